From an optimization exercise on the open Yosys and OpenROAD flow, aimed at small area, a short achievable clock period and few clock cycles per item; shortcuts taken in it are not production practice.
In this exercise RTL edits were held to simulation tests only and were not proved equivalent to the original.
The runs stand in the order in which they began. Some may have run side by side, so a run need not build on the results above it, and the first need not be the original design.
Some runs may be left out. An edit can pass the tests and still lose a function that they never use.

==> design.v <==
module rs_beat_decode (
  input  wire [159:0] sym,         
  input  wire         mark_a_vld,
  input  wire [4:0]   mark_a,
  input  wire         mark_b_vld,
  input  wire [4:0]   mark_b,
  output reg  [127:0] data,        
  output reg  [1:0]   status,      
  output reg  [19:0]  changed,     
  output reg          unmarked_vld,
  output reg  [4:0]   unmarked,    
  output wire [31:0]  synd         
);
  function [7:0] gf_mul;
    input [7:0] a;
    input [7:0] b;
    integer k;
    reg [7:0] p;
    reg [7:0] aa;
    begin
      p  = 8'h00;
      aa = a;
      for (k = 0; k < 8; k = k + 1) begin
        if (b[k]) p = p ^ aa;
        aa = aa[7] ? ({aa[6:0], 1'b0} ^ 8'h1D) : {aa[6:0], 1'b0};
      end
      gf_mul = p;
    end
  endfunction
  function [7:0] gf_alpha_pow;
    input integer n;
    integer k;
    reg [7:0] v;
    begin
      v = 8'h01;
      for (k = 0; k < n; k = k + 1)
        v = v[7] ? ({v[6:0], 1'b0} ^ 8'h1D) : {v[6:0], 1'b0};
      gf_alpha_pow = v;
    end
  endfunction
  function [7:0] gf_inv;
    input [7:0] a;
    begin
      case (a)
      8'h01: gf_inv = 8'h01;
      8'h02: gf_inv = 8'h8E;
      8'h03: gf_inv = 8'hF4;
      8'h04: gf_inv = 8'h47;
      8'h05: gf_inv = 8'hA7;
      8'h06: gf_inv = 8'h7A;
      8'h07: gf_inv = 8'hBA;
      8'h08: gf_inv = 8'hAD;
      8'h09: gf_inv = 8'h9D;
      8'h0A: gf_inv = 8'hDD;
      8'h0B: gf_inv = 8'h98;
      8'h0C: gf_inv = 8'h3D;
      8'h0D: gf_inv = 8'hAA;
      8'h0E: gf_inv = 8'h5D;
      8'h0F: gf_inv = 8'h96;
      8'h10: gf_inv = 8'hD8;
      8'h11: gf_inv = 8'h72;
      8'h12: gf_inv = 8'hC0;
      8'h13: gf_inv = 8'h58;
      8'h14: gf_inv = 8'hE0;
      8'h15: gf_inv = 8'h3E;
      8'h16: gf_inv = 8'h4C;
      8'h17: gf_inv = 8'h66;
      8'h18: gf_inv = 8'h90;
      8'h19: gf_inv = 8'hDE;
      8'h1A: gf_inv = 8'h55;
      8'h1B: gf_inv = 8'h80;
      8'h1C: gf_inv = 8'hA0;
      8'h1D: gf_inv = 8'h83;
      8'h1E: gf_inv = 8'h4B;
      8'h1F: gf_inv = 8'h2A;
      8'h20: gf_inv = 8'h6C;
      8'h21: gf_inv = 8'hED;
      8'h22: gf_inv = 8'h39;
      8'h23: gf_inv = 8'h51;
      8'h24: gf_inv = 8'h60;
      8'h25: gf_inv = 8'h56;
      8'h26: gf_inv = 8'h2C;
      8'h27: gf_inv = 8'h8A;
      8'h28: gf_inv = 8'h70;
      8'h29: gf_inv = 8'hD0;
      8'h2A: gf_inv = 8'h1F;
      8'h2B: gf_inv = 8'h4A;
      8'h2C: gf_inv = 8'h26;
      8'h2D: gf_inv = 8'h8B;
      8'h2E: gf_inv = 8'h33;
      8'h2F: gf_inv = 8'h6E;
      8'h30: gf_inv = 8'h48;
      8'h31: gf_inv = 8'h89;
      8'h32: gf_inv = 8'h6F;
      8'h33: gf_inv = 8'h2E;
      8'h34: gf_inv = 8'hA4;
      8'h35: gf_inv = 8'hC3;
      8'h36: gf_inv = 8'h40;
      8'h37: gf_inv = 8'h5E;
      8'h38: gf_inv = 8'h50;
      8'h39: gf_inv = 8'h22;
      8'h3A: gf_inv = 8'hCF;
      8'h3B: gf_inv = 8'hA9;
      8'h3C: gf_inv = 8'hAB;
      8'h3D: gf_inv = 8'h0C;
      8'h3E: gf_inv = 8'h15;
      8'h3F: gf_inv = 8'hE1;
      8'h40: gf_inv = 8'h36;
      8'h41: gf_inv = 8'h5F;
      8'h42: gf_inv = 8'hF8;
      8'h43: gf_inv = 8'hD5;
      8'h44: gf_inv = 8'h92;
      8'h45: gf_inv = 8'h4E;
      8'h46: gf_inv = 8'hA6;
      8'h47: gf_inv = 8'h04;
      8'h48: gf_inv = 8'h30;
      8'h49: gf_inv = 8'h88;
      8'h4A: gf_inv = 8'h2B;
      8'h4B: gf_inv = 8'h1E;
      8'h4C: gf_inv = 8'h16;
      8'h4D: gf_inv = 8'h67;
      8'h4E: gf_inv = 8'h45;
      8'h4F: gf_inv = 8'h93;
      8'h50: gf_inv = 8'h38;
      8'h51: gf_inv = 8'h23;
      8'h52: gf_inv = 8'h68;
      8'h53: gf_inv = 8'h8C;
      8'h54: gf_inv = 8'h81;
      8'h55: gf_inv = 8'h1A;
      8'h56: gf_inv = 8'h25;
      8'h57: gf_inv = 8'h61;
      8'h58: gf_inv = 8'h13;
      8'h59: gf_inv = 8'hC1;
      8'h5A: gf_inv = 8'hCB;
      8'h5B: gf_inv = 8'h63;
      8'h5C: gf_inv = 8'h97;
      8'h5D: gf_inv = 8'h0E;
      8'h5E: gf_inv = 8'h37;
      8'h5F: gf_inv = 8'h41;
      8'h60: gf_inv = 8'h24;
      8'h61: gf_inv = 8'h57;
      8'h62: gf_inv = 8'hCA;
      8'h63: gf_inv = 8'h5B;
      8'h64: gf_inv = 8'hB9;
      8'h65: gf_inv = 8'hC4;
      8'h66: gf_inv = 8'h17;
      8'h67: gf_inv = 8'h4D;
      8'h68: gf_inv = 8'h52;
      8'h69: gf_inv = 8'h8D;
      8'h6A: gf_inv = 8'hEF;
      8'h6B: gf_inv = 8'hB3;
      8'h6C: gf_inv = 8'h20;
      8'h6D: gf_inv = 8'hEC;
      8'h6E: gf_inv = 8'h2F;
      8'h6F: gf_inv = 8'h32;
      8'h70: gf_inv = 8'h28;
      8'h71: gf_inv = 8'hD1;
      8'h72: gf_inv = 8'h11;
      8'h73: gf_inv = 8'hD9;
      8'h74: gf_inv = 8'hE9;
      8'h75: gf_inv = 8'hFB;
      8'h76: gf_inv = 8'hDA;
      8'h77: gf_inv = 8'h79;
      8'h78: gf_inv = 8'hDB;
      8'h79: gf_inv = 8'h77;
      8'h7A: gf_inv = 8'h06;
      8'h7B: gf_inv = 8'hBB;
      8'h7C: gf_inv = 8'h84;
      8'h7D: gf_inv = 8'hCD;
      8'h7E: gf_inv = 8'hFE;
      8'h7F: gf_inv = 8'hFC;
      8'h80: gf_inv = 8'h1B;
      8'h81: gf_inv = 8'h54;
      8'h82: gf_inv = 8'hA1;
      8'h83: gf_inv = 8'h1D;
      8'h84: gf_inv = 8'h7C;
      8'h85: gf_inv = 8'hCC;
      8'h86: gf_inv = 8'hE4;
      8'h87: gf_inv = 8'hB0;
      8'h88: gf_inv = 8'h49;
      8'h89: gf_inv = 8'h31;
      8'h8A: gf_inv = 8'h27;
      8'h8B: gf_inv = 8'h2D;
      8'h8C: gf_inv = 8'h53;
      8'h8D: gf_inv = 8'h69;
      8'h8E: gf_inv = 8'h02;
      8'h8F: gf_inv = 8'hF5;
      8'h90: gf_inv = 8'h18;
      8'h91: gf_inv = 8'hDF;
      8'h92: gf_inv = 8'h44;
      8'h93: gf_inv = 8'h4F;
      8'h94: gf_inv = 8'h9B;
      8'h95: gf_inv = 8'hBC;
      8'h96: gf_inv = 8'h0F;
      8'h97: gf_inv = 8'h5C;
      8'h98: gf_inv = 8'h0B;
      8'h99: gf_inv = 8'hDC;
      8'h9A: gf_inv = 8'hBD;
      8'h9B: gf_inv = 8'h94;
      8'h9C: gf_inv = 8'hAC;
      8'h9D: gf_inv = 8'h09;
      8'h9E: gf_inv = 8'hC7;
      8'h9F: gf_inv = 8'hA2;
      8'hA0: gf_inv = 8'h1C;
      8'hA1: gf_inv = 8'h82;
      8'hA2: gf_inv = 8'h9F;
      8'hA3: gf_inv = 8'hC6;
      8'hA4: gf_inv = 8'h34;
      8'hA5: gf_inv = 8'hC2;
      8'hA6: gf_inv = 8'h46;
      8'hA7: gf_inv = 8'h05;
      8'hA8: gf_inv = 8'hCE;
      8'hA9: gf_inv = 8'h3B;
      8'hAA: gf_inv = 8'h0D;
      8'hAB: gf_inv = 8'h3C;
      8'hAC: gf_inv = 8'h9C;
      8'hAD: gf_inv = 8'h08;
      8'hAE: gf_inv = 8'hBE;
      8'hAF: gf_inv = 8'hB7;
      8'hB0: gf_inv = 8'h87;
      8'hB1: gf_inv = 8'hE5;
      8'hB2: gf_inv = 8'hEE;
      8'hB3: gf_inv = 8'h6B;
      8'hB4: gf_inv = 8'hEB;
      8'hB5: gf_inv = 8'hF2;
      8'hB6: gf_inv = 8'hBF;
      8'hB7: gf_inv = 8'hAF;
      8'hB8: gf_inv = 8'hC5;
      8'hB9: gf_inv = 8'h64;
      8'hBA: gf_inv = 8'h07;
      8'hBB: gf_inv = 8'h7B;
      8'hBC: gf_inv = 8'h95;
      8'hBD: gf_inv = 8'h9A;
      8'hBE: gf_inv = 8'hAE;
      8'hBF: gf_inv = 8'hB6;
      8'hC0: gf_inv = 8'h12;
      8'hC1: gf_inv = 8'h59;
      8'hC2: gf_inv = 8'hA5;
      8'hC3: gf_inv = 8'h35;
      8'hC4: gf_inv = 8'h65;
      8'hC5: gf_inv = 8'hB8;
      8'hC6: gf_inv = 8'hA3;
      8'hC7: gf_inv = 8'h9E;
      8'hC8: gf_inv = 8'hD2;
      8'hC9: gf_inv = 8'hF7;
      8'hCA: gf_inv = 8'h62;
      8'hCB: gf_inv = 8'h5A;
      8'hCC: gf_inv = 8'h85;
      8'hCD: gf_inv = 8'h7D;
      8'hCE: gf_inv = 8'hA8;
      8'hCF: gf_inv = 8'h3A;
      8'hD0: gf_inv = 8'h29;
      8'hD1: gf_inv = 8'h71;
      8'hD2: gf_inv = 8'hC8;
      8'hD3: gf_inv = 8'hF6;
      8'hD4: gf_inv = 8'hF9;
      8'hD5: gf_inv = 8'h43;
      8'hD6: gf_inv = 8'hD7;
      8'hD7: gf_inv = 8'hD6;
      8'hD8: gf_inv = 8'h10;
      8'hD9: gf_inv = 8'h73;
      8'hDA: gf_inv = 8'h76;
      8'hDB: gf_inv = 8'h78;
      8'hDC: gf_inv = 8'h99;
      8'hDD: gf_inv = 8'h0A;
      8'hDE: gf_inv = 8'h19;
      8'hDF: gf_inv = 8'h91;
      8'hE0: gf_inv = 8'h14;
      8'hE1: gf_inv = 8'h3F;
      8'hE2: gf_inv = 8'hE6;
      8'hE3: gf_inv = 8'hF0;
      8'hE4: gf_inv = 8'h86;
      8'hE5: gf_inv = 8'hB1;
      8'hE6: gf_inv = 8'hE2;
      8'hE7: gf_inv = 8'hF1;
      8'hE8: gf_inv = 8'hFA;
      8'hE9: gf_inv = 8'h74;
      8'hEA: gf_inv = 8'hF3;
      8'hEB: gf_inv = 8'hB4;
      8'hEC: gf_inv = 8'h6D;
      8'hED: gf_inv = 8'h21;
      8'hEE: gf_inv = 8'hB2;
      8'hEF: gf_inv = 8'h6A;
      8'hF0: gf_inv = 8'hE3;
      8'hF1: gf_inv = 8'hE7;
      8'hF2: gf_inv = 8'hB5;
      8'hF3: gf_inv = 8'hEA;
      8'hF4: gf_inv = 8'h03;
      8'hF5: gf_inv = 8'h8F;
      8'hF6: gf_inv = 8'hD3;
      8'hF7: gf_inv = 8'hC9;
      8'hF8: gf_inv = 8'h42;
      8'hF9: gf_inv = 8'hD4;
      8'hFA: gf_inv = 8'hE8;
      8'hFB: gf_inv = 8'h75;
      8'hFC: gf_inv = 8'h7F;
      8'hFD: gf_inv = 8'hFF;
      8'hFE: gf_inv = 8'h7E;
      8'hFF: gf_inv = 8'hFD;
      default: gf_inv = 8'h00;
    endcase
    end
  endfunction
  function [7:0] chip_loc;
    input [4:0] c;
    begin
      case (c)
      5'd0: chip_loc = 8'h5A;
      5'd1: chip_loc = 8'h2D;
      5'd2: chip_loc = 8'h98;
      5'd3: chip_loc = 8'h4C;
      5'd4: chip_loc = 8'h26;
      5'd5: chip_loc = 8'h13;
      5'd6: chip_loc = 8'h87;
      5'd7: chip_loc = 8'hCD;
      5'd8: chip_loc = 8'hE8;
      5'd9: chip_loc = 8'h74;
      5'd10: chip_loc = 8'h3A;
      5'd11: chip_loc = 8'h1D;
      5'd12: chip_loc = 8'h80;
      5'd13: chip_loc = 8'h40;
      5'd14: chip_loc = 8'h20;
      5'd15: chip_loc = 8'h10;
      5'd16: chip_loc = 8'h08;
      5'd17: chip_loc = 8'h04;
      5'd18: chip_loc = 8'h02;
      5'd19: chip_loc = 8'h01;
      default: chip_loc = 8'h00;
    endcase
    end
  endfunction
  function [5:0] find_chip;
    input [7:0] x;
    reg       loc_chip_ok;
    reg [4:0] loc_chip;
    begin
      case (x)
      8'h01: begin loc_chip_ok = 1'b1; loc_chip = 5'd19; end
      8'h02: begin loc_chip_ok = 1'b1; loc_chip = 5'd18; end
      8'h04: begin loc_chip_ok = 1'b1; loc_chip = 5'd17; end
      8'h08: begin loc_chip_ok = 1'b1; loc_chip = 5'd16; end
      8'h10: begin loc_chip_ok = 1'b1; loc_chip = 5'd15; end
      8'h20: begin loc_chip_ok = 1'b1; loc_chip = 5'd14; end
      8'h40: begin loc_chip_ok = 1'b1; loc_chip = 5'd13; end
      8'h80: begin loc_chip_ok = 1'b1; loc_chip = 5'd12; end
      8'h1D: begin loc_chip_ok = 1'b1; loc_chip = 5'd11; end
      8'h3A: begin loc_chip_ok = 1'b1; loc_chip = 5'd10; end
      8'h74: begin loc_chip_ok = 1'b1; loc_chip = 5'd9; end
      8'hE8: begin loc_chip_ok = 1'b1; loc_chip = 5'd8; end
      8'hCD: begin loc_chip_ok = 1'b1; loc_chip = 5'd7; end
      8'h87: begin loc_chip_ok = 1'b1; loc_chip = 5'd6; end
      8'h13: begin loc_chip_ok = 1'b1; loc_chip = 5'd5; end
      8'h26: begin loc_chip_ok = 1'b1; loc_chip = 5'd4; end
      8'h4C: begin loc_chip_ok = 1'b1; loc_chip = 5'd3; end
      8'h98: begin loc_chip_ok = 1'b1; loc_chip = 5'd2; end
      8'h2D: begin loc_chip_ok = 1'b1; loc_chip = 5'd1; end
      8'h5A: begin loc_chip_ok = 1'b1; loc_chip = 5'd0; end
      default: begin loc_chip_ok = 1'b0; loc_chip = 5'd0; end
      endcase
      find_chip = {loc_chip_ok, loc_chip};
    end
  endfunction
  reg [7:0] s [0:3];
  integer i, j;
  always @* begin
    for (j = 0; j < 4; j = j + 1) begin
      s[j] = 8'h00;
      for (i = 0; i < 20; i = i + 1)
        s[j] = s[j] ^ gf_mul(sym[8*i +: 8], gf_alpha_pow((j * (19 - i)) % 255));
    end
  end
  assign synd = {s[3], s[2], s[1], s[0]};
  wire clean = (synd == 32'd0);
  reg       n0_ok;
  reg [4:0] n0_chip;
  reg [7:0] n0_x;
  reg       n0_found;
  reg [4:0] n0_loc;
  always @* begin
    n0_x = gf_mul(s[1], gf_inv(s[0]));
    {n0_found, n0_loc} = find_chip(n0_x);
    n0_chip = n0_loc;
    n0_ok   = (s[0] != 8'h00) &&
              (gf_mul(s[1], s[1]) == gf_mul(s[0], s[2])) &&
              (gf_mul(s[2], s[2]) == gf_mul(s[1], s[3])) &&
              n0_found;
  end
  wire [4:0] m1_chip = mark_a_vld ? mark_a : mark_b;
  wire [7:0] m1_x    = chip_loc(m1_chip);
  reg  [7:0] m1_t0, m1_t1, m1_t2, m1_xp, m1_yp, m1_ym;
  reg        m1_only;    
  reg        m1_ok;      
  reg  [4:0] m1_p;
  reg        m1_found;
  reg  [4:0] m1_loc;
  always @* begin
    m1_t0 = s[1] ^ gf_mul(m1_x, s[0]);
    m1_t1 = s[2] ^ gf_mul(m1_x, s[1]);
    m1_t2 = s[3] ^ gf_mul(m1_x, s[2]);
    m1_only = (m1_t0 == 8'h00) && (m1_t1 == 8'h00) && (m1_t2 == 8'h00);
    m1_xp = gf_mul(m1_t1, gf_inv(m1_t0));
    {m1_found, m1_loc} = find_chip(m1_xp);
    m1_p  = m1_loc;
    m1_ok = (m1_t0 != 8'h00) &&
            (gf_mul(m1_t1, m1_t1) == gf_mul(m1_t0, m1_t2)) &&
            m1_found && (m1_loc != m1_chip);
    m1_yp = gf_mul(m1_t0, gf_inv(m1_xp ^ m1_x));
    m1_ym = m1_only ? s[0] : (s[0] ^ m1_yp);
  end
  wire [7:0] m2_xa = chip_loc(mark_a);
  wire [7:0] m2_xb = chip_loc(mark_b);
  reg  [7:0] m2_sum, m2_prod, m2_t0, m2_t1, m2_xp, m2_yp;
  reg  [7:0] m2_r0, m2_r1, m2_ya, m2_yb;
  reg        m2_only;
  reg        m2_ok;
  reg  [4:0] m2_p;
  reg        m2_found;
  reg  [4:0] m2_loc;
  always @* begin
    m2_sum  = m2_xa ^ m2_xb;
    m2_prod = gf_mul(m2_xa, m2_xb);
    m2_t0 = s[2] ^ gf_mul(m2_sum, s[1]) ^ gf_mul(m2_prod, s[0]);
    m2_t1 = s[3] ^ gf_mul(m2_sum, s[2]) ^ gf_mul(m2_prod, s[1]);
    m2_only = (m2_t0 == 8'h00) && (m2_t1 == 8'h00);
    m2_xp = gf_mul(m2_t1, gf_inv(m2_t0));
    {m2_found, m2_loc} = find_chip(m2_xp);
    m2_p  = m2_loc;
    m2_ok = (m2_t0 != 8'h00) && m2_found &&
            (m2_loc != mark_a) && (m2_loc != mark_b);
    m2_yp = m2_only ? 8'h00 :
            gf_mul(m2_t0, gf_inv(gf_mul(m2_xp ^ m2_xa, m2_xp ^ m2_xb)));
    m2_r0 = s[0] ^ m2_yp;
    m2_r1 = s[1] ^ gf_mul(m2_yp, m2_xp);
    m2_ya = gf_mul(m2_r1 ^ gf_mul(m2_xb, m2_r0), gf_inv(m2_sum));
    m2_yb = m2_r0 ^ m2_ya;
  end
  reg [4:0] c0_chip, c1_chip, c2_chip;
  reg [7:0] c0_mag,  c1_mag,  c2_mag;
  always @* begin
    status       = 2'd3;
    unmarked_vld = 1'b0;
    unmarked     = 5'd0;
    c0_chip = 5'd0;  c0_mag = 8'h00;
    c1_chip = 5'd0;  c1_mag = 8'h00;
    c2_chip = 5'd0;  c2_mag = 8'h00;
    if (clean) begin
      status = 2'd0;
    end else if (!mark_a_vld && !mark_b_vld) begin
      if (n0_ok) begin
        status       = 2'd1;
        c0_chip      = n0_chip;
        c0_mag       = s[0];
        unmarked_vld = 1'b1;
        unmarked     = n0_chip;
      end
    end else if (mark_a_vld != mark_b_vld) begin
      if (m1_only || m1_ok) begin
        status  = 2'd1;
        c0_chip = m1_chip;
        c0_mag  = m1_ym;
        if (!m1_only) begin
          c1_chip      = m1_p;
          c1_mag       = m1_yp;
          unmarked_vld = 1'b1;
          unmarked     = m1_p;
        end
      end
    end else begin
      if (m2_only || m2_ok) begin
        status  = 2'd1;
        c0_chip = mark_a;
        c0_mag  = m2_ya;
        c1_chip = mark_b;
        c1_mag  = m2_yb;
        if (!m2_only) begin
          c2_chip      = m2_p;
          c2_mag       = m2_yp;
          unmarked_vld = 1'b1;
          unmarked     = m2_p;
        end
      end
    end
  end
  reg [7:0] err;
  integer c;
  always @* begin
    changed = 20'd0;
    data    = 128'd0;
    for (c = 0; c < 20; c = c + 1) begin
      err = 8'h00;
      if (c0_chip == c) err = err ^ c0_mag;
      if (c1_chip == c) err = err ^ c1_mag;
      if (c2_chip == c) err = err ^ c2_mag;
      changed[c] = (err != 8'h00);
      if (c < 16) data[8*c +: 8] = sym[8*c +: 8] ^ err;
    end
  end
endmodule
module dc_rs_decoder (
  input  wire         clk,
  input  wire         rst,           
  input  wire         in_valid,
  output wire         in_ready,
  input  wire [159:0] in_sym,        
  input  wire         in_mark_a_vld,
  input  wire [4:0]   in_mark_a,
  input  wire         in_mark_b_vld,
  input  wire [4:0]   in_mark_b,
  output reg          out_valid,
  input  wire         out_ready,
  output reg  [127:0] out_data,      
  output reg  [1:0]   out_status,    
  output reg  [19:0]  out_changed,
  output reg          out_unmarked_vld,
  output reg  [4:0]   out_unmarked,
  output reg  [31:0]  out_synd
);
  wire advance = !out_valid || out_ready;
  assign in_ready = advance;
  reg         s1_valid;
  reg [159:0] s1_sym;
  reg         s1_mark_a_vld, s1_mark_b_vld;
  reg [4:0]   s1_mark_a, s1_mark_b;
  always @(posedge clk) begin
    if (rst) begin
      s1_valid <= 1'b0;
    end else if (advance) begin
      s1_valid <= in_valid;
    end
  end
  always @(posedge clk) begin
    if (advance && in_valid) begin
      s1_sym        <= in_sym;
      s1_mark_a_vld <= in_mark_a_vld;
      s1_mark_a     <= in_mark_a;
      s1_mark_b_vld <= in_mark_b_vld;
      s1_mark_b     <= in_mark_b;
    end
  end
  wire [127:0] dec_data;
  wire [1:0]   dec_status;
  wire [19:0]  dec_changed;
  wire         dec_unmarked_vld;
  wire [4:0]   dec_unmarked;
  wire [31:0]  dec_synd;
  rs_beat_decode u_dec (
    .sym          (s1_sym),
    .mark_a_vld   (s1_mark_a_vld),
    .mark_a       (s1_mark_a),
    .mark_b_vld   (s1_mark_b_vld),
    .mark_b       (s1_mark_b),
    .data         (dec_data),
    .status       (dec_status),
    .changed      (dec_changed),
    .unmarked_vld (dec_unmarked_vld),
    .unmarked     (dec_unmarked),
    .synd         (dec_synd)
  );
  always @(posedge clk) begin
    if (rst) begin
      out_valid <= 1'b0;
    end else if (advance) begin
      out_valid <= s1_valid;
    end
  end
  always @(posedge clk) begin
    if (advance && s1_valid) begin
      out_data         <= dec_data;
      out_status       <= dec_status;
      out_changed      <= dec_changed;
      out_unmarked_vld <= dec_unmarked_vld;
      out_unmarked     <= dec_unmarked;
      out_synd         <= dec_synd;
    end
  end
endmodule
==> run.sh <==
#!/bin/bash
# synth_recipe.tcl (not shown) runs the flow's synth.tcl, then flattens the netlist and writes it again
# the make line also repeats each setting of config.mk as NAME=value (left out here)
make -C /OpenROAD-flow-scripts/flow DESIGN_CONFIG=/design/flow/config.mk WORK_HOME=/design/flow/orfs CLKGATE_MAP_FILE= SYNTH_SCRIPT=/design/flow/synth_recipe.tcl finish
==> config.mk <==
export PLATFORM = sky130hd
export DESIGN_NAME = dc_rs_decoder
export DESIGN_NICKNAME = dc_rs_decoder
export VERILOG_FILES = /design/flow/design.v
export SDC_FILE = /design/flow/constraint.sdc
export NUM_CORES = 4
export LEC_CHECK = 0
export CAP_MARGIN = 20
export CORE_MARGIN = 2
export CORE_UTILIZATION = 40
export PLACE_DENSITY = 0.6
export SLEW_MARGIN = 20
==> constraint.sdc <==
create_clock -name core_clock -period 22.0 [get_ports {clk}]
set_input_delay 4.4000 -clock core_clock [delete_from_list [all_inputs] [get_ports {clk}]]
set_output_delay 4.4000 -clock core_clock [all_outputs]
set_load 0.01 [all_outputs]
==> qor.yml, run 1 <==
post_dp_cell_area_um2: 89900
ioPinCount: 366
async_flop_share: 0
cts_buffers: 47
cp_num_buf_inv: 8
netlist_area_um2: 80400
cp_top_family: "XOR/XNOR gates"
vias_per_cell: 6.49
synth_edf_count: 360
whs_ns: 0.475
cp_data_arrival_time_ns: 20.88
max_cap_violations: 0
h-tree-depth: 2
cp_slowest_cell: "edfxtp_1"
grt_pass1_vias: 80600
wire_per_inst_um: 32.3
start_kind: "register"
grt_max_degree: 84
final_antenna_net_count: 0
hold_path_class: "reg -> reg"
final_nets: 11000
setup_viol: 0
track_usage: 0.405
worstPathMaxFanout: 30
layout-drive-gt1-share: 0.104
drv_slew: 0
io_buffers: 365
fin_area_um2: 91700
cts-root-buf: "clkbuf_16"
worstPathRequired_ns: 22.37
critPathKind: "reg -> reg"
ys_warn_count: 3
clock_skew_ns: 0.0664
clock-sinks: 378
period_share: 0.932
synthFlopType: "edfxtp_1"
syn_to_final_growth_pct: 14.1
dieHeight_um: 452
hold_viol: 0
first_pass_iters: 9
rsz0062_at_grt: "no"
first_iter_violations: 15300
clockBufferDepth: 3
gp_congestion: 1.05
cts_setup_buffers: 0
synth.net_count: 10800
syn_inst: 10600
cts_tree: "built"
synth_seq_area_share: 0.139
drt_drc_violations_left: 0
slew_headroom: 0.107
insertion_delay_ns: 0.71
die_w_um: 452
ys_ff_latch: 378
core-area_um2: 200000
place_hpwl_um: 327000
dieArea_um2: 205000
clkTransAtPathRegs_ns: 0.06
max_stage_delay_ns: 1.08
synth_cell_types: 126
fin_tns_setup_ns: 0
tightest_slew_ns: 1.34
max_freq_ghz: 0.0488
synth_area_per_cell_um2: 7.62
cp-end-kind: "register"
path_common_cell: "xnor2_1"
drt-total-wl_um: 435000
start_util: 0.402
row_count: 164
grt_pass1_wl_um: 608000
grt_overflow: 0
status: "no timing/DRC/antenna violations"
period_minus_slack_ns: 20.51
antenna_found_initial: 6
postCtsHoldBufs: 0
vias: 87400
cts_resized: 0
[sequential cells by signal (all words and copies together), names as in the netlist, 2 cells and up]
name	flops
out_synd	32
out_data	128
out_status	2
u_dec.m2_xa	8
out_unmarked	5
u_dec.m2_xb	8
s1_mark_a	5
out_changed	20
s1_sym	160
s1_mark_b	5
[through the flow]
stage               utilization  instances  worst slack [ns]
floorplan                     -      10600              5.60
CTS                       0.459      13500              1.91
finish                    0.459      13500              1.49
detailed placement        0.450      13400              2.02
global route              0.459      13500             0.905
global placement          0.450      13400              2.04
[placed cells by master (no fill, tap or decap), drive strengths merged, types with 28 or more instances in the layout]
cell           netlist  routed
xnor2             2034    2034
nor2              1500    1500
nand2             1062    1062
buf                320     695
o21ai              607     607
a21oi              590     590
xor2               540     540
clkdlybuf4s50        0     365
edfxtp             360     360
xnor3              290     290
nand3              281     281
nor3               224     224
inv                164     170
o211ai             146     146
a211oi             131     131
mux2i              130     130
o22ai              116     116
ha                 101     101
a31oi              100     100
a311oi              80      80
and2                69      69
nand2b              66      66
o31ai               58      58
o311ai              56      56
nor2b               55      55
nand4               53      53
clkbuf             580      53
o221ai              51      51
a221oi              51      51
o2111ai             46      46
a22oi               46      46
or3                 41      41
clkinv              21      39
and3                36      36
nor4                34      34
a2111oi             32      32
or2                 28      28
[tightest hold or removal path, cell delays in order (launching register included)]
cell and delay [ns]:
dfxtp_1 0.31, inv_1 0.06, a21oi_1 0.06
[cells by family (layout without fill, tap and decap cells)]
group,Yosys count,after routing,synth area share
AO/OA/AOI/OAI,2413,2413,0.197
adder cells (fa/ha/maj),101,101,0.0157
other,0,3,0
buffers and inverters,1085,1333,0.0564
XOR/XNOR,2890,2890,0.378
AND/OR/NAND/NOR,3516,3516,0.188
multiplexers,174,174,0.0253
flip-flops,378,378,0.139
[Yosys cell counts, types with 28 or more instances]
| cell type | count | area, um^2 |
|---|---|---|
| o31ai_1 | 58 | 435 |
| buf_1 | 101 | 379 |
| a211oi_1 | 128 | 961 |
| nand2_1 | 1057 | 3970 |
| buf_2 | 166 | 831 |
| inv_1 | 150 | 563 |
| xnor2_1 | 1981 | 17400 |
| and2_1 | 66 | 413 |
| edfxtp_1 | 360 | 10800 |
| nand4_1 | 53 | 332 |
| clkbuf_1 | 577 | 2170 |
| a2111oi_0 | 28 | 245 |
| buf_4 | 39 | 293 |
| nor3_1 | 221 | 1110 |
| a21oi_1 | 588 | 2940 |
| a22oi_1 | 42 | 315 |
| a221oi_1 | 50 | 438 |
| nand3_1 | 280 | 1400 |
| nor2_1 | 1494 | 5610 |
| a311oi_1 | 78 | 683 |
| xor2_1 | 520 | 4550 |
| and3_1 | 35 | 219 |
| o311ai_0 | 48 | 420 |
| a31oi_1 | 99 | 619 |
| o21ai_0 | 582 | 2910 |
| or3_1 | 41 | 257 |
| o221ai_1 | 50 | 438 |
| nor2b_1 | 55 | 344 |
| o2111ai_1 | 45 | 394 |
| o22ai_1 | 115 | 719 |
| o211ai_1 | 146 | 1100 |
| mux2i_1 | 130 | 1300 |
| xnor3_1 | 270 | 6080 |
| ha_1 | 101 | 1260 |
| nor4_1 | 33 | 206 |
| nand2b_1 | 66 | 413 |
| xnor2_2 | 43 | 699 |
[path summary, 6_finish.rpt]
kind                                  from     endpoint  slack, ns  cells after the start
worst min-delay path              s1_valid    out_valid       0.48                      2
worst max register to register  s1_sym[68]  out_data[6]       1.49                     56
worst max-delay path            s1_sym[68]  out_data[6]       1.49                     56
worst min register to register    s1_valid    out_valid       0.48                      2
[area by class of cell]
class                      count  area (um^2)
clock inverter                35          484
timing repair buffer        1060         9200
inverter                     185          699
clock buffer                  53         1220
sequential                   378        11200
tap                         2656         3320
multi-input combinational   9094        65600
antenna                        3         7.51
fill                       19800       108000
[metal layers]
| metal | global-route usage | up-vias | part of all wire |
|---|---|---|---|
| li1 | - | 37200 | - |
| met1 | 0.554 | 42100 | 0.40 |
| met2 | 0.597 | 6768 | 0.42 |
| met3 | 0.0978 | 1349 | 0.13 |
| met4 | 0.188 | 2 | 0.059 |
| met5 | 0 | - | 0.000016 |
Testbench counts, summed over its fixed seeds: cycles 16,016, items 16,000.
Power of run 1 is not shown: default switching activity piles up to over one toggle a cycle in this logic, so the estimate is an artifact.
==> inputs of run 2 (changes only) <==
==> design.v (replaced) <==
module rs_stage_a (
  input  wire [159:0] sym,
  input  wire         va,
  input  wire [4:0]   ma,
  input  wire         vb,
  input  wire [4:0]   mb,
  output wire [31:0]  synd,
  output wire [7:0]   fa, fb, fc,
  output wire [7:0]   q,
  output wire [7:0]   il
);
  function [7:0] gf_mul;
    input [7:0] a;
    input [7:0] b;
    integer k;
    reg [7:0] p;
    reg [7:0] aa;
    begin
      p  = 8'h00;
      aa = a;
      for (k = 0; k < 8; k = k + 1) begin
        if (b[k]) p = p ^ aa;
        aa = aa[7] ? ({aa[6:0], 1'b0} ^ 8'h1D) : {aa[6:0], 1'b0};
      end
      gf_mul = p;
    end
  endfunction
  function [7:0] gf_inv;
    input [7:0] a;
    begin
      case (a)
      8'h00: gf_inv = 8'h00;
      8'h01: gf_inv = 8'h01;
      8'h02: gf_inv = 8'h8E;
      8'h03: gf_inv = 8'hF4;
      8'h04: gf_inv = 8'h47;
      8'h05: gf_inv = 8'hA7;
      8'h06: gf_inv = 8'h7A;
      8'h07: gf_inv = 8'hBA;
      8'h08: gf_inv = 8'hAD;
      8'h09: gf_inv = 8'h9D;
      8'h0A: gf_inv = 8'hDD;
      8'h0B: gf_inv = 8'h98;
      8'h0C: gf_inv = 8'h3D;
      8'h0D: gf_inv = 8'hAA;
      8'h0E: gf_inv = 8'h5D;
      8'h0F: gf_inv = 8'h96;
      8'h10: gf_inv = 8'hD8;
      8'h11: gf_inv = 8'h72;
      8'h12: gf_inv = 8'hC0;
      8'h13: gf_inv = 8'h58;
      8'h14: gf_inv = 8'hE0;
      8'h15: gf_inv = 8'h3E;
      8'h16: gf_inv = 8'h4C;
      8'h17: gf_inv = 8'h66;
      8'h18: gf_inv = 8'h90;
      8'h19: gf_inv = 8'hDE;
      8'h1A: gf_inv = 8'h55;
      8'h1B: gf_inv = 8'h80;
      8'h1C: gf_inv = 8'hA0;
      8'h1D: gf_inv = 8'h83;
      8'h1E: gf_inv = 8'h4B;
      8'h1F: gf_inv = 8'h2A;
      8'h20: gf_inv = 8'h6C;
      8'h21: gf_inv = 8'hED;
      8'h22: gf_inv = 8'h39;
      8'h23: gf_inv = 8'h51;
      8'h24: gf_inv = 8'h60;
      8'h25: gf_inv = 8'h56;
      8'h26: gf_inv = 8'h2C;
      8'h27: gf_inv = 8'h8A;
      8'h28: gf_inv = 8'h70;
      8'h29: gf_inv = 8'hD0;
      8'h2A: gf_inv = 8'h1F;
      8'h2B: gf_inv = 8'h4A;
      8'h2C: gf_inv = 8'h26;
      8'h2D: gf_inv = 8'h8B;
      8'h2E: gf_inv = 8'h33;
      8'h2F: gf_inv = 8'h6E;
      8'h30: gf_inv = 8'h48;
      8'h31: gf_inv = 8'h89;
      8'h32: gf_inv = 8'h6F;
      8'h33: gf_inv = 8'h2E;
      8'h34: gf_inv = 8'hA4;
      8'h35: gf_inv = 8'hC3;
      8'h36: gf_inv = 8'h40;
      8'h37: gf_inv = 8'h5E;
      8'h38: gf_inv = 8'h50;
      8'h39: gf_inv = 8'h22;
      8'h3A: gf_inv = 8'hCF;
      8'h3B: gf_inv = 8'hA9;
      8'h3C: gf_inv = 8'hAB;
      8'h3D: gf_inv = 8'h0C;
      8'h3E: gf_inv = 8'h15;
      8'h3F: gf_inv = 8'hE1;
      8'h40: gf_inv = 8'h36;
      8'h41: gf_inv = 8'h5F;
      8'h42: gf_inv = 8'hF8;
      8'h43: gf_inv = 8'hD5;
      8'h44: gf_inv = 8'h92;
      8'h45: gf_inv = 8'h4E;
      8'h46: gf_inv = 8'hA6;
      8'h47: gf_inv = 8'h04;
      8'h48: gf_inv = 8'h30;
      8'h49: gf_inv = 8'h88;
      8'h4A: gf_inv = 8'h2B;
      8'h4B: gf_inv = 8'h1E;
      8'h4C: gf_inv = 8'h16;
      8'h4D: gf_inv = 8'h67;
      8'h4E: gf_inv = 8'h45;
      8'h4F: gf_inv = 8'h93;
      8'h50: gf_inv = 8'h38;
      8'h51: gf_inv = 8'h23;
      8'h52: gf_inv = 8'h68;
      8'h53: gf_inv = 8'h8C;
      8'h54: gf_inv = 8'h81;
      8'h55: gf_inv = 8'h1A;
      8'h56: gf_inv = 8'h25;
      8'h57: gf_inv = 8'h61;
      8'h58: gf_inv = 8'h13;
      8'h59: gf_inv = 8'hC1;
      8'h5A: gf_inv = 8'hCB;
      8'h5B: gf_inv = 8'h63;
      8'h5C: gf_inv = 8'h97;
      8'h5D: gf_inv = 8'h0E;
      8'h5E: gf_inv = 8'h37;
      8'h5F: gf_inv = 8'h41;
      8'h60: gf_inv = 8'h24;
      8'h61: gf_inv = 8'h57;
      8'h62: gf_inv = 8'hCA;
      8'h63: gf_inv = 8'h5B;
      8'h64: gf_inv = 8'hB9;
      8'h65: gf_inv = 8'hC4;
      8'h66: gf_inv = 8'h17;
      8'h67: gf_inv = 8'h4D;
      8'h68: gf_inv = 8'h52;
      8'h69: gf_inv = 8'h8D;
      8'h6A: gf_inv = 8'hEF;
      8'h6B: gf_inv = 8'hB3;
      8'h6C: gf_inv = 8'h20;
      8'h6D: gf_inv = 8'hEC;
      8'h6E: gf_inv = 8'h2F;
      8'h6F: gf_inv = 8'h32;
      8'h70: gf_inv = 8'h28;
      8'h71: gf_inv = 8'hD1;
      8'h72: gf_inv = 8'h11;
      8'h73: gf_inv = 8'hD9;
      8'h74: gf_inv = 8'hE9;
      8'h75: gf_inv = 8'hFB;
      8'h76: gf_inv = 8'hDA;
      8'h77: gf_inv = 8'h79;
      8'h78: gf_inv = 8'hDB;
      8'h79: gf_inv = 8'h77;
      8'h7A: gf_inv = 8'h06;
      8'h7B: gf_inv = 8'hBB;
      8'h7C: gf_inv = 8'h84;
      8'h7D: gf_inv = 8'hCD;
      8'h7E: gf_inv = 8'hFE;
      8'h7F: gf_inv = 8'hFC;
      8'h80: gf_inv = 8'h1B;
      8'h81: gf_inv = 8'h54;
      8'h82: gf_inv = 8'hA1;
      8'h83: gf_inv = 8'h1D;
      8'h84: gf_inv = 8'h7C;
      8'h85: gf_inv = 8'hCC;
      8'h86: gf_inv = 8'hE4;
      8'h87: gf_inv = 8'hB0;
      8'h88: gf_inv = 8'h49;
      8'h89: gf_inv = 8'h31;
      8'h8A: gf_inv = 8'h27;
      8'h8B: gf_inv = 8'h2D;
      8'h8C: gf_inv = 8'h53;
      8'h8D: gf_inv = 8'h69;
      8'h8E: gf_inv = 8'h02;
      8'h8F: gf_inv = 8'hF5;
      8'h90: gf_inv = 8'h18;
      8'h91: gf_inv = 8'hDF;
      8'h92: gf_inv = 8'h44;
      8'h93: gf_inv = 8'h4F;
      8'h94: gf_inv = 8'h9B;
      8'h95: gf_inv = 8'hBC;
      8'h96: gf_inv = 8'h0F;
      8'h97: gf_inv = 8'h5C;
      8'h98: gf_inv = 8'h0B;
      8'h99: gf_inv = 8'hDC;
      8'h9A: gf_inv = 8'hBD;
      8'h9B: gf_inv = 8'h94;
      8'h9C: gf_inv = 8'hAC;
      8'h9D: gf_inv = 8'h09;
      8'h9E: gf_inv = 8'hC7;
      8'h9F: gf_inv = 8'hA2;
      8'hA0: gf_inv = 8'h1C;
      8'hA1: gf_inv = 8'h82;
      8'hA2: gf_inv = 8'h9F;
      8'hA3: gf_inv = 8'hC6;
      8'hA4: gf_inv = 8'h34;
      8'hA5: gf_inv = 8'hC2;
      8'hA6: gf_inv = 8'h46;
      8'hA7: gf_inv = 8'h05;
      8'hA8: gf_inv = 8'hCE;
      8'hA9: gf_inv = 8'h3B;
      8'hAA: gf_inv = 8'h0D;
      8'hAB: gf_inv = 8'h3C;
      8'hAC: gf_inv = 8'h9C;
      8'hAD: gf_inv = 8'h08;
      8'hAE: gf_inv = 8'hBE;
      8'hAF: gf_inv = 8'hB7;
      8'hB0: gf_inv = 8'h87;
      8'hB1: gf_inv = 8'hE5;
      8'hB2: gf_inv = 8'hEE;
      8'hB3: gf_inv = 8'h6B;
      8'hB4: gf_inv = 8'hEB;
      8'hB5: gf_inv = 8'hF2;
      8'hB6: gf_inv = 8'hBF;
      8'hB7: gf_inv = 8'hAF;
      8'hB8: gf_inv = 8'hC5;
      8'hB9: gf_inv = 8'h64;
      8'hBA: gf_inv = 8'h07;
      8'hBB: gf_inv = 8'h7B;
      8'hBC: gf_inv = 8'h95;
      8'hBD: gf_inv = 8'h9A;
      8'hBE: gf_inv = 8'hAE;
      8'hBF: gf_inv = 8'hB6;
      8'hC0: gf_inv = 8'h12;
      8'hC1: gf_inv = 8'h59;
      8'hC2: gf_inv = 8'hA5;
      8'hC3: gf_inv = 8'h35;
      8'hC4: gf_inv = 8'h65;
      8'hC5: gf_inv = 8'hB8;
      8'hC6: gf_inv = 8'hA3;
      8'hC7: gf_inv = 8'h9E;
      8'hC8: gf_inv = 8'hD2;
      8'hC9: gf_inv = 8'hF7;
      8'hCA: gf_inv = 8'h62;
      8'hCB: gf_inv = 8'h5A;
      8'hCC: gf_inv = 8'h85;
      8'hCD: gf_inv = 8'h7D;
      8'hCE: gf_inv = 8'hA8;
      8'hCF: gf_inv = 8'h3A;
      8'hD0: gf_inv = 8'h29;
      8'hD1: gf_inv = 8'h71;
      8'hD2: gf_inv = 8'hC8;
      8'hD3: gf_inv = 8'hF6;
      8'hD4: gf_inv = 8'hF9;
      8'hD5: gf_inv = 8'h43;
      8'hD6: gf_inv = 8'hD7;
      8'hD7: gf_inv = 8'hD6;
      8'hD8: gf_inv = 8'h10;
      8'hD9: gf_inv = 8'h73;
      8'hDA: gf_inv = 8'h76;
      8'hDB: gf_inv = 8'h78;
      8'hDC: gf_inv = 8'h99;
      8'hDD: gf_inv = 8'h0A;
      8'hDE: gf_inv = 8'h19;
      8'hDF: gf_inv = 8'h91;
      8'hE0: gf_inv = 8'h14;
      8'hE1: gf_inv = 8'h3F;
      8'hE2: gf_inv = 8'hE6;
      8'hE3: gf_inv = 8'hF0;
      8'hE4: gf_inv = 8'h86;
      8'hE5: gf_inv = 8'hB1;
      8'hE6: gf_inv = 8'hE2;
      8'hE7: gf_inv = 8'hF1;
      8'hE8: gf_inv = 8'hFA;
      8'hE9: gf_inv = 8'h74;
      8'hEA: gf_inv = 8'hF3;
      8'hEB: gf_inv = 8'hB4;
      8'hEC: gf_inv = 8'h6D;
      8'hED: gf_inv = 8'h21;
      8'hEE: gf_inv = 8'hB2;
      8'hEF: gf_inv = 8'h6A;
      8'hF0: gf_inv = 8'hE3;
      8'hF1: gf_inv = 8'hE7;
      8'hF2: gf_inv = 8'hB5;
      8'hF3: gf_inv = 8'hEA;
      8'hF4: gf_inv = 8'h03;
      8'hF5: gf_inv = 8'h8F;
      8'hF6: gf_inv = 8'hD3;
      8'hF7: gf_inv = 8'hC9;
      8'hF8: gf_inv = 8'h42;
      8'hF9: gf_inv = 8'hD4;
      8'hFA: gf_inv = 8'hE8;
      8'hFB: gf_inv = 8'h75;
      8'hFC: gf_inv = 8'h7F;
      8'hFD: gf_inv = 8'hFF;
      8'hFE: gf_inv = 8'h7E;
      8'hFF: gf_inv = 8'hFD;
      endcase
    end
  endfunction
  function [7:0] chip_loc;
    input [4:0] c;
    begin
      case (c)
      5'd0: chip_loc = 8'h5A;
      5'd1: chip_loc = 8'h2D;
      5'd2: chip_loc = 8'h98;
      5'd3: chip_loc = 8'h4C;
      5'd4: chip_loc = 8'h26;
      5'd5: chip_loc = 8'h13;
      5'd6: chip_loc = 8'h87;
      5'd7: chip_loc = 8'hCD;
      5'd8: chip_loc = 8'hE8;
      5'd9: chip_loc = 8'h74;
      5'd10: chip_loc = 8'h3A;
      5'd11: chip_loc = 8'h1D;
      5'd12: chip_loc = 8'h80;
      5'd13: chip_loc = 8'h40;
      5'd14: chip_loc = 8'h20;
      5'd15: chip_loc = 8'h10;
      5'd16: chip_loc = 8'h08;
      5'd17: chip_loc = 8'h04;
      5'd18: chip_loc = 8'h02;
      5'd19: chip_loc = 8'h01;
      default: chip_loc = 8'h00;
      endcase
    end
  endfunction
  function [7:0] lam2_of;
    input [5:0] sm;
    begin
      case (sm)
      6'd0: lam2_of = 8'h94;
      6'd1: lam2_of = 8'h4A;
      6'd2: lam2_of = 8'h25;
      6'd3: lam2_of = 8'h9C;
      6'd4: lam2_of = 8'h4E;
      6'd5: lam2_of = 8'h27;
      6'd6: lam2_of = 8'h9D;
      6'd7: lam2_of = 8'hC0;
      6'd8: lam2_of = 8'h60;
      6'd9: lam2_of = 8'h30;
      6'd10: lam2_of = 8'h18;
      6'd11: lam2_of = 8'h0C;
      6'd12: lam2_of = 8'h06;
      6'd13: lam2_of = 8'h03;
      6'd14: lam2_of = 8'h8F;
      6'd15: lam2_of = 8'hC9;
      6'd16: lam2_of = 8'hEA;
      6'd17: lam2_of = 8'h75;
      6'd18: lam2_of = 8'hB4;
      6'd19: lam2_of = 8'h5A;
      6'd20: lam2_of = 8'h2D;
      6'd21: lam2_of = 8'h98;
      6'd22: lam2_of = 8'h4C;
      6'd23: lam2_of = 8'h26;
      6'd24: lam2_of = 8'h13;
      6'd25: lam2_of = 8'h87;
      6'd26: lam2_of = 8'hCD;
      6'd27: lam2_of = 8'hE8;
      6'd28: lam2_of = 8'h74;
      6'd29: lam2_of = 8'h3A;
      6'd30: lam2_of = 8'h1D;
      6'd31: lam2_of = 8'h80;
      6'd32: lam2_of = 8'h40;
      6'd33: lam2_of = 8'h20;
      6'd34: lam2_of = 8'h10;
      6'd35: lam2_of = 8'h08;
      6'd36: lam2_of = 8'h04;
      6'd37: lam2_of = 8'h02;
      6'd38: lam2_of = 8'h01;
      default: lam2_of = 8'h00;
      endcase
    end
  endfunction
  wire t160 = sym[5] ^ sym[14];
  wire t161 = sym[4] ^ sym[15];
  wire t162 = sym[22] ^ sym[74];
  wire t163 = sym[44] ^ sym[110];
  wire t164 = sym[0] ^ sym[3];
  wire t165 = sym[11] ^ sym[38];
  wire t166 = sym[12] ^ sym[64];
  wire t167 = sym[23] ^ sym[119];
  wire t168 = sym[47] ^ sym[99];
  wire t169 = sym[56] ^ sym[115];
  wire t170 = sym[65] ^ sym[124];
  wire t171 = sym[86] ^ sym[134];
  wire t172 = sym[88] ^ sym[142];
  wire t173 = sym[1] ^ sym[10];
  wire t174 = sym[2] ^ sym[108];
  wire t175 = sym[6] ^ sym[94];
  wire t176 = sym[7] ^ sym[63];
  wire t177 = sym[21] ^ sym[30];
  wire t178 = sym[25] ^ sym[55];
  wire t179 = sym[31] ^ sym[83];
  wire t180 = sym[42] ^ sym[53];
  wire t181 = sym[66] ^ sym[76];
  wire t182 = sym[92] ^ t160;
  wire t183 = sym[106] ^ sym[151];
  wire t184 = sym[8] ^ sym[35];
  wire t185 = sym[9] ^ sym[36];
  wire t186 = sym[13] ^ sym[73];
  wire t187 = sym[18] ^ sym[45];
  wire t188 = sym[19] ^ sym[46];
  wire t189 = sym[20] ^ sym[72];
  wire t190 = sym[24] ^ sym[54];
  wire t191 = sym[29] ^ sym[81];
  wire t192 = sym[39] ^ sym[91];
  wire t193 = sym[40] ^ sym[85];
  wire t194 = sym[41] ^ sym[107];
  wire t195 = sym[49] ^ sym[97];
  wire t196 = sym[51] ^ sym[62];
  wire t197 = sym[52] ^ sym[118];
  wire t198 = sym[71] ^ t167;
  wire t199 = sym[75] ^ sym[111];
  wire t200 = sym[77] ^ sym[125];
  wire t201 = sym[87] ^ sym[135];
  wire t202 = sym[89] ^ sym[143];
  wire t203 = sym[90] ^ t165;
  wire t204 = sym[93] ^ sym[103];
  wire t205 = t163 ^ t172;
  wire t206 = sym[16] ^ sym[79];
  wire t207 = sym[17] ^ sym[26];
  wire t208 = sym[27] ^ sym[34];
  wire t209 = sym[28] ^ sym[117];
  wire t210 = sym[33] ^ sym[133];
  wire t211 = sym[37] ^ sym[109];
  wire t212 = sym[48] ^ sym[59];
  wire t213 = sym[57] ^ sym[105];
  wire t214 = sym[68] ^ sym[116];
  wire t215 = sym[78] ^ sym[126];
  wire t216 = sym[80] ^ sym[98];
  wire t217 = sym[82] ^ sym[127];
  wire t218 = sym[84] ^ sym[95];
  wire t219 = sym[100] ^ t166;
  wire t220 = sym[101] ^ t162;
  wire t221 = sym[102] ^ t182;
  wire t222 = sym[104] ^ sym[120];
  wire t223 = sym[121] ^ sym[131];
  wire t224 = sym[50] ^ sym[130];
  wire t225 = sym[58] ^ t193;
  wire t226 = sym[60] ^ sym[140];
  wire t227 = sym[61] ^ sym[70];
  wire t228 = sym[67] ^ t169;
  wire t229 = sym[96] ^ t161;
  wire t230 = sym[112] ^ sym[132];
  wire t231 = sym[113] ^ t170;
  wire t232 = sym[114] ^ sym[150];
  wire t233 = t164 ^ t177;
  wire t234 = t168 ^ t174;
  wire t235 = t171 ^ t181;
  wire t236 = t179 ^ t187;
  wire t237 = t188 ^ t191;
  wire t238 = t192 ^ t220;
  wire t239 = sym[32] ^ t194;
  wire t240 = sym[43] ^ t186;
  wire t241 = sym[69] ^ t196;
  wire t242 = sym[122] ^ t204;
  wire t243 = sym[123] ^ t175;
  wire t244 = sym[128] ^ t180;
  wire t245 = sym[141] ^ t178;
  wire t246 = t173 ^ t189;
  wire t247 = t176 ^ t197;
  wire t248 = t183 ^ t198;
  wire t249 = t184 ^ t203;
  wire t250 = t185 ^ t238;
  wire t251 = t190 ^ t208;
  wire t252 = t202 ^ t216;
  wire t253 = t205 ^ t207;
  wire t254 = t217 ^ t219;
  wire t255 = sym[12] ^ t214;
  wire t256 = sym[21] ^ sym[149];
  wire t257 = sym[37] ^ t209;
  wire t258 = sym[50] ^ t212;
  wire t259 = sym[55] ^ t210;
  wire t260 = sym[116] ^ t227;
  wire t261 = sym[127] ^ t201;
  wire t262 = sym[129] ^ t195;
  wire t263 = sym[138] ^ t247;
  wire t264 = sym[141] ^ t226;
  wire t265 = t161 ^ t195;
  wire t266 = t199 ^ t218;
  wire t267 = t206 ^ t232;
  wire t268 = t215 ^ t228;
  wire t269 = t222 ^ t235;
  wire t270 = t230 ^ t242;
  wire t271 = t234 ^ t237;
  wire t272 = sym[1] ^ sym[73];
  wire t273 = sym[2] ^ sym[84];
  wire t274 = sym[3] ^ t211;
  wire t275 = sym[4] ^ sym[92];
  wire t276 = sym[5] ^ sym[35];
  wire t277 = sym[10] ^ sym[74];
  wire t278 = sym[11] ^ sym[139];
  wire t279 = sym[13] ^ sym[53];
  wire t280 = sym[14] ^ sym[70];
  wire t281 = sym[17] ^ sym[44];
  wire t282 = sym[22] ^ sym[150];
  wire t283 = sym[24] ^ sym[64];
  wire t284 = sym[26] ^ sym[98];
  wire t285 = sym[27] ^ sym[131];
  wire t286 = sym[33] ^ sym[109];
  wire t287 = sym[34] ^ t229;
  wire t288 = sym[36] ^ sym[108];
  wire t289 = sym[41] ^ sym[101];
  wire t290 = sym[48] ^ sym[96];
  wire t291 = sym[52] ^ sym[76];
  wire t292 = sym[54] ^ t185;
  wire t293 = sym[60] ^ t244;
  wire t294 = sym[63] ^ t236;
  wire t295 = sym[65] ^ t213;
  wire t296 = sym[66] ^ t241;
  wire t297 = sym[69] ^ sym[118];
  wire t298 = sym[82] ^ sym[146];
  wire t299 = sym[85] ^ t200;
  wire t300 = sym[97] ^ sym[137];
  wire t301 = sym[104] ^ t189;
  wire t302 = sym[107] ^ sym[125];
  wire t303 = sym[110] ^ t254;
  wire t304 = sym[120] ^ t224;
  wire t305 = sym[126] ^ t246;
  wire t306 = sym[140] ^ t178;
  wire t307 = sym[143] ^ t223;
  wire t308 = sym[154] ^ t253;
  wire t309 = sym[156] ^ t260;
  wire t310 = t162 ^ t245;
  wire t311 = t168 ^ t231;
  wire t312 = t169 ^ t251;
  wire t313 = t170 ^ t248;
  wire t314 = t171 ^ t282;
  wire t315 = t179 ^ t221;
  wire t316 = t183 ^ t225;
  wire t317 = t186 ^ t233;
  wire t318 = t198 ^ t261;
  wire t319 = t221 ^ t249;
  wire t320 = t252 ^ t271;
  wire t321 = t257 ^ t308;
  wire t322 = t269 ^ t306;
  wire t323 = sym[0] ^ sym[88];
  wire t324 = sym[3] ^ sym[83];
  wire t325 = sym[4] ^ t197;
  wire t326 = sym[5] ^ sym[61];
  wire t327 = sym[6] ^ sym[23];
  wire t328 = sym[7] ^ sym[126];
  wire t329 = sym[8] ^ sym[128];
  wire t330 = sym[9] ^ t262;
  wire t331 = sym[11] ^ t304;
  wire t332 = sym[13] ^ t259;
  wire t333 = sym[15] ^ sym[16];
  wire t334 = sym[15] ^ sym[39];
  wire t335 = sym[18] ^ sym[138];
  wire t336 = sym[19] ^ t278;
  wire t337 = sym[20] ^ sym[132];
  wire t338 = sym[21] ^ sym[80];
  wire t339 = sym[23] ^ t266;
  wire t340 = sym[28] ^ sym[84];
  wire t341 = sym[29] ^ sym[93];
  wire t342 = sym[30] ^ sym[102];
  wire t343 = sym[31] ^ sym[159];
  wire t344 = sym[32] ^ sym[114];
  wire t345 = sym[32] ^ sym[136];
  wire t346 = sym[34] ^ sym[66];
  wire t347 = sym[40] ^ sym[112];
  wire t348 = sym[42] ^ sym[113];
  wire t349 = sym[43] ^ sym[67];
  wire t350 = sym[43] ^ t202;
  wire t351 = sym[44] ^ sym[148];
  wire t352 = sym[45] ^ sym[86];
  wire t353 = sym[46] ^ sym[100];
  wire t354 = sym[47] ^ t265;
  wire t355 = sym[51] ^ sym[91];
  wire t356 = sym[54] ^ t280;
  wire t357 = sym[55] ^ sym[95];
  wire t358 = sym[56] ^ sym[119];
  wire t359 = sym[56] ^ t290;
  wire t360 = sym[57] ^ t175;
  wire t361 = sym[59] ^ sym[155];
  wire t362 = sym[61] ^ t300;
  wire t363 = sym[62] ^ sym[118];
  wire t364 = sym[68] ^ t246;
  wire t365 = sym[71] ^ sym[121];
  wire t366 = sym[72] ^ sym[142];
  wire t367 = sym[74] ^ t259;
  wire t368 = sym[75] ^ sym[123];
  wire t369 = sym[75] ^ sym[130];
  wire t370 = sym[77] ^ t180;
  wire t371 = sym[78] ^ t302;
  wire t372 = sym[79] ^ sym[151];
  wire t373 = sym[80] ^ t283;
  wire t374 = sym[81] ^ sym[89];
  wire t375 = sym[85] ^ t210;
  wire t376 = sym[87] ^ t206;
  wire t377 = sym[90] ^ t224;
  wire t378 = sym[94] ^ sym[147];
  wire t379 = sym[98] ^ t180;
  wire t380 = sym[99] ^ sym[122];
  wire t381 = sym[101] ^ t256;
  wire t382 = sym[102] ^ t258;
  wire t383 = sym[103] ^ sym[115];
  wire t384 = sym[105] ^ sym[129];
  wire t385 = sym[106] ^ t160;
  wire t386 = sym[109] ^ t184;
  wire t387 = sym[111] ^ t223;
  wire t388 = sym[114] ^ t277;
  wire t389 = sym[117] ^ sym[157];
  wire t390 = sym[117] ^ t200;
  wire t391 = sym[123] ^ t199;
  wire t392 = sym[124] ^ sym[135];
  wire t393 = sym[130] ^ sym[144];
  wire t394 = sym[132] ^ t173;
  wire t395 = sym[133] ^ sym[151];
  wire t396 = sym[133] ^ t279;
  wire t397 = sym[134] ^ t172;
  wire t398 = sym[135] ^ sym[139];
  wire t399 = sym[136] ^ t229;
  wire t400 = sym[139] ^ t265;
  wire t401 = sym[145] ^ t258;
  wire t402 = sym[148] ^ t240;
  wire t403 = sym[149] ^ t275;
  wire t404 = sym[152] ^ t199;
  wire t405 = sym[153] ^ t176;
  wire t406 = sym[155] ^ t293;
  wire t407 = sym[157] ^ t209;
  wire t408 = sym[158] ^ t174;
  wire t409 = sym[158] ^ t215;
  wire t410 = sym[159] ^ t167;
  wire t411 = t164 ^ t205;
  wire t412 = t164 ^ t243;
  wire t413 = t165 ^ t181;
  wire t414 = t166 ^ t237;
  wire t415 = t173 ^ t213;
  wire t416 = t177 ^ t188;
  wire t417 = t182 ^ t233;
  wire t418 = t187 ^ t292;
  wire t419 = t190 ^ t201;
  wire t420 = t191 ^ t285;
  wire t421 = t193 ^ t219;
  wire t422 = t194 ^ t263;
  wire t423 = t196 ^ t212;
  wire t424 = t200 ^ t239;
  wire t425 = t201 ^ t321;
  wire t426 = t203 ^ t208;
  wire t427 = t204 ^ t225;
  wire t428 = t207 ^ t320;
  wire t429 = t211 ^ t251;
  wire t430 = t214 ^ t276;
  wire t431 = t216 ^ t267;
  wire t432 = t218 ^ t379;
  wire t433 = t222 ^ t256;
  wire t434 = t223 ^ t421;
  wire t435 = t231 ^ t243;
  wire t436 = t234 ^ t286;
  wire t437 = t236 ^ t270;
  wire t438 = t239 ^ t366;
  wire t439 = t240 ^ t325;
  wire t440 = t248 ^ t264;
  wire t441 = t250 ^ t294;
  wire t442 = t250 ^ t333;
  wire t443 = t253 ^ t313;
  wire t444 = t255 ^ t288;
  wire t445 = t262 ^ t378;
  wire t446 = t263 ^ t284;
  wire t447 = t268 ^ t287;
  wire t448 = t272 ^ t338;
  wire t449 = t274 ^ t394;
  wire t450 = t281 ^ t309;
  wire t451 = t291 ^ t426;
  wire t452 = t295 ^ t391;
  wire t453 = t296 ^ t401;
  wire t454 = t297 ^ t317;
  wire t455 = t298 ^ t440;
  wire t456 = t299 ^ t328;
  wire t457 = t301 ^ t403;
  wire t458 = t303 ^ t348;
  wire t459 = t307 ^ t310;
  wire t460 = t312 ^ t371;
  wire t461 = t316 ^ t422;
  wire t462 = t318 ^ t372;
  wire t463 = t319 ^ t364;
  wire t464 = t341 ^ t389;
  wire t465 = t344 ^ t402;
  wire t466 = t360 ^ t427;
  wire t467 = t362 ^ t459;
  wire t468 = t370 ^ t425;
  wire t469 = t393 ^ t431;
  wire t470 = t414 ^ t442;
  wire t471 = t423 ^ t447;
  assign synd[0] = sym[16] ^ sym[72] ^ sym[144] ^ sym[152] ^ t222 ^ t323 ^ t329 ^ t345 ^ t347 ^ t359 ^ t373;
  assign synd[1] = sym[17] ^ sym[25] ^ sym[33] ^ sym[41] ^ sym[113] ^ sym[121] ^ sym[137] ^ sym[145] ^ sym[153] ^ t272 ^ t295 ^ t330 ^ t374;
  assign synd[2] = sym[2] ^ sym[42] ^ sym[58] ^ sym[106] ^ sym[122] ^ sym[154] ^ t284 ^ t298 ^ t335 ^ t346 ^ t377 ^ t388;
  assign synd[3] = sym[35] ^ sym[99] ^ sym[107] ^ sym[115] ^ sym[147] ^ t285 ^ t324 ^ t336 ^ t349 ^ t355 ^ t361 ^ t368;
  assign synd[4] = sym[100] ^ sym[124] ^ sym[156] ^ t226 ^ t275 ^ t291 ^ t337 ^ t340 ^ t351 ^ t444;
  assign synd[5] = sym[45] ^ sym[69] ^ sym[141] ^ t211 ^ t299 ^ t326 ^ t381 ^ t396 ^ t464;
  assign synd[6] = sym[38] ^ sym[46] ^ sym[110] ^ sym[142] ^ t175 ^ t314 ^ t342 ^ t356 ^ t363 ^ t409;
  assign synd[7] = sym[47] ^ sym[103] ^ sym[111] ^ sym[143] ^ t176 ^ t334 ^ t343 ^ t357 ^ t462;
  assign synd[8] = sym[20] ^ sym[29] ^ sym[48] ^ sym[62] ^ t184 ^ t220 ^ t228 ^ t273 ^ t315 ^ t354 ^ t396 ^ t404 ^ t413 ^ t443 ^ t466;
  assign synd[9] = sym[27] ^ sym[49] ^ sym[67] ^ sym[144] ^ t160 ^ t233 ^ t235 ^ t252 ^ t255 ^ t334 ^ t339 ^ t382 ^ t405 ^ t418 ^ t424 ^ t466;
  assign synd[10] = sym[7] ^ sym[24] ^ sym[57] ^ sym[60] ^ sym[83] ^ sym[86] ^ sym[93] ^ sym[97] ^ t169 ^ t215 ^ t266 ^ t271 ^ t289 ^ t313 ^ t345 ^ t367 ^ t453 ^ t463 ^ t468;
  assign synd[11] = sym[25] ^ sym[134] ^ sym[146] ^ t210 ^ t241 ^ t252 ^ t254 ^ t260 ^ t300 ^ t376 ^ t386 ^ t406 ^ t417 ^ t439 ^ t441 ^ t443 ^ t460;
  assign synd[12] = sym[0] ^ sym[63] ^ sym[120] ^ sym[133] ^ sym[138] ^ t178 ^ t206 ^ t257 ^ t302 ^ t305 ^ t309 ^ t316 ^ t320 ^ t349 ^ t383 ^ t392 ^ t397 ^ t418 ^ t445 ^ t451;
  assign synd[13] = sym[53] ^ sym[59] ^ sym[73] ^ sym[112] ^ t171 ^ t177 ^ t192 ^ t214 ^ t224 ^ t249 ^ t254 ^ t274 ^ t305 ^ t351 ^ t357 ^ t363 ^ t365 ^ t398 ^ t407 ^ t424 ^ t428;
  assign synd[14] = sym[51] ^ sym[65] ^ sym[117] ^ sym[122] ^ t203 ^ t226 ^ t358 ^ t409 ^ t419 ^ t420 ^ t436 ^ t441 ^ t454 ^ t457 ^ t458;
  assign synd[15] = sym[93] ^ t227 ^ t238 ^ t245 ^ t267 ^ t303 ^ t315 ^ t340 ^ t346 ^ t359 ^ t410 ^ t416 ^ t439 ^ t449 ^ t452;
  assign synd[16] = sym[28] ^ sym[95] ^ sym[100] ^ sym[116] ^ sym[152] ^ t163 ^ t170 ^ t204 ^ t213 ^ t228 ^ t232 ^ t236 ^ t249 ^ t287 ^ t322 ^ t369 ^ t385 ^ t419 ^ t448 ^ t456;
  assign synd[17] = sym[26] ^ sym[58] ^ sym[97] ^ sym[107] ^ sym[153] ^ t175 ^ t181 ^ t183 ^ t213 ^ t245 ^ t261 ^ t268 ^ t273 ^ t290 ^ t352 ^ t387 ^ t390 ^ t430 ^ t470;
  assign synd[18] = sym[58] ^ sym[105] ^ t212 ^ t217 ^ t288 ^ t321 ^ t322 ^ t327 ^ t353 ^ t354 ^ t392 ^ t437 ^ t454 ^ t460 ^ t463 ^ t469;
  assign synd[19] = sym[49] ^ sym[70] ^ sym[88] ^ sym[145] ^ t163 ^ t250 ^ t264 ^ t266 ^ t267 ^ t269 ^ t297 ^ t358 ^ t361 ^ t377 ^ t395 ^ t428 ^ t429 ^ t434 ^ t435;
  assign synd[20] = sym[40] ^ sym[142] ^ sym[150] ^ t168 ^ t270 ^ t289 ^ t305 ^ t315 ^ t317 ^ t331 ^ t355 ^ t374 ^ t387 ^ t399 ^ t429 ^ t450 ^ t455;
  assign synd[21] = sym[52] ^ sym[71] ^ sym[147] ^ t161 ^ t196 ^ t243 ^ t273 ^ t319 ^ t395 ^ t407 ^ t437 ^ t438 ^ t448 ^ t458 ^ t467;
  assign synd[22] = sym[5] ^ sym[62] ^ sym[104] ^ sym[143] ^ t244 ^ t270 ^ t324 ^ t339 ^ t375 ^ t397 ^ t408 ^ t435 ^ t446 ^ t465 ^ t470;
  assign synd[23] = sym[14] ^ sym[64] ^ sym[75] ^ sym[82] ^ sym[125] ^ t176 ^ t211 ^ t218 ^ t235 ^ t279 ^ t281 ^ t311 ^ t312 ^ t342 ^ t350 ^ t375 ^ t384 ^ t388 ^ t398 ^ t410 ^ t412 ^ t457;
  assign synd[24] = t205 ^ t239 ^ t327 ^ t350 ^ t352 ^ t356 ^ t367 ^ t380 ^ t404 ^ t433 ^ t434 ^ t446 ^ t449 ^ t471;
  assign synd[25] = sym[45] ^ sym[119] ^ sym[127] ^ t163 ^ t174 ^ t202 ^ t230 ^ t283 ^ t289 ^ t293 ^ t314 ^ t323 ^ t332 ^ t353 ^ t365 ^ t376 ^ t380 ^ t400 ^ t405 ^ t430 ^ t451 ^ t452;
  assign synd[26] = sym[33] ^ sym[36] ^ sym[46] ^ sym[90] ^ sym[129] ^ t192 ^ t227 ^ t229 ^ t230 ^ t241 ^ t268 ^ t276 ^ t277 ^ t307 ^ t311 ^ t322 ^ t368 ^ t373 ^ t381 ^ t382 ^ t461 ^ t468;
  assign synd[27] = sym[91] ^ t221 ^ t286 ^ t310 ^ t311 ^ t318 ^ t335 ^ t383 ^ t400 ^ t406 ^ t411 ^ t413 ^ t415 ^ t420 ^ t433 ^ t444 ^ t456 ^ t469;
  assign synd[28] = sym[2] ^ sym[10] ^ sym[39] ^ sym[81] ^ sym[96] ^ sym[140] ^ sym[149] ^ t162 ^ t200 ^ t209 ^ t217 ^ t232 ^ t242 ^ t329 ^ t332 ^ t336 ^ t384 ^ t417 ^ t450 ^ t453 ^ t461;
  assign synd[29] = sym[1] ^ sym[108] ^ t166 ^ t194 ^ t197 ^ t244 ^ t278 ^ t280 ^ t294 ^ t301 ^ t314 ^ t330 ^ t347 ^ t369 ^ t412 ^ t455 ^ t464 ^ t471;
  assign synd[30] = sym[76] ^ sym[83] ^ sym[131] ^ t190 ^ t231 ^ t240 ^ t247 ^ t255 ^ t264 ^ t304 ^ t326 ^ t386 ^ t399 ^ t408 ^ t415 ^ t416 ^ t432 ^ t438 ^ t445 ^ t462;
  assign synd[31] = sym[6] ^ sym[119] ^ t225 ^ t292 ^ t296 ^ t331 ^ t337 ^ t343 ^ t385 ^ t390 ^ t411 ^ t432 ^ t436 ^ t465 ^ t467;
  wire [7:0] s0 = synd[7:0];
  wire [7:0] s1 = synd[15:8];
  wire [7:0] s2 = synd[23:16];
  wire [7:0] s3 = synd[31:24];
  wire       e2 = va & vb;
  wire       e1 = va ^ vb;
  wire [7:0] xa = chip_loc(ma);
  wire [7:0] xb = chip_loc(mb);
  wire [7:0] l1 = e2 ? (xa ^ xb) : (va ? xa : xb);
  wire [7:0] l2 = lam2_of({1'b0, ma} + {1'b0, mb});
  wire [7:0] p10 = gf_mul(l1, s0);
  wire [7:0] p11 = gf_mul(l1, s1);
  wire [7:0] p12 = gf_mul(l1, s2);
  wire [7:0] p20 = gf_mul(l2, s0);
  wire [7:0] p21 = gf_mul(l2, s1);
  assign fa = e2 ? (s2 ^ p11 ^ p20) : e1 ? (s1 ^ p10) : s0;
  assign fb = e2 ? (s3 ^ p12 ^ p21) : e1 ? (s2 ^ p11) : s1;
  assign fc = e1 ? (s3 ^ p12) : s2;
  assign q  = s1 ^ gf_mul(xb, s0);
  assign il = gf_inv(xa ^ xb);
endmodule
module rs_stage_b1 (
  input  wire [31:0]  synd,
  input  wire [7:0]   fa, fb, fc,
  input  wire [7:0]   q,
  input  wire [7:0]   il,
  input  wire         va,
  input  wire [4:0]   ma,
  input  wire         vb,
  input  wire [4:0]   mb,
  output wire [1:0]   status,
  output wire         en_p,      
  output wire         corr,      
  output wire [4:0]   p,
  output wire [7:0]   yp,
  output wire [7:0]   k,
  output wire [7:0]   qil
);
  function [7:0] gf_mul;
    input [7:0] a;
    input [7:0] b;
    integer k;
    reg [7:0] p;
    reg [7:0] aa;
    begin
      p  = 8'h00;
      aa = a;
      for (k = 0; k < 8; k = k + 1) begin
        if (b[k]) p = p ^ aa;
        aa = aa[7] ? ({aa[6:0], 1'b0} ^ 8'h1D) : {aa[6:0], 1'b0};
      end
      gf_mul = p;
    end
  endfunction
  function [7:0] gf_sqr;
    input [7:0] a;
    begin
      gf_sqr = gf_mul(a, a);
    end
  endfunction
  function [7:0] gf_inv;
    input [7:0] a;
    begin
      case (a)
      8'h00: gf_inv = 8'h00;
      8'h01: gf_inv = 8'h01;
      8'h02: gf_inv = 8'h8E;
      8'h03: gf_inv = 8'hF4;
      8'h04: gf_inv = 8'h47;
      8'h05: gf_inv = 8'hA7;
      8'h06: gf_inv = 8'h7A;
      8'h07: gf_inv = 8'hBA;
      8'h08: gf_inv = 8'hAD;
      8'h09: gf_inv = 8'h9D;
      8'h0A: gf_inv = 8'hDD;
      8'h0B: gf_inv = 8'h98;
      8'h0C: gf_inv = 8'h3D;
      8'h0D: gf_inv = 8'hAA;
      8'h0E: gf_inv = 8'h5D;
      8'h0F: gf_inv = 8'h96;
      8'h10: gf_inv = 8'hD8;
      8'h11: gf_inv = 8'h72;
      8'h12: gf_inv = 8'hC0;
      8'h13: gf_inv = 8'h58;
      8'h14: gf_inv = 8'hE0;
      8'h15: gf_inv = 8'h3E;
      8'h16: gf_inv = 8'h4C;
      8'h17: gf_inv = 8'h66;
      8'h18: gf_inv = 8'h90;
      8'h19: gf_inv = 8'hDE;
      8'h1A: gf_inv = 8'h55;
      8'h1B: gf_inv = 8'h80;
      8'h1C: gf_inv = 8'hA0;
      8'h1D: gf_inv = 8'h83;
      8'h1E: gf_inv = 8'h4B;
      8'h1F: gf_inv = 8'h2A;
      8'h20: gf_inv = 8'h6C;
      8'h21: gf_inv = 8'hED;
      8'h22: gf_inv = 8'h39;
      8'h23: gf_inv = 8'h51;
      8'h24: gf_inv = 8'h60;
      8'h25: gf_inv = 8'h56;
      8'h26: gf_inv = 8'h2C;
      8'h27: gf_inv = 8'h8A;
      8'h28: gf_inv = 8'h70;
      8'h29: gf_inv = 8'hD0;
      8'h2A: gf_inv = 8'h1F;
      8'h2B: gf_inv = 8'h4A;
      8'h2C: gf_inv = 8'h26;
      8'h2D: gf_inv = 8'h8B;
      8'h2E: gf_inv = 8'h33;
      8'h2F: gf_inv = 8'h6E;
      8'h30: gf_inv = 8'h48;
      8'h31: gf_inv = 8'h89;
      8'h32: gf_inv = 8'h6F;
      8'h33: gf_inv = 8'h2E;
      8'h34: gf_inv = 8'hA4;
      8'h35: gf_inv = 8'hC3;
      8'h36: gf_inv = 8'h40;
      8'h37: gf_inv = 8'h5E;
      8'h38: gf_inv = 8'h50;
      8'h39: gf_inv = 8'h22;
      8'h3A: gf_inv = 8'hCF;
      8'h3B: gf_inv = 8'hA9;
      8'h3C: gf_inv = 8'hAB;
      8'h3D: gf_inv = 8'h0C;
      8'h3E: gf_inv = 8'h15;
      8'h3F: gf_inv = 8'hE1;
      8'h40: gf_inv = 8'h36;
      8'h41: gf_inv = 8'h5F;
      8'h42: gf_inv = 8'hF8;
      8'h43: gf_inv = 8'hD5;
      8'h44: gf_inv = 8'h92;
      8'h45: gf_inv = 8'h4E;
      8'h46: gf_inv = 8'hA6;
      8'h47: gf_inv = 8'h04;
      8'h48: gf_inv = 8'h30;
      8'h49: gf_inv = 8'h88;
      8'h4A: gf_inv = 8'h2B;
      8'h4B: gf_inv = 8'h1E;
      8'h4C: gf_inv = 8'h16;
      8'h4D: gf_inv = 8'h67;
      8'h4E: gf_inv = 8'h45;
      8'h4F: gf_inv = 8'h93;
      8'h50: gf_inv = 8'h38;
      8'h51: gf_inv = 8'h23;
      8'h52: gf_inv = 8'h68;
      8'h53: gf_inv = 8'h8C;
      8'h54: gf_inv = 8'h81;
      8'h55: gf_inv = 8'h1A;
      8'h56: gf_inv = 8'h25;
      8'h57: gf_inv = 8'h61;
      8'h58: gf_inv = 8'h13;
      8'h59: gf_inv = 8'hC1;
      8'h5A: gf_inv = 8'hCB;
      8'h5B: gf_inv = 8'h63;
      8'h5C: gf_inv = 8'h97;
      8'h5D: gf_inv = 8'h0E;
      8'h5E: gf_inv = 8'h37;
      8'h5F: gf_inv = 8'h41;
      8'h60: gf_inv = 8'h24;
      8'h61: gf_inv = 8'h57;
      8'h62: gf_inv = 8'hCA;
      8'h63: gf_inv = 8'h5B;
      8'h64: gf_inv = 8'hB9;
      8'h65: gf_inv = 8'hC4;
      8'h66: gf_inv = 8'h17;
      8'h67: gf_inv = 8'h4D;
      8'h68: gf_inv = 8'h52;
      8'h69: gf_inv = 8'h8D;
      8'h6A: gf_inv = 8'hEF;
      8'h6B: gf_inv = 8'hB3;
      8'h6C: gf_inv = 8'h20;
      8'h6D: gf_inv = 8'hEC;
      8'h6E: gf_inv = 8'h2F;
      8'h6F: gf_inv = 8'h32;
      8'h70: gf_inv = 8'h28;
      8'h71: gf_inv = 8'hD1;
      8'h72: gf_inv = 8'h11;
      8'h73: gf_inv = 8'hD9;
      8'h74: gf_inv = 8'hE9;
      8'h75: gf_inv = 8'hFB;
      8'h76: gf_inv = 8'hDA;
      8'h77: gf_inv = 8'h79;
      8'h78: gf_inv = 8'hDB;
      8'h79: gf_inv = 8'h77;
      8'h7A: gf_inv = 8'h06;
      8'h7B: gf_inv = 8'hBB;
      8'h7C: gf_inv = 8'h84;
      8'h7D: gf_inv = 8'hCD;
      8'h7E: gf_inv = 8'hFE;
      8'h7F: gf_inv = 8'hFC;
      8'h80: gf_inv = 8'h1B;
      8'h81: gf_inv = 8'h54;
      8'h82: gf_inv = 8'hA1;
      8'h83: gf_inv = 8'h1D;
      8'h84: gf_inv = 8'h7C;
      8'h85: gf_inv = 8'hCC;
      8'h86: gf_inv = 8'hE4;
      8'h87: gf_inv = 8'hB0;
      8'h88: gf_inv = 8'h49;
      8'h89: gf_inv = 8'h31;
      8'h8A: gf_inv = 8'h27;
      8'h8B: gf_inv = 8'h2D;
      8'h8C: gf_inv = 8'h53;
      8'h8D: gf_inv = 8'h69;
      8'h8E: gf_inv = 8'h02;
      8'h8F: gf_inv = 8'hF5;
      8'h90: gf_inv = 8'h18;
      8'h91: gf_inv = 8'hDF;
      8'h92: gf_inv = 8'h44;
      8'h93: gf_inv = 8'h4F;
      8'h94: gf_inv = 8'h9B;
      8'h95: gf_inv = 8'hBC;
      8'h96: gf_inv = 8'h0F;
      8'h97: gf_inv = 8'h5C;
      8'h98: gf_inv = 8'h0B;
      8'h99: gf_inv = 8'hDC;
      8'h9A: gf_inv = 8'hBD;
      8'h9B: gf_inv = 8'h94;
      8'h9C: gf_inv = 8'hAC;
      8'h9D: gf_inv = 8'h09;
      8'h9E: gf_inv = 8'hC7;
      8'h9F: gf_inv = 8'hA2;
      8'hA0: gf_inv = 8'h1C;
      8'hA1: gf_inv = 8'h82;
      8'hA2: gf_inv = 8'h9F;
      8'hA3: gf_inv = 8'hC6;
      8'hA4: gf_inv = 8'h34;
      8'hA5: gf_inv = 8'hC2;
      8'hA6: gf_inv = 8'h46;
      8'hA7: gf_inv = 8'h05;
      8'hA8: gf_inv = 8'hCE;
      8'hA9: gf_inv = 8'h3B;
      8'hAA: gf_inv = 8'h0D;
      8'hAB: gf_inv = 8'h3C;
      8'hAC: gf_inv = 8'h9C;
      8'hAD: gf_inv = 8'h08;
      8'hAE: gf_inv = 8'hBE;
      8'hAF: gf_inv = 8'hB7;
      8'hB0: gf_inv = 8'h87;
      8'hB1: gf_inv = 8'hE5;
      8'hB2: gf_inv = 8'hEE;
      8'hB3: gf_inv = 8'h6B;
      8'hB4: gf_inv = 8'hEB;
      8'hB5: gf_inv = 8'hF2;
      8'hB6: gf_inv = 8'hBF;
      8'hB7: gf_inv = 8'hAF;
      8'hB8: gf_inv = 8'hC5;
      8'hB9: gf_inv = 8'h64;
      8'hBA: gf_inv = 8'h07;
      8'hBB: gf_inv = 8'h7B;
      8'hBC: gf_inv = 8'h95;
      8'hBD: gf_inv = 8'h9A;
      8'hBE: gf_inv = 8'hAE;
      8'hBF: gf_inv = 8'hB6;
      8'hC0: gf_inv = 8'h12;
      8'hC1: gf_inv = 8'h59;
      8'hC2: gf_inv = 8'hA5;
      8'hC3: gf_inv = 8'h35;
      8'hC4: gf_inv = 8'h65;
      8'hC5: gf_inv = 8'hB8;
      8'hC6: gf_inv = 8'hA3;
      8'hC7: gf_inv = 8'h9E;
      8'hC8: gf_inv = 8'hD2;
      8'hC9: gf_inv = 8'hF7;
      8'hCA: gf_inv = 8'h62;
      8'hCB: gf_inv = 8'h5A;
      8'hCC: gf_inv = 8'h85;
      8'hCD: gf_inv = 8'h7D;
      8'hCE: gf_inv = 8'hA8;
      8'hCF: gf_inv = 8'h3A;
      8'hD0: gf_inv = 8'h29;
      8'hD1: gf_inv = 8'h71;
      8'hD2: gf_inv = 8'hC8;
      8'hD3: gf_inv = 8'hF6;
      8'hD4: gf_inv = 8'hF9;
      8'hD5: gf_inv = 8'h43;
      8'hD6: gf_inv = 8'hD7;
      8'hD7: gf_inv = 8'hD6;
      8'hD8: gf_inv = 8'h10;
      8'hD9: gf_inv = 8'h73;
      8'hDA: gf_inv = 8'h76;
      8'hDB: gf_inv = 8'h78;
      8'hDC: gf_inv = 8'h99;
      8'hDD: gf_inv = 8'h0A;
      8'hDE: gf_inv = 8'h19;
      8'hDF: gf_inv = 8'h91;
      8'hE0: gf_inv = 8'h14;
      8'hE1: gf_inv = 8'h3F;
      8'hE2: gf_inv = 8'hE6;
      8'hE3: gf_inv = 8'hF0;
      8'hE4: gf_inv = 8'h86;
      8'hE5: gf_inv = 8'hB1;
      8'hE6: gf_inv = 8'hE2;
      8'hE7: gf_inv = 8'hF1;
      8'hE8: gf_inv = 8'hFA;
      8'hE9: gf_inv = 8'h74;
      8'hEA: gf_inv = 8'hF3;
      8'hEB: gf_inv = 8'hB4;
      8'hEC: gf_inv = 8'h6D;
      8'hED: gf_inv = 8'h21;
      8'hEE: gf_inv = 8'hB2;
      8'hEF: gf_inv = 8'h6A;
      8'hF0: gf_inv = 8'hE3;
      8'hF1: gf_inv = 8'hE7;
      8'hF2: gf_inv = 8'hB5;
      8'hF3: gf_inv = 8'hEA;
      8'hF4: gf_inv = 8'h03;
      8'hF5: gf_inv = 8'h8F;
      8'hF6: gf_inv = 8'hD3;
      8'hF7: gf_inv = 8'hC9;
      8'hF8: gf_inv = 8'h42;
      8'hF9: gf_inv = 8'hD4;
      8'hFA: gf_inv = 8'hE8;
      8'hFB: gf_inv = 8'h75;
      8'hFC: gf_inv = 8'h7F;
      8'hFD: gf_inv = 8'hFF;
      8'hFE: gf_inv = 8'h7E;
      8'hFF: gf_inv = 8'hFD;
      endcase
    end
  endfunction
  function [7:0] chip_loc;
    input [4:0] c;
    begin
      case (c)
      5'd0: chip_loc = 8'h5A;
      5'd1: chip_loc = 8'h2D;
      5'd2: chip_loc = 8'h98;
      5'd3: chip_loc = 8'h4C;
      5'd4: chip_loc = 8'h26;
      5'd5: chip_loc = 8'h13;
      5'd6: chip_loc = 8'h87;
      5'd7: chip_loc = 8'hCD;
      5'd8: chip_loc = 8'hE8;
      5'd9: chip_loc = 8'h74;
      5'd10: chip_loc = 8'h3A;
      5'd11: chip_loc = 8'h1D;
      5'd12: chip_loc = 8'h80;
      5'd13: chip_loc = 8'h40;
      5'd14: chip_loc = 8'h20;
      5'd15: chip_loc = 8'h10;
      5'd16: chip_loc = 8'h08;
      5'd17: chip_loc = 8'h04;
      5'd18: chip_loc = 8'h02;
      5'd19: chip_loc = 8'h01;
      default: chip_loc = 8'h00;
      endcase
    end
  endfunction
  wire [7:0] xp;
  wire [7:0] fk [0:19];
  assign fk[0] = fa;
  assign fk[1] = {fk[0][6:0], 1'b0} ^ (fk[0][7] ? 8'h1D : 8'h00);
  assign fk[2] = {fk[1][6:0], 1'b0} ^ (fk[1][7] ? 8'h1D : 8'h00);
  assign fk[3] = {fk[2][6:0], 1'b0} ^ (fk[2][7] ? 8'h1D : 8'h00);
  assign fk[4] = {fk[3][6:0], 1'b0} ^ (fk[3][7] ? 8'h1D : 8'h00);
  assign fk[5] = {fk[4][6:0], 1'b0} ^ (fk[4][7] ? 8'h1D : 8'h00);
  assign fk[6] = {fk[5][6:0], 1'b0} ^ (fk[5][7] ? 8'h1D : 8'h00);
  assign fk[7] = {fk[6][6:0], 1'b0} ^ (fk[6][7] ? 8'h1D : 8'h00);
  assign fk[8] = {fk[7][6:0], 1'b0} ^ (fk[7][7] ? 8'h1D : 8'h00);
  assign fk[9] = {fk[8][6:0], 1'b0} ^ (fk[8][7] ? 8'h1D : 8'h00);
  assign fk[10] = {fk[9][6:0], 1'b0} ^ (fk[9][7] ? 8'h1D : 8'h00);
  assign fk[11] = {fk[10][6:0], 1'b0} ^ (fk[10][7] ? 8'h1D : 8'h00);
  assign fk[12] = {fk[11][6:0], 1'b0} ^ (fk[11][7] ? 8'h1D : 8'h00);
  assign fk[13] = {fk[12][6:0], 1'b0} ^ (fk[12][7] ? 8'h1D : 8'h00);
  assign fk[14] = {fk[13][6:0], 1'b0} ^ (fk[13][7] ? 8'h1D : 8'h00);
  assign fk[15] = {fk[14][6:0], 1'b0} ^ (fk[14][7] ? 8'h1D : 8'h00);
  assign fk[16] = {fk[15][6:0], 1'b0} ^ (fk[15][7] ? 8'h1D : 8'h00);
  assign fk[17] = {fk[16][6:0], 1'b0} ^ (fk[16][7] ? 8'h1D : 8'h00);
  assign fk[18] = {fk[17][6:0], 1'b0} ^ (fk[17][7] ? 8'h1D : 8'h00);
  assign fk[19] = {fk[18][6:0], 1'b0} ^ (fk[18][7] ? 8'h1D : 8'h00);
  wire [19:0] hit;
  assign hit[0] = (fb == fk[19]);
  assign hit[1] = (fb == fk[18]);
  assign hit[2] = (fb == fk[17]);
  assign hit[3] = (fb == fk[16]);
  assign hit[4] = (fb == fk[15]);
  assign hit[5] = (fb == fk[14]);
  assign hit[6] = (fb == fk[13]);
  assign hit[7] = (fb == fk[12]);
  assign hit[8] = (fb == fk[11]);
  assign hit[9] = (fb == fk[10]);
  assign hit[10] = (fb == fk[9]);
  assign hit[11] = (fb == fk[8]);
  assign hit[12] = (fb == fk[7]);
  assign hit[13] = (fb == fk[6]);
  assign hit[14] = (fb == fk[5]);
  assign hit[15] = (fb == fk[4]);
  assign hit[16] = (fb == fk[3]);
  assign hit[17] = (fb == fk[2]);
  assign hit[18] = (fb == fk[1]);
  assign hit[19] = (fb == fk[0]);
  assign p[0] = hit[1] | hit[3] | hit[5] | hit[7] | hit[9] | hit[11] | hit[13] | hit[15] | hit[17] | hit[19];
  assign p[1] = hit[2] | hit[3] | hit[6] | hit[7] | hit[10] | hit[11] | hit[14] | hit[15] | hit[18] | hit[19];
  assign p[2] = hit[4] | hit[5] | hit[6] | hit[7] | hit[12] | hit[13] | hit[14] | hit[15];
  assign p[3] = hit[8] | hit[9] | hit[10] | hit[11] | hit[12] | hit[13] | hit[14] | hit[15];
  assign p[4] = hit[16] | hit[17] | hit[18] | hit[19];
  assign xp[0] = hit[1] | hit[5] | hit[6] | hit[7] | hit[11] | hit[19];
  assign xp[1] = hit[0] | hit[4] | hit[5] | hit[6] | hit[10] | hit[18];
  assign xp[2] = hit[1] | hit[3] | hit[4] | hit[6] | hit[7] | hit[9] | hit[11] | hit[17];
  assign xp[3] = hit[0] | hit[1] | hit[2] | hit[3] | hit[7] | hit[8] | hit[10] | hit[11] | hit[16];
  assign xp[4] = hit[0] | hit[2] | hit[5] | hit[9] | hit[10] | hit[11] | hit[15];
  assign xp[5] = hit[1] | hit[4] | hit[8] | hit[9] | hit[10] | hit[14];
  assign xp[6] = hit[0] | hit[3] | hit[7] | hit[8] | hit[9] | hit[13];
  assign xp[7] = hit[2] | hit[6] | hit[7] | hit[8] | hit[12];
  wire [7:0] s3 = synd[31:24];
  wire       e2 = va & vb;
  wire       e1 = va ^ vb;
  wire       e0 = ~va & ~vb;
  wire [7:0] xa = chip_loc(ma);
  wire [7:0] xb = chip_loc(mb);
  wire [7:0] x1 = va ? xa : xb;
  wire       clean = (synd == 32'd0);
  wire       anz   = (fa != 8'd0);
  wire       allz  = ~anz & (fb == 8'd0) & (e2 | (fc == 8'd0));
  wire       fnd   = |hit;
  wire       cons  = e2 | ((gf_sqr(fb) == gf_mul(fa, fc)) &
                           (e1 | (gf_sqr(fc) == gf_mul(fb, s3))));
  wire       notm  = ~(va & hit[ma]) & ~(vb & hit[mb]);
  wire       ok    = anz & fnd & cons & notm;
  wire [7:0] g1  = e0 ? 8'h01 : (xp ^ x1);
  wire [7:0] g2  = e2 ? (xp ^ xb) : 8'h01;
  assign yp   = gf_mul(fa, gf_inv(gf_mul(g1, g2)));
  assign k    = gf_mul(xp ^ xb, il);
  assign qil  = gf_mul(q, il);
  assign corr = ~clean & (ok | allz);
  assign en_p = corr & ok;
  assign status = clean ? 2'd0 : corr ? 2'd1 : 2'd3;
endmodule
module rs_stage_b2 (
  input  wire [127:0] dat,
  input  wire [7:0]   s0,
  input  wire         va,
  input  wire [4:0]   ma,
  input  wire         vb,
  input  wire [4:0]   mb,
  input  wire         en_p,
  input  wire         corr,
  input  wire [4:0]   p,
  input  wire [7:0]   yp,
  input  wire [7:0]   k,
  input  wire [7:0]   qil,
  output wire [127:0] data,
  output wire [19:0]  changed
);
  function [7:0] gf_mul;
    input [7:0] a;
    input [7:0] b;
    integer k;
    reg [7:0] p;
    reg [7:0] aa;
    begin
      p  = 8'h00;
      aa = a;
      for (k = 0; k < 8; k = k + 1) begin
        if (b[k]) p = p ^ aa;
        aa = aa[7] ? ({aa[6:0], 1'b0} ^ 8'h1D) : {aa[6:0], 1'b0};
      end
      gf_mul = p;
    end
  endfunction
  wire       e2 = va & vb;
  wire [7:0] ya2 = qil ^ gf_mul(yp, k);
  wire [7:0] y1  = s0 ^ yp;
  wire [7:0] mag_a = e2 ? ya2 : y1;
  wire [7:0] mag_b = e2 ? (y1 ^ ya2) : y1;
  genvar c;
  generate
    for (c = 0; c < 20; c = c + 1) begin : g_chip
      wire [7:0] err = ({8{en_p & (p == c)}} & yp) |
                       ({8{corr & va & (ma == c)}} & mag_a) |
                       ({8{corr & vb & (mb == c)}} & mag_b);
      assign changed[c] = |err;
      if (c < 16) begin : g_dat
        assign data[8*c +: 8] = dat[8*c +: 8] ^ err;
      end
    end
  endgenerate
endmodule
module dc_rs_decoder (
  input  wire         clk,
  input  wire         rst,           
  input  wire         in_valid,
  output wire         in_ready,
  input  wire [159:0] in_sym,        
  input  wire         in_mark_a_vld,
  input  wire [4:0]   in_mark_a,
  input  wire         in_mark_b_vld,
  input  wire [4:0]   in_mark_b,
  output reg          out_valid,
  input  wire         out_ready,
  output wire [127:0] out_data,      
  output wire [1:0]   out_status,    
  output wire [19:0]  out_changed,
  output wire         out_unmarked_vld,
  output wire [4:0]   out_unmarked,
  output wire [31:0]  out_synd
);
  reg  r1_valid;
  wire adv2 = !out_valid || out_ready;
  wire adv1 = !r1_valid || adv2;
  assign in_ready = adv1;
  wire [31:0] a_synd;
  wire [7:0]  a_fa, a_fb, a_fc, a_q, a_il;
  rs_stage_a u_a (
    .sym  (in_sym),
    .va   (in_mark_a_vld), .ma (in_mark_a),
    .vb   (in_mark_b_vld), .mb (in_mark_b),
    .synd (a_synd),
    .fa   (a_fa), .fb (a_fb), .fc (a_fc),
    .q    (a_q),  .il (a_il)
  );
  reg [127:0] r1_dat;
  reg [31:0]  r1_synd;
  reg [7:0]   r1_fa, r1_fb, r1_fc, r1_q, r1_il;
  reg         r1_va, r1_vb;
  reg [4:0]   r1_ma, r1_mb;
  always @(posedge clk) begin
    if (rst) begin
      r1_valid <= 1'b0;
    end else if (adv1) begin
      r1_valid <= in_valid;
    end
  end
  always @(posedge clk) begin
    if (adv1 && in_valid) begin
      r1_dat  <= in_sym[127:0];
      r1_synd <= a_synd;
      r1_fa   <= a_fa;  r1_fb <= a_fb;  r1_fc <= a_fc;
      r1_q    <= a_q;   r1_il <= a_il;
      r1_va   <= in_mark_a_vld;  r1_ma <= in_mark_a;
      r1_vb   <= in_mark_b_vld;  r1_mb <= in_mark_b;
    end
  end
  wire [1:0] b_status;
  wire       b_en_p, b_corr;
  wire [4:0] b_p;
  wire [7:0] b_yp, b_k, b_qil;
  rs_stage_b1 u_b1 (
    .synd (r1_synd),
    .fa   (r1_fa), .fb (r1_fb), .fc (r1_fc),
    .q    (r1_q),  .il (r1_il),
    .va   (r1_va), .ma (r1_ma), .vb (r1_vb), .mb (r1_mb),
    .status (b_status), .en_p (b_en_p), .corr (b_corr), .p (b_p),
    .yp   (b_yp), .k (b_k), .qil (b_qil)
  );
  reg [127:0] r2_dat;
  reg [31:0]  r2_synd;
  reg [1:0]   r2_status;
  reg         r2_en_p, r2_corr;
  reg [4:0]   r2_p;
  reg [7:0]   r2_yp, r2_k, r2_qil;
  reg         r2_va, r2_vb;
  reg [4:0]   r2_ma, r2_mb;
  always @(posedge clk) begin
    if (rst) begin
      out_valid <= 1'b0;
    end else if (adv2) begin
      out_valid <= r1_valid;
    end
  end
  always @(posedge clk) begin
    if (adv2 && r1_valid) begin
      r2_dat    <= r1_dat;
      r2_synd   <= r1_synd;
      r2_status <= b_status;
      r2_en_p   <= b_en_p;  r2_corr <= b_corr;
      r2_p      <= b_p;
      r2_yp     <= b_yp;  r2_k <= b_k;  r2_qil <= b_qil;
      r2_va     <= r1_va;  r2_ma <= r1_ma;
      r2_vb     <= r1_vb;  r2_mb <= r1_mb;
    end
  end
  rs_stage_b2 u_b2 (
    .dat  (r2_dat), .s0 (r2_synd[7:0]),
    .va   (r2_va), .ma (r2_ma), .vb (r2_vb), .mb (r2_mb),
    .en_p (r2_en_p), .corr (r2_corr), .p (r2_p),
    .yp   (r2_yp), .k (r2_k), .qil (r2_qil),
    .data (out_data), .changed (out_changed)
  );
  assign out_status       = r2_status;
  assign out_unmarked_vld = r2_en_p;
  assign out_unmarked     = r2_p;
  assign out_synd         = r2_synd;
endmodule
==> run 2 against run 1 <==
  * Still clean on timing, DRC and antenna
  * First-iteration DRC count shrank 39%
  * Die area shrank 31%
  * Flip-flop and latch count grew 57
  * Global-route usage is 6.1 points lower
  * Register-to-register slack better by 10 ns
  * Clock-buffer cell count up 8
  * Critical path depth shrank 40
  * Via count fell by 39%
  * Fmax grew 92%
  * Utilization barely moved
  * Non-clock buffer count fell by 512
  * Critical endpoint is now out_changed[18]
==> qor.yml, run 2 <==
path_common_cell: "xnor2_1"
final_cell_mix: "1581 x xnor2_1, 732 x nand2_1, 705 x nor2_1, 423 x xor2_1, 417 x edfxtp_1"
wire_per_inst_um: 29.5  # -8.8%
place_hpwl_um: 187000  # -43%
reg2reg_depth: 26  # -54%
yosys.area_share.simple: 0.159  # -0.0291
cp_data_arrival_time_ns: 6.27  # -14.61 ns
fin_tns_setup_ns: 0  # unchanged
nFillCells: 13500  # -32%
critPathKind: "reg -> out"
fin_area_um2: 62400  # -32%
period_minus_slack_ns: 10.67  # -9.84 ns
antenna_found_initial: 23  # +17
cp-end-kind: "output pin"
yosysMostFrequentCell: "xnor2_1"
max_cap_violations: 0  # unchanged
vias: 53200  # -39%
io_buffers: 365  # unchanged
rsz0062_at_grt: "no"
clockBufferDepth: 3  # unchanged
postCtsHoldBufs: 0  # unchanged
layout_commonest_cell: "xnor2_1"
r2r_start: "r1_fa[4]"
whs_path_depth: 0  # -2
finalNonFillerCells: 8538  # -37%
grt_max_degree: 142  # +69%
grt_pass1_vias: 48300  # -40%
status: "no timing/DRC/antenna violations"
first_iter_violations: 9317  # -39%
dieHeight_um: 375  # -17%
drv_slew: 0  # unchanged
netlist_area_um2: 54900  # -32%
ys_top_cells_by_count: "1604 x xnor2_1, 732 x nand2_1, 708 x nor2_1"
synth_top_area_cell: "xnor2_1"
grt_overflow: 0  # unchanged
worstPathMaxFanout: 32  # +6.7%
ys_warn_count: 4  # +1
hold_viol: 0  # unchanged
first_pass_iters: 7  # -2
cts_buffers: 53  # +13%
cts-root-buf: "clkbuf_16"
synth-compound-area-share: 0.153  # -0.0445
synth_xor_area_frac: 0.367  # -0.0113
clkTransAtPathRegs_ns: 0.07  # about the same
placedCellCount: 8434  # -37%
hold_path.startpoint: "r1_dat[76]"
hold_end: "r2_dat[76]"
detailedPlace.worstSlack_ns: 11.20  # +9.18 ns
max_freq_ghz: 0.0937  # +92%
async_flop_share: 0  # unchanged
die_w_um: 375  # -17%
synthMuxAreaShare: 0.0293  # +0.00397
ioPinCount: 366  # unchanged
track_usage: 0.344  # -0.0614
worstPathRequired_ns: 17.60  # -4.77 ns
top_regs: "r1_dat: 128 flops, r2_dat: 128 flops"
register_area_um2: 12900  # +15%
gp_congestion: 1.07  # +1.8%
synth_top_area_share: 0.256  # +0.0400
synth_area_leaders: "xnor2_1 26%, edfxtp_1 23%, xor2_1 6.9%"
synth_area_per_cell_um2: 8.35  # +9.7%
clock_skew_ns: 0.0499  # -0.0165 ns
grt_pass1_wl_um: 356000  # -41%
final.setup.worst_slack_ns: 11.33  # +9.84 ns
multi_input_area_um2: 40100  # -39%
start_util: 0.404  # +0.00208
hold_path_class: "reg -> reg"
cts_setup_buffers: 0  # unchanged
synth.net_count: 6815  # -37%
layout-drive-gt1-share: 0.0649  # -0.0393
cts_tree: "built"
insertion_delay_ns: 0.69  # -0.02 ns
ff2ff_setup_slack_ns: 11.95  # +10.46 ns
synth-adder-area-share: 0.0149  # -0.000771
core-area_um2: 136000  # -32%
tightest_slew_ns: 1.19  # -0.154 ns
vias_per_cell: 6.23  # -4.0%
period_share: 0.485  # -0.447
synthFlopType: "edfxtp_1"
synth_edf_count: 417  # +16%
dieArea_um2: 140000  # -31%
syn_inst: 6574  # -38%
slew_headroom: 0.210  # +0.103
clock-sinks: 435  # +15%
max_stage_delay_ns: 0.84  # -0.24 ns
row_count: 135  # -18%
final_antenna_net_count: 0  # unchanged
startpoint: "r2_yp[5]"
syn_to_final_growth_pct: 13.6
synth_cell_types: 109  # -13%
synth_seq_area_share: 0.235  # +0.0956
cp_slowest_cell: "xnor2_1"
h-tree-depth: 2  # unchanged
drt_drc_violations_left: 0  # unchanged
drt-total-wl_um: 251000  # -42%
ys_ff_latch: 435  # +15%
path_cells: "buf_4, xnor2_1, xnor2_1, nand2_1, xnor2_1, xnor2_1, nand3_1, xnor2_1, buf_4, nor3_1, nand2_1, nor4_1, nor3_1, a32oi_1, o21ai_0, clkdlybuf4s50_1"
setup_viol: 0  # unchanged
cts_resized: 0  # unchanged
start_kind: "register"
synth_comb_area_leader: "XOR/XNOR gates"
rr_endpoint: "r2_yp[4]"
post_dp_cell_area_um2: 60500  # -33%
final_nets: 6949  # -37%
run 2: changes by cell type in the layout (fill, tap and decap cells not counted), moves of 62 or more:
cell / change
a21oi_1: -234
o211ai_1: -100
xnor2_1: -360
nor2_1: -788
o21ai_0: -332
inv_1: -67
buf_4: -488
xnor3_1: -189
nand3_1: -149
nor3_1: -92
nand2_1: -325
a221oi_1: +62
xor2_1: -68
run 2: worst max path at each step:
| stage | end | slack [ns] | cells after the start |
|---|---|---|---|
| global route | out_changed[18] | 11.14 | 16 |
| floorplan | r2_corr | 7.68 | 2 |
| global placement | r1_fa[7] | 11.20 | 24 |
| finish | out_changed[18] | 11.33 | 16 |
| CTS | out_changed[18] | 11.37 | 16 |
| detailed placement | r1_fa[7] | 11.20 | 24 |
run 2: logic make-up (layout without fill, tap and decap cells):
kind of cell | count (synthesis) | after routing
mux | 130 | 130
fa+ha+maj | 65 | 65
simple gates | 1998 | 1998
other cells | 0 | 6
flops | 435 | 435
buf+inv | 558 | 735
compound gates | 1249 | 1249
xor+xnor | 2139 | 2139
run 2: layout make-up:
type | instances | area share
flip-flops and latches | 435 | 0.207
clock inverters | 37 | 0.00700
multi-input cells | 5581 | 0.642
repair buffers | 548 | 0.0808
well taps | 1781 | 0.0357
clock buffers | 61 | 0.0217
inverters | 89 | 0.00550
diodes | 6 | 0.000241
run 2: per-stage QoR:
| stage | hold slack [ns] | utilization |
|---|---|---|
| CTS | 0.410 | 0.459 |
| detailed placement | 0.405 | 0.446 |
| floorplan | 0.400 | - |
| global placement | 0.400 | 0.446 |
| finish | 0.409 | 0.459 |
| global route | 0.423 | 0.459 |
run 2: layer usage:
layer | GRT usage | vias to the layer above | wire [um]
met5 | 0 | - | 52
met4 | 0.131 | 8 | 12300
met3 | 0.0804 | 718 | 31900
met2 | 0.507 | 3876 | 105000
met1 | 0.484 | 25500 | 102000
li1 | - | 23100 | -
run 2: critical path, delay by kind of cell, from the launching register on:
family / cells / cell delay [ns]
xor gates and xnor gates: 5 / 2.20
DFF: 1 / 0.47
AOI/OAI and AO/OA: 2 / 0.45
buffers and inverters: 3 / 1.49
and+or+nand+nor: 6 / 0.95
Testbench counts for the RTL of run 2, summed over its fixed seeds: cycles 16,016, items 16,000.
Power of run 2 is left out for the same reason.
==> inputs of run 3 (changes only) <==
==> design.v (replaced) <==
module rs_stage_a (
  input  wire [159:0] sym,
  output wire [31:0]  synd
);
  wire t160 = sym[5] ^ sym[14];
  wire t161 = sym[4] ^ sym[15];
  wire t162 = sym[22] ^ sym[74];
  wire t163 = sym[44] ^ sym[110];
  wire t164 = sym[0] ^ sym[3];
  wire t165 = sym[11] ^ sym[38];
  wire t166 = sym[12] ^ sym[64];
  wire t167 = sym[23] ^ sym[119];
  wire t168 = sym[47] ^ sym[99];
  wire t169 = sym[56] ^ sym[115];
  wire t170 = sym[65] ^ sym[124];
  wire t171 = sym[86] ^ sym[134];
  wire t172 = sym[88] ^ sym[142];
  wire t173 = sym[1] ^ sym[10];
  wire t174 = sym[2] ^ sym[108];
  wire t175 = sym[6] ^ sym[94];
  wire t176 = sym[7] ^ sym[63];
  wire t177 = sym[21] ^ sym[30];
  wire t178 = sym[25] ^ sym[55];
  wire t179 = sym[31] ^ sym[83];
  wire t180 = sym[42] ^ sym[53];
  wire t181 = sym[66] ^ sym[76];
  wire t182 = sym[92] ^ t160;
  wire t183 = sym[106] ^ sym[151];
  wire t184 = sym[8] ^ sym[35];
  wire t185 = sym[9] ^ sym[36];
  wire t186 = sym[13] ^ sym[73];
  wire t187 = sym[18] ^ sym[45];
  wire t188 = sym[19] ^ sym[46];
  wire t189 = sym[20] ^ sym[72];
  wire t190 = sym[24] ^ sym[54];
  wire t191 = sym[29] ^ sym[81];
  wire t192 = sym[39] ^ sym[91];
  wire t193 = sym[40] ^ sym[85];
  wire t194 = sym[41] ^ sym[107];
  wire t195 = sym[49] ^ sym[97];
  wire t196 = sym[51] ^ sym[62];
  wire t197 = sym[52] ^ sym[118];
  wire t198 = sym[71] ^ t167;
  wire t199 = sym[75] ^ sym[111];
  wire t200 = sym[77] ^ sym[125];
  wire t201 = sym[87] ^ sym[135];
  wire t202 = sym[89] ^ sym[143];
  wire t203 = sym[90] ^ t165;
  wire t204 = sym[93] ^ sym[103];
  wire t205 = t163 ^ t172;
  wire t206 = sym[16] ^ sym[79];
  wire t207 = sym[17] ^ sym[26];
  wire t208 = sym[27] ^ sym[34];
  wire t209 = sym[28] ^ sym[117];
  wire t210 = sym[33] ^ sym[133];
  wire t211 = sym[37] ^ sym[109];
  wire t212 = sym[48] ^ sym[59];
  wire t213 = sym[57] ^ sym[105];
  wire t214 = sym[68] ^ sym[116];
  wire t215 = sym[78] ^ sym[126];
  wire t216 = sym[80] ^ sym[98];
  wire t217 = sym[82] ^ sym[127];
  wire t218 = sym[84] ^ sym[95];
  wire t219 = sym[100] ^ t166;
  wire t220 = sym[101] ^ t162;
  wire t221 = sym[102] ^ t182;
  wire t222 = sym[104] ^ sym[120];
  wire t223 = sym[121] ^ sym[131];
  wire t224 = sym[50] ^ sym[130];
  wire t225 = sym[58] ^ t193;
  wire t226 = sym[60] ^ sym[140];
  wire t227 = sym[61] ^ sym[70];
  wire t228 = sym[67] ^ t169;
  wire t229 = sym[96] ^ t161;
  wire t230 = sym[112] ^ sym[132];
  wire t231 = sym[113] ^ t170;
  wire t232 = sym[114] ^ sym[150];
  wire t233 = t164 ^ t177;
  wire t234 = t168 ^ t174;
  wire t235 = t171 ^ t181;
  wire t236 = t179 ^ t187;
  wire t237 = t188 ^ t191;
  wire t238 = t192 ^ t220;
  wire t239 = sym[32] ^ t194;
  wire t240 = sym[43] ^ t186;
  wire t241 = sym[69] ^ t196;
  wire t242 = sym[122] ^ t204;
  wire t243 = sym[123] ^ t175;
  wire t244 = sym[128] ^ t180;
  wire t245 = sym[141] ^ t178;
  wire t246 = t173 ^ t189;
  wire t247 = t176 ^ t197;
  wire t248 = t183 ^ t198;
  wire t249 = t184 ^ t203;
  wire t250 = t185 ^ t238;
  wire t251 = t190 ^ t208;
  wire t252 = t202 ^ t216;
  wire t253 = t205 ^ t207;
  wire t254 = t217 ^ t219;
  wire t255 = sym[12] ^ t214;
  wire t256 = sym[21] ^ sym[149];
  wire t257 = sym[37] ^ t209;
  wire t258 = sym[50] ^ t212;
  wire t259 = sym[55] ^ t210;
  wire t260 = sym[116] ^ t227;
  wire t261 = sym[127] ^ t201;
  wire t262 = sym[129] ^ t195;
  wire t263 = sym[138] ^ t247;
  wire t264 = sym[141] ^ t226;
  wire t265 = t161 ^ t195;
  wire t266 = t199 ^ t218;
  wire t267 = t206 ^ t232;
  wire t268 = t215 ^ t228;
  wire t269 = t222 ^ t235;
  wire t270 = t230 ^ t242;
  wire t271 = t234 ^ t237;
  wire t272 = sym[1] ^ sym[73];
  wire t273 = sym[2] ^ sym[84];
  wire t274 = sym[3] ^ t211;
  wire t275 = sym[4] ^ sym[92];
  wire t276 = sym[5] ^ sym[35];
  wire t277 = sym[10] ^ sym[74];
  wire t278 = sym[11] ^ sym[139];
  wire t279 = sym[13] ^ sym[53];
  wire t280 = sym[14] ^ sym[70];
  wire t281 = sym[17] ^ sym[44];
  wire t282 = sym[22] ^ sym[150];
  wire t283 = sym[24] ^ sym[64];
  wire t284 = sym[26] ^ sym[98];
  wire t285 = sym[27] ^ sym[131];
  wire t286 = sym[33] ^ sym[109];
  wire t287 = sym[34] ^ t229;
  wire t288 = sym[36] ^ sym[108];
  wire t289 = sym[41] ^ sym[101];
  wire t290 = sym[48] ^ sym[96];
  wire t291 = sym[52] ^ sym[76];
  wire t292 = sym[54] ^ t185;
  wire t293 = sym[60] ^ t244;
  wire t294 = sym[63] ^ t236;
  wire t295 = sym[65] ^ t213;
  wire t296 = sym[66] ^ t241;
  wire t297 = sym[69] ^ sym[118];
  wire t298 = sym[82] ^ sym[146];
  wire t299 = sym[85] ^ t200;
  wire t300 = sym[97] ^ sym[137];
  wire t301 = sym[104] ^ t189;
  wire t302 = sym[107] ^ sym[125];
  wire t303 = sym[110] ^ t254;
  wire t304 = sym[120] ^ t224;
  wire t305 = sym[126] ^ t246;
  wire t306 = sym[140] ^ t178;
  wire t307 = sym[143] ^ t223;
  wire t308 = sym[154] ^ t253;
  wire t309 = sym[156] ^ t260;
  wire t310 = t162 ^ t245;
  wire t311 = t168 ^ t231;
  wire t312 = t169 ^ t251;
  wire t313 = t170 ^ t248;
  wire t314 = t171 ^ t282;
  wire t315 = t179 ^ t221;
  wire t316 = t183 ^ t225;
  wire t317 = t186 ^ t233;
  wire t318 = t198 ^ t261;
  wire t319 = t221 ^ t249;
  wire t320 = t252 ^ t271;
  wire t321 = t257 ^ t308;
  wire t322 = t269 ^ t306;
  wire t323 = sym[0] ^ sym[88];
  wire t324 = sym[3] ^ sym[83];
  wire t325 = sym[4] ^ t197;
  wire t326 = sym[5] ^ sym[61];
  wire t327 = sym[6] ^ sym[23];
  wire t328 = sym[7] ^ sym[126];
  wire t329 = sym[8] ^ sym[128];
  wire t330 = sym[9] ^ t262;
  wire t331 = sym[11] ^ t304;
  wire t332 = sym[13] ^ t259;
  wire t333 = sym[15] ^ sym[16];
  wire t334 = sym[15] ^ sym[39];
  wire t335 = sym[18] ^ sym[138];
  wire t336 = sym[19] ^ t278;
  wire t337 = sym[20] ^ sym[132];
  wire t338 = sym[21] ^ sym[80];
  wire t339 = sym[23] ^ t266;
  wire t340 = sym[28] ^ sym[84];
  wire t341 = sym[29] ^ sym[93];
  wire t342 = sym[30] ^ sym[102];
  wire t343 = sym[31] ^ sym[159];
  wire t344 = sym[32] ^ sym[114];
  wire t345 = sym[32] ^ sym[136];
  wire t346 = sym[34] ^ sym[66];
  wire t347 = sym[40] ^ sym[112];
  wire t348 = sym[42] ^ sym[113];
  wire t349 = sym[43] ^ sym[67];
  wire t350 = sym[43] ^ t202;
  wire t351 = sym[44] ^ sym[148];
  wire t352 = sym[45] ^ sym[86];
  wire t353 = sym[46] ^ sym[100];
  wire t354 = sym[47] ^ t265;
  wire t355 = sym[51] ^ sym[91];
  wire t356 = sym[54] ^ t280;
  wire t357 = sym[55] ^ sym[95];
  wire t358 = sym[56] ^ sym[119];
  wire t359 = sym[56] ^ t290;
  wire t360 = sym[57] ^ t175;
  wire t361 = sym[59] ^ sym[155];
  wire t362 = sym[61] ^ t300;
  wire t363 = sym[62] ^ sym[118];
  wire t364 = sym[68] ^ t246;
  wire t365 = sym[71] ^ sym[121];
  wire t366 = sym[72] ^ sym[142];
  wire t367 = sym[74] ^ t259;
  wire t368 = sym[75] ^ sym[123];
  wire t369 = sym[75] ^ sym[130];
  wire t370 = sym[77] ^ t180;
  wire t371 = sym[78] ^ t302;
  wire t372 = sym[79] ^ sym[151];
  wire t373 = sym[80] ^ t283;
  wire t374 = sym[81] ^ sym[89];
  wire t375 = sym[85] ^ t210;
  wire t376 = sym[87] ^ t206;
  wire t377 = sym[90] ^ t224;
  wire t378 = sym[94] ^ sym[147];
  wire t379 = sym[98] ^ t180;
  wire t380 = sym[99] ^ sym[122];
  wire t381 = sym[101] ^ t256;
  wire t382 = sym[102] ^ t258;
  wire t383 = sym[103] ^ sym[115];
  wire t384 = sym[105] ^ sym[129];
  wire t385 = sym[106] ^ t160;
  wire t386 = sym[109] ^ t184;
  wire t387 = sym[111] ^ t223;
  wire t388 = sym[114] ^ t277;
  wire t389 = sym[117] ^ sym[157];
  wire t390 = sym[117] ^ t200;
  wire t391 = sym[123] ^ t199;
  wire t392 = sym[124] ^ sym[135];
  wire t393 = sym[130] ^ sym[144];
  wire t394 = sym[132] ^ t173;
  wire t395 = sym[133] ^ sym[151];
  wire t396 = sym[133] ^ t279;
  wire t397 = sym[134] ^ t172;
  wire t398 = sym[135] ^ sym[139];
  wire t399 = sym[136] ^ t229;
  wire t400 = sym[139] ^ t265;
  wire t401 = sym[145] ^ t258;
  wire t402 = sym[148] ^ t240;
  wire t403 = sym[149] ^ t275;
  wire t404 = sym[152] ^ t199;
  wire t405 = sym[153] ^ t176;
  wire t406 = sym[155] ^ t293;
  wire t407 = sym[157] ^ t209;
  wire t408 = sym[158] ^ t174;
  wire t409 = sym[158] ^ t215;
  wire t410 = sym[159] ^ t167;
  wire t411 = t164 ^ t205;
  wire t412 = t164 ^ t243;
  wire t413 = t165 ^ t181;
  wire t414 = t166 ^ t237;
  wire t415 = t173 ^ t213;
  wire t416 = t177 ^ t188;
  wire t417 = t182 ^ t233;
  wire t418 = t187 ^ t292;
  wire t419 = t190 ^ t201;
  wire t420 = t191 ^ t285;
  wire t421 = t193 ^ t219;
  wire t422 = t194 ^ t263;
  wire t423 = t196 ^ t212;
  wire t424 = t200 ^ t239;
  wire t425 = t201 ^ t321;
  wire t426 = t203 ^ t208;
  wire t427 = t204 ^ t225;
  wire t428 = t207 ^ t320;
  wire t429 = t211 ^ t251;
  wire t430 = t214 ^ t276;
  wire t431 = t216 ^ t267;
  wire t432 = t218 ^ t379;
  wire t433 = t222 ^ t256;
  wire t434 = t223 ^ t421;
  wire t435 = t231 ^ t243;
  wire t436 = t234 ^ t286;
  wire t437 = t236 ^ t270;
  wire t438 = t239 ^ t366;
  wire t439 = t240 ^ t325;
  wire t440 = t248 ^ t264;
  wire t441 = t250 ^ t294;
  wire t442 = t250 ^ t333;
  wire t443 = t253 ^ t313;
  wire t444 = t255 ^ t288;
  wire t445 = t262 ^ t378;
  wire t446 = t263 ^ t284;
  wire t447 = t268 ^ t287;
  wire t448 = t272 ^ t338;
  wire t449 = t274 ^ t394;
  wire t450 = t281 ^ t309;
  wire t451 = t291 ^ t426;
  wire t452 = t295 ^ t391;
  wire t453 = t296 ^ t401;
  wire t454 = t297 ^ t317;
  wire t455 = t298 ^ t440;
  wire t456 = t299 ^ t328;
  wire t457 = t301 ^ t403;
  wire t458 = t303 ^ t348;
  wire t459 = t307 ^ t310;
  wire t460 = t312 ^ t371;
  wire t461 = t316 ^ t422;
  wire t462 = t318 ^ t372;
  wire t463 = t319 ^ t364;
  wire t464 = t341 ^ t389;
  wire t465 = t344 ^ t402;
  wire t466 = t360 ^ t427;
  wire t467 = t362 ^ t459;
  wire t468 = t370 ^ t425;
  wire t469 = t393 ^ t431;
  wire t470 = t414 ^ t442;
  wire t471 = t423 ^ t447;
  wire t472 = sym[16] ^ sym[72];
  wire t473 = sym[144] ^ sym[152];
  wire t474 = t222 ^ t323;
  wire t475 = t329 ^ t345;
  wire t476 = t347 ^ t472;
  wire t477 = t473 ^ t359;
  wire t478 = t373 ^ t474;
  wire t479 = t475 ^ t476;
  wire t480 = t477 ^ t478;
  wire t481 = t479 ^ t480;
  assign synd[0] = t481;
  wire t482 = sym[17] ^ sym[25];
  wire t483 = sym[33] ^ sym[41];
  wire t484 = sym[113] ^ sym[121];
  wire t485 = sym[137] ^ sym[145];
  wire t486 = sym[153] ^ t272;
  wire t487 = t374 ^ t482;
  wire t488 = t483 ^ t484;
  wire t489 = t485 ^ t295;
  wire t490 = t486 ^ t487;
  wire t491 = t488 ^ t330;
  wire t492 = t489 ^ t490;
  wire t493 = t491 ^ t492;
  assign synd[1] = t493;
  wire t494 = sym[2] ^ sym[42];
  wire t495 = sym[58] ^ sym[106];
  wire t496 = sym[122] ^ sym[154];
  wire t497 = t284 ^ t298;
  wire t498 = t335 ^ t346;
  wire t499 = t494 ^ t495;
  wire t500 = t496 ^ t377;
  wire t501 = t388 ^ t497;
  wire t502 = t498 ^ t499;
  wire t503 = t500 ^ t501;
  wire t504 = t502 ^ t503;
  assign synd[2] = t504;
  wire t505 = sym[35] ^ sym[99];
  wire t506 = sym[107] ^ sym[115];
  wire t507 = sym[147] ^ t285;
  wire t508 = t324 ^ t349;
  wire t509 = t355 ^ t361;
  wire t510 = t368 ^ t505;
  wire t511 = t506 ^ t336;
  wire t512 = t507 ^ t508;
  wire t513 = t509 ^ t510;
  wire t514 = t511 ^ t512;
  wire t515 = t513 ^ t514;
  assign synd[3] = t515;
  wire t516 = sym[100] ^ sym[124];
  wire t517 = sym[156] ^ t226;
  wire t518 = t275 ^ t291;
  wire t519 = t337 ^ t340;
  wire t520 = t351 ^ t516;
  wire t521 = t517 ^ t518;
  wire t522 = t519 ^ t520;
  wire t523 = t444 ^ t521;
  wire t524 = t522 ^ t523;
  assign synd[4] = t524;
  wire t525 = sym[45] ^ sym[69];
  wire t526 = sym[141] ^ t211;
  wire t527 = t326 ^ t525;
  wire t528 = t299 ^ t381;
  wire t529 = t396 ^ t464;
  wire t530 = t526 ^ t527;
  wire t531 = t528 ^ t529;
  wire t532 = t530 ^ t531;
  assign synd[5] = t532;
  wire t533 = sym[38] ^ sym[46];
  wire t534 = sym[110] ^ sym[142];
  wire t535 = t175 ^ t342;
  wire t536 = t363 ^ t533;
  wire t537 = t534 ^ t314;
  wire t538 = t356 ^ t409;
  wire t539 = t535 ^ t536;
  wire t540 = t537 ^ t538;
  wire t541 = t539 ^ t540;
  assign synd[6] = t541;
  wire t542 = sym[47] ^ sym[103];
  wire t543 = sym[111] ^ sym[143];
  wire t544 = t176 ^ t334;
  wire t545 = t343 ^ t357;
  wire t546 = t542 ^ t543;
  wire t547 = t544 ^ t545;
  wire t548 = t546 ^ t547;
  wire t549 = t462 ^ t548;
  assign synd[7] = t549;
  wire t550 = sym[20] ^ sym[29];
  wire t551 = sym[48] ^ sym[62];
  wire t552 = t184 ^ t273;
  wire t553 = t550 ^ t551;
  wire t554 = t220 ^ t228;
  wire t555 = t396 ^ t404;
  wire t556 = t413 ^ t552;
  wire t557 = t553 ^ t354;
  wire t558 = t554 ^ t555;
  wire t559 = t556 ^ t315;
  wire t560 = t466 ^ t557;
  wire t561 = t558 ^ t443;
  wire t562 = t559 ^ t560;
  wire t563 = t561 ^ t562;
  assign synd[8] = t563;
  wire t564 = sym[27] ^ sym[49];
  wire t565 = sym[67] ^ sym[144];
  wire t566 = t160 ^ t334;
  wire t567 = t564 ^ t565;
  wire t568 = t233 ^ t235;
  wire t569 = t252 ^ t255;
  wire t570 = t405 ^ t566;
  wire t571 = t567 ^ t339;
  wire t572 = t382 ^ t418;
  wire t573 = t424 ^ t568;
  wire t574 = t569 ^ t570;
  wire t575 = t466 ^ t571;
  wire t576 = t572 ^ t573;
  wire t577 = t574 ^ t575;
  wire t578 = t576 ^ t577;
  assign synd[9] = t578;
  wire t579 = sym[7] ^ sym[24];
  wire t580 = sym[57] ^ sym[60];
  wire t581 = sym[83] ^ sym[86];
  wire t582 = sym[93] ^ sym[97];
  wire t583 = t169 ^ t215;
  wire t584 = t289 ^ t345;
  wire t585 = t579 ^ t580;
  wire t586 = t581 ^ t582;
  wire t587 = t266 ^ t583;
  wire t588 = t584 ^ t585;
  wire t589 = t586 ^ t271;
  wire t590 = t367 ^ t587;
  wire t591 = t588 ^ t313;
  wire t592 = t453 ^ t589;
  wire t593 = t590 ^ t463;
  wire t594 = t591 ^ t592;
  wire t595 = t593 ^ t594;
  wire t596 = t468 ^ t595;
  assign synd[10] = t596;
  wire t597 = sym[25] ^ sym[134];
  wire t598 = sym[146] ^ t210;
  wire t599 = t300 ^ t597;
  wire t600 = t241 ^ t252;
  wire t601 = t260 ^ t376;
  wire t602 = t386 ^ t598;
  wire t603 = t599 ^ t254;
  wire t604 = t417 ^ t439;
  wire t605 = t600 ^ t601;
  wire t606 = t602 ^ t406;
  wire t607 = t460 ^ t603;
  wire t608 = t604 ^ t605;
  wire t609 = t441 ^ t443;
  wire t610 = t606 ^ t607;
  wire t611 = t608 ^ t609;
  wire t612 = t610 ^ t611;
  assign synd[11] = t612;
  wire t613 = sym[0] ^ sym[63];
  wire t614 = sym[120] ^ sym[133];
  wire t615 = sym[138] ^ t178;
  wire t616 = t206 ^ t302;
  wire t617 = t349 ^ t383;
  wire t618 = t392 ^ t613;
  wire t619 = t614 ^ t257;
  wire t620 = t397 ^ t615;
  wire t621 = t616 ^ t617;
  wire t622 = t618 ^ t305;
  wire t623 = t309 ^ t316;
  wire t624 = t418 ^ t445;
  wire t625 = t619 ^ t620;
  wire t626 = t621 ^ t320;
  wire t627 = t451 ^ t622;
  wire t628 = t623 ^ t624;
  wire t629 = t625 ^ t626;
  wire t630 = t627 ^ t628;
  wire t631 = t629 ^ t630;
  assign synd[12] = t631;
  wire t632 = sym[53] ^ sym[59];
  wire t633 = sym[73] ^ sym[112];
  wire t634 = t171 ^ t177;
  wire t635 = t192 ^ t214;
  wire t636 = t224 ^ t351;
  wire t637 = t357 ^ t363;
  wire t638 = t365 ^ t398;
  wire t639 = t632 ^ t633;
  wire t640 = t274 ^ t407;
  wire t641 = t634 ^ t635;
  wire t642 = t636 ^ t637;
  wire t643 = t638 ^ t639;
  wire t644 = t249 ^ t254;
  wire t645 = t305 ^ t424;
  wire t646 = t640 ^ t641;
  wire t647 = t642 ^ t643;
  wire t648 = t644 ^ t645;
  wire t649 = t646 ^ t647;
  wire t650 = t428 ^ t648;
  wire t651 = t649 ^ t650;
  assign synd[13] = t651;
  wire t652 = sym[51] ^ sym[65];
  wire t653 = sym[117] ^ sym[122];
  wire t654 = t226 ^ t358;
  wire t655 = t652 ^ t653;
  wire t656 = t203 ^ t409;
  wire t657 = t419 ^ t420;
  wire t658 = t654 ^ t655;
  wire t659 = t436 ^ t457;
  wire t660 = t656 ^ t657;
  wire t661 = t658 ^ t454;
  wire t662 = t659 ^ t660;
  wire t663 = t441 ^ t458;
  wire t664 = t661 ^ t662;
  wire t665 = t663 ^ t664;
  assign synd[14] = t665;
  wire t666 = sym[93] ^ t227;
  wire t667 = t340 ^ t346;
  wire t668 = t245 ^ t267;
  wire t669 = t359 ^ t410;
  wire t670 = t416 ^ t666;
  wire t671 = t667 ^ t238;
  wire t672 = t439 ^ t449;
  wire t673 = t452 ^ t668;
  wire t674 = t669 ^ t670;
  wire t675 = t303 ^ t315;
  wire t676 = t671 ^ t672;
  wire t677 = t673 ^ t674;
  wire t678 = t675 ^ t676;
  wire t679 = t677 ^ t678;
  assign synd[15] = t679;
  wire t680 = sym[28] ^ sym[95];
  wire t681 = sym[100] ^ sym[116];
  wire t682 = sym[152] ^ t163;
  wire t683 = t170 ^ t204;
  wire t684 = t213 ^ t232;
  wire t685 = t369 ^ t680;
  wire t686 = t681 ^ t228;
  wire t687 = t236 ^ t385;
  wire t688 = t419 ^ t448;
  wire t689 = t682 ^ t683;
  wire t690 = t684 ^ t685;
  wire t691 = t249 ^ t287;
  wire t692 = t456 ^ t686;
  wire t693 = t687 ^ t688;
  wire t694 = t689 ^ t690;
  wire t695 = t322 ^ t691;
  wire t696 = t692 ^ t693;
  wire t697 = t694 ^ t695;
  wire t698 = t696 ^ t697;
  assign synd[16] = t698;
  wire t699 = sym[26] ^ sym[58];
  wire t700 = sym[97] ^ sym[107];
  wire t701 = sym[153] ^ t175;
  wire t702 = t181 ^ t183;
  wire t703 = t213 ^ t273;
  wire t704 = t290 ^ t352;
  wire t705 = t699 ^ t700;
  wire t706 = t245 ^ t261;
  wire t707 = t387 ^ t390;
  wire t708 = t430 ^ t701;
  wire t709 = t702 ^ t703;
  wire t710 = t704 ^ t705;
  wire t711 = t268 ^ t706;
  wire t712 = t707 ^ t708;
  wire t713 = t709 ^ t710;
  wire t714 = t711 ^ t712;
  wire t715 = t713 ^ t714;
  wire t716 = t470 ^ t715;
  assign synd[17] = t716;
  wire t717 = sym[58] ^ sym[105];
  wire t718 = t212 ^ t217;
  wire t719 = t288 ^ t327;
  wire t720 = t353 ^ t392;
  wire t721 = t717 ^ t718;
  wire t722 = t719 ^ t720;
  wire t723 = t354 ^ t721;
  wire t724 = t722 ^ t322;
  wire t725 = t437 ^ t454;
  wire t726 = t460 ^ t469;
  wire t727 = t723 ^ t321;
  wire t728 = t463 ^ t724;
  wire t729 = t725 ^ t726;
  wire t730 = t727 ^ t728;
  wire t731 = t729 ^ t730;
  assign synd[18] = t731;
  wire t732 = sym[49] ^ sym[70];
  wire t733 = sym[88] ^ sym[145];
  wire t734 = t163 ^ t297;
  wire t735 = t358 ^ t361;
  wire t736 = t395 ^ t732;
  wire t737 = t733 ^ t264;
  wire t738 = t266 ^ t267;
  wire t739 = t377 ^ t734;
  wire t740 = t735 ^ t736;
  wire t741 = t269 ^ t429;
  wire t742 = t435 ^ t737;
  wire t743 = t738 ^ t739;
  wire t744 = t740 ^ t250;
  wire t745 = t434 ^ t741;
  wire t746 = t742 ^ t743;
  wire t747 = t428 ^ t744;
  wire t748 = t745 ^ t746;
  wire t749 = t747 ^ t748;
  assign synd[19] = t749;
  wire t750 = sym[40] ^ sym[142];
  wire t751 = sym[150] ^ t168;
  wire t752 = t289 ^ t355;
  wire t753 = t374 ^ t750;
  wire t754 = t387 ^ t751;
  wire t755 = t752 ^ t753;
  wire t756 = t270 ^ t305;
  wire t757 = t317 ^ t331;
  wire t758 = t399 ^ t429;
  wire t759 = t754 ^ t755;
  wire t760 = t315 ^ t450;
  wire t761 = t756 ^ t757;
  wire t762 = t758 ^ t759;
  wire t763 = t455 ^ t760;
  wire t764 = t761 ^ t762;
  wire t765 = t763 ^ t764;
  assign synd[20] = t765;
  wire t766 = sym[52] ^ sym[71];
  wire t767 = sym[147] ^ t161;
  wire t768 = t196 ^ t273;
  wire t769 = t395 ^ t766;
  wire t770 = t243 ^ t407;
  wire t771 = t448 ^ t767;
  wire t772 = t768 ^ t769;
  wire t773 = t438 ^ t770;
  wire t774 = t771 ^ t772;
  wire t775 = t319 ^ t437;
  wire t776 = t773 ^ t774;
  wire t777 = t458 ^ t467;
  wire t778 = t775 ^ t776;
  wire t779 = t777 ^ t778;
  assign synd[21] = t779;
  wire t780 = sym[5] ^ sym[62];
  wire t781 = sym[104] ^ sym[143];
  wire t782 = t324 ^ t780;
  wire t783 = t781 ^ t244;
  wire t784 = t375 ^ t397;
  wire t785 = t408 ^ t782;
  wire t786 = t270 ^ t339;
  wire t787 = t435 ^ t783;
  wire t788 = t784 ^ t785;
  wire t789 = t446 ^ t465;
  wire t790 = t786 ^ t787;
  wire t791 = t788 ^ t789;
  wire t792 = t790 ^ t470;
  wire t793 = t791 ^ t792;
  assign synd[22] = t793;
  wire t794 = sym[14] ^ sym[64];
  wire t795 = sym[75] ^ sym[82];
  wire t796 = sym[125] ^ t176;
  wire t797 = t211 ^ t218;
  wire t798 = t279 ^ t281;
  wire t799 = t342 ^ t384;
  wire t800 = t398 ^ t794;
  wire t801 = t795 ^ t235;
  wire t802 = t350 ^ t375;
  wire t803 = t388 ^ t410;
  wire t804 = t796 ^ t797;
  wire t805 = t798 ^ t799;
  wire t806 = t800 ^ t311;
  wire t807 = t312 ^ t412;
  wire t808 = t457 ^ t801;
  wire t809 = t802 ^ t803;
  wire t810 = t804 ^ t805;
  wire t811 = t806 ^ t807;
  wire t812 = t808 ^ t809;
  wire t813 = t810 ^ t811;
  wire t814 = t812 ^ t813;
  assign synd[23] = t814;
  wire t815 = t327 ^ t352;
  wire t816 = t380 ^ t205;
  wire t817 = t239 ^ t350;
  wire t818 = t356 ^ t404;
  wire t819 = t433 ^ t815;
  wire t820 = t367 ^ t449;
  wire t821 = t816 ^ t817;
  wire t822 = t818 ^ t819;
  wire t823 = t434 ^ t446;
  wire t824 = t820 ^ t821;
  wire t825 = t822 ^ t471;
  wire t826 = t823 ^ t824;
  wire t827 = t825 ^ t826;
  assign synd[24] = t827;
  wire t828 = sym[45] ^ sym[119];
  wire t829 = sym[127] ^ t163;
  wire t830 = t174 ^ t202;
  wire t831 = t230 ^ t283;
  wire t832 = t289 ^ t323;
  wire t833 = t353 ^ t365;
  wire t834 = t380 ^ t828;
  wire t835 = t314 ^ t376;
  wire t836 = t405 ^ t430;
  wire t837 = t829 ^ t830;
  wire t838 = t831 ^ t832;
  wire t839 = t833 ^ t834;
  wire t840 = t293 ^ t332;
  wire t841 = t400 ^ t452;
  wire t842 = t835 ^ t836;
  wire t843 = t837 ^ t838;
  wire t844 = t839 ^ t451;
  wire t845 = t840 ^ t841;
  wire t846 = t842 ^ t843;
  wire t847 = t844 ^ t845;
  wire t848 = t846 ^ t847;
  assign synd[25] = t848;
  wire t849 = sym[33] ^ sym[36];
  wire t850 = sym[46] ^ sym[90];
  wire t851 = sym[129] ^ t192;
  wire t852 = t227 ^ t230;
  wire t853 = t276 ^ t277;
  wire t854 = t368 ^ t849;
  wire t855 = t850 ^ t229;
  wire t856 = t241 ^ t307;
  wire t857 = t373 ^ t381;
  wire t858 = t851 ^ t852;
  wire t859 = t853 ^ t854;
  wire t860 = t268 ^ t311;
  wire t861 = t382 ^ t855;
  wire t862 = t856 ^ t857;
  wire t863 = t858 ^ t859;
  wire t864 = t322 ^ t860;
  wire t865 = t861 ^ t862;
  wire t866 = t863 ^ t461;
  wire t867 = t864 ^ t865;
  wire t868 = t866 ^ t867;
  wire t869 = t468 ^ t868;
  assign synd[26] = t869;
  wire t870 = sym[91] ^ t286;
  wire t871 = t335 ^ t383;
  wire t872 = t413 ^ t415;
  wire t873 = t420 ^ t433;
  wire t874 = t870 ^ t871;
  wire t875 = t221 ^ t310;
  wire t876 = t311 ^ t318;
  wire t877 = t400 ^ t411;
  wire t878 = t444 ^ t456;
  wire t879 = t872 ^ t873;
  wire t880 = t874 ^ t406;
  wire t881 = t469 ^ t875;
  wire t882 = t876 ^ t877;
  wire t883 = t878 ^ t879;
  wire t884 = t880 ^ t881;
  wire t885 = t882 ^ t883;
  wire t886 = t884 ^ t885;
  assign synd[27] = t886;
  wire t887 = sym[2] ^ sym[10];
  wire t888 = sym[39] ^ sym[81];
  wire t889 = sym[96] ^ sym[140];
  wire t890 = sym[149] ^ t162;
  wire t891 = t200 ^ t209;
  wire t892 = t217 ^ t232;
  wire t893 = t329 ^ t384;
  wire t894 = t887 ^ t888;
  wire t895 = t889 ^ t242;
  wire t896 = t336 ^ t890;
  wire t897 = t891 ^ t892;
  wire t898 = t893 ^ t894;
  wire t899 = t332 ^ t417;
  wire t900 = t895 ^ t896;
  wire t901 = t897 ^ t898;
  wire t902 = t450 ^ t453;
  wire t903 = t899 ^ t900;
  wire t904 = t901 ^ t461;
  wire t905 = t902 ^ t903;
  wire t906 = t904 ^ t905;
  assign synd[28] = t906;
  wire t907 = sym[1] ^ sym[108];
  wire t908 = t166 ^ t194;
  wire t909 = t197 ^ t278;
  wire t910 = t280 ^ t347;
  wire t911 = t369 ^ t907;
  wire t912 = t244 ^ t301;
  wire t913 = t314 ^ t464;
  wire t914 = t908 ^ t909;
  wire t915 = t910 ^ t911;
  wire t916 = t294 ^ t330;
  wire t917 = t412 ^ t912;
  wire t918 = t913 ^ t914;
  wire t919 = t915 ^ t916;
  wire t920 = t917 ^ t918;
  wire t921 = t455 ^ t471;
  wire t922 = t919 ^ t920;
  wire t923 = t921 ^ t922;
  assign synd[29] = t923;
  wire t924 = sym[76] ^ sym[83];
  wire t925 = sym[131] ^ t190;
  wire t926 = t326 ^ t924;
  wire t927 = t231 ^ t240;
  wire t928 = t247 ^ t255;
  wire t929 = t264 ^ t304;
  wire t930 = t386 ^ t408;
  wire t931 = t415 ^ t416;
  wire t932 = t925 ^ t926;
  wire t933 = t399 ^ t432;
  wire t934 = t438 ^ t445;
  wire t935 = t927 ^ t928;
  wire t936 = t929 ^ t930;
  wire t937 = t931 ^ t932;
  wire t938 = t462 ^ t933;
  wire t939 = t934 ^ t935;
  wire t940 = t936 ^ t937;
  wire t941 = t938 ^ t939;
  wire t942 = t940 ^ t941;
  assign synd[30] = t942;
  wire t943 = sym[6] ^ sym[119];
  wire t944 = t337 ^ t343;
  wire t945 = t943 ^ t225;
  wire t946 = t292 ^ t385;
  wire t947 = t390 ^ t944;
  wire t948 = t296 ^ t331;
  wire t949 = t411 ^ t432;
  wire t950 = t436 ^ t945;
  wire t951 = t946 ^ t947;
  wire t952 = t465 ^ t948;
  wire t953 = t949 ^ t950;
  wire t954 = t951 ^ t467;
  wire t955 = t952 ^ t953;
  wire t956 = t954 ^ t955;
  assign synd[31] = t956;
endmodule
module rs_stage_b1 (
  input  wire [31:0]  synd,
  input  wire         va,
  input  wire [4:0]   ma,
  input  wire         vb,
  input  wire [4:0]   mb,
  output wire [1:0]   status,
  output wire         en_p,      
  output wire         corr,      
  output wire [4:0]   p,
  output wire [7:0]   q,
  output wire [7:0]   f1,
  output wire [7:0]   il
);
  function [7:0] gf_mul;
    input [7:0] a;
    input [7:0] b;
    integer k;
    reg [7:0] p;
    reg [7:0] aa;
    begin
      p  = 8'h00;
      aa = a;
      for (k = 0; k < 8; k = k + 1) begin
        if (b[k]) p = p ^ aa;
        aa = aa[7] ? ({aa[6:0], 1'b0} ^ 8'h1D) : {aa[6:0], 1'b0};
      end
      gf_mul = p;
    end
  endfunction
  function [7:0] gf_sqr;
    input [7:0] a;
    begin
      gf_sqr[0] = a[0] ^ a[4] ^ a[6] ^ a[7];
      gf_sqr[1] = a[7];
      gf_sqr[2] = a[1] ^ a[4] ^ a[5] ^ a[6];
      gf_sqr[3] = a[4] ^ a[6];
      gf_sqr[4] = a[2] ^ a[4] ^ a[5] ^ a[7];
      gf_sqr[5] = a[5];
      gf_sqr[6] = a[3] ^ a[5] ^ a[6];
      gf_sqr[7] = a[6];
    end
  endfunction
  function [7:0] chip_loc;
    input [4:0] x;
    begin
      chip_loc[0] = (x == 5'd1) | (x == 5'd5) | (x == 5'd6) | (x == 5'd7) | (x == 5'd11) | (x == 5'd19);
      chip_loc[1] = (x == 5'd0) | (x == 5'd4) | (x == 5'd5) | (x == 5'd6) | (x == 5'd10) | (x == 5'd18);
      chip_loc[2] = (x == 5'd1) | (x == 5'd3) | (x == 5'd4) | (x == 5'd6) | (x == 5'd7) | (x == 5'd9) | (x == 5'd11) | (x == 5'd17);
      chip_loc[3] = (x == 5'd0) | (x == 5'd1) | (x == 5'd2) | (x == 5'd3) | (x == 5'd7) | (x == 5'd8) | (x == 5'd10) | (x == 5'd11) | (x == 5'd16);
      chip_loc[4] = (x == 5'd0) | (x == 5'd2) | (x == 5'd5) | (x == 5'd9) | (x == 5'd10) | (x == 5'd11) | (x == 5'd15);
      chip_loc[5] = (x == 5'd1) | (x == 5'd4) | (x == 5'd8) | (x == 5'd9) | (x == 5'd10) | (x == 5'd14);
      chip_loc[6] = (x == 5'd0) | (x == 5'd3) | (x == 5'd7) | (x == 5'd8) | (x == 5'd9) | (x == 5'd13);
      chip_loc[7] = (x == 5'd2) | (x == 5'd6) | (x == 5'd7) | (x == 5'd8) | (x == 5'd12);
    end
  endfunction
  function [7:0] loc_inv;
    input [4:0] x;
    begin
      loc_inv[0] = (x == 5'd0) | (x == 5'd1) | (x == 5'd2) | (x == 5'd7) | (x == 5'd9) | (x == 5'd10) | (x == 5'd11) | (x == 5'd12) | (x == 5'd16) | (x == 5'd17) | (x == 5'd19);
      loc_inv[1] = (x == 5'd0) | (x == 5'd1) | (x == 5'd2) | (x == 5'd3) | (x == 5'd8) | (x == 5'd10) | (x == 5'd11) | (x == 5'd12) | (x == 5'd13) | (x == 5'd17) | (x == 5'd18);
      loc_inv[2] = (x == 5'd3) | (x == 5'd4) | (x == 5'd7) | (x == 5'd10) | (x == 5'd13) | (x == 5'd14) | (x == 5'd16) | (x == 5'd17) | (x == 5'd18);
      loc_inv[3] = (x == 5'd0) | (x == 5'd1) | (x == 5'd2) | (x == 5'd4) | (x == 5'd5) | (x == 5'd7) | (x == 5'd8) | (x == 5'd9) | (x == 5'd10) | (x == 5'd12) | (x == 5'd14) | (x == 5'd15) | (x == 5'd16) | (x == 5'd18);
      loc_inv[4] = (x == 5'd3) | (x == 5'd5) | (x == 5'd6) | (x == 5'd7) | (x == 5'd8) | (x == 5'd12) | (x == 5'd13) | (x == 5'd15);
      loc_inv[5] = (x == 5'd4) | (x == 5'd6) | (x == 5'd7) | (x == 5'd8) | (x == 5'd9) | (x == 5'd13) | (x == 5'd14) | (x == 5'd16);
      loc_inv[6] = (x == 5'd0) | (x == 5'd5) | (x == 5'd7) | (x == 5'd8) | (x == 5'd9) | (x == 5'd10) | (x == 5'd14) | (x == 5'd15) | (x == 5'd17);
      loc_inv[7] = (x == 5'd0) | (x == 5'd1) | (x == 5'd6) | (x == 5'd8) | (x == 5'd9) | (x == 5'd10) | (x == 5'd11) | (x == 5'd15) | (x == 5'd16) | (x == 5'd18);
    end
  endfunction
  function [7:0] lam2_of;
    input [5:0] x;
    begin
      lam2_of[0] = (x == 6'd2) | (x == 6'd5) | (x == 6'd6) | (x == 6'd13) | (x == 6'd14) | (x == 6'd15) | (x == 6'd17) | (x == 6'd20) | (x == 6'd24) | (x == 6'd25) | (x == 6'd26) | (x == 6'd30) | (x == 6'd38);
      lam2_of[1] = (x == 6'd1) | (x == 6'd4) | (x == 6'd5) | (x == 6'd12) | (x == 6'd13) | (x == 6'd14) | (x == 6'd16) | (x == 6'd19) | (x == 6'd23) | (x == 6'd24) | (x == 6'd25) | (x == 6'd29) | (x == 6'd37);
      lam2_of[2] = (x == 6'd0) | (x == 6'd2) | (x == 6'd3) | (x == 6'd4) | (x == 6'd5) | (x == 6'd6) | (x == 6'd11) | (x == 6'd12) | (x == 6'd14) | (x == 6'd17) | (x == 6'd18) | (x == 6'd20) | (x == 6'd22) | (x == 6'd23) | (x == 6'd25) | (x == 6'd26) | (x == 6'd28) | (x == 6'd30) | (x == 6'd36);
      lam2_of[3] = (x == 6'd1) | (x == 6'd3) | (x == 6'd4) | (x == 6'd6) | (x == 6'd10) | (x == 6'd11) | (x == 6'd14) | (x == 6'd15) | (x == 6'd16) | (x == 6'd19) | (x == 6'd20) | (x == 6'd21) | (x == 6'd22) | (x == 6'd26) | (x == 6'd27) | (x == 6'd29) | (x == 6'd30) | (x == 6'd35);
      lam2_of[4] = (x == 6'd0) | (x == 6'd3) | (x == 6'd6) | (x == 6'd9) | (x == 6'd10) | (x == 6'd17) | (x == 6'd18) | (x == 6'd19) | (x == 6'd21) | (x == 6'd24) | (x == 6'd28) | (x == 6'd29) | (x == 6'd30) | (x == 6'd34);
      lam2_of[5] = (x == 6'd2) | (x == 6'd5) | (x == 6'd8) | (x == 6'd9) | (x == 6'd16) | (x == 6'd17) | (x == 6'd18) | (x == 6'd20) | (x == 6'd23) | (x == 6'd27) | (x == 6'd28) | (x == 6'd29) | (x == 6'd33);
      lam2_of[6] = (x == 6'd1) | (x == 6'd4) | (x == 6'd7) | (x == 6'd8) | (x == 6'd15) | (x == 6'd16) | (x == 6'd17) | (x == 6'd19) | (x == 6'd22) | (x == 6'd26) | (x == 6'd27) | (x == 6'd28) | (x == 6'd32);
      lam2_of[7] = (x == 6'd0) | (x == 6'd3) | (x == 6'd6) | (x == 6'd7) | (x == 6'd14) | (x == 6'd15) | (x == 6'd16) | (x == 6'd18) | (x == 6'd21) | (x == 6'd25) | (x == 6'd26) | (x == 6'd27) | (x == 6'd31);
    end
  endfunction
  function [7:0] zi_of;
    input [5:0] x;
    begin
      zi_of[0] = (x == 6'd46) | (x == 6'd47) | (x == 6'd49) | (x == 6'd50) | (x == 6'd51) | (x == 6'd53) | (x == 6'd56) | (x == 6'd57) | (x == 6'd60) | (x == 6'd63) | (x == 6'd2) | (x == 6'd3) | (x == 6'd5) | (x == 6'd6) | (x == 6'd9) | (x == 6'd10) | (x == 6'd12) | (x == 6'd16) | (x == 6'd19);
      zi_of[1] = (x == 6'd45) | (x == 6'd46) | (x == 6'd48) | (x == 6'd49) | (x == 6'd54) | (x == 6'd58) | (x == 6'd60) | (x == 6'd62) | (x == 6'd2) | (x == 6'd4) | (x == 6'd6) | (x == 6'd10) | (x == 6'd15) | (x == 6'd16) | (x == 6'd18) | (x == 6'd19);
      zi_of[2] = (x == 6'd46) | (x == 6'd47) | (x == 6'd48) | (x == 6'd51) | (x == 6'd52) | (x == 6'd53) | (x == 6'd57) | (x == 6'd58) | (x == 6'd59) | (x == 6'd61) | (x == 6'd62) | (x == 6'd63) | (x == 6'd1) | (x == 6'd2) | (x == 6'd3) | (x == 6'd5) | (x == 6'd6) | (x == 6'd7) | (x == 6'd11) | (x == 6'd12) | (x == 6'd13) | (x == 6'd16) | (x == 6'd17) | (x == 6'd18);
      zi_of[3] = (x == 6'd47) | (x == 6'd49) | (x == 6'd54) | (x == 6'd55) | (x == 6'd58) | (x == 6'd59) | (x == 6'd61) | (x == 6'd3) | (x == 6'd5) | (x == 6'd6) | (x == 6'd9) | (x == 6'd10) | (x == 6'd15) | (x == 6'd17);
      zi_of[4] = (x == 6'd47) | (x == 6'd53) | (x == 6'd54) | (x == 6'd57) | (x == 6'd58) | (x == 6'd60) | (x == 6'd61) | (x == 6'd63) | (x == 6'd1) | (x == 6'd3) | (x == 6'd4) | (x == 6'd6) | (x == 6'd7) | (x == 6'd10) | (x == 6'd11) | (x == 6'd17);
      zi_of[5] = (x == 6'd45) | (x == 6'd46) | (x == 6'd48) | (x == 6'd51) | (x == 6'd53) | (x == 6'd54) | (x == 6'd55) | (x == 6'd56) | (x == 6'd59) | (x == 6'd60) | (x == 6'd62) | (x == 6'd63) | (x == 6'd1) | (x == 6'd2) | (x == 6'd4) | (x == 6'd5) | (x == 6'd8) | (x == 6'd9) | (x == 6'd10) | (x == 6'd11) | (x == 6'd13) | (x == 6'd16) | (x == 6'd18) | (x == 6'd19);
      zi_of[6] = (x == 6'd45) | (x == 6'd47) | (x == 6'd48) | (x == 6'd50) | (x == 6'd51) | (x == 6'd53) | (x == 6'd54) | (x == 6'd57) | (x == 6'd58) | (x == 6'd59) | (x == 6'd60) | (x == 6'd63) | (x == 6'd1) | (x == 6'd4) | (x == 6'd5) | (x == 6'd6) | (x == 6'd7) | (x == 6'd10) | (x == 6'd11) | (x == 6'd13) | (x == 6'd14) | (x == 6'd16) | (x == 6'd17) | (x == 6'd19);
      zi_of[7] = (x == 6'd47) | (x == 6'd49) | (x == 6'd50) | (x == 6'd51) | (x == 6'd52) | (x == 6'd54) | (x == 6'd55) | (x == 6'd56) | (x == 6'd59) | (x == 6'd61) | (x == 6'd62) | (x == 6'd63) | (x == 6'd1) | (x == 6'd2) | (x == 6'd3) | (x == 6'd5) | (x == 6'd8) | (x == 6'd9) | (x == 6'd10) | (x == 6'd12) | (x == 6'd13) | (x == 6'd14) | (x == 6'd15) | (x == 6'd17);
    end
  endfunction
  wire [7:0] s0 = synd[7:0];
  wire [7:0] s1 = synd[15:8];
  wire [7:0] s2 = synd[23:16];
  wire [7:0] s3 = synd[31:24];
  wire       e2 = va & vb;
  wire       e1 = va ^ vb;
  wire [4:0] m1 = va ? ma : mb;
  wire [7:0] xa = chip_loc(ma);
  wire [7:0] xb = chip_loc(mb);
  wire [7:0] l1 = e2 ? (xa ^ xb) : chip_loc(m1);
  wire [7:0] l2 = lam2_of({1'b0, ma} + {1'b0, mb});
  wire [7:0] p10 = gf_mul(e2 ? xb : l1, s0);
  wire [7:0] p11 = gf_mul(l1, s1);
  wire [7:0] p12 = gf_mul(l1, s2);
  wire [7:0] p20 = gf_mul(l2, s0);
  wire [7:0] p21 = gf_mul(l2, s1);
  wire [7:0] fa = e2 ? (s2 ^ p11 ^ p20) : e1 ? (s1 ^ p10) : s0;
  wire [7:0] fb = e2 ? (s3 ^ p12 ^ p21) : e1 ? (s2 ^ p11) : s1;
  wire [7:0] fc = e1 ? (s3 ^ p12) : s2;
  assign q  = s1 ^ p10;
  assign f1 = gf_mul(fa, loc_inv(m1));
  assign il = gf_mul(loc_inv(mb), zi_of({1'b0, mb} - {1'b0, ma}));
  wire [7:0] fk [0:19];
  assign fk[0] = fa;
  assign fk[1] = {fk[0][6:0], 1'b0} ^ (fk[0][7] ? 8'h1D : 8'h00);
  assign fk[2] = {fk[1][6:0], 1'b0} ^ (fk[1][7] ? 8'h1D : 8'h00);
  assign fk[3] = {fk[2][6:0], 1'b0} ^ (fk[2][7] ? 8'h1D : 8'h00);
  assign fk[4] = {fk[3][6:0], 1'b0} ^ (fk[3][7] ? 8'h1D : 8'h00);
  assign fk[5] = {fk[4][6:0], 1'b0} ^ (fk[4][7] ? 8'h1D : 8'h00);
  assign fk[6] = {fk[5][6:0], 1'b0} ^ (fk[5][7] ? 8'h1D : 8'h00);
  assign fk[7] = {fk[6][6:0], 1'b0} ^ (fk[6][7] ? 8'h1D : 8'h00);
  assign fk[8] = {fk[7][6:0], 1'b0} ^ (fk[7][7] ? 8'h1D : 8'h00);
  assign fk[9] = {fk[8][6:0], 1'b0} ^ (fk[8][7] ? 8'h1D : 8'h00);
  assign fk[10] = {fk[9][6:0], 1'b0} ^ (fk[9][7] ? 8'h1D : 8'h00);
  assign fk[11] = {fk[10][6:0], 1'b0} ^ (fk[10][7] ? 8'h1D : 8'h00);
  assign fk[12] = {fk[11][6:0], 1'b0} ^ (fk[11][7] ? 8'h1D : 8'h00);
  assign fk[13] = {fk[12][6:0], 1'b0} ^ (fk[12][7] ? 8'h1D : 8'h00);
  assign fk[14] = {fk[13][6:0], 1'b0} ^ (fk[13][7] ? 8'h1D : 8'h00);
  assign fk[15] = {fk[14][6:0], 1'b0} ^ (fk[14][7] ? 8'h1D : 8'h00);
  assign fk[16] = {fk[15][6:0], 1'b0} ^ (fk[15][7] ? 8'h1D : 8'h00);
  assign fk[17] = {fk[16][6:0], 1'b0} ^ (fk[16][7] ? 8'h1D : 8'h00);
  assign fk[18] = {fk[17][6:0], 1'b0} ^ (fk[17][7] ? 8'h1D : 8'h00);
  assign fk[19] = {fk[18][6:0], 1'b0} ^ (fk[18][7] ? 8'h1D : 8'h00);
  wire [19:0] hit;
  assign hit[0] = (fb == fk[19]);
  assign hit[1] = (fb == fk[18]);
  assign hit[2] = (fb == fk[17]);
  assign hit[3] = (fb == fk[16]);
  assign hit[4] = (fb == fk[15]);
  assign hit[5] = (fb == fk[14]);
  assign hit[6] = (fb == fk[13]);
  assign hit[7] = (fb == fk[12]);
  assign hit[8] = (fb == fk[11]);
  assign hit[9] = (fb == fk[10]);
  assign hit[10] = (fb == fk[9]);
  assign hit[11] = (fb == fk[8]);
  assign hit[12] = (fb == fk[7]);
  assign hit[13] = (fb == fk[6]);
  assign hit[14] = (fb == fk[5]);
  assign hit[15] = (fb == fk[4]);
  assign hit[16] = (fb == fk[3]);
  assign hit[17] = (fb == fk[2]);
  assign hit[18] = (fb == fk[1]);
  assign hit[19] = (fb == fk[0]);
  assign p[0] = hit[1] | hit[3] | hit[5] | hit[7] | hit[9] | hit[11] | hit[13] | hit[15] | hit[17] | hit[19];
  assign p[1] = hit[2] | hit[3] | hit[6] | hit[7] | hit[10] | hit[11] | hit[14] | hit[15] | hit[18] | hit[19];
  assign p[2] = hit[4] | hit[5] | hit[6] | hit[7] | hit[12] | hit[13] | hit[14] | hit[15];
  assign p[3] = hit[8] | hit[9] | hit[10] | hit[11] | hit[12] | hit[13] | hit[14] | hit[15];
  assign p[4] = hit[16] | hit[17] | hit[18] | hit[19];
  wire       clean = (synd == 32'd0);
  wire       anz   = (fa != 8'd0);
  wire       allz  = ~anz & (fb == 8'd0) & (e2 | (fc == 8'd0));
  wire       fnd   = |hit;
  wire       cons  = e2 | ((gf_sqr(fb) == gf_mul(fa, fc)) &
                           (e1 | (gf_sqr(fc) == gf_mul(fb, s3))));
  wire       notm  = ~(va & hit[ma]) & ~(vb & hit[mb]);
  wire       ok    = anz & fnd & cons & notm;
  assign corr   = ~clean & (ok | allz);
  assign en_p   = corr & ok;
  assign status = clean ? 2'd0 : corr ? 2'd1 : 2'd3;
endmodule
module rs_stage_b2 (
  input  wire [127:0] dat,
  input  wire [7:0]   s0,
  input  wire         va,
  input  wire [4:0]   ma,
  input  wire         vb,
  input  wire [4:0]   mb,
  input  wire         en_p,
  input  wire         corr,
  input  wire [4:0]   p,
  input  wire [7:0]   q,
  input  wire [7:0]   f1,
  input  wire [7:0]   il,
  output wire [127:0] data,
  output wire [19:0]  changed
);
  function [7:0] gf_mul;
    input [7:0] a;
    input [7:0] b;
    integer k;
    reg [7:0] p;
    reg [7:0] aa;
    begin
      p  = 8'h00;
      aa = a;
      for (k = 0; k < 8; k = k + 1) begin
        if (b[k]) p = p ^ aa;
        aa = aa[7] ? ({aa[6:0], 1'b0} ^ 8'h1D) : {aa[6:0], 1'b0};
      end
      gf_mul = p;
    end
  endfunction
  function [7:0] loc_inv;
    input [4:0] x;
    begin
      loc_inv[0] = (x == 5'd0) | (x == 5'd1) | (x == 5'd2) | (x == 5'd7) | (x == 5'd9) | (x == 5'd10) | (x == 5'd11) | (x == 5'd12) | (x == 5'd16) | (x == 5'd17) | (x == 5'd19);
      loc_inv[1] = (x == 5'd0) | (x == 5'd1) | (x == 5'd2) | (x == 5'd3) | (x == 5'd8) | (x == 5'd10) | (x == 5'd11) | (x == 5'd12) | (x == 5'd13) | (x == 5'd17) | (x == 5'd18);
      loc_inv[2] = (x == 5'd3) | (x == 5'd4) | (x == 5'd7) | (x == 5'd10) | (x == 5'd13) | (x == 5'd14) | (x == 5'd16) | (x == 5'd17) | (x == 5'd18);
      loc_inv[3] = (x == 5'd0) | (x == 5'd1) | (x == 5'd2) | (x == 5'd4) | (x == 5'd5) | (x == 5'd7) | (x == 5'd8) | (x == 5'd9) | (x == 5'd10) | (x == 5'd12) | (x == 5'd14) | (x == 5'd15) | (x == 5'd16) | (x == 5'd18);
      loc_inv[4] = (x == 5'd3) | (x == 5'd5) | (x == 5'd6) | (x == 5'd7) | (x == 5'd8) | (x == 5'd12) | (x == 5'd13) | (x == 5'd15);
      loc_inv[5] = (x == 5'd4) | (x == 5'd6) | (x == 5'd7) | (x == 5'd8) | (x == 5'd9) | (x == 5'd13) | (x == 5'd14) | (x == 5'd16);
      loc_inv[6] = (x == 5'd0) | (x == 5'd5) | (x == 5'd7) | (x == 5'd8) | (x == 5'd9) | (x == 5'd10) | (x == 5'd14) | (x == 5'd15) | (x == 5'd17);
      loc_inv[7] = (x == 5'd0) | (x == 5'd1) | (x == 5'd6) | (x == 5'd8) | (x == 5'd9) | (x == 5'd10) | (x == 5'd11) | (x == 5'd15) | (x == 5'd16) | (x == 5'd18);
    end
  endfunction
  function [7:0] zi_of;
    input [5:0] x;
    begin
      zi_of[0] = (x == 6'd46) | (x == 6'd47) | (x == 6'd49) | (x == 6'd50) | (x == 6'd51) | (x == 6'd53) | (x == 6'd56) | (x == 6'd57) | (x == 6'd60) | (x == 6'd63) | (x == 6'd2) | (x == 6'd3) | (x == 6'd5) | (x == 6'd6) | (x == 6'd9) | (x == 6'd10) | (x == 6'd12) | (x == 6'd16) | (x == 6'd19);
      zi_of[1] = (x == 6'd45) | (x == 6'd46) | (x == 6'd48) | (x == 6'd49) | (x == 6'd54) | (x == 6'd58) | (x == 6'd60) | (x == 6'd62) | (x == 6'd2) | (x == 6'd4) | (x == 6'd6) | (x == 6'd10) | (x == 6'd15) | (x == 6'd16) | (x == 6'd18) | (x == 6'd19);
      zi_of[2] = (x == 6'd46) | (x == 6'd47) | (x == 6'd48) | (x == 6'd51) | (x == 6'd52) | (x == 6'd53) | (x == 6'd57) | (x == 6'd58) | (x == 6'd59) | (x == 6'd61) | (x == 6'd62) | (x == 6'd63) | (x == 6'd1) | (x == 6'd2) | (x == 6'd3) | (x == 6'd5) | (x == 6'd6) | (x == 6'd7) | (x == 6'd11) | (x == 6'd12) | (x == 6'd13) | (x == 6'd16) | (x == 6'd17) | (x == 6'd18);
      zi_of[3] = (x == 6'd47) | (x == 6'd49) | (x == 6'd54) | (x == 6'd55) | (x == 6'd58) | (x == 6'd59) | (x == 6'd61) | (x == 6'd3) | (x == 6'd5) | (x == 6'd6) | (x == 6'd9) | (x == 6'd10) | (x == 6'd15) | (x == 6'd17);
      zi_of[4] = (x == 6'd47) | (x == 6'd53) | (x == 6'd54) | (x == 6'd57) | (x == 6'd58) | (x == 6'd60) | (x == 6'd61) | (x == 6'd63) | (x == 6'd1) | (x == 6'd3) | (x == 6'd4) | (x == 6'd6) | (x == 6'd7) | (x == 6'd10) | (x == 6'd11) | (x == 6'd17);
      zi_of[5] = (x == 6'd45) | (x == 6'd46) | (x == 6'd48) | (x == 6'd51) | (x == 6'd53) | (x == 6'd54) | (x == 6'd55) | (x == 6'd56) | (x == 6'd59) | (x == 6'd60) | (x == 6'd62) | (x == 6'd63) | (x == 6'd1) | (x == 6'd2) | (x == 6'd4) | (x == 6'd5) | (x == 6'd8) | (x == 6'd9) | (x == 6'd10) | (x == 6'd11) | (x == 6'd13) | (x == 6'd16) | (x == 6'd18) | (x == 6'd19);
      zi_of[6] = (x == 6'd45) | (x == 6'd47) | (x == 6'd48) | (x == 6'd50) | (x == 6'd51) | (x == 6'd53) | (x == 6'd54) | (x == 6'd57) | (x == 6'd58) | (x == 6'd59) | (x == 6'd60) | (x == 6'd63) | (x == 6'd1) | (x == 6'd4) | (x == 6'd5) | (x == 6'd6) | (x == 6'd7) | (x == 6'd10) | (x == 6'd11) | (x == 6'd13) | (x == 6'd14) | (x == 6'd16) | (x == 6'd17) | (x == 6'd19);
      zi_of[7] = (x == 6'd47) | (x == 6'd49) | (x == 6'd50) | (x == 6'd51) | (x == 6'd52) | (x == 6'd54) | (x == 6'd55) | (x == 6'd56) | (x == 6'd59) | (x == 6'd61) | (x == 6'd62) | (x == 6'd63) | (x == 6'd1) | (x == 6'd2) | (x == 6'd3) | (x == 6'd5) | (x == 6'd8) | (x == 6'd9) | (x == 6'd10) | (x == 6'd12) | (x == 6'd13) | (x == 6'd14) | (x == 6'd15) | (x == 6'd17);
    end
  endfunction
  wire       e2 = va & vb;
  wire       e1 = va ^ vb;
  wire [4:0] m1 = va ? ma : mb;
  wire [7:0] w   = gf_mul(f1, zi_of({1'b0, m1} - {1'b0, p}));
  wire [7:0] g   = gf_mul(loc_inv(mb), zi_of({1'b0, mb} - {1'b0, p}));
  wire [7:0] yp2 = gf_mul(w, g);
  wire [7:0] yp  = e2 ? yp2 : e1 ? w : s0;
  wire [7:0] ya2 = gf_mul(q ^ w, il);
  wire [7:0] y1  = s0 ^ yp;
  wire [7:0] mag_a = e2 ? ya2 : y1;
  wire [7:0] mag_b = e2 ? (y1 ^ ya2) : y1;
  genvar c;
  generate
    for (c = 0; c < 20; c = c + 1) begin : g_chip
      wire [7:0] err = ({8{en_p & (p == c)}} & yp) |
                       ({8{corr & va & (ma == c)}} & mag_a) |
                       ({8{corr & vb & (mb == c)}} & mag_b);
      assign changed[c] = |err;
      if (c < 16) begin : g_dat
        assign data[8*c +: 8] = dat[8*c +: 8] ^ err;
      end
    end
  endgenerate
endmodule
module dc_rs_decoder (
  input  wire         clk,
  input  wire         rst,           
  input  wire         in_valid,
  output wire         in_ready,
  input  wire [159:0] in_sym,        
  input  wire         in_mark_a_vld,
  input  wire [4:0]   in_mark_a,
  input  wire         in_mark_b_vld,
  input  wire [4:0]   in_mark_b,
  output reg          out_valid,
  input  wire         out_ready,
  output reg  [127:0] out_data,      
  output reg  [1:0]   out_status,    
  output reg  [19:0]  out_changed,
  output reg          out_unmarked_vld,
  output reg  [4:0]   out_unmarked,
  output reg  [31:0]  out_synd
);
  reg  r1_valid, r2_valid, sk_valid;
  wire adv3 = !out_valid || out_ready;
  wire adv2 = !r2_valid || adv3;
  wire adv1 = !r1_valid || adv2;
  wire take = in_valid && !sk_valid;
  assign in_ready = !sk_valid;
  wire [31:0]  a_synd;
  rs_stage_a u_a (.sym (in_sym), .synd (a_synd));
  wire [171:0] a_beat = {in_mark_b_vld, in_mark_b, in_mark_a_vld, in_mark_a,
                         a_synd, in_sym[127:0]};
  reg  [171:0] sk_beat;
  always @(posedge clk) begin
    if (rst) begin
      sk_valid <= 1'b0;
    end else if (take && !adv1) begin
      sk_valid <= 1'b1;
    end else if (adv1) begin
      sk_valid <= 1'b0;
    end
  end
  always @(posedge clk) begin
    if (take && !adv1) begin
      sk_beat <= a_beat;
    end
  end
  reg [127:0] r1_dat;
  reg [31:0]  r1_synd;
  reg         r1_va, r1_vb;
  reg [4:0]   r1_ma, r1_mb;
  always @(posedge clk) begin
    if (rst) begin
      r1_valid <= 1'b0;
    end else if (adv1) begin
      r1_valid <= sk_valid || take;
    end
  end
  always @(posedge clk) begin
    if (adv1 && (sk_valid || take)) begin
      {r1_vb, r1_mb, r1_va, r1_ma, r1_synd, r1_dat} <= sk_valid ? sk_beat : a_beat;
    end
  end
  wire [1:0] b1_status;
  wire       b1_en_p, b1_corr;
  wire [4:0] b1_p;
  wire [7:0] b1_q, b1_f1, b1_il;
  rs_stage_b1 u_b1 (
    .synd (r1_synd),
    .va (r1_va), .ma (r1_ma), .vb (r1_vb), .mb (r1_mb),
    .status (b1_status), .en_p (b1_en_p), .corr (b1_corr), .p (b1_p),
    .q (b1_q), .f1 (b1_f1), .il (b1_il)
  );
  reg [127:0] r2_dat;
  reg [31:0]  r2_synd;
  reg [7:0]   r2_il, r2_q, r2_f1;
  reg [1:0]   r2_status;
  reg         r2_en_p, r2_corr;
  reg [4:0]   r2_p;
  reg         r2_va, r2_vb;
  reg [4:0]   r2_ma, r2_mb;
  always @(posedge clk) begin
    if (rst) begin
      r2_valid <= 1'b0;
    end else if (adv2) begin
      r2_valid <= r1_valid;
    end
  end
  always @(posedge clk) begin
    if (adv2 && r1_valid) begin
      r2_dat    <= r1_dat;
      r2_synd   <= r1_synd;
      r2_il     <= b1_il;
      r2_q      <= b1_q;
      r2_f1     <= b1_f1;
      r2_status <= b1_status;
      r2_en_p   <= b1_en_p;  r2_corr <= b1_corr;
      r2_p      <= b1_p;
      r2_va     <= r1_va;  r2_ma <= r1_ma;
      r2_vb     <= r1_vb;  r2_mb <= r1_mb;
    end
  end
  wire [127:0] b2_data;
  wire [19:0]  b2_changed;
  rs_stage_b2 u_b2 (
    .dat (r2_dat), .s0 (r2_synd[7:0]),
    .va (r2_va), .ma (r2_ma), .vb (r2_vb), .mb (r2_mb),
    .en_p (r2_en_p), .corr (r2_corr), .p (r2_p),
    .q (r2_q), .f1 (r2_f1), .il (r2_il),
    .data (b2_data), .changed (b2_changed)
  );
  always @(posedge clk) begin
    if (rst) begin
      out_valid <= 1'b0;
    end else if (adv3) begin
      out_valid <= r2_valid;
    end
  end
  always @(posedge clk) begin
    if (adv3 && r2_valid) begin
      out_data         <= b2_data;
      out_changed      <= b2_changed;
      out_status       <= r2_status;
      out_unmarked_vld <= r2_en_p;
      out_unmarked     <= r2_p;
      out_synd         <= r2_synd;
    end
  end
endmodule
--- a/config.mk
+++ b/config.mk
@@ -6,4 +6,5 @@
 export NUM_CORES = 4
 export LEC_CHECK = 0
+export ABC_AREA = 1
 export CAP_MARGIN = 20
 export CORE_MARGIN = 2
==> run 3 against run 2 <==
  * Clock-buffer cell count grew 37
  * Critical path depth grew 31
  * Worst hold slack lost 0.019 ns
  * Register-to-register slack gained 0.32 ns
  * Utilization shrank 0.30 points
  * Sequential share of layout area grew 9.7 points
  * Non-clock buffer count shrank 120
  * Flip-flop and latch count grew 306
  * Fmax grew 9.6%
  * Wire length grew 14%
  * Critical endpoint is now r2_status[1]
==> qor.yml, run 3 <==
max_freq_ghz: 0.103  # +9.6%
drt_drc_violations_left: 0  # unchanged
track_usage: 0.337  # -0.00623
antenna_found_initial: 19  # -17%
rsz0062_at_grt: "no"
critPathKind: "reg -> reg"
die_w_um: 406  # +8.3%
largest_register_ffs: 172
postCtsHoldBufs: 0  # unchanged
slew_headroom: 0.240  # +0.0306
cts_buffers: 85  # +60%
core-area_um2: 160000  # +18%
ioPinCount: 366  # unchanged
path_common_cell: "nand2_1"
status: "no timing/DRC/antenna violations"
hold_path_class: "reg -> reg"
cp_data_arrival_time_ns: 10.12  # +3.85 ns
insertion_delay_ns: 0.71  # +0.02 ns
cp-end-kind: "register"
synth.net_count: 9094  # +33%
synth_area_leaders: "edfxtp_1 34%, nand2_1 17%, xor2_1 12%"
max_stage_delay_ns: 0.65  # -0.19 ns
clockBufferDepth: 3  # unchanged
cp_slowest_cell: "edfxtp_1"
synth_top_area_share: 0.343  # +0.0872
hold_viol: 0  # unchanged
h-tree-depth: 3  # +1
grt_max_degree: 148  # +4.2%
start_kind: "register"
gp_congestion: 1.04  # -3.0%
max_cap_violations: 0  # unchanged
cts-root-buf: "clkbuf_16"
grt_overflow: 0  # unchanged
vias: 62400  # +17%
ys_warn_count: 3  # -1
period_minus_slack_ns: 9.73  # -0.937 ns
period_share: 0.442  # -0.0426
layout-drive-gt1-share: 0.0529  # -0.0120
worstPathRequired_ns: 22.38  # +4.78 ns
layout_commonest_cell: "nand2_1"
setup_viol: 0  # unchanged
clock-sinks: 741  # +70%
ff2ff_setup_slack_ns: 12.27  # +0.32 ns
cts_resized: 0  # unchanged
io_buffers: 365  # unchanged
tightest_slew_ns: 1.14  # -0.0459 ns
final_nets: 9383  # +35%
start_util: 0.402  # -0.00207
fin_tns_setup_ns: 0  # unchanged
final_cell_mix: "2879 x nand2_1, 1083 x nor2_1, 904 x xor2_1, 744 x nand3_1, 737 x edfxtp_1"
synth_edf_count: 737  # +77%
dieHeight_um: 406  # +8.3%
syn_inst: 8892  # +35%
clkTransAtPathRegs_ns: 0.07  # about the same
top_register: "sk_beat"
nFillCells: 16400  # +22%
worstPathMaxFanout: 30  # -6.3%
grt_pass1_wl_um: 405000  # +14%
synth_seq_area_share: 0.344  # +0.110
grt_pass1_vias: 57100  # +18%
cts_setup_buffers: 0  # unchanged
final_antenna_net_count: 0  # unchanged
vias_per_cell: 5.46  # -12%
async_flop_share: 0  # unchanged
drv_slew: 0  # unchanged
synthFlopType: "edfxtp_1"
synth_top_area_cell: "edfxtp_1"
wire_per_inst_um: 25.1  # -15%
row_count: 147  # +8.9%
first_pass_iters: 6  # -1
netlist_area_um2: 64500  # +17%
cts_tree: "built"
place_hpwl_um: 224000  # +20%
yosysMostFrequentCell: "nand2_1"
synth_cell_types: 64  # -41%
clock_skew_ns: 0.0570  # +0.00710 ns
drt-total-wl_um: 286000  # +14%
dieArea_um2: 165000  # +17%
synth_area_per_cell_um2: 7.26  # -13%
syn_to_final_growth_pct: 13.4
ys_ff_latch: 741  # +70%
ys_top_cells_by_count: "2879 x nand2_1, 1085 x nor2_1, 904 x xor2_1"
first_iter_violations: 7802  # -16%
## run 3: cell count changes after synthesis, sizes merged, moves of 83 or more
cell    change
mux2i      -83
inv       +633
edfxtp    +320
a221oi    -112
xor2      +474
nor2      +400
a21oi     -269
nand2    +2270
clkbuf    -211
xnor2     -970
nand3     +651
## run 3: per-stage QoR
stage | hold WS [ns] | std cells | setup WS, ns | cell area (um^2) | util
floorplan | 0.400 | 8892 | 8.93 | 64500 | -
global placement | 0.400 | 11300 | 12.60 | 70300 | 0.438
detailed placement | 0.405 | 11300 | 12.54 | 70300 | 0.439
CTS | 0.390 | 11400 | 12.49 | 73100 | 0.456
global route | 0.409 | 11400 | 11.45 | 73200 | 0.456
finish | 0.390 | 11400 | 12.27 | 73200 | 0.456
## run 3: final cells by class
class                   instances  area [um^2]  share of cell area
flip-flops and latches        741        22200               0.304
clock buffers                  98         2180              0.0297
repair buffers                428         4190              0.0573
well taps                    2160         2700              0.0369
diodes                          4         10.0            0.000137
multi-input cells            7191        38500               0.526
clock inverters                59          632             0.00863
inverters                     734         2770              0.0379
## run 3: path summary, 6_finish.rpt
path	startpoint	endpoint	cells past startpoint
min	r1_dat[124]	r2_dat[124]	0
max	r1_ma[0]	r2_status[1]	47
max reg2reg	r1_ma[0]	r2_status[1]	47
min reg2reg	r1_dat[124]	r2_dat[124]	0
## run 3: per-layer routing
metal	global-route usage	up-vias	wire length, um
met2	0.508	3156	123000
met1	0.491	29800	126000
met5	0	-	21
li1	-	29000	-
met3	0.0483	461	25600
met4	0.119	4	11200
## run 3: cells by family (layout without fill, tap and decap cells)
kind of cell,after synthesis,count (layout),share of synthesized area
xor gates and xnor gates,1566,1566,0.214
and+or+nand+nor,5217,5217,0.342
DFF,741,741,0.344
AOI/OAI and AO/OA,381,381,0.0344
buffers and inverters,960,1319,0.0598
adders and majority gates,26,26,0.00551
other,0,4,0
muxes,1,1,0.000155
## run 3: critical path, delay by kind of cell, from the launching register on
kind / cells / cell delay (ns)
compound gates: 1 / 0.10
xor+xnor: 3 / 0.79
fa+ha+maj: 2 / 0.84
flops: 1 / 0.65
simple gates: 35 / 5.22
buf+inv: 6 / 1.78
Testbench counts for the RTL of run 3, summed over its fixed seeds: cycles 16,024, items 16,000.
Power of run 3 is left out for the same reason.
==> inputs of run 4 (changes only) <==
--- a/config.mk
+++ b/config.mk
@@ -9,5 +9,5 @@
 export CAP_MARGIN = 20
 export CORE_MARGIN = 2
-export CORE_UTILIZATION = 40
-export PLACE_DENSITY = 0.6
+export CORE_UTILIZATION = 55
+export PLACE_DENSITY = 0.7
 export SLEW_MARGIN = 20
==> run 4 against run 3 <==
  * Still clean
  * Global-route usage rose by 9.8 points
  * Sequential share of layout area rose by 0.52 points
  * Synthesized cell count did not move
  * Non-clock buffer count fell by 12
  * Clock-buffer cell count fell by 7
  * First-iteration DRC count rose by 41%
  * Via count rose by 4.9%
  * Die area fell by 27%
  * Wire length fell by 5.3%
  * Utilization rose by 16 points
  * Critical endpoint is now out_changed[14]
==> qor.yml, run 4 <==
hold_end: "r2_dat[113]"
clock_skew_ns: 0.0409  # -0.0161 ns
synth-adder-area-share: 0.00551  # unchanged
synth_xor_area_frac: 0.214  # unchanged
r2r_start: "r2_p[2]"
rsz0062_at_grt: "no"
synth_area_per_cell_um2: 7.26  # unchanged
cp_num_buf_inv: 4  # -2
ys_warn_count: 3  # unchanged
max_cap_violations: 0  # unchanged
cts_resized: 0  # unchanged
cp_data_arrival_time_ns: 9.90  # -0.22 ns
first_pass_iters: 10  # +4
synth_area_leaders: "edfxtp_1 34%, nand2_1 17%, xor2_1 12%"
hold_viol: 0  # unchanged
final_antenna_net_count: 0  # unchanged
io_buffers: 365  # unchanged
layout-drive-gt1-share: 0.0501  # -0.00278
synthFlopType: "edfxtp_1"
clkTransAtPathRegs_ns: 0.07  # about the same
dieArea_um2: 120000  # -27%
vias_per_cell: 6.08  # +11%
largest_register_ffs: 172  # unchanged
period_minus_slack_ns: 9.51  # -0.220 ns
core-area_um2: 116000  # -28%
cp-end-kind: "register"
start_util: 0.555  # +0.153
clock-sinks: 741  # unchanged
whs_path_depth: 0  # unchanged
final_cell_mix: "2878 x nand2_1, 1083 x nor2_1, 904 x xor2_1, 745 x nand3_1, 737 x edfxtp_1"
worstPathMaxFanout: 19  # -37%
ys_top_cells_by_count: "2879 x nand2_1, 1085 x nor2_1, 904 x xor2_1"
ys_ff_latch: 741  # unchanged
h-tree-depth: 3  # unchanged
yosysMostFrequentCell: "nand2_1"
syn_inst: 8892  # unchanged
fin_tns_setup_ns: 0  # unchanged
drt-total-wl_um: 271000  # -5.3%
place_hpwl_um: 207000  # -7.2%
synth_top_area_cell: "edfxtp_1"
synth-compound-area-share: 0.0344  # unchanged
antenna_found_initial: 16  # -3
tightest_slew_ns: 1.12  # -0.0166 ns
track_usage: 0.436  # +0.0984
hold_path_class: "reg -> reg"
row_count: 125  # -15%
max_stage_delay_ns: 0.71  # +0.06 ns
vias: 65400  # +4.9%
wl_met3_um: 38600  # +51%
max_freq_ghz: 0.105  # +2.3%
grt_pass1_vias: 60000  # +5.1%
post-route-util: 0.619  # +0.163
path_common_cell: "nand2_1"
synth_seq_area_share: 0.344  # unchanged
status: "no timing/DRC/antenna violations"
dieHeight_um: 347  # -15%
cts_tree: "built"
clockBufferDepth: 3  # unchanged
wire_per_inst_um: 25.2  # +0.48%
syn_to_final_growth_pct: 11.5
route.met2.wl_um: 113000  # -8.0%
insertion_delay_ns: 0.67  # -0.04 ns
gp_congestion: 1.06  # +2.2%
cts_buffers: 80  # -5.9%
synth.net_count: 9094  # unchanged
first_iter_violations: 11000  # +41%
worstPathRequired_ns: 22.38  # about the same
yosys.area_share.simple: 0.342  # unchanged
ioPinCount: 366  # unchanged
critPathKind: "reg -> reg"
slew_headroom: 0.246  # +0.00606
grt_max_degree: 173  # +17%
start_kind: "register"
synth_top_area_share: 0.343  # unchanged
drt_drc_violations_left: 0  # unchanged
synth_cell_types: 64  # unchanged
synth_comb_area_leader: "simple AND/OR/NAND/NOR gates"
grt_pass1_wl_um: 391000  # -3.4%
synthMuxAreaShare: 0.000155  # unchanged
ff2ff_setup_slack_ns: 12.49  # +0.22 ns
highest_layer: "met5"
async_flop_share: 0  # unchanged
die_w_um: 347  # -15%
cts-root-buf: "clkbuf_16"
setup_viol: 0  # unchanged
postCtsHoldBufs: 0  # unchanged
reg2reg_depth: 37  # -21%
period_share: 0.432  # -0.0100
cts_setup_buffers: 0  # unchanged
grt_overflow: 0  # unchanged
top_register: "sk_beat"
drv_slew: 0  # unchanged
layout_commonest_cell: "nand2_1"
rr_endpoint: "out_changed[14]"
cp_top_family: "simple AND/OR/NAND/NOR gates"
cp_slowest_cell: "nand2_2"
wl_met1_um: 101000  # -20%
synth_edf_count: 737  # unchanged
netlist_area_um2: 64500  # unchanged
hold_path.startpoint: "r1_dat[113]"
final_nets: 9366  # -0.18%
-- run 4: cell counts after synthesis --
Identical to the previous run, type by type.
-- run 4: worst register-to-register path: cells and delay by family, from the launching register on --
kind	cells	cell delay, ns
adder cells (fa/ha/maj)	1	0.48
AO/OA/AOI/OAI	3	0.59
AND/OR/NAND/NOR	26	5.45
flip-flops	1	0.70
buffers and inverters	4	1.15
XOR/XNOR	3	0.87
-- run 4: layer usage --
layer,vias up,global-route usage
met5,-,0
met3,1077,0.115
met2,5297,0.645
met4,14,0.226
li1,28900,-
met1,30100,0.585
-- run 4: stage by stage --
step	cell area (um^2)	worst slack (ns)	hold slack (ns)	instances
floorplan	64500	8.93	0.400	8892
detailed placement	69400	12.94	0.405	10600
global placement	69400	12.90	0.400	10600
CTS	71900	12.88	0.401	10700
finish	71900	12.49	0.399	10800
global route	71900	11.90	0.416	10700
-- run 4: cell families after synthesis --
| kind of cell | count (synthesis) |
|---|---|
| flops | 741 |
| compound gates | 381 |
| simple gates | 5217 |
| fa+ha+maj | 26 |
| buf+inv | 960 |
| mux | 1 |
| xor+xnor | 1566 |
-- run 4: layout make-up --
cell class,instances,area [um^2]
Fill cell,10100,44300
Multi-Input combinational cell,7191,38500
Sequential cell,741,22200
Clock buffer,91,2060
Timing Repair Buffer,416,4060
Tap cell,1524,1910
Clock inverter,52,418
Inverter,734,2770
Antenna cell,9,22.5
-- run 4: how the worst max path moves through the flow --
stage                         start         endpoint  slack (ns)  depth (start not counted)
final                       r2_p[2]  out_changed[14]       12.49                         37
after global routing       r1_ma[0]          r2_corr       11.90                         50
after CTS                   r2_p[0]  out_changed[14]       12.88                         36
after detailed placement   r1_ma[0]     r2_status[1]       12.94                         46
after global placement        r1_va     r2_status[1]       12.90                         44
after floorplan           out_ready   out_changed[0]        8.93                          2
Power of run 4 is left out for the same reason.
==> inputs of run 5 (changes only) <==
--- a/design.v
+++ b/design.v
@@ -1,6 +1,39 @@
 module rs_stage_a (
   input  wire [159:0] sym,
-  output wire [31:0]  synd
+  input  wire         va,
+  input  wire [4:0]   ma,
+  input  wire         vb,
+  input  wire [4:0]   mb,
+  output wire [31:0]  synd,
+  output wire [7:0]   l1,
+  output wire [7:0]   l2,
+  output wire [7:0]   lx
 );
+  function [7:0] chip_loc;
+    input [4:0] x;
+    begin
+      chip_loc[0] = (x == 5'd1) | (x == 5'd5) | (x == 5'd6) | (x == 5'd7) | (x == 5'd11) | (x == 5'd19);
+      chip_loc[1] = (x == 5'd0) | (x == 5'd4) | (x == 5'd5) | (x == 5'd6) | (x == 5'd10) | (x == 5'd18);
+      chip_loc[2] = (x == 5'd1) | (x == 5'd3) | (x == 5'd4) | (x == 5'd6) | (x == 5'd7) | (x == 5'd9) | (x == 5'd11) | (x == 5'd17);
+      chip_loc[3] = (x == 5'd0) | (x == 5'd1) | (x == 5'd2) | (x == 5'd3) | (x == 5'd7) | (x == 5'd8) | (x == 5'd10) | (x == 5'd11) | (x == 5'd16);
+      chip_loc[4] = (x == 5'd0) | (x == 5'd2) | (x == 5'd5) | (x == 5'd9) | (x == 5'd10) | (x == 5'd11) | (x == 5'd15);
+      chip_loc[5] = (x == 5'd1) | (x == 5'd4) | (x == 5'd8) | (x == 5'd9) | (x == 5'd10) | (x == 5'd14);
+      chip_loc[6] = (x == 5'd0) | (x == 5'd3) | (x == 5'd7) | (x == 5'd8) | (x == 5'd9) | (x == 5'd13);
+      chip_loc[7] = (x == 5'd2) | (x == 5'd6) | (x == 5'd7) | (x == 5'd8) | (x == 5'd12);
+    end
+  endfunction
+  function [7:0] lam2_of;
+    input [5:0] x;
+    begin
+      lam2_of[0] = (x == 6'd2) | (x == 6'd5) | (x == 6'd6) | (x == 6'd13) | (x == 6'd14) | (x == 6'd15) | (x == 6'd17) | (x == 6'd20) | (x == 6'd24) | (x == 6'd25) | (x == 6'd26) | (x == 6'd30) | (x == 6'd38);
+      lam2_of[1] = (x == 6'd1) | (x == 6'd4) | (x == 6'd5) | (x == 6'd12) | (x == 6'd13) | (x == 6'd14) | (x == 6'd16) | (x == 6'd19) | (x == 6'd23) | (x == 6'd24) | (x == 6'd25) | (x == 6'd29) | (x == 6'd37);
+      lam2_of[2] = (x == 6'd0) | (x == 6'd2) | (x == 6'd3) | (x == 6'd4) | (x == 6'd5) | (x == 6'd6) | (x == 6'd11) | (x == 6'd12) | (x == 6'd14) | (x == 6'd17) | (x == 6'd18) | (x == 6'd20) | (x == 6'd22) | (x == 6'd23) | (x == 6'd25) | (x == 6'd26) | (x == 6'd28) | (x == 6'd30) | (x == 6'd36);
+      lam2_of[3] = (x == 6'd1) | (x == 6'd3) | (x == 6'd4) | (x == 6'd6) | (x == 6'd10) | (x == 6'd11) | (x == 6'd14) | (x == 6'd15) | (x == 6'd16) | (x == 6'd19) | (x == 6'd20) | (x == 6'd21) | (x == 6'd22) | (x == 6'd26) | (x == 6'd27) | (x == 6'd29) | (x == 6'd30) | (x == 6'd35);
+      lam2_of[4] = (x == 6'd0) | (x == 6'd3) | (x == 6'd6) | (x == 6'd9) | (x == 6'd10) | (x == 6'd17) | (x == 6'd18) | (x == 6'd19) | (x == 6'd21) | (x == 6'd24) | (x == 6'd28) | (x == 6'd29) | (x == 6'd30) | (x == 6'd34);
+      lam2_of[5] = (x == 6'd2) | (x == 6'd5) | (x == 6'd8) | (x == 6'd9) | (x == 6'd16) | (x == 6'd17) | (x == 6'd18) | (x == 6'd20) | (x == 6'd23) | (x == 6'd27) | (x == 6'd28) | (x == 6'd29) | (x == 6'd33);
+      lam2_of[6] = (x == 6'd1) | (x == 6'd4) | (x == 6'd7) | (x == 6'd8) | (x == 6'd15) | (x == 6'd16) | (x == 6'd17) | (x == 6'd19) | (x == 6'd22) | (x == 6'd26) | (x == 6'd27) | (x == 6'd28) | (x == 6'd32);
+      lam2_of[7] = (x == 6'd0) | (x == 6'd3) | (x == 6'd6) | (x == 6'd7) | (x == 6'd14) | (x == 6'd15) | (x == 6'd16) | (x == 6'd18) | (x == 6'd21) | (x == 6'd25) | (x == 6'd26) | (x == 6'd27) | (x == 6'd31);
+    end
+  endfunction
   wire t160 = sym[5] ^ sym[14];
   wire t161 = sym[4] ^ sym[15];
@@ -832,4 +865,10 @@
   wire t956 = t954 ^ t955;
   assign synd[31] = t956;
+  wire       e2 = va & vb;
+  wire [7:0] xa = chip_loc(ma);
+  wire [7:0] xb = chip_loc(mb);
+  assign l1 = e2 ? (xa ^ xb) : (va ? xa : xb);
+  assign l2 = lam2_of({1'b0, ma} + {1'b0, mb});
+  assign lx = e2 ? xb : l1;
 endmodule
 module rs_stage_b1 (
@@ -839,4 +878,7 @@
   input  wire         vb,
   input  wire [4:0]   mb,
+  input  wire [7:0]   l1,
+  input  wire [7:0]   l2,
+  input  wire [7:0]   lx,
   output wire [1:0]   status,
   output wire         en_p,      
@@ -876,17 +918,4 @@
     end
   endfunction
-  function [7:0] chip_loc;
-    input [4:0] x;
-    begin
-      chip_loc[0] = (x == 5'd1) | (x == 5'd5) | (x == 5'd6) | (x == 5'd7) | (x == 5'd11) | (x == 5'd19);
-      chip_loc[1] = (x == 5'd0) | (x == 5'd4) | (x == 5'd5) | (x == 5'd6) | (x == 5'd10) | (x == 5'd18);
-      chip_loc[2] = (x == 5'd1) | (x == 5'd3) | (x == 5'd4) | (x == 5'd6) | (x == 5'd7) | (x == 5'd9) | (x == 5'd11) | (x == 5'd17);
-      chip_loc[3] = (x == 5'd0) | (x == 5'd1) | (x == 5'd2) | (x == 5'd3) | (x == 5'd7) | (x == 5'd8) | (x == 5'd10) | (x == 5'd11) | (x == 5'd16);
-      chip_loc[4] = (x == 5'd0) | (x == 5'd2) | (x == 5'd5) | (x == 5'd9) | (x == 5'd10) | (x == 5'd11) | (x == 5'd15);
-      chip_loc[5] = (x == 5'd1) | (x == 5'd4) | (x == 5'd8) | (x == 5'd9) | (x == 5'd10) | (x == 5'd14);
-      chip_loc[6] = (x == 5'd0) | (x == 5'd3) | (x == 5'd7) | (x == 5'd8) | (x == 5'd9) | (x == 5'd13);
-      chip_loc[7] = (x == 5'd2) | (x == 5'd6) | (x == 5'd7) | (x == 5'd8) | (x == 5'd12);
-    end
-  endfunction
   function [7:0] loc_inv;
     input [4:0] x;
@@ -902,17 +931,4 @@
     end
   endfunction
-  function [7:0] lam2_of;
-    input [5:0] x;
-    begin
-      lam2_of[0] = (x == 6'd2) | (x == 6'd5) | (x == 6'd6) | (x == 6'd13) | (x == 6'd14) | (x == 6'd15) | (x == 6'd17) | (x == 6'd20) | (x == 6'd24) | (x == 6'd25) | (x == 6'd26) | (x == 6'd30) | (x == 6'd38);
-      lam2_of[1] = (x == 6'd1) | (x == 6'd4) | (x == 6'd5) | (x == 6'd12) | (x == 6'd13) | (x == 6'd14) | (x == 6'd16) | (x == 6'd19) | (x == 6'd23) | (x == 6'd24) | (x == 6'd25) | (x == 6'd29) | (x == 6'd37);
-      lam2_of[2] = (x == 6'd0) | (x == 6'd2) | (x == 6'd3) | (x == 6'd4) | (x == 6'd5) | (x == 6'd6) | (x == 6'd11) | (x == 6'd12) | (x == 6'd14) | (x == 6'd17) | (x == 6'd18) | (x == 6'd20) | (x == 6'd22) | (x == 6'd23) | (x == 6'd25) | (x == 6'd26) | (x == 6'd28) | (x == 6'd30) | (x == 6'd36);
-      lam2_of[3] = (x == 6'd1) | (x == 6'd3) | (x == 6'd4) | (x == 6'd6) | (x == 6'd10) | (x == 6'd11) | (x == 6'd14) | (x == 6'd15) | (x == 6'd16) | (x == 6'd19) | (x == 6'd20) | (x == 6'd21) | (x == 6'd22) | (x == 6'd26) | (x == 6'd27) | (x == 6'd29) | (x == 6'd30) | (x == 6'd35);
-      lam2_of[4] = (x == 6'd0) | (x == 6'd3) | (x == 6'd6) | (x == 6'd9) | (x == 6'd10) | (x == 6'd17) | (x == 6'd18) | (x == 6'd19) | (x == 6'd21) | (x == 6'd24) | (x == 6'd28) | (x == 6'd29) | (x == 6'd30) | (x == 6'd34);
-      lam2_of[5] = (x == 6'd2) | (x == 6'd5) | (x == 6'd8) | (x == 6'd9) | (x == 6'd16) | (x == 6'd17) | (x == 6'd18) | (x == 6'd20) | (x == 6'd23) | (x == 6'd27) | (x == 6'd28) | (x == 6'd29) | (x == 6'd33);
-      lam2_of[6] = (x == 6'd1) | (x == 6'd4) | (x == 6'd7) | (x == 6'd8) | (x == 6'd15) | (x == 6'd16) | (x == 6'd17) | (x == 6'd19) | (x == 6'd22) | (x == 6'd26) | (x == 6'd27) | (x == 6'd28) | (x == 6'd32);
-      lam2_of[7] = (x == 6'd0) | (x == 6'd3) | (x == 6'd6) | (x == 6'd7) | (x == 6'd14) | (x == 6'd15) | (x == 6'd16) | (x == 6'd18) | (x == 6'd21) | (x == 6'd25) | (x == 6'd26) | (x == 6'd27) | (x == 6'd31);
-    end
-  endfunction
   function [7:0] zi_of;
     input [5:0] x;
@@ -935,9 +951,5 @@
   wire       e1 = va ^ vb;
   wire [4:0] m1 = va ? ma : mb;
-  wire [7:0] xa = chip_loc(ma);
-  wire [7:0] xb = chip_loc(mb);
-  wire [7:0] l1 = e2 ? (xa ^ xb) : chip_loc(m1);
-  wire [7:0] l2 = lam2_of({1'b0, ma} + {1'b0, mb});
-  wire [7:0] p10 = gf_mul(e2 ? xb : l1, s0);
+  wire [7:0] p10 = gf_mul(lx, s0);
   wire [7:0] p11 = gf_mul(l1, s1);
   wire [7:0] p12 = gf_mul(l1, s2);
@@ -1010,5 +1022,4 @@
 endmodule
 module rs_stage_b2 (
-  input  wire [127:0] dat,
   input  wire [7:0]   s0,
   input  wire         va,
@@ -1016,12 +1027,11 @@
   input  wire         vb,
   input  wire [4:0]   mb,
-  input  wire         en_p,
-  input  wire         corr,
   input  wire [4:0]   p,
   input  wire [7:0]   q,
   input  wire [7:0]   f1,
   input  wire [7:0]   il,
-  output wire [127:0] data,
-  output wire [19:0]  changed
+  output wire [7:0]   yp,
+  output wire [7:0]   mag_a,
+  output wire [7:0]   mag_b
 );
   function [7:0] gf_mul;
@@ -1073,18 +1083,38 @@
   wire [7:0] g   = gf_mul(loc_inv(mb), zi_of({1'b0, mb} - {1'b0, p}));
   wire [7:0] yp2 = gf_mul(w, g);
-  wire [7:0] yp  = e2 ? yp2 : e1 ? w : s0;
+  assign yp = e2 ? yp2 : e1 ? w : s0;
   wire [7:0] ya2 = gf_mul(q ^ w, il);
   wire [7:0] y1  = s0 ^ yp;
-  wire [7:0] mag_a = e2 ? ya2 : y1;
-  wire [7:0] mag_b = e2 ? (y1 ^ ya2) : y1;
+  assign mag_a = e2 ? ya2 : y1;
+  assign mag_b = e2 ? (y1 ^ ya2) : y1;
+endmodule
+module rs_stage_b3 (
+  input  wire [127:0] dat,
+  input  wire         va,
+  input  wire [4:0]   ma,
+  input  wire         vb,
+  input  wire [4:0]   mb,
+  input  wire         en_p,
+  input  wire         corr,
+  input  wire [4:0]   p,
+  input  wire [7:0]   yp,
+  input  wire [7:0]   mag_a,
+  input  wire [7:0]   mag_b,
+  output wire [127:0] data,
+  output wire [19:0]  changed
+);
+  wire yp_nz = |yp;
+  wire ma_nz = |mag_a;
+  wire mb_nz = |mag_b;
   genvar c;
   generate
     for (c = 0; c < 20; c = c + 1) begin : g_chip
-      wire [7:0] err = ({8{en_p & (p == c)}} & yp) |
-                       ({8{corr & va & (ma == c)}} & mag_a) |
-                       ({8{corr & vb & (mb == c)}} & mag_b);
-      assign changed[c] = |err;
+      wire sel_p = en_p & (p == c);
+      wire sel_a = corr & va & (ma == c);
+      wire sel_b = corr & vb & (mb == c);
+      assign changed[c] = (sel_p & yp_nz) | (sel_a & ma_nz) | (sel_b & mb_nz);
       if (c < 16) begin : g_dat
-        assign data[8*c +: 8] = dat[8*c +: 8] ^ err;
+        assign data[8*c +: 8] = dat[8*c +: 8] ^ ({8{sel_p}} & yp) ^
+                                ({8{sel_a}} & mag_a) ^ ({8{sel_b}} & mag_b);
       end
     end
@@ -1103,10 +1133,10 @@
   output reg          out_valid,
   input  wire         out_ready,
-  output reg  [127:0] out_data,      
-  output reg  [1:0]   out_status,    
-  output reg  [19:0]  out_changed,
-  output reg          out_unmarked_vld,
-  output reg  [4:0]   out_unmarked,
-  output reg  [31:0]  out_synd
+  output wire [127:0] out_data,      
+  output wire [1:0]   out_status,    
+  output wire [19:0]  out_changed,
+  output wire         out_unmarked_vld,
+  output wire [4:0]   out_unmarked,
+  output wire [31:0]  out_synd
 );
   reg  r1_valid, r2_valid, sk_valid;
@@ -1116,9 +1146,15 @@
   wire take = in_valid && !sk_valid;
   assign in_ready = !sk_valid;
-  wire [31:0]  a_synd;
-  rs_stage_a u_a (.sym (in_sym), .synd (a_synd));
-  wire [171:0] a_beat = {in_mark_b_vld, in_mark_b, in_mark_a_vld, in_mark_a,
+  wire [31:0] a_synd;
+  wire [7:0]  a_l1, a_l2, a_lx;
+  rs_stage_a u_a (
+    .sym (in_sym),
+    .va (in_mark_a_vld), .ma (in_mark_a), .vb (in_mark_b_vld), .mb (in_mark_b),
+    .synd (a_synd), .l1 (a_l1), .l2 (a_l2), .lx (a_lx)
+  );
+  wire [195:0] a_beat = {a_l1, a_l2, a_lx,
+                         in_mark_b_vld, in_mark_b, in_mark_a_vld, in_mark_a,
                          a_synd, in_sym[127:0]};
-  reg  [171:0] sk_beat;
+  reg  [195:0] sk_beat;
   always @(posedge clk) begin
     if (rst) begin
@@ -1137,4 +1173,5 @@
   reg [127:0] r1_dat;
   reg [31:0]  r1_synd;
+  reg [7:0]   r1_l1, r1_l2, r1_lx;
   reg         r1_va, r1_vb;
   reg [4:0]   r1_ma, r1_mb;
@@ -1148,5 +1185,6 @@
   always @(posedge clk) begin
     if (adv1 && (sk_valid || take)) begin
-      {r1_vb, r1_mb, r1_va, r1_ma, r1_synd, r1_dat} <= sk_valid ? sk_beat : a_beat;
+      {r1_l1, r1_l2, r1_lx, r1_vb, r1_mb, r1_va, r1_ma, r1_synd, r1_dat} <=
+        sk_valid ? sk_beat : a_beat;
     end
   end
@@ -1158,4 +1196,5 @@
     .synd (r1_synd),
     .va (r1_va), .ma (r1_ma), .vb (r1_vb), .mb (r1_mb),
+    .l1 (r1_l1), .l2 (r1_l2), .lx (r1_lx),
     .status (b1_status), .en_p (b1_en_p), .corr (b1_corr), .p (b1_p),
     .q (b1_q), .f1 (b1_f1), .il (b1_il)
@@ -1190,13 +1229,19 @@
     end
   end
-  wire [127:0] b2_data;
-  wire [19:0]  b2_changed;
+  wire [7:0] b2_yp, b2_mag_a, b2_mag_b;
   rs_stage_b2 u_b2 (
-    .dat (r2_dat), .s0 (r2_synd[7:0]),
+    .s0 (r2_synd[7:0]),
     .va (r2_va), .ma (r2_ma), .vb (r2_vb), .mb (r2_mb),
-    .en_p (r2_en_p), .corr (r2_corr), .p (r2_p),
-    .q (r2_q), .f1 (r2_f1), .il (r2_il),
-    .data (b2_data), .changed (b2_changed)
+    .p (r2_p), .q (r2_q), .f1 (r2_f1), .il (r2_il),
+    .yp (b2_yp), .mag_a (b2_mag_a), .mag_b (b2_mag_b)
   );
+  reg [127:0] r3_dat;
+  reg [31:0]  r3_synd;
+  reg [7:0]   r3_yp, r3_mag_a, r3_mag_b;
+  reg [1:0]   r3_status;
+  reg         r3_en_p, r3_corr;
+  reg [4:0]   r3_p;
+  reg         r3_va, r3_vb;
+  reg [4:0]   r3_ma, r3_mb;
   always @(posedge clk) begin
     if (rst) begin
@@ -1208,11 +1253,26 @@
   always @(posedge clk) begin
     if (adv3 && r2_valid) begin
-      out_data         <= b2_data;
-      out_changed      <= b2_changed;
-      out_status       <= r2_status;
-      out_unmarked_vld <= r2_en_p;
-      out_unmarked     <= r2_p;
-      out_synd         <= r2_synd;
+      r3_dat    <= r2_dat;
+      r3_synd   <= r2_synd;
+      r3_yp     <= b2_yp;
+      r3_mag_a  <= b2_mag_a;
+      r3_mag_b  <= b2_mag_b;
+      r3_status <= r2_status;
+      r3_en_p   <= r2_en_p;  r3_corr <= r2_corr;
+      r3_p      <= r2_p;
+      r3_va     <= r2_va;  r3_ma <= r2_ma;
+      r3_vb     <= r2_vb;  r3_mb <= r2_mb;
     end
   end
+  rs_stage_b3 u_b3 (
+    .dat (r3_dat),
+    .va (r3_va), .ma (r3_ma), .vb (r3_vb), .mb (r3_mb),
+    .en_p (r3_en_p), .corr (r3_corr), .p (r3_p),
+    .yp (r3_yp), .mag_a (r3_mag_a), .mag_b (r3_mag_b),
+    .data (out_data), .changed (out_changed)
+  );
+  assign out_status       = r3_status;
+  assign out_unmarked_vld = r3_en_p;
+  assign out_unmarked     = r3_p;
+  assign out_synd         = r3_synd;
 endmodule
==> flow/run.sh (new file) <==
#!/bin/bash
set -e
export BUFFER_PORTS_ARGS="-buffer_cell sky130_fd_sc_hd__buf_2"
export SETUP_SLACK_MARGIN=14.5
bash standard.sh > standard.log 2>&1
==> standard.sh (new file) <==
#!/bin/bash
# synth_recipe.tcl (not shown) runs the flow's synth.tcl, then flattens the netlist and writes it again
# the make line also repeats each setting of config.mk as NAME=value (left out here)
make -C /OpenROAD-flow-scripts/flow DESIGN_CONFIG=/design/flow/config.mk WORK_HOME=/design/flow/orfs CLKGATE_MAP_FILE= SYNTH_SCRIPT=/design/flow/synth_recipe.tcl "${@:-finish}"
--- a/config.mk
+++ b/config.mk
@@ -9,5 +9,5 @@
 export CAP_MARGIN = 20
 export CORE_MARGIN = 2
-export CORE_UTILIZATION = 55
-export PLACE_DENSITY = 0.7
+export CORE_UTILIZATION = 60
+export PLACE_DENSITY = 0.75
 export SLEW_MARGIN = 20
removed: run.sh
==> run 5 against run 4 <==
  * Die area is 3.8% lower
  * Setup slack better by 2.0 ns
  * Clock skew is 0.0098 ns higher
  * Synthesized area is 4.9% higher
  * Sequential share of layout area is 1.6 points higher
  * Flip-flop and latch count is 65 higher
  * Clock-buffer cell count is 5 higher
  * Final cell count is 1.7% higher
  * Worst hold slack worse by 0.014 ns
  * Design area is 3.3% higher
  * Still clean
  * Largest cell class unchanged
  * First-iteration DRC count is 15% lower
  * Critical path depth is 30 lower
==> qor.yml, run 5 <==
top_register: "sk_beat"
place_hpwl_um: 197000  # -5.1%
max_freq_ghz: 0.132  # +26%
cp_slowest_cell: "nor2_2"
final_cell_mix: "3105 x nand2_1, 954 x xor2_1, 802 x edfxtp_1, 801 x xnor2_1, 744 x inv_1"
h-tree-depth: 3  # unchanged
synth_top_area_cell: "edfxtp_1"
core-area_um2: 112000  # -3.5%
cts_buffers: 81  # +1.3%
synth_area_per_cell_um2: 7.47  # +2.9%
syn_to_final_growth_pct: 9.74
vias_per_cell: 5.97  # -1.8%
synth_edf_count: 802  # +8.8%
synth_cell_types: 69  # +7.8%
clock-sinks: 806  # +8.8%
startpoint: "r3_ma[4]"
wire_per_inst_um: 24.0  # -5.0%
grt_pass1_vias: 60000  # +0.012%
drv_slew: 0  # unchanged
hold_path_class: "reg -> reg"
cts-root-buf: "clkbuf_16"
insertion_delay_ns: 0.70  # +0.03 ns
grt_overflow: 0  # unchanged
grt_pass1_wl_um: 378000  # -3.3%
clkTransAtPathRegs_ns: 0.06  # about the same
async_flop_share: 0  # unchanged
register_area_um2: 24200  # +8.8%
track_usage: 0.437  # +0.00164
worstPathMaxFanout: 9  # -10
hold_viol: 0  # unchanged
dieHeight_um: 340  # -1.9%
cp_data_arrival_time_ns: 3.15  # -6.75 ns
layout-drive-gt1-share: 0.0967  # +0.0467
synthFlopType: "edfxtp_1"
final_nets: 9576  # +2.2%
hold_path.startpoint: "r1_dat[106]"
setup_viol: 0  # unchanged
die_w_um: 340  # -1.9%
synth.net_count: 9269  # +1.9%
crit_end: "out_data[67]"
slew_headroom: 0.161  # -0.0851
status: "no timing/DRC/antenna violations"
clock_skew_ns: 0.0508  # +0.00984 ns
vias: 65300  # -0.15%
finalNonFillerCells: 10900  # +1.7%
layout_commonest_cell: "nand2_1"
yosysMostFrequentCell: "nand2_1"
ys_top_cells_by_count: "3107 x nand2_1, 969 x xor2_1, 804 x xnor2_1"
drt_drc_violations_left: 0  # unchanged
ys_warn_count: 4  # +1
rr_endpoint: "r2_corr"
placedCellCount: 10700  # +1.3%
fin_tns_setup_ns: 0  # unchanged
cp-end-kind: "output pin"
netlist_area_um2: 67700  # +4.9%
syn_inst: 9066  # +2.0%
synth_top_area_share: 0.356  # +0.0127
rsz0062_at_grt: "yes"
r2r_start: "r1_l2[5]"
clockBufferDepth: 3  # unchanged
ys_ff_latch: 806  # +8.8%
gp_congestion: 1.11  # +4.4%
tightest_slew_ns: 1.26  # +0.135 ns
ff2ff_setup_slack_ns: 14.84  # +2.35 ns
drt-total-wl_um: 262000  # -3.3%
start_kind: "register"
worstPathRequired_ns: 17.60  # -4.78 ns
cts_tree: "built"
synth_area_leaders: "edfxtp_1 36%, nand2_1 17%, xor2_1 13%"
first_iter_violations: 9357  # -15%
critPathKind: "reg -> out"
reg2reg_depth: 34  # -8.1%
row_count: 123  # -1.6%
nFillCells: 9241  # -8.6%
detailedPlace.worstSlack_ns: 14.05  # +1.10 ns
multi_input_area_um2: 39800  # +3.4%
final_antenna_net_count: 0  # unchanged
io_buffers: 365  # unchanged
synth_seq_area_share: 0.357  # +0.0126
period_minus_slack_ns: 7.55  # -1.96 ns
dieArea_um2: 116000  # -3.8%
max_cap_violations: 0  # unchanged
antenna_found_initial: 18  # +2
final.setup.worst_slack_ns: 14.45  # +1.96 ns
start_util: 0.604  # +0.0483
grt_max_degree: 161  # -6.9%
ioPinCount: 366  # unchanged
period_share: 0.343  # -0.0892
largest_register_ffs: 196  # +14%
max_stage_delay_ns: 0.56  # -0.15 ns
first_pass_iters: 9  # -1
path_cells: "inv_1, nand3_1, nor2_2, nand2_1, xnor2_1, xor2_1, buf_2"
## run 5: cell count changes after synthesis, moves of 30 or more
cell / delta
xor2_1: +65
buf_1: +30
nand3_1: -57
nor2_1: -310
nand2_1: +228
edfxtp_1: +65
xnor2_1: +154
inv_1: +81
## run 5: worst min-delay path by stage
stage                        endpoint  slack, ns  cells past startpoint
after CTS                 r2_dat[106]       0.39                      0
after global routing      r3_dat[100]       0.39                      0
after global placement     r3_dat[82]       0.40                      0
after floorplan             r2_dat[0]       0.40                      0
final                     r2_dat[106]       0.38                      0
after detailed placement  r2_dat[127]       0.40                      0
## run 5: repair_timing
action,in CTS,in global routing
setup buffers,2,38
gates cloned,0,1
hold buffers,0,0
gates resized for setup,12,67
pin swaps,1,6
setup endpoints to repair,58,139
## run 5: cells by family (layout without fill, tap and decap cells)
group                      count (synthesis)  count (layout)  share of synthesized area
AOI/OAI and AO/OA                        366             366                     0.0310
xor gates and xnor gates                1786            1786                      0.233
adders and majority gates                 27              27                    0.00543
buffers and inverters                   1049            1419                     0.0612
DFF                                      806             806                      0.357
other                                      0               6                          0
and+or+nand+nor                         5032            5033                      0.313
## run 5: through the flow
| stage | util | hold slack (ns) | area [um^2] |
|---|---|---|---|
| global route | 0.662 | 0.394 | 74300 |
| detailed placement | 0.631 | 0.405 | 70800 |
| global placement | 0.631 | 0.401 | 70800 |
| floorplan | - | 0.400 | 67800 |
| finish | 0.662 | 0.385 | 74300 |
| CTS | 0.656 | 0.385 | 73600 |
## run 5: layout make-up
type                    count  area share
well taps                1500      0.0253
diodes                      6    0.000202
multi-input cells        7212       0.535
flip-flops and latches    806       0.325
clock inverters            51     0.00889
clock buffers              96      0.0280
repair buffers            470      0.0362
inverters                 802      0.0408
## run 5: critical path: cells and delay by family, from the launching register on
family,cells,cell delay (ns)
AND/OR/NAND/NOR,3,1.12
XOR/XNOR,2,0.59
flip-flops,1,0.45
buffers and inverters,2,0.32
## run 5: routing by layer
layer | GRT usage | wire length (um) | part of all wire
met2 | 0.661 | 112000 | 0.43
met5 | 0 | 105 | 0.00040
met3 | 0.108 | 34800 | 0.13
met1 | 0.560 | 94800 | 0.36
met4 | 0.282 | 20600 | 0.079
Testbench counts for the RTL of run 5, summed over its fixed seeds: cycles 16,024, items 16,000.
Power of run 5 is left out for the same reason.
==> inputs of run 6 (changes only) <==
==> run.sh (new file) <==
#!/bin/bash
# synth_recipe.tcl (not shown) runs the flow's synth.tcl, then flattens the netlist and writes it again
# the make line also repeats each setting of config.mk as NAME=value (left out here)
make -C /OpenROAD-flow-scripts/flow DESIGN_CONFIG=/design/flow/config.mk WORK_HOME=/design/flow/orfs CLKGATE_MAP_FILE= SYNTH_SCRIPT=/design/flow/synth_recipe.tcl finish
removed: flow/run.sh
removed: standard.sh
==> run 6 against run 5 <==
  * Still clean
  * Register-to-register slack lost 0.24 ns
  * Sequential share of layout area shrank 0.52 points
  * Setup slack lost 1.1 ns
  * Die area is the same
  * Non-clock buffer count shrank 42
  * Clock-buffer cell count shrank 7
  * Wire length grew 2.4%
  * Synthesized area is the same
  * Global-route usage grew 1.4 points
  * Synthesized cell count is the same
  * Worst hold slack gained 0.017 ns
  * Largest cell class unchanged
  * Highest routed layer unchanged
==> qor.yml, run 6 <==
crit_end: "out_data[103]"
syn_inst: 9066  # unchanged
track_usage: 0.451  # +0.0138
core-area_um2: 112000  # unchanged
worstPathMaxFanout: 9  # unchanged
synth_seq_area_share: 0.357  # unchanged
hold_viol: 0  # unchanged
slew_headroom: 0.159  # -0.00185
drt-total-wl_um: 268000  # +2.4%
insertion_delay_ns: 0.71  # about the same
cts_tree: "built"
synth-adder-area-share: 0.00543  # unchanged
cts_setup_buffers: 0  # -2
synth_top_area_cell: "edfxtp_1"
vias_per_cell: 6.08  # +1.8%
max_freq_ghz: 0.115  # -13%
clkTransAtPathRegs_ns: 0.06  # about the same
setup_viol: 0  # unchanged
r2r_start: "r2_mb[0]"
layout_commonest_cell: "nand2_1"
postCtsHoldBufs: 0  # unchanged
worstPathRequired_ns: 17.60  # about the same
ys_warn_count: 4  # unchanged
critPathKind: "reg -> out"
fin_area_um2: 75500  # +1.6%
antenna_found_initial: 17  # -1
synth_area_leaders: "edfxtp_1 36%, nand2_1 17%, xor2_1 13%"
synth_top_area_share: 0.356  # unchanged
rr_endpoint: "r3_mag_b[5]"
ioPinCount: 366  # unchanged
post_dp_cell_area_um2: 72700  # +2.6%
grt_max_degree: 174  # +8.1%
first_pass_iters: 10  # +1
synth_area_per_cell_um2: 7.47  # unchanged
synth_xor_area_frac: 0.233  # unchanged
cp-end-kind: "output pin"
layout-drive-gt1-share: 0.0474  # -0.0494
grt_overflow: 0  # unchanged
synth_edf_count: 802  # unchanged
clock-sinks: 806  # unchanged
place_hpwl_um: 202000  # +2.9%
yosysMostFrequentCell: "nand2_1"
tightest_slew_ns: 1.26  # +0.00278 ns
cts-root-buf: "clkbuf_16"
period_share: 0.395  # +0.0515
ys_ff_latch: 806  # unchanged
row_count: 123  # unchanged
synth-compound-area-share: 0.0310  # unchanged
top_register: "sk_beat"
reg2reg_depth: 41  # +21%
cts_resized: 0  # -12
synthFlopType: "edfxtp_1"
clockBufferDepth: 3  # unchanged
io_buffers: 365  # unchanged
post-route-util: 0.673  # +0.0108
hold_path_class: "reg -> reg"
fin_tns_setup_ns: 0  # unchanged
synth_comb_area_leader: "simple AND/OR/NAND/NOR gates"
startpoint: "r3_ma[1]"
cp_data_arrival_time_ns: 4.28  # +1.13 ns
cts_buffers: 83  # +2.5%
max_cap_violations: 0  # unchanged
final_nets: 9535  # -0.43%
status: "no timing/DRC/antenna violations"
final_cell_mix: "3107 x nand2_1, 969 x xor2_1, 804 x xnor2_1, 802 x edfxtp_1, 772 x nor2_1"
clock_skew_ns: 0.0472  # -0.00362 ns
drv_slew: 0  # unchanged
start_util: 0.604  # unchanged
dieHeight_um: 340  # unchanged
synth_cell_types: 69  # unchanged
largest_register_ffs: 196  # unchanged
rsz0062_at_grt: "no"
ff2ff_setup_slack_ns: 14.60  # -0.24 ns
syn_to_final_growth_pct: 11.5
wire_per_inst_um: 24.6  # +2.8%
vias: 66300  # +1.4%
detailedPlace.worstSlack_ns: 13.81  # -0.240 ns
async_flop_share: 0  # unchanged
yosys.area_share.simple: 0.313  # unchanged
final_antenna_net_count: 0  # unchanged
first_iter_violations: 10400  # +11%
start_kind: "register"
dieArea_um2: 116000  # unchanged
h-tree-depth: 3  # unchanged
gp_congestion: 1.13  # +1.8%
period_minus_slack_ns: 8.68  # +1.13 ns
die_w_um: 340  # unchanged
netlist_area_um2: 67700  # unchanged
ys_top_cells_by_count: "3107 x nand2_1, 969 x xor2_1, 804 x xnor2_1"
drt_drc_violations_left: 0  # unchanged
grt_pass1_wl_um: 390000  # +3.2%
nFillCells: 9057  # -2.0%
grt_pass1_vias: 61600  # +2.7%
synthMuxAreaShare: 0  # unchanged
final.setup.worst_slack_ns: 13.32  # -1.13 ns
synth.net_count: 9269  # unchanged
-- run 6: cell types whose count changed in the layout (fill, tap and decap cells not counted), moves of 9 or more --
cell	before	now
clkbuf_1	15	6
clkdlybuf4s50_1	0	365
buf_4	97	60
nor2_4	21	3
nor2_2	28	9
buf_2	365	1
nor2_1	736	772
clkinv_1	24	34
xor2_2	23	8
xor2_1	954	969
-- run 6: worst min path at each step --
stage	startpoint	end	slack (ns)	cells past startpoint
4_1_cts	r2_dat[101]	r3_dat[101]	0.41	0
3_5_place_dp	r2_dat[101]	r3_dat[101]	0.40	0
5_1_grt	r2_dat[60]	r3_dat[60]	0.42	0
6_report	r1_dat[115]	r2_dat[115]	0.40	0
3_3_place_gp	r1_dat[98]	r2_dat[98]	0.40	0
2_1_floorplan	r1_dat[0]	r2_dat[0]	0.40	0
-- run 6: worst max-delay path, stage by stage, from the launching register on --
cell and delay [ns]:
edfxtp_1 0.47, nor2_1 0.19, nand3_1 0.16, nor2_1 0.95, nand2_1 0.22, xnor2_1 0.27
xor2_1 0.64, clkdlybuf4s50_1 0.69
-- run 6: cell families (layout without fill, tap and decap cells) --
| logic type | Yosys count | after routing |
|---|---|---|
| XOR/XNOR | 1786 | 1786 |
| adder cells (fa/ha/maj) | 27 | 27 |
| other | 0 | 5 |
| flip-flops | 806 | 806 |
| AND/OR/NAND/NOR | 5032 | 5032 |
| AO/OA/AOI/OAI | 366 | 366 |
| buffers and inverters | 1049 | 1379 |
-- run 6: cell type report --
class	instances	area (um^2)	share of cell area
sequential	806	24200	0.320
clock buffer	89	2100	0.0278
inverter	802	3030	0.0401
timing repair buffer	428	4150	0.0549
antenna	5	12.5	0.000166
tap	1500	1880	0.0249
clock inverter	60	754	0.00999
multi-input combinational	7211	39400	0.522
-- run 6: stage by stage --
step                      hold WS [ns]  std cells
final                            0.401      10900
after global routing             0.416      10900
after CTS                        0.405      10900
after detailed placement         0.405      10700
after global placement           0.400      10700
after floorplan                  0.400       9066
-- run 6: metal layers --
layer / up-vias / track usage / routed length, um
met4: 16 / 0.303 / 23000
met2: 5230 / 0.683 / 114000
met1: 30300 / 0.569 / 94500
met3: 1366 / 0.117 / 36700
li1: 29300 / - / -
met5: - / 0 / 114
Power of run 6 is left out for the same reason.
==> inputs of run 7 (changes only) <==
--- a/design.v
+++ b/design.v
@@ -1115,6 +1115,6 @@
       assign changed[c] = (sel_p & yp_nz) | (sel_a & ma_nz) | (sel_b & mb_nz);
       if (c < 16) begin : g_dat
-        assign data[8*c +: 8] = dat[8*c +: 8] ^ ({8{sel_p}} & yp) ^
-                                ({8{sel_a}} & mag_a) ^ ({8{sel_b}} & mag_b);
+        assign data[8*c +: 8] = dat[8*c +: 8] ^ (({8{sel_p}} & yp) |
+                                ({8{sel_a}} & mag_a) | ({8{sel_b}} & mag_b));
       end
     end
==> flow/run.sh (new file) <==
#!/bin/bash
set -e
export BUFFER_PORTS_ARGS="-buffer_cell sky130_fd_sc_hd__buf_2"
export SETUP_SLACK_MARGIN=15
bash standard.sh > standard.log 2>&1
==> standard.sh (new file) <==
#!/bin/bash
# synth_recipe.tcl (not shown) runs the flow's synth.tcl, then flattens the netlist and writes it again
# the make line also repeats each setting of config.mk as NAME=value (left out here)
make -C /OpenROAD-flow-scripts/flow DESIGN_CONFIG=/design/flow/config.mk WORK_HOME=/design/flow/orfs CLKGATE_MAP_FILE= SYNTH_SCRIPT=/design/flow/synth_recipe.tcl "${@:-finish}"
--- a/config.mk
+++ b/config.mk
@@ -9,5 +9,5 @@
 export CAP_MARGIN = 20
 export CORE_MARGIN = 2
-export CORE_UTILIZATION = 60
-export PLACE_DENSITY = 0.75
+export CORE_UTILIZATION = 70
+export PLACE_DENSITY = 0.85
 export SLEW_MARGIN = 20
removed: run.sh
==> run 7 against run 6 <==
  * The run now fails in 5_1_grt
  * Synthesized cell count down 4.8%
  * Synthesized area down 3.5%
==> qor.yml, run 7 <==
synth_top_area_share: 0.369  # +0.0130
gp_congestion: 1.18  # +4.5%
synth_area_per_cell_um2: 7.57  # +1.3%
cts-root-buf: "clkbuf_16"
grt_overflow: 63
track_usage: 0.592
row_count: 112  # -8.9%
io_buffers: 365  # unchanged
status: "aborted with a tool error"
grt_max_degree: 194
synthFlopType: "edfxtp_1"
ys_warn_count: 4  # unchanged
die_w_um: 309  # -9.0%
synth_seq_area_share: 0.370  # +0.0130
error_line: "[ERROR GRT-0232] Routing congestion too high. Check the congestion heatmap in the GUI."
synth_cell_types: 75  # +8.7%
ioPinCount: 366  # unchanged
synth_edf_count: 802  # unchanged
synth_area_leaders: "edfxtp_1 37%, nand2_1 17%, xor2_1 12%"
start_util: 0.703  # +0.0996
dieHeight_um: 309  # -9.0%
yosysMostFrequentCell: "nand2_1"
clockBufferDepth: 3  # unchanged
postCtsHoldBufs: 0  # unchanged
place_hpwl_um: 181000  # -11%
syn_inst: 8631  # -4.8%
netlist_area_um2: 65300  # -3.5%
clock-sinks: 806  # unchanged
synth_top_area_cell: "edfxtp_1"
ys_ff_latch: 806  # unchanged
h-tree-depth: 3  # unchanged
cts_buffers: 83  # unchanged
async_flop_share: 0  # unchanged
synth.net_count: 8834  # -4.7%
failing_step: "5_1_grt"
ys_top_cells_by_count: "2918 x nand2_1, 892 x xor2_1, 802 x edfxtp_1"
-- run 7: changes by cell type after synthesis, moves of 14 or more --
cell	before	now
clkbuf_1	118	138
buf_1	53	17
o22ai_1	16	36
o221ai_1	4	22
a21oi_1	96	116
xor2_1	969	892
xnor2_1	804	669
nor3_1	76	90
inv_1	747	727
nor2_1	775	688
nand2_1	3107	2918
-- run 7: metal layers --
layer / overflow / track usage
met1: 8 / 0.671
met2: 33 / 0.805
met3: 0 / 0.333
met4: 21 / 0.471
met5: 1 / 0.100
-- run 7: kinds of logic after synthesis --
group	synth area share
adders and majority gates	0.00563
buffers and inverters	0.0616
DFF	0.370
AOI/OAI and AO/OA	0.0377
xor gates and xnor gates	0.211
and+or+nand+nor	0.314
-- run 7: metrics by stage --
step,area (um^2),setup slack [ns],instances
after global placement,68000,14.25,10100
after floorplan,65400,13.75,8631
after detailed placement,68000,14.13,10100
after CTS,72200,14.86,10300
-- run 7: timing repair --
action / 4_1_cts
resized for setup: 169
endpoints found under the setup margin: 296
setup buffers: 64
cloned: 1
pin swaps: 35
-- run 7: how the worst min path moves through the flow --
stage | startpoint | to | slack [ns] | depth (start not counted)
after CTS | r2_dat[85] | r3_dat[85] | 0.39 | 0
after detailed placement | r1_dat[55] | r2_dat[55] | 0.40 | 0
after global placement | r1_dat[40] | r2_dat[40] | 0.40 | 0
after floorplan | r1_dat[0] | r2_dat[0] | 0.40 | 0
Testbench counts for the RTL of run 7, summed over its fixed seeds: cycles 16,024, items 16,000.
==> inputs of run 8 (changes only) <==
==> flow/run.sh (replaced) <==
#!/bin/bash
set -e
export BUFFER_PORTS_ARGS="-buffer_cell sky130_fd_sc_hd__buf_2"
export SETUP_SLACK_MARGIN=14.5
bash standard.sh > standard.log 2>&1
--- a/config.mk
+++ b/config.mk
@@ -9,5 +9,5 @@
 export CAP_MARGIN = 20
 export CORE_MARGIN = 2
-export CORE_UTILIZATION = 70
-export PLACE_DENSITY = 0.85
+export CORE_UTILIZATION = 55
+export PLACE_DENSITY = 0.7
 export SLEW_MARGIN = 20
==> run 8 against run 7 <==
  * The run now finishes clean
  * Synthesized area unchanged
  * Synthesized cell count is the same
==> qor.yml, run 8 <==
period_share: 0.342
ioPinCount: 366  # unchanged
synth_area_per_cell_um2: 7.57  # unchanged
grt_max_degree: 221
final_nets: 9133
route.met2.wl_um: 109000
layout_commonest_cell: "nand2_1"
syn_to_final_growth_pct: 10.2
cp_slowest_cell: "edfxtp_1"
hold_viol: 0
track_usage: 0.404
cp_data_arrival_time_ns: 3.13
cts-root-buf: "clkbuf_16"
dieArea_um2: 122000
startpoint: "r3_yp[6]"
place_hpwl_um: 192000  # +6.4%
critPathKind: "reg -> out"
antenna_found_initial: 19
cts_buffers: 86  # +3.6%
syn_inst: 8631  # unchanged
drv_slew: 0
top_register: "sk_beat"
tightest_slew_ns: 1.43
setup_viol: 0
row_count: 126  # +13%
wl_met1_um: 98400
register_area_um2: 24200
max_stage_delay_ns: 0.82
netlist_area_um2: 65300  # unchanged
clock-sinks: 806  # unchanged
rsz0062_at_grt: "yes"
synth_seq_area_share: 0.370  # unchanged
start_kind: "register"
async_flop_share: 0  # unchanged
synth.net_count: 8834  # unchanged
ys_ff_latch: 806  # unchanged
synth_top_area_cell: "edfxtp_1"
synth-adder-area-share: 0.00563  # unchanged
h-tree-depth: 3  # unchanged
first_pass_iters: 9
ys_warn_count: 4  # unchanged
die_w_um: 349  # +13%
synthFlopType: "edfxtp_1"
layout-drive-gt1-share: 0.101
path_cells: "nor4_1, nand2_1, nand3_1, o221ai_1, buf_2"
synth_edf_count: 802  # unchanged
grt_pass1_vias: 56600
highest_layer: "met5"
cp_num_buf_inv: 1
cp-end-kind: "output pin"
first_iter_violations: 8775
grt_overflow: 0
wire_per_inst_um: 24.0
clockBufferDepth: 3  # unchanged
ys_top_cells_by_count: "2918 x nand2_1, 892 x xor2_1, 802 x edfxtp_1"
worstPathMaxFanout: 20
multi_input_area_um2: 37500
hold_path.startpoint: "r2_dat[4]"
drt-total-wl_um: 253000
synth_xor_area_frac: 0.211  # unchanged
slew_headroom: 0.0471
insertion_delay_ns: 0.71
hold_path_class: "reg -> reg"
cts_tree: "built"
drt_drc_violations_left: 0
final_cell_mix: "2911 x nand2_1, 879 x xor2_1, 802 x edfxtp_1, 722 x inv_1, 693 x nand3_1"
nFillCells: 10300
synth_comb_area_leader: "simple AND/OR/NAND/NOR gates"
vias_per_cell: 5.90
start_util: 0.554  # -0.149
synth-compound-area-share: 0.0377  # unchanged
core-area_um2: 118000
worstPathRequired_ns: 17.60
io_buffers: 365  # unchanged
dieHeight_um: 349  # +13%
gp_congestion: 1.05  # -11%
synth_cell_types: 75  # unchanged
largest_register_ffs: 196
max_freq_ghz: 0.133
clock_skew_ns: 0.0761
status: "no timing/DRC/antenna violations"
synth_area_leaders: "edfxtp_1 37%, nand2_1 17%, xor2_1 12%"
postCtsHoldBufs: 0  # unchanged
synth_top_area_share: 0.369  # unchanged
synthMuxAreaShare: 0  # unchanged
yosys.area_share.simple: 0.314  # unchanged
wl_met3_um: 30600
grt_pass1_wl_um: 364000
clkTransAtPathRegs_ns: 0.06
max_cap_violations: 0
fin_tns_setup_ns: 0
period_minus_slack_ns: 7.53
yosysMostFrequentCell: "nand2_1"
r2r_start: "r1_l1[7]"
final_antenna_net_count: 0
cp_top_family: "simple AND/OR/NAND/NOR gates"
vias: 62200
-- run 8: layout make-up --
class / count / area share
Clock inverter: 60 / 0.0103
Clock buffer: 96 / 0.0304
Timing Repair Buffer: 442 / 0.0343
Timing Repair inverter: 1 / 0.0000695
Antenna cell: 7 / 0.000243
Tap cell: 1536 / 0.0267
Inverter: 780 / 0.0409
Sequential cell: 806 / 0.336
Multi-Input combinational cell: 6813 / 0.521
-- run 8: path summary, 6_finish.rpt --
check                   endpoint  slack, ns  depth (start not counted)
setup reg to reg         r2_corr      14.83                         36
hold / removal         r3_dat[4]       0.39                          0
setup / recovery  out_changed[0]      14.47                          5
hold reg to reg        r3_dat[4]       0.39                          0
-- run 8: what timing repair did --
action / 4_1_cts / 5_1_grt
pin swaps: 2 / 2
resized for setup: 25 / 45
gates cloned: 0 / 1
endpoints found under the setup margin: 57 / 151
setup buffers: 4 / 17
-- run 8: metal layers --
layer  global-route usage  vias up
li1                     -    28300
met1                0.552    28900
met2                0.610     4275
met3               0.0810      774
met4                0.199       12
met5                    0        -
-- run 8: cell families (layout without fill, tap and decap cells) --
group | Yosys count | in the layout
AO/OA/AOI/OAI | 415 | 415
XOR/XNOR | 1569 | 1569
adder cells (fa/ha/maj) | 27 | 27
buffers and inverters | 1012 | 1379
flip-flops | 806 | 806
other | 0 | 7
AND/OR/NAND/NOR | 4802 | 4802
-- run 8: metrics by stage --
| step | hold slack (ns) | setup slack [ns] | std cells | cell area, um^2 | utilization |
|---|---|---|---|---|---|
| final | 0.388 | 14.47 | 10500 | 72000 | 0.610 |
| after global routing | 0.396 | 14.44 | 10500 | 72000 | 0.610 |
| after global placement | 0.400 | 13.98 | 10400 | 68500 | 0.581 |
| after detailed placement | 0.405 | 13.89 | 10400 | 68500 | 0.581 |
| after floorplan | 0.400 | 13.75 | 8631 | 65400 | - |
| after CTS | 0.385 | 14.47 | 10500 | 71600 | 0.607 |
Power of run 8 is left out for the same reason.
==> inputs of run 9 (changes only) <==
--- a/design.v
+++ b/design.v
@@ -883,9 +883,7 @@
   output wire [1:0]   status,
   output wire         en_p,      
-  output wire         corr,      
   output wire [4:0]   p,
   output wire [7:0]   q,
-  output wire [7:0]   f1,
-  output wire [7:0]   il
+  output wire [7:0]   f1
 );
   function [7:0] gf_mul;
@@ -931,17 +929,4 @@
     end
   endfunction
-  function [7:0] zi_of;
-    input [5:0] x;
-    begin
-      zi_of[0] = (x == 6'd46) | (x == 6'd47) | (x == 6'd49) | (x == 6'd50) | (x == 6'd51) | (x == 6'd53) | (x == 6'd56) | (x == 6'd57) | (x == 6'd60) | (x == 6'd63) | (x == 6'd2) | (x == 6'd3) | (x == 6'd5) | (x == 6'd6) | (x == 6'd9) | (x == 6'd10) | (x == 6'd12) | (x == 6'd16) | (x == 6'd19);
-      zi_of[1] = (x == 6'd45) | (x == 6'd46) | (x == 6'd48) | (x == 6'd49) | (x == 6'd54) | (x == 6'd58) | (x == 6'd60) | (x == 6'd62) | (x == 6'd2) | (x == 6'd4) | (x == 6'd6) | (x == 6'd10) | (x == 6'd15) | (x == 6'd16) | (x == 6'd18) | (x == 6'd19);
-      zi_of[2] = (x == 6'd46) | (x == 6'd47) | (x == 6'd48) | (x == 6'd51) | (x == 6'd52) | (x == 6'd53) | (x == 6'd57) | (x == 6'd58) | (x == 6'd59) | (x == 6'd61) | (x == 6'd62) | (x == 6'd63) | (x == 6'd1) | (x == 6'd2) | (x == 6'd3) | (x == 6'd5) | (x == 6'd6) | (x == 6'd7) | (x == 6'd11) | (x == 6'd12) | (x == 6'd13) | (x == 6'd16) | (x == 6'd17) | (x == 6'd18);
-      zi_of[3] = (x == 6'd47) | (x == 6'd49) | (x == 6'd54) | (x == 6'd55) | (x == 6'd58) | (x == 6'd59) | (x == 6'd61) | (x == 6'd3) | (x == 6'd5) | (x == 6'd6) | (x == 6'd9) | (x == 6'd10) | (x == 6'd15) | (x == 6'd17);
-      zi_of[4] = (x == 6'd47) | (x == 6'd53) | (x == 6'd54) | (x == 6'd57) | (x == 6'd58) | (x == 6'd60) | (x == 6'd61) | (x == 6'd63) | (x == 6'd1) | (x == 6'd3) | (x == 6'd4) | (x == 6'd6) | (x == 6'd7) | (x == 6'd10) | (x == 6'd11) | (x == 6'd17);
-      zi_of[5] = (x == 6'd45) | (x == 6'd46) | (x == 6'd48) | (x == 6'd51) | (x == 6'd53) | (x == 6'd54) | (x == 6'd55) | (x == 6'd56) | (x == 6'd59) | (x == 6'd60) | (x == 6'd62) | (x == 6'd63) | (x == 6'd1) | (x == 6'd2) | (x == 6'd4) | (x == 6'd5) | (x == 6'd8) | (x == 6'd9) | (x == 6'd10) | (x == 6'd11) | (x == 6'd13) | (x == 6'd16) | (x == 6'd18) | (x == 6'd19);
-      zi_of[6] = (x == 6'd45) | (x == 6'd47) | (x == 6'd48) | (x == 6'd50) | (x == 6'd51) | (x == 6'd53) | (x == 6'd54) | (x == 6'd57) | (x == 6'd58) | (x == 6'd59) | (x == 6'd60) | (x == 6'd63) | (x == 6'd1) | (x == 6'd4) | (x == 6'd5) | (x == 6'd6) | (x == 6'd7) | (x == 6'd10) | (x == 6'd11) | (x == 6'd13) | (x == 6'd14) | (x == 6'd16) | (x == 6'd17) | (x == 6'd19);
-      zi_of[7] = (x == 6'd47) | (x == 6'd49) | (x == 6'd50) | (x == 6'd51) | (x == 6'd52) | (x == 6'd54) | (x == 6'd55) | (x == 6'd56) | (x == 6'd59) | (x == 6'd61) | (x == 6'd62) | (x == 6'd63) | (x == 6'd1) | (x == 6'd2) | (x == 6'd3) | (x == 6'd5) | (x == 6'd8) | (x == 6'd9) | (x == 6'd10) | (x == 6'd12) | (x == 6'd13) | (x == 6'd14) | (x == 6'd15) | (x == 6'd17);
-    end
-  endfunction
   wire [7:0] s0 = synd[7:0];
   wire [7:0] s1 = synd[15:8];
@@ -961,5 +946,4 @@
   assign q  = s1 ^ p10;
   assign f1 = gf_mul(fa, loc_inv(m1));
-  assign il = gf_mul(loc_inv(mb), zi_of({1'b0, mb} - {1'b0, ma}));
   wire [7:0] fk [0:19];
   assign fk[0] = fa;
@@ -1017,5 +1001,5 @@
   wire       notm  = ~(va & hit[ma]) & ~(vb & hit[mb]);
   wire       ok    = anz & fnd & cons & notm;
-  assign corr   = ~clean & (ok | allz);
+  wire       corr = ~clean & (ok | allz);
   assign en_p   = corr & ok;
   assign status = clean ? 2'd0 : corr ? 2'd1 : 2'd3;
@@ -1030,5 +1014,4 @@
   input  wire [7:0]   q,
   input  wire [7:0]   f1,
-  input  wire [7:0]   il,
   output wire [7:0]   yp,
   output wire [7:0]   mag_a,
@@ -1084,4 +1067,5 @@
   wire [7:0] yp2 = gf_mul(w, g);
   assign yp = e2 ? yp2 : e1 ? w : s0;
+  wire [7:0] il  = gf_mul(loc_inv(mb), zi_of({1'b0, mb} - {1'b0, ma}));
   wire [7:0] ya2 = gf_mul(q ^ w, il);
   wire [7:0] y1  = s0 ^ yp;
@@ -1096,5 +1080,5 @@
   input  wire [4:0]   mb,
   input  wire         en_p,
-  input  wire         corr,
+  input  wire         corr,      
   input  wire [4:0]   p,
   input  wire [7:0]   yp,
@@ -1190,19 +1174,19 @@
   end
   wire [1:0] b1_status;
-  wire       b1_en_p, b1_corr;
+  wire       b1_en_p;
   wire [4:0] b1_p;
-  wire [7:0] b1_q, b1_f1, b1_il;
+  wire [7:0] b1_q, b1_f1;
   rs_stage_b1 u_b1 (
     .synd (r1_synd),
     .va (r1_va), .ma (r1_ma), .vb (r1_vb), .mb (r1_mb),
     .l1 (r1_l1), .l2 (r1_l2), .lx (r1_lx),
-    .status (b1_status), .en_p (b1_en_p), .corr (b1_corr), .p (b1_p),
-    .q (b1_q), .f1 (b1_f1), .il (b1_il)
+    .status (b1_status), .en_p (b1_en_p), .p (b1_p),
+    .q (b1_q), .f1 (b1_f1)
   );
   reg [127:0] r2_dat;
   reg [31:0]  r2_synd;
-  reg [7:0]   r2_il, r2_q, r2_f1;
+  reg [7:0]   r2_q, r2_f1;
   reg [1:0]   r2_status;
-  reg         r2_en_p, r2_corr;
+  reg         r2_en_p;
   reg [4:0]   r2_p;
   reg         r2_va, r2_vb;
@@ -1219,9 +1203,8 @@
       r2_dat    <= r1_dat;
       r2_synd   <= r1_synd;
-      r2_il     <= b1_il;
       r2_q      <= b1_q;
       r2_f1     <= b1_f1;
       r2_status <= b1_status;
-      r2_en_p   <= b1_en_p;  r2_corr <= b1_corr;
+      r2_en_p   <= b1_en_p;
       r2_p      <= b1_p;
       r2_va     <= r1_va;  r2_ma <= r1_ma;
@@ -1233,5 +1216,5 @@
     .s0 (r2_synd[7:0]),
     .va (r2_va), .ma (r2_ma), .vb (r2_vb), .mb (r2_mb),
-    .p (r2_p), .q (r2_q), .f1 (r2_f1), .il (r2_il),
+    .p (r2_p), .q (r2_q), .f1 (r2_f1),
     .yp (b2_yp), .mag_a (b2_mag_a), .mag_b (b2_mag_b)
   );
@@ -1240,5 +1223,5 @@
   reg [7:0]   r3_yp, r3_mag_a, r3_mag_b;
   reg [1:0]   r3_status;
-  reg         r3_en_p, r3_corr;
+  reg         r3_en_p;
   reg [4:0]   r3_p;
   reg         r3_va, r3_vb;
@@ -1259,5 +1242,5 @@
       r3_mag_b  <= b2_mag_b;
       r3_status <= r2_status;
-      r3_en_p   <= r2_en_p;  r3_corr <= r2_corr;
+      r3_en_p   <= r2_en_p;
       r3_p      <= r2_p;
       r3_va     <= r2_va;  r3_ma <= r2_ma;
@@ -1268,5 +1251,5 @@
     .dat (r3_dat),
     .va (r3_va), .ma (r3_ma), .vb (r3_vb), .mb (r3_mb),
-    .en_p (r3_en_p), .corr (r3_corr), .p (r3_p),
+    .en_p (r3_en_p), .corr (r3_status == 2'd1), .p (r3_p),
     .yp (r3_yp), .mag_a (r3_mag_a), .mag_b (r3_mag_b),
     .data (out_data), .changed (out_changed)
==> run 9 against run 8 <==
  * Still clean
  * Fmax shrank 0.34%
  * Register-to-register slack better by 0.09 ns
  * Global-route usage up 0.74 points
  * Clock-buffer cell count increased by 4
  * Wire length barely moved
  * Setup slack got worse by 0.026 ns
  * Sequential share of layout area rose by 0.080 points
  * Highest routed layer unchanged
==> qor.yml, run 9 <==
cp_data_arrival_time_ns: 3.16  # +0.03 ns
period_minus_slack_ns: 7.56  # +0.0258 ns
synth_xor_area_frac: 0.213  # +0.00199
synth_edf_count: 792  # -1.2%
ys_warn_count: 4  # unchanged
synth-adder-area-share: 0.00571  # +0.0000794
yosys.area_share.simple: 0.306  # -0.00765
gp_congestion: 1.10  # +4.1%
synth_area_per_cell_um2: 7.65  # +1.1%
clkTransAtPathRegs_ns: 0.06  # about the same
cts_buffers: 85  # -1.2%
hold_path.startpoint: "r2_dat[4]"
start_util: 0.554  # about the same
clock-sinks: 796  # -1.2%
hold_viol: 0  # unchanged
final_antenna_net_count: 0  # unchanged
finalNonFillerCells: 10300  # -2.2%
synthFlopType: "edfxtp_1"
grt_max_degree: 161  # -27%
slew_headroom: 0.169  # +0.122
max_freq_ghz: 0.132  # -0.34%
clock_skew_ns: 0.0627  # -0.0134 ns
grt_overflow: 0  # unchanged
syn_to_final_growth_pct: 10.1  # about the same
final_nets: 8926  # -2.3%
io_buffers: 365  # unchanged
critPathKind: "reg -> out"
layout-drive-gt1-share: 0.104  # +0.00266
synthMuxAreaShare: 0  # unchanged
drt-total-wl_um: 253000  # about the same
max_cap_violations: 0  # unchanged
first_iter_violations: 8679  # -1.1%
antenna_found_initial: 15  # -4
syn_inst: 8421  # -2.4%
ys_ff_latch: 796  # -1.2%
drv_slew: 0  # unchanged
grt_pass1_wl_um: 366000  # +0.52%
synth_top_area_share: 0.369  # +0.000537
die_w_um: 346  # -0.69%
synth_comb_area_leader: "simple AND/OR/NAND/NOR gates"
synth-compound-area-share: 0.0446  # +0.00696
core-area_um2: 116000  # -1.5%
grt_pass1_vias: 56300  # -0.53%
period_share: 0.343  # +0.00117
fin_tns_setup_ns: 0  # unchanged
drt_drc_violations_left: 0  # unchanged
ys_top_cells_by_count: "2793 x nand2_1, 892 x xor2_1, 792 x edfxtp_1"
rr_endpoint: "r3_mag_a[3]"
h-tree-depth: 3  # unchanged
yosysMostFrequentCell: "nand2_1"
clockBufferDepth: 3  # unchanged
synth_top_area_cell: "edfxtp_1"
cts-root-buf: "clkbuf_16"
hold_end: "r3_dat[4]"
whs_path_depth: 0  # unchanged
first_pass_iters: 19  # +10
async_flop_share: 0  # unchanged
start_kind: "register"
wire_per_inst_um: 24.6  # +2.2%
tightest_slew_ns: 1.23  # -0.196 ns
insertion_delay_ns: 0.72  # about the same
final_cell_mix: "2791 x nand2_1, 881 x xor2_1, 792 x edfxtp_1, 675 x inv_1, 644 x xnor2_1"
setup_viol: 0  # unchanged
postCtsHoldBufs: 0  # unchanged
netlist_area_um2: 64400  # -1.4%
synth_area_leaders: "edfxtp_1 37%, nand2_1 16%, xor2_1 12%"
synth_seq_area_share: 0.370  # +0.000554
hold_path_class: "reg -> reg"
synth.net_count: 8624  # -2.4%
vias: 61200  # -1.7%
rsz0062_at_grt: "yes"
row_count: 125  # -0.79%
cts_tree: "built"
synth_cell_types: 70  # -6.7%
dieHeight_um: 346  # -0.69%
dieArea_um2: 120000  # -1.4%
ff2ff_setup_slack_ns: 14.92  # +0.09 ns
status: "no timing/DRC/antenna violations"
track_usage: 0.411  # +0.00743
vias_per_cell: 5.93  # +0.50%
cp-end-kind: "output pin"
largest_register_ffs: 196  # unchanged
r2r_start: "r2_mb[4]"
layout_commonest_cell: "nand2_1"
worstPathMaxFanout: 4  # -80%
reg2reg_depth: 32  # -11%
ioPinCount: 366  # unchanged
worstPathRequired_ns: 17.60  # about the same
place_hpwl_um: 197000  # +2.3%
top_register: "sk_beat"
placedCellCount: 10100  # -2.1%
-- run 9: cell types whose count changed after synthesis, sizes merged, moves of 8 or more --
| cell | change |
|---|---|
| nand2 | -132 |
| nand3 | -61 |
| inv | -33 |
| o221ai | +33 |
| o21ai | +31 |
| nand3b | +23 |
| nor2 | -23 |
| xnor2 | -12 |
| edfxtp | -10 |
| nor4 | -9 |
| o211ai | -9 |
| or2 | +8 |
-- run 9: area by class of cell --
cell class,instances,area [um^2]
antenna,2,5.00
tap,1524,1910
sequential,796,23900
clock buffer,100,2180
fill,10200,45300
clock inverter,51,581
inverter,744,2820
timing repair buffer,437,2390
multi-input combinational,6659,37200
-- run 9: logic make-up after synthesis --
logic type	Yosys count
flops	796
compound gates	478
xor+xnor	1559
fa+ha+maj	27
simple gates	4595
buf+inv	966
-- run 9: how the worst max path moves through the flow --
| stage | startpoint | endpoint | slack (ns) | depth (start not counted) |
|---|---|---|---|---|
| after floorplan | out_ready | r1_dat[0] | 13.82 | 6 |
| after global placement | out_ready | r1_dat[107] | 14.05 | 10 |
| after detailed placement | out_ready | r1_dat[35] | 14.01 | 10 |
| after CTS | r3_status[1] | out_data[100] | 14.38 | 12 |
| after global routing | r3_status[1] | out_data[100] | 14.38 | 12 |
| final | r3_status[1] | out_data[100] | 14.44 | 12 |
-- run 9: metrics by stage --
step                setup slack [ns]  hold slack, ns   util  instance area [um^2]
floorplan                      13.82           0.400      -                 64500
global placement               14.05           0.400  0.582                 67600
detailed placement             14.01           0.405  0.582                 67600
CTS                            14.38           0.396  0.607                 70500
global route                   14.38           0.400  0.610                 70900
finish                         14.44           0.395  0.610                 70900
-- run 9: critical path: stages, from the launching register on --
cell,delay (ns)
edfxtp_1,0.38
inv_1,0.08
nand3_1,0.16
inv_2,0.13
nand2_1,0.08
nor2_1,0.08
inv_1,0.14
nor2_4,0.21
inv_1,0.11
o22ai_1,0.12
a21oi_1,0.16
xnor2_2,0.58
buf_2,0.23
-- run 9: layer usage --
metal | global-route usage | up-vias | routed length (um)
met3 | 0.0879 | 917 | 29100
met2 | 0.626 | 4077 | 109000
met4 | 0.248 | 12 | 19000
met5 | 0 | - | 80
li1 | - | 27700 | -
met1 | 0.537 | 28400 | 95500
-- run 9: what timing repair did --
item                                    in CTS  in global routing
gates cloned                                 0                  0
endpoints found under the setup margin      47                 96
resized for setup                           22                 60
setup buffers                                6                 13
pin swaps                                    4                 10
Testbench counts for the RTL of run 9, summed over its fixed seeds: cycles 16,024, items 16,000.
Power of run 9 is left out for the same reason.
==> inputs of run 10 (changes only) <==
--- a/design.v
+++ b/design.v
@@ -881,7 +881,8 @@
   input  wire [7:0]   l2,
   input  wire [7:0]   lx,
-  output wire [1:0]   status,
-  output wire         en_p,      
-  output wire [4:0]   p,
+  output wire         clean,     
+  output wire         allz,      
+  output wire         okp,       
+  output wire [4:0]   p,         
   output wire [7:0]   q,
   output wire [7:0]   f1
@@ -993,15 +994,11 @@
   assign p[3] = hit[8] | hit[9] | hit[10] | hit[11] | hit[12] | hit[13] | hit[14] | hit[15];
   assign p[4] = hit[16] | hit[17] | hit[18] | hit[19];
-  wire       clean = (synd == 32'd0);
   wire       anz   = (fa != 8'd0);
-  wire       allz  = ~anz & (fb == 8'd0) & (e2 | (fc == 8'd0));
   wire       fnd   = |hit;
   wire       cons  = e2 | ((gf_sqr(fb) == gf_mul(fa, fc)) &
                            (e1 | (gf_sqr(fc) == gf_mul(fb, s3))));
-  wire       notm  = ~(va & hit[ma]) & ~(vb & hit[mb]);
-  wire       ok    = anz & fnd & cons & notm;
-  wire       corr = ~clean & (ok | allz);
-  assign en_p   = corr & ok;
-  assign status = clean ? 2'd0 : corr ? 2'd1 : 2'd3;
+  assign clean = (synd == 32'd0);
+  assign allz  = ~anz & (fb == 8'd0) & (e2 | (fc == 8'd0));
+  assign okp   = anz & fnd & cons;
 endmodule
 module rs_stage_b2 (
@@ -1014,7 +1011,13 @@
   input  wire [7:0]   q,
   input  wire [7:0]   f1,
+  input  wire         clean,
+  input  wire         allz,
+  input  wire         okp,
+  output wire [1:0]   status,
+  output wire         en_p,      
   output wire [7:0]   yp,
   output wire [7:0]   mag_a,
-  output wire [7:0]   mag_b
+  output wire [7:0]   mag_b,
+  output wire [2:0]   nz         
 );
   function [7:0] gf_mul;
@@ -1072,4 +1075,9 @@
   assign mag_a = e2 ? ya2 : y1;
   assign mag_b = e2 ? (y1 ^ ya2) : y1;
+  assign nz    = {|mag_b, |mag_a, |yp};
+  wire       ok   = okp & ~(va & (p == ma)) & ~(vb & (p == mb));
+  wire       corr = ~clean & (ok | allz);
+  assign en_p   = corr & ok;
+  assign status = clean ? 2'd0 : corr ? 2'd1 : 2'd3;
 endmodule
 module rs_stage_b3 (
@@ -1085,10 +1093,11 @@
   input  wire [7:0]   mag_a,
   input  wire [7:0]   mag_b,
+  input  wire [2:0]   nz,
   output wire [127:0] data,
   output wire [19:0]  changed
 );
-  wire yp_nz = |yp;
-  wire ma_nz = |mag_a;
-  wire mb_nz = |mag_b;
+  wire yp_nz = nz[0];
+  wire ma_nz = nz[1];
+  wire mb_nz = nz[2];
   genvar c;
   generate
@@ -1173,6 +1182,5 @@
     end
   end
-  wire [1:0] b1_status;
-  wire       b1_en_p;
+  wire       b1_clean, b1_allz, b1_okp;
   wire [4:0] b1_p;
   wire [7:0] b1_q, b1_f1;
@@ -1181,5 +1189,5 @@
     .va (r1_va), .ma (r1_ma), .vb (r1_vb), .mb (r1_mb),
     .l1 (r1_l1), .l2 (r1_l2), .lx (r1_lx),
-    .status (b1_status), .en_p (b1_en_p), .p (b1_p),
+    .clean (b1_clean), .allz (b1_allz), .okp (b1_okp), .p (b1_p),
     .q (b1_q), .f1 (b1_f1)
   );
@@ -1187,6 +1195,5 @@
   reg [31:0]  r2_synd;
   reg [7:0]   r2_q, r2_f1;
-  reg [1:0]   r2_status;
-  reg         r2_en_p;
+  reg         r2_clean, r2_allz, r2_okp;
   reg [4:0]   r2_p;
   reg         r2_va, r2_vb;
@@ -1205,6 +1212,5 @@
       r2_q      <= b1_q;
       r2_f1     <= b1_f1;
-      r2_status <= b1_status;
-      r2_en_p   <= b1_en_p;
+      r2_clean  <= b1_clean;  r2_allz <= b1_allz;  r2_okp <= b1_okp;
       r2_p      <= b1_p;
       r2_va     <= r1_va;  r2_ma <= r1_ma;
@@ -1212,14 +1218,20 @@
     end
   end
+  wire [1:0] b2_status;
+  wire       b2_en_p;
   wire [7:0] b2_yp, b2_mag_a, b2_mag_b;
+  wire [2:0] b2_nz;
   rs_stage_b2 u_b2 (
     .s0 (r2_synd[7:0]),
     .va (r2_va), .ma (r2_ma), .vb (r2_vb), .mb (r2_mb),
     .p (r2_p), .q (r2_q), .f1 (r2_f1),
-    .yp (b2_yp), .mag_a (b2_mag_a), .mag_b (b2_mag_b)
+    .clean (r2_clean), .allz (r2_allz), .okp (r2_okp),
+    .status (b2_status), .en_p (b2_en_p),
+    .yp (b2_yp), .mag_a (b2_mag_a), .mag_b (b2_mag_b), .nz (b2_nz)
   );
   reg [127:0] r3_dat;
   reg [31:0]  r3_synd;
   reg [7:0]   r3_yp, r3_mag_a, r3_mag_b;
+  reg [2:0]   r3_nz;
   reg [1:0]   r3_status;
   reg         r3_en_p;
@@ -1241,6 +1253,7 @@
       r3_mag_a  <= b2_mag_a;
       r3_mag_b  <= b2_mag_b;
-      r3_status <= r2_status;
-      r3_en_p   <= r2_en_p;
+      r3_nz     <= b2_nz;
+      r3_status <= b2_status;
+      r3_en_p   <= b2_en_p;
       r3_p      <= r2_p;
       r3_va     <= r2_va;  r3_ma <= r2_ma;
@@ -1252,5 +1265,5 @@
     .va (r3_va), .ma (r3_ma), .vb (r3_vb), .mb (r3_mb),
     .en_p (r3_en_p), .corr (r3_status == 2'd1), .p (r3_p),
-    .yp (r3_yp), .mag_a (r3_mag_a), .mag_b (r3_mag_b),
+    .yp (r3_yp), .mag_a (r3_mag_a), .mag_b (r3_mag_b), .nz (r3_nz),
     .data (out_data), .changed (out_changed)
   );
==> run 10 against run 9 <==
  * Highest routed layer unchanged
  * Utilization fell by 0.24 points
  * Setup slack got worse by 0.069 ns
  * Final cell count increased by 9.5%
  * Via count rose by 8.6%
  * Critical path depth shrank 5
  * Largest cell class unchanged
  * Fmax down 0.91%
  * Die area up 4.9%
  * Register-to-register slack improved by 0.06 ns
  * Synthesized area up 5.0%
  * Sequential share of layout area is 1.3 points lower
==> qor.yml, run 10 <==
status: "no timing/DRC/antenna violations"
wire_per_inst_um: 24.0  # -2.1%
grt_pass1_wl_um: 391000  # +6.6%
ys_ff_latch: 799  # +0.38%
register_area_um2: 24000  # +0.38%
fin_tns_setup_ns: 0  # unchanged
worstPathRequired_ns: 17.60  # about the same
top_register: "sk_beat"
row_count: 128  # +2.4%
place_hpwl_um: 209000  # +6.1%
core-area_um2: 122000  # +4.9%
max_freq_ghz: 0.131  # -0.91%
synth.net_count: 9553  # +11%
cts_tree: "built"
ff2ff_setup_slack_ns: 14.98  # +0.06 ns
period_share: 0.347  # +0.00315
multi_input_area_um2: 39800  # +7.2%
dieArea_um2: 126000  # +4.9%
synth_top_area_share: 0.353  # -0.0162
setup_viol: 0  # unchanged
drv_slew: 0  # unchanged
cp_data_arrival_time_ns: 3.23  # +0.07 ns
clock_skew_ns: 0.0619  # -0.000723 ns
antenna_found_initial: 14  # -1
layout_commonest_cell: "nand2_1"
grt_max_degree: 149  # -7.5%
layout-drive-gt1-share: 0.107  # +0.00366
drt-total-wl_um: 271000  # +7.2%
period_minus_slack_ns: 7.63  # +0.0694 ns
max_cap_violations: 0  # unchanged
rsz0062_at_grt: "yes"
slew_headroom: 0.174  # +0.00532
start_kind: "register"
start_util: 0.555  # about the same
cts-root-buf: "clkbuf_16"
ys_top_cells_by_count: "3469 x nand2_1, 857 x nand3_1, 795 x edfxtp_1"
nFillCells: 10800  # +5.8%
clkTransAtPathRegs_ns: 0.07  # about the same
yosysMostFrequentCell: "nand2_1"
synth_seq_area_share: 0.354  # -0.0163
gp_congestion: 1.10  # +0.60%
first_pass_iters: 10  # -9
final_cell_mix: "3467 x nand2_1, 855 x nand3_1, 795 x edfxtp_1, 767 x xor2_1, 762 x inv_1"
grt_overflow: 0  # unchanged
insertion_delay_ns: 0.71  # about the same
track_usage: 0.417  # +0.00618
synth_area_per_cell_um2: 7.23  # -5.4%
syn_inst: 9350  # +11%
hold_path_class: "reg -> reg"
synth_top_area_cell: "edfxtp_1"
cp-end-kind: "output pin"
die_w_um: 355  # +2.4%
tightest_slew_ns: 1.22  # -0.0105 ns
ioPinCount: 366  # unchanged
synth_cell_types: 73  # +4.3%
worstPathMaxFanout: 9  # +5
netlist_area_um2: 67600  # +5.0%
final_antenna_net_count: 0  # unchanged
grt_pass1_vias: 60300  # +7.2%
synth_edf_count: 795  # +0.38%
io_buffers: 365  # unchanged
cts_buffers: 80  # -5.9%
syn_to_final_growth_pct: 9.54
drt_drc_violations_left: 0  # unchanged
ys_warn_count: 4  # unchanged
largest_register_ffs: 196  # unchanged
synthFlopType: "edfxtp_1"
vias: 66400  # +8.6%
final_nets: 9799  # +9.8%
dieHeight_um: 355  # +2.4%
vias_per_cell: 5.88  # -0.80%
synth_area_leaders: "edfxtp_1 35%, nand2_1 19%, xor2_1 10%"
async_flop_share: 0  # unchanged
critPathKind: "reg -> out"
first_iter_violations: 9423  # +8.6%
hold_viol: 0  # unchanged
h-tree-depth: 3  # unchanged
clock-sinks: 799  # +0.38%
clockBufferDepth: 3  # unchanged
run 10: path summary, 6_finish.rpt:
check / start / end / depth (start not counted)
worst min-delay path: r2_dat[44] / r3_dat[44] / 0
worst max-delay path: r3_p[1] / out_data[0] / 7
worst max register to register: r2_mb[0] / r3_nz[1] / 36
worst min register to register: r2_dat[44] / r3_dat[44] / 0
run 10: area by class of cell:
class,count,area share
timing repair inverter,2,0.000135
tap,1625,0.0274
timing repair buffer,421,0.0308
clock buffer,94,0.0279
multi-input combinational,7435,0.538
inverter,857,0.0441
antenna,3,0.000101
sequential,799,0.323
clock inverter,52,0.00858
run 10: what timing repair did:
item | in CTS | in global routing
setup endpoints to repair | 27 | 113
cloned | 0 | 2
pin swaps | 1 | 9
hold buffers | 0 | 0
resized for setup | 54 | 65
setup buffers | 1 | 12
run 10: per-stage QoR:
stage	cell area, um^2	hold WS [ns]	setup WS, ns	util	std cells
finish	74100	0.375	14.37	0.608	11300
global route	74100	0.381	14.38	0.608	11300
CTS	73600	0.370	14.40	0.604	11300
detailed placement	70600	0.405	13.98	0.579	11100
global placement	70600	0.401	14.04	0.579	11100
floorplan	67700	0.400	13.82	-	9350
run 10: metal layers:
metal  wire (um)  up-vias  track usage
li1            -    30300            -
met1      103000    30800        0.545
met2      118000     4351        0.645
met3       30200      935       0.0821
met4       19500        8        0.242
met5         224        -            0
run 10: critical path: stages (launching register included):
cell	delay [ns]
edfxtp_1	0.62
nor2_1	0.22
nand2_1	0.19
nor2_2	0.42
nand2_1	0.19
o221ai_2	0.21
xor2_2	0.47
buf_2	0.24
run 10: cell families after synthesis:
group	Yosys count	share of synthesized area
DFF	799	0.354
adders and majority gates	27	0.00544
and+or+nand+nor	5608	0.354
AOI/OAI and AO/OA	417	0.0384
buffers and inverters	1116	0.0671
xor gates and xnor gates	1383	0.181
Testbench counts for the RTL of run 10, summed over its fixed seeds: cycles 16,024, items 16,000.
Power of run 10 is left out for the same reason.
==> inputs of run 11 (changes only) <==
==> design.v: back to that of run 9 <==
==> run.sh (new file) <==
#!/bin/bash
# synth_recipe.tcl (not shown) runs the flow's synth.tcl, then flattens the netlist and writes it again
# the make line also repeats each setting of config.mk as NAME=value (left out here)
make -C /OpenROAD-flow-scripts/flow DESIGN_CONFIG=/design/flow/config.mk WORK_HOME=/design/flow/orfs CLKGATE_MAP_FILE= SYNTH_SCRIPT=/design/flow/synth_recipe.tcl finish
removed: flow/run.sh
removed: standard.sh
==> run 11 against run 10 <==
  * Highest routed layer unchanged
  * Register-to-register slack got worse by 0.69 ns
  * Critical path type unchanged
  * Clock-buffer cell count did not move
  * Synthesized cell count fell by 9.9%
  * Fmax fell by 12%
  * Setup slack got worse by 1.0 ns
  * Via count fell by 8.2%
==> qor.yml, run 11 <==
status: "no timing/DRC/antenna violations"
clkTransAtPathRegs_ns: 0.06  # about the same
max_freq_ghz: 0.116  # -12%
ioPinCount: 366  # unchanged
period_share: 0.393  # +0.0467
syn_to_final_growth_pct: 12.2
wire_per_inst_um: 24.6  # +2.1%
ys_top_cells_by_count: "2793 x nand2_1, 892 x xor2_1, 792 x edfxtp_1"
grt_pass1_vias: 56300  # -6.7%
hold_path_class: "reg -> reg"
first_iter_violations: 8078  # -14%
grt_max_degree: 94  # -37%
largest_register_ffs: 196  # unchanged
placedCellCount: 10100  # -8.9%
worstPathRequired_ns: 17.60  # about the same
track_usage: 0.409  # -0.00787
layout_commonest_cell: "nand2_1"
grt_overflow: 0  # unchanged
place_hpwl_um: 197000  # -5.7%
tightest_slew_ns: 1.25  # +0.0256 ns
drv_slew: 0  # unchanged
r2r_start: "r2_mb[1]"
row_count: 125  # -2.3%
antenna_found_initial: 17  # +3
cts_resized: 0  # -100%
synth_cell_types: 70  # -4.1%
hold_end: "r3_dat[94]"
vias_per_cell: 5.92  # +0.61%
synth_top_area_cell: "edfxtp_1"
synth_seq_area_share: 0.370  # +0.0163
period_minus_slack_ns: 8.65  # +1.03 ns
layout-drive-gt1-share: 0.0536  # -0.0539
slew_headroom: 0.146  # -0.0283
final_nets: 8903  # -9.1%
finalNonFillerCells: 10300  # -8.7%
synth_area_per_cell_um2: 7.65  # +5.8%
start_kind: "register"
dieHeight_um: 346  # -2.4%
cts_setup_buffers: 0  # -1
synth_edf_count: 792  # -0.38%
fin_tns_setup_ns: 0  # unchanged
max_cap_violations: 0  # unchanged
insertion_delay_ns: 0.72  # about the same
top_register: "sk_beat"
die_w_um: 346  # -2.4%
reg2reg_depth: 35  # -2.8%
start_util: 0.554  # about the same
vias: 61000  # -8.2%
first_pass_iters: 9  # -1
core-area_um2: 116000  # -4.7%
hold_path.startpoint: "r2_dat[94]"
cts_buffers: 85  # +6.3%
netlist_area_um2: 64400  # -4.7%
drt-total-wl_um: 253000  # -6.8%
cts-root-buf: "clkbuf_16"
yosysMostFrequentCell: "nand2_1"
drt_drc_violations_left: 0  # unchanged
syn_inst: 8421  # -9.9%
gp_congestion: 1.11  # +0.58%
dieArea_um2: 120000  # -4.7%
synth_top_area_share: 0.369  # +0.0162
ff2ff_setup_slack_ns: 14.29  # -0.69 ns
synthFlopType: "edfxtp_1"
clock_skew_ns: 0.0526  # -0.00930 ns
whs_path_depth: 0  # unchanged
io_buffers: 365  # unchanged
final_cell_mix: "2793 x nand2_1, 892 x xor2_1, 792 x edfxtp_1, 679 x inv_1, 661 x nor2_1"
ys_ff_latch: 796  # -0.38%
synth.net_count: 8624  # -9.7%
postCtsHoldBufs: 0  # unchanged
worstPathMaxFanout: 6  # -3
synth_area_leaders: "edfxtp_1 37%, nand2_1 16%, xor2_1 12%"
clockBufferDepth: 3  # unchanged
cp_data_arrival_time_ns: 4.25  # +1.02 ns
setup_viol: 0  # unchanged
clock-sinks: 796  # -0.38%
async_flop_share: 0  # unchanged
rr_endpoint: "r3_mag_b[5]"
rsz0062_at_grt: "no"
final_antenna_net_count: 0  # unchanged
hold_viol: 0  # unchanged
cts_tree: "built"
h-tree-depth: 3  # unchanged
ys_warn_count: 4  # unchanged
grt_pass1_wl_um: 366000  # -6.4%
cp-end-kind: "output pin"
critPathKind: "reg -> out"
## run 11: critical path: stages (launching register included)
cell             delay, ns
edfxtp_1              0.39
inv_1                 0.08
nand3_1               0.17
inv_1                 0.16
nand2_1               0.08
nor2_1                0.09
inv_1                 0.09
nor2_1                0.52
inv_1                 0.23
o22ai_1               0.16
a21oi_1               0.12
xnor2_1               0.76
clkdlybuf4s50_1       0.69
## run 11: worst max-delay path by stage
stage	from	end	slack (ns)
after global routing	r3_status[1]	out_data[6]	13.25
after detailed placement	in_sym[5]	r1_synd[8]	13.51
final	r3_status[1]	out_data[37]	13.35
after global placement	in_sym[5]	r1_synd[8]	13.52
after CTS	r3_status[1]	out_data[37]	13.55
after floorplan	out_ready	r3_dat[0]	8.23
## run 11: layout make-up
type                    instances  area, um^2
inverters                     744        2820
fillers                     10100       43900
diodes                          5        12.5
clock inverters                65         754
clock buffers                  94        2180
multi-input cells            6659       36700
flip-flops and latches        796       23900
repair buffers                414        4020
well taps                    1524        1910
## run 11: cells by family (layout without fill, tap and decap cells)
kind of cell               after synthesis  after routing  synth area share
DFF                                    796            796             0.370
xor gates and xnor gates              1559           1559             0.213
AOI/OAI and AO/OA                      478            478            0.0446
adders and majority gates               27             27           0.00571
other                                    0              5                 0
and+or+nand+nor                       4595           4595             0.306
buffers and inverters                  966           1317            0.0596
## run 11: metal layers
metal	vias to the layer above	GRT usage	share of wire
met5	-	0	0.00019
met3	819	0.0810	0.12
li1	27700	-	-
met2	4103	0.623	0.43
met4	6	0.251	0.074
met1	28300	0.538	0.38
## run 11: stage by stage
step | area, um^2 | hold WS [ns] | setup WS, ns | utilization
2_1_floorplan | 64400 | 0.400 | 8.23 | -
3_3_place_gp | 69300 | 0.400 | 13.52 | 0.597
3_5_place_dp | 69300 | 0.405 | 13.51 | 0.597
4_1_cts | 72300 | 0.416 | 13.55 | 0.622
5_1_grt | 72300 | 0.421 | 13.25 | 0.622
6_report | 72300 | 0.410 | 13.35 | 0.622
Testbench counts for the RTL of run 11, summed over its fixed seeds: cycles 16,024, items 16,000.
Power of run 11 is left out for the same reason.
==> inputs of run 12 (changes only) <==
==> flow/run.sh (new file) <==
#!/bin/bash
set -e
export BUFFER_PORTS_ARGS="-buffer_cell sky130_fd_sc_hd__buf_2"
export SETUP_SLACK_MARGIN=15
bash standard.sh > standard.log 2>&1
==> standard.sh (new file) <==
#!/bin/bash
# synth_recipe.tcl (not shown) runs the flow's synth.tcl, then flattens the netlist and writes it again
# the make line also repeats each setting of config.mk as NAME=value (left out here)
make -C /OpenROAD-flow-scripts/flow DESIGN_CONFIG=/design/flow/config.mk WORK_HOME=/design/flow/orfs CLKGATE_MAP_FILE= SYNTH_SCRIPT=/design/flow/synth_recipe.tcl "${@:-finish}"
removed: run.sh
==> run 12 against run 11 <==
  * Still clean on timing, DRC and antenna
  * Global-route usage is 1.2 points higher
  * Final cell count is 1.8% higher
  * First-iteration DRC count is 15% higher
  * Clock skew is 0.0069 ns higher
  * Non-clock buffer count is 188 higher
  * Utilization is 2.0 points higher
  * Sequential share of layout area is 1.0 points lower
  * Worst hold slack worse by 0.020 ns
  * Synthesized cell count stayed put
  * Clock-buffer cell count is 6 higher
==> qor.yml, run 12 <==
status: "no timing/DRC/antenna violations"
postCtsHoldBufs: 0  # unchanged
layout_commonest_cell: "nand2_1"
async_flop_share: 0  # unchanged
finalNonFillerCells: 10500  # +1.8%
synth_edf_count: 792  # unchanged
first_pass_iters: 14  # +5
clkTransAtPathRegs_ns: 0.07  # about the same
layout-drive-gt1-share: 0.150  # +0.0964
grt_pass1_vias: 57200  # +1.5%
final_antenna_net_count: 0  # unchanged
largest_register_ffs: 196  # unchanged
drt-total-wl_um: 264000  # +4.2%
synth_seq_area_share: 0.370  # unchanged
hold_viol: 0  # unchanged
insertion_delay_ns: 0.72  # about the same
syn_inst: 8421  # unchanged
setup_viol: 0  # unchanged
syn_to_final_growth_pct: 15.9
rsz0062_at_grt: "yes"
max_freq_ghz: 0.136  # +18%
final_cell_mix: "2751 x nand2_1, 851 x xor2_1, 792 x edfxtp_1, 643 x inv_1, 639 x xnor2_1"
max_cap_violations: 0  # unchanged
hold_path_class: "reg -> reg"
worstPathMaxFanout: 5  # -1
dieArea_um2: 120000  # unchanged
period_minus_slack_ns: 7.33  # -1.32 ns
vias: 62800  # +2.9%
clock_skew_ns: 0.0596  # +0.00694 ns
cp-end-kind: "output pin"
startpoint: "r3_ma[1]"
placedCellCount: 10100  # +0.039%
final_nets: 9099  # +2.2%
cp_slowest_cell: "edfxtp_1"
max_stage_delay_ns: 0.45  # -0.31 ns
synth_area_leaders: "edfxtp_1 37%, nand2_1 16%, xor2_1 12%"
synth_top_area_share: 0.369  # unchanged
synth.net_count: 8624  # unchanged
gp_congestion: 1.10  # -1.2%
fin_tns_setup_ns: 0  # unchanged
antenna_found_initial: 20  # +3
grt_overflow: 0  # unchanged
drt_drc_violations_left: 0  # unchanged
synth_area_per_cell_um2: 7.65  # unchanged
track_usage: 0.421  # +0.0117
synthFlopType: "edfxtp_1"
ys_ff_latch: 796  # unchanged
tightest_slew_ns: 1.12  # -0.134 ns
cts_tree: "built"
start_kind: "register"
period_share: 0.333  # -0.0602
synth_top_area_cell: "edfxtp_1"
core-area_um2: 116000  # unchanged
critPathKind: "reg -> out"
io_buffers: 365  # unchanged
top_register: "sk_beat"
cts-root-buf: "clkbuf_16"
vias_per_cell: 5.98  # +1.1%
cts_buffers: 85  # unchanged
first_iter_violations: 9264  # +15%
r2r_start: "r2_mb[0]"
clock-sinks: 796  # unchanged
netlist_area_um2: 64400  # unchanged
clockBufferDepth: 3  # unchanged
slew_headroom: 0.249  # +0.103
grt_pass1_wl_um: 375000  # +2.5%
grt_max_degree: 161  # +71%
h-tree-depth: 3  # unchanged
cp_data_arrival_time_ns: 2.93  # -1.32 ns
synth_cell_types: 70  # unchanged
dieHeight_um: 346  # unchanged
die_w_um: 346  # unchanged
hold_path.startpoint: "r2_dat[4]"
row_count: 125  # unchanged
wire_per_inst_um: 25.1  # +2.4%
place_hpwl_um: 197000  # about the same
ys_top_cells_by_count: "2793 x nand2_1, 892 x xor2_1, 792 x edfxtp_1"
ioPinCount: 366  # unchanged
path_cells: "inv_2, nand2_1, nor2_2, inv_2, nor2_4, inv_4, nor2_4, clkinv_4, buf_6, o22ai_2, a21oi_2, xnor2_2, buf_2"
start_util: 0.554  # unchanged
ys_warn_count: 4  # unchanged
worstPathRequired_ns: 17.60  # about the same
yosysMostFrequentCell: "nand2_1"
drv_slew: 0  # unchanged
-- run 12: cell counts after synthesis --
Identical to the previous run, type by type.
-- run 12: logic make-up (layout without fill, tap and decap cells) --
group / count (synthesis) / in the layout / synth area share
AND/OR/NAND/NOR: 4595 / 4603 / 0.306
XOR/XNOR: 1559 / 1559 / 0.213
AO/OA/AOI/OAI: 478 / 478 / 0.0446
other: 0 / 5 / 0
buffers and inverters: 966 / 1497 / 0.0596
adder cells (fa/ha/maj): 27 / 27 / 0.00571
flip-flops: 796 / 796 / 0.370
-- run 12: final timing paths --
kind / endpoint / slack (ns) / depth (start not counted)
max: out_data[15] / 14.67 / 13
min: r3_dat[4] / 0.39 / 0
max reg2reg: r3_mag_b[0] / 15.38 / 29
min reg2reg: r3_dat[4] / 0.39 / 0
-- run 12: area by class of cell --
class	count	area (um^2)
Inverter	744	2880
Multi-Input combinational cell	6667	39200
Timing Repair Buffer	602	4000
Sequential cell	796	23900
Clock inverter	51	581
Fill cell	9714	41600
Antenna cell	5	12.5
Clock buffer	100	2180
Tap cell	1524	1910
-- run 12: metrics by stage --
| step | cell area (um^2) | setup WS, ns | hold WS [ns] | utilization |
|---|---|---|---|---|
| 6_report | 74600 | 14.67 | 0.390 | 0.642 |
| 3_5_place_dp | 67600 | 14.01 | 0.405 | 0.582 |
| 3_3_place_gp | 67600 | 14.05 | 0.400 | 0.582 |
| 4_1_cts | 72700 | 14.88 | 0.396 | 0.626 |
| 5_1_grt | 74600 | 14.66 | 0.393 | 0.642 |
| 2_1_floorplan | 64500 | 13.82 | 0.400 | - |
-- run 12: what timing repair did --
action	in CTS	in global routing
endpoints found under the setup margin	215	193
gates cloned	4	4
setup buffers	108	76
gates resized for setup	294	243
pin swaps	71	96
-- run 12: critical path, delay by kind of cell, from the launching register on --
kind | cells | cell delay (ns)
simple gates | 4 | 0.56
xor+xnor | 1 | 0.29
buf+inv | 6 | 0.69
flops | 1 | 0.45
compound gates | 2 | 0.23
-- run 12: layer usage --
| layer | track usage | part of all wire | wire (um) | vias to the layer above |
|---|---|---|---|---|
| met2 | 0.641 | 0.43 | 114000 | 4350 |
| met5 | 0 | 0.00047 | 125 | - |
| met1 | 0.553 | 0.37 | 98700 | 29300 |
| met3 | 0.0905 | 0.12 | 31800 | 1025 |
| met4 | 0.247 | 0.073 | 19300 | 18 |
| li1 | - | - | - | 28100 |
Power of run 12 is left out for the same reason.
==> inputs of run 13 (changes only) <==
--- a/design.v
+++ b/design.v
@@ -1,26 +1,9 @@
 module rs_stage_a (
   input  wire [159:0] sym,
-  input  wire         va,
   input  wire [4:0]   ma,
-  input  wire         vb,
   input  wire [4:0]   mb,
   output wire [31:0]  synd,
-  output wire [7:0]   l1,
-  output wire [7:0]   l2,
-  output wire [7:0]   lx
+  output wire [7:0]   l2
 );
-  function [7:0] chip_loc;
-    input [4:0] x;
-    begin
-      chip_loc[0] = (x == 5'd1) | (x == 5'd5) | (x == 5'd6) | (x == 5'd7) | (x == 5'd11) | (x == 5'd19);
-      chip_loc[1] = (x == 5'd0) | (x == 5'd4) | (x == 5'd5) | (x == 5'd6) | (x == 5'd10) | (x == 5'd18);
-      chip_loc[2] = (x == 5'd1) | (x == 5'd3) | (x == 5'd4) | (x == 5'd6) | (x == 5'd7) | (x == 5'd9) | (x == 5'd11) | (x == 5'd17);
-      chip_loc[3] = (x == 5'd0) | (x == 5'd1) | (x == 5'd2) | (x == 5'd3) | (x == 5'd7) | (x == 5'd8) | (x == 5'd10) | (x == 5'd11) | (x == 5'd16);
-      chip_loc[4] = (x == 5'd0) | (x == 5'd2) | (x == 5'd5) | (x == 5'd9) | (x == 5'd10) | (x == 5'd11) | (x == 5'd15);
-      chip_loc[5] = (x == 5'd1) | (x == 5'd4) | (x == 5'd8) | (x == 5'd9) | (x == 5'd10) | (x == 5'd14);
-      chip_loc[6] = (x == 5'd0) | (x == 5'd3) | (x == 5'd7) | (x == 5'd8) | (x == 5'd9) | (x == 5'd13);
-      chip_loc[7] = (x == 5'd2) | (x == 5'd6) | (x == 5'd7) | (x == 5'd8) | (x == 5'd12);
-    end
-  endfunction
   function [7:0] lam2_of;
     input [5:0] x;
@@ -865,10 +848,5 @@
   wire t956 = t954 ^ t955;
   assign synd[31] = t956;
-  wire       e2 = va & vb;
-  wire [7:0] xa = chip_loc(ma);
-  wire [7:0] xb = chip_loc(mb);
-  assign l1 = e2 ? (xa ^ xb) : (va ? xa : xb);
   assign l2 = lam2_of({1'b0, ma} + {1'b0, mb});
-  assign lx = e2 ? xb : l1;
 endmodule
 module rs_stage_b1 (
@@ -878,10 +856,9 @@
   input  wire         vb,
   input  wire [4:0]   mb,
-  input  wire [7:0]   l1,
   input  wire [7:0]   l2,
-  input  wire [7:0]   lx,
-  output wire [1:0]   status,
-  output wire         en_p,      
-  output wire [4:0]   p,
+  output wire         clean,     
+  output wire         allz,      
+  output wire         okp,       
+  output wire [4:0]   p,         
   output wire [7:0]   q,
   output wire [7:0]   f1
@@ -916,4 +893,17 @@
     end
   endfunction
+  function [7:0] chip_loc;
+    input [4:0] x;
+    begin
+      chip_loc[0] = (x == 5'd1) | (x == 5'd5) | (x == 5'd6) | (x == 5'd7) | (x == 5'd11) | (x == 5'd19);
+      chip_loc[1] = (x == 5'd0) | (x == 5'd4) | (x == 5'd5) | (x == 5'd6) | (x == 5'd10) | (x == 5'd18);
+      chip_loc[2] = (x == 5'd1) | (x == 5'd3) | (x == 5'd4) | (x == 5'd6) | (x == 5'd7) | (x == 5'd9) | (x == 5'd11) | (x == 5'd17);
+      chip_loc[3] = (x == 5'd0) | (x == 5'd1) | (x == 5'd2) | (x == 5'd3) | (x == 5'd7) | (x == 5'd8) | (x == 5'd10) | (x == 5'd11) | (x == 5'd16);
+      chip_loc[4] = (x == 5'd0) | (x == 5'd2) | (x == 5'd5) | (x == 5'd9) | (x == 5'd10) | (x == 5'd11) | (x == 5'd15);
+      chip_loc[5] = (x == 5'd1) | (x == 5'd4) | (x == 5'd8) | (x == 5'd9) | (x == 5'd10) | (x == 5'd14);
+      chip_loc[6] = (x == 5'd0) | (x == 5'd3) | (x == 5'd7) | (x == 5'd8) | (x == 5'd9) | (x == 5'd13);
+      chip_loc[7] = (x == 5'd2) | (x == 5'd6) | (x == 5'd7) | (x == 5'd8) | (x == 5'd12);
+    end
+  endfunction
   function [7:0] loc_inv;
     input [4:0] x;
@@ -936,5 +926,8 @@
   wire       e1 = va ^ vb;
   wire [4:0] m1 = va ? ma : mb;
-  wire [7:0] p10 = gf_mul(lx, s0);
+  wire [7:0] xa = chip_loc(ma);
+  wire [7:0] xb = chip_loc(mb);
+  wire [7:0] l1 = e2 ? (xa ^ xb) : (va ? xa : xb);
+  wire [7:0] p10 = gf_mul(e2 ? xb : l1, s0);
   wire [7:0] p11 = gf_mul(l1, s1);
   wire [7:0] p12 = gf_mul(l1, s2);
@@ -993,15 +986,11 @@
   assign p[3] = hit[8] | hit[9] | hit[10] | hit[11] | hit[12] | hit[13] | hit[14] | hit[15];
   assign p[4] = hit[16] | hit[17] | hit[18] | hit[19];
-  wire       clean = (synd == 32'd0);
   wire       anz   = (fa != 8'd0);
-  wire       allz  = ~anz & (fb == 8'd0) & (e2 | (fc == 8'd0));
   wire       fnd   = |hit;
   wire       cons  = e2 | ((gf_sqr(fb) == gf_mul(fa, fc)) &
                            (e1 | (gf_sqr(fc) == gf_mul(fb, s3))));
-  wire       notm  = ~(va & hit[ma]) & ~(vb & hit[mb]);
-  wire       ok    = anz & fnd & cons & notm;
-  wire       corr = ~clean & (ok | allz);
-  assign en_p   = corr & ok;
-  assign status = clean ? 2'd0 : corr ? 2'd1 : 2'd3;
+  assign clean = (synd == 32'd0);
+  assign allz  = ~anz & (fb == 8'd0) & (e2 | (fc == 8'd0));
+  assign okp   = anz & fnd & cons;
 endmodule
 module rs_stage_b2 (
@@ -1014,7 +1003,13 @@
   input  wire [7:0]   q,
   input  wire [7:0]   f1,
+  input  wire         clean,
+  input  wire         allz,
+  input  wire         okp,
+  output wire [1:0]   status,
+  output wire         en_p,      
   output wire [7:0]   yp,
   output wire [7:0]   mag_a,
-  output wire [7:0]   mag_b
+  output wire [7:0]   mag_b,
+  output wire [2:0]   nz         
 );
   function [7:0] gf_mul;
@@ -1072,4 +1067,9 @@
   assign mag_a = e2 ? ya2 : y1;
   assign mag_b = e2 ? (y1 ^ ya2) : y1;
+  assign nz    = {|mag_b, |mag_a, |yp};
+  wire       ok   = okp & ~(va & (p == ma)) & ~(vb & (p == mb));
+  wire       corr = ~clean & (ok | allz);
+  assign en_p   = corr & ok;
+  assign status = clean ? 2'd0 : corr ? 2'd1 : 2'd3;
 endmodule
 module rs_stage_b3 (
@@ -1085,10 +1085,11 @@
   input  wire [7:0]   mag_a,
   input  wire [7:0]   mag_b,
+  input  wire [2:0]   nz,
   output wire [127:0] data,
   output wire [19:0]  changed
 );
-  wire yp_nz = |yp;
-  wire ma_nz = |mag_a;
-  wire mb_nz = |mag_b;
+  wire yp_nz = nz[0];
+  wire ma_nz = nz[1];
+  wire mb_nz = nz[2];
   genvar c;
   generate
@@ -1130,15 +1131,7 @@
   wire take = in_valid && !sk_valid;
   assign in_ready = !sk_valid;
-  wire [31:0] a_synd;
-  wire [7:0]  a_l1, a_l2, a_lx;
-  rs_stage_a u_a (
-    .sym (in_sym),
-    .va (in_mark_a_vld), .ma (in_mark_a), .vb (in_mark_b_vld), .mb (in_mark_b),
-    .synd (a_synd), .l1 (a_l1), .l2 (a_l2), .lx (a_lx)
-  );
-  wire [195:0] a_beat = {a_l1, a_l2, a_lx,
-                         in_mark_b_vld, in_mark_b, in_mark_a_vld, in_mark_a,
-                         a_synd, in_sym[127:0]};
-  reg  [195:0] sk_beat;
+  reg  [171:0] sk_raw;
+  wire [171:0] in_raw = {in_mark_b_vld, in_mark_b, in_mark_a_vld, in_mark_a, in_sym};
+  wire [171:0] a_raw  = sk_valid ? sk_raw : in_raw;
   always @(posedge clk) begin
     if (rst) begin
@@ -1152,10 +1145,16 @@
   always @(posedge clk) begin
     if (take && !adv1) begin
-      sk_beat <= a_beat;
+      sk_raw <= in_raw;
     end
   end
+  wire [31:0] a_synd;
+  wire [7:0]  a_l2;
+  rs_stage_a u_a (
+    .sym (a_raw[159:0]), .ma (a_raw[164:160]), .mb (a_raw[170:166]),
+    .synd (a_synd), .l2 (a_l2)
+  );
   reg [127:0] r1_dat;
   reg [31:0]  r1_synd;
-  reg [7:0]   r1_l1, r1_l2, r1_lx;
+  reg [7:0]   r1_l2;
   reg         r1_va, r1_vb;
   reg [4:0]   r1_ma, r1_mb;
@@ -1169,10 +1168,11 @@
   always @(posedge clk) begin
     if (adv1 && (sk_valid || take)) begin
-      {r1_l1, r1_l2, r1_lx, r1_vb, r1_mb, r1_va, r1_ma, r1_synd, r1_dat} <=
-        sk_valid ? sk_beat : a_beat;
+      {r1_vb, r1_mb, r1_va, r1_ma} <= a_raw[171:160];
+      r1_dat  <= a_raw[127:0];
+      r1_synd <= a_synd;
+      r1_l2   <= a_l2;
     end
   end
-  wire [1:0] b1_status;
-  wire       b1_en_p;
+  wire       b1_clean, b1_allz, b1_okp;
   wire [4:0] b1_p;
   wire [7:0] b1_q, b1_f1;
@@ -1180,6 +1180,6 @@
     .synd (r1_synd),
     .va (r1_va), .ma (r1_ma), .vb (r1_vb), .mb (r1_mb),
-    .l1 (r1_l1), .l2 (r1_l2), .lx (r1_lx),
-    .status (b1_status), .en_p (b1_en_p), .p (b1_p),
+    .l2 (r1_l2),
+    .clean (b1_clean), .allz (b1_allz), .okp (b1_okp), .p (b1_p),
     .q (b1_q), .f1 (b1_f1)
   );
@@ -1187,6 +1187,5 @@
   reg [31:0]  r2_synd;
   reg [7:0]   r2_q, r2_f1;
-  reg [1:0]   r2_status;
-  reg         r2_en_p;
+  reg         r2_clean, r2_allz, r2_okp;
   reg [4:0]   r2_p;
   reg         r2_va, r2_vb;
@@ -1205,6 +1204,5 @@
       r2_q      <= b1_q;
       r2_f1     <= b1_f1;
-      r2_status <= b1_status;
-      r2_en_p   <= b1_en_p;
+      r2_clean  <= b1_clean;  r2_allz <= b1_allz;  r2_okp <= b1_okp;
       r2_p      <= b1_p;
       r2_va     <= r1_va;  r2_ma <= r1_ma;
@@ -1212,14 +1210,20 @@
     end
   end
+  wire [1:0] b2_status;
+  wire       b2_en_p;
   wire [7:0] b2_yp, b2_mag_a, b2_mag_b;
+  wire [2:0] b2_nz;
   rs_stage_b2 u_b2 (
     .s0 (r2_synd[7:0]),
     .va (r2_va), .ma (r2_ma), .vb (r2_vb), .mb (r2_mb),
     .p (r2_p), .q (r2_q), .f1 (r2_f1),
-    .yp (b2_yp), .mag_a (b2_mag_a), .mag_b (b2_mag_b)
+    .clean (r2_clean), .allz (r2_allz), .okp (r2_okp),
+    .status (b2_status), .en_p (b2_en_p),
+    .yp (b2_yp), .mag_a (b2_mag_a), .mag_b (b2_mag_b), .nz (b2_nz)
   );
   reg [127:0] r3_dat;
   reg [31:0]  r3_synd;
   reg [7:0]   r3_yp, r3_mag_a, r3_mag_b;
+  reg [2:0]   r3_nz;
   reg [1:0]   r3_status;
   reg         r3_en_p;
@@ -1241,6 +1245,7 @@
       r3_mag_a  <= b2_mag_a;
       r3_mag_b  <= b2_mag_b;
-      r3_status <= r2_status;
-      r3_en_p   <= r2_en_p;
+      r3_nz     <= b2_nz;
+      r3_status <= b2_status;
+      r3_en_p   <= b2_en_p;
       r3_p      <= r2_p;
       r3_va     <= r2_va;  r3_ma <= r2_ma;
@@ -1252,5 +1257,5 @@
     .va (r3_va), .ma (r3_ma), .vb (r3_vb), .mb (r3_mb),
     .en_p (r3_en_p), .corr (r3_status == 2'd1), .p (r3_p),
-    .yp (r3_yp), .mag_a (r3_mag_a), .mag_b (r3_mag_b),
+    .yp (r3_yp), .mag_a (r3_mag_a), .mag_b (r3_mag_b), .nz (r3_nz),
     .data (out_data), .changed (out_changed)
   );
==> flow/run.sh (replaced) <==
#!/bin/bash
set -e
export BUFFER_PORTS_ARGS="-buffer_cell sky130_fd_sc_hd__buf_2"
export SETUP_SLACK_MARGIN=14.5
bash standard.sh > standard.log 2>&1
==> run 13 against run 12 <==
  * Still clean on timing, DRC and antenna
  * Utilization decreased by 1.6 points
  * Synthesized area decreased by 1.9%
  * Register-to-register slack got worse by 0.55 ns
  * First-iteration DRC count decreased by 4.4%
  * Flip-flop and latch count decreased by 37
  * Clock-buffer cell count decreased by 10
  * Setup slack got worse by 0.17 ns
  * Final cell count decreased by 1.2%
  * Critical endpoint is now out_data[127]
==> qor.yml, run 13 <==
status: "no timing/DRC/antenna violations"
insertion_delay_ns: 0.72  # about the same
row_count: 124  # -0.80%
synth_seq_area_share: 0.360  # -0.0103
max_cap_violations: 0  # unchanged
synthFlopType: "edfxtp_1"
wire_per_inst_um: 25.6  # +1.7%
layout_commonest_cell: "nand2_1"
place_hpwl_um: 203000  # +3.3%
hold_path_class: "reg -> reg"
max_freq_ghz: 0.133  # -2.3%
slew_headroom: 0.159  # -0.0899
final_nets: 8986  # -1.2%
cp-end-kind: "output pin"
startpoint: "r3_status[1]"
grt_pass1_vias: 57500  # +0.63%
ys_warn_count: 4  # unchanged
first_iter_violations: 8853  # -4.4%
grt_pass1_wl_um: 378000  # +0.75%
io_buffers: 365  # unchanged
synth_edf_count: 755  # -4.7%
largest_register_ffs: 172  # -12%
clockBufferDepth: 3  # unchanged
drt-total-wl_um: 265000  # +0.49%
gp_congestion: 1.08  # -1.8%
vias_per_cell: 5.98  # about the same
postCtsHoldBufs: 0  # unchanged
worstPathRequired_ns: 17.60  # about the same
track_usage: 0.438  # +0.0167
synth_area_leaders: "edfxtp_1 36%, nand2_1 15%, xor2_1 13%"
top_register: "sk_raw"
yosysMostFrequentCell: "nand2_1"
cts_tree: "built"
hold_path.startpoint: "r2_dat[24]"
ioPinCount: 366  # unchanged
grt_max_degree: 160  # -0.62%
dieArea_um2: 118000  # -1.9%
cts-root-buf: "clkbuf_16"
core-area_um2: 114000  # -1.7%
final_antenna_net_count: 0  # unchanged
fin_tns_setup_ns: 0  # unchanged
layout-drive-gt1-share: 0.129  # -0.0208
ys_top_cells_by_count: "2551 x nand2_1, 953 x xor2_1, 755 x edfxtp_1"
drt_drc_violations_left: 0  # unchanged
clock_skew_ns: 0.0972  # +0.0376 ns
synth.net_count: 8579  # -0.52%
final_cell_mix: "2530 x nand2_1, 918 x xor2_1, 755 x edfxtp_1, 738 x inv_1, 729 x nand3_1"
vias: 62000  # -1.2%
period_share: 0.341  # +0.00794
h-tree-depth: 3  # unchanged
setup_viol: 0  # unchanged
dieHeight_um: 343  # -0.96%
first_pass_iters: 13  # -1
ys_ff_latch: 759  # -4.6%
synth_top_area_cell: "edfxtp_1"
cp_data_arrival_time_ns: 3.10  # +0.17 ns
synth_top_area_share: 0.359  # -0.0103
cts_buffers: 80  # -5.9%
synth_area_per_cell_um2: 7.54  # -1.4%
async_flop_share: 0  # unchanged
start_kind: "register"
synth_cell_types: 58  # -17%
syn_to_final_growth_pct: 13.1
rsz0062_at_grt: "yes"
syn_inst: 8376  # -0.53%
antenna_found_initial: 12  # -40%
critPathKind: "reg -> out"
netlist_area_um2: 63200  # -1.9%
period_minus_slack_ns: 7.50  # +0.175 ns
grt_overflow: 0  # unchanged
drv_slew: 0  # unchanged
tightest_slew_ns: 1.25  # +0.133 ns
worstPathMaxFanout: 8  # +3
clock-sinks: 759  # -4.6%
r2r_start: "r1_vb"
die_w_um: 343  # -0.96%
hold_viol: 0  # unchanged
start_util: 0.553  # -0.00117
clkTransAtPathRegs_ns: 0.06  # about the same
## run 13: cell types whose count changed in the layout (fill, tap and decap cells not counted), moves of 67 or more
cell,change
nand2_1,-221
nand3_1,+128
nor2_1,+104
xnor2_1,-98
inv_1,+95
xor2_1,+67
## run 13: per-stage QoR
step / utilization / instances / hold slack [ns] / setup slack, ns / instance area [um^2]
after floorplan: - / 8376 / 0.400 / 13.89 / 63200
after global placement: 0.583 / 10100 / 0.400 / 13.48 / 66600
after detailed placement: 0.584 / 10100 / 0.405 / 13.79 / 66700
after CTS: 0.618 / 10300 / 0.386 / 14.33 / 70500
after global routing: 0.626 / 10400 / 0.405 / 14.36 / 71500
final: 0.626 / 10400 / 0.391 / 14.50 / 71500
## run 13: cells by family after synthesis
family	Yosys count	synth area share
AND/OR/NAND/NOR	4541	0.310
adder cells (fa/ha/maj)	27	0.00582
multiplexers	21	0.00333
AO/OA/AOI/OAI	499	0.0469
XOR/XNOR	1516	0.210
buffers and inverters	1013	0.0632
flip-flops	759	0.360
## run 13: worst paths after layout
kind	endpoint	slack (ns)	cells after the start
hold / removal	r3_dat[24]	0.39	0
hold reg to reg	r3_dat[24]	0.39	0
setup / recovery	out_data[127]	14.50	11
setup reg to reg	r2_okp	14.83	37
## run 13: critical path, stage by stage (launching register included)
cell,delay [ns]
edfxtp_1,0.38
inv_1,0.15
nand3_4,0.13
nor2_4,0.13
inv_1,0.10
nor2_1,0.17
inv_1,0.12
nor2_4,0.29
buf_4,0.17
a21oi_1,0.14
xnor2_2,0.40
buf_2,0.22
## run 13: layout make-up
type	count	area (um^2)
Antenna cell	6	15.0
Clock buffer	90	2040
Clock inverter	57	689
Fill cell	9863	42700
Inverter	811	3130
Multi-Input combinational cell	6604	37700
Sequential cell	759	22800
Tap cell	1512	1890
Timing Repair Buffer	526	3190
Timing Repair inverter	1	5.00
## run 13: what timing repair did
action	in CTS	in global routing
setup buffers	36	48
cloned	0	1
pin swaps	15	16
gates resized for setup	138	103
setup endpoints to repair	110	112
## run 13: routing by layer
| metal | global-route usage | up-vias | part of all wire |
|---|---|---|---|
| li1 | - | 27800 | - |
| met1 | 0.550 | 28800 | 0.36 |
| met2 | 0.674 | 4377 | 0.44 |
| met3 | 0.0829 | 1001 | 0.11 |
| met4 | 0.324 | 4 | 0.090 |
| met5 | 0 | - | 0.000091 |
Testbench counts for the RTL of run 13, summed over its fixed seeds: cycles 16,024, items 16,000.
Power of run 13 is left out for the same reason.
==> inputs of run 14 (changes only) <==
==> flow/run.sh (replaced) <==
#!/bin/bash
set -e
export BUFFER_PORTS_ARGS="-buffer_cell sky130_fd_sc_hd__buf_2"
export SETUP_SLACK_MARGIN=14
bash standard.sh > standard.log 2>&1
==> run 14 against run 13 <==
  * Synthesized cell count unchanged
  * Non-clock buffer count is 55 lower
  * Critical path type unchanged
  * Synthesized area is the same
  * Largest cell class unchanged
  * Final cell count shrank 0.56%
  * Flip-flop and latch count is the same
  * Fmax decreased by 7.2%
  * Register-to-register slack got worse by 0.52 ns
  * Die area unchanged
  * Design area shrank 2.1%
  * Global-route usage shrank 0.94 points
  * Highest routed layer unchanged
  * Clock skew is 0.019 ns lower
==> qor.yml, run 14 <==
clock-sinks: 759  # unchanged
synth_area_leaders: "edfxtp_1 36%, nand2_1 15%, xor2_1 13%"
synth_cell_types: 58  # unchanged
clkTransAtPathRegs_ns: 0.06  # about the same
reg2reg_depth: 38  # +2.7%
final_antenna_net_count: 0  # unchanged
synth_edf_count: 755  # unchanged
fin_area_um2: 70000  # -2.1%
start_util: 0.553  # unchanged
cts-root-buf: "clkbuf_16"
io_buffers: 365  # unchanged
drt-total-wl_um: 260000  # -2.0%
grt_pass1_vias: 55900  # -2.9%
syn_inst: 8376  # unchanged
max_cap_violations: 0  # unchanged
async_flop_share: 0  # unchanged
slew_headroom: 0.245  # +0.0858
grt_overflow: 0  # unchanged
ioPinCount: 366  # unchanged
largest_register_ffs: 172  # unchanged
wire_per_inst_um: 25.2  # -1.5%
hold_path.startpoint: "r2_dat[55]"
post_dp_cell_area_um2: 66600  # about the same
cp_data_arrival_time_ns: 3.68  # +0.58 ns
rr_endpoint: "r2_okp"
setup_viol: 0  # unchanged
synth_seq_area_share: 0.360  # unchanged
tightest_slew_ns: 1.13  # -0.119 ns
ff2ff_setup_slack_ns: 14.31  # -0.52 ns
dieArea_um2: 118000  # unchanged
cp-end-kind: "output pin"
ys_ff_latch: 759  # unchanged
hold_viol: 0  # unchanged
drv_slew: 0  # unchanged
synthFlopType: "edfxtp_1"
layout-drive-gt1-share: 0.109  # -0.0200
row_count: 124  # unchanged
synth_top_area_share: 0.359  # unchanged
layout_commonest_cell: "nand2_1"
dieHeight_um: 343  # unchanged
insertion_delay_ns: 0.70  # -0.02 ns
worstPathRequired_ns: 17.60  # about the same
gp_congestion: 1.11  # +2.8%
h-tree-depth: 3  # unchanged
hold_end: "r3_dat[55]"
rsz0062_at_grt: "yes"
ys_warn_count: 4  # unchanged
clock_skew_ns: 0.0780  # -0.0192 ns
grt_pass1_wl_um: 370000  # -2.1%
synth.net_count: 8579  # unchanged
yosysMostFrequentCell: "nand2_1"
synth_area_per_cell_um2: 7.54  # unchanged
hold_path_class: "reg -> reg"
period_minus_slack_ns: 8.08  # +0.581 ns
place_hpwl_um: 202000  # -0.66%
cts_buffers: 80  # unchanged
final_cell_mix: "2545 x nand2_1, 940 x xor2_1, 755 x edfxtp_1, 742 x inv_1, 736 x nand3_1"
clockBufferDepth: 3  # unchanged
critPathKind: "reg -> out"
drt_drc_violations_left: 0  # unchanged
first_pass_iters: 9  # -4
fin_tns_setup_ns: 0  # unchanged
status: "no timing/DRC/antenna violations"
r2r_start: "r1_ma[2]"
ys_top_cells_by_count: "2551 x nand2_1, 953 x xor2_1, 755 x edfxtp_1"
vias_per_cell: 5.92  # -1.0%
track_usage: 0.428  # -0.00945
synth_top_area_cell: "edfxtp_1"
core-area_um2: 114000  # unchanged
top_register: "sk_raw"
final_nets: 8930  # -0.62%
start_kind: "register"
cts_tree: "built"
netlist_area_um2: 63200  # unchanged
first_iter_violations: 8330  # -5.9%
whs_path_depth: 0  # unchanged
worstPathMaxFanout: 9  # +1
grt_max_degree: 162  # +1.3%
period_share: 0.367  # +0.0264
vias: 61000  # -1.6%
die_w_um: 343  # unchanged
syn_to_final_growth_pct: 10.8
antenna_found_initial: 11  # -1
max_freq_ghz: 0.124  # -7.2%
run 14: cell counts after synthesis:
Identical to the previous run, type by type.
run 14: cell type report:
cell class / count / area [um^2]
Antenna cell: 2 / 5.00
Fill cell: 10200 / 44200
Inverter: 811 / 3080
Timing Repair Buffer: 471 / 2710
Clock buffer: 94 / 2050
Tap cell: 1512 / 1890
Sequential cell: 759 / 22800
Multi-Input combinational cell: 6604 / 36800
Clock inverter: 55 / 683
run 14: repair_timing:
| action | in CTS | in global routing |
|---|---|---|
| setup buffers | 0 | 30 |
| pin swaps | 0 | 5 |
| endpoints found under the setup margin | 14 | 63 |
| gates resized for setup | 7 | 48 |
| endpoints found under the hold margin | 0 | 0 |
| hold buffers | 0 | 0 |
run 14: worst max-delay path by stage:
| stage | from | to | slack [ns] |
|---|---|---|---|
| after floorplan | out_ready | r2_allz | 13.89 |
| after global placement | in_sym[42] | r1_synd[27] | 13.50 |
| after detailed placement | r1_va | r2_okp | 13.71 |
| after CTS | r1_va | r2_okp | 13.91 |
| after global routing | r3_status[1] | out_data[36] | 13.81 |
| final | r3_status[1] | out_data[64] | 13.92 |
run 14: stage by stage:
stage | hold slack [ns] | utilization | cells | worst slack, ns
2_1_floorplan | 0.400 | - | 8376 | 13.89
3_3_place_gp | 0.400 | 0.583 | 10100 | 13.50
3_5_place_dp | 0.405 | 0.584 | 10100 | 13.71
4_1_cts | 0.371 | 0.608 | 10300 | 13.91
5_1_grt | 0.379 | 0.613 | 10300 | 13.81
6_report | 0.371 | 0.613 | 10300 | 13.92
run 14: per-layer routing:
metal | track usage | wire, um
met1 | 0.545 | 95500
met2 | 0.666 | 114000
met3 | 0.0716 | 27500
met4 | 0.301 | 22400
met5 | 0 | 20
run 14: logic make-up after synthesis:
kind of cell    Yosys count  share of synthesized area
mux                      21                    0.00333
simple gates           4541                      0.310
fa+ha+maj                27                    0.00582
compound gates          499                     0.0469
flops                   759                      0.360
buf+inv                1013                     0.0632
xor+xnor               1516                      0.210
run 14: critical path, stage by stage, from the launching register on:
cell	delay [ns]
edfxtp_1	0.37
inv_1	0.08
nand3_1	0.22
nor2_1	0.24
inv_1	0.12
nor2_1	0.21
nand3_1	0.48
o22ai_1	0.32
a21oi_1	0.13
xnor2_1	0.59
buf_2	0.26
Power of run 14 is left out for the same reason.
==> inputs of run 15 (changes only) <==
==> flow/run.sh (replaced) <==
#!/bin/bash
set -e
export BUFFER_PORTS_ARGS="-buffer_cell sky130_fd_sc_hd__buf_2"
export SETUP_SLACK_MARGIN=14.5
bash standard.sh > standard.log 2>&1
--- a/config.mk
+++ b/config.mk
@@ -9,5 +9,5 @@
 export CAP_MARGIN = 20
 export CORE_MARGIN = 2
-export CORE_UTILIZATION = 55
-export PLACE_DENSITY = 0.7
+export CORE_UTILIZATION = 50
+export PLACE_DENSITY = 0.65
 export SLEW_MARGIN = 20
==> run 15 against run 14 <==
  * Fmax up 7.5%
  * Clock skew grew 0.0026 ns
  * Clock-buffer cell count increased by 2
  * Global-route usage decreased by 2.2 points
  * Highest routed layer is now met4
==> qor.yml, run 15 <==
row_count: 130  # +4.8%
ys_warn_count: 4  # unchanged
synth_area_per_cell_um2: 7.54  # unchanged
vias: 61400  # +0.66%
cp_data_arrival_time_ns: 3.12  # -0.56 ns
grt_pass1_wl_um: 385000  # +4.3%
ioPinCount: 366  # unchanged
clockBufferDepth: 3  # unchanged
tightest_slew_ns: 1.27  # +0.144 ns
h-tree-depth: 3  # unchanged
max_stage_delay_ns: 0.65  # +0.06 ns
dieArea_um2: 129000  # +9.9%
vias_per_cell: 5.84  # -1.3%
start_kind: "register"
fin_tns_setup_ns: 0  # unchanged
antenna_found_initial: 5  # -6
core-area_um2: 126000  # +10%
top_register: "sk_raw"
synth_top_area_cell: "edfxtp_1"
first_pass_iters: 9  # unchanged
clkTransAtPathRegs_ns: 0.06  # about the same
worstPathRequired_ns: 17.60  # about the same
cts_buffers: 83  # +3.8%
postCtsHoldBufs: 0  # unchanged
place_hpwl_um: 211000  # +4.4%
path_cells: "inv_1, o22ai_1, a21oi_1, xnor2_1, buf_2"
critPathKind: "reg -> out"
gp_congestion: 1.10  # -0.93%
largest_register_ffs: 172  # unchanged
io_buffers: 365  # unchanged
worstPathMaxFanout: 12  # +3
synth_seq_area_share: 0.360  # unchanged
slew_headroom: 0.142  # -0.102
grt_pass1_vias: 56900  # +1.8%
cp_slowest_cell: "a21oi_1"
layout-drive-gt1-share: 0.129  # +0.0203
dieHeight_um: 359  # +4.8%
netlist_area_um2: 63200  # unchanged
final_nets: 8991  # +0.68%
ff2ff_setup_slack_ns: 14.66  # +0.35 ns
drt_drc_violations_left: 0  # unchanged
synth_top_area_share: 0.359  # unchanged
drv_slew: 0  # unchanged
yosysMostFrequentCell: "nand2_1"
final_cell_mix: "2531 x nand2_1, 927 x xor2_1, 755 x edfxtp_1, 734 x inv_1, 727 x nand3_1"
wire_per_inst_um: 25.9  # +2.8%
insertion_delay_ns: 0.75  # +0.05 ns
cts_tree: "built"
grt_overflow: 0  # unchanged
drt-total-wl_um: 272000  # +4.8%
synthFlopType: "edfxtp_1"
die_w_um: 359  # +4.8%
max_cap_violations: 0  # unchanged
start_util: 0.503  # -0.0501
status: "no timing/DRC/antenna violations"
cp_top_family: "compound AO/OA/AOI/OAI gates"
final_antenna_net_count: 0  # unchanged
hold_viol: 0  # unchanged
max_freq_ghz: 0.133  # +7.5%
setup_viol: 0  # unchanged
track_usage: 0.406  # -0.0224
synth_cell_types: 58  # unchanged
grt_max_degree: 166  # +2.5%
syn_inst: 8376  # unchanged
hold_path_class: "reg -> reg"
cts-root-buf: "clkbuf_16"
cp-end-kind: "output pin"
async_flop_share: 0  # unchanged
synth.net_count: 8579  # unchanged
clock-sinks: 759  # unchanged
rsz0062_at_grt: "yes"
period_minus_slack_ns: 7.52  # -0.562 ns
period_share: 0.342  # -0.0255
cp_num_buf_inv: 2  # -1
clock_skew_ns: 0.0806  # +0.00263 ns
first_iter_violations: 8471  # +1.7%
synth_area_leaders: "edfxtp_1 36%, nand2_1 15%, xor2_1 13%"
syn_to_final_growth_pct: 13.0
ys_top_cells_by_count: "2551 x nand2_1, 953 x xor2_1, 755 x edfxtp_1"
layout_commonest_cell: "nand2_1"
ys_ff_latch: 759  # unchanged
synth_edf_count: 755  # unchanged
run 15: cell counts after synthesis:
Identical to the previous run, type by type.
run 15: final timing paths:
path	depth (start not counted)	to	from
max	5	out_data[79]	r3_mag_a[7]
min	0	r2_dat[59]	r1_dat[59]
max reg2reg	33	r2_okp	r1_l2[7]
min reg2reg	0	r2_dat[59]	r1_dat[59]
run 15: cell type report:
type,count,area [um^2]
diodes,6,15.0
clock buffers,96,2160
clock inverters,56,601
fillers,11600,54200
inverters,811,3180
multi-input cells,6605,37500
flip-flops and latches,759,22800
well taps,1650,2060
repair buffers,526,3120
repair inverters,2,10.0
run 15: cells by family (layout without fill, tap and decap cells):
family | Yosys count | after routing | synth area share
compound gates | 499 | 499 | 0.0469
fa+ha+maj | 27 | 27 | 0.00582
flops | 759 | 759 | 0.360
other cells | 0 | 6 | 0
simple gates | 4541 | 4542 | 0.310
mux | 21 | 21 | 0.00333
xor+xnor | 1516 | 1516 | 0.210
buf+inv | 1013 | 1491 | 0.0632
run 15: worst register-to-register path, delay by kind of cell, from the launching register on:
kind | cells | cell delay (ns)
compound gates | 1 | 0.20
xor+xnor | 5 | 1.99
buf+inv | 5 | 0.99
flops | 1 | 0.62
simple gates | 22 | 3.43
run 15: what timing repair did:
action                                  CTS  global route
pin swaps                                10            16
endpoints found under the setup margin  118           125
cloned                                    2             1
gates resized for setup                 118           105
setup buffers                            17            53
run 15: through the flow:
| stage | setup slack (ns) | area (um^2) | util | hold WS (ns) | instances |
|---|---|---|---|---|---|
| CTS | 14.33 | 70400 | 0.561 | 0.412 | 10500 |
| finish | 14.48 | 71400 | 0.569 | 0.413 | 10500 |
| floorplan | 13.89 | 63200 | - | 0.400 | 8376 |
| global placement | 13.51 | 66900 | 0.533 | 0.401 | 10300 |
| detailed placement | 13.72 | 66900 | 0.533 | 0.405 | 10300 |
| global route | 14.34 | 71400 | 0.569 | 0.411 | 10500 |
run 15: per-layer routing:
layer | GRT usage | up-vias | share of wire
met4 | 0.277 | 0 | 0.081
met3 | 0.0695 | 803 | 0.10
met5 | 0 | - | 0
li1 | - | 27900 | -
met1 | 0.522 | 28800 | 0.38
met2 | 0.626 | 3968 | 0.44
Power of run 15 is left out for the same reason.
==> inputs of run 16 (changes only) <==
==> flow/run.sh (replaced) <==
#!/bin/bash
set -e
export BUFFER_PORTS_ARGS="-buffer_cell sky130_fd_sc_hd__buf_2"
export SETUP_SLACK_MARGIN=14.75
bash standard.sh > standard.log 2>&1
==> run 16 against run 15 <==
  * Synthesized cell count is the same
  * Worst hold slack got worse by 0.0053 ns
  * Setup slack improved by 0.23 ns
==> qor.yml, run 16 <==
layout_commonest_cell: "nand2_1"
synth.net_count: 8579  # unchanged
rsz0062_at_grt: "yes"
final_nets: 9045  # +0.60%
yosysMostFrequentCell: "nand2_1"
final_antenna_net_count: 0  # unchanged
worstPathRequired_ns: 17.60  # about the same
synth_area_leaders: "edfxtp_1 36%, nand2_1 15%, xor2_1 13%"
layout-drive-gt1-share: 0.146  # +0.0167
nFillCells: 11500  # -1.4%
final.setup.worst_slack_ns: 14.71  # +0.229 ns
cts_buffers: 83  # unchanged
cts_tree: "built"
ff2ff_setup_slack_ns: 14.86  # +0.20 ns
wire_per_inst_um: 25.9  # about the same
hold_path.startpoint: "r2_dat[100]"
tightest_slew_ns: 1.27  # -0.00204 ns
top_register: "sk_raw"
largest_register_ffs: 172  # unchanged
vias_per_cell: 5.84  # about the same
synth_seq_area_share: 0.360  # unchanged
clkTransAtPathRegs_ns: 0.06  # about the same
cp-end-kind: "output pin"
synth_top_area_cell: "edfxtp_1"
period_share: 0.331  # -0.0104
max_cap_violations: 0  # unchanged
gp_congestion: 1.10  # unchanged
rr_endpoint: "r2_okp"
hold_path_class: "reg -> reg"
row_count: 130  # unchanged
first_pass_iters: 12  # +3
detailedPlace.worstSlack_ns: 13.72  # unchanged
cp_num_buf_inv: 2  # unchanged
start_kind: "register"
synth_cell_types: 58  # unchanged
fin_tns_setup_ns: 0  # unchanged
clockBufferDepth: 3  # unchanged
register_area_um2: 22800  # unchanged
drv_slew: 0  # unchanged
syn_to_final_growth_pct: 15.3
worstPathMaxFanout: 12  # unchanged
ys_ff_latch: 759  # unchanged
drt_drc_violations_left: 0  # unchanged
track_usage: 0.408  # +0.00209
reg2reg_depth: 39  # +18%
final_cell_mix: "2522 x nand2_1, 922 x xor2_1, 755 x edfxtp_1, 720 x nand3_1, 715 x inv_1"
setup_viol: 0  # unchanged
dieHeight_um: 359  # unchanged
postCtsHoldBufs: 0  # unchanged
hold_viol: 0  # unchanged
grt_pass1_vias: 57200  # +0.59%
clock_skew_ns: 0.0806  # -0.0000160 ns
synth_edf_count: 755  # unchanged
grt_pass1_wl_um: 387000  # +0.52%
clock-sinks: 759  # unchanged
multi_input_area_um2: 38400  # +2.3%
grt_max_degree: 166  # unchanged
synthFlopType: "edfxtp_1"
core-area_um2: 126000  # unchanged
synth_area_per_cell_um2: 7.54  # unchanged
dieArea_um2: 129000  # unchanged
drt-total-wl_um: 274000  # +0.56%
path_cells: "clkinvlp_4, o22ai_1, a21oi_2, xnor2_2, buf_2"
netlist_area_um2: 63200  # unchanged
hold_end: "r3_dat[100]"
max_freq_ghz: 0.137  # +3.1%
synth_top_area_share: 0.359  # unchanged
critPathKind: "reg -> out"
insertion_delay_ns: 0.74  # about the same
vias: 61700  # +0.51%
async_flop_share: 0  # unchanged
place_hpwl_um: 211000  # unchanged
status: "no timing/DRC/antenna violations"
antenna_found_initial: 6  # +1
slew_headroom: 0.128  # -0.0139
whs_path_depth: 0  # unchanged
syn_inst: 8376  # unchanged
cp_slowest_cell: "edfxtp_1"
grt_overflow: 0  # unchanged
max_stage_delay_ns: 0.65  # about the same
first_iter_violations: 8129  # -4.0%
ys_top_cells_by_count: "2551 x nand2_1, 953 x xor2_1, 755 x edfxtp_1"
period_minus_slack_ns: 7.29  # -0.229 ns
cp_top_family: "buffers and inverters"
r2r_start: "r1_vb"
cp_data_arrival_time_ns: 2.89  # -0.23 ns
h-tree-depth: 3  # unchanged
start_util: 0.503  # unchanged
die_w_um: 359  # unchanged
io_buffers: 365  # unchanged
cts-root-buf: "clkbuf_16"
ys_warn_count: 4  # unchanged
ioPinCount: 366  # unchanged
==> run 16: cell counts after synthesis <==
No cell type changed its count.
==> run 16: what timing repair did <==
action,4_1_cts,5_1_grt
cloned,2,3
pin swaps,35,50
setup buffers,70,52
gates resized for setup,225,179
endpoints found under the setup margin,163,134
hold endpoints to repair,0,0
==> run 16: worst register-to-register path: cells and delay by family, from the launching register on <==
family | cells | cell delay (ns)
simple gates | 32 | 4.33
compound gates | 2 | 0.87
fa+ha+maj | 1 | 0.33
buf+inv | 4 | 0.88
flops | 1 | 0.63
==> run 16: kinds of logic after synthesis <==
group,synth area share
fa+ha+maj,0.00582
buf+inv,0.0632
xor+xnor,0.210
compound gates,0.0469
flops,0.360
simple gates,0.310
mux,0.00333
==> run 16: layout make-up <==
type | count | area share
repair inverters | 5 | 0.000361
inverters | 811 | 0.0444
diodes | 5 | 0.000172
clock buffers | 96 | 0.0296
multi-input cells | 6604 | 0.527
repair buffers | 578 | 0.0493
well taps | 1650 | 0.0284
flip-flops and latches | 759 | 0.313
clock inverters | 56 | 0.00825
==> run 16: through the flow <==
| stage | area (um^2) | utilization | std cells | hold WS (ns) |
|---|---|---|---|---|
| floorplan | 63200 | - | 8376 | 0.400 |
| global placement | 66900 | 0.533 | 10300 | 0.401 |
| detailed placement | 66900 | 0.533 | 10300 | 0.405 |
| CTS | 71400 | 0.569 | 10500 | 0.412 |
| global route | 72800 | 0.580 | 10600 | 0.411 |
| finish | 72800 | 0.580 | 10600 | 0.408 |
==> run 16: worst max-delay path by stage <==
stage | start | to | depth (start not counted) | slack [ns]
after floorplan | out_ready | r2_allz | 6 | 13.89
after global placement | in_sym[44] | r1_synd[26] | 12 | 13.51
after detailed placement | r1_va | r2_okp | 37 | 13.72
after CTS | r1_vb | r2_okp | 40 | 14.70
after global routing | r1_ma[0] | r2_okp | 46 | 14.56
final | r3_mag_a[7] | out_data[127] | 5 | 14.71
==> run 16: layer usage <==
layer  global-route usage  share of wire
met5                    0       0.000033
met4                0.275          0.085
met3               0.0622          0.099
met2                0.630           0.43
met1                0.530           0.38
Power of run 16 is left out for the same reason.
==> inputs of run 17 (changes only) <==
==> flow/run.sh (replaced) <==
#!/bin/bash
set -e
export BUFFER_PORTS_ARGS="-buffer_cell sky130_fd_sc_hd__buf_2"
export SETUP_SLACK_MARGIN=15
bash standard.sh > standard.log 2>&1
==> run 17 against run 16 <==
  * Synthesized area stayed put
  * Setup slack worse by 0.34 ns
  * Sequential share of layout area is 1.8 points lower
  * Critical path type unchanged
  * Still clean on timing, DRC and antenna
  * Non-clock buffer count is 173 higher
  * Via count is 3.6% higher
==> qor.yml, run 17 <==
clockBufferDepth: 3  # unchanged
h-tree-depth: 3  # unchanged
synth_edf_count: 755  # unchanged
wire_per_inst_um: 27.2  # +4.9%
clkTransAtPathRegs_ns: 0.06  # about the same
cp-end-kind: "output pin"
slew_headroom: 0.190  # +0.0619
multi_input_area_um2: 40900  # +6.5%
critPathKind: "reg -> out"
cp_top_family: "buffers and inverters"
layout_commonest_cell: "nand2_1"
synthFlopType: "edfxtp_1"
insertion_delay_ns: 0.75  # about the same
yosysMostFrequentCell: "nand2_1"
synth.net_count: 8579  # unchanged
first_iter_violations: 9223  # +13%
cp_data_arrival_time_ns: 3.23  # +0.34 ns
cp_num_buf_inv: 6  # +4
synth_cell_types: 58  # unchanged
netlist_area_um2: 63200  # unchanged
fin_tns_setup_ns: 0  # unchanged
drv_slew: 0  # unchanged
synth_seq_area_share: 0.360  # unchanged
drt-total-wl_um: 292000  # +6.7%
cts-root-buf: "clkbuf_16"
worstPathRequired_ns: 17.60  # about the same
ioPinCount: 366  # unchanged
dieHeight_um: 359  # unchanged
worstPathMaxFanout: 5  # -7
grt_pass1_vias: 58500  # +2.2%
async_flop_share: 0  # unchanged
tightest_slew_ns: 1.21  # -0.0566 ns
die_w_um: 359  # unchanged
setup_viol: 0  # unchanged
synth_top_area_cell: "edfxtp_1"
max_cap_violations: 0  # unchanged
dieArea_um2: 129000  # unchanged
drt_drc_violations_left: 0  # unchanged
synth_area_per_cell_um2: 7.54  # unchanged
io_buffers: 365  # unchanged
syn_inst: 8376  # unchanged
start_util: 0.503  # unchanged
row_count: 130  # unchanged
grt_max_degree: 166  # unchanged
period_share: 0.347  # +0.0154
hold_path_class: "reg -> reg"
hold_viol: 0  # unchanged
final_nets: 9224  # +2.0%
final_antenna_net_count: 0  # unchanged
path_cells: "inv_2, nand3_4, nor2_4, buf_4, buf_4, nand4_1, buf_6, buf_12, o22ai_4, a21oi_2, xnor2_2, buf_2"
grt_overflow: 0  # unchanged
vias: 64000  # +3.6%
antenna_found_initial: 8  # +2
grt_pass1_wl_um: 396000  # +2.2%
layout-drive-gt1-share: 0.195  # +0.0488
place_hpwl_um: 211000  # unchanged
clock-sinks: 759  # unchanged
first_pass_iters: 10  # -2
cts_tree: "built"
ys_top_cells_by_count: "2551 x nand2_1, 953 x xor2_1, 755 x edfxtp_1"
start_kind: "register"
cts_buffers: 83  # unchanged
synth_area_leaders: "edfxtp_1 36%, nand2_1 15%, xor2_1 13%"
period_minus_slack_ns: 7.63  # +0.339 ns
vias_per_cell: 5.95  # +1.9%
largest_register_ffs: 172  # unchanged
rsz0062_at_grt: "yes"
path_common_cell: "buf_4"
max_stage_delay_ns: 0.46  # -0.19 ns
register_area_um2: 22800  # unchanged
core-area_um2: 126000  # unchanged
synth_top_area_share: 0.359  # unchanged
max_freq_ghz: 0.131  # -4.4%
ys_warn_count: 4  # unchanged
track_usage: 0.417  # +0.00901
final_cell_mix: "2482 x nand2_1, 894 x xor2_1, 755 x edfxtp_1, 702 x nand3_1, 692 x inv_1"
gp_congestion: 1.10  # unchanged
nFillCells: 10800  # -6.0%
clock_skew_ns: 0.0732  # -0.00746 ns
status: "no timing/DRC/antenna violations"
ys_ff_latch: 759  # unchanged
syn_to_final_growth_pct: 22.2
top_register: "sk_raw"
cp_slowest_cell: "xnor2_2"
## run 17: changes by cell type in the layout (fill, tap and decap cells not counted), moves of 24 or more
cell,delta
buf_6,+81
buf_4,+102
o22ai_4,+24
xnor2_1,-26
o22ai_1,-58
a21oi_1,-40
nand2_1,-40
buf_2,-27
xor2_1,-28
o22ai_2,+34
## run 17: kinds of logic (layout without fill, tap and decap cells)
| group | count (synthesis) | count (layout) | synth area share |
|---|---|---|---|
| buf+inv | 1013 | 1721 | 0.0632 |
| fa+ha+maj | 27 | 27 | 0.00582 |
| xor+xnor | 1516 | 1516 | 0.210 |
| flops | 759 | 759 | 0.360 |
| simple gates | 4541 | 4545 | 0.310 |
| mux | 21 | 21 | 0.00333 |
| compound gates | 499 | 499 | 0.0469 |
| other cells | 0 | 5 | 0 |
## run 17: layout make-up
cell class                 instances  share of cell area
multi-input combinational       6608               0.529
clock inverter                    56             0.00778
inverter                         811              0.0420
timing repair inverter             7            0.000762
tap                             1650              0.0267
antenna                            5            0.000162
clock buffer                      96              0.0279
timing repair buffer             751              0.0705
sequential                       759               0.295
## run 17: path summary, 6_finish.rpt
check,startpoint,to,slack [ns],cells past startpoint
setup / recovery,r3_status[1],out_data[110],14.37,12
hold reg to reg,r2_dat[120],r3_dat[120],0.41,0
setup reg to reg,r1_ma[0],r2_okp,15.05,41
hold / removal,r2_dat[120],r3_dat[120],0.41,0
## run 17: what timing repair did
item	4_1_cts	5_1_grt
endpoints found under the setup margin	189	191
endpoints found under the hold margin	0	0
hold buffers	0	0
cloned	7	4
resized for setup	542	410
pin swaps	109	187
setup buffers	159	136
## run 17: worst register-to-register path: cells and delay by family, from the launching register on
family | cells | cell delay [ns]
flops | 1 | 0.58
buf+inv | 6 | 1.00
compound gates | 2 | 0.58
simple gates | 33 | 4.72
## run 17: per-layer routing
layer | wire [um] | up-vias | track usage
met5 | 264 | - | 0
met4 | 27500 | 12 | 0.301
met3 | 32600 | 1148 | 0.0740
met2 | 124000 | 4566 | 0.635
met1 | 107000 | 29900 | 0.535
li1 | - | 28300 | -
## run 17: stage by stage
step / cells / utilization / hold WS, ns / instance area [um^2] / setup WS, ns
6_report: 10700 / 0.615 / 0.412 / 77200 / 14.37
2_1_floorplan: 8376 / - / 0.400 / 63200 / 13.89
4_1_cts: 10600 / 0.589 / 0.412 / 73900 / 14.80
3_3_place_gp: 10300 / 0.533 / 0.401 / 66900 / 13.51
5_1_grt: 10700 / 0.615 / 0.418 / 77200 / 14.32
3_5_place_dp: 10300 / 0.533 / 0.405 / 66900 / 13.72
Power of run 17 is left out for the same reason.

## static timing again, ports no longer ideal
The results above use ideal ports. As a check the final layouts listed here were re-extracted and re-timed, cells and wires unchanged.
Step 1: set_driving_cell puts a clkbuf_16 on clk and a buf_2 on each other input, an assumption about the parent block.
Step 2 moves the port delays by t, midway between the first and last clock arrival at a register: inputs arrive t later, outputs are due t later. That takes back most of the time a late clock gives input paths.
Three values: ideal, step 1, step 2; two values: the first two.
| run | t, ns | slack for setup (ns) | worst register clock-pin slew, ns |
|---|---|---|---|
| run 1 | 0.776 | 1.492 / 1.492 / 1.492 | 0.09 / 0.09 |
| run 2 | 0.743 | 11.329 / 11.252 / 11.127 | 0.08 / 0.08 |
| run 3 | 0.774 | 12.266 / 12.266 / 12.266 | 0.07 / 0.07 |
| run 4 | 0.732 | 12.486 / 12.486 / 12.486 | 0.08 / 0.08 |
| run 5 | 0.758 | 14.448 / 14.367 / 14.030 | 0.08 / 0.08 |
| run 6 | 0.765 | 13.317 / 13.233 / 13.718 | 0.08 / 0.08 |
| run 8 | 0.764 | 14.470 / 14.386 / 14.244 | 0.07 / 0.07 |
| run 9 | 0.768 | 14.444 / 14.360 / 14.014 | 0.07 / 0.07 |
| run 10 | 0.768 | 14.375 / 14.292 / 14.204 | 0.08 / 0.08 |
| run 11 | 0.764 | 13.347 / 13.267 / 13.320 | 0.07 / 0.07 |
| run 12 | 0.768 | 14.671 / 14.584 / 14.207 | 0.07 / 0.07 |
| run 13 | 0.756 | 14.497 / 14.412 / 13.836 | 0.08 / 0.08 |
| run 14 | 0.734 | 13.916 / 13.840 / 14.006 | 0.07 / 0.07 |
| run 15 | 0.789 | 14.478 / 14.391 / 13.941 | 0.09 / 0.09 |
| run 16 | 0.788 | 14.707 / 14.620 / 13.995 | 0.09 / 0.09 |
| run 17 | 0.795 | 14.368 / 14.284 / 14.236 | 0.09 / 0.09 |
After both steps setup and hold are still met in every run listed. For run 16, which loses most, drivers alone change the setup slack by -0.087 ns; drivers and shift together by -0.712 ns.
